What follows belongs to an exercise in optimizing a design on an open flow for small area, a short achievable clock period and few clock cycles per item; a production flow would make more cautious choices.
Where RTL was checked, it was by simulation tests only, not by an equivalence proof against the original.
Runs are listed by start time; runs that overlapped did not see each other's results, and the first one shown may already differ from the original design.
Some runs may be left out. An edit can pass the tests and still lose a function that they never use.
For runs 2, 3, 6, 10, 11, 14, 16, 18, 33 and 35, only the layout was checked, not whether the RTL still works.
Power and IR drop assume default switching activity.

==> flow/design.v <==
module fpcvt (
    input  wire        clk,
    input  wire        rst,
    input  wire        in_valid,
    output wire        in_ready,
    input  wire [31:0] x,
    input  wire [3:0]  fmt,
    input  wire        ovf_ieee,
    input  wire        tern,
    output reg         out_valid,
    output reg  [31:0] y,
    output reg         flag_ovf,
    output reg         flag_nan
);
    assign in_ready = 1'b1;
    localparam [3:0] F_FP32 = 4'h0, F_BF16 = 4'h1, F_FP16 = 4'h2, F_E4M3 = 4'h3,
                     F_E5M2 = 4'h4, F_E3M2 = 4'h5, F_E2M3 = 4'h6, F_E2M1 = 4'h7,
                     F_I32  = 4'h8, F_I16  = 4'h9, F_I8   = 4'hA, F_U8   = 4'hB,
                     F_I4   = 4'hC, F_I2   = 4'hD, F_BIN1 = 4'hE;
    reg        v1;
    reg [31:0] x1;
    reg [3:0]  fmt1;
    reg        ovf_ieee1, tern1;
    always @(posedge clk) begin
        if (rst) v1 <= 1'b0;
        else     v1 <= in_valid;
        if (in_valid) begin
            x1        <= x;
            fmt1      <= fmt;
            ovf_ieee1 <= ovf_ieee;
            tern1     <= tern;
        end
    end
    wire        s   = x1[31];
    wire [7:0]  ex  = x1[30:23];
    wire [22:0] mx  = x1[22:0];
    wire        is_nan  = (ex == 8'hFF) && (mx != 23'd0);
    wire        is_inf  = (ex == 8'hFF) && (mx == 23'd0);
    wire        is_zero = (ex == 8'h00) && (mx == 23'd0);
    wire [23:0] sig = {(ex != 8'd0), mx};
    reg [4:0] lz;
    integer i;
    always @(*) begin
        lz = 5'd0;
        for (i = 0; i < 24; i = i + 1)
            if (sig[i]) lz = 5'd23 - i[4:0];
    end
    wire [23:0] nsig = sig << lz;                           
    wire signed [10:0] e_src = ((ex == 8'd0) ? 11'sd1 : $signed({3'b000, ex}))
                             - 11'sd127 - $signed({6'd0, lz});
    reg [3:0]  d_e;         
    reg [4:0]  d_m;         
    reg [7:0]  d_bias;
    reg        d_inf;       
    reg [30:0] d_maxenc;    
    reg [30:0] d_infenc;    
    reg [31:0] d_nan;       
    reg        d_hasnan;
    always @(*) begin
        d_e = 4'd8; d_m = 5'd23; d_bias = 8'd127; d_inf = 1'b1;
        d_maxenc = 31'h7F7FFFFF; d_infenc = 31'h7F800000;
        d_nan = 32'h7FC00000; d_hasnan = 1'b1;
        case (fmt1)
            F_BF16: begin d_e = 4'd8; d_m = 5'd7;  d_bias = 8'd127; d_inf = 1'b1;
                          d_maxenc = 31'h7F7F; d_infenc = 31'h7F80; d_nan = 32'h7FC0; d_hasnan = 1'b1; end
            F_FP16: begin d_e = 4'd5; d_m = 5'd10; d_bias = 8'd15;  d_inf = 1'b1;
                          d_maxenc = 31'h7BFF; d_infenc = 31'h7C00; d_nan = 32'h7E00; d_hasnan = 1'b1; end
            F_E4M3: begin d_e = 4'd4; d_m = 5'd3;  d_bias = 8'd7;   d_inf = 1'b0;
                          d_maxenc = 31'h7E;   d_infenc = 31'h0;    d_nan = 32'h7F;   d_hasnan = 1'b1; end
            F_E5M2: begin d_e = 4'd5; d_m = 5'd2;  d_bias = 8'd15;  d_inf = 1'b1;
                          d_maxenc = 31'h7B;   d_infenc = 31'h7C;   d_nan = 32'h7E;   d_hasnan = 1'b1; end
            F_E3M2: begin d_e = 4'd3; d_m = 5'd2;  d_bias = 8'd3;   d_inf = 1'b0;
                          d_maxenc = 31'h1F;   d_infenc = 31'h0;    d_nan = 32'h0;    d_hasnan = 1'b0; end
            F_E2M3: begin d_e = 4'd2; d_m = 5'd3;  d_bias = 8'd1;   d_inf = 1'b0;
                          d_maxenc = 31'h1F;   d_infenc = 31'h0;    d_nan = 32'h0;    d_hasnan = 1'b0; end
            F_E2M1: begin d_e = 4'd2; d_m = 5'd1;  d_bias = 8'd1;   d_inf = 1'b0;
                          d_maxenc = 31'h7;    d_infenc = 31'h0;    d_nan = 32'h0;    d_hasnan = 1'b0; end
            default: ;
        endcase
    end
    wire signed [10:0] ed = e_src + $signed({3'b000, d_bias});
    wire               f_subn = ed < 11'sd1;
    wire signed [10:0] fsh_s = $signed({6'd0, 5'd23 - d_m}) + (f_subn ? (11'sd1 - ed) : 11'sd0);
    wire        [5:0]  fsh   = (fsh_s > 11'sd30) ? 6'd30 : fsh_s[5:0];
    wire [53:0] f_wide  = {nsig, 30'd0} >> fsh;             
    wire [23:0] f_keep  = f_wide[53:30];
    wire        f_guard = f_wide[29];
    wire        f_stk   = |f_wide[28:0];
    wire        f_up    = f_guard & (f_stk | f_keep[0]);
    wire [24:0] f_rnd   = {1'b0, f_keep} + {24'd0, f_up};
    wire [10:0] f_em1   = f_subn ? 11'd0 : (ed[10:0] - 11'd1);
    wire [35:0] f_enc   = ({25'd0, f_em1} << d_m) + {11'd0, f_rnd};
    wire        f_ovf   = f_enc > {5'd0, d_maxenc};
    wire [4:0]  f_signpos = {1'b0, d_e} + d_m;              
    wire [31:0] f_sign    = {31'd0, s} << f_signpos;
    reg [31:0] f_res;
    reg        f_fovf, f_fnan;
    always @(*) begin
        f_fovf = 1'b0;
        f_fnan = 1'b0;
        if (is_nan) begin
            f_res  = d_hasnan ? d_nan : 32'd0;
            f_fnan = ~d_hasnan;
        end else if (is_inf) begin
            if (d_inf) f_res = f_sign | {1'b0, d_infenc};
            else begin f_res = f_sign | {1'b0, d_maxenc}; f_fovf = 1'b1; end
        end else if (is_zero) begin
            f_res = f_sign;
        end else if (f_ovf) begin
            f_fovf = 1'b1;
            if (d_inf && ovf_ieee1) f_res = f_sign | {1'b0, d_infenc};
            else                    f_res = f_sign | {1'b0, d_maxenc};
        end else begin
            f_res = f_sign | f_enc[31:0];
        end
    end
    wire        i_big   = e_src > 11'sd31;                   
    wire        i_small = e_src < -11'sd1;                   
    wire [5:0]  ish     = e_src[5:0] + 6'd9;                 
    wire [63:0] i_fx    = {40'd0, nsig} << ish;
    wire [31:0] i_int   = i_fx[63:32];
    wire        i_up    = i_fx[31] & ((|i_fx[30:0]) | i_int[0]);
    wire [32:0] i_mag   = i_small ? 33'd0 : ({1'b0, i_int} + {32'd0, i_up});
    reg [32:0] i_hi, i_lo;
    reg [5:0]  i_w;
    always @(*) begin
        i_hi = 33'h7FFFFFFF; i_lo = 33'h80000000; i_w = 6'd32;
        case (fmt1)
            F_I16: begin i_hi = 33'h7FFF; i_lo = 33'h8000; i_w = 6'd16; end
            F_I8:  begin i_hi = 33'h7F;   i_lo = 33'h80;   i_w = 6'd8;  end
            F_U8:  begin i_hi = 33'hFF;   i_lo = 33'h0;    i_w = 6'd8;  end
            F_I4:  begin i_hi = 33'h7;    i_lo = 33'h8;    i_w = 6'd4;  end
            F_I2:  begin i_hi = 33'h1;    i_lo = 33'h2;    i_w = 6'd2;  end
            default: ;
        endcase
        if (tern1 && fmt1 == F_I2) begin i_hi = 33'h1; i_lo = 33'h1; end
    end
    wire [31:0] i_mask = (i_w == 6'd32) ? 32'hFFFFFFFF : ((32'd1 << i_w) - 32'd1);
    reg [32:0] i_val;       
    reg        i_fovf, i_fnan;
    always @(*) begin
        i_fovf = 1'b0;
        i_fnan = 1'b0;
        if (is_nan) begin
            i_val  = 33'd0;
            i_fnan = 1'b1;
        end else if (is_inf || i_big) begin
            i_val  = s ? -i_lo : i_hi;
            i_fovf = 1'b1;
        end else if (s) begin
            if (i_mag > i_lo) begin i_val = -i_lo; i_fovf = 1'b1; end
            else                    i_val = -i_mag;
        end else begin
            if (i_mag > i_hi) begin i_val = i_hi;  i_fovf = 1'b1; end
            else                    i_val = i_mag;
        end
    end
    wire [31:0] i_res = i_val[31:0] & i_mask;
    wire [31:0] b_res = {31'd0, ~s & ~is_nan & ~is_zero};
    reg [31:0] res;
    reg        r_ovf, r_nan;
    always @(*) begin
        if (fmt1 == F_BIN1) begin
            res = b_res; r_ovf = 1'b0; r_nan = is_nan;
        end else if (fmt1[3]) begin
            res = i_res; r_ovf = i_fovf; r_nan = i_fnan;
        end else begin
            res = f_res; r_ovf = f_fovf; r_nan = f_fnan;
        end
    end
    always @(posedge clk) begin
        if (rst) out_valid <= 1'b0;
        else     out_valid <= v1;
        if (v1) begin
            y        <= res;
            flag_ovf <= r_ovf;
            flag_nan <= r_nan;
        end
    end
endmodule
==> flow/run.sh <==
#!/bin/bash
# synth_recipe.tcl (not shown) runs the flow's synth.tcl, then flattens the netlist and writes it again
# the make line also repeats each setting of config.mk as NAME=value (left out here)
make -C /OpenROAD-flow-scripts/flow DESIGN_CONFIG=/design/flow/config.mk WORK_HOME=/design/flow/orfs CLKGATE_MAP_FILE= SYNTH_SCRIPT=/design/flow/synth_recipe.tcl finish
==> flow/config.mk <==
export PLATFORM = sky130hd
export DESIGN_NAME = fpcvt
export DESIGN_NICKNAME = fpcvt
export VERILOG_FILES = /design/flow/design.v
export SDC_FILE = /design/flow/constraint.sdc
export NUM_CORES = 4
export LEC_CHECK = 0
export CAP_MARGIN = 20
export CORE_MARGIN = 2
export CORE_UTILIZATION = 40
export SLEW_MARGIN = 20
==> flow/constraint.sdc <==
create_clock -name core_clock -period 17.0 [get_ports {clk}]
set_input_delay 3.4000 -clock core_clock [delete_from_list [all_inputs] [get_ports {clk}]]
set_output_delay 3.4000 -clock core_clock [all_outputs]
set_load 0.01 [all_outputs]
==> flow_summary.toml, run 1 <==
[clock_tree]
clkTransAtPathRegs_ns = 0.08
cts.sinks = 74
htree_levels = 3
clockBufferDepth = 2
root_buffer = "clkbuf_16"
clk_latency_ns = 0.40
numCtsBuffers = 9
postCtsHoldBufs = 0
cts_tree = "built"

[power]
power_mw = 3.07
ir_drop_mv = 0.0868
power.density_mw_per_mm2 = 146
leakagePower_nw = 8.59

[outcome]
status = "complete, no violations"

[layout]
antennaDiodeCount = 0
final_cells = 3366
drive_gt1_frac = 0.0960
nets = 2920
layout_commonest_cell = "nor2_1"
syn_to_final_growth_pct = 11.0
final_cell_mix = "309 x nor2_1, 279 x nand2_1, 213 x a21oi_1"

[die]
die_h_um = 222
die_w_um = 222
rows = 79
die_area_sq_mm = 0.0493
pin_count = 77
start_util = 0.407
core_sq_mm = 0.0468

[worst_setup_path]
slowest_stage = "or4_1"
cp.arrival_ns = 16.27
required_ns = 17.11
slowest_delay_ns = 0.70
critPathMaxFanout = 20
crit_start = "x1[13]"
endpoint_kind = "flip-flop"
r2r-start = "x1[13]"
start_kind = "flip-flop"
criticalPathCategory = "flip-flop to flip-flop"
crit_top_cell = "nor2_1"

[placed_design]
dp_hpwl_mm = 71.2
port_buffers = 75
place_ws_ns = 0.364
place_congestion = 1.03
place_inst = 3331

[sta]
max_freq_ghz = 0.0619
slew-limit-headroom = 0.214
skew_ns = 0.0178
drv_slew = 0
fin_crit_sh = 0.950
tns_ns = 0
worst_slew_pin_slew_ns = 1.15
fin_ws_ns = 0.845
setup_viol = 0
finalHoldViolCount = 0
period_needed_ns = 16.16

[route]
wl_per_cell_um = 27.2
via_count = 23652
drt-initial-drc-count = 3618
drt-total-wl_mm = 91.6
first_pass_iters = 7
drt.antenna.violating_nets = 0
viasPerCell = 7.03
drc = 0

[yosys]
synth_async_sr_flop_share = 0
yosys_warnings = 1
synth_ff_type = "edfxtp_1"
netlist_area_sq_mm = 0.0190
yosys.cell_types.count = 114
synth.avg_cell_area_sq_um = 6.99
yosysSeqAreaShare = 0.116
syn_inst = 2722
synth-edff-count = 72
ys_ff_latch = 74

[global_route]
grt_max_degree = 53
grt_pass1_vias = 21786
grt-ovfl-total = 0
antenna_found_initial = 1
grt_pass1_wl_mm = 136
grt.total_usage = 0.356

[hold_path]
hold_path.class = "flip-flop to flip-flop"
min_from = "v1"

[run]
cap_viol_max_count = 0
## report_power, final
group	switching, mW	internal (mW)	total (mW)
combinational	1.70	0.896	2.59
clock	0.0946	0.129	0.223
sequential	0.0209	0.236	0.257
## through the flow
stage / util / area, sq um / hold slack [ns]
after floorplan: - / 19000 / 0.795
after global placement: 0.439 / 20500 / 0.776
after detailed placement: 0.439 / 20500 / 0.778
after CTS: 0.446 / 20900 / 0.797
after global routing: 0.452 / 21100 / 0.834
final: 0.452 / 21100 / 0.792
## final timing paths
check	end	slack, ns	cells past startpoint
hold / removal	y[17]	0.79	1
setup reg to reg	y[9]	0.84	72
hold reg to reg	y[17]	0.79	1
setup / recovery	y[9]	0.84	72
## final cells by class
| class | count | area, sq um |
|---|---|---|
| repair buffers | 188 | 1610 |
| well taps | 607 | 759 |
| multi-input cells | 2388 | 15900 |
| inverters | 93 | 354 |
| clock inverters | 6 | 88.8 |
| fillers | 4825 | 25600 |
| flip-flops and latches | 74 | 2200 |
| clock buffers | 10 | 229 |
## synth_stat cells, drive strengths merged (27+ instances only)
cell type / instances / area, sq um
and2: 40 / 253
a31oi: 42 / 293
mux2: 31 / 349
ha: 119 / 1490
mux2i: 73 / 743
edfxtp: 72 / 2160
and3: 30 / 188
o211ai: 53 / 398
inv: 90 / 343
xnor2: 64 / 561
nor3: 120 / 617
a21oi: 217 / 1090
o21ai: 163 / 820
buf: 40 / 260
nand2: 279 / 1050
nand3: 77 / 385
nand4: 46 / 288
xor2: 32 / 280
a21o: 59 / 443
o21a: 27 / 210
a211oi: 48 / 370
nor2: 314 / 1190
nor4: 43 / 300
clkbuf: 130 / 488
## state kept, by name (all words and copies together), names as in the netlist
register   cells
ovf_ieee1      1
flag_ovf       1
v1             1
flag_nan       1
x1            32
out_valid      1
fmt1           4
tern1          1
y             32
## cell families (layout without fill, tap and decap cells)
family / Yosys count / in the layout / synth area share
buffers and inverters: 263 / 297 / 0.0579
AOI/OAI and AO/OA: 949 / 949 / 0.348
xor gates and xnor gates: 99 / 99 / 0.0478
other: 2 / 5 / 0.000395
and+or+nand+nor: 1101 / 1101 / 0.282
adders and majority gates: 125 / 125 / 0.0846
muxes: 109 / 109 / 0.0633
DFF: 74 / 74 / 0.116
## layer usage
metal | share of wire | GRT usage | vias up | wire length (um)
li1 | - | - | 10496 | -
met1 | 0.40 | 0.460 | 11102 | 36500
met2 | 0.43 | 0.551 | 1650 | 39400
met3 | 0.10 | 0.0724 | 402 | 9420
met4 | 0.067 | 0.203 | 2 | 6160
met5 | 0.00014 | 0 | - | 13
## worst max-delay path, delay by kind of cell (launching register included)
family / cells / cell delay (ns)
adder cells (fa/ha/maj): 6 / 1.81
multiplexers: 3 / 1.21
AO/OA/AOI/OAI: 35 / 6.41
XOR/XNOR: 2 / 0.43
flip-flops: 1 / 0.54
buffers and inverters: 7 / 0.92
AND/OR/NAND/NOR: 19 / 4.56
## what timing repair did
action	CTS	global route
resized for setup	0	29
endpoints found under the setup margin	0	32
setup buffers	0	19
Testbench counts, summed over its fixed seeds: cycles 24,016, items 24,000.
==> inputs of run 2 (changes only) <==
==> flow/design.v (replaced) <==
module fpcvt (
    input  wire        clk,
    input  wire        rst,
    input  wire        in_valid,
    output wire        in_ready,
    input  wire [31:0] x,
    input  wire [3:0]  fmt,
    input  wire        ovf_ieee,
    input  wire        tern,
    output reg         out_valid,
    output reg  [31:0] y,
    output reg         flag_ovf,
    output reg         flag_nan
);
    assign in_ready = 1'b1;
    reg        v1;
    reg [31:0] x1;
    reg [3:0]  fmt1;
    reg        ovf_ieee1, tern1;
    always @(posedge clk) begin
        if (rst) v1 <= 1'b0;
        else     v1 <= in_valid;
        x1        <= x;
        fmt1      <= fmt;
        ovf_ieee1 <= ovf_ieee;
        tern1     <= tern;
    end
    wire        s    = x1[31];
    wire [7:0]  ex   = x1[30:23];
    wire [22:0] mx   = x1[22:0];
    wire        exz  = ~|ex;
    wire        exo  = &ex;
    wire        mxz  = ~|mx;
    wire        is_nan = exo & ~mxz;
    wire        is_inf = exo & mxz;
    wire [7:0]  ee   = {ex[7:1], ex[0] | exz};        
    wire [23:0] sig  = {~exz, mx};
    wire f_fp32 = fmt1 == 4'h0;
    wire f_bf16 = fmt1 == 4'h1;
    wire f_fp16 = fmt1 == 4'h2;
    wire f_e4m3 = fmt1 == 4'h3;
    wire f_e5m2 = fmt1 == 4'h4;
    wire f_e3m2 = fmt1 == 4'h5;
    wire f_e2m3 = fmt1 == 4'h6;
    wire f_e2m1 = fmt1 == 4'h7;
    wire f_i32  = fmt1 == 4'h8;
    wire f_i16  = fmt1 == 4'h9;
    wire f_i8   = fmt1 == 4'hA;
    wire f_u8   = fmt1 == 4'hB;
    wire f_i4   = fmt1 == 4'hC;
    wire f_i2   = fmt1 == 4'hD;
    wire f_bin  = fmt1 == 4'hE;
    wire isint  = fmt1[3];
    wire [7:0] c1 = f_fp32 ? 8'd9   : f_bf16 ? 8'd25  : f_fp16 ? 8'd134 : f_e4m3 ? 8'd149 :
                    f_e5m2 ? 8'd142 : f_e3m2 ? 8'd154 : f_e2m3 ? 8'd155 : f_e2m1 ? 8'd157 : 8'd158;
    wire [5:0] c2 = f_fp32 ? 6'd8   : f_bf16 ? 6'd24  : f_fp16 ? 6'd21  : (f_e4m3 | f_e2m3) ? 6'd28 :
                    (f_e5m2 | f_e3m2) ? 6'd29 : 6'd30;
    wire [7:0] nmin = (f_fp16 | f_e5m2) ? 8'd113 : f_e4m3 ? 8'd121 : f_e3m2 ? 8'd125 :
                      (f_e2m3 | f_e2m1) ? 8'd127 : 8'd1;
    wire [8:0] diff   = {1'b0, c1} - {1'b0, ee};
    wire       fnorm  = ~isint & (ee >= nmin);
    wire [5:0] tsub   = (diff[8] | diff[7] | diff[6]) ? 6'd63 : diff[5:0];
    wire [5:0] t      = fnorm ? c2 : tsub;
    wire [31:0] sw    = {sig, 8'd0};
    wire [32:0] shv   = {sw, 1'b0} >> t;
    wire [31:0] kept  = shv[32:1];
    wire        guard = shv[0];
    reg  [22:0] smask;
    integer k;
    always @(*)
        for (k = 0; k < 23; k = k + 1)
            smask[k] = (t > k + 9);
    wire        stk   = |(mx & smask);
    wire        up    = guard & (stk | kept[0]);
    reg [30:0] fpre;
    always @(*) begin
        fpre = 31'd0;
        case (fmt1)
            4'h0: fpre = {ex, mx};
            4'h1: fpre = {16'd0, ex, kept[6:0]};
            4'h2: fpre = {16'd0, fnorm ? {~ex[4], ex[3:0]} : 5'd0, kept[9:0]};
            4'h3: fpre = {24'd0, fnorm ? {~ex[3], ex[2:0]} : 4'd0, kept[2:0]};
            4'h4: fpre = {24'd0, fnorm ? {~ex[4], ex[3:0]} : 5'd0, kept[1:0]};
            4'h5: fpre = {26'd0, fnorm ? {~ex[2], ex[1:0]} : 3'd0, kept[1:0]};
            4'h6: fpre = {26'd0, fnorm ? {~ex[1], ex[0]}   : 2'd0, kept[2:0]};
            4'h7: fpre = {28'd0, fnorm ? {~ex[1], ex[0]}   : 2'd0, kept[0]};
            default: ;
        endcase
    end
    wire        neg   = isint & s;
    wire [31:0] ain   = isint ? (kept ^ {32{s}}) : {1'b0, fpre};
    wire [31:0] r     = ain + {31'd0, up ^ neg};
    reg        fbig, frov, fhasinf, fhasnan;
    reg [30:0] fmax, finf;
    reg [31:0] fnan, fsgn;
    always @(*) begin
        fbig = 1'b0; frov = 1'b0; fhasinf = 1'b1; fhasnan = 1'b1;
        fmax = 31'h7F7FFFFF; finf = 31'h7F800000; fnan = 32'h7FC00000;
        fsgn = {s, 31'd0};
        case (fmt1)
            4'h1: begin frov = &r[14:7]; fmax = 31'h7F7F; finf = 31'h7F80;
                        fnan = 32'h7FC0; fsgn = {16'd0, s, 15'd0}; end
            4'h2: begin fbig = ee > 8'd142; frov = &r[14:10]; fmax = 31'h7BFF; finf = 31'h7C00;
                        fnan = 32'h7E00; fsgn = {16'd0, s, 15'd0}; end
            4'h3: begin fbig = ee > 8'd135; frov = (&r[6:0]) | r[7]; fmax = 31'h7E; finf = 31'h7E;
                        fhasinf = 1'b0; fnan = 32'h7F; fsgn = {24'd0, s, 7'd0}; end
            4'h4: begin fbig = ee > 8'd142; frov = &r[6:2]; fmax = 31'h7B; finf = 31'h7C;
                        fnan = 32'h7E; fsgn = {24'd0, s, 7'd0}; end
            4'h5: begin fbig = ee > 8'd131; frov = r[5]; fmax = 31'h1F; finf = 31'h1F;
                        fhasinf = 1'b0; fhasnan = 1'b0; fnan = 32'h0; fsgn = {26'd0, s, 5'd0}; end
            4'h6: begin fbig = ee > 8'd129; frov = r[5]; fmax = 31'h1F; finf = 31'h1F;
                        fhasinf = 1'b0; fhasnan = 1'b0; fnan = 32'h0; fsgn = {26'd0, s, 5'd0}; end
            4'h7: begin fbig = ee > 8'd129; frov = r[3]; fmax = 31'h7; finf = 31'h7;
                        fhasinf = 1'b0; fhasnan = 1'b0; fnan = 32'h0; fsgn = {28'd0, s, 3'd0}; end
            default: ;
        endcase
    end
    reg [31:0] f_res;
    reg        f_ovf, f_nan;
    always @(*) begin
        f_ovf = 1'b0;
        f_nan = 1'b0;
        if (is_nan) begin
            f_res = fnan;
            f_nan = ~fhasnan;
        end else if (is_inf) begin
            f_res = fsgn | {1'b0, finf};
            f_ovf = ~fhasinf;
        end else if (fbig | frov) begin
            f_ovf = 1'b1;
            f_res = fsgn | {1'b0, (fhasinf & ovf_ieee1) ? finf : fmax};
        end else begin
            f_res = fsgn | {1'b0, r[30:0]};
        end
    end
    wire ibig   = is_inf | diff[8];                  
    wire magz   = t[5] & ~up;                         
    reg  [31:0] ipos_ok_m;    
    reg  [31:0] ineg_ok_m;    
    reg  [31:0] imask, ihi, ilo;
    always @(*) begin
        ipos_ok_m = 32'h80000000; ineg_ok_m = 32'h80000000;
        imask = 32'hFFFFFFFF; ihi = 32'h7FFFFFFF; ilo = 32'h80000000;
        case (fmt1)
            4'h9: begin ipos_ok_m = 32'hFFFF8000; ineg_ok_m = 32'hFFFF8000;
                        imask = 32'hFFFF; ihi = 32'h7FFF; ilo = 32'h8000; end
            4'hA: begin ipos_ok_m = 32'hFFFFFF80; ineg_ok_m = 32'hFFFFFF80;
                        imask = 32'hFF; ihi = 32'h7F; ilo = 32'h80; end
            4'hB: begin ipos_ok_m = 32'hFFFFFF00; ineg_ok_m = 32'hFFFFFFFF;
                        imask = 32'hFF; ihi = 32'hFF; ilo = 32'h0; end
            4'hC: begin ipos_ok_m = 32'hFFFFFFF8; ineg_ok_m = 32'hFFFFFFF8;
                        imask = 32'hF; ihi = 32'h7; ilo = 32'h8; end
            4'hD: begin ipos_ok_m = 32'hFFFFFFFE; ineg_ok_m = tern1 ? 32'hFFFFFFFF : 32'hFFFFFFFE;
                        imask = 32'h3; ihi = 32'h1; ilo = tern1 ? 32'h3 : 32'h2; end
            default: ;
        endcase
    end
    wire iovf_r = s ? ((((r & ineg_ok_m) != ineg_ok_m) | f_u8) & ~magz) : ((r & ipos_ok_m) != 32'd0);
    reg [31:0] i_res;
    reg        i_ovf, i_nan;
    always @(*) begin
        i_ovf = 1'b0;
        i_nan = 1'b0;
        if (is_nan) begin
            i_res = 32'd0;
            i_nan = 1'b1;
        end else if (ibig | iovf_r) begin
            i_res = s ? ilo : ihi;
            i_ovf = 1'b1;
        end else begin
            i_res = r & imask;
        end
    end
    wire bpos = ~s & ~is_nan & ~(exz & mxz);
    reg [31:0] res;
    reg        r_ovf, r_nan;
    always @(*) begin
        if (f_bin) begin
            res = {31'd0, bpos}; r_ovf = 1'b0; r_nan = is_nan;
        end else if (isint) begin
            res = i_res; r_ovf = i_ovf; r_nan = i_nan;
        end else begin
            res = f_res; r_ovf = f_ovf; r_nan = f_nan;
        end
    end
    always @(posedge clk) begin
        if (rst) out_valid <= 1'b0;
        else     out_valid <= v1;
        y        <= res;
        flag_ovf <= r_ovf;
        flag_nan <= r_nan;
    end
endmodule
==> flow_summary.toml, run 2 <==
[worst_setup_path]
required_ns = 17.27
critPathBufInv = 3
cp.arrival_ns = 11.25
critical-path-top-delay-family = "simple AND/OR/NAND/NOR gates"
start_kind = "flip-flop"
criticalPathCategory = "flip-flop to flip-flop"
r2r_end = "y[17]"
r2r_slack_ns = 6.02
worstRegToRegCells = 28
critPathMaxFanout = 31
slowest_stage = "o32ai_1"
endpoint_kind = "flip-flop"
crit_top_cell = "ha_1"
crit_cells = 28
r2r-start = "fmt1[3]"
slowest_delay_ns = 0.85

[yosys]
synth_async_sr_flop_share = 0
synth_compound_area_frac = 0.399
synth-edff-count = 0
synthAdderAreaFrac = 0.0219
synth_top_area_cell = "dfxtp_1"
synth.top_cell.area_share = 0.166
netlist_area_sq_mm = 0.00891
yosysSeqAreaShare = 0.166
yosys.cell_types.count = 116
syn_inst = 1226
ys_ff_latch = 74
synth_simple_gate_area_frac = 0.293
muxShareOfSynthArea = 0.0239
synth.avg_cell_area_sq_um = 7.27
synth_comb_area_leader = "compound AO/OA/AOI/OAI gates"
synthTopCellsByArea = "dfxtp_1 17%, nand2_1 4.7%, a21oi_1 4.5%"
synth_ff_type = "dfxtp_1"
synth_xor_area_frac = 0.0372
synth_commonest_cells = "112 x nand2_1, 95 x nor2_1, 81 x a21oi_1"
yosys_warnings = 1
yosysMostFrequentCell = "nand2_1"

[layout]
top_regs = "x1 (32), y (32), fmt1 (4)"
multi_input_area_sq_mm = 0.00693
regArea_sq_mm = 0.00148
antennaDiodeCount = 0
syn_to_final_growth_pct = 13.9
layout_commonest_cell = "nand2_1"
final_cell_mix = "112 x nand2_1, 95 x nor2_1, 81 x a21oi_1"
nets = 1313
stdcell_area_sq_mm = 0.0102
drive_gt1_frac = 0.108
fill_cells = 2231

[global_route]
use_met3 = 0.101
grt_util_met1 = 0.476
grt_max_degree = 63
grt.total_usage = 0.348
grt_busiest_layer = "met2"
grt_pass1_wl_mm = 63.3
antenna_found_initial = 2
grt_use_met2 = 0.511
grt-ovfl-total = 0
grt_pass1_vias = 10220

[sta]
skew_ns = 0.0212
fin_ws_ns = 6.02
worst_slew_pin_slew_ns = 1.21
setup_viol = 0
rsz0062_at_grt = "false"
slew-limit-headroom = 0.186
drv_slew = 0
max_freq_ghz = 0.0911
tns_ns = 0
fin_crit_sh = 0.646
period_needed_ns = 10.98
finalHoldViolCount = 0

[clock_tree]
postCtsHoldBufs = 0
postCtsSetupBuffers = 0
numCtsBuffers = 9
post_cts_resize_count = 0
clockBufferDepth = 2
cts.sinks = 74
clkTransAtPathRegs_ns = 0.06
clk_latency_ns = 0.37
htree_levels = 3
root_buffer = "clkbuf_16"
cts_tree = "built"

[die]
rows = 54
pin_count = 77
die_area_sq_mm = 0.0235
die_w_um = 153
die_h_um = 153
core_sq_mm = 0.0218
start_util = 0.408

[placed_design]
dp_hpwl_mm = 31.4
place_area_sq_mm = 0.00984
place_congestion = 1.06
port_buffers = 75
place_ws_ns = 6.49

[hold_path]
min_path_cells = 1
hold_end = "out_valid"
hold_path.class = "flip-flop to flip-flop"
min_from = "v1"

[route]
wl_per_cell_um = 27.3
first_pass_iters = 8
viasPerCell = 7.26
drt.antenna.violating_nets = 0
drc = 0
drt-initial-drc-count = 2110
via_count = 11186
drt-total-wl_mm = 42.1

[power]
leakagePower_nw = 3.56
ir_drop_mv = 0.0452
power.density_mw_per_mm2 = 76.1

[outcome]
status = "complete, no violations"

[run]
cap_viol_max_count = 0
run 2: changes by cell type in the layout (fill, tap and decap cells not counted), moves of 47 or more:
| cell | change |
|---|---|
| a21o_1 | -47 |
| a21oi_1 | -132 |
| buf_4 | -82 |
| dfxtp_1 | +71 |
| edfxtp_1 | -72 |
| ha_1 | -105 |
| inv_1 | -60 |
| mux2i_1 | -60 |
| nand2_1 | -167 |
| nor2_1 | -214 |
| nor3_1 | -69 |
| o21ai_0 | -66 |
run 2: metrics by stage:
stage / power (mW) / util / cells / hold slack [ns]
3_5_place_dp: 0.540 / 0.451 / 1526 / 0.427
3_3_place_gp: 0.545 / 0.451 / 1526 / 0.434
6_report: 0.773 / 0.465 / 1541 / 0.436
4_1_cts: 0.759 / 0.465 / 1541 / 0.442
2_1_floorplan: 0.425 / - / 1226 / 0.414
5_1_grt: 0.802 / 0.465 / 1541 / 0.457
run 2: final cells by class:
cell class / count / area share
multi-input cells: 1040 / 0.683
flip-flops and latches: 74 / 0.146
repair buffers: 104 / 0.0954
well taps: 280 / 0.0345
clock buffers: 9 / 0.0222
inverters: 28 / 0.0103
clock inverters: 6 / 0.00887
run 2: worst max path at each step:
stage	from	slack, ns	endpoint
2_1_floorplan	fmt1[3]	7.37	y[0]
6_report	fmt1[3]	6.02	y[17]
4_1_cts	fmt1[3]	6.48	y[17]
3_3_place_gp	fmt1[2]	6.66	y[17]
3_5_place_dp	fmt1[3]	6.49	y[17]
5_1_grt	fmt1[3]	5.53	y[16]
run 2: logic make-up after synthesis:
family,count (synthesis)
AO/OA/AOI/OAI,483
XOR/XNOR,37
adder cells (fa/ha/maj),15
buffers and inverters,112
flip-flops,74
multiplexers,20
other,1
AND/OR/NAND/NOR,484
run 2: power by group:
part	internal, mW	switching [mW]
combinational	0.125	0.222
sequential	0.190	0.0166
clock	0.129	0.0915
run 2: layer usage:
metal | vias up | part of all wire | routed length [um]
li1 | 4868 | - | -
met1 | 5279 | 0.41 | 17100
met2 | 866 | 0.41 | 17300
met3 | 171 | 0.13 | 5530
met4 | 2 | 0.051 | 2150
met5 | - | 0.00026 | 11
==> inputs of run 3 (changes only) <==
==> flow/design.v (replaced) <==
module fpcvt (
    input  wire        clk,
    input  wire        rst,
    input  wire        in_valid,
    output wire        in_ready,
    input  wire [31:0] x,
    input  wire [3:0]  fmt,
    input  wire        ovf_ieee,
    input  wire        tern,
    output reg         out_valid,
    output reg  [31:0] y,
    output reg         flag_ovf,
    output reg         flag_nan
);
    assign in_ready = 1'b1;
    reg        v1;
    reg [31:0] x1;
    reg [3:0]  fmt1;
    reg        ovf_ieee1, tern1;
    always @(posedge clk) begin
        if (rst) v1 <= 1'b0;
        else     v1 <= in_valid;
        x1        <= x;
        fmt1      <= fmt;
        ovf_ieee1 <= ovf_ieee;
        tern1     <= tern;
    end
    wire        s    = x1[31];
    wire [7:0]  ex   = x1[30:23];
    wire [22:0] mx   = x1[22:0];
    wire        exz  = ~|ex;
    wire        exo  = &ex;
    wire        mxz  = ~|mx;
    wire [7:0]  ee   = {ex[7:1], ex[0] | exz};        
    wire f_fp32 = fmt1 == 4'h0;
    wire f_bf16 = fmt1 == 4'h1;
    wire f_fp16 = fmt1 == 4'h2;
    wire f_e4m3 = fmt1 == 4'h3;
    wire f_e5m2 = fmt1 == 4'h4;
    wire f_e3m2 = fmt1 == 4'h5;
    wire f_e2m3 = fmt1 == 4'h6;
    wire f_e2m1 = fmt1 == 4'h7;
    wire [5:0] c1 = f_fp16 ? 6'd6 : f_e4m3 ? 6'd21 : f_e5m2 ? 6'd14 : f_e3m2 ? 6'd26 :
                    f_e2m3 ? 6'd27 : f_e2m1 ? 6'd29 : 6'd30;
    wire [5:0] c2 = f_fp32 ? 6'd8   : f_bf16 ? 6'd24  : f_fp16 ? 6'd21  : (f_e4m3 | f_e2m3) ? 6'd28 :
                    (f_e5m2 | f_e3m2) ? 6'd29 : 6'd30;
    wire       fnorm = f_fp32 | f_bf16 |
                       ((f_fp16 | f_e5m2) & (ee >= 8'd113)) | (f_e4m3 & (ee >= 8'd121)) |
                       (f_e3m2 & (ee >= 8'd125)) | ((f_e2m3 | f_e2m1) & (ee >= 8'd127));
    wire       tsat  = (f_fp16 & (ee <= 8'd70)) | (f_e4m3 & (ee <= 8'd85)) | (f_e5m2 & (ee <= 8'd78)) |
                       (f_e3m2 & (ee <= 8'd90)) | (f_e2m3 & (ee <= 8'd91)) | (f_e2m1 & (ee <= 8'd93)) |
                       (fmt1[3] & (ee <= 8'd94));
    wire [5:0] diff  = c1 - ee[5:0];
    wire [5:0] t     = fnorm ? c2 : (diff | {6{tsat}});
    wire [7:0] ehi =
          ({8{f_fp32 | f_bf16}} & ex)
        | ({8{fnorm & (f_fp16 | f_e5m2)}} & {3'd0, ~ex[4], ex[3:0]})
        | ({8{fnorm & f_e4m3}} & {4'd0, ~ex[3], ex[2:0]})
        | ({8{fnorm & f_e3m2}} & {5'd0, ~ex[2], ex[1:0]})
        | ({8{fnorm & (f_e2m3 | f_e2m1)}} & {6'd0, ~ex[1], ex[0]})
        | {7'd0, ~fnorm & ~exz};
    wire [38:0] w     = {ehi, mx, 8'd0};
    wire [39:0] shv   = {w, 1'b0} >> t;
    reg  [22:0] smask;
    integer k;
    always @(*)
        for (k = 0; k < 23; k = k + 1)
            smask[k] = (t > k + 9);
    wire neg1 = fmt1[3] & s;
    reg        v2;
    reg [31:0] ain;
    reg        guard, stk;
    reg        s2, neg, nan2, inf2, zero2, big2, kz2, ovf_ieee2, tern2;
    reg [3:0]  fmt2;
    always @(posedge clk) begin
        if (rst) v2 <= 1'b0;
        else     v2 <= v1;
        ain       <= shv[32:1] ^ {32{neg1}};
        guard     <= shv[0];
        stk       <= |(mx & smask);
        s2        <= s;
        neg       <= neg1;
        nan2      <= exo & ~mxz;
        inf2      <= exo & mxz;
        zero2     <= exz & mxz;
        big2      <= ((f_fp16 | f_e5m2) & (ee > 8'd142)) | (f_e4m3 & (ee > 8'd135)) |
                     (f_e3m2 & (ee > 8'd131)) | ((f_e2m3 | f_e2m1) & (ee > 8'd129)) |
                     (fmt1[3] & (ee > 8'd158));
        kz2       <= t[5];
        ovf_ieee2 <= ovf_ieee1;
        tern2     <= tern1;
        fmt2      <= fmt1;
    end
    wire g_fp32 = fmt2 == 4'h0;
    wire g_bf16 = fmt2 == 4'h1;
    wire g_fp16 = fmt2 == 4'h2;
    wire g_e4m3 = fmt2 == 4'h3;
    wire g_e5m2 = fmt2 == 4'h4;
    wire g_e3m2 = fmt2 == 4'h5;
    wire g_e2m3 = fmt2 == 4'h6;
    wire g_e2m1 = fmt2 == 4'h7;
    wire g_i32  = fmt2 == 4'h8;
    wire g_i16  = fmt2 == 4'h9;
    wire g_i8   = fmt2 == 4'hA;
    wire g_u8   = fmt2 == 4'hB;
    wire g_i4   = fmt2 == 4'hC;
    wire g_i2   = fmt2 == 4'hD;
    wire g_bin  = fmt2 == 4'hE;
    wire isint  = fmt2[3];
    wire        up    = guard & (stk | (ain[0] ^ neg));
    wire        cin   = up ^ neg;
    wire [31:0] r     = ain + {31'd0, cin};
    wire frov = (up & ((g_bf16 & (ain[14:0] == 15'h7F7F)) | (g_fp16 & (ain[14:0] == 15'h7BFF)) |
                       (g_e5m2 & (ain[6:0] == 7'h7B)) | (g_e4m3 & (ain[6:0] == 7'h7E)) |
                       ((g_e3m2 | g_e2m3) & (ain[4:0] == 5'h1F)) | (g_e2m1 & (ain[2:0] == 3'h7)))) |
                (g_e4m3 & (ain[6:0] == 7'h7F));
    wire pos_ok = (g_i32 & ~ain[31]) |
                  (g_i16 & ~(|ain[31:15]) & ~(up & (&ain[14:0]))) |
                  (g_i8  & ~(|ain[31:7])  & ~(up & (&ain[6:0]))) |
                  (g_u8  & ~(|ain[31:8])  & ~(up & (&ain[7:0]))) |
                  (g_i4  & ~(|ain[31:3])  & ~(up & (&ain[2:0]))) |
                  (g_i2  & ~(|ain[31:1])  & ~(up & ain[0]));
    wire neg_ok = (kz2 & ~up) |
                  (g_i32 & (ain[31] | (ain[30:0] == 31'h7FFFFFFF & ~up))) |
                  (g_i16 & ((&ain[31:15]) | ((&ain[31:16]) & ~ain[15] & (&ain[14:0]) & ~up))) |
                  (g_i8  & ((&ain[31:7])  | ((&ain[31:8])  & ~ain[7]  & (&ain[6:0]) & ~up))) |
                  (g_i4  & ((&ain[31:3])  | ((&ain[31:4])  & ~ain[3]  & (&ain[2:0]) & ~up))) |
                  (g_i2 & ~tern2 & ((&ain[31:1]) | ((&ain[31:2]) & ~ain[1] & ain[0] & ~up))) |
                  (g_i2 & tern2 & ((&ain) | ((&ain[31:1]) & ~ain[0] & ~up)));
    wire iovf   = big2 | inf2 | (s2 ? ~neg_ok : ~pos_ok);
    wire fovf   = big2 | frov;
    wire [31:0] wmask = g_fp32 | g_i32 ? 32'hFFFFFFFF :
                        (g_bf16 | g_fp16 | g_i16) ? 32'h0000FFFF :
                        (g_e4m3 | g_e5m2 | g_i8 | g_u8) ? 32'h000000FF :
                        (g_e3m2 | g_e2m3) ? 32'h0000003F :
                        (g_e2m1 | g_i4) ? 32'h0000000F :
                        g_i2 ? 32'h00000003 : 32'h00000001;
    wire [31:0] wtop  = wmask ^ {1'b0, wmask[31:1]};    
    wire fhasinf = g_fp32 | g_bf16 | g_fp16 | g_e5m2;
    wire fhasnan = fhasinf | g_e4m3;
    wire selr = ~nan2 & (isint ? ~iovf : ~inf2 & ~fovf) & ~g_bin;
    wire [31:0] fnan = g_fp32 ? 32'h7FC00000 : g_bf16 ? 32'h7FC0 : g_fp16 ? 32'h7E00 :
                       g_e5m2 ? 32'h7E : g_e4m3 ? 32'h7F : 32'd0;
    wire [31:0] finf = g_fp32 ? 32'h7F800000 : (g_bf16 ? 32'h7F80 : 32'd0) | (g_fp16 ? 32'h7C00 : 32'd0) |
                       (g_e5m2 ? 32'h7C : 32'd0);
    wire [31:0] fmax = g_fp32 ? 32'h7F7FFFFF : g_bf16 ? 32'h7F7F : g_fp16 ? 32'h7BFF :
                       g_e5m2 ? 32'h7B : g_e4m3 ? 32'h7E : (g_e3m2 | g_e2m3) ? 32'h1F : 32'h7;
    wire useinf = fhasinf & (inf2 | ovf_ieee2);
    wire [31:0] fcon = nan2 ? fnan : ((useinf ? finf : fmax) | (wtop & {32{s2}}));
    wire [31:0] icon = nan2 ? 32'd0 :
                       s2 ? (g_u8 ? 32'd0 : (g_i2 & tern2) ? 32'h3 : wtop) :
                            (g_u8 ? 32'hFF : {1'b0, wmask[31:1]});
    wire [31:0] ccon = g_bin ? {31'd0, ~s2 & ~nan2 & ~zero2} : isint ? icon : fcon;
    wire [31:0] res   = selr ? ((r & wmask) | (wtop & {32{s2 & ~isint}})) : ccon;
    wire        r_nan = nan2 & ~(fhasnan & ~isint);
    wire        r_ovf = ~nan2 & ~g_bin & (isint ? iovf : (inf2 ? ~fhasinf : fovf));
    always @(posedge clk) begin
        if (rst) out_valid <= 1'b0;
        else     out_valid <= v2;
        y        <= res;
        flag_ovf <= r_ovf;
        flag_nan <= r_nan;
    end
endmodule
==> flow_summary.toml, run 3 <==
[yosys]
synth-edff-count = 0
synth_commonest_cells = "122 x dfxtp_1, 103 x nor2_1, 88 x nand2_1"
synth_async_sr_flop_share = 0
ys_ff_latch = 122
synth.avg_cell_area_sq_um = 7.82
yosysSeqAreaShare = 0.300
yosysMostFrequentCell = "dfxtp_1"
yosys.cell_types.count = 77
synth_top_area_cell = "dfxtp_1"
syn_inst = 1041
yosys_warnings = 1
synth.top_cell.area_share = 0.300
synth_ff_type = "dfxtp_1"
synthTopCellsByArea = "dfxtp_1 30%, mux2i_1 8.0%, xnor2_1 5.6%"
netlist_area_sq_mm = 0.00815

[clock_tree]
post_cts_resize_count = 0
postCtsSetupBuffers = 0
clkTransAtPathRegs_ns = 0.06
htree_levels = 4
clk_latency_ns = 0.43
root_buffer = "clkbuf_16"
clockBufferDepth = 2
numCtsBuffers = 17
postCtsHoldBufs = 0
cts.sinks = 122
cts_tree = "built"

[placed_design]
place_congestion = 0.943
place_ws_ns = 11.82
dp_hpwl_mm = 19.1
port_buffers = 75
place_inst = 1320

[route]
drc = 0
drt.antenna.violating_nets = 0
wl_per_cell_um = 19.5
via_count = 8285
drt-total-wl_mm = 26.4
viasPerCell = 6.13
drt-initial-drc-count = 1018
first_pass_iters = 6

[sta]
fin_crit_sh = 0.310
worst_slew_pin_slew_ns = 0.944
rsz0062_at_grt = "false"
tns_ns = 0
drv_slew = 0
finalHoldViolCount = 0
setup_viol = 0
skew_ns = 0.0123
fin_ws_ns = 11.74
period_needed_ns = 5.26
max_freq_ghz = 0.190
slew-limit-headroom = 0.366

[outcome]
status = "complete, no violations"

[power]
leakagePower_nw = 3.43
ir_drop_mv = 0.0734
power_mw = 1.02
power.density_mw_per_mm2 = 107

[global_route]
grt_max_degree = 42
grt-ovfl-total = 0
antenna_found_initial = 0
grt_pass1_vias = 7344
grt.total_usage = 0.241
grt_pass1_wl_mm = 41.5

[layout]
layout_commonest_cell = "dfxtp_1"
drive_gt1_frac = 0.0610
top_regs = "ain (32), x1 (32), y (32)"
final_cell_mix = "122 x dfxtp_1, 103 x nor2_1, 88 x nand2_1"
nets = 1118
antennaDiodeCount = 0
syn_to_final_growth_pct = 17.1
fill_cells = 1952
final_cells = 1352

[worst_setup_path]
critPathMaxFanout = 15
criticalPathCategory = "flip-flop to flip-flop"
start_kind = "flip-flop"
cp.arrival_ns = 5.55
required_ns = 17.29
endpoint_kind = "flip-flop"

[die]
core_sq_mm = 0.0201
die_w_um = 147
die_area_sq_mm = 0.0215
pin_count = 77
rows = 52
die_h_um = 147
start_util = 0.405

[hold_path]
hold_path.class = "flip-flop to flip-flop"

[run]
cap_viol_max_count = 0
## run 3: changes by cell type in the layout (fill, tap and decap cells not counted), sizes merged, moves of 11 or more
cell / previous run / this run
dfxtp: 74 / 122
a211oi: 37 / 12
mux2i: 13 / 65
a221oi: 14 / 1
a21oi: 88 / 64
nor3: 48 / 30
o211ai: 25 / 14
nand2: 115 / 88
xnor2: 32 / 52
and3: 25 / 4
o21ai: 90 / 65
xor2: 5 / 18
buf: 29 / 11
## run 3: worst max-delay path: stages, from the launching register on
cell	delay, ns
dfxtp_1	0.48
or4_4	0.64
or4_1	0.58
nand2b_1	0.12
ha_1	0.18
nor2b_1	0.06
o31a_1	0.26
or4b_2	0.63
a31oi_1	0.18
a21o_1	0.20
inv_1	0.26
nor2_1	0.74
nand2_1	0.32
o22ai_1	0.20
a311oi_1	0.08
xnor2_1	0.17
## run 3: through the flow
stage	hold slack (ns)	instance area (sq um)	utilization
final	0.330	9540	0.475
after CTS	0.335	9540	0.475
after floorplan	0.310	8150	-
after global placement	0.312	8980	0.447
after global routing	0.332	9540	0.475
after detailed placement	0.323	8980	0.447
## run 3: layout make-up
| class | count | area [sq um] | area share |
|---|---|---|---|
| Clock inverter | 14 | 134 | 0.0140 |
| Tap cell | 270 | 338 | 0.0354 |
| Multi-Input combinational cell | 823 | 5290 | 0.555 |
| Clock buffer | 18 | 429 | 0.0450 |
| Timing Repair Buffer | 86 | 833 | 0.0873 |
| Sequential cell | 122 | 2440 | 0.256 |
| Inverter | 19 | 71.3 | 0.00748 |
## run 3: worst paths after layout
path / start / to / slack, ns / cells past startpoint
worst max-delay path: x1[26] / ain[10] / 11.74 / 15
worst min-delay path: ovf_ieee1 / ovf_ieee2 / 0.33 / 0
worst max register to register: x1[26] / ain[10] / 11.74 / 15
worst min register to register: ovf_ieee1 / ovf_ieee2 / 0.33 / 0
## run 3: report_power, final
part	internal (mW)	total [mW]	switching, mW
Combinational	0.124	0.298	0.173
Clock	0.204	0.352	0.148
Sequential	0.320	0.371	0.0510
Total	0.648	1.02	0.372
## run 3: cell families after synthesis
group,synth area share
simple gates,0.238
compound gates,0.232
flops,0.300
buf+inv,0.0504
xor+xnor,0.0753
mux,0.0896
fa+ha+maj,0.0144
other cells,0.000460
## run 3: per-layer routing
layer | global-route usage | up-vias | share of wire
li1 | - | 3885 | -
met4 | 0.110 | 0 | 0.035
met3 | 0.0385 | 68 | 0.082
met1 | 0.330 | 3830 | 0.43
met5 | 0 | - | 0
met2 | 0.372 | 502 | 0.46
==> inputs of run 4 (changes only) <==
==> flow/design.v (replaced) <==
module fpcvt (
    input  wire        clk,
    input  wire        rst,
    input  wire        in_valid,
    output wire        in_ready,
    input  wire [31:0] x,
    input  wire [3:0]  fmt,
    input  wire        ovf_ieee,
    input  wire        tern,
    output reg         out_valid,
    output reg  [31:0] y,
    output reg         flag_ovf,
    output reg         flag_nan
);
    assign in_ready = 1'b1;
    reg        v1;
    reg [31:0] x1;
    reg [3:0]  fmt1;
    reg        opt1;
    always @(posedge clk) begin
        if (rst) v1 <= 1'b0;
        else     v1 <= in_valid;
        x1   <= x;
        fmt1 <= fmt;
        opt1 <= fmt[3] ? tern : ovf_ieee;
    end
    wire        s    = x1[31];
    wire [7:0]  ex   = x1[30:23];
    wire [22:0] mx   = x1[22:0];
    wire        exz  = ~|ex;
    wire        exo  = &ex;
    wire        mxz  = ~|mx;
    wire f_fp32 = fmt1 == 4'h0;
    wire f_bf16 = fmt1 == 4'h1;
    wire f_fp16 = fmt1 == 4'h2;
    wire f_e4m3 = fmt1 == 4'h3;
    wire f_e5m2 = fmt1 == 4'h4;
    wire f_e3m2 = fmt1 == 4'h5;
    wire f_e2m3 = fmt1 == 4'h6;
    wire f_e2m1 = fmt1 == 4'h7;
    wire f_i32  = fmt1 == 4'h8;
    wire f_i16  = fmt1 == 4'h9;
    wire f_i8   = fmt1 == 4'hA;
    wire f_u8   = fmt1 == 4'hB;
    wire f_i4   = fmt1 == 4'hC;
    wire f_i2   = fmt1 == 4'hD;
    wire f_bin  = fmt1 == 4'hE;
    wire isint1 = fmt1[3];
    wire [5:0] c1 = f_fp16 ? 6'd6 : f_e4m3 ? 6'd21 : f_e5m2 ? 6'd14 : f_e3m2 ? 6'd26 :
                    f_e2m3 ? 6'd27 : f_e2m1 ? 6'd29 : 6'd30;
    wire [5:0] c2 = f_fp32 ? 6'd8   : f_bf16 ? 6'd24  : f_fp16 ? 6'd21  : (f_e4m3 | f_e2m3) ? 6'd28 :
                    (f_e5m2 | f_e3m2) ? 6'd29 : 6'd30;
    wire       fnorm = f_fp32 | f_bf16 |
                       ((f_fp16 | f_e5m2) & (ex >= 8'd113)) | (f_e4m3 & (ex >= 8'd121)) |
                       (f_e3m2 & (ex >= 8'd125)) | ((f_e2m3 | f_e2m1) & (ex >= 8'd127));
    wire       tsat  = (f_fp16 & (ex <= 8'd70)) | (f_e4m3 & (ex <= 8'd85)) | (f_e5m2 & (ex <= 8'd78)) |
                       (f_e3m2 & (ex <= 8'd90)) | (f_e2m3 & (ex <= 8'd91)) | (f_e2m1 & (ex <= 8'd93)) |
                       (isint1 & (ex <= 8'd94));
    wire [5:0] diff  = c1 - ex[5:0];
    wire [5:0] t     = fnorm ? c2 : (diff | {6{tsat}});
    wire [7:0] ehi =
          ({8{f_fp32 | f_bf16}} & ex)
        | ({8{fnorm & (f_fp16 | f_e5m2)}} & {3'd0, ~ex[4], ex[3:0]})
        | ({8{fnorm & f_e4m3}} & {4'd0, ~ex[3], ex[2:0]})
        | ({8{fnorm & f_e3m2}} & {5'd0, ~ex[2], ex[1:0]})
        | ({8{fnorm & (f_e2m3 | f_e2m1)}} & {6'd0, ~ex[1], ex[0]})
        | {7'd0, ~fnorm};
    wire [38:0] w     = {ehi, mx, 8'd0};
    wire [39:0] shv   = {w, 1'b0} >> t;
    reg  [22:0] smask;
    integer k;
    always @(*)
        for (k = 0; k < 23; k = k + 1)
            smask[k] = (t > k + 9);
    wire neg1 = isint1 & s;
    wire ipos_a = (f_i32 & (ex >= 8'd158)) | (f_i16 & (ex >= 8'd142)) | (f_i8 & (ex >= 8'd134)) |
                  (f_u8 & (ex >= 8'd135)) | (f_i4 & (ex >= 8'd130)) | (f_i2 & (ex >= 8'd128));
    wire ineg_a = (f_i32 & (ex >= 8'd159)) | (f_i16 & (ex >= 8'd143)) | (f_i8 & (ex >= 8'd135)) |
                  (f_u8 & (ex >= 8'd127)) | (f_i4 & (ex >= 8'd131)) |
                  (f_i2 & (opt1 ? (ex >= 8'd128) : (ex >= 8'd129)));
    wire ineg_c = (f_i32 & (ex == 8'd158)) | (f_i16 & (ex == 8'd142)) | (f_i8 & (ex == 8'd134)) |
                  f_u8 | (f_i4 & (ex == 8'd130)) |
                  (f_i2 & (opt1 ? (ex == 8'd127) : (ex == 8'd128)));
    wire fbig   = ((f_fp16 | f_e5m2) & (ex > 8'd142)) | (f_e4m3 & (ex > 8'd135)) |
                  (f_e3m2 & (ex > 8'd131)) | ((f_e2m3 | f_e2m1) & (ex > 8'd129));
    wire f_oa   = (fbig & ~exo) | (f_e4m3 & (ex == 8'd135) & (&mx[22:20]));
    wire f_oc   = (f_bf16 & (ex == 8'd254) & (&mx[22:16])) |
                  (f_fp16 & (ex == 8'd142) & (&mx[22:13])) |
                  (f_e5m2 & (ex == 8'd142) & (&mx[22:21])) |
                  (f_e4m3 & (ex == 8'd135) & (mx[22:20] == 3'b110)) |
                  (f_e3m2 & (ex == 8'd131) & (&mx[22:21])) |
                  (f_e2m3 & (ex == 8'd129) & (&mx[22:20])) |
                  (f_e2m1 & (ex == 8'd129) & mx[22]);
    wire bpos   = ~s & ~(exo & ~mxz) & ~(exz & mxz);
    wire oa1    = f_bin ? bpos : isint1 ? (s ? ineg_a : ipos_a) : f_oa;
    wire oc1    = isint1 ? (s ? ineg_c : 1'b1) : f_oc;
    reg        v2;
    reg [31:0] ain;
    reg        guard, stk;
    reg        s2, nan2, inf2, oa2, oc2, opt2;
    reg [3:0]  fmt2;
    always @(posedge clk) begin
        if (rst) v2 <= 1'b0;
        else     v2 <= v1;
        ain   <= shv[32:1] ^ {32{neg1}};
        guard <= shv[0];
        stk   <= |(mx & smask);
        s2    <= s;
        nan2  <= exo & ~mxz;
        inf2  <= exo & mxz;
        oa2   <= oa1;
        oc2   <= oc1;
        opt2  <= opt1;
        fmt2  <= fmt1;
    end
    wire g_fp32 = fmt2 == 4'h0;
    wire g_bf16 = fmt2 == 4'h1;
    wire g_fp16 = fmt2 == 4'h2;
    wire g_e4m3 = fmt2 == 4'h3;
    wire g_e5m2 = fmt2 == 4'h4;
    wire g_e3m2 = fmt2 == 4'h5;
    wire g_e2m3 = fmt2 == 4'h6;
    wire g_e2m1 = fmt2 == 4'h7;
    wire g_i32  = fmt2 == 4'h8;
    wire g_i16  = fmt2 == 4'h9;
    wire g_i8   = fmt2 == 4'hA;
    wire g_u8   = fmt2 == 4'hB;
    wire g_i4   = fmt2 == 4'hC;
    wire g_i2   = fmt2 == 4'hD;
    wire g_bin  = fmt2 == 4'hE;
    wire isint  = fmt2[3];
    wire neg    = isint & s2;
    wire        up    = guard & (stk | (ain[0] ^ neg));
    wire        cin   = up ^ neg;
    wire [31:0] r     = ain + {31'd0, cin};
    wire lb = (g_i32 & (&ain[30:0])) | (g_i16 & (&ain[14:0])) | (g_i8 & (&ain[6:0])) |
              (g_u8 & (s2 | (&ain[7:0]))) | (g_i4 & (&ain[2:0])) |
              (g_i2 & ((s2 & opt2) | ain[0])) | ~isint;
    wire ovf  = oa2 | (neg ? (oc2 & (~lb | up)) : (oc2 & up & lb));
    wire [31:0] wmask = g_fp32 | g_i32 ? 32'hFFFFFFFF :
                        (g_bf16 | g_fp16 | g_i16) ? 32'h0000FFFF :
                        (g_e4m3 | g_e5m2 | g_i8 | g_u8) ? 32'h000000FF :
                        (g_e3m2 | g_e2m3) ? 32'h0000003F :
                        (g_e2m1 | g_i4) ? 32'h0000000F :
                        g_i2 ? 32'h00000003 : 32'h00000001;
    wire [31:0] wtop  = wmask ^ {1'b0, wmask[31:1]};    
    wire fhasinf = g_fp32 | g_bf16 | g_fp16 | g_e5m2;
    wire fhasnan = fhasinf | g_e4m3;
    wire selr = ~nan2 & ~inf2 & ~ovf & ~g_bin;
    wire [31:0] fnan = g_fp32 ? 32'h7FC00000 : g_bf16 ? 32'h7FC0 : g_fp16 ? 32'h7E00 :
                       g_e5m2 ? 32'h7E : g_e4m3 ? 32'h7F : 32'd0;
    wire [31:0] finf = g_fp32 ? 32'h7F800000 : (g_bf16 ? 32'h7F80 : 32'd0) | (g_fp16 ? 32'h7C00 : 32'd0) |
                       (g_e5m2 ? 32'h7C : 32'd0);
    wire [31:0] fmax = g_fp32 ? 32'h7F7FFFFF : g_bf16 ? 32'h7F7F : g_fp16 ? 32'h7BFF :
                       g_e5m2 ? 32'h7B : g_e4m3 ? 32'h7E : (g_e3m2 | g_e2m3) ? 32'h1F : 32'h7;
    wire useinf = fhasinf & (inf2 | opt2);
    wire [31:0] fcon = nan2 ? fnan : ((useinf ? finf : fmax) | (wtop & {32{s2}}));
    wire [31:0] icon = nan2 ? 32'd0 :
                       s2 ? (g_u8 ? 32'd0 : (g_i2 & opt2) ? 32'h3 : wtop) :
                            (g_u8 ? 32'hFF : {1'b0, wmask[31:1]});
    wire [31:0] ccon = g_bin ? {31'd0, oa2} : isint ? icon : fcon;
    wire [31:0] res   = selr ? ((r & wmask) | (wtop & {32{s2 & ~isint}})) : ccon;
    wire        r_nan = nan2 & ~(fhasnan & ~isint);
    wire        r_ovf = ~nan2 & ~g_bin & ((inf2 & ~isint) ? ~fhasinf : ovf);
    always @(posedge clk) begin
        if (rst) out_valid <= 1'b0;
        else     out_valid <= v2;
        y        <= res;
        flag_ovf <= r_ovf;
        flag_nan <= r_nan;
    end
endmodule
==> flow_summary.toml, run 4 <==
[sta]
worst_slew_pin_slew_ns = 0.849
whs_ns = 0.392
skew_ns = 0.0132
slew-limit-headroom = 0.433
tns_ns = 0
fin_crit_sh = 0.289
finalHoldViolCount = 0
rsz0062_at_grt = "false"
max_freq_ghz = 0.204
setup_viol = 0
fin_ws_ns = 12.09
period_needed_ns = 4.91
drv_slew = 0

[run]
cap_viol_max_count = 0

[yosys]
yosys.cell_types.count = 91
synth.top_cell.area_share = 0.301
syn_inst = 1007
synth-edff-count = 0
yosys_warnings = 1
synth_ff_type = "dfxtp_1"
synth_async_sr_flop_share = 0
yosysSeqAreaShare = 0.301
netlist_area_sq_mm = 0.00786
synth_commonest_cells = "118 x dfxtp_1, 93 x nand2_1, 85 x o21ai_0"
ys_ff_latch = 118
synth_top_area_cell = "dfxtp_1"
synthTopCellsByArea = "dfxtp_1 30%, o21ai_0 5.4%, mux2i_1 4.7%"
yosysMostFrequentCell = "dfxtp_1"
synth.avg_cell_area_sq_um = 7.81

[route]
via_count = 8011
drt.antenna.violating_nets = 0
viasPerCell = 6.07
drt-initial-drc-count = 1030
drt-total-wl_mm = 25.0
first_pass_iters = 8
wl_per_cell_um = 19.0
drc = 0

[die]
pin_count = 77
rows = 51
core_sq_mm = 0.0194
die_area_sq_mm = 0.0208
die_h_um = 144
start_util = 0.405
die_w_um = 144

[placed_design]
place_ws_ns = 12.25
place_inst = 1287
place_area_sq_mm = 0.00869
port_buffers = 75
place_congestion = 0.967
dp_hpwl_mm = 17.8

[global_route]
grt_max_degree = 41
grt.total_usage = 0.244
grt_pass1_vias = 7284
grt-ovfl-total = 0
grt_pass1_wl_mm = 39.9
antenna_found_initial = 1

[worst_setup_path]
r2r_slack_ns = 12.09
crit_end = "ain[9]"
crit_top_cell = "nand2b_1"
criticalPathCategory = "flip-flop to flip-flop"
start_kind = "flip-flop"
crit_start = "fmt1[1]"
required_ns = 17.35
slowest_stage = "dfxtp_1"
r2r-start = "fmt1[1]"
r2r_end = "ain[9]"
slowest_delay_ns = 0.79
path_cells = "nand2b_1, nor3_1, nand2b_1, ha_1, inv_1, fa_1, xnor2_1, nand4_4, nand2_1, buf_4, mux2_2, a221oi_2, mux2i_1, a222oi_1, xor2_1"
cp.arrival_ns = 5.26
worstRegToRegCells = 15
endpoint_kind = "flip-flop"
critPathMaxFanout = 39

[layout]
postLayoutCoreUtil = 0.481
regArea_sq_mm = 0.00236
multi_input_area_sq_mm = 0.00504
fill_cells = 1957
final_cell_mix = "118 x dfxtp_1, 93 x nand2_1, 85 x o21ai_0"
nets = 1090
top_regs = "ain (32), x1 (32), y (32)"
final_cells = 1319
drive_gt1_frac = 0.0721
layout_commonest_cell = "dfxtp_1"
syn_to_final_growth_pct = 18.7
stdcell_area_sq_mm = 0.00933
antennaDiodeCount = 0

[clock_tree]
clkTransAtPathRegs_ns = 0.07
htree_levels = 4
clockBufferDepth = 2
cts.sinks = 118
cts_tree = "built"
post_cts_resize_count = 0
root_buffer = "clkbuf_16"
clk_latency_ns = 0.43
postCtsSetupBuffers = 0
postCtsHoldBufs = 0
numCtsBuffers = 17

[power]
ir_drop_mv = 0.0770
power.share.sequential = 0.334
leakagePower_nw = 3.40
power_frac_clock = 0.372
power_mw = 1.07
power.internal_mw = 0.687
combPwrFrac = 0.295
switching_share = 0.356
power.density_mw_per_mm2 = 114
switching_power_mw = 0.380

[outcome]
status = "complete, no violations"

[hold_path]
hold_path.class = "flip-flop to flip-flop"
## run 4: changes by cell type in the layout (fill, tap and decap cells not counted), moves of 9 or more
| cell | before | now |
|---|---|---|
| a21o_1 | 15 | 2 |
| a22oi_1 | 5 | 17 |
| inv_1 | 16 | 27 |
| mux2i_1 | 65 | 37 |
| nand3_1 | 50 | 39 |
| nor2_1 | 103 | 80 |
| o21ai_0 | 62 | 85 |
| o22ai_1 | 18 | 9 |
| o31ai_1 | 18 | 4 |
| xnor2_1 | 52 | 33 |
| xor2_1 | 18 | 36 |
## run 4: how the worst min path moves through the flow
stage | start | endpoint | slack (ns) | depth (start not counted)
6_report | opt1 | opt2 | 0.39 | 0
3_5_place_dp | opt1 | opt2 | 0.39 | 0
4_1_cts | opt1 | opt2 | 0.40 | 0
5_1_grt | opt1 | opt2 | 0.42 | 0
2_1_floorplan | fmt1[0] | fmt2[0] | 0.35 | 0
3_3_place_gp | opt1 | opt2 | 0.40 | 0
## run 4: critical path: cells and delay by family (launching register included)
family	cells	cell delay, ns
AO/OA/AOI/OAI	2	0.67
XOR/XNOR	2	0.52
adder cells (fa/ha/maj)	2	0.59
buffers and inverters	2	0.45
flip-flops	1	0.79
multiplexers	2	0.54
AND/OR/NAND/NOR	5	1.25
## run 4: logic make-up (layout without fill, tap and decap cells)
| family | after synthesis | in the layout | share of synthesized area |
|---|---|---|---|
| flops | 118 | 118 | 0.301 |
| compound gates | 292 | 292 | 0.244 |
| buf+inv | 101 | 148 | 0.0589 |
| fa+ha+maj | 9 | 9 | 0.0150 |
| other cells | 1 | 1 | 0.000477 |
| mux | 49 | 49 | 0.0653 |
| simple gates | 368 | 368 | 0.239 |
| xor+xnor | 69 | 69 | 0.0769 |
## run 4: metal layers
metal	up-vias	GRT usage	share of wire
met5	-	0	0.00044
met3	102	0.0566	0.084
met2	488	0.369	0.44
met4	2	0.133	0.048
met1	3620	0.322	0.43
li1	3799	-	-
## run 4: cell type report
type	instances	share of cell area
Multi-Input combinational cell	788	0.541
Sequential cell	118	0.253
Timing Repair Buffer	89	0.0917
Clock buffer	17	0.0456
Tap cell	265	0.0355
Clock inverter	15	0.0224
Inverter	27	0.0109
## run 4: power by group through the flow
| stage | logic [mW] | registers (mW) | clock network, mW |
|---|---|---|---|
| after global placement | 0.309 | 0.361 | 0 |
| after floorplan | 0.217 | 0.350 | 0 |
| final | 0.314 | 0.356 | 0.396 |
| after CTS | 0.309 | 0.356 | 0.402 |
| after detailed placement | 0.307 | 0.362 | 0 |
| after global routing | 0.341 | 0.360 | 0.414 |
Testbench counts for the RTL of run 4, summed over its fixed seeds: cycles 24,024, items 24,000.
==> inputs of run 5 (changes only) <==
==> flow/flow/run.sh (new file) <==
#!/bin/bash
# The standard layout, with the ports buffered by a plain buffer
# (sky130_fd_sc_hd__buf_2) instead of the delay buffer buffer_ports
# picks by default. Everything else is standard.sh unchanged.
set -euo pipefail
export BUFFER_PORTS_ARGS="-buffer_cell sky130_fd_sc_hd__buf_2"
bash standard.sh > standard.log 2>&1
==> flow/standard.sh (new file) <==
#!/bin/bash
# synth_recipe.tcl (not shown) runs the flow's synth.tcl, then flattens the netlist and writes it again
# the make line also repeats each setting of config.mk as NAME=value (left out here)
make -C /OpenROAD-flow-scripts/flow DESIGN_CONFIG=/design/flow/config.mk WORK_HOME=/design/flow/orfs CLKGATE_MAP_FILE= SYNTH_SCRIPT=/design/flow/synth_recipe.tcl "${@:-finish}"
removed: flow/run.sh
==> flow_summary.toml, run 5 <==
[layout]
postLayoutCoreUtil = 0.458
multi_input_area_sq_mm = 0.00504
antennaDiodeCount = 0
layout_commonest_cell = "dfxtp_1"
top_regs = "ain (32), x1 (32), y (32)"
drive_gt1_frac = 0.142
fill_cells = 1995
final_cell_mix = "118 x dfxtp_1, 93 x nand2_1, 85 x o21ai_0"
regArea_sq_mm = 0.00236
syn_to_final_growth_pct = 13.1
nets = 1090

[run]
cap_viol_max_count = 0

[sta]
worst_slew_pin_slew_ns = 0.924
slew-limit-headroom = 0.383
skew_ns = 0.0105
fin_crit_sh = 0.282
period_needed_ns = 4.80
finalHoldViolCount = 0
whs_ns = 0.426
drv_slew = 0
setup_viol = 0
rsz0062_at_grt = "false"
tns_ns = 0
max_freq_ghz = 0.208

[die]
pin_count = 77
die_w_um = 144
start_util = 0.405
core_sq_mm = 0.0194
die_h_um = 144
die_area_sq_mm = 0.0208
rows = 51

[route]
drt.antenna.violating_nets = 0
wl_per_cell_um = 19.3
first_pass_iters = 7
viasPerCell = 6.12
drt-total-wl_mm = 25.4
drt-initial-drc-count = 1070
drc = 0
via_count = 8073

[yosys]
ys_ff_latch = 118
yosys_warnings = 1
synth_top_area_cell = "dfxtp_1"
synth-edff-count = 0
syn_inst = 1007
synth_commonest_cells = "118 x dfxtp_1, 93 x nand2_1, 85 x o21ai_0"
synthTopCellsByArea = "dfxtp_1 30%, o21ai_0 5.4%, mux2i_1 4.7%"
yosysMostFrequentCell = "dfxtp_1"
synth.avg_cell_area_sq_um = 7.81
yosys.cell_types.count = 91
synth_ff_type = "dfxtp_1"
synth.top_cell.area_share = 0.301
synth_async_sr_flop_share = 0
yosysSeqAreaShare = 0.301
netlist_area_sq_mm = 0.00786

[outcome]
status = "complete, no violations"

[global_route]
grt_max_degree = 41
use_met3 = 0.0589
grt.total_usage = 0.246
grt_use_met2 = 0.380
grt_pass1_wl_mm = 40.0
grt-ovfl-total = 0
antenna_found_initial = 0
grt_busiest_layer = "met2"
grt_util_met1 = 0.328
grt_pass1_vias = 7272

[placed_design]
port_buffers = 75
place_congestion = 0.960
dp_hpwl_mm = 18.0

[hold_path]
hold_path.class = "flip-flop to flip-flop"

[clock_tree]
clk_latency_ns = 0.43
clockBufferDepth = 2
cts.sinks = 118
root_buffer = "clkbuf_16"
htree_levels = 4
numCtsBuffers = 17
clkTransAtPathRegs_ns = 0.06
postCtsHoldBufs = 0
cts_tree = "built"
postCtsSetupBuffers = 0
post_cts_resize_count = 0

[power]
ir_drop_mv = 0.0835
leakagePower_nw = 3.42
power.density_mw_per_mm2 = 114

[worst_setup_path]
start_kind = "flip-flop"
critPathMaxFanout = 39
r2r_slack_ns = 12.20
required_ns = 17.30
cp.arrival_ns = 5.09
endpoint_kind = "flip-flop"
criticalPathCategory = "flip-flop to flip-flop"
run 5: changes by cell type in the layout (fill, tap and decap cells not counted), sizes merged:
cell,before,now
buf,14,89
clkdlybuf4s50,75,0
clkinv,1,5
bufinv,3,1
inv,37,35
clkbuf,17,18
clkinvlp,1,0
run 5: layer usage:
layer  vias to the layer above  wire length (um)
li1                       3803                 -
met1                      3707             10900
met2                       470             11200
met3                        93              2360
met4                         0              1020
met5                         -                 0
run 5: worst paths after layout:
path / depth (start not counted) / from / endpoint
min: 0 / opt1 / opt2
max reg2reg: 15 / fmt1[1] / ain[9]
min reg2reg: 0 / opt1 / opt2
max: 15 / fmt1[1] / ain[9]
run 5: final cells by class:
class	instances	area share
clock buffer	18	0.0483
clock inverter	14	0.0159
inverter	27	0.0114
multi-input combinational	788	0.567
sequential	118	0.266
tap	265	0.0373
timing repair buffer	89	0.0540
run 5: critical path, stage by stage, from the launching register on:
cell,delay (ns)
dfxtp_1,0.77
nand2b_1,0.33
nor3_1,0.42
nand2b_1,0.18
ha_1,0.17
inv_1,0.06
fa_1,0.39
xnor2_1,0.35
nand4_4,0.20
nand2_1,0.12
buf_4,0.40
mux2_2,0.41
a221oi_2,0.34
mux2i_1,0.13
a222oi_1,0.29
xor2_1,0.11
run 5: per-stage QoR:
| stage | cells | instance area (sq um) | setup WS, ns | power, mW |
|---|---|---|---|---|
| finish | 1319 | 8890 | 12.20 | 1.01 |
| global route | 1319 | 8890 | 11.83 | 1.06 |
| CTS | 1319 | 8890 | 12.28 | 1.01 |
| detailed placement | 1287 | 8320 | 12.33 | 0.653 |
| global placement | 1287 | 8320 | 12.41 | 0.653 |
| floorplan | 1007 | 7860 | 13.12 | 0.567 |
run 5: cell families after synthesis:
kind of cell	Yosys count	share of synthesized area
adder cells (fa/ha/maj)	9	0.0150
AO/OA/AOI/OAI	292	0.244
other	1	0.000477
AND/OR/NAND/NOR	368	0.239
buffers and inverters	101	0.0589
flip-flops	118	0.301
multiplexers	49	0.0653
XOR/XNOR	69	0.0769
run 5: where the power goes:
group,switching [mW],total (mW),leakage [nW],internal (mW)
Clock,0.149,0.355,0.284,0.206
Sequential,0.0392,0.355,0.985,0.316
Combinational,0.186,0.302,2.15,0.116
==> inputs of run 6 (changes only) <==
--- a/flow/design.v
+++ b/flow/design.v
@@ -18,4 +18,5 @@
     reg [3:0]  fmt1;
     reg        opt1;
+    reg [5:0]  c1;
     always @(posedge clk) begin
         if (rst) v1 <= 1'b0;
@@ -24,4 +25,6 @@
         fmt1 <= fmt;
         opt1 <= fmt[3] ? tern : ovf_ieee;
+        c1   <= (fmt == 4'h2) ? 6'd6 : (fmt == 4'h3) ? 6'd21 : (fmt == 4'h4) ? 6'd14 : (fmt == 4'h5) ? 6'd26 :
+                (fmt == 4'h6) ? 6'd27 : (fmt == 4'h7) ? 6'd29 : 6'd30;
     end
     wire        s    = x1[31];
@@ -47,6 +50,4 @@
     wire f_bin  = fmt1 == 4'hE;
     wire isint1 = fmt1[3];
-    wire [5:0] c1 = f_fp16 ? 6'd6 : f_e4m3 ? 6'd21 : f_e5m2 ? 6'd14 : f_e3m2 ? 6'd26 :
-                    f_e2m3 ? 6'd27 : f_e2m1 ? 6'd29 : 6'd30;
     wire [5:0] c2 = f_fp32 ? 6'd8   : f_bf16 ? 6'd24  : f_fp16 ? 6'd21  : (f_e4m3 | f_e2m3) ? 6'd28 :
                     (f_e5m2 | f_e3m2) ? 6'd29 : 6'd30;
@@ -96,5 +97,5 @@
     wire oc1    = isint1 ? (s ? ineg_c : 1'b1) : f_oc;
     reg        v2;
-    reg [31:0] ain;
+    reg [31:0] kept;
     reg        guard, stk;
     reg        s2, nan2, inf2, oa2, oc2, opt2;
@@ -103,5 +104,5 @@
         if (rst) v2 <= 1'b0;
         else     v2 <= v1;
-        ain   <= shv[32:1] ^ {32{neg1}};
+        kept  <= shv[32:1];
         guard <= shv[0];
         stk   <= |(mx & smask);
@@ -131,5 +132,6 @@
     wire isint  = fmt2[3];
     wire neg    = isint & s2;
-    wire        up    = guard & (stk | (ain[0] ^ neg));
+    wire        up    = guard & (stk | kept[0]);
+    wire [31:0] ain   = kept ^ {32{neg}};
     wire        cin   = up ^ neg;
     wire [31:0] r     = ain + {31'd0, cin};
--- a/flow/config.mk
+++ b/flow/config.mk
@@ -9,3 +9,4 @@
 export CORE_MARGIN = 2
 export CORE_UTILIZATION = 40
+export CTS_BUF_LIST = sky130_fd_sc_hd__clkbuf_8
 export SLEW_MARGIN = 20
==> flow_summary.toml, run 6 <==
[worst_setup_path]
slowest_stage = "nor3_4"
criticalPathCategory = "flip-flop to flip-flop"
endpoint_kind = "flip-flop"
critical-path-top-delay-family = "simple AND/OR/NAND/NOR gates"
crit_top_cell = "buf_4"
worstRegToRegCells = 12
critPathMaxFanout = 35
path_cells = "buf_4, and2_1, buf_4, mux2i_1, nor4bb_1, nand3_1, a211oi_1, o31ai_1, a211o_2, nor3_4, nand2_2, o211ai_1"
critPathBufInv = 2
r2r-start = "fmt2[3]"
start_kind = "flip-flop"
r2r_end = "y[22]"
slowest_delay_ns = 0.77
cp.arrival_ns = 5.37
r2r_slack_ns = 11.99
required_ns = 17.37

[global_route]
grt_pass1_wl_mm = 48.3
grt_pass1_vias = 8579
grt-ovfl-total = 0
grt_max_degree = 37
antenna_found_initial = 0
grt.total_usage = 0.254

[sta]
whs_ns = 0.438
max_freq_ghz = 0.200
slew-limit-headroom = 0.236
tns_ns = 0
drv_slew = 0
setup_viol = 0
rsz0062_at_grt = "false"
fin_crit_sh = 0.294
worst_slew_pin_slew_ns = 1.14
finalHoldViolCount = 0
fin_ws_ns = 11.99
skew_ns = 0.0186
period_needed_ns = 5.01

[yosys]
synthTopCellsByArea = "dfxtp_1 27%, nor2_1 4.3%, a21oi_1 4.2%"
synth.avg_cell_area_sq_um = 7.80
yosys.cell_types.count = 104
yosysMostFrequentCell = "dfxtp_1"
syn_inst = 1149
yosysSeqAreaShare = 0.275
synth.top_cell.area_share = 0.275
ys_ff_latch = 123
yosys_warnings = 1
synth-edff-count = 0
synth_commonest_cells = "123 x dfxtp_1, 102 x nor2_1, 87 x nand2_1"
synth_async_sr_flop_share = 0
synth_ff_type = "dfxtp_1"
netlist_area_sq_mm = 0.00897
synth_top_area_cell = "dfxtp_1"

[clock_tree]
htree_levels = 4
cts_tree = "built"
clkTransAtPathRegs_ns = 0.08
postCtsHoldBufs = 0
cts.sinks = 123
clk_latency_ns = 0.47
clockBufferDepth = 2
post_cts_resize_count = 0
postCtsSetupBuffers = 0
numCtsBuffers = 17
root_buffer = "clkbuf_8"

[placed_design]
dp_hpwl_mm = 22.1
port_buffers = 75
place_congestion = 0.973
place_ws_ns = 12.08
place_inst = 1433
place_area_sq_mm = 0.00932

[die]
rows = 54
die_area_sq_mm = 0.0236
pin_count = 77
start_util = 0.410
die_w_um = 154
die_h_um = 154
core_sq_mm = 0.0219

[route]
drc = 0
wl_per_cell_um = 21.0
drt-total-wl_mm = 30.7
via_count = 9357
viasPerCell = 6.39
first_pass_iters = 6
drt-initial-drc-count = 1192
drt.antenna.violating_nets = 0

[outcome]
status = "complete, no violations"

[hold_path]
hold_end = "s2"
min_from = "x1[31]"
hold_path.class = "flip-flop to flip-flop"
min_path_cells = 0

[layout]
regArea_sq_mm = 0.00246
final_cells = 1465
antennaDiodeCount = 0
nets = 1221
layout_commonest_cell = "dfxtp_1"
syn_to_final_growth_pct = 8.68
fill_cells = 2257
stdcell_area_sq_mm = 0.00974
multi_input_area_sq_mm = 0.00596
drive_gt1_frac = 0.147
top_regs = "kept (32), x1 (32), y (32)"
final_cell_mix = "123 x dfxtp_1, 102 x nor2_1, 87 x nand2_1"

[run]
cap_viol_max_count = 0

[power]
leakagePower_nw = 3.72
power.density_mw_per_mm2 = 103
ir_drop_mv = 0.0510
## run 6: cell count changes in the layout (fill, tap and decap cells not counted), sizes merged, moves of 7 or more
cell	delta
xor2	-23
mux2i	-9
o21a	+10
a21oi	+19
nor4	-8
nand4	-11
nor2	+26
nand2b	+7
nor3	+10
or3	+7
o211ai	+10
nand3	+24
a31oi	-9
## run 6: metal layers
metal / GRT usage / wire length (um) / part of all wire / vias to the layer above
met5: 0 / 0 / 0 / -
met4: 0.122 / 1360 / 0.044 / 0
met3: 0.0465 / 2640 / 0.086 / 118
met2: 0.395 / 13900 / 0.45 / 602
met1: 0.341 / 12800 / 0.42 / 4282
li1: - / - / - / 4355
## run 6: cell type report
type                            instances  share of cell area
Clock buffer                           18              0.0254
Inverter                               25             0.00963
Sequential cell                       123               0.253
Clock inverter                         14              0.0177
Multi-Input combinational cell        919               0.612
Timing Repair Buffer                   86              0.0470
Tap cell                              280              0.0360
## run 6: how the worst max path moves through the flow
stage | start | end | slack (ns) | depth (start not counted)
floorplan | fmt[1] | c1[4] | 13.09 | 2
global placement | s2 | y[22] | 12.06 | 12
detailed placement | s2 | y[22] | 12.08 | 12
CTS | fmt2[3] | y[22] | 12.04 | 12
global route | s2 | y[22] | 11.59 | 12
finish | fmt2[3] | y[22] | 11.99 | 12
## run 6: power breakdown
group / switching (mW) / total, mW / internal [mW]
clock: 0.146 / 0.286 / 0.140
sequential: 0.0461 / 0.369 / 0.323
combinational: 0.216 / 0.351 / 0.134
## run 6: worst register-to-register path, cell delays in order, from the launching register on
cell,delay (ns)
dfxtp_1,0.32
buf_4,0.34
and2_1,0.62
buf_4,0.41
mux2i_1,0.41
nor4bb_1,0.31
nand3_1,0.19
a211oi_1,0.29
o31ai_1,0.15
a211o_2,0.44
nor3_4,0.77
nand2_2,0.37
o211ai_1,0.29
## run 6: cell families after synthesis
family	after synthesis	share of synthesized area
buffers and inverters	107	0.0607
other	1	0.000418
adders and majority gates	9	0.0131
DFF	123	0.275
xor gates and xnor gates	47	0.0459
AOI/OAI and AO/OA	364	0.278
and+or+nand+nor	453	0.266
muxes	45	0.0611
## run 6: stage by stage
stage	util	total power, mW
finish	0.445	1.01
global route	0.445	1.06
CTS	0.445	1.00
detailed placement	0.426	0.715
global placement	0.426	0.716
floorplan	-	0.617
==> inputs of run 7 (changes only) <==
--- a/flow/design.v
+++ b/flow/design.v
@@ -18,5 +18,4 @@
     reg [3:0]  fmt1;
     reg        opt1;
-    reg [5:0]  c1;
     always @(posedge clk) begin
         if (rst) v1 <= 1'b0;
@@ -25,6 +24,4 @@
         fmt1 <= fmt;
         opt1 <= fmt[3] ? tern : ovf_ieee;
-        c1   <= (fmt == 4'h2) ? 6'd6 : (fmt == 4'h3) ? 6'd21 : (fmt == 4'h4) ? 6'd14 : (fmt == 4'h5) ? 6'd26 :
-                (fmt == 4'h6) ? 6'd27 : (fmt == 4'h7) ? 6'd29 : 6'd30;
     end
     wire        s    = x1[31];
@@ -50,4 +47,6 @@
     wire f_bin  = fmt1 == 4'hE;
     wire isint1 = fmt1[3];
+    wire [5:0] c1 = f_fp16 ? 6'd6 : f_e4m3 ? 6'd21 : f_e5m2 ? 6'd14 : f_e3m2 ? 6'd26 :
+                    f_e2m3 ? 6'd27 : f_e2m1 ? 6'd29 : 6'd30;
     wire [5:0] c2 = f_fp32 ? 6'd8   : f_bf16 ? 6'd24  : f_fp16 ? 6'd21  : (f_e4m3 | f_e2m3) ? 6'd28 :
                     (f_e5m2 | f_e3m2) ? 6'd29 : 6'd30;
@@ -97,5 +96,5 @@
     wire oc1    = isint1 ? (s ? ineg_c : 1'b1) : f_oc;
     reg        v2;
-    reg [31:0] kept;
+    reg [31:0] ain;
     reg        guard, stk;
     reg        s2, nan2, inf2, oa2, oc2, opt2;
@@ -104,5 +103,5 @@
         if (rst) v2 <= 1'b0;
         else     v2 <= v1;
-        kept  <= shv[32:1];
+        ain   <= shv[32:1] ^ {32{neg1}};
         guard <= shv[0];
         stk   <= |(mx & smask);
@@ -132,6 +131,5 @@
     wire isint  = fmt2[3];
     wire neg    = isint & s2;
-    wire        up    = guard & (stk | kept[0]);
-    wire [31:0] ain   = kept ^ {32{neg}};
+    wire        up    = guard & (stk | (ain[0] ^ neg));
     wire        cin   = up ^ neg;
     wire [31:0] r     = ain + {31'd0, cin};
==> flow_summary.toml, run 7 <==
[clock_tree]
htree_levels = 4
post_cts_resize_count = 0
numCtsBuffers = 17
clkTransAtPathRegs_ns = 0.08
clk_latency_ns = 0.46
cts_tree = "built"
postCtsSetupBuffers = 0
clockBufferDepth = 2
cts.sinks = 118
root_buffer = "clkbuf_8"
postCtsHoldBufs = 0

[die]
start_util = 0.405
core_sq_mm = 0.0194
die_h_um = 144
pin_count = 77
die_w_um = 144
die_area_sq_mm = 0.0208
rows = 51

[power]
ir_drop_mv = 0.0583
power_mw = 0.913
leakagePower_nw = 3.34
power.density_mw_per_mm2 = 105

[yosys]
synth_ff_type = "dfxtp_1"
synth_async_sr_flop_share = 0
netlist_area_sq_mm = 0.00786
synth_top_area_cell = "dfxtp_1"
ys_ff_latch = 118
synth.avg_cell_area_sq_um = 7.81
yosys.cell_types.count = 91
synth-edff-count = 0
yosysSeqAreaShare = 0.301
yosys_warnings = 1
synth.top_cell.area_share = 0.301
yosysMostFrequentCell = "dfxtp_1"
syn_inst = 1007
synth_commonest_cells = "118 x dfxtp_1, 93 x nand2_1, 85 x o21ai_0"
synthTopCellsByArea = "dfxtp_1 30%, o21ai_0 5.4%, mux2i_1 4.7%"

[worst_setup_path]
required_ns = 17.39
path_cells = "nand2b_1, nor3_1, nand2b_1, ha_1, inv_1, fa_1, xnor2_1, nand4_4, nand2_1, buf_4, mux2_2, a221oi_2, mux2i_1, a222oi_1, xor2_1"
start_kind = "flip-flop"
slowest_delay_ns = 0.79
endpoint_kind = "flip-flop"
critPathMaxFanout = 39
cp.arrival_ns = 5.17
slowest_stage = "dfxtp_1"
worstRegToRegCells = 15
criticalPathCategory = "flip-flop to flip-flop"
crit_top_cell = "nand2b_1"

[layout]
layout_commonest_cell = "dfxtp_1"
top_regs = "ain (32), x1 (32), y (32)"
syn_to_final_growth_pct = 10.7
final_cell_mix = "118 x dfxtp_1, 93 x nand2_1, 85 x o21ai_0"
drive_gt1_frac = 0.142
final_cells = 1319
antennaDiodeCount = 0
nets = 1090

[placed_design]
port_buffers = 75
dp_hpwl_mm = 18.0
place_congestion = 0.960
place_inst = 1287

[sta]
setup_viol = 0
slew-limit-headroom = 0.369
finalHoldViolCount = 0
skew_ns = 0.0172
worst_slew_pin_slew_ns = 0.945
max_freq_ghz = 0.209
rsz0062_at_grt = "false"
fin_crit_sh = 0.281
period_needed_ns = 4.78
drv_slew = 0
tns_ns = 0

[hold_path]
min_path_cells = 0
hold_path.class = "flip-flop to flip-flop"

[route]
drt-total-wl_mm = 25.3
via_count = 8006
drt.antenna.violating_nets = 0
viasPerCell = 6.07
first_pass_iters = 6
wl_per_cell_um = 19.2
drc = 0
drt-initial-drc-count = 1115

[global_route]
grt-ovfl-total = 0
grt_pass1_vias = 7179
antenna_found_initial = 1
grt_pass1_wl_mm = 40.0
grt_max_degree = 41
grt.total_usage = 0.247

[outcome]
status = "complete, no violations"

[run]
cap_viol_max_count = 0
run 7: cells by family after synthesis:
family | after synthesis | synth area share
DFF | 118 | 0.301
and+or+nand+nor | 368 | 0.239
muxes | 49 | 0.0653
xor gates and xnor gates | 69 | 0.0769
buffers and inverters | 101 | 0.0589
AOI/OAI and AO/OA | 292 | 0.244
adders and majority gates | 9 | 0.0150
other | 1 | 0.000477
run 7: routing by layer:
metal  global-route usage  vias up  wire length [um]
met5                    0        -                 0
met4                0.112        0               845
met3               0.0589       70              2220
met2                0.378      437             11300
met1                0.330     3715             11000
li1                     -     3784                 -
run 7: through the flow:
step	cell area, sq um	utilization	hold slack, ns	setup slack, ns
after floorplan	7860	-	0.351	13.12
after global placement	8320	0.429	0.415	12.41
after detailed placement	8320	0.429	0.421	12.33
after CTS	8700	0.448	0.433	12.27
after global routing	8700	0.448	0.450	11.85
final	8700	0.448	0.441	12.22
run 7: power by group:
| part | switching (mW) | internal, mW | total (mW) | leakage (nW) |
|---|---|---|---|---|
| sequential | 0.0393 | 0.315 | 0.354 | 0.985 |
| combinational | 0.185 | 0.116 | 0.301 | 2.15 |
| clock | 0.138 | 0.120 | 0.257 | 0.201 |
| total | 0.363 | 0.551 | 0.913 | 3.34 |
run 7: layout make-up:
class,instances,area [sq um]
repair buffers,89,480
well taps,265,332
inverters,27,101
clock inverters,15,145
flip-flops and latches,118,2360
multi-input cells,788,5040
fillers,2031,10700
clock buffers,17,234
run 7: worst max-delay path, delay by kind of cell, from the launching register on:
family          cells  cell delay (ns)
simple gates        5             1.21
flops               1             0.79
compound gates      2             0.61
fa+ha+maj           2             0.56
mux                 2             0.55
xor+xnor            2             0.52
buf+inv             2             0.46
run 7: final timing paths:
path	from	endpoint	slack, ns
worst max-delay path	fmt1[1]	ain[9]	12.22
worst min register to register	opt1	opt2	0.44
worst max register to register	fmt1[1]	ain[9]	12.22
worst min-delay path	opt1	opt2	0.44
Testbench counts for the RTL of run 7, summed over its fixed seeds: cycles 24,024, items 24,000.
==> inputs of run 8 (changes only) <==
==> flow/flow/run.sh (replaced) <==
#!/bin/bash
set -euo pipefail
export BUFFER_PORTS_ARGS="-buffer_cell sky130_fd_sc_hd__buf_2"
export SETUP_SLACK_MARGIN=12.6
bash standard.sh > standard.log 2>&1
==> flow_summary.toml, run 8 <==
[power]
switching_share = 0.397
combPwrFrac = 0.331
power.internal_mw = 0.551
power_frac_clock = 0.282
switching_power_mw = 0.363
power_mw = 0.915
ir_drop_mv = 0.0589
power.density_mw_per_mm2 = 105
leakagePower_nw = 3.35
power.share.sequential = 0.388

[layout]
drive_gt1_frac = 0.155
layout_commonest_cell = "dfxtp_1"
top_regs = "ain (32), x1 (32), y (32)"
final_cell_mix = "109 x dfxtp_1, 93 x nand2_1, 85 x o21ai_0"
regArea_sq_mm = 0.00238
fill_cells = 2020
postLayoutCoreUtil = 0.451
syn_to_final_growth_pct = 11.3
nets = 1090
multi_input_area_sq_mm = 0.00507
final_cells = 1320

[placed_design]
port_buffers = 75
place_ws_ns = 12.33
place_inst = 1287
place_congestion = 0.960
dp_hpwl_mm = 18.0

[global_route]
antenna_found_initial = 1
grt-ovfl-total = 0
grt.total_usage = 0.247
grt_pass1_vias = 7187
grt_pass1_wl_mm = 39.9
grt_max_degree = 41

[worst_setup_path]
critPathBufInv = 1
r2r-start = "x1[30]"
slowest_delay_ns = 0.32
path_cells = "buf_2"
critPathMaxFanout = 1
start_kind = "flip-flop"
critical-path-top-delay-family = "flip-flops"
required_ns = 13.60
criticalPathCategory = "flip-flop to output pin"
cp.arrival_ns = 0.90
endpoint_kind = "output pin"
crit_start = "y[23]"
slowest_stage = "dfxtp_1"

[yosys]
yosysSeqAreaShare = 0.301
synth_commonest_cells = "118 x dfxtp_1, 93 x nand2_1, 85 x o21ai_0"
syn_inst = 1007
yosys_warnings = 1
synth_top_area_cell = "dfxtp_1"
ys_ff_latch = 118
synth.top_cell.area_share = 0.301
synth.avg_cell_area_sq_um = 7.81
netlist_area_sq_mm = 0.00786
synth_async_sr_flop_share = 0
synthTopCellsByArea = "dfxtp_1 30%, o21ai_0 5.4%, mux2i_1 4.7%"
yosys.cell_types.count = 91
synth-edff-count = 0
synth_ff_type = "dfxtp_1"
yosysMostFrequentCell = "dfxtp_1"

[die]
rows = 51
die_area_sq_mm = 0.0208
core_sq_mm = 0.0194
die_w_um = 144
pin_count = 77
start_util = 0.405
die_h_um = 144

[sta]
max_freq_ghz = 0.232
fin_ws_ns = 12.70
tns_ns = 0
drv_slew = 0
finalHoldViolCount = 0
fin_crit_sh = 0.253
skew_ns = 0.0188
rsz0062_at_grt = "false"
setup_viol = 0
worst_slew_pin_slew_ns = 0.855
slew-limit-headroom = 0.426
period_needed_ns = 4.30

[clock_tree]
clkTransAtPathRegs_ns = 0.08
clockBufferDepth = 2
clk_latency_ns = 0.47
htree_levels = 4
postCtsHoldBufs = 0
root_buffer = "clkbuf_8"
cts.sinks = 118
cts_tree = "built"
numCtsBuffers = 17

[route]
drt-initial-drc-count = 1053
drc = 0
drt-total-wl_mm = 25.3
first_pass_iters = 7
drt.antenna.violating_nets = 0
wl_per_cell_um = 19.2
viasPerCell = 6.08
via_count = 8020

[outcome]
status = "complete, no violations"

[run]
cap_viol_max_count = 0

[hold_path]
min_from = "opt1"
hold_path.class = "flip-flop to flip-flop"
## run 8: cell counts after synthesis
No cell type changed its count.
## run 8: area by class of cell
cell class	count	share of cell area
antenna	1	0.000286
clock buffer	17	0.0268
clock inverter	15	0.0166
inverter	27	0.0116
multi-input combinational	788	0.579
sequential	118	0.272
tap	265	0.0379
timing repair buffer	89	0.0554
## run 8: logic make-up after synthesis
kind of cell | synth area share
other | 0.000477
AO/OA/AOI/OAI | 0.244
flip-flops | 0.301
multiplexers | 0.0653
AND/OR/NAND/NOR | 0.239
adder cells (fa/ha/maj) | 0.0150
buffers and inverters | 0.0589
XOR/XNOR | 0.0769
## run 8: power groups by stage
| stage | Combinational (mW) | Sequential [mW] | Clock, mW |
|---|---|---|---|
| floorplan | 0.217 | 0.350 | 0 |
| global placement | 0.293 | 0.360 | 0 |
| detailed placement | 0.293 | 0.360 | 0 |
| CTS | 0.295 | 0.353 | 0.264 |
| global route | 0.329 | 0.360 | 0.278 |
| finish | 0.303 | 0.355 | 0.258 |
## run 8: worst paths after layout
kind	end	slack [ns]	depth (start not counted)
setup / recovery	y[23]	12.70	1
hold / removal	opt2	0.43	0
setup reg to reg	ain[14]	12.82	12
hold reg to reg	opt2	0.43	0
## run 8: through the flow
step                      instance area, sq um  hold WS [ns]
after floorplan                           7860         0.351
after global placement                    8320         0.415
after detailed placement                  8320         0.421
after CTS                                 8710         0.433
after global routing                      8740         0.450
final                                     8740         0.435
## run 8: what timing repair did
action                     4_1_cts  5_1_grt
setup endpoints to repair       25       31
gates resized for setup          3       15
gates cloned                     0        0
setup buffers                    0        0
## run 8: per-layer routing
layer / track usage / vias up / wire [um]
met3: 0.0589 / 95 / 2190
met2: 0.377 / 469 / 11300
li1: - / 3789 / -
met1: 0.330 / 3667 / 10900
met5: 0 / - / 0
met4: 0.113 / 0 / 940
==> inputs of run 9 (changes only) <==
==> flow/flow/run.sh (replaced) <==
#!/bin/bash
set -euo pipefail
export BUFFER_PORTS_ARGS="-buffer_cell sky130_fd_sc_hd__buf_2"
export SETUP_SLACK_MARGIN=13.0
bash standard.sh > standard.log 2>&1
==> flow_summary.toml, run 9 <==
[power]
combPwrFrac = 0.342
power.internal_mw = 0.563
power_frac_clock = 0.275
switching_power_mw = 0.368
power.share.sequential = 0.383
ir_drop_mv = 0.0588
switching_share = 0.395
power.density_mw_per_mm2 = 103
leakagePower_nw = 3.43

[global_route]
grt_pass1_wl_mm = 39.9
grt_pass1_vias = 7194
grt_max_degree = 41
antenna_found_initial = 0
grt-ovfl-total = 0
grt.total_usage = 0.247

[sta]
fin_crit_sh = 0.253
period_needed_ns = 4.30
slew-limit-headroom = 0.461
worst_slew_pin_slew_ns = 0.804
finalHoldViolCount = 0
whs_ns = 0.437
skew_ns = 0.0173
rsz0062_at_grt = "true"
max_freq_ghz = 0.232
tns_ns = 0
setup_viol = 0
drv_slew = 0

[yosys]
synth.top_cell.area_share = 0.301
synthTopCellsByArea = "dfxtp_1 30%, o21ai_0 5.4%, mux2i_1 4.7%"
syn_inst = 1007
yosys.cell_types.count = 91
synth-edff-count = 0
synth_async_sr_flop_share = 0
ys_ff_latch = 118
synth_ff_type = "dfxtp_1"
yosysMostFrequentCell = "dfxtp_1"
netlist_area_sq_mm = 0.00786
synth.avg_cell_area_sq_um = 7.81
yosysSeqAreaShare = 0.301
synth_commonest_cells = "118 x dfxtp_1, 93 x nand2_1, 85 x o21ai_0"
yosys_warnings = 1
synth_top_area_cell = "dfxtp_1"

[die]
die_w_um = 144
start_util = 0.405
core_sq_mm = 0.0194
die_h_um = 144
pin_count = 77
rows = 51
die_area_sq_mm = 0.0208

[clock_tree]
numCtsBuffers = 17
clk_latency_ns = 0.47
cts.sinks = 118
clkTransAtPathRegs_ns = 0.09
cts_tree = "built"
htree_levels = 4
clockBufferDepth = 2
root_buffer = "clkbuf_8"
postCtsHoldBufs = 0

[worst_setup_path]
critPathBufInv = 1
required_ns = 13.60
slowest_stage = "dfxtp_1"
r2r_slack_ns = 13.12
start_kind = "flip-flop"
critical-path-top-delay-family = "flip-flops"
criticalPathCategory = "flip-flop to output pin"
endpoint_kind = "output pin"
slowest_delay_ns = 0.31
path_cells = "buf_2"
cp.arrival_ns = 0.90
critPathMaxFanout = 1

[placed_design]
place_area_sq_mm = 0.00832
port_buffers = 75
dp_hpwl_mm = 18.0
place_congestion = 0.960

[outcome]
status = "complete, no violations"

[route]
first_pass_iters = 8
drc = 0
drt-initial-drc-count = 1114
viasPerCell = 6.15
drt-total-wl_mm = 25.8
wl_per_cell_um = 19.5
via_count = 8144
drt.antenna.violating_nets = 0

[layout]
layout_commonest_cell = "dfxtp_1"
stdcell_area_sq_mm = 0.00901
top_regs = "ain (32), x1 (32), y (32)"
nets = 1095
drive_gt1_frac = 0.185
final_cell_mix = "93 x dfxtp_1, 92 x nand2_1, 84 x o21ai_0"
antennaDiodeCount = 0
syn_to_final_growth_pct = 14.6

[run]
cap_viol_max_count = 0

[hold_path]
hold_path.class = "flip-flop to flip-flop"
==> run 9: layer usage <==
metal / share of wire / GRT usage
met2: 0.45 / 0.380
met5: 0 / 0
met1: 0.43 / 0.332
met3: 0.088 / 0.0546
met4: 0.035 / 0.108
==> run 9: power groups by stage <==
stage                     Combinational, mW  Clock (mW)  Sequential, mW
final                                 0.318       0.256           0.356
after global routing                  0.344       0.278           0.362
after CTS                             0.296       0.264           0.353
after detailed placement              0.293           0           0.360
after global placement                0.293           0           0.360
after floorplan                       0.217           0           0.350
==> run 9: cells by family (layout without fill, tap and decap cells) <==
group                      count (synthesis)  in the layout  synth area share
buffers and inverters                    101            153            0.0589
DFF                                      118            118             0.301
muxes                                     49             49            0.0653
and+or+nand+nor                          368            368             0.239
adders and majority gates                  9              9            0.0150
xor gates and xnor gates                  69             69            0.0769
AOI/OAI and AO/OA                        292            292             0.244
other                                      1              1          0.000477
==> run 9: worst register-to-register path, delay by kind of cell (launching register included) <==
family | cells | cell delay, ns
AOI/OAI and AO/OA | 6 | 1.36
xor gates and xnor gates | 1 | 0.17
buffers and inverters | 1 | 0.29
DFF | 1 | 0.57
muxes | 2 | 0.74
and+or+nand+nor | 2 | 0.69
==> run 9: layout make-up <==
type | count | area [sq um]
Multi-Input combinational cell | 788 | 5160
Timing Repair Buffer | 94 | 637
Inverter | 27 | 101
Fill cell | 1992 | 10400
Sequential cell | 118 | 2400
Tap cell | 265 | 332
Clock buffer | 17 | 234
Clock inverter | 15 | 145
==> run 9: path summary, 6_finish.rpt <==
path              cells past startpoint  endpoint  startpoint
setup / recovery                      1      y[1]        y[1]
hold / removal                        0      opt2        opt1
setup reg to reg                     12   ain[13]      x1[25]
hold reg to reg                       0      opt2        opt1
==> run 9: repair_timing <==
item | 4_1_cts | 5_1_grt
setup buffers | 0 | 4
setup endpoints to repair | 69 | 72
pin swaps | 0 | 4
resized for setup | 20 | 56
gates cloned | 0 | 1
==> run 9: metrics by stage <==
stage,worst slack [ns],power (mW),util,cells
finish,12.70,0.931,0.464,1324
global route,12.65,0.983,0.464,1324
detailed placement,12.33,0.653,0.429,1287
floorplan,13.12,0.567,-,1007
global placement,12.41,0.653,0.429,1287
CTS,12.67,0.913,0.451,1319
==> inputs of run 10 (changes only) <==
==> flow/design.v (replaced) <==
module fpcvt_align (
    input  wire [3:0]  fmt,
    input  wire [7:0]  ex,
    output wire [5:0]  t,
    output wire [7:0]  ehi
);
    wire f_fp32 = fmt == 4'h0;
    wire f_bf16 = fmt == 4'h1;
    wire f_fp16 = fmt == 4'h2;
    wire f_e4m3 = fmt == 4'h3;
    wire f_e5m2 = fmt == 4'h4;
    wire f_e3m2 = fmt == 4'h5;
    wire f_e2m3 = fmt == 4'h6;
    wire f_e2m1 = fmt == 4'h7;
    wire [7:0] c1 = f_fp16 ? 8'd134 : f_e4m3 ? 8'd149 : f_e5m2 ? 8'd142 : f_e3m2 ? 8'd154 :
                    f_e2m3 ? 8'd155 : f_e2m1 ? 8'd157 : 8'd158;
    wire [5:0] c2 = f_fp32 ? 6'd8   : f_bf16 ? 6'd24  : f_fp16 ? 6'd21  : (f_e4m3 | f_e2m3) ? 6'd28 :
                    (f_e5m2 | f_e3m2) ? 6'd29 : 6'd30;
    wire       fnorm = f_fp32 | f_bf16 |
                       ((f_fp16 | f_e5m2) & (ex >= 8'd113)) | (f_e4m3 & (ex >= 8'd121)) |
                       (f_e3m2 & (ex >= 8'd125)) | ((f_e2m3 | f_e2m1) & (ex >= 8'd127));
    wire [7:0] diff  = c1 - ex;
    wire       tsat  = diff[7] | diff[6];
    assign t = fnorm ? c2 : (diff[5:0] | {6{tsat}});
    assign ehi =
          ({8{f_fp32 | f_bf16}} & ex)
        | ({8{fnorm & (f_fp16 | f_e5m2)}} & {3'd0, ~ex[4], ex[3:0]})
        | ({8{fnorm & f_e4m3}} & {4'd0, ~ex[3], ex[2:0]})
        | ({8{fnorm & f_e3m2}} & {5'd0, ~ex[2], ex[1:0]})
        | ({8{fnorm & (f_e2m3 | f_e2m1)}} & {6'd0, ~ex[1], ex[0]})
        | {7'd0, ~fnorm};
endmodule
module fpcvt_shift (
    input  wire [7:0]  ehi,
    input  wire [22:0] mx,
    input  wire [5:0]  t,
    output wire [32:0] shv,
    output wire        stk
);
    wire [38:0] w     = {ehi, mx, 8'd0};
    wire [39:0] sh    = {w, 1'b0} >> t;
    assign shv = sh[32:0];
    reg  [22:0] smask;
    integer k;
    always @(*)
        for (k = 0; k < 23; k = k + 1)
            smask[k] = (t > k + 9);
    assign stk = |(mx & smask);
endmodule
module fpcvt_range (
    input  wire [3:0]  fmt,
    input  wire        opt,
    input  wire [31:0] x,
    output wire        oa,
    output wire        oc,
    output wire        nan,
    output wire        inf
);
    wire        s    = x[31];
    wire [7:0]  ex   = x[30:23];
    wire [22:0] mx   = x[22:0];
    wire        exz  = ~|ex;
    wire        exo  = &ex;
    wire        mxz  = ~|mx;
    wire f_bf16 = fmt == 4'h1;
    wire f_fp16 = fmt == 4'h2;
    wire f_e4m3 = fmt == 4'h3;
    wire f_e5m2 = fmt == 4'h4;
    wire f_e3m2 = fmt == 4'h5;
    wire f_e2m3 = fmt == 4'h6;
    wire f_e2m1 = fmt == 4'h7;
    wire f_i32  = fmt == 4'h8;
    wire f_i16  = fmt == 4'h9;
    wire f_i8   = fmt == 4'hA;
    wire f_u8   = fmt == 4'hB;
    wire f_i4   = fmt == 4'hC;
    wire f_i2   = fmt == 4'hD;
    wire f_bin  = fmt == 4'hE;
    wire f_fp32 = fmt == 4'h0;
    wire [7:0] kb = f_fp32 ? 8'd255 : f_bf16 ? 8'd254 : (f_fp16 | f_e5m2) ? 8'd142 :
                    f_e4m3 ? 8'd135 : f_e3m2 ? 8'd131 : (f_e2m3 | f_e2m1) ? 8'd129 :
                    f_i32 ? 8'd158 : f_i16 ? 8'd142 : f_i8 ? 8'd134 :
                    f_u8 ? (s ? 8'd126 : 8'd135) : f_i4 ? 8'd130 :
                    ((s & opt) ? 8'd127 : 8'd128);
    wire kge  = ex >= kb;
    wire keq  = ex == kb;
    wire kgt  = kge & ~keq;
    wire mpat = (f_bf16 & (&mx[22:16])) | (f_fp16 & (&mx[22:13])) |
                ((f_e5m2 | f_e3m2) & (&mx[22:21])) | (f_e4m3 & (mx[22:20] == 3'b110)) |
                (f_e2m3 & (&mx[22:20])) | (f_e2m1 & mx[22]);
    wire bpos   = ~s & ~(exo & ~mxz) & ~(exz & mxz);
    assign oa  = f_bin ? bpos : fmt[3] ? (s ? kgt : kge) : ((kgt & ~exo) | (f_e4m3 & keq & (&mx[22:20])));
    assign oc  = fmt[3] ? (~s | keq) : (keq & mpat);
    assign nan = exo & ~mxz;
    assign inf = exo & mxz;
endmodule
module fpcvt_round (
    input  wire [3:0]  fmt,
    input  wire        opt,
    input  wire        s,
    input  wire        nan,
    input  wire        inf,
    input  wire        oa,
    input  wire        oc,
    input  wire [31:0] ain,        
    input  wire        guard,
    input  wire        stk,
    output wire [31:0] res,
    output wire        r_ovf,
    output wire        r_nan
);
    wire g_fp32 = fmt == 4'h0;
    wire g_bf16 = fmt == 4'h1;
    wire g_fp16 = fmt == 4'h2;
    wire g_e4m3 = fmt == 4'h3;
    wire g_e5m2 = fmt == 4'h4;
    wire g_e3m2 = fmt == 4'h5;
    wire g_e2m3 = fmt == 4'h6;
    wire g_e2m1 = fmt == 4'h7;
    wire g_i32  = fmt == 4'h8;
    wire g_i16  = fmt == 4'h9;
    wire g_i8   = fmt == 4'hA;
    wire g_u8   = fmt == 4'hB;
    wire g_i4   = fmt == 4'hC;
    wire g_i2   = fmt == 4'hD;
    wire g_bin  = fmt == 4'hE;
    wire isint  = fmt[3];
    wire neg    = isint & s;
    wire        up    = guard & (stk | (ain[0] ^ neg));
    wire        cin   = up ^ neg;
    wire [7:0]  grp;
    wire [32:0] pre;
    genvar gi;
    generate for (gi = 0; gi < 8; gi = gi + 1) begin : g_grp
        assign grp[gi] = &ain[4*gi+3:4*gi];
    end endgenerate
    wire [8:0]  gpre;
    assign gpre[0] = 1'b1;
    generate for (gi = 1; gi < 9; gi = gi + 1) begin : g_gpre
        assign gpre[gi] = gpre[gi-1] & grp[gi-1];
    end endgenerate
    generate for (gi = 0; gi < 8; gi = gi + 1) begin : g_pre
        assign pre[4*gi]   = gpre[gi];
        assign pre[4*gi+1] = gpre[gi] & ain[4*gi];
        assign pre[4*gi+2] = gpre[gi] & (&ain[4*gi+1:4*gi]);
        assign pre[4*gi+3] = gpre[gi] & (&ain[4*gi+2:4*gi]);
    end endgenerate
    assign pre[32] = gpre[8];
    wire [31:0] r     = ain ^ ({32{cin}} & pre[31:0]);
    wire lb = (g_i32 & pre[31]) | (g_i16 & pre[15]) | (g_i8 & pre[7]) |
              (g_u8 & (s | pre[8])) | (g_i4 & pre[3]) |
              (g_i2 & ((s & opt) | ain[0])) | ~isint;
    wire ovf  = oa | (neg ? (oc & (~lb | up)) : (oc & up & lb));
    wire [31:0] wmask = g_fp32 | g_i32 ? 32'hFFFFFFFF :
                        (g_bf16 | g_fp16 | g_i16) ? 32'h0000FFFF :
                        (g_e4m3 | g_e5m2 | g_i8 | g_u8) ? 32'h000000FF :
                        (g_e3m2 | g_e2m3) ? 32'h0000003F :
                        (g_e2m1 | g_i4) ? 32'h0000000F :
                        g_i2 ? 32'h00000003 : 32'h00000001;
    wire [31:0] wtop  = wmask ^ {1'b0, wmask[31:1]};    
    wire fhasinf = g_fp32 | g_bf16 | g_fp16 | g_e5m2;
    wire fhasnan = fhasinf | g_e4m3;
    wire selr = ~nan & ~inf & ~ovf & ~g_bin;
    wire [31:0] fnan = g_fp32 ? 32'h7FC00000 : g_bf16 ? 32'h7FC0 : g_fp16 ? 32'h7E00 :
                       g_e5m2 ? 32'h7E : g_e4m3 ? 32'h7F : 32'd0;
    wire [31:0] finf = g_fp32 ? 32'h7F800000 : (g_bf16 ? 32'h7F80 : 32'd0) | (g_fp16 ? 32'h7C00 : 32'd0) |
                       (g_e5m2 ? 32'h7C : 32'd0);
    wire [31:0] fmax = g_fp32 ? 32'h7F7FFFFF : g_bf16 ? 32'h7F7F : g_fp16 ? 32'h7BFF :
                       g_e5m2 ? 32'h7B : g_e4m3 ? 32'h7E : (g_e3m2 | g_e2m3) ? 32'h1F : 32'h7;
    wire useinf = fhasinf & (inf | opt);
    wire [31:0] fcon = nan ? fnan : ((useinf ? finf : fmax) | (wtop & {32{s}}));
    wire [31:0] icon = nan ? 32'd0 :
                       s ? (g_u8 ? 32'd0 : (g_i2 & opt) ? 32'h3 : wtop) :
                           (g_u8 ? 32'hFF : {1'b0, wmask[31:1]});
    wire [31:0] ccon = g_bin ? {31'd0, oa} : isint ? icon : fcon;
    assign res   = selr ? ((r & wmask) | (wtop & {32{s & ~isint}})) : ccon;
    assign r_nan = nan & ~(fhasnan & ~isint);
    assign r_ovf = ~nan & ~g_bin & ((inf & ~isint) ? ~fhasinf : ovf);
endmodule
module fpcvt (
    input  wire        clk,
    input  wire        rst,
    input  wire        in_valid,
    output wire        in_ready,
    input  wire [31:0] x,
    input  wire [3:0]  fmt,
    input  wire        ovf_ieee,
    input  wire        tern,
    output reg         out_valid,
    output reg  [31:0] y,
    output reg         flag_ovf,
    output reg         flag_nan
);
    assign in_ready = 1'b1;
    reg        v1;
    reg [31:0] x1;
    reg [3:0]  fmt1;
    reg        opt1;
    always @(posedge clk) begin
        if (rst) v1 <= 1'b0;
        else     v1 <= in_valid;
        x1   <= x;
        fmt1 <= fmt;
        opt1 <= fmt[3] ? tern : ovf_ieee;
    end
    wire [5:0]  t;
    wire [7:0]  ehi;
    wire [32:0] shv;
    wire        stk1, oa1, oc1, nan1, inf1;
    fpcvt_align u_align (.fmt(fmt1), .ex(x1[30:23]), .t(t), .ehi(ehi));
    fpcvt_shift u_shift (.ehi(ehi), .mx(x1[22:0]), .t(t), .shv(shv), .stk(stk1));
    fpcvt_range u_range (.fmt(fmt1), .opt(opt1), .x(x1), .oa(oa1), .oc(oc1), .nan(nan1), .inf(inf1));
    reg        v2;
    reg [31:0] ain;
    reg        guard, stk;
    reg        s2, nan2, inf2, oa2, oc2, opt2;
    reg [3:0]  fmt2;
    always @(posedge clk) begin
        if (rst) v2 <= 1'b0;
        else     v2 <= v1;
        ain   <= shv[32:1] ^ {32{fmt1[3] & x1[31]}};
        guard <= shv[0];
        stk   <= stk1;
        s2    <= x1[31];
        nan2  <= nan1;
        inf2  <= inf1;
        oa2   <= oa1;
        oc2   <= oc1;
        opt2  <= opt1;
        fmt2  <= fmt1;
    end
    wire [31:0] res;
    wire        r_ovf, r_nan;
    fpcvt_round u_round (.fmt(fmt2), .opt(opt2), .s(s2), .nan(nan2), .inf(inf2), .oa(oa2), .oc(oc2),
                         .ain(ain), .guard(guard), .stk(stk), .res(res), .r_ovf(r_ovf), .r_nan(r_nan));
    always @(posedge clk) begin
        if (rst) out_valid <= 1'b0;
        else     out_valid <= v2;
        y        <= res;
        flag_ovf <= r_ovf;
        flag_nan <= r_nan;
    end
endmodule
==> flow/flow/run.sh (replaced) <==
#!/bin/bash
set -euo pipefail
export BUFFER_PORTS_ARGS="-buffer_cell sky130_fd_sc_hd__buf_2"
export SETUP_SLACK_MARGIN=12.6
bash standard.sh > standard.log 2>&1
==> flow_summary.toml, run 10 <==
[outcome]
status = "complete, no violations"

[route]
viasPerCell = 6.19
drc = 0
drt.antenna.violating_nets = 0
first_pass_iters = 9
wl_per_cell_um = 20.0
via_count = 8151
drt-total-wl_mm = 26.4
drt-initial-drc-count = 1039

[yosys]
muxShareOfSynthArea = 0.0699
synthAdderAreaFrac = 0.0264
synth_comb_area_leader = "compound AO/OA/AOI/OAI gates"
yosys.cell_types.count = 89
synthTopCellsByArea = "dfxtp_1 30%, mux2i_1 5.7%, o21ai_0 5.5%"
netlist_area_sq_mm = 0.00778
synth_async_sr_flop_share = 0
synth_commonest_cells = "118 x dfxtp_1, 92 x nand2_1, 85 x o21ai_0"
yosys_warnings = 2
synth_simple_gate_area_frac = 0.207
synth-edff-count = 0
synth_xor_area_frac = 0.0754
yosysSeqAreaShare = 0.303
synth_compound_area_frac = 0.266
ys_ff_latch = 118
yosysMostFrequentCell = "dfxtp_1"
synth_top_area_cell = "dfxtp_1"
syn_inst = 980
synth.top_cell.area_share = 0.303
synth_ff_type = "dfxtp_1"
synth.avg_cell_area_sq_um = 7.94

[layout]
final_cell_mix = "116 x dfxtp_1, 90 x nand2_1, 82 x o21ai_0"
syn_to_final_growth_pct = 16.1
drive_gt1_frac = 0.185
top_regs = "ain (32), x1 (32), y (32)"
nets = 1095
layout_commonest_cell = "dfxtp_1"
antennaDiodeCount = 0

[clock_tree]
cts.sinks = 118
numCtsBuffers = 17
clockBufferDepth = 2
clk_latency_ns = 0.46
cts_tree = "built"
clkTransAtPathRegs_ns = 0.09
htree_levels = 4
root_buffer = "clkbuf_8"

[power]
leakagePower_nw = 3.47
switching_power_mw = 0.323
combPwrFrac = 0.297
power.density_mw_per_mm2 = 93.3
power_frac_clock = 0.311
power_mw = 0.843
power.share.sequential = 0.392
ir_drop_mv = 0.0515
power.internal_mw = 0.520
switching_share = 0.383

[sta]
tns_ns = 0
max_freq_ghz = 0.230
worst_slew_pin_slew_ns = 1.06
skew_ns = 0.0211
rsz0062_at_grt = "true"
fin_ws_ns = 12.66
slew-limit-headroom = 0.287
finalHoldViolCount = 0
drv_slew = 0
setup_viol = 0
fin_crit_sh = 0.256
period_needed_ns = 4.34

[die]
die_h_um = 144
die_w_um = 144
start_util = 0.404
core_sq_mm = 0.0193
pin_count = 77
die_area_sq_mm = 0.0206
rows = 51

[worst_setup_path]
worstRegToRegCells = 15
criticalPathCategory = "flip-flop to flip-flop"
required_ns = 17.32
r2r_end = "ain[4]"
r2r_slack_ns = 12.66
critPathMaxFanout = 28
endpoint_kind = "flip-flop"
start_kind = "flip-flop"
cp.arrival_ns = 4.66
r2r-start = "fmt1[3]"

[run]
cap_viol_max_count = 0

[placed_design]
port_buffers = 75
place_congestion = 0.978
place_ws_ns = 11.59
dp_hpwl_mm = 17.7

[hold_path]
min_from = "v1"
hold_end = "v2"
hold_path.class = "flip-flop to flip-flop"
min_path_cells = 1

[global_route]
grt_max_degree = 40
antenna_found_initial = 0
grt-ovfl-total = 0
grt_pass1_vias = 7124
grt.total_usage = 0.248
grt_pass1_wl_mm = 39.8
-- run 10: cell count changes in the layout (fill, tap and decap cells not counted), sizes merged, moves of 9 or more --
| cell | previous run | this run |
|---|---|---|
| a31oi | 20 | 11 |
| and2 | 14 | 5 |
| inv | 36 | 27 |
| nand4 | 30 | 13 |
| nor4 | 18 | 6 |
-- run 10: through the flow --
| step | hold WS [ns] | utilization | cell area (sq um) | cells |
|---|---|---|---|---|
| after CTS | 0.453 | 0.453 | 8730 | 1300 |
| after global placement | 0.418 | 0.428 | 8250 | 1267 |
| after global routing | 0.453 | 0.469 | 9040 | 1317 |
| after detailed placement | 0.434 | 0.428 | 8250 | 1267 |
| after floorplan | 0.326 | - | 7780 | 980 |
| final | 0.451 | 0.469 | 9040 | 1317 |
-- run 10: worst max path at each step --
stage	start	end	slack, ns	cells past startpoint
after CTS	fmt1[3]	ain[13]	12.60	16
final	fmt1[3]	ain[4]	12.66	15
after global placement	fmt1[1]	ain[10]	11.60	15
after global routing	fmt1[3]	ain[9]	12.43	17
after floorplan	fmt1[1]	ain[1]	12.74	18
after detailed placement	fmt1[1]	ain[10]	11.59	15
-- run 10: area by class of cell --
type                       count  area, sq um
timing repair buffer          99          602
tap                          265          332
clock buffer                  17          234
clock inverter                15          156
inverter                      19         71.3
fill                        1951        10200
multi-input combinational    784         5270
sequential                   118         2370
-- run 10: kinds of logic (layout without fill, tap and decap cells) --
kind of cell / after synthesis / count (layout)
compound gates: 312 / 315
xor+xnor: 67 / 67
fa+ha+maj: 16 / 16
buf+inv: 82 / 150
flops: 118 / 118
mux: 53 / 53
other cells: 1 / 1
simple gates: 331 / 332
-- run 10: timing repair --
action	4_1_cts	5_1_grt
cloned	1	5
hold buffers	0	0
setup buffers	0	12
pin swaps	1	9
resized for setup	14	39
endpoints found under the setup margin	33	29
-- run 10: critical path, stage by stage (launching register included) --
cell,delay [ns]
dfxtp_1,0.30
buf_4,0.21
or2_1,0.27
or2_2,0.32
ha_2,0.43
nor3b_1,0.07
a31oi_1,0.13
o21ai_0,0.09
a311oi_1,0.77
o31ai_4,0.16
and2_2,0.34
nand2_1,0.33
nor3_1,0.18
a211oi_1,0.30
o21ai_1,0.14
xor2_1,0.16
-- run 10: per-layer routing --
metal,GRT usage,share of wire
met1,0.333,0.41
met2,0.389,0.45
met3,0.0570,0.10
met4,0.0888,0.044
met5,0,0
-- run 10: power by group through the flow --
stage / Sequential [mW] / Combinational (mW) / Clock, mW
5_1_grt: 0.334 / 0.269 / 0.282
4_1_cts: 0.330 / 0.223 / 0.270
3_3_place_gp: 0.336 / 0.218 / 0
6_report: 0.331 / 0.251 / 0.262
3_5_place_dp: 0.337 / 0.218 / 0
2_1_floorplan: 0.329 / 0.162 / 0
==> inputs of run 11 (changes only) <==
--- a/flow/config.mk
+++ b/flow/config.mk
@@ -8,5 +8,6 @@
 export CAP_MARGIN = 20
 export CORE_MARGIN = 2
-export CORE_UTILIZATION = 40
+export CORE_UTILIZATION = 55
 export CTS_BUF_LIST = sky130_fd_sc_hd__clkbuf_8
+export CTS_CLUSTER_SIZE = 30
 export SLEW_MARGIN = 20
==> flow_summary.toml, run 11 <==
[sta]
skew_ns = 0.0151
max_freq_ghz = 0.228
period_needed_ns = 4.38
fin_crit_sh = 0.258
drv_slew = 0
rsz0062_at_grt = "true"
finalHoldViolCount = 0
tns_ns = 0
setup_viol = 0
slew-limit-headroom = 0.170
worst_slew_pin_slew_ns = 1.23

[worst_setup_path]
crit_start = "fmt1[0]"
critical-path-top-delay-family = "compound AO/OA/AOI/OAI gates"
crit_end = "ain[7]"
crit_cells = 17
cp.arrival_ns = 4.75
slowest_stage = "o41a_4"
critPathBufInv = 3
path_cells = "inv_1, nor2_1, o21ai_0, ha_1, nor2b_2, o2111ai_1, and4_4, buf_4, nor2_4, o41a_4, buf_4, mux2_1, a32o_1, nor2_1, o2bb2ai_1, nor3_2, xor2_1"
endpoint_kind = "flip-flop"
r2r-start = "fmt1[0]"
worstRegToRegCells = 17
required_ns = 17.37
slowest_delay_ns = 0.56
r2r_slack_ns = 12.62
critPathMaxFanout = 18
start_kind = "flip-flop"
criticalPathCategory = "flip-flop to flip-flop"
r2r_end = "ain[7]"

[die]
die_w_um = 123
rows = 43
die_h_um = 123
pin_count = 77
die_area_sq_mm = 0.0151
core_sq_mm = 0.0138
start_util = 0.563

[clock_tree]
postCtsHoldBufs = 0
cts_tree = "built"
clk_latency_ns = 0.46
htree_levels = 4
clkTransAtPathRegs_ns = 0.08
root_buffer = "clkbuf_8"
cts.sinks = 118
clockBufferDepth = 2
numCtsBuffers = 17

[yosys]
synth_commonest_cells = "118 x dfxtp_1, 92 x nand2_1, 85 x o21ai_0"
ys_ff_latch = 118
synth_top_area_cell = "dfxtp_1"
synth.avg_cell_area_sq_um = 7.94
synth_xor_area_frac = 0.0754
yosysMostFrequentCell = "dfxtp_1"
synthTopCellsByArea = "dfxtp_1 30%, mux2i_1 5.7%, o21ai_0 5.5%"
synth_comb_area_leader = "compound AO/OA/AOI/OAI gates"
synth_compound_area_frac = 0.266
yosys_warnings = 2
syn_inst = 980
synth-edff-count = 0
synth_async_sr_flop_share = 0
netlist_area_sq_mm = 0.00778
synth.top_cell.area_share = 0.303
synth_simple_gate_area_frac = 0.207
yosysSeqAreaShare = 0.303
synthAdderAreaFrac = 0.0264
synth_ff_type = "dfxtp_1"
muxShareOfSynthArea = 0.0699
yosys.cell_types.count = 89

[global_route]
grt-ovfl-total = 0
grt_pass1_wl_mm = 40.3
antenna_found_initial = 0
grt_pass1_vias = 7458
grt.total_usage = 0.346
grt_max_degree = 40

[placed_design]
place_congestion = 1.03
dp_hpwl_mm = 18.0
port_buffers = 75
place_area_sq_mm = 0.00814

[power]
leakagePower_nw = 3.55
ir_drop_mv = 0.0610
power.density_mw_per_mm2 = 94.8

[layout]
top_regs = "ain (32), x1 (32), y (32)"
syn_to_final_growth_pct = 17.3
drive_gt1_frac = 0.204
layout_commonest_cell = "dfxtp_1"
nets = 1106
final_cell_mix = "115 x dfxtp_1, 89 x nand2_1, 81 x o21ai_0"
stdcell_area_sq_mm = 0.00913
antennaDiodeCount = 0

[route]
first_pass_iters = 8
drc = 0
wl_per_cell_um = 21.9
drt-initial-drc-count = 1311
via_count = 8415
viasPerCell = 6.77
drt.antenna.violating_nets = 0
drt-total-wl_mm = 27.3

[hold_path]
hold_path.class = "flip-flop to flip-flop"

[run]
cap_viol_max_count = 0

[outcome]
status = "complete, no violations"
run 11: worst min-delay path by stage:
stage / startpoint / end / slack (ns) / cells after the start
6_report: v2 / out_valid / 0.45 / 1
5_1_grt: v2 / out_valid / 0.46 / 1
4_1_cts: v2 / out_valid / 0.46 / 1
3_5_place_dp: v1 / v2 / 0.44 / 1
3_3_place_gp: v1 / v2 / 0.43 / 1
2_1_floorplan: x1[31] / s2 / 0.33 / 0
run 11: logic make-up after synthesis:
| logic type | count (synthesis) |
|---|---|
| compound gates | 312 |
| xor+xnor | 67 |
| fa+ha+maj | 16 |
| buf+inv | 82 |
| flops | 118 |
| mux | 53 |
| other cells | 1 |
| simple gates | 331 |
run 11: worst register-to-register path, stage by stage (launching register included):
cell	delay [ns]
dfxtp_4	0.46
inv_1	0.11
nor2_1	0.17
o21ai_0	0.14
ha_1	0.39
nor2b_2	0.20
o2111ai_1	0.30
and4_4	0.30
buf_4	0.14
nor2_4	0.06
o41a_4	0.56
buf_4	0.18
mux2_1	0.32
a32o_1	0.22
nor2_1	0.29
o2bb2ai_1	0.12
nor3_2	0.15
xor2_1	0.19
run 11: through the flow:
stage	setup WS (ns)	std cells	hold slack, ns	util	power, mW
after floorplan	12.74	980	0.326	-	0.491
after global placement	11.63	1181	0.430	0.589	0.553
after detailed placement	11.36	1181	0.445	0.589	0.555
after CTS	12.56	1216	0.463	0.630	0.833
after global routing	12.49	1243	0.458	0.660	0.902
final	12.62	1243	0.451	0.660	0.865
run 11: power breakdown:
part           total [mW]  switching (mW)  internal (mW)
combinational       0.265           0.161          0.104
clock               0.269           0.135          0.134
sequential          0.332          0.0297          0.302
total               0.865           0.326          0.539
run 11: final cells by class:
type	count	area, sq um
clock buffer	17	234
clock inverter	15	170
fill	1156	4700
inverter	19	71.3
multi-input combinational	785	5350
sequential	118	2370
tap	180	225
timing repair buffer	109	704
run 11: repair_timing:
item / in CTS / in global routing
setup buffers: 1 / 22
endpoints found under the setup margin: 33 / 33
endpoints found under the hold margin: 0 / 0
resized for setup: 29 / 44
gates cloned: 2 / 5
pin swaps: 1 / 10
run 11: per-layer routing:
metal,vias to the layer above,GRT usage,routed length [um]
met2,653,0.546,12100
met1,3803,0.436,10400
met4,0,0.175,1660
met5,-,0,0
met3,168,0.0904,3110
li1,3791,-,-
==> inputs of run 12 (changes only) <==
==> flow/design.v: back to that of run 4 <==
==> flow_summary.toml, run 12 <==
[route]
viasPerCell = 6.56
drt-initial-drc-count = 1134
drt-total-wl_mm = 24.1
drc = 0
wl_per_cell_um = 19.6
via_count = 8078
drt.antenna.violating_nets = 0
first_pass_iters = 6

[layout]
fill_cells = 1324
drive_gt1_frac = 0.157
antennaDiodeCount = 0
layout_commonest_cell = "dfxtp_1"
nets = 1088
top_regs = "ain (32), x1 (32), y (32)"
stdcell_area_sq_mm = 0.00867
syn_to_final_growth_pct = 10.4
final_cell_mix = "109 x dfxtp_1, 92 x nand2_1, 84 x o21ai_0"

[power]
switching_share = 0.390
leakagePower_nw = 3.35
switching_power_mw = 0.363
power.density_mw_per_mm2 = 107
power.share.sequential = 0.382
combPwrFrac = 0.320
ir_drop_mv = 0.0564
power_frac_clock = 0.298
power.internal_mw = 0.569

[worst_setup_path]
critPathBufInv = 1
endpoint_kind = "output pin"
cp.arrival_ns = 0.91
criticalPathCategory = "flip-flop to output pin"
required_ns = 13.60
slowest_stage = "dfxtp_1"
start_kind = "flip-flop"
critical-path-top-delay-family = "flip-flops"
path_cells = "buf_2"
slowest_delay_ns = 0.32
critPathMaxFanout = 1

[die]
core_sq_mm = 0.0139
start_util = 0.564
die_w_um = 124
die_h_um = 124
rows = 43
pin_count = 77
die_area_sq_mm = 0.0153

[yosys]
yosys.cell_types.count = 91
synthTopCellsByArea = "dfxtp_1 30%, o21ai_0 5.4%, mux2i_1 4.7%"
yosys_warnings = 1
synth_commonest_cells = "118 x dfxtp_1, 93 x nand2_1, 85 x o21ai_0"
synth_top_area_cell = "dfxtp_1"
synth_async_sr_flop_share = 0
synth-edff-count = 0
synth.top_cell.area_share = 0.301
synth.avg_cell_area_sq_um = 7.81
yosysMostFrequentCell = "dfxtp_1"
netlist_area_sq_mm = 0.00786
ys_ff_latch = 118
synth_ff_type = "dfxtp_1"
yosysSeqAreaShare = 0.301
syn_inst = 1007

[clock_tree]
root_buffer = "clkbuf_8"
htree_levels = 4
cts.sinks = 118
cts_tree = "built"
clockBufferDepth = 2
postCtsSetupBuffers = 0
clkTransAtPathRegs_ns = 0.08
numCtsBuffers = 17
postCtsHoldBufs = 0
clk_latency_ns = 0.49

[global_route]
grt-ovfl-total = 0
grt_pass1_vias = 7162
grt.total_usage = 0.323
antenna_found_initial = 0
grt_pass1_wl_mm = 38.3
grt_max_degree = 41

[outcome]
status = "complete, no violations"

[sta]
finalHoldViolCount = 0
max_freq_ghz = 0.232
skew_ns = 0.0311
drv_slew = 0
rsz0062_at_grt = "true"
tns_ns = 0
period_needed_ns = 4.31
slew-limit-headroom = 0.424
fin_ws_ns = 12.69
setup_viol = 0
fin_crit_sh = 0.253
worst_slew_pin_slew_ns = 0.862

[placed_design]
port_buffers = 75
dp_hpwl_mm = 17.3
place_congestion = 0.989
place_area_sq_mm = 0.00820
place_ws_ns = 11.85

[run]
cap_viol_max_count = 0

[hold_path]
hold_path.class = "flip-flop to flip-flop"
run 12: cell types whose count changed after synthesis, moves of 8 or more:
| cell | before | now |
|---|---|---|
| nor4_1 | 5 | 17 |
| a21oi_1 | 66 | 58 |
| clkbuf_1 | 27 | 44 |
| a31oi_1 | 11 | 20 |
| nand4_1 | 13 | 28 |
| inv_1 | 16 | 27 |
| o22ai_1 | 17 | 9 |
run 12: power groups by stage:
stage | sequential [mW] | combinational, mW | clock (mW)
2_1_floorplan | 0.350 | 0.217 | 0
3_3_place_gp | 0.361 | 0.289 | 0
3_5_place_dp | 0.361 | 0.289 | 0
4_1_cts | 0.355 | 0.290 | 0.280
5_1_grt | 0.361 | 0.323 | 0.294
6_report | 0.356 | 0.299 | 0.278
run 12: final timing paths:
path,depth (start not counted),start,end,slack [ns]
worst max-delay path,1,y[4],y[4],12.69
worst max register to register,11,fmt1[3],ain[4],12.80
worst min-delay path,0,opt1,opt2,0.41
worst min register to register,0,opt1,opt2,0.41
run 12: cells by family (layout without fill, tap and decap cells):
family                   count (synthesis)  count (layout)  synth area share
XOR/XNOR                                69              69            0.0769
AND/OR/NAND/NOR                        368             368             0.239
adder cells (fa/ha/maj)                  9               9            0.0150
AO/OA/AOI/OAI                          292             292             0.244
flip-flops                             118             118             0.301
buffers and inverters                  101             146            0.0589
other                                    1               1          0.000477
multiplexers                            49              49            0.0653
run 12: stage by stage:
step / power, mW / util / hold slack [ns] / instances
finish: 0.932 / 0.623 / 0.410 / 1232
floorplan: 0.567 / - / 0.351 / 1007
global route: 0.977 / 0.623 / 0.421 / 1232
detailed placement: 0.650 / 0.588 / 0.397 / 1200
CTS: 0.926 / 0.620 / 0.407 / 1232
global placement: 0.650 / 0.588 / 0.394 / 1200
run 12: final cells by class:
cell class                      count  area [sq um]  area share
Multi-Input combinational cell    788          5090       0.586
Sequential cell                   118          2380       0.274
Timing Repair Buffer               87           469      0.0541
Clock buffer                       17           234      0.0270
Tap cell                          180           225      0.0260
Clock inverter                     15           181      0.0209
Inverter                           27           101      0.0117
run 12: metal layers:
layer / vias to the layer above / share of wire / GRT usage
met1: 3722 / 0.42 / 0.432
met3: 81 / 0.088 / 0.0637
li1: 3810 / - / -
met4: 0 / 0.043 / 0.153
met2: 465 / 0.45 / 0.500
met5: - / 0 / 0
run 12: timing repair:
action / in CTS / in global routing
gates cloned: 0 / 0
endpoints found under the setup margin: 32 / 32
resized for setup: 7 / 16
endpoints found under the hold margin: 0 / 0
Testbench counts for the RTL of run 12, summed over its fixed seeds: cycles 24,024, items 24,000.
==> inputs of run 13 (changes only) <==
--- a/flow/config.mk
+++ b/flow/config.mk
@@ -8,6 +8,7 @@
 export CAP_MARGIN = 20
 export CORE_MARGIN = 2
-export CORE_UTILIZATION = 55
+export CORE_UTILIZATION = 40
 export CTS_BUF_LIST = sky130_fd_sc_hd__clkbuf_8
-export CTS_CLUSTER_SIZE = 30
+export CTS_CLUSTER_DIAMETER = 200
+export CTS_CLUSTER_SIZE = 40
 export SLEW_MARGIN = 20
==> flow_summary.toml, run 13 <==
[clock_tree]
clockBufferDepth = 2
root_buffer = "clkbuf_8"
postCtsSetupBuffers = 0
htree_levels = 4
cts_tree = "built"
clk_latency_ns = 0.47
clkTransAtPathRegs_ns = 0.08
cts.sinks = 118
numCtsBuffers = 17

[power]
power.share.sequential = 0.388
power.density_mw_per_mm2 = 105
combPwrFrac = 0.331
power_frac_clock = 0.282
leakagePower_nw = 3.35
power.internal_mw = 0.551
switching_share = 0.397
ir_drop_mv = 0.0589
switching_power_mw = 0.363

[worst_setup_path]
path_cells = "buf_2"
critPathBufInv = 1
slowest_delay_ns = 0.32
slowest_stage = "dfxtp_1"
endpoint_kind = "output pin"
start_kind = "flip-flop"
critical-path-top-delay-family = "flip-flops"
criticalPathCategory = "flip-flop to output pin"
cp.arrival_ns = 0.90
required_ns = 13.60
critPathMaxFanout = 1

[hold_path]
hold_path.class = "flip-flop to flip-flop"

[die]
core_sq_mm = 0.0194
die_w_um = 144
start_util = 0.405
pin_count = 77
die_area_sq_mm = 0.0208
rows = 51
die_h_um = 144

[sta]
worst_slew_pin_slew_ns = 0.855
skew_ns = 0.0188
slew-limit-headroom = 0.426
max_freq_ghz = 0.232
rsz0062_at_grt = "false"
fin_ws_ns = 12.70
setup_viol = 0
drv_slew = 0
tns_ns = 0
finalHoldViolCount = 0
period_needed_ns = 4.30
whs_ns = 0.435
fin_crit_sh = 0.253

[route]
drt.antenna.violating_nets = 0
drt-total-wl_mm = 25.3
viasPerCell = 6.08
first_pass_iters = 7
drt-initial-drc-count = 1053
via_count = 8020
wl_per_cell_um = 19.2
drc = 0

[yosys]
synth.top_cell.area_share = 0.301
synth_commonest_cells = "118 x dfxtp_1, 93 x nand2_1, 85 x o21ai_0"
synth_async_sr_flop_share = 0
yosysSeqAreaShare = 0.301
synth_top_area_cell = "dfxtp_1"
yosysMostFrequentCell = "dfxtp_1"
synth.avg_cell_area_sq_um = 7.81
synthTopCellsByArea = "dfxtp_1 30%, o21ai_0 5.4%, mux2i_1 4.7%"
yosys_warnings = 1
ys_ff_latch = 118
yosys.cell_types.count = 91
syn_inst = 1007
synth-edff-count = 0
synth_ff_type = "dfxtp_1"
netlist_area_sq_mm = 0.00786

[global_route]
grt_busiest_layer = "met2"
grt-ovfl-total = 0
grt_use_met2 = 0.377
use_met3 = 0.0589
grt_pass1_wl_mm = 39.9
grt_pass1_vias = 7187
grt_max_degree = 41
antenna_found_initial = 1
grt.total_usage = 0.247
grt_util_met1 = 0.330

[layout]
multi_input_area_sq_mm = 0.00507
layout_commonest_cell = "dfxtp_1"
nets = 1090
fill_cells = 2020
regArea_sq_mm = 0.00238
drive_gt1_frac = 0.155
final_cell_mix = "109 x dfxtp_1, 93 x nand2_1, 85 x o21ai_0"
syn_to_final_growth_pct = 11.3
top_regs = "ain (32), x1 (32), y (32)"

[placed_design]
place_congestion = 0.960
dp_hpwl_mm = 18.0
place_ws_ns = 12.33
port_buffers = 75

[run]
cap_viol_max_count = 0

[outcome]
status = "complete, no violations"
## run 13: cell counts after synthesis
Identical to the previous run, type by type.
## run 13: final cells by class
class / instances / area share
Tap cell: 265 / 0.0379
Clock inverter: 15 / 0.0166
Inverter: 27 / 0.0116
Multi-Input combinational cell: 788 / 0.579
Timing Repair Buffer: 89 / 0.0554
Sequential cell: 118 / 0.272
Antenna cell: 1 / 0.000286
Clock buffer: 17 / 0.0268
## run 13: logic make-up (layout without fill, tap and decap cells)
kind of cell / Yosys count / in the layout / synth area share
AND/OR/NAND/NOR: 368 / 368 / 0.239
XOR/XNOR: 69 / 69 / 0.0769
other: 1 / 2 / 0.000477
buffers and inverters: 101 / 148 / 0.0589
adder cells (fa/ha/maj): 9 / 9 / 0.0150
multiplexers: 49 / 49 / 0.0653
AO/OA/AOI/OAI: 292 / 292 / 0.244
flip-flops: 118 / 118 / 0.301
## run 13: repair_timing
| action | 4_1_cts | 5_1_grt |
|---|---|---|
| endpoints found under the setup margin | 25 | 31 |
| gates resized for setup | 3 | 15 |
| hold buffers | 0 | 0 |
## run 13: worst paths after layout
path	endpoint	slack, ns	depth (start not counted)	start
worst min register to register	opt2	0.43	0	opt1
worst max register to register	ain[14]	12.82	12	x1[30]
worst max-delay path	y[23]	12.70	1	y[23]
worst min-delay path	opt2	0.43	0	opt1
## run 13: through the flow
| stage | util | power [mW] | std cells | area [sq um] |
|---|---|---|---|---|
| after floorplan | - | 0.567 | 1007 | 7860 |
| after global placement | 0.429 | 0.653 | 1287 | 8320 |
| after detailed placement | 0.429 | 0.653 | 1287 | 8320 |
| after CTS | 0.449 | 0.912 | 1319 | 8710 |
| after global routing | 0.451 | 0.967 | 1319 | 8740 |
| final | 0.451 | 0.915 | 1320 | 8740 |
## run 13: per-layer routing
layer	up-vias	wire (um)
met1	3667	10900
met4	0	940
met3	95	2190
met2	469	11300
li1	3789	-
met5	-	0
## run 13: power groups by stage
stage | logic [mW] | clock network [mW] | registers [mW]
floorplan | 0.217 | 0 | 0.350
global placement | 0.293 | 0 | 0.360
detailed placement | 0.293 | 0 | 0.360
CTS | 0.295 | 0.264 | 0.353
global route | 0.329 | 0.278 | 0.360
finish | 0.303 | 0.258 | 0.355
==> inputs of run 14 (changes only) <==
--- a/flow/design.v
+++ b/flow/design.v
@@ -74,25 +74,20 @@
             smask[k] = (t > k + 9);
     wire neg1 = isint1 & s;
-    wire ipos_a = (f_i32 & (ex >= 8'd158)) | (f_i16 & (ex >= 8'd142)) | (f_i8 & (ex >= 8'd134)) |
-                  (f_u8 & (ex >= 8'd135)) | (f_i4 & (ex >= 8'd130)) | (f_i2 & (ex >= 8'd128));
-    wire ineg_a = (f_i32 & (ex >= 8'd159)) | (f_i16 & (ex >= 8'd143)) | (f_i8 & (ex >= 8'd135)) |
-                  (f_u8 & (ex >= 8'd127)) | (f_i4 & (ex >= 8'd131)) |
-                  (f_i2 & (opt1 ? (ex >= 8'd128) : (ex >= 8'd129)));
-    wire ineg_c = (f_i32 & (ex == 8'd158)) | (f_i16 & (ex == 8'd142)) | (f_i8 & (ex == 8'd134)) |
-                  f_u8 | (f_i4 & (ex == 8'd130)) |
-                  (f_i2 & (opt1 ? (ex == 8'd127) : (ex == 8'd128)));
-    wire fbig   = ((f_fp16 | f_e5m2) & (ex > 8'd142)) | (f_e4m3 & (ex > 8'd135)) |
-                  (f_e3m2 & (ex > 8'd131)) | ((f_e2m3 | f_e2m1) & (ex > 8'd129));
-    wire f_oa   = (fbig & ~exo) | (f_e4m3 & (ex == 8'd135) & (&mx[22:20]));
-    wire f_oc   = (f_bf16 & (ex == 8'd254) & (&mx[22:16])) |
-                  (f_fp16 & (ex == 8'd142) & (&mx[22:13])) |
-                  (f_e5m2 & (ex == 8'd142) & (&mx[22:21])) |
-                  (f_e4m3 & (ex == 8'd135) & (mx[22:20] == 3'b110)) |
-                  (f_e3m2 & (ex == 8'd131) & (&mx[22:21])) |
-                  (f_e2m3 & (ex == 8'd129) & (&mx[22:20])) |
-                  (f_e2m1 & (ex == 8'd129) & mx[22]);
-    wire bpos   = ~s & ~(exo & ~mxz) & ~(exz & mxz);
-    wire oa1    = f_bin ? bpos : isint1 ? (s ? ineg_a : ipos_a) : f_oa;
-    wire oc1    = isint1 ? (s ? ineg_c : 1'b1) : f_oc;
+    wire [7:0] kb = f_fp32 ? 8'd255 : f_bf16 ? 8'd254 : (f_fp16 | f_e5m2) ? 8'd142 :
+                    f_e4m3 ? 8'd135 : f_e3m2 ? 8'd131 : (f_e2m3 | f_e2m1) ? 8'd129 :
+                    f_i32 ? 8'd158 : f_i16 ? 8'd142 : f_i8 ? 8'd134 :
+                    f_u8 ? (s ? 8'd126 : 8'd135) : f_i4 ? 8'd130 :
+                    ((s & opt1) ? 8'd127 : 8'd128);
+    wire kge  = ex >= kb;
+    wire keq  = ex == kb;
+    wire kgt  = kge & ~keq;
+    wire mpat = (f_bf16 & (&mx[22:16])) | (f_fp16 & (&mx[22:13])) |
+                ((f_e5m2 | f_e3m2) & (&mx[22:21])) | (f_e4m3 & (mx[22:20] == 3'b110)) |
+                (f_e2m3 & (&mx[22:20])) | (f_e2m1 & mx[22]);
+    wire bpos = ~s & ~(exo & ~mxz) & ~(exz & mxz);
+    wire oa1  = f_bin ? bpos :
+                isint1 ? (s ? kgt : kge) :
+                ((kgt & ~exo) | (f_e4m3 & keq & (&mx[22:20])));
+    wire oc1  = isint1 ? (~s | keq) : (keq & mpat);
     reg        v2;
     reg [31:0] ain;
--- a/flow/config.mk
+++ b/flow/config.mk
@@ -10,5 +10,3 @@
 export CORE_UTILIZATION = 40
 export CTS_BUF_LIST = sky130_fd_sc_hd__clkbuf_8
-export CTS_CLUSTER_DIAMETER = 200
-export CTS_CLUSTER_SIZE = 40
 export SLEW_MARGIN = 20
==> flow_summary.toml, run 14 <==
[outcome]
status = "complete, no violations"

[die]
start_util = 0.409
die_w_um = 148
pin_count = 77
die_area_sq_mm = 0.0219
core_sq_mm = 0.0203
die_h_um = 148
rows = 52

[global_route]
grt.total_usage = 0.261
grt_pass1_vias = 7805
grt_pass1_wl_mm = 44.7
grt-ovfl-total = 0
grt_max_degree = 39
antenna_found_initial = 1

[worst_setup_path]
start_kind = "flip-flop"
endpoint_kind = "output pin"
path_cells = "buf_2"
worstRegToRegCells = 11
r2r-start = "x1[23]"
critPathBufInv = 1
slowest_delay_ns = 0.32
cp.arrival_ns = 0.90
slowest_stage = "dfxtp_1"
critPathMaxFanout = 1
required_ns = 13.60
critical-path-top-delay-family = "flip-flops"
r2r_end = "ain[4]"
criticalPathCategory = "flip-flop to output pin"
crit_start = "y[30]"
r2r_slack_ns = 12.73

[clock_tree]
clkTransAtPathRegs_ns = 0.08
cts.sinks = 118
cts_tree = "built"
htree_levels = 4
clockBufferDepth = 2
clk_latency_ns = 0.47
numCtsBuffers = 17
root_buffer = "clkbuf_8"

[placed_design]
place_ws_ns = 11.94
port_buffers = 75
place_area_sq_mm = 0.00873
place_congestion = 1.02
dp_hpwl_mm = 21.2

[layout]
drive_gt1_frac = 0.156
layout_commonest_cell = "dfxtp_1"
multi_input_area_sq_mm = 0.00554
syn_to_final_growth_pct = 12.1
regArea_sq_mm = 0.00238
final_cell_mix = "114 x dfxtp_1, 93 x nand2_1, 93 x nor2_1"
nets = 1142
top_regs = "ain (32), x1 (32), y (32)"
stdcell_area_sq_mm = 0.00930
fill_cells = 2106

[sta]
whs_ns = 0.442
tns_ns = 0
period_needed_ns = 4.30
fin_ws_ns = 12.70
drv_slew = 0
max_freq_ghz = 0.233
fin_crit_sh = 0.253
rsz0062_at_grt = "false"
worst_slew_pin_slew_ns = 1.07
finalHoldViolCount = 0
setup_viol = 0
slew-limit-headroom = 0.280
skew_ns = 0.0248

[power]
power.density_mw_per_mm2 = 107
power_mw = 0.991
ir_drop_mv = 0.0491
leakagePower_nw = 3.48

[route]
drt.antenna.violating_nets = 0
wl_per_cell_um = 21.1
wl_met1_mm = 12.3
dr_wl_met3_mm = 2.37
highest-signal-layer = "met4"
first_pass_iters = 6
via_count = 8547
wl_met2_mm = 12.8
drt-initial-drc-count = 949
drt-total-wl_mm = 28.9
viasPerCell = 6.24
drc = 0

[run]
cap_viol_max_count = 0

[hold_path]
hold_path.class = "flip-flop to flip-flop"
min_path_cells = 0
min_from = "x1[31]"
hold_end = "s2"

[yosys]
syn_inst = 1052
synth.avg_cell_area_sq_um = 7.89
synth-edff-count = 0
synth.top_cell.area_share = 0.285
synth_async_sr_flop_share = 0
synth_top_area_cell = "dfxtp_1"
yosysMostFrequentCell = "dfxtp_1"
netlist_area_sq_mm = 0.00830
yosys.cell_types.count = 85
yosysSeqAreaShare = 0.285
synth_commonest_cells = "118 x dfxtp_1, 95 x nor2_1, 94 x nand2_1"
yosys_warnings = 1
ys_ff_latch = 118
synthTopCellsByArea = "dfxtp_1 28%, xnor2_1 5.3%, nor2_1 4.3%"
synth_ff_type = "dfxtp_1"
## run 14: worst max-delay path by stage
| stage | to | slack (ns) | cells past startpoint |
|---|---|---|---|
| floorplan | stk | 12.97 | 14 |
| finish | y[30] | 12.70 | 1 |
| global route | ain[13] | 12.61 | 12 |
| global placement | stk | 12.07 | 13 |
| CTS | stk | 12.62 | 13 |
| detailed placement | stk | 11.94 | 13 |
## run 14: kinds of logic after synthesis
family                     Yosys count  share of synthesized area
AOI/OAI and AO/OA                  354                      0.305
and+or+nand+nor                    350                      0.205
DFF                                118                      0.285
buffers and inverters              105                     0.0593
xor gates and xnor gates            70                     0.0739
muxes                               37                     0.0452
adders and majority gates           17                     0.0262
other                                1                   0.000452
## run 14: what timing repair did
action | 4_1_cts | 5_1_grt
hold buffers | 0 | 0
resized for setup | 16 | 12
pin swaps | 0 | 1
cloned | 0 | 0
setup buffers | 0 | 4
setup endpoints to repair | 24 | 22
## run 14: through the flow
stage               instances  utilization
finish                   1369        0.458
floorplan                1052            -
CTS                      1364        0.454
global route             1368        0.458
global placement         1332        0.430
detailed placement       1332        0.430
## run 14: final cells by class
type	count	area share
antenna	1	0.000269
clock inverter	15	0.0207
multi-input combinational	829	0.596
inverter	28	0.0117
timing repair buffer	91	0.0537
tap	270	0.0363
sequential	118	0.256
clock buffer	17	0.0252
## run 14: layer usage
metal / vias up / GRT usage
met3: 103 / 0.0639
met5: - / 0
met2: 479 / 0.400
li1: 4048 / -
met4: 0 / 0.133
met1: 3917 / 0.341
## run 14: power breakdown
part	total [mW]	leakage, nW	switching [mW]	internal, mW
clock	0.287	0.219	0.138	0.149
sequential	0.356	0.986	0.0414	0.315
combinational	0.348	2.28	0.216	0.131
total	0.991	3.48	0.396	0.595
==> inputs of run 15 (changes only) <==
==> flow/design.v: back to that of run 4 <==
--- a/flow/config.mk
+++ b/flow/config.mk
@@ -6,7 +6,7 @@
 export NUM_CORES = 4
 export LEC_CHECK = 0
-export CAP_MARGIN = 20
+export CAP_MARGIN = 0
 export CORE_MARGIN = 2
 export CORE_UTILIZATION = 40
 export CTS_BUF_LIST = sky130_fd_sc_hd__clkbuf_8
-export SLEW_MARGIN = 20
+export SLEW_MARGIN = 0
==> flow_summary.toml, run 15 <==
[sta]
tns_ns = 0
finalHoldViolCount = 0
slew-limit-headroom = 0.426
period_needed_ns = 4.30
skew_ns = 0.0188
whs_ns = 0.435
fin_crit_sh = 0.253
worst_slew_pin_slew_ns = 0.855
max_freq_ghz = 0.232
rsz0062_at_grt = "false"
drv_slew = 0
setup_viol = 0

[route]
drt-initial-drc-count = 1053
drt-total-wl_mm = 25.3
drt.antenna.violating_nets = 0
via_count = 8020
viasPerCell = 6.08
first_pass_iters = 7
drc = 0
wl_per_cell_um = 19.2

[clock_tree]
clk_latency_ns = 0.47
root_buffer = "clkbuf_8"
cts_tree = "built"
cts.sinks = 118
clockBufferDepth = 2
postCtsHoldBufs = 0
numCtsBuffers = 17
htree_levels = 4
postCtsSetupBuffers = 0
clkTransAtPathRegs_ns = 0.08
post_cts_resize_count = 3

[yosys]
synth_async_sr_flop_share = 0
synth.top_cell.area_share = 0.301
netlist_area_sq_mm = 0.00786
yosysMostFrequentCell = "dfxtp_1"
synthTopCellsByArea = "dfxtp_1 30%, o21ai_0 5.4%, mux2i_1 4.7%"
synth_comb_area_leader = "compound AO/OA/AOI/OAI gates"
synthAdderAreaFrac = 0.0150
syn_inst = 1007
ys_ff_latch = 118
muxShareOfSynthArea = 0.0653
yosys_warnings = 1
synth_top_area_cell = "dfxtp_1"
synth_commonest_cells = "118 x dfxtp_1, 93 x nand2_1, 85 x o21ai_0"
synth_compound_area_frac = 0.244
yosysSeqAreaShare = 0.301
synth.avg_cell_area_sq_um = 7.81
synth-edff-count = 0
synth_simple_gate_area_frac = 0.239
synth_ff_type = "dfxtp_1"
synth_xor_area_frac = 0.0769
yosys.cell_types.count = 91

[hold_path]
hold_end = "opt2"
min_from = "opt1"
min_path_cells = 0
hold_path.class = "flip-flop to flip-flop"

[power]
power.density_mw_per_mm2 = 105
ir_drop_mv = 0.0589
power_mw = 0.915
leakagePower_nw = 3.35

[global_route]
grt-ovfl-total = 0
grt.total_usage = 0.247
grt_max_degree = 41
grt_pass1_wl_mm = 39.9
grt_pass1_vias = 7187
antenna_found_initial = 1

[placed_design]
place_congestion = 0.960
dp_hpwl_mm = 18.0
place_inst = 1287
port_buffers = 75
place_area_sq_mm = 0.00832

[layout]
multi_input_area_sq_mm = 0.00507
final_cell_mix = "109 x dfxtp_1, 93 x nand2_1, 85 x o21ai_0"
final_cells = 1320
layout_commonest_cell = "dfxtp_1"
top_regs = "ain (32), x1 (32), y (32)"
fill_cells = 2020
syn_to_final_growth_pct = 11.3
regArea_sq_mm = 0.00238
nets = 1090
drive_gt1_frac = 0.155
stdcell_area_sq_mm = 0.00874

[worst_setup_path]
criticalPathCategory = "flip-flop to output pin"
critical-path-top-delay-family = "flip-flops"
critPathBufInv = 1
critPathMaxFanout = 1
r2r_end = "ain[14]"
cp.arrival_ns = 0.90
worstRegToRegCells = 12
r2r_slack_ns = 12.82
slowest_delay_ns = 0.32
required_ns = 13.60
path_cells = "buf_2"
start_kind = "flip-flop"
endpoint_kind = "output pin"
r2r-start = "x1[30]"
crit_cells = 1
slowest_stage = "dfxtp_1"

[die]
die_area_sq_mm = 0.0208
die_w_um = 144
rows = 51
pin_count = 77
core_sq_mm = 0.0194
die_h_um = 144
start_util = 0.405

[outcome]
status = "complete, no violations"

[run]
cap_viol_max_count = 0
==> run 15: cell count changes in the layout (fill, tap and decap cells not counted), sizes merged, moves of 10 or more <==
cell / before / now
xor2: 20 / 36
o311ai: 13 / 3
a221oi: 14 / 4
o21ai: 64 / 86
nor2: 96 / 81
xnor2: 50 / 33
nand4: 16 / 30
o22ai: 26 / 9
nor3: 25 / 35
o31ai: 15 / 5
==> run 15: cell families after synthesis <==
logic type | count (synthesis)
other | 1
and+or+nand+nor | 368
adders and majority gates | 9
muxes | 49
DFF | 118
buffers and inverters | 101
AOI/OAI and AO/OA | 292
xor gates and xnor gates | 69
==> run 15: worst max path at each step <==
stage                     startpoint  endpoint  slack (ns)
after floorplan              fmt1[3]    ain[1]       13.12
after global placement       fmt1[1]    ain[9]       12.41
after detailed placement     fmt1[1]    ain[9]       12.33
after CTS                    fmt1[0]    ain[9]       12.61
after global routing          x1[30]   ain[14]       12.60
final                          y[23]     y[23]       12.70
==> run 15: per-layer routing <==
layer	share of wire	routed length [um]	track usage	vias up
met1	0.43	10900	0.330	3667
met3	0.087	2190	0.0589	95
met5	0	0	0	-
met4	0.037	940	0.113	0
met2	0.44	11300	0.377	469
li1	-	-	-	3789
==> run 15: area by class of cell <==
| cell class | instances | area share |
|---|---|---|
| flip-flops and latches | 118 | 0.272 |
| clock inverters | 15 | 0.0166 |
| diodes | 1 | 0.000286 |
| well taps | 265 | 0.0379 |
| repair buffers | 89 | 0.0554 |
| inverters | 27 | 0.0116 |
| multi-input cells | 788 | 0.579 |
| clock buffers | 17 | 0.0268 |
==> run 15: per-stage QoR <==
stage                     setup slack [ns]  utilization
after global routing                 12.60        0.451
after detailed placement             12.33        0.429
after floorplan                      13.12            -
final                                12.70        0.451
after CTS                            12.61        0.449
after global placement               12.41        0.429
==> run 15: where the power goes <==
group	total (mW)	leakage [nW]	internal [mW]	switching [mW]
combinational	0.303	2.16	0.117	0.186
sequential	0.355	0.986	0.315	0.0393
clock	0.258	0.201	0.120	0.138
Testbench counts for the RTL of run 15, summed over its fixed seeds: cycles 24,024, items 24,000.
==> inputs of run 16 (changes only) <==
--- a/flow/design.v
+++ b/flow/design.v
@@ -133,7 +133,25 @@
     wire        up    = guard & (stk | (ain[0] ^ neg));
     wire        cin   = up ^ neg;
-    wire [31:0] r     = ain + {31'd0, cin};
-    wire lb = (g_i32 & (&ain[30:0])) | (g_i16 & (&ain[14:0])) | (g_i8 & (&ain[6:0])) |
-              (g_u8 & (s2 | (&ain[7:0]))) | (g_i4 & (&ain[2:0])) |
+    wire [7:0]  grp;
+    wire [32:0] pre;
+    genvar gi;
+    generate for (gi = 0; gi < 8; gi = gi + 1) begin : g_grp
+        assign grp[gi] = &ain[4*gi+3:4*gi];
+    end endgenerate
+    wire [8:0]  gpre;
+    assign gpre[0] = 1'b1;
+    generate for (gi = 1; gi < 9; gi = gi + 1) begin : g_gpre
+        assign gpre[gi] = gpre[gi-1] & grp[gi-1];
+    end endgenerate
+    generate for (gi = 0; gi < 8; gi = gi + 1) begin : g_pre
+        assign pre[4*gi]   = gpre[gi];
+        assign pre[4*gi+1] = gpre[gi] & ain[4*gi];
+        assign pre[4*gi+2] = gpre[gi] & (&ain[4*gi+1:4*gi]);
+        assign pre[4*gi+3] = gpre[gi] & (&ain[4*gi+2:4*gi]);
+    end endgenerate
+    assign pre[32] = gpre[8];
+    wire [31:0] r     = ain ^ ({32{cin}} & pre[31:0]);
+    wire lb = (g_i32 & pre[31]) | (g_i16 & pre[15]) | (g_i8 & pre[7]) |
+              (g_u8 & (s2 | pre[8])) | (g_i4 & pre[3]) |
               (g_i2 & ((s2 & opt2) | ain[0])) | ~isint;
     wire ovf  = oa2 | (neg ? (oc2 & (~lb | up)) : (oc2 & up & lb));
==> flow/flow/run.sh (replaced) <==
#!/bin/bash
set -euo pipefail
export BUFFER_PORTS_ARGS="-buffer_cell sky130_fd_sc_hd__buf_2"
export SETUP_SLACK_MARGIN=12.6
export CTS_ARGS="-sink_clustering_enable -repair_clock_nets -buf_list sky130_fd_sc_hd__clkbuf_8 -dont_use_dummy_load"
bash standard.sh > standard.log 2>&1
--- a/flow/config.mk
+++ b/flow/config.mk
@@ -6,7 +6,7 @@
 export NUM_CORES = 4
 export LEC_CHECK = 0
-export CAP_MARGIN = 0
+export CAP_MARGIN = 20
 export CORE_MARGIN = 2
 export CORE_UTILIZATION = 40
 export CTS_BUF_LIST = sky130_fd_sc_hd__clkbuf_8
-export SLEW_MARGIN = 0
+export SLEW_MARGIN = 20
==> flow_summary.toml, run 16 <==
[yosys]
synth_async_sr_flop_share = 0
synth.avg_cell_area_sq_um = 7.89
yosys_warnings = 1
synth_commonest_cells = "118 x dfxtp_1, 109 x nand2_1, 92 x nor2_1"
synth_top_area_cell = "dfxtp_1"
synth-edff-count = 0
syn_inst = 1001
yosys.cell_types.count = 96
synth_ff_type = "dfxtp_1"
synthTopCellsByArea = "dfxtp_1 30%, mux2i_1 6.6%, nand2_1 5.2%"
yosysSeqAreaShare = 0.299
netlist_area_sq_mm = 0.00790
ys_ff_latch = 118
yosysMostFrequentCell = "dfxtp_1"
synth.top_cell.area_share = 0.299

[worst_setup_path]
critical-path-top-delay-family = "flip-flops"
criticalPathCategory = "flip-flop to output pin"
slowest_delay_ns = 0.32
path_cells = "buf_2"
r2r_slack_ns = 12.81
required_ns = 13.60
critPathBufInv = 1
start_kind = "flip-flop"
cp.arrival_ns = 0.90
endpoint_kind = "output pin"
critPathMaxFanout = 1
slowest_stage = "dfxtp_1"

[sta]
fin_crit_sh = 0.253
slew-limit-headroom = 0.460
worst_slew_pin_slew_ns = 0.808
setup_viol = 0
finalHoldViolCount = 0
rsz0062_at_grt = "true"
tns_ns = 0
drv_slew = 0
skew_ns = 0.0227
max_freq_ghz = 0.233
period_needed_ns = 4.30

[clock_tree]
cts.sinks = 118
htree_levels = 4
cts_tree = "built"
numCtsBuffers = 17
root_buffer = "clkbuf_8"
clkTransAtPathRegs_ns = 0.07
clk_latency_ns = 0.46
postCtsSetupBuffers = 0
clockBufferDepth = 2

[layout]
nets = 1093
antennaDiodeCount = 0
final_cell_mix = "114 x dfxtp_1, 109 x nand2_1, 91 x nor2_1"
layout_commonest_cell = "dfxtp_1"
stdcell_area_sq_mm = 0.00865
syn_to_final_growth_pct = 9.60
drive_gt1_frac = 0.149
top_regs = "ain (32), x1 (32), y (32)"

[run]
cap_viol_max_count = 0

[global_route]
grt_use_met2 = 0.382
antenna_found_initial = 0
use_met3 = 0.0464
grt_pass1_vias = 7108
grt_busiest_layer = "met2"
grt-ovfl-total = 0
grt_pass1_wl_mm = 39.7
grt_max_degree = 38
grt.total_usage = 0.245
grt_util_met1 = 0.333

[power]
power.density_mw_per_mm2 = 99.1
ir_drop_mv = 0.0620
leakagePower_nw = 3.31

[die]
rows = 51
start_util = 0.407
die_w_um = 145
die_area_sq_mm = 0.0209
die_h_um = 145
core_sq_mm = 0.0194
pin_count = 77

[route]
wl_per_cell_um = 19.4
drt-initial-drc-count = 949
viasPerCell = 6.08
drt.antenna.violating_nets = 0
first_pass_iters = 7
drc = 0
drt-total-wl_mm = 25.4
via_count = 7956

[outcome]
status = "complete, no violations"

[placed_design]
port_buffers = 75
place_area_sq_mm = 0.00838
dp_hpwl_mm = 17.9
place_congestion = 0.965

[hold_path]
hold_path.class = "flip-flop to flip-flop"
==> run 16: changes by cell type in the layout (fill, tap and decap cells not counted), sizes merged, moves of 10 or more <==
cell,change
inv,-22
nand4,-13
nand2,+15
a21oi,+15
mux2i,+15
nor2,+13
and2,-10
==> run 16: path summary, 6_finish.rpt <==
| kind | startpoint | depth (start not counted) | to |
|---|---|---|---|
| max | y[0] | 1 | y[0] |
| max reg2reg | fmt1[2] | 13 | ain[7] |
| min reg2reg | opt1 | 0 | opt2 |
| min | opt1 | 0 | opt2 |
==> run 16: cells by family (layout without fill, tap and decap cells) <==
kind of cell / Yosys count / in the layout / synth area share
other: 1 / 1 / 0.000475
xor gates and xnor gates: 64 / 64 / 0.0710
AOI/OAI and AO/OA: 300 / 301 / 0.255
muxes: 59 / 59 / 0.0768
buffers and inverters: 82 / 123 / 0.0518
adders and majority gates: 8 / 8 / 0.0133
DFF: 118 / 118 / 0.299
and+or+nand+nor: 369 / 369 / 0.232
==> run 16: report_power, final <==
| part | total, mW | internal [mW] | switching (mW) |
|---|---|---|---|
| Sequential | 0.352 | 0.313 | 0.0388 |
| Combinational | 0.311 | 0.116 | 0.195 |
| Clock | 0.194 | 0.0877 | 0.107 |
| Total | 0.857 | 0.517 | 0.340 |
==> run 16: layer usage <==
layer | vias to the layer above | part of all wire
met4 | 0 | 0.031
met2 | 488 | 0.45
met3 | 70 | 0.089
li1 | 3749 | -
met5 | - | 0
met1 | 3649 | 0.43
==> run 16: area by class of cell <==
class	instances	area [sq um]
clock buffer	17	234
fill	2058	10700
inverter	17	63.8
multi-input combinational	802	5180
sequential	118	2370
tap	265	332
timing repair buffer	89	480
==> run 16: timing repair <==
item | CTS | global route
cloned | 1 | 0
resized for setup | 2 | 7
setup endpoints to repair | 32 | 19
hold buffers | 0 | 0
pin swaps | 1 | 0
==> run 16: worst reg2reg max path, cell delays in order, from the launching register on <==
cell	delay (ns)
dfxtp_2	0.66
xor2_1	0.34
nand2_1	0.20
ha_1	0.38
a311o_1	0.37
a211oi_1	0.30
nor4_1	0.11
nor2_1	0.55
nor2_1	0.08
buf_4	0.23
nand2_1	0.26
o22ai_1	0.17
a311oi_2	0.30
xor2_1	0.17
==> run 16: through the flow <==
stage	setup WS, ns	hold slack, ns	cells	power (mW)	util
floorplan	13.18	0.351	1001	0.573	-
global placement	12.32	0.381	1290	0.657	0.432
detailed placement	12.22	0.380	1290	0.657	0.432
CTS	12.67	0.368	1308	0.853	0.445
global route	12.60	0.372	1308	0.903	0.446
finish	12.70	0.369	1308	0.857	0.446
==> inputs of run 17 (changes only) <==
--- a/flow/design.v
+++ b/flow/design.v
@@ -133,25 +133,7 @@
     wire        up    = guard & (stk | (ain[0] ^ neg));
     wire        cin   = up ^ neg;
-    wire [7:0]  grp;
-    wire [32:0] pre;
-    genvar gi;
-    generate for (gi = 0; gi < 8; gi = gi + 1) begin : g_grp
-        assign grp[gi] = &ain[4*gi+3:4*gi];
-    end endgenerate
-    wire [8:0]  gpre;
-    assign gpre[0] = 1'b1;
-    generate for (gi = 1; gi < 9; gi = gi + 1) begin : g_gpre
-        assign gpre[gi] = gpre[gi-1] & grp[gi-1];
-    end endgenerate
-    generate for (gi = 0; gi < 8; gi = gi + 1) begin : g_pre
-        assign pre[4*gi]   = gpre[gi];
-        assign pre[4*gi+1] = gpre[gi] & ain[4*gi];
-        assign pre[4*gi+2] = gpre[gi] & (&ain[4*gi+1:4*gi]);
-        assign pre[4*gi+3] = gpre[gi] & (&ain[4*gi+2:4*gi]);
-    end endgenerate
-    assign pre[32] = gpre[8];
-    wire [31:0] r     = ain ^ ({32{cin}} & pre[31:0]);
-    wire lb = (g_i32 & pre[31]) | (g_i16 & pre[15]) | (g_i8 & pre[7]) |
-              (g_u8 & (s2 | pre[8])) | (g_i4 & pre[3]) |
+    wire [31:0] r     = ain + {31'd0, cin};
+    wire lb = (g_i32 & (&ain[30:0])) | (g_i16 & (&ain[14:0])) | (g_i8 & (&ain[6:0])) |
+              (g_u8 & (s2 | (&ain[7:0]))) | (g_i4 & (&ain[2:0])) |
               (g_i2 & ((s2 & opt2) | ain[0])) | ~isint;
     wire ovf  = oa2 | (neg ? (oc2 & (~lb | up)) : (oc2 & up & lb));
==> flow_summary.toml, run 17 <==
[clock_tree]
postCtsSetupBuffers = 0
numCtsBuffers = 17
clkTransAtPathRegs_ns = 0.08
clk_latency_ns = 0.46
postCtsHoldBufs = 0
cts.sinks = 118
cts_tree = "built"
post_cts_resize_count = 2
root_buffer = "clkbuf_8"
htree_levels = 4
clockBufferDepth = 2

[worst_setup_path]
critical-path-top-delay-family = "flip-flops"
start_kind = "flip-flop"
required_ns = 13.60
cp.arrival_ns = 0.89
path_cells = "buf_2"
critPathMaxFanout = 1
slowest_stage = "dfxtp_1"
slowest_delay_ns = 0.32
endpoint_kind = "output pin"
critPathBufInv = 1
criticalPathCategory = "flip-flop to output pin"

[layout]
top_regs = "ain (32), x1 (32), y (32)"
layout_commonest_cell = "dfxtp_1"
nets = 1090
antennaDiodeCount = 0
syn_to_final_growth_pct = 9.38
final_cell_mix = "109 x dfxtp_1, 93 x nand2_1, 85 x o21ai_0"
drive_gt1_frac = 0.143
final_cells = 1304

[yosys]
syn_inst = 1007
netlist_area_sq_mm = 0.00786
synth-edff-count = 0
synth_commonest_cells = "118 x dfxtp_1, 93 x nand2_1, 85 x o21ai_0"
synth_ff_type = "dfxtp_1"
synth_async_sr_flop_share = 0
synth_top_area_cell = "dfxtp_1"
ys_ff_latch = 118
synthTopCellsByArea = "dfxtp_1 30%, o21ai_0 5.4%, mux2i_1 4.7%"
synth.top_cell.area_share = 0.301
yosys_warnings = 1
yosys.cell_types.count = 91
yosysMostFrequentCell = "dfxtp_1"
yosysSeqAreaShare = 0.301
synth.avg_cell_area_sq_um = 7.81

[global_route]
antenna_found_initial = 0
grt.total_usage = 0.245
grt-ovfl-total = 0
grt_pass1_vias = 7131
grt_pass1_wl_mm = 39.8
grt_max_degree = 41

[sta]
skew_ns = 0.0333
fin_crit_sh = 0.253
worst_slew_pin_slew_ns = 0.900
period_needed_ns = 4.29
fin_ws_ns = 12.71
slew-limit-headroom = 0.396
drv_slew = 0
max_freq_ghz = 0.233
rsz0062_at_grt = "false"
setup_viol = 0
tns_ns = 0
finalHoldViolCount = 0

[power]
ir_drop_mv = 0.0574
power.density_mw_per_mm2 = 98.5
leakagePower_nw = 3.27
power_mw = 0.847

[die]
start_util = 0.405
die_area_sq_mm = 0.0208
die_w_um = 144
core_sq_mm = 0.0194
die_h_um = 144
rows = 51
pin_count = 77

[route]
via_count = 7981
first_pass_iters = 9
drt-initial-drc-count = 1069
drt-total-wl_mm = 25.2
drt.antenna.violating_nets = 0
wl_per_cell_um = 19.3
drc = 0
viasPerCell = 6.12

[placed_design]
port_buffers = 75
place_ws_ns = 12.33
dp_hpwl_mm = 18.0
place_inst = 1287
place_congestion = 0.960

[outcome]
status = "complete, no violations"

[run]
cap_viol_max_count = 0

[hold_path]
hold_path.class = "flip-flop to flip-flop"
[run 17: changes by cell type after synthesis, moves of 14 or more]
cell,change
o21ai_1,-14
inv_1,+14
mux2i_1,-15
a21oi_1,-14
nand2_1,-16
clkbuf_1,+17
o21ai_0,+17
[run 17: worst paths after layout]
check              start   endpoint  slack (ns)  cells past startpoint
hold / removal        v2  out_valid        0.43                      1
setup / recovery   y[23]      y[23]       12.71                      1
setup reg to reg  x1[30]    ain[14]       12.82                     12
hold reg to reg       v2  out_valid        0.43                      1
[run 17: cell families after synthesis]
family	Yosys count	synth area share
adder cells (fa/ha/maj)	9	0.0150
AND/OR/NAND/NOR	368	0.239
other	1	0.000477
XOR/XNOR	69	0.0769
multiplexers	49	0.0653
AO/OA/AOI/OAI	292	0.244
buffers and inverters	101	0.0589
flip-flops	118	0.301
[run 17: final cells by class]
type | count | area, sq um
clock buffer | 17 | 234
fill | 2032 | 10800
inverter | 27 | 101
multi-input combinational | 788 | 5070
sequential | 118 | 2380
tap | 265 | 332
timing repair buffer | 89 | 484
[run 17: per-stage QoR]
stage	area, sq um	utilization	hold slack (ns)
2_1_floorplan	7860	-	0.351
3_3_place_gp	8320	0.429	0.415
3_5_place_dp	8320	0.429	0.421
4_1_cts	8560	0.441	0.429
5_1_grt	8600	0.443	0.448
6_report	8600	0.443	0.427
[run 17: power breakdown]
part           internal [mW]  switching [mW]
Combinational          0.117           0.186
Sequential             0.316          0.0391
Clock                 0.0877           0.102
[run 17: metal layers]
layer | vias up | track usage | part of all wire
li1 | 3778 | - | -
met1 | 3639 | 0.334 | 0.43
met2 | 487 | 0.378 | 0.45
met3 | 77 | 0.0513 | 0.086
met4 | 0 | 0.100 | 0.032
met5 | - | 0 | 0
Testbench counts for the RTL of run 17, summed over its fixed seeds: cycles 24,024, items 24,000.
==> inputs of run 18 (changes only) <==
--- a/flow/design.v
+++ b/flow/design.v
@@ -18,4 +18,5 @@
     reg [3:0]  fmt1;
     reg        opt1;
+    reg [5:0]  c1;
     always @(posedge clk) begin
         if (rst) v1 <= 1'b0;
@@ -24,4 +25,6 @@
         fmt1 <= fmt;
         opt1 <= fmt[3] ? tern : ovf_ieee;
+        c1   <= (fmt == 4'h2) ? 6'd6 : (fmt == 4'h3) ? 6'd21 : (fmt == 4'h4) ? 6'd14 : (fmt == 4'h5) ? 6'd26 :
+                (fmt == 4'h6) ? 6'd27 : (fmt == 4'h7) ? 6'd29 : 6'd30;
     end
     wire        s    = x1[31];
@@ -47,6 +50,4 @@
     wire f_bin  = fmt1 == 4'hE;
     wire isint1 = fmt1[3];
-    wire [5:0] c1 = f_fp16 ? 6'd6 : f_e4m3 ? 6'd21 : f_e5m2 ? 6'd14 : f_e3m2 ? 6'd26 :
-                    f_e2m3 ? 6'd27 : f_e2m1 ? 6'd29 : 6'd30;
     wire [5:0] c2 = f_fp32 ? 6'd8   : f_bf16 ? 6'd24  : f_fp16 ? 6'd21  : (f_e4m3 | f_e2m3) ? 6'd28 :
                     (f_e5m2 | f_e3m2) ? 6'd29 : 6'd30;
==> flow_summary.toml, run 18 <==
[outcome]
status = "complete, no violations"

[global_route]
grt-ovfl-total = 0
grt_pass1_vias = 8192
grt.total_usage = 0.253
antenna_found_initial = 0
grt_max_degree = 47
grt_pass1_wl_mm = 45.7

[placed_design]
place_area_sq_mm = 0.00894
port_buffers = 75
dp_hpwl_mm = 20.0
place_congestion = 0.968

[worst_setup_path]
r2r-start = "fmt1[1]"
r2r_slack_ns = 12.77
slowest_stage = "dfxtp_1"
critical-path-top-delay-family = "flip-flops"
slowest_delay_ns = 0.32
required_ns = 13.60
path_cells = "buf_2"
cp.arrival_ns = 0.87
criticalPathCategory = "flip-flop to output pin"
endpoint_kind = "output pin"
r2r_end = "ain[11]"
critPathBufInv = 1
critPathMaxFanout = 1
start_kind = "flip-flop"
worstRegToRegCells = 11

[layout]
nets = 1157
postLayoutCoreUtil = 0.445
final_cell_mix = "113 x dfxtp_1, 95 x nand2_1, 79 x nor2_1"
layout_commonest_cell = "dfxtp_1"
top_regs = "ain (32), x1 (32), y (32)"
drive_gt1_frac = 0.157
stdcell_area_sq_mm = 0.00933
antennaDiodeCount = 0
syn_to_final_growth_pct = 9.58

[sta]
tns_ns = 0
fin_crit_sh = 0.251
whs_ns = 0.419
slew-limit-headroom = 0.319
drv_slew = 0
rsz0062_at_grt = "true"
skew_ns = 0.0227
setup_viol = 0
worst_slew_pin_slew_ns = 1.02
period_needed_ns = 4.27
max_freq_ghz = 0.234
finalHoldViolCount = 0

[hold_path]
hold_path.class = "flip-flop to flip-flop"
min_from = "opt1"
min_path_cells = 0
hold_end = "opt2"

[yosys]
synthAdderAreaFrac = 0.0162
yosysSeqAreaShare = 0.289
syn_inst = 1080
synth_compound_area_frac = 0.323
synth-edff-count = 0
yosys.cell_types.count = 94
synth.avg_cell_area_sq_um = 7.88
synth_xor_area_frac = 0.0741
synth_simple_gate_area_frac = 0.221
synthTopCellsByArea = "dfxtp_1 29%, a2111oi_0 4.8%, xnor2_1 4.7%"
netlist_area_sq_mm = 0.00851
synth_comb_area_leader = "compound AO/OA/AOI/OAI gates"
synth_async_sr_flop_share = 0
synth_ff_type = "dfxtp_1"
synth.top_cell.area_share = 0.289
yosysMostFrequentCell = "dfxtp_1"
synth_top_area_cell = "dfxtp_1"
muxShareOfSynthArea = 0.0169
ys_ff_latch = 123
yosys_warnings = 1
synth_commonest_cells = "123 x dfxtp_1, 95 x nand2_1, 79 x nor2_1"

[clock_tree]
postCtsHoldBufs = 0
clk_latency_ns = 0.44
clkTransAtPathRegs_ns = 0.08
cts.sinks = 123
cts_tree = "built"
root_buffer = "clkbuf_8"
clockBufferDepth = 2
htree_levels = 4
numCtsBuffers = 17

[route]
via_count = 8891
drc = 0
viasPerCell = 6.44
drt-total-wl_mm = 28.5
drt-initial-drc-count = 1252
first_pass_iters = 7
wl_per_cell_um = 20.6
drt.antenna.violating_nets = 0

[die]
rows = 53
core_sq_mm = 0.0210
die_h_um = 150
die_area_sq_mm = 0.0225
pin_count = 77
die_w_um = 150
start_util = 0.406

[power]
power.density_mw_per_mm2 = 94.2
leakagePower_nw = 3.27
power_mw = 0.879
ir_drop_mv = 0.0462

[run]
cap_viol_max_count = 0
-- run 18: cell count changes after synthesis, moves of 8 or more --
cell       delta
buf_2        +14
nand3_1       -9
a2111oi_0    +46
nand2b_1      +8
xnor2_1      +13
nand4_1      -11
o21ai_0      -12
a211oi_1      +8
mux2i_1      -26
o31ai_1      +10
xor2_1       -10
-- run 18: area by class of cell --
cell class / instances / area, sq um
Multi-Input combinational cell: 848 / 5660
Fill cell: 2192 / 11600
Tap cell: 275 / 344
Clock buffer: 17 / 234
Sequential cell: 123 / 2480
Inverter: 23 / 86.3
Timing Repair Buffer: 95 / 527
-- run 18: worst max path at each step --
stage               startpoint       to  slack (ns)  cells past startpoint
CTS                     x1[23]  ain[11]       12.53                     11
global route           fmt1[1]   ain[5]       12.57                     11
floorplan               fmt[1]    c1[4]       13.09                      2
detailed placement     fmt1[0]   ain[3]       11.96                     11
finish                   y[18]    y[18]       12.73                      1
global placement       fmt1[1]   ain[8]       11.87                     11
-- run 18: cell families after synthesis --
family                     Yosys count
AOI/OAI and AO/OA                  384
xor gates and xnor gates            72
adders and majority gates           11
buffers and inverters              111
DFF                                123
muxes                               14
other                                1
and+or+nand+nor                    364
-- run 18: power by group --
part           internal (mW)  switching [mW]  leakage [nW]
sequential             0.325          0.0399          1.03
clock                 0.0879           0.101         0.122
combinational          0.121           0.205          2.12
total                  0.533           0.346          3.27
-- run 18: routing by layer --
layer	part of all wire	vias to the layer above	track usage	wire, um
met5	0	-	0	0
met4	0.030	0	0.0849	865
li1	-	4174	-	-
met1	0.43	4125	0.341	12300
met3	0.089	81	0.0540	2540
met2	0.45	511	0.400	12800
-- run 18: repair_timing --
action	4_1_cts	5_1_grt
gates resized for setup	12	15
setup endpoints to repair	30	31
gates cloned	1	1
setup buffers	1	3
pin swaps	3	2
-- run 18: stage by stage --
stage	setup WS (ns)	cells
2_1_floorplan	13.09	1080
3_3_place_gp	11.87	1357
3_5_place_dp	11.96	1358
4_1_cts	12.53	1377
5_1_grt	12.57	1381
6_report	12.73	1381
==> inputs of run 19 (changes only) <==
--- a/flow/design.v
+++ b/flow/design.v
@@ -18,5 +18,4 @@
     reg [3:0]  fmt1;
     reg        opt1;
-    reg [5:0]  c1;
     always @(posedge clk) begin
         if (rst) v1 <= 1'b0;
@@ -25,6 +24,4 @@
         fmt1 <= fmt;
         opt1 <= fmt[3] ? tern : ovf_ieee;
-        c1   <= (fmt == 4'h2) ? 6'd6 : (fmt == 4'h3) ? 6'd21 : (fmt == 4'h4) ? 6'd14 : (fmt == 4'h5) ? 6'd26 :
-                (fmt == 4'h6) ? 6'd27 : (fmt == 4'h7) ? 6'd29 : 6'd30;
     end
     wire        s    = x1[31];
@@ -50,4 +47,6 @@
     wire f_bin  = fmt1 == 4'hE;
     wire isint1 = fmt1[3];
+    wire [5:0] c1 = f_fp16 ? 6'd6 : f_e4m3 ? 6'd21 : f_e5m2 ? 6'd14 : f_e3m2 ? 6'd26 :
+                    f_e2m3 ? 6'd27 : f_e2m1 ? 6'd29 : 6'd30;
     wire [5:0] c2 = f_fp32 ? 6'd8   : f_bf16 ? 6'd24  : f_fp16 ? 6'd21  : (f_e4m3 | f_e2m3) ? 6'd28 :
                     (f_e5m2 | f_e3m2) ? 6'd29 : 6'd30;
==> flow/run.sh (new file) <==
#!/bin/bash
# synth_recipe.tcl (not shown) runs the flow's synth.tcl, then flattens the netlist and writes it again
# the make line also repeats each setting of config.mk as NAME=value (left out here)
make -C /OpenROAD-flow-scripts/flow DESIGN_CONFIG=/design/flow/config.mk WORK_HOME=/design/flow/orfs CLKGATE_MAP_FILE= SYNTH_SCRIPT=/design/flow/synth_recipe.tcl finish
removed: flow/flow/run.sh
removed: flow/standard.sh
==> flow_summary.toml, run 19 <==
[outcome]
status = "complete, no violations"

[yosys]
synth.avg_cell_area_sq_um = 7.81
yosysSeqAreaShare = 0.301
synth_top_area_cell = "dfxtp_1"
synth_ff_type = "dfxtp_1"
synthTopCellsByArea = "dfxtp_1 30%, o21ai_0 5.4%, mux2i_1 4.7%"
synth_async_sr_flop_share = 0
yosys.cell_types.count = 91
syn_inst = 1007
yosys_warnings = 1
synth_commonest_cells = "118 x dfxtp_1, 93 x nand2_1, 85 x o21ai_0"
netlist_area_sq_mm = 0.00786
ys_ff_latch = 118
yosysMostFrequentCell = "dfxtp_1"
synth-edff-count = 0
synth.top_cell.area_share = 0.301

[power]
switching_share = 0.379
power.internal_mw = 0.600
leakagePower_nw = 3.31
combPwrFrac = 0.325
switching_power_mw = 0.366
ir_drop_mv = 0.0535
power_frac_clock = 0.307
power.density_mw_per_mm2 = 106
power.share.sequential = 0.368

[global_route]
antenna_found_initial = 0
grt.total_usage = 0.242
grt_pass1_wl_mm = 39.7
grt_max_degree = 41
grt-ovfl-total = 0
grt_pass1_vias = 7268

[clock_tree]
htree_levels = 4
postCtsHoldBufs = 0
clkTransAtPathRegs_ns = 0.09
post_cts_resize_count = 0
cts_tree = "built"
postCtsSetupBuffers = 0
clk_latency_ns = 0.47
clockBufferDepth = 2
numCtsBuffers = 17
root_buffer = "clkbuf_8"
cts.sinks = 118

[die]
die_h_um = 144
start_util = 0.405
die_w_um = 144
rows = 51
pin_count = 77
die_area_sq_mm = 0.0208
core_sq_mm = 0.0194

[route]
wl_per_cell_um = 18.9
drt-initial-drc-count = 1115
drt-total-wl_mm = 24.9
viasPerCell = 6.09
drc = 0
drt.antenna.violating_nets = 0
via_count = 8027
first_pass_iters = 6

[layout]
layout_commonest_cell = "dfxtp_1"
top_regs = "ain (32), x1 (32), y (32)"
nets = 1090
antennaDiodeCount = 0
syn_to_final_growth_pct = 16.3
drive_gt1_frac = 0.0721
stdcell_area_sq_mm = 0.00914
final_cell_mix = "118 x dfxtp_1, 93 x nand2_1, 85 x o21ai_0"

[sta]
setup_viol = 0
drv_slew = 0
fin_crit_sh = 0.288
max_freq_ghz = 0.204
slew-limit-headroom = 0.436
worst_slew_pin_slew_ns = 0.844
tns_ns = 0
rsz0062_at_grt = "false"
skew_ns = 0.0206
finalHoldViolCount = 0
period_needed_ns = 4.90

[worst_setup_path]
start_kind = "flip-flop"
criticalPathCategory = "flip-flop to flip-flop"
critPathMaxFanout = 39
endpoint_kind = "flip-flop"
required_ns = 17.39
cp.arrival_ns = 5.29

[placed_design]
dp_hpwl_mm = 17.8
place_area_sq_mm = 0.00869
port_buffers = 75
place_congestion = 0.967

[run]
cap_viol_max_count = 0

[hold_path]
hold_path.class = "flip-flop to flip-flop"
==> run 19: cell types whose count changed after synthesis, sizes merged, moves of 9 or more <==
cell and change:
a2111oi -47, o21ai +9, a211oi -9, buf -11, o31ai -12, xor2 +10
xnor2 -13, mux2i +29, nand4 +13, nor4 -10
==> run 19: power groups by stage <==
stage                     Clock, mW  Combinational, mW  Sequential [mW]
after detailed placement          0              0.307            0.362
after global placement            0              0.309            0.361
after floorplan                   0              0.217            0.350
final                         0.297              0.314            0.355
after global routing          0.316              0.341            0.360
after CTS                     0.303              0.309            0.355
==> run 19: stage by stage <==
| step | total power, mW | std cells | hold slack, ns | worst slack, ns | utilization |
|---|---|---|---|---|---|
| after floorplan | 0.567 | 1007 | 0.351 | 13.12 | - |
| after global placement | 0.670 | 1287 | 0.398 | 12.36 | 0.448 |
| after detailed placement | 0.669 | 1287 | 0.392 | 12.25 | 0.448 |
| after CTS | 0.967 | 1319 | 0.396 | 12.20 | 0.471 |
| after global routing | 1.02 | 1319 | 0.419 | 11.80 | 0.471 |
| final | 0.967 | 1319 | 0.393 | 12.10 | 0.471 |
==> run 19: path summary, 6_finish.rpt <==
path	from	to	slack [ns]	depth (start not counted)
hold / removal	opt1	opt2	0.39	0
setup / recovery	fmt1[1]	ain[9]	12.10	15
hold reg to reg	opt1	opt2	0.39	0
setup reg to reg	fmt1[1]	ain[9]	12.10	15
==> run 19: logic make-up after synthesis <==
logic type | after synthesis | share of synthesized area
flip-flops | 118 | 0.301
XOR/XNOR | 69 | 0.0769
buffers and inverters | 101 | 0.0589
AO/OA/AOI/OAI | 292 | 0.244
other | 1 | 0.000477
multiplexers | 49 | 0.0653
AND/OR/NAND/NOR | 368 | 0.239
adder cells (fa/ha/maj) | 9 | 0.0150
==> run 19: area by class of cell <==
class / instances / area [sq um]
tap: 265 / 332
sequential: 118 / 2360
multi-input combinational: 788 / 5040
timing repair buffer: 89 / 856
fill: 1986 / 10300
clock buffer: 17 / 234
clock inverter: 15 / 209
inverter: 27 / 101
==> run 19: metal layers <==
layer / track usage / up-vias / routed length (um)
met3: 0.0573 / 100 / 2070
met4: 0.123 / 0 / 1150
met5: 0 / - / 0
li1: - / 3797 / -
met1: 0.321 / 3671 / 10700
met2: 0.369 / 459 / 11000
==> run 19: worst max-delay path, cell delays in order, from the launching register on <==
cell and delay (ns):
dfxtp_1 0.80, nand2b_1 0.32, nor3_1 0.44, nand2b_1 0.17, ha_1 0.19, inv_1 0.06, fa_1 0.39, xnor2_1 0.33
nand4_4 0.20, nand2_1 0.12, buf_4 0.39, mux2_2 0.41, a221oi_2 0.34, mux2i_1 0.13, a222oi_1 0.33, xor2_1 0.19
Testbench counts for the RTL of run 19, summed over its fixed seeds: cycles 24,024, items 24,000.
==> inputs of run 20 (changes only) <==
==> flow/flow/run.sh (new file) <==
#!/bin/bash
set -euo pipefail
export BUFFER_PORTS_ARGS="-buffer_cell sky130_fd_sc_hd__buf_2"
export SETUP_SLACK_MARGIN=12.6
export CTS_ARGS="-sink_clustering_enable -repair_clock_nets -root_buf sky130_fd_sc_hd__clkbuf_16 -buf_list sky130_fd_sc_hd__clkbuf_8 -dont_use_dummy_load"
bash standard.sh > standard.log 2>&1
==> flow/standard.sh (new file) <==
#!/bin/bash
# synth_recipe.tcl (not shown) runs the flow's synth.tcl, then flattens the netlist and writes it again
# the make line also repeats each setting of config.mk as NAME=value (left out here)
make -C /OpenROAD-flow-scripts/flow DESIGN_CONFIG=/design/flow/config.mk WORK_HOME=/design/flow/orfs CLKGATE_MAP_FILE= SYNTH_SCRIPT=/design/flow/synth_recipe.tcl "${@:-finish}"
removed: flow/run.sh
==> flow_summary.toml, run 20 <==
[outcome]
status = "complete, no violations"

[layout]
drive_gt1_frac = 0.143
layout_commonest_cell = "dfxtp_1"
postLayoutCoreUtil = 0.444
final_cell_mix = "109 x dfxtp_1, 93 x nand2_1, 85 x o21ai_0"
fill_cells = 2029
regArea_sq_mm = 0.00238
syn_to_final_growth_pct = 9.52
nets = 1090
multi_input_area_sq_mm = 0.00507
top_regs = "ain (32), x1 (32), y (32)"
antennaDiodeCount = 0

[route]
first_pass_iters = 5
drc = 0
viasPerCell = 6.12
drt-total-wl_mm = 25.3
wl_per_cell_um = 19.4
drt-initial-drc-count = 1043
via_count = 7979
drt.antenna.violating_nets = 0

[clock_tree]
postCtsSetupBuffers = 0
cts.sinks = 118
numCtsBuffers = 17
root_buffer = "clkbuf_16"
clk_latency_ns = 0.38
htree_levels = 4
clkTransAtPathRegs_ns = 0.08
cts_tree = "built"
clockBufferDepth = 2

[worst_setup_path]
criticalPathCategory = "flip-flop to output pin"
r2r_end = "ain[14]"
required_ns = 13.60
worstRegToRegCells = 12
endpoint_kind = "output pin"
critPathBufInv = 1
critical-path-top-delay-family = "flip-flops"
r2r-start = "x1[30]"
slowest_delay_ns = 0.32
slowest_stage = "dfxtp_1"
start_kind = "flip-flop"
r2r_slack_ns = 12.83
critPathMaxFanout = 1
path_cells = "buf_2"
cp.arrival_ns = 0.82

[placed_design]
dp_hpwl_mm = 18.0
place_congestion = 0.960
place_ws_ns = 12.33
port_buffers = 75

[sta]
fin_ws_ns = 12.78
fin_crit_sh = 0.248
whs_ns = 0.427
finalHoldViolCount = 0
slew-limit-headroom = 0.419
skew_ns = 0.0351
setup_viol = 0
worst_slew_pin_slew_ns = 0.866
tns_ns = 0
drv_slew = 0
period_needed_ns = 4.22
rsz0062_at_grt = "false"
max_freq_ghz = 0.237

[power]
ir_drop_mv = 0.0653
leakagePower_nw = 3.28
power_mw = 0.853
power.density_mw_per_mm2 = 99.1

[yosys]
yosysSeqAreaShare = 0.301
synth_async_sr_flop_share = 0
yosys.cell_types.count = 91
synth_top_area_cell = "dfxtp_1"
synth.avg_cell_area_sq_um = 7.81
synth_ff_type = "dfxtp_1"
yosysMostFrequentCell = "dfxtp_1"
synth-edff-count = 0
synthTopCellsByArea = "dfxtp_1 30%, o21ai_0 5.4%, mux2i_1 4.7%"
synth_commonest_cells = "118 x dfxtp_1, 93 x nand2_1, 85 x o21ai_0"
netlist_area_sq_mm = 0.00786
syn_inst = 1007
yosys_warnings = 1
synth.top_cell.area_share = 0.301
ys_ff_latch = 118

[die]
die_w_um = 144
rows = 51
die_area_sq_mm = 0.0208
core_sq_mm = 0.0194
die_h_um = 144
pin_count = 77
start_util = 0.405

[global_route]
grt_pass1_wl_mm = 39.8
grt_max_degree = 41
grt-ovfl-total = 0
grt.total_usage = 0.245
antenna_found_initial = 0
grt_pass1_vias = 7147

[hold_path]
min_from = "v2"
hold_end = "out_valid"
min_path_cells = 1
hold_path.class = "flip-flop to flip-flop"

[run]
cap_viol_max_count = 0
run 20: worst max path at each step:
stage / start / end / slack, ns / cells after the start
after detailed placement: fmt1[1] / ain[9] / 12.33 / 15
after CTS: fmt1[0] / ain[1] / 12.60 / 14
final: y[23] / y[23] / 12.78 / 1
after global placement: fmt1[1] / ain[9] / 12.41 / 15
after floorplan: fmt1[3] / ain[1] / 13.12 / 16
after global routing: x1[30] / ain[14] / 12.62 / 12
run 20: power by group:
part	internal, mW	switching [mW]	total (mW)
logic	0.117	0.186	0.303
registers	0.316	0.0391	0.355
clock network	0.0938	0.102	0.196
run 20: layout make-up:
cell class	instances	share of cell area
clock buffer	17	0.0285
inverter	27	0.0118
multi-input combinational	788	0.589
sequential	118	0.276
tap	265	0.0385
timing repair buffer	89	0.0562
run 20: logic make-up after synthesis:
| kind of cell | Yosys count | share of synthesized area |
|---|---|---|
| AND/OR/NAND/NOR | 368 | 0.239 |
| AO/OA/AOI/OAI | 292 | 0.244 |
| flip-flops | 118 | 0.301 |
| buffers and inverters | 101 | 0.0589 |
| XOR/XNOR | 69 | 0.0769 |
| multiplexers | 49 | 0.0653 |
| adder cells (fa/ha/maj) | 9 | 0.0150 |
| other | 1 | 0.000477 |
run 20: per-layer routing:
layer,global-route usage,share of wire
met1,0.333,0.43
met2,0.380,0.44
met3,0.0503,0.088
met4,0.0986,0.039
met5,0,0
run 20: worst reg2reg max path, cell delays in order, from the launching register on:
cell,delay (ns)
dfxtp_2,0.64
and4b_1,0.29
and2_1,0.19
o21ai_0,0.39
and3_1,0.44
a41o_1,0.23
buf_4,0.36
mux2i_1,0.41
a22oi_1,0.18
mux2i_1,0.33
mux2i_1,0.13
a222oi_1,0.31
xor2_1,0.20
run 20: metrics by stage:
step | instances | cell area, sq um
after floorplan | 1007 | 7860
after global placement | 1287 | 8320
after detailed placement | 1287 | 8320
after CTS | 1304 | 8570
after global routing | 1304 | 8610
final | 1304 | 8610
run 20: what timing repair did:
item                       in CTS  in global routing
setup endpoints to repair      23                 28
gates resized for setup         2                 15
hold buffers                    0                  0
gates cloned                    0                  0
==> inputs of run 21 (changes only) <==
==> flow/flow/run.sh (replaced) <==
#!/bin/bash
set -euo pipefail
export BUFFER_PORTS_ARGS="-buffer_cell sky130_fd_sc_hd__buf_1"
export SETUP_SLACK_MARGIN=12.7
export CTS_ARGS="-sink_clustering_enable -repair_clock_nets -buf_list sky130_fd_sc_hd__clkbuf_8 -dont_use_dummy_load"
bash standard.sh > standard.log 2>&1
==> flow_summary.toml, run 21 <==
[sta]
drv_slew = 0
slew-limit-headroom = 0.439
skew_ns = 0.0329
fin_crit_sh = 0.253
whs_ns = 0.401
worst_slew_pin_slew_ns = 0.837
tns_ns = 0
setup_viol = 0
period_needed_ns = 4.30
rsz0062_at_grt = "true"
fin_ws_ns = 12.70
finalHoldViolCount = 0
max_freq_ghz = 0.233

[global_route]
grt_pass1_wl_mm = 40.5
grt_pass1_vias = 7270
grt.total_usage = 0.251
grt-ovfl-total = 0
antenna_found_initial = 0
grt_max_degree = 41

[worst_setup_path]
critPathBufInv = 1
slowest_stage = "dfxtp_2"
required_ns = 13.60
critical-path-top-delay-family = "flip-flops"
criticalPathCategory = "flip-flop to output pin"
endpoint_kind = "output pin"
r2r_end = "ain[14]"
cp.arrival_ns = 0.90
critPathMaxFanout = 1
slowest_delay_ns = 0.33
r2r_slack_ns = 12.87
r2r-start = "x1[30]"
worstRegToRegCells = 13
path_cells = "buf_6"
start_kind = "flip-flop"

[route]
viasPerCell = 6.10
wl_met1_mm = 11.3
first_pass_iters = 9
highest-signal-layer = "met4"
dr_wl_met3_mm = 1.92
via_count = 7955
drc = 0
drt-initial-drc-count = 995
wl_per_cell_um = 19.7
wl_met2_mm = 11.4
drt.antenna.violating_nets = 0
drt-total-wl_mm = 25.6

[clock_tree]
cts_tree = "built"
numCtsBuffers = 17
htree_levels = 4
root_buffer = "clkbuf_8"
clockBufferDepth = 2
clkTransAtPathRegs_ns = 0.08
clk_latency_ns = 0.47
cts.sinks = 118

[layout]
nets = 1091
top_regs = "ain (32), x1 (32), y (32)"
fill_cells = 2014
antennaDiodeCount = 0
drive_gt1_frac = 0.130
syn_to_final_growth_pct = 11.1
final_cell_mix = "93 x nand2_1, 93 x dfxtp_1, 84 x o21ai_0"

[placed_design]
place_congestion = 0.974
dp_hpwl_mm = 18.4
port_buffers = 75
place_ws_ns = 12.04

[yosys]
synth.avg_cell_area_sq_um = 7.81
synthTopCellsByArea = "dfxtp_1 30%, o21ai_0 5.4%, mux2i_1 4.7%"
synth.top_cell.area_share = 0.301
synth_commonest_cells = "118 x dfxtp_1, 93 x nand2_1, 85 x o21ai_0"
yosys.cell_types.count = 91
ys_ff_latch = 118
synth_ff_type = "dfxtp_1"
yosys_warnings = 1
synth-edff-count = 0
syn_inst = 1007
synth_top_area_cell = "dfxtp_1"
synth_async_sr_flop_share = 0
yosysSeqAreaShare = 0.301
yosysMostFrequentCell = "dfxtp_1"
netlist_area_sq_mm = 0.00786

[power]
leakagePower_nw = 3.20
ir_drop_mv = 0.0549
power.density_mw_per_mm2 = 99.2

[die]
start_util = 0.405
die_area_sq_mm = 0.0208
core_sq_mm = 0.0194
pin_count = 77
die_w_um = 144
rows = 51
die_h_um = 144

[outcome]
status = "complete, no violations"

[hold_path]
hold_path.class = "flip-flop to flip-flop"
hold_end = "opt2"
min_path_cells = 0
min_from = "opt1"

[run]
cap_viol_max_count = 0
run 21: cell counts after synthesis:
Identical to the previous run, type by type.
run 21: kinds of logic (layout without fill, tap and decap cells):
group | Yosys count | count (layout) | share of synthesized area
mux | 49 | 49 | 0.0653
other cells | 1 | 1 | 0.000477
compound gates | 292 | 292 | 0.244
buf+inv | 101 | 134 | 0.0589
xor+xnor | 69 | 69 | 0.0769
flops | 118 | 118 | 0.301
simple gates | 368 | 368 | 0.239
fa+ha+maj | 9 | 9 | 0.0150
run 21: how the worst max path moves through the flow:
stage | from | end | slack [ns] | cells past startpoint
floorplan | fmt1[3] | ain[1] | 13.12 | 16
global placement | fmt1[2] | ain[1] | 12.22 | 13
detailed placement | fmt1[1] | ain[1] | 12.04 | 15
CTS | y[23] | y[23] | 12.68 | 1
global route | y[21] | y[21] | 12.65 | 1
finish | y[23] | y[23] | 12.70 | 1
run 21: layer usage:
metal,GRT usage,vias to the layer above
met1,0.344,3652
met3,0.0457,91
li1,-,3772
met2,0.385,440
met5,0,-
met4,0.109,0
run 21: through the flow:
step	instances	util	instance area [sq um]	power, mW
final	1305	0.450	8730	0.866
after global routing	1305	0.450	8730	0.912
after CTS	1303	0.440	8530	0.849
after detailed placement	1286	0.424	8220	0.652
after global placement	1286	0.424	8220	0.652
after floorplan	1007	-	7860	0.567
run 21: power breakdown:
| part | internal (mW) | switching, mW | leakage [nW] |
|---|---|---|---|
| clock | 0.0877 | 0.106 | 0.122 |
| combinational | 0.124 | 0.192 | 2.09 |
| sequential | 0.317 | 0.0389 | 0.991 |
| total | 0.529 | 0.337 | 3.20 |
run 21: timing repair:
item                                    in CTS  in global routing
hold buffers                                 0                  0
resized for setup                           42                 63
setup buffers                                0                  2
pin swaps                                    0                  1
endpoints found under the setup margin      64                 61
run 21: cell type report:
cell class,instances,area (sq um),area share
Multi-Input combinational cell,788,5120,0.587
Sequential cell,118,2400,0.275
Timing Repair Buffer,90,543,0.0622
Tap cell,265,332,0.0380
Clock buffer,17,234,0.0268
Inverter,27,101,0.0116
==> inputs of run 22 (changes only) <==
==> flow/flow/run.sh (replaced) <==
#!/bin/bash
set -euo pipefail
export BUFFER_PORTS_ARGS="-buffer_cell sky130_fd_sc_hd__buf_2"
export SETUP_SLACK_MARGIN=12.7
export CTS_ARGS="-sink_clustering_enable -repair_clock_nets -buf_list sky130_fd_sc_hd__clkbuf_8 -dont_use_dummy_load"
bash standard.sh > standard.log 2>&1
==> flow_summary.toml, run 22 <==
[power]
switching_share = 0.385
power.internal_mw = 0.525
power_mw = 0.854
combPwrFrac = 0.360
leakagePower_nw = 3.30
power.share.sequential = 0.418
power.density_mw_per_mm2 = 97.9
power_frac_clock = 0.222
ir_drop_mv = 0.0576
switching_power_mw = 0.328

[yosys]
synthAdderAreaFrac = 0.0150
synth.avg_cell_area_sq_um = 7.81
synth_ff_type = "dfxtp_1"
yosys_warnings = 1
synth_xor_area_frac = 0.0769
synth_async_sr_flop_share = 0
synthTopCellsByArea = "dfxtp_1 30%, o21ai_0 5.4%, mux2i_1 4.7%"
muxShareOfSynthArea = 0.0653
syn_inst = 1007
synth_simple_gate_area_frac = 0.239
synth.top_cell.area_share = 0.301
yosysSeqAreaShare = 0.301
synth_comb_area_leader = "compound AO/OA/AOI/OAI gates"
yosysMostFrequentCell = "dfxtp_1"
netlist_area_sq_mm = 0.00786
synth-edff-count = 0
ys_ff_latch = 118
synth_commonest_cells = "118 x dfxtp_1, 93 x nand2_1, 85 x o21ai_0"
synth_compound_area_frac = 0.244
synth_top_area_cell = "dfxtp_1"
yosys.cell_types.count = 91

[route]
drt-initial-drc-count = 991
via_count = 7997
viasPerCell = 6.13
first_pass_iters = 6
wl_per_cell_um = 19.4
drc = 0
drt-total-wl_mm = 25.3
drt.antenna.violating_nets = 0

[hold_path]
hold_path.class = "flip-flop to flip-flop"

[layout]
stdcell_area_sq_mm = 0.00872
antennaDiodeCount = 0
nets = 1090
drive_gt1_frac = 0.160
postLayoutCoreUtil = 0.450
top_regs = "ain (32), x1 (32), y (32)"
final_cell_mix = "94 x dfxtp_1, 93 x nand2_1, 85 x o21ai_0"
layout_commonest_cell = "dfxtp_1"
syn_to_final_growth_pct = 11.0

[worst_setup_path]
worstRegToRegCells = 13
critPathMaxFanout = 1
r2r-start = "fmt1[2]"
crit_cells = 1
start_kind = "flip-flop"
r2r_end = "ain[0]"
crit_end = "y[23]"
path_cells = "buf_6"
critical-path-top-delay-family = "flip-flops"
required_ns = 13.60
slowest_stage = "dfxtp_2"
cp.arrival_ns = 0.90
crit_start = "y[23]"
critPathBufInv = 1
slowest_delay_ns = 0.33
criticalPathCategory = "flip-flop to output pin"
endpoint_kind = "output pin"
r2r_slack_ns = 12.91

[placed_design]
port_buffers = 75
place_congestion = 0.960
place_area_sq_mm = 0.00832
dp_hpwl_mm = 18.0

[global_route]
grt-ovfl-total = 0
grt_max_degree = 41
grt_pass1_wl_mm = 39.8
grt_pass1_vias = 7131
antenna_found_initial = 0
grt.total_usage = 0.245

[sta]
worst_slew_pin_slew_ns = 0.887
setup_viol = 0
tns_ns = 0
finalHoldViolCount = 0
rsz0062_at_grt = "true"
drv_slew = 0
max_freq_ghz = 0.233
slew-limit-headroom = 0.405
skew_ns = 0.0340
period_needed_ns = 4.30
fin_crit_sh = 0.253
whs_ns = 0.424

[die]
rows = 51
die_area_sq_mm = 0.0208
pin_count = 77
start_util = 0.405
core_sq_mm = 0.0194
die_w_um = 144
die_h_um = 144

[clock_tree]
cts_tree = "built"
clockBufferDepth = 2
root_buffer = "clkbuf_8"
htree_levels = 4
clk_latency_ns = 0.46
cts.sinks = 118
postCtsSetupBuffers = 0
clkTransAtPathRegs_ns = 0.08
postCtsHoldBufs = 0
numCtsBuffers = 17

[outcome]
status = "complete, no violations"

[run]
cap_viol_max_count = 0
[run 22: cell types whose count changed in the layout (fill, tap and decap cells not counted), sizes merged]
cell	change
clkbuf	-1
[run 22: stage by stage]
stage,worst slack (ns),instances
floorplan,13.12,1007
global placement,12.41,1287
detailed placement,12.33,1287
CTS,12.68,1304
global route,12.67,1304
finish,12.70,1304
[run 22: power by group through the flow]
stage,Clock (mW),Combinational [mW],Sequential [mW]
5_1_grt,0.208,0.333,0.362
3_3_place_gp,0,0.293,0.360
6_report,0.190,0.308,0.357
3_5_place_dp,0,0.293,0.360
4_1_cts,0.195,0.295,0.354
2_1_floorplan,0,0.217,0.350
[run 22: what timing repair did]
action / CTS / global route
resized for setup: 6 / 46
hold endpoints to repair: 0 / 0
endpoints found under the setup margin: 41 / 66
gates cloned: 0 / 0
pin swaps: 0 / 0
[run 22: kinds of logic after synthesis]
| kind of cell | Yosys count |
|---|---|
| AND/OR/NAND/NOR | 368 |
| AO/OA/AOI/OAI | 292 |
| flip-flops | 118 |
| buffers and inverters | 101 |
| XOR/XNOR | 69 |
| multiplexers | 49 |
| adder cells (fa/ha/maj) | 9 |
| other | 1 |
[run 22: layer usage]
metal	global-route usage	wire [um]
met1	0.334	11200
met4	0.100	825
met2	0.378	11200
met3	0.0513	2030
met5	0	0
[run 22: cell type report]
cell class	count	area [sq um]
clock buffer	17	234
fill	2009	10700
inverter	27	101
multi-input combinational	788	5090
sequential	118	2400
tap	265	332
timing repair buffer	89	568
[run 22: worst min path at each step]
stage | start | endpoint | cells past startpoint
6_report | v2 | out_valid | 1
5_1_grt | opt1 | opt2 | 0
4_1_cts | v2 | out_valid | 1
3_5_place_dp | opt1 | opt2 | 0
3_3_place_gp | opt1 | opt2 | 0
2_1_floorplan | fmt1[0] | fmt2[0] | 0
[run 22: worst register-to-register path, delay by kind of cell (launching register included)]
family	cells	cell delay, ns
buf+inv	2	0.57
flops	1	0.30
mux	2	0.61
xor+xnor	1	0.15
simple gates	3	1.11
compound gates	5	1.22
==> inputs of run 23 (changes only) <==
==> flow/flow/run.sh (replaced) <==
#!/bin/bash
set -euo pipefail
export BUFFER_PORTS_ARGS="-buffer_cell sky130_fd_sc_hd__buf_2"
export SETUP_SLACK_MARGIN=12.4
export CTS_ARGS="-sink_clustering_enable -repair_clock_nets -buf_list sky130_fd_sc_hd__clkbuf_8 -dont_use_dummy_load"
bash standard.sh > standard.log 2>&1
==> flow_summary.toml, run 23 <==
[layout]
top_regs = "ain (32), x1 (32), y (32)"
stdcell_area_sq_mm = 0.00857
final_cells = 1304
final_cell_mix = "114 x dfxtp_1, 93 x nand2_1, 85 x o21ai_0"
antennaDiodeCount = 0
syn_to_final_growth_pct = 9.07
drive_gt1_frac = 0.138
nets = 1090
layout_commonest_cell = "dfxtp_1"

[sta]
worst_slew_pin_slew_ns = 0.843
finalHoldViolCount = 0
slew-limit-headroom = 0.434
period_needed_ns = 4.34
skew_ns = 0.0320
whs_ns = 0.426
rsz0062_at_grt = "false"
drv_slew = 0
tns_ns = 0
max_freq_ghz = 0.231
fin_crit_sh = 0.255
setup_viol = 0

[worst_setup_path]
slowest_delay_ns = 0.84
critPathBufInv = 1
endpoint_kind = "flip-flop"
r2r_slack_ns = 12.66
r2r-start = "x1[28]"
required_ns = 17.36
criticalPathCategory = "flip-flop to flip-flop"
crit_top_cell = "mux2i_1"
worstRegToRegCells = 12
r2r_end = "ain[14]"
critPathMaxFanout = 27
critical-path-top-delay-family = "simple AND/OR/NAND/NOR gates"
crit_end = "ain[14]"
crit_cells = 12
start_kind = "flip-flop"
crit_start = "x1[28]"
path_cells = "and4bb_2, a32oi_1, nor3_1, nor4_4, a41o_1, buf_4, mux2i_1, a22oi_1, mux2i_1, mux2i_1, a222oi_1, xor2_1"
slowest_stage = "dfxtp_1"
cp.arrival_ns = 4.70

[yosys]
synth_commonest_cells = "118 x dfxtp_1, 93 x nand2_1, 85 x o21ai_0"
synth-edff-count = 0
yosysSeqAreaShare = 0.301
synth.top_cell.area_share = 0.301
yosys_warnings = 1
yosysMostFrequentCell = "dfxtp_1"
yosys.cell_types.count = 91
ys_ff_latch = 118
synth_async_sr_flop_share = 0
synth_top_area_cell = "dfxtp_1"
synth.avg_cell_area_sq_um = 7.81
synthTopCellsByArea = "dfxtp_1 30%, o21ai_0 5.4%, mux2i_1 4.7%"
netlist_area_sq_mm = 0.00786
syn_inst = 1007
synth_ff_type = "dfxtp_1"

[die]
die_w_um = 144
start_util = 0.405
pin_count = 77
rows = 51
die_h_um = 144
core_sq_mm = 0.0194
die_area_sq_mm = 0.0208

[clock_tree]
clockBufferDepth = 2
htree_levels = 4
cts.sinks = 118
root_buffer = "clkbuf_8"
cts_tree = "built"
postCtsHoldBufs = 0
numCtsBuffers = 17
clk_latency_ns = 0.46
clkTransAtPathRegs_ns = 0.07

[power]
ir_drop_mv = 0.0572
leakagePower_nw = 3.26
power.density_mw_per_mm2 = 98.7
power_mw = 0.846

[hold_path]
hold_path.class = "flip-flop to flip-flop"
min_from = "v2"

[placed_design]
place_area_sq_mm = 0.00832
place_congestion = 0.960
port_buffers = 75
dp_hpwl_mm = 18.0
place_inst = 1287

[route]
wl_per_cell_um = 19.4
via_count = 8007
drc = 0
drt-total-wl_mm = 25.3
drt-initial-drc-count = 1062
drt.antenna.violating_nets = 0
viasPerCell = 6.14
first_pass_iters = 6

[global_route]
grt.total_usage = 0.245
antenna_found_initial = 0
grt_max_degree = 41
grt-ovfl-total = 0
grt_pass1_wl_mm = 39.8
grt_pass1_vias = 7139

[run]
cap_viol_max_count = 0

[outcome]
status = "complete, no violations"
-- run 23: kinds of logic after synthesis --
group / Yosys count / synth area share
XOR/XNOR: 69 / 0.0769
buffers and inverters: 101 / 0.0589
other: 1 / 0.000477
AND/OR/NAND/NOR: 368 / 0.239
multiplexers: 49 / 0.0653
AO/OA/AOI/OAI: 292 / 0.244
adder cells (fa/ha/maj): 9 / 0.0150
flip-flops: 118 / 0.301
-- run 23: report_power, final --
part           internal, mW  leakage (nW)  switching, mW
clock                0.0876         0.122          0.102
sequential            0.316         0.985         0.0391
combinational         0.116          2.15          0.186
-- run 23: how the worst min path moves through the flow --
stage,endpoint,slack [ns],depth (start not counted)
floorplan,fmt2[0],0.35,0
global placement,opt2,0.41,0
detailed placement,opt2,0.42,0
CTS,out_valid,0.43,1
global route,opt2,0.45,0
finish,out_valid,0.43,1
-- run 23: cell type report --
| class | instances | area, sq um |
|---|---|---|
| Clock buffer | 17 | 234 |
| Fill cell | 2035 | 10800 |
| Inverter | 27 | 101 |
| Multi-Input combinational cell | 788 | 5050 |
| Sequential cell | 118 | 2370 |
| Tap cell | 265 | 332 |
| Timing Repair Buffer | 89 | 484 |
-- run 23: metrics by stage --
stage / setup slack (ns) / util
final: 12.66 / 0.442
after detailed placement: 12.33 / 0.429
after global placement: 12.41 / 0.429
after global routing: 12.41 / 0.442
after floorplan: 13.12 / -
after CTS: 12.49 / 0.441
-- run 23: timing repair --
item / 4_1_cts / 5_1_grt
pin swaps: 0 / 0
setup endpoints to repair: 4 / 20
endpoints found under the hold margin: 0 / 0
resized for setup: 1 / 7
setup buffers: 0 / 0
-- run 23: layer usage --
metal / GRT usage / vias to the layer above / wire (um)
li1: - / 3771 / -
met1: 0.333 / 3730 / 11100
met2: 0.380 / 439 / 11300
met3: 0.0520 / 67 / 2140
met4: 0.0976 / 0 / 780
met5: 0 / - / 0
==> inputs of run 24 (changes only) <==
==> flow/flow/run.sh (replaced) <==
#!/bin/bash
set -euo pipefail
export BUFFER_PORTS_ARGS="-buffer_cell sky130_fd_sc_hd__buf_2"
export SETUP_SLACK_MARGIN=12.5
export CTS_ARGS="-sink_clustering_enable -repair_clock_nets -buf_list sky130_fd_sc_hd__clkbuf_8 -dont_use_dummy_load"
bash standard.sh > standard.log 2>&1
==> flow_summary.toml, run 24 <==
[global_route]
grt-ovfl-total = 0
grt.total_usage = 0.245
antenna_found_initial = 0
grt_pass1_vias = 7131
grt_max_degree = 41
grt_pass1_wl_mm = 39.8

[yosys]
syn_inst = 1007
synthTopCellsByArea = "dfxtp_1 30%, o21ai_0 5.4%, mux2i_1 4.7%"
yosys_warnings = 1
yosys.cell_types.count = 91
yosysMostFrequentCell = "dfxtp_1"
synth_top_area_cell = "dfxtp_1"
netlist_area_sq_mm = 0.00786
synth_commonest_cells = "118 x dfxtp_1, 93 x nand2_1, 85 x o21ai_0"
synth.top_cell.area_share = 0.301
ys_ff_latch = 118
synth.avg_cell_area_sq_um = 7.81
synth_ff_type = "dfxtp_1"
synth_async_sr_flop_share = 0
yosysSeqAreaShare = 0.301
synth-edff-count = 0

[outcome]
status = "complete, no violations"

[power]
ir_drop_mv = 0.0582
power.density_mw_per_mm2 = 98.6
leakagePower_nw = 3.27

[route]
dr_wl_met3_mm = 2.20
wl_per_cell_um = 19.3
first_pass_iters = 7
drt.antenna.violating_nets = 0
drt-initial-drc-count = 1047
via_count = 7993
drt-total-wl_mm = 25.2
highest-signal-layer = "met4"
wl_met2_mm = 11.2
wl_met1_mm = 10.9
drc = 0
viasPerCell = 6.13

[sta]
rsz0062_at_grt = "false"
fin_crit_sh = 0.253
period_needed_ns = 4.30
fin_ws_ns = 12.70
setup_viol = 0
drv_slew = 0
slew-limit-headroom = 0.404
tns_ns = 0
max_freq_ghz = 0.233
finalHoldViolCount = 0
worst_slew_pin_slew_ns = 0.889
skew_ns = 0.0343

[run]
cap_viol_max_count = 0

[placed_design]
place_ws_ns = 12.33
place_area_sq_mm = 0.00832
port_buffers = 75
place_congestion = 0.960
dp_hpwl_mm = 18.0

[clock_tree]
postCtsSetupBuffers = 0
htree_levels = 4
cts_tree = "built"
clockBufferDepth = 2
clkTransAtPathRegs_ns = 0.08
clk_latency_ns = 0.46
root_buffer = "clkbuf_8"
numCtsBuffers = 17
cts.sinks = 118

[die]
start_util = 0.405
pin_count = 77
die_h_um = 144
die_area_sq_mm = 0.0208
rows = 51
die_w_um = 144
core_sq_mm = 0.0194

[layout]
nets = 1090
layout_commonest_cell = "dfxtp_1"
top_regs = "ain (32), x1 (32), y (32)"
syn_to_final_growth_pct = 9.25
fill_cells = 2032
stdcell_area_sq_mm = 0.00859
drive_gt1_frac = 0.140
final_cell_mix = "113 x dfxtp_1, 93 x nand2_1, 85 x o21ai_0"
antennaDiodeCount = 0

[worst_setup_path]
required_ns = 13.60
critPathMaxFanout = 1
slowest_stage = "dfxtp_1"
critical-path-top-delay-family = "flip-flops"
critPathBufInv = 1
cp.arrival_ns = 0.90
slowest_delay_ns = 0.32
path_cells = "buf_2"
start_kind = "flip-flop"
criticalPathCategory = "flip-flop to output pin"
endpoint_kind = "output pin"

[hold_path]
hold_path.class = "flip-flop to flip-flop"
## run 24: final cells by class
type / count / area, sq um / share of cell area
multi-input cells: 788 / 5070 / 0.590
flip-flops and latches: 118 / 2370 / 0.276
repair buffers: 89 / 484 / 0.0564
well taps: 265 / 332 / 0.0386
clock buffers: 17 / 234 / 0.0272
inverters: 27 / 101 / 0.0118
## run 24: logic make-up (layout without fill, tap and decap cells)
kind of cell | count (synthesis) | after routing | share of synthesized area
AOI/OAI and AO/OA | 292 | 292 | 0.244
xor gates and xnor gates | 69 | 69 | 0.0769
adders and majority gates | 9 | 9 | 0.0150
buffers and inverters | 101 | 133 | 0.0589
DFF | 118 | 118 | 0.301
muxes | 49 | 49 | 0.0653
other | 1 | 1 | 0.000477
and+or+nand+nor | 368 | 368 | 0.239
## run 24: repair_timing
item                       CTS  global route
pin swaps                    0             0
setup endpoints to repair   17            20
hold buffers                 0             0
gates resized for setup      2             9
## run 24: final timing paths
kind | startpoint | to | slack (ns) | cells after the start
worst min register to register | v2 | out_valid | 0.43 | 1
worst min-delay path | v2 | out_valid | 0.43 | 1
worst max register to register | x1[28] | ain[14] | 12.72 | 12
worst max-delay path | y[23] | y[23] | 12.70 | 1
## run 24: per-stage QoR
step	total power, mW	instances	hold slack [ns]	util
floorplan	0.567	1007	0.351	-
global placement	0.653	1287	0.415	0.429
detailed placement	0.653	1287	0.421	0.429
CTS	0.844	1304	0.429	0.441
global route	0.897	1304	0.448	0.443
finish	0.846	1304	0.426	0.443
## run 24: per-layer routing
layer,vias to the layer above,global-route usage
met5,-,0
met4,0,0.100
met3,79,0.0513
met2,459,0.378
met1,3680,0.334
li1,3775,-
## run 24: power breakdown
group,switching (mW),internal (mW)
Clock,0.102,0.0876
Combinational,0.185,0.117
Sequential,0.0390,0.316
Total,0.326,0.520
==> inputs of run 25 (changes only) <==
==> flow/flow/run.sh (replaced) <==
#!/bin/bash
set -euo pipefail
export BUFFER_PORTS_ARGS="-buffer_cell sky130_fd_sc_hd__buf_2"
export SETUP_SLACK_MARGIN=12.6
export CTS_ARGS="-sink_clustering_enable -repair_clock_nets -buf_list sky130_fd_sc_hd__clkbuf_8 -dont_use_dummy_load"
bash standard.sh > standard.log 2>&1
--- a/flow/config.mk
+++ b/flow/config.mk
@@ -10,3 +10,4 @@
 export CORE_UTILIZATION = 40
 export CTS_BUF_LIST = sky130_fd_sc_hd__clkbuf_8
+export PLACE_DENSITY = 0.75
 export SLEW_MARGIN = 20
==> flow_summary.toml, run 25 <==
[route]
drt.antenna.violating_nets = 0
drc = 0
first_pass_iters = 7
drt-initial-drc-count = 830
drt-total-wl_mm = 24.4
via_count = 7937
viasPerCell = 6.11
wl_per_cell_um = 18.8

[worst_setup_path]
cp.arrival_ns = 0.90
path_cells = "buf_2"
required_ns = 13.60
slowest_delay_ns = 0.32
endpoint_kind = "output pin"
start_kind = "flip-flop"
worstRegToRegCells = 12
critPathMaxFanout = 1
critPathBufInv = 1
criticalPathCategory = "flip-flop to output pin"
slowest_stage = "dfxtp_1"
crit_cells = 1
critical-path-top-delay-family = "flip-flops"

[clock_tree]
postCtsHoldBufs = 0
cts.sinks = 118
clk_latency_ns = 0.46
clockBufferDepth = 2
postCtsSetupBuffers = 0
clkTransAtPathRegs_ns = 0.09
root_buffer = "clkbuf_8"
cts_tree = "built"
htree_levels = 4
numCtsBuffers = 17

[yosys]
synth.avg_cell_area_sq_um = 7.81
synth_top_area_cell = "dfxtp_1"
synth_ff_type = "dfxtp_1"
synth.top_cell.area_share = 0.301
synth-edff-count = 0
yosys_warnings = 1
ys_ff_latch = 118
syn_inst = 1007
yosys.cell_types.count = 91
synth_async_sr_flop_share = 0
yosysSeqAreaShare = 0.301
synthTopCellsByArea = "dfxtp_1 30%, o21ai_0 5.4%, mux2i_1 4.7%"
netlist_area_sq_mm = 0.00786
yosysMostFrequentCell = "dfxtp_1"
synth_commonest_cells = "118 x dfxtp_1, 93 x nand2_1, 85 x o21ai_0"

[layout]
drive_gt1_frac = 0.138
layout_commonest_cell = "dfxtp_1"
syn_to_final_growth_pct = 9.01
top_regs = "ain (32), x1 (32), y (32)"
postLayoutCoreUtil = 0.442
nets = 1086
antennaDiodeCount = 0
fill_cells = 1989
final_cell_mix = "112 x dfxtp_1, 93 x nand2_1, 85 x o21ai_0"

[sta]
finalHoldViolCount = 0
skew_ns = 0.0407
period_needed_ns = 4.30
slew-limit-headroom = 0.332
max_freq_ghz = 0.233
drv_slew = 0
tns_ns = 0
setup_viol = 0
fin_crit_sh = 0.253
rsz0062_at_grt = "true"
worst_slew_pin_slew_ns = 1.00

[global_route]
antenna_found_initial = 0
grt.total_usage = 0.239
grt_pass1_vias = 7271
grt_pass1_wl_mm = 39.1
grt_max_degree = 41
grt-ovfl-total = 0

[power]
ir_drop_mv = 0.0514
power.density_mw_per_mm2 = 98.4
leakagePower_nw = 3.25

[die]
rows = 51
start_util = 0.405
pin_count = 77
die_h_um = 144
die_w_um = 144
die_area_sq_mm = 0.0208
core_sq_mm = 0.0194

[placed_design]
dp_hpwl_mm = 17.8
place_congestion = 1.02
port_buffers = 75

[run]
cap_viol_max_count = 0

[hold_path]
hold_path.class = "flip-flop to flip-flop"
min_path_cells = 0

[outcome]
status = "complete, no violations"
run 25: final cells by class:
| type | count | area (sq um) | area share |
|---|---|---|---|
| Inverter | 27 | 101 | 0.0118 |
| Tap cell | 265 | 332 | 0.0387 |
| Sequential cell | 118 | 2370 | 0.277 |
| Multi-Input combinational cell | 788 | 5070 | 0.592 |
| Clock buffer | 17 | 234 | 0.0273 |
| Timing Repair Buffer | 85 | 457 | 0.0533 |
run 25: worst register-to-register path, stage by stage (launching register included):
cell	delay, ns
dfxtp_1	0.71
nor2_1	0.24
o311a_1	0.41
a31oi_1	0.21
and2_0	0.41
a41o_1	0.23
buf_4	0.35
mux2i_1	0.42
mux2i_1	0.13
mux2i_1	0.42
nand2_1	0.16
a31o_2	0.29
xnor2_1	0.20
run 25: per-stage QoR:
stage / std cells / power (mW) / worst slack (ns) / hold WS, ns / cell area (sq um)
2_1_floorplan: 1007 / 0.567 / 13.12 / 0.351 / 7860
3_3_place_gp: 1283 / 0.651 / 12.38 / 0.410 / 8290
3_5_place_dp: 1283 / 0.652 / 12.26 / 0.420 / 8290
4_1_cts: 1300 / 0.839 / 12.53 / 0.431 / 8530
5_1_grt: 1300 / 0.892 / 12.52 / 0.439 / 8570
6_report: 1300 / 0.843 / 12.70 / 0.423 / 8570
run 25: logic make-up (layout without fill, tap and decap cells):
kind of cell / after synthesis / count (layout) / share of synthesized area
multiplexers: 49 / 49 / 0.0653
buffers and inverters: 101 / 129 / 0.0589
AND/OR/NAND/NOR: 368 / 368 / 0.239
XOR/XNOR: 69 / 69 / 0.0769
flip-flops: 118 / 118 / 0.301
other: 1 / 1 / 0.000477
adder cells (fa/ha/maj): 9 / 9 / 0.0150
AO/OA/AOI/OAI: 292 / 292 / 0.244
run 25: where the power goes:
part           total (mW)  switching, mW  internal (mW)
registers           0.358         0.0420          0.316
clock network       0.186         0.0989         0.0875
logic               0.299          0.183          0.116
run 25: final timing paths:
| kind | startpoint | end | slack (ns) |
|---|---|---|---|
| max reg2reg | x1[26] | ain[15] | 12.76 |
| min reg2reg | opt1 | opt2 | 0.42 |
| min | opt1 | opt2 | 0.42 |
| max | y[24] | y[24] | 12.70 |
run 25: what timing repair did:
action	CTS	global route
setup endpoints to repair	25	33
resized for setup	3	14
endpoints found under the hold margin	0	0
pin swaps	0	0
run 25: layer usage:
metal / share of wire / track usage / vias up
met5: 0 / 0 / -
met1: 0.43 / 0.321 / 3641
met2: 0.45 / 0.376 / 460
met3: 0.084 / 0.0470 / 68
li1: - / - / 3768
met4: 0.032 / 0.0950 / 0
==> inputs of run 26 (changes only) <==
--- a/flow/config.mk
+++ b/flow/config.mk
@@ -10,4 +10,4 @@
 export CORE_UTILIZATION = 40
 export CTS_BUF_LIST = sky130_fd_sc_hd__clkbuf_8
-export PLACE_DENSITY = 0.75
+export PLACE_DENSITY = 0.9
 export SLEW_MARGIN = 20
==> flow_summary.toml, run 26 <==
[outcome]
status = "complete, no violations"

[yosys]
synth-edff-count = 0
yosysSeqAreaShare = 0.301
synth_async_sr_flop_share = 0
synth_ff_type = "dfxtp_1"
yosysMostFrequentCell = "dfxtp_1"
synth.top_cell.area_share = 0.301
synth_top_area_cell = "dfxtp_1"
synth_commonest_cells = "118 x dfxtp_1, 93 x nand2_1, 85 x o21ai_0"
ys_ff_latch = 118
yosys.cell_types.count = 91
yosys_warnings = 1
syn_inst = 1007
netlist_area_sq_mm = 0.00786
synth.avg_cell_area_sq_um = 7.81
synthTopCellsByArea = "dfxtp_1 30%, o21ai_0 5.4%, mux2i_1 4.7%"

[clock_tree]
root_buffer = "clkbuf_8"
clockBufferDepth = 2
postCtsHoldBufs = 0
clk_latency_ns = 0.45
cts_tree = "built"
cts.sinks = 118
htree_levels = 4
numCtsBuffers = 17
clkTransAtPathRegs_ns = 0.06
postCtsSetupBuffers = 0

[global_route]
grt_pass1_wl_mm = 38.0
antenna_found_initial = 1
grt-ovfl-total = 0
grt_max_degree = 41
grt.total_usage = 0.232
grt_pass1_vias = 7346

[worst_setup_path]
r2r-start = "x1[26]"
crit_cells = 12
worstRegToRegCells = 12
critPathMaxFanout = 27
cp.arrival_ns = 4.66
crit_top_cell = "mux2i_1"
start_kind = "flip-flop"
slowest_stage = "dfxtp_1"
critPathBufInv = 1
crit_end = "ain[9]"
path_cells = "nor2_1, o311a_1, a31oi_1, and2_0, a41o_1, buf_4, mux2i_2, mux2i_1, a221oi_2, mux2i_1, a222oi_1, xor2_1"
critical-path-top-delay-family = "compound AO/OA/AOI/OAI gates"
required_ns = 17.35
endpoint_kind = "flip-flop"
crit_start = "x1[26]"
r2r_end = "ain[9]"
criticalPathCategory = "flip-flop to flip-flop"
r2r_slack_ns = 12.69
slowest_delay_ns = 0.68

[sta]
drv_slew = 0
fin_crit_sh = 0.253
rsz0062_at_grt = "true"
skew_ns = 0.0296
finalHoldViolCount = 0
worst_slew_pin_slew_ns = 0.996
tns_ns = 0
max_freq_ghz = 0.232
fin_ws_ns = 12.69
period_needed_ns = 4.31
setup_viol = 0
slew-limit-headroom = 0.335

[route]
drt-total-wl_mm = 23.8
drc = 0
first_pass_iters = 6
viasPerCell = 6.24
wl_per_cell_um = 18.3
drt.antenna.violating_nets = 0
via_count = 8118
drt-initial-drc-count = 1014

[layout]
postLayoutCoreUtil = 0.442
final_cell_mix = "111 x dfxtp_1, 93 x nand2_1, 85 x o21ai_0"
nets = 1085
drive_gt1_frac = 0.141
layout_commonest_cell = "dfxtp_1"
syn_to_final_growth_pct = 9.15
top_regs = "ain (32), x1 (32), y (32)"

[power]
switching_share = 0.383
leakagePower_nw = 3.26
switching_power_mw = 0.322
combPwrFrac = 0.356
power.density_mw_per_mm2 = 98.0
ir_drop_mv = 0.0541
power_mw = 0.841
power.share.sequential = 0.426
power.internal_mw = 0.519
power_frac_clock = 0.218

[placed_design]
place_ws_ns = 12.05
dp_hpwl_mm = 17.3
place_congestion = 1.05
port_buffers = 75

[die]
die_w_um = 144
core_sq_mm = 0.0194
die_h_um = 144
start_util = 0.405
rows = 51
die_area_sq_mm = 0.0208
pin_count = 77

[run]
cap_viol_max_count = 0

[hold_path]
hold_path.class = "flip-flop to flip-flop"
min_from = "opt1"
[run 26: cells by family after synthesis]
| kind of cell | synth area share |
|---|---|
| and+or+nand+nor | 0.239 |
| AOI/OAI and AO/OA | 0.244 |
| DFF | 0.301 |
| buffers and inverters | 0.0589 |
| xor gates and xnor gates | 0.0769 |
| muxes | 0.0653 |
| adders and majority gates | 0.0150 |
| other | 0.000477 |
[run 26: final cells by class]
| cell class | instances | area, sq um |
|---|---|---|
| antenna | 1 | 2.50 |
| clock buffer | 17 | 234 |
| fill | 1986 | 10800 |
| inverter | 27 | 101 |
| multi-input combinational | 788 | 5090 |
| sequential | 118 | 2370 |
| tap | 265 | 332 |
| timing repair buffer | 84 | 447 |
[run 26: worst min-delay path by stage]
| stage | endpoint | slack (ns) | depth (start not counted) |
|---|---|---|---|
| CTS | opt2 | 0.42 | 0 |
| global route | opt2 | 0.43 | 0 |
| detailed placement | opt2 | 0.41 | 0 |
| finish | opt2 | 0.42 | 0 |
| floorplan | fmt2[0] | 0.35 | 0 |
| global placement | opt2 | 0.40 | 0 |
[run 26: power by group through the flow]
stage                     registers, mW  logic [mW]  clock network (mW)
after global routing              0.362       0.324               0.202
after floorplan                   0.350       0.217                   0
after global placement            0.360       0.286                   0
final                             0.358       0.299               0.184
after CTS                         0.356       0.290               0.188
after detailed placement          0.361       0.287                   0
[run 26: metal layers]
metal  vias to the layer above  track usage  part of all wire
li1                       3772            -                 -
met1                      3713        0.303              0.41
met2                       549        0.355              0.44
met3                        84       0.0689              0.12
met4                         0        0.100             0.037
met5                         -            0                 0
[run 26: metrics by stage]
step / hold slack (ns) / area, sq um / instances
after floorplan: 0.351 / 7860 / 1007
after global placement: 0.405 / 8280 / 1282
after detailed placement: 0.411 / 8280 / 1282
after CTS: 0.419 / 8540 / 1299
after global routing: 0.432 / 8580 / 1299
final: 0.422 / 8580 / 1300
[run 26: repair_timing]
item                                    4_1_cts  5_1_grt
gates resized for setup                       7       14
endpoints found under the setup margin       29       32
hold endpoints to repair                      0        0
==> inputs of run 27 (changes only) <==
==> flow/flow/run.sh (replaced) <==
#!/bin/bash
set -euo pipefail
export BUFFER_PORTS_ARGS="-buffer_cell sky130_fd_sc_hd__buf_2"
export SETUP_SLACK_MARGIN=12.6
export CTS_ARGS="-sink_clustering_enable -sink_clustering_size 60 -sink_clustering_max_diameter 300 -sink_clustering_levels 1 -repair_clock_nets -buf_list sky130_fd_sc_hd__clkbuf_8 -dont_use_dummy_load"
bash standard.sh > standard.log 2>&1
--- a/flow/config.mk
+++ b/flow/config.mk
@@ -10,4 +10,3 @@
 export CORE_UTILIZATION = 40
 export CTS_BUF_LIST = sky130_fd_sc_hd__clkbuf_8
-export PLACE_DENSITY = 0.9
 export SLEW_MARGIN = 20
==> flow_summary.toml, run 27 <==
[clock_tree]
clkTransAtPathRegs_ns = 0.08
cts.sinks = 118
htree_levels = 4
postCtsHoldBufs = 0
clockBufferDepth = 2
cts_tree = "built"
numCtsBuffers = 17
postCtsSetupBuffers = 0
clk_latency_ns = 0.46
root_buffer = "clkbuf_8"

[yosys]
synth.avg_cell_area_sq_um = 7.81
synth_commonest_cells = "118 x dfxtp_1, 93 x nand2_1, 85 x o21ai_0"
synth_async_sr_flop_share = 0
ys_ff_latch = 118
netlist_area_sq_mm = 0.00786
synth-edff-count = 0
synth.top_cell.area_share = 0.301
synth_ff_type = "dfxtp_1"
synth_top_area_cell = "dfxtp_1"
synthTopCellsByArea = "dfxtp_1 30%, o21ai_0 5.4%, mux2i_1 4.7%"
yosys.cell_types.count = 91
syn_inst = 1007
yosysMostFrequentCell = "dfxtp_1"
yosysSeqAreaShare = 0.301
yosys_warnings = 1

[power]
leakagePower_nw = 3.27
ir_drop_mv = 0.0574
power_frac_clock = 0.224
power.internal_mw = 0.520
switching_share = 0.386
power.share.sequential = 0.419
switching_power_mw = 0.327
power_mw = 0.847
power.density_mw_per_mm2 = 98.5
combPwrFrac = 0.357

[worst_setup_path]
r2r-start = "x1[30]"
start_kind = "flip-flop"
critPathMaxFanout = 1
cp.arrival_ns = 0.89
r2r_slack_ns = 12.82
critPathBufInv = 1
worstRegToRegCells = 12
path_cells = "buf_2"
required_ns = 13.60
slowest_stage = "dfxtp_1"
r2r_end = "ain[14]"
criticalPathCategory = "flip-flop to output pin"
critical-path-top-delay-family = "flip-flops"
endpoint_kind = "output pin"
slowest_delay_ns = 0.32

[sta]
period_needed_ns = 4.29
finalHoldViolCount = 0
setup_viol = 0
tns_ns = 0
rsz0062_at_grt = "false"
whs_ns = 0.427
worst_slew_pin_slew_ns = 0.900
fin_crit_sh = 0.253
max_freq_ghz = 0.233
drv_slew = 0
slew-limit-headroom = 0.396
skew_ns = 0.0333

[global_route]
grt_pass1_vias = 7131
grt-ovfl-total = 0
antenna_found_initial = 0
grt_pass1_wl_mm = 39.8
grt.total_usage = 0.245
grt_max_degree = 41

[hold_path]
hold_end = "out_valid"
hold_path.class = "flip-flop to flip-flop"
min_from = "v2"
min_path_cells = 1

[die]
die_area_sq_mm = 0.0208
die_w_um = 144
start_util = 0.405
die_h_um = 144
rows = 51
pin_count = 77
core_sq_mm = 0.0194

[layout]
nets = 1090
final_cell_mix = "109 x dfxtp_1, 93 x nand2_1, 85 x o21ai_0"
antennaDiodeCount = 0
drive_gt1_frac = 0.143
top_regs = "ain (32), x1 (32), y (32)"
syn_to_final_growth_pct = 9.38
layout_commonest_cell = "dfxtp_1"

[route]
wl_per_cell_um = 19.3
drt-total-wl_mm = 25.2
viasPerCell = 6.12
via_count = 7981
drt.antenna.violating_nets = 0
drt-initial-drc-count = 1069
first_pass_iters = 9
drc = 0

[placed_design]
port_buffers = 75
place_congestion = 0.960
dp_hpwl_mm = 18.0

[run]
cap_viol_max_count = 0

[outcome]
status = "complete, no violations"
## run 27: cell counts after synthesis
Identical to the previous run, type by type.
## run 27: cell type report
class	instances	area (sq um)
Timing Repair Buffer	89	484
Sequential cell	118	2380
Multi-Input combinational cell	788	5070
Inverter	27	101
Clock buffer	17	234
Tap cell	265	332
Fill cell	2032	10800
## run 27: per-layer routing
metal | GRT usage | up-vias | routed length (um)
li1 | - | 3778 | -
met1 | 0.334 | 3639 | 10900
met2 | 0.378 | 487 | 11300
met3 | 0.0513 | 77 | 2170
met4 | 0.100 | 0 | 811
met5 | 0 | - | 0
## run 27: what timing repair did
action,CTS,global route
resized for setup,2,15
setup endpoints to repair,23,28
pin swaps,0,0
## run 27: per-stage QoR
step	setup WS (ns)	area, sq um	util	std cells
floorplan	13.12	7860	-	1007
global placement	12.41	8320	0.429	1287
detailed placement	12.33	8320	0.429	1287
CTS	12.60	8560	0.441	1304
global route	12.61	8600	0.443	1304
finish	12.71	8600	0.443	1304
## run 27: worst max path at each step
stage / endpoint / slack [ns] / from / cells past startpoint
after floorplan: ain[1] / 13.12 / fmt1[3] / 16
final: y[23] / 12.71 / y[23] / 1
after CTS: ain[1] / 12.60 / fmt1[0] / 14
after detailed placement: ain[9] / 12.33 / fmt1[1] / 15
after global placement: ain[9] / 12.41 / fmt1[1] / 15
after global routing: ain[14] / 12.61 / x1[30] / 12
## run 27: kinds of logic (layout without fill, tap and decap cells)
kind of cell | after synthesis | after routing | synth area share
compound gates | 292 | 292 | 0.244
xor+xnor | 69 | 69 | 0.0769
fa+ha+maj | 9 | 9 | 0.0150
buf+inv | 101 | 133 | 0.0589
flops | 118 | 118 | 0.301
mux | 49 | 49 | 0.0653
other cells | 1 | 1 | 0.000477
simple gates | 368 | 368 | 0.239
## run 27: power by group through the flow
stage | clock, mW | sequential [mW] | combinational [mW]
2_1_floorplan | 0 | 0.350 | 0.217
3_3_place_gp | 0 | 0.360 | 0.293
3_5_place_dp | 0 | 0.360 | 0.293
4_1_cts | 0.195 | 0.354 | 0.295
5_1_grt | 0.208 | 0.360 | 0.328
6_report | 0.190 | 0.355 | 0.302
==> inputs of run 28 (changes only) <==
==> flow/flow/run.sh (replaced) <==
#!/bin/bash
set -euo pipefail
export BUFFER_PORTS_ARGS="-buffer_cell sky130_fd_sc_hd__buf_2"
export SETUP_SLACK_MARGIN=12.6
export CTS_ARGS="-repair_clock_nets -buf_list sky130_fd_sc_hd__clkbuf_8 -dont_use_dummy_load"
bash standard.sh > standard.log 2>&1
==> flow_summary.toml, run 28 <==
[route]
drt-initial-drc-count = 1069
first_pass_iters = 9
drt.antenna.violating_nets = 0
viasPerCell = 6.12
via_count = 7981
drt-total-wl_mm = 25.2
drc = 0
wl_per_cell_um = 19.3

[global_route]
grt.total_usage = 0.245
grt_pass1_wl_mm = 39.8
grt_max_degree = 41
grt_pass1_vias = 7131
grt-ovfl-total = 0
antenna_found_initial = 0

[die]
core_sq_mm = 0.0194
pin_count = 77
die_h_um = 144
rows = 51
start_util = 0.405
die_w_um = 144
die_area_sq_mm = 0.0208

[worst_setup_path]
r2r_slack_ns = 12.82
cp.arrival_ns = 0.89
criticalPathCategory = "flip-flop to output pin"
start_kind = "flip-flop"
crit_start = "y[23]"
critPathBufInv = 1
r2r-start = "x1[30]"
critical-path-top-delay-family = "flip-flops"
required_ns = 13.60
critPathMaxFanout = 1
slowest_delay_ns = 0.32
slowest_stage = "dfxtp_1"
endpoint_kind = "output pin"
path_cells = "buf_2"

[layout]
layout_commonest_cell = "dfxtp_1"
fill_cells = 2032
drive_gt1_frac = 0.143
top_regs = "ain (32), x1 (32), y (32)"
final_cells = 1304
antennaDiodeCount = 0
nets = 1090
syn_to_final_growth_pct = 9.38
multi_input_area_sq_mm = 0.00507
final_cell_mix = "109 x dfxtp_1, 93 x nand2_1, 85 x o21ai_0"
regArea_sq_mm = 0.00238

[yosys]
yosysSeqAreaShare = 0.301
synth_top_area_cell = "dfxtp_1"
synth-edff-count = 0
synth_commonest_cells = "118 x dfxtp_1, 93 x nand2_1, 85 x o21ai_0"
synth.avg_cell_area_sq_um = 7.81
synth_async_sr_flop_share = 0
ys_ff_latch = 118
yosys.cell_types.count = 91
synth.top_cell.area_share = 0.301
yosys_warnings = 1
synthTopCellsByArea = "dfxtp_1 30%, o21ai_0 5.4%, mux2i_1 4.7%"
syn_inst = 1007
netlist_area_sq_mm = 0.00786
yosysMostFrequentCell = "dfxtp_1"
synth_ff_type = "dfxtp_1"

[power]
switching_share = 0.386
power_frac_clock = 0.224
ir_drop_mv = 0.0574
switching_power_mw = 0.327
power_mw = 0.847
power.internal_mw = 0.520
leakagePower_nw = 3.27
power.share.sequential = 0.419
power.density_mw_per_mm2 = 98.5
combPwrFrac = 0.357

[sta]
max_freq_ghz = 0.233
skew_ns = 0.0333
setup_viol = 0
slew-limit-headroom = 0.396
fin_crit_sh = 0.253
finalHoldViolCount = 0
tns_ns = 0
worst_slew_pin_slew_ns = 0.900
period_needed_ns = 4.29
rsz0062_at_grt = "false"
drv_slew = 0

[clock_tree]
clk_latency_ns = 0.46
cts.sinks = 118
htree_levels = 4
clockBufferDepth = 2
cts_tree = "built"
numCtsBuffers = 17
postCtsHoldBufs = 0
root_buffer = "clkbuf_8"
clkTransAtPathRegs_ns = 0.08
postCtsSetupBuffers = 0

[hold_path]
hold_path.class = "flip-flop to flip-flop"
min_from = "v2"

[placed_design]
dp_hpwl_mm = 18.0
place_congestion = 0.960
port_buffers = 75
place_inst = 1287

[run]
cap_viol_max_count = 0

[outcome]
status = "complete, no violations"
-- run 28: cell counts in the layout (fill, tap and decap cells not counted) --
No cell type changed its count.
-- run 28: power by group through the flow --
| stage | sequential, mW | combinational [mW] | clock, mW |
|---|---|---|---|
| global placement | 0.360 | 0.293 | 0 |
| CTS | 0.354 | 0.295 | 0.195 |
| detailed placement | 0.360 | 0.293 | 0 |
| floorplan | 0.350 | 0.217 | 0 |
| finish | 0.355 | 0.302 | 0.190 |
| global route | 0.360 | 0.328 | 0.208 |
-- run 28: timing repair --
| item | 4_1_cts | 5_1_grt |
|---|---|---|
| resized for setup | 2 | 15 |
| endpoints found under the setup margin | 23 | 28 |
| gates cloned | 0 | 0 |
-- run 28: worst paths after layout --
path	to	cells past startpoint
max	y[23]	1
min	out_valid	1
max reg2reg	ain[14]	12
min reg2reg	out_valid	1
-- run 28: cell families after synthesis --
logic type | after synthesis | synth area share
AOI/OAI and AO/OA | 292 | 0.244
xor gates and xnor gates | 69 | 0.0769
DFF | 118 | 0.301
adders and majority gates | 9 | 0.0150
muxes | 49 | 0.0653
buffers and inverters | 101 | 0.0589
other | 1 | 0.000477
and+or+nand+nor | 368 | 0.239
-- run 28: routing by layer --
metal / wire length, um / GRT usage
met1: 10900 / 0.334
met2: 11300 / 0.378
met3: 2170 / 0.0513
met4: 811 / 0.100
met5: 0 / 0
-- run 28: final cells by class --
class / count / share of cell area
multi-input cells: 788 / 0.589
flip-flops and latches: 118 / 0.277
repair buffers: 89 / 0.0563
well taps: 265 / 0.0386
clock buffers: 17 / 0.0272
inverters: 27 / 0.0118
-- run 28: stage by stage --
stage / utilization / instance area, sq um / worst slack, ns / hold WS [ns]
floorplan: - / 7860 / 13.12 / 0.351
global placement: 0.429 / 8320 / 12.41 / 0.415
detailed placement: 0.429 / 8320 / 12.33 / 0.421
CTS: 0.441 / 8560 / 12.60 / 0.429
global route: 0.443 / 8600 / 12.61 / 0.448
finish: 0.443 / 8600 / 12.71 / 0.427
==> inputs of run 29 (changes only) <==
==> flow/flow/run.sh (replaced) <==
#!/bin/bash
set -euo pipefail
export BUFFER_PORTS_ARGS="-buffer_cell sky130_fd_sc_hd__buf_2"
export SETUP_SLACK_MARGIN=12.6
export CTS_ARGS="-sink_clustering_enable -repair_clock_nets -buf_list sky130_fd_sc_hd__clkbuf_8 -dont_use_dummy_load"
bash standard.sh > standard.log 2>&1
--- a/flow/config.mk
+++ b/flow/config.mk
@@ -10,3 +10,4 @@
 export CORE_UTILIZATION = 40
 export CTS_BUF_LIST = sky130_fd_sc_hd__clkbuf_8
+export GPL_TIMING_DRIVEN = 0
 export SLEW_MARGIN = 20
==> flow_summary.toml, run 29 <==
[die]
core_sq_mm = 0.0194
start_util = 0.405
die_w_um = 144
die_h_um = 144
die_area_sq_mm = 0.0208
pin_count = 77
rows = 51

[yosys]
yosysMostFrequentCell = "dfxtp_1"
synth_async_sr_flop_share = 0
yosys.cell_types.count = 91
synth.avg_cell_area_sq_um = 7.81
syn_inst = 1007
synth_top_area_cell = "dfxtp_1"
yosysSeqAreaShare = 0.301
synth-edff-count = 0
netlist_area_sq_mm = 0.00786
synth_ff_type = "dfxtp_1"
synth_commonest_cells = "118 x dfxtp_1, 93 x nand2_1, 85 x o21ai_0"
synthTopCellsByArea = "dfxtp_1 30%, o21ai_0 5.4%, mux2i_1 4.7%"
yosys_warnings = 1
synth.top_cell.area_share = 0.301
ys_ff_latch = 118

[global_route]
grt-ovfl-total = 0
antenna_found_initial = 0
grt_use_met2 = 0.420
grt_pass1_wl_mm = 41.8
use_met3 = 0.0619
grt_max_degree = 17
grt_util_met1 = 0.338
grt_busiest_layer = "met2"
grt_pass1_vias = 7551
grt.total_usage = 0.260

[layout]
final_cells = 1368
antennaDiodeCount = 0
top_regs = "ain (32), x1 (32), y (32)"
layout_commonest_cell = "dfxtp_1"
regArea_sq_mm = 0.00236
drive_gt1_frac = 0.152
final_cell_mix = "118 x dfxtp_1, 93 x nand2_1, 87 x buf_2"
multi_input_area_sq_mm = 0.00512
nets = 1154
syn_to_final_growth_pct = 13.6
fill_cells = 2006

[worst_setup_path]
cp.arrival_ns = 4.62
r2r_slack_ns = 12.68
criticalPathCategory = "flip-flop to flip-flop"
endpoint_kind = "flip-flop"
critPathMaxFanout = 10
worstRegToRegCells = 15
r2r_end = "ain[1]"
start_kind = "flip-flop"
required_ns = 17.30
r2r-start = "x1[25]"

[run]
cap_viol_max_count = 0

[route]
drt-total-wl_mm = 27.0
drt-initial-drc-count = 873
first_pass_iters = 7
drc = 0
drt.antenna.violating_nets = 0
viasPerCell = 6.05
via_count = 8270
wl_per_cell_um = 19.8

[clock_tree]
clk_latency_ns = 0.45
postCtsHoldBufs = 0
cts.sinks = 118
htree_levels = 4
clockBufferDepth = 2
clkTransAtPathRegs_ns = 0.06
numCtsBuffers = 17
cts_tree = "built"
root_buffer = "clkbuf_8"

[sta]
slew-limit-headroom = 0.192
setup_viol = 0
fin_crit_sh = 0.254
rsz0062_at_grt = "true"
skew_ns = 0.0317
max_freq_ghz = 0.231
worst_slew_pin_slew_ns = 1.20
tns_ns = 0
drv_slew = 0
period_needed_ns = 4.32
finalHoldViolCount = 0

[hold_path]
min_from = "fmt1[0]"
hold_path.class = "flip-flop to flip-flop"
hold_end = "fmt2[0]"
min_path_cells = 0

[placed_design]
port_buffers = 75
dp_hpwl_mm = 20.3
place_inst = 1347
place_congestion = 1.02

[power]
power.density_mw_per_mm2 = 97.5
leakagePower_nw = 3.43
ir_drop_mv = 0.0556

[outcome]
status = "complete, no violations"
[run 29: changes by cell type in the layout (fill, tap and decap cells not counted), moves of 3 or more]
cell / change
buf_6: +5
clkbuf_1: +38
dfxtp_2: -7
buf_2: +12
clkbuf_2: +7
buf_4: -3
buf_1: +4
dfxtp_1: +9
[run 29: cell families (layout without fill, tap and decap cells)]
| family | count (synthesis) | after routing | share of synthesized area |
|---|---|---|---|
| AO/OA/AOI/OAI | 292 | 292 | 0.244 |
| other | 1 | 1 | 0.000477 |
| adder cells (fa/ha/maj) | 9 | 9 | 0.0150 |
| XOR/XNOR | 69 | 69 | 0.0769 |
| buffers and inverters | 101 | 197 | 0.0589 |
| flip-flops | 118 | 118 | 0.301 |
| multiplexers | 49 | 49 | 0.0653 |
| AND/OR/NAND/NOR | 368 | 368 | 0.239 |
[run 29: per-stage QoR]
step	util	power, mW	setup slack, ns	instance area, sq um	hold WS, ns
after global routing	0.460	0.917	12.59	8930	0.380
after CTS	0.455	0.859	12.59	8830	0.380
final	0.460	0.870	12.68	8930	0.373
after detailed placement	0.442	0.668	12.01	8570	0.364
after global placement	0.442	0.671	11.92	8570	0.361
after floorplan	-	0.567	13.12	7860	0.351
[run 29: repair_timing]
action                     in CTS  in global routing
resized for setup               8                 19
pin swaps                       0                  3
cloned                          0                  0
setup buffers                   0                  4
setup endpoints to repair      34                 33
[run 29: worst max-delay path by stage]
stage / startpoint / end / slack (ns) / cells past startpoint
detailed placement: fmt1[3] / ain[1] / 12.01 / 16
floorplan: fmt1[3] / ain[1] / 13.12 / 16
global route: fmt1[1] / stk / 12.59 / 16
CTS: fmt1[1] / ain[1] / 12.59 / 16
finish: x1[25] / ain[1] / 12.68 / 15
global placement: fmt1[3] / ain[1] / 11.92 / 16
[run 29: area by class of cell]
type	count	share of cell area
flip-flops and latches	118	0.265
well taps	265	0.0371
multi-input cells	788	0.574
repair buffers	79	0.0454
clock buffers	17	0.0262
inverters	27	0.0114
plain buffers	74	0.0418
[run 29: where the power goes]
part | internal (mW) | switching [mW]
Sequential | 0.316 | 0.0292
Combinational | 0.127 | 0.211
Clock | 0.0875 | 0.0993
Total | 0.530 | 0.340
[run 29: per-layer routing]
metal  share of wire  up-vias  wire (um)
met3           0.095       89       2570
met2            0.45      518      12200
met1            0.42     3764      11300
met4           0.034        0        928
li1                -     3899          -
met5               0        -          0
[run 29: worst max-delay path: stages (launching register included)]
cell and delay [ns]:
dfxtp_1 0.32, buf_2 0.18, clkbuf_1 0.55, inv_1 0.28, ha_1 0.43, o21ai_0 0.15, a21boi_0 0.19, o21a_1 0.21
or3_1 0.38, a31oi_4 0.27, or2_1 0.14, clkbuf_2 0.20, nor2_1 0.12, a221oi_1 0.34, o211ai_1 0.23, xor2_1 0.19
==> inputs of run 30 (changes only) <==
--- a/flow/design.v
+++ b/flow/design.v
@@ -97,5 +97,5 @@
     reg        v2;
     reg [31:0] ain;
-    reg        guard, stk;
+    reg        up;
     reg        s2, nan2, inf2, oa2, oc2, opt2;
     reg [3:0]  fmt2;
@@ -104,6 +104,5 @@
         else     v2 <= v1;
         ain   <= shv[32:1] ^ {32{neg1}};
-        guard <= shv[0];
-        stk   <= |(mx & smask);
+        up    <= shv[0] & ((|(mx & smask)) | shv[1]);
         s2    <= s;
         nan2  <= exo & ~mxz;
@@ -131,5 +130,4 @@
     wire isint  = fmt2[3];
     wire neg    = isint & s2;
-    wire        up    = guard & (stk | (ain[0] ^ neg));
     wire        cin   = up ^ neg;
     wire [31:0] r     = ain + {31'd0, cin};
--- a/flow/config.mk
+++ b/flow/config.mk
@@ -10,4 +10,3 @@
 export CORE_UTILIZATION = 40
 export CTS_BUF_LIST = sky130_fd_sc_hd__clkbuf_8
-export GPL_TIMING_DRIVEN = 0
 export SLEW_MARGIN = 20
==> flow_summary.toml, run 30 <==
[outcome]
status = "complete, no violations"

[global_route]
grt_max_degree = 43
grt-ovfl-total = 0
grt.total_usage = 0.230
grt_pass1_wl_mm = 37.5
antenna_found_initial = 0
grt_pass1_vias = 6942

[route]
viasPerCell = 5.98
drt-initial-drc-count = 819
drt-total-wl_mm = 23.4
drt.antenna.violating_nets = 0
wl_per_cell_um = 18.5
via_count = 7564
first_pass_iters = 6
drc = 0

[placed_design]
place_congestion = 0.979
dp_hpwl_mm = 17.0
port_buffers = 75

[die]
die_h_um = 143
start_util = 0.404
die_area_sq_mm = 0.0206
core_sq_mm = 0.0193
die_w_um = 143
rows = 51
pin_count = 77

[worst_setup_path]
worstRegToRegCells = 14
cp.arrival_ns = 0.88
criticalPathCategory = "flip-flop to output pin"
crit_cells = 1
slowest_stage = "dfxtp_1"
path_cells = "buf_2"
endpoint_kind = "output pin"
critPathMaxFanout = 1
start_kind = "flip-flop"
critical-path-top-delay-family = "flip-flops"
required_ns = 13.60
critPathBufInv = 1
slowest_delay_ns = 0.32

[clock_tree]
clockBufferDepth = 2
root_buffer = "clkbuf_8"
numCtsBuffers = 17
cts_tree = "built"
clk_latency_ns = 0.44
cts.sinks = 117
postCtsSetupBuffers = 0
clkTransAtPathRegs_ns = 0.07
htree_levels = 4

[sta]
drv_slew = 0
max_freq_ghz = 0.234
skew_ns = 0.0244
rsz0062_at_grt = "false"
tns_ns = 0
slew-limit-headroom = 0.335
whs_ns = 0.386
worst_slew_pin_slew_ns = 0.995
period_needed_ns = 4.28
finalHoldViolCount = 0
setup_viol = 0
fin_crit_sh = 0.252

[power]
power.density_mw_per_mm2 = 98.3
leakagePower_nw = 3.16
ir_drop_mv = 0.0675

[yosys]
synth-edff-count = 0
netlist_area_sq_mm = 0.00778
synth_async_sr_flop_share = 0
synth_commonest_cells = "117 x dfxtp_1, 93 x nand2_1, 77 x mux2i_1"
yosys.cell_types.count = 76
synth.top_cell.area_share = 0.301
yosysMostFrequentCell = "dfxtp_1"
syn_inst = 976
synthTopCellsByArea = "dfxtp_1 30%, mux2i_1 9.9%, nand2_1 4.5%"
synth.avg_cell_area_sq_um = 7.97
synth_top_area_cell = "dfxtp_1"
ys_ff_latch = 117
synth_ff_type = "dfxtp_1"
yosysSeqAreaShare = 0.301
yosys_warnings = 1

[layout]
postLayoutCoreUtil = 0.442
layout_commonest_cell = "dfxtp_1"
nets = 1050
final_cell_mix = "110 x dfxtp_1, 93 x nand2_1, 76 x mux2i_1"
fill_cells = 1975
syn_to_final_growth_pct = 9.57
antennaDiodeCount = 0
regArea_sq_mm = 0.00235
drive_gt1_frac = 0.139
multi_input_area_sq_mm = 0.00505
top_regs = "ain (32), x1 (32), y (32)"

[hold_path]
min_path_cells = 0
hold_path.class = "flip-flop to flip-flop"

[run]
cap_viol_max_count = 0
## run 30: metrics by stage
stage | worst slack (ns) | total power, mW | cell area, sq um | cells
floorplan | 13.18 | 0.563 | 7780 | 976
global placement | 12.33 | 0.649 | 8220 | 1247
detailed placement | 12.29 | 0.648 | 8220 | 1247
CTS | 12.53 | 0.836 | 8480 | 1264
global route | 12.61 | 0.889 | 8520 | 1264
finish | 12.72 | 0.838 | 8520 | 1264
## run 30: power by group
| group | switching, mW | leakage, nW | internal [mW] | total [mW] |
|---|---|---|---|---|
| clock | 0.0972 | 0.122 | 0.0876 | 0.185 |
| combinational | 0.177 | 2.06 | 0.122 | 0.299 |
| sequential | 0.0419 | 0.977 | 0.312 | 0.354 |
| total | 0.317 | 3.16 | 0.521 | 0.838 |
## run 30: timing repair
item / in CTS / in global routing
setup endpoints to repair: 25 / 33
hold buffers: 0 / 0
gates resized for setup: 8 / 16
## run 30: cell families (layout without fill, tap and decap cells)
family                     Yosys count  after routing  synth area share
other                                1              1          0.000482
AOI/OAI and AO/OA                  280            280             0.245
and+or+nand+nor                    321            321             0.201
buffers and inverters              100            123            0.0560
xor gates and xnor gates            63             63            0.0709
adders and majority gates            9              9            0.0151
DFF                                117            117             0.301
muxes                               85             85             0.111
## run 30: routing by layer
metal  vias to the layer above  GRT usage  share of wire
met4                         0     0.0893          0.032
met1                      3494      0.310           0.45
li1                       3664          -              -
met3                        56     0.0530          0.074
met2                       350      0.357           0.44
met5                         -          0              0
## run 30: area by class of cell
cell class	count	share of cell area
tap	265	0.0389
timing repair buffer	87	0.0562
sequential	117	0.276
multi-input combinational	759	0.593
inverter	19	0.00837
clock buffer	17	0.0275
## run 30: path summary, 6_finish.rpt
path              startpoint    end  slack, ns
hold reg to reg         opt1   opt2       0.39
setup reg to reg     fmt1[3]     up      12.81
hold / removal          opt1   opt2       0.39
setup / recovery       y[22]  y[22]      12.72
Testbench counts for the RTL of run 30, summed over its fixed seeds: cycles 24,024, items 24,000.
==> inputs of run 31 (changes only) <==
--- a/flow/design.v
+++ b/flow/design.v
@@ -98,5 +98,5 @@
     reg [31:0] ain;
     reg        up;
-    reg        s2, nan2, inf2, oa2, oc2, opt2;
+    reg        s2, nan2, oa2, oc2, opt2;
     reg [3:0]  fmt2;
     always @(posedge clk) begin
@@ -107,7 +107,6 @@
         s2    <= s;
         nan2  <= exo & ~mxz;
-        inf2  <= exo & mxz;
-        oa2   <= oa1;
-        oc2   <= oc1;
+        oa2   <= oa1 | (~isint1 & exo & mxz);
+        oc2   <= oc1 | (~isint1 & exo & mxz);
         opt2  <= opt1;
         fmt2  <= fmt1;
@@ -130,4 +129,5 @@
     wire isint  = fmt2[3];
     wire neg    = isint & s2;
+    wire inf2   = ~isint & oa2 & oc2;
     wire        cin   = up ^ neg;
     wire [31:0] r     = ain + {31'd0, cin};
==> flow_summary.toml, run 31 <==
[outcome]
status = "complete, no violations"

[route]
first_pass_iters = 6
drt.antenna.violating_nets = 0
via_count = 7491
drt-initial-drc-count = 905
viasPerCell = 6.06
wl_per_cell_um = 19.1
drt-total-wl_mm = 23.6
drc = 0

[sta]
fin_crit_sh = 0.253
setup_viol = 0
drv_slew = 0
tns_ns = 0
slew-limit-headroom = 0.342
rsz0062_at_grt = "false"
finalHoldViolCount = 0
skew_ns = 0.0415
period_needed_ns = 4.30
fin_ws_ns = 12.70
worst_slew_pin_slew_ns = 0.981
max_freq_ghz = 0.233

[layout]
top_regs = "ain (32), x1 (32), y (32)"
layout_commonest_cell = "dfxtp_1"
syn_to_final_growth_pct = 9.76
postLayoutCoreUtil = 0.450
final_cell_mix = "112 x dfxtp_1, 103 x nand2_1, 84 x nor2_1"
final_cells = 1237
antennaDiodeCount = 0
fill_cells = 1935
nets = 1054
drive_gt1_frac = 0.152

[worst_setup_path]
cp.arrival_ns = 0.90
critPathMaxFanout = 1
required_ns = 13.60
endpoint_kind = "output pin"
critPathBufInv = 1
r2r_slack_ns = 12.80
slowest_stage = "dfxtp_1"
r2r_end = "ain[2]"
criticalPathCategory = "flip-flop to output pin"
critical-path-top-delay-family = "flip-flops"
r2r-start = "x1[30]"
slowest_delay_ns = 0.32
crit_start = "y[20]"
start_kind = "flip-flop"
worstRegToRegCells = 13
path_cells = "buf_2"

[placed_design]
port_buffers = 75
place_inst = 1216
place_ws_ns = 12.33
dp_hpwl_mm = 16.9
place_congestion = 0.958

[die]
start_util = 0.410
rows = 50
pin_count = 77
die_w_um = 143
die_area_sq_mm = 0.0203
core_sq_mm = 0.0188
die_h_um = 143

[power]
power_frac_clock = 0.225
switching_share = 0.382
power.internal_mw = 0.516
combPwrFrac = 0.357
switching_power_mw = 0.319
ir_drop_mv = 0.0526
leakagePower_nw = 3.38
power.share.sequential = 0.418
power_mw = 0.834
power.density_mw_per_mm2 = 98.8

[clock_tree]
numCtsBuffers = 17
root_buffer = "clkbuf_8"
clk_latency_ns = 0.46
cts.sinks = 116
postCtsHoldBufs = 0
htree_levels = 4
clkTransAtPathRegs_ns = 0.08
clockBufferDepth = 2
cts_tree = "built"

[global_route]
antenna_found_initial = 0
grt_pass1_wl_mm = 37.1
grt-ovfl-total = 0
grt.total_usage = 0.230
grt_max_degree = 44
grt_pass1_vias = 6771

[hold_path]
min_from = "opt1"
hold_end = "opt2"
hold_path.class = "flip-flop to flip-flop"
min_path_cells = 0

[yosys]
yosys.cell_types.count = 86
synth_compound_area_frac = 0.240
synth-edff-count = 0
yosys_warnings = 1
yosysSeqAreaShare = 0.302
syn_inst = 964
synth_simple_gate_area_frac = 0.216
muxShareOfSynthArea = 0.0911
synth.avg_cell_area_sq_um = 7.98
ys_ff_latch = 116
synth_ff_type = "dfxtp_1"
yosysMostFrequentCell = "dfxtp_1"
synthTopCellsByArea = "dfxtp_1 30%, mux2i_1 7.9%, nand2_1 5.1%"
netlist_area_sq_mm = 0.00769
synthAdderAreaFrac = 0.0218
synth_comb_area_leader = "compound AO/OA/AOI/OAI gates"
synth_top_area_cell = "dfxtp_1"
synth_commonest_cells = "116 x dfxtp_1, 104 x nand2_1, 86 x nor2_1"
synth_xor_area_frac = 0.0763
synth_async_sr_flop_share = 0
synth.top_cell.area_share = 0.302

[run]
cap_viol_max_count = 0
## run 31: area by class of cell
type | instances | area, sq um | area share
clock buffer | 17 | 234 | 0.0277
inverter | 15 | 56.3 | 0.00667
multi-input combinational | 765 | 5040 | 0.597
sequential | 116 | 2330 | 0.276
tap | 234 | 293 | 0.0347
timing repair buffer | 90 | 488 | 0.0578
## run 31: how the worst max path moves through the flow
stage | to | slack (ns) | cells after the start
after floorplan | opt1 | 13.18 | 1
after global placement | up | 12.37 | 11
after detailed placement | up | 12.33 | 11
after CTS | up | 12.63 | 16
after global routing | up | 12.61 | 12
final | y[20] | 12.70 | 1
## run 31: stage by stage
step	area [sq um]	hold WS, ns
finish	8440	0.416
global route	8440	0.423
CTS	8360	0.411
detailed placement	8110	0.402
global placement	8110	0.407
floorplan	7690	0.338
## run 31: cells by family after synthesis
logic type      after synthesis
other cells                   1
compound gates              269
simple gates                344
flops                       116
xor+xnor                     67
mux                          69
buf+inv                      84
fa+ha+maj                    14
## run 31: power groups by stage
stage                     Sequential (mW)  Combinational [mW]  Clock (mW)
after detailed placement            0.354               0.286           0
after floorplan                     0.343               0.216           0
after global placement              0.354               0.287           0
after CTS                           0.348               0.288       0.192
final                               0.348               0.298       0.188
after global routing                0.354               0.321       0.202
## run 31: layer usage
layer	GRT usage	share of wire	vias up
li1	-	-	3590
met3	0.0406	0.068	64
met2	0.355	0.44	352
met5	0	0	-
met1	0.320	0.46	3485
met4	0.0896	0.028	0
## run 31: repair_timing
item                                    4_1_cts  5_1_grt
setup buffers                                 0        3
endpoints found under the setup margin       27       32
gates cloned                                  0        1
pin swaps                                     0        1
gates resized for setup                       2       13
## run 31: worst register-to-register path, stage by stage, from the launching register on
cell	delay, ns
dfxtp_1	0.93
nor4bb_1	0.15
o2111a_1	0.20
o221ai_1	0.29
a221oi_4	0.17
buf_4	0.22
a22oi_4	0.13
buf_4	0.49
mux2i_1	0.40
mux2i_1	0.17
mux2_2	0.33
o211ai_1	0.30
a311oi_2	0.10
xnor2_1	0.18
Testbench counts for the RTL of run 31, summed over its fixed seeds: cycles 24,024, items 24,000.
==> inputs of run 32 (changes only) <==
--- a/flow/design.v
+++ b/flow/design.v
@@ -98,5 +98,5 @@
     reg [31:0] ain;
     reg        up;
-    reg        s2, nan2, oa2, oc2, opt2;
+    reg        s2, nan2, inf2, oa2, oc2, opt2;
     reg [3:0]  fmt2;
     always @(posedge clk) begin
@@ -107,6 +107,7 @@
         s2    <= s;
         nan2  <= exo & ~mxz;
-        oa2   <= oa1 | (~isint1 & exo & mxz);
-        oc2   <= oc1 | (~isint1 & exo & mxz);
+        inf2  <= exo & mxz;
+        oa2   <= oa1;
+        oc2   <= oc1;
         opt2  <= opt1;
         fmt2  <= fmt1;
@@ -129,5 +130,4 @@
     wire isint  = fmt2[3];
     wire neg    = isint & s2;
-    wire inf2   = ~isint & oa2 & oc2;
     wire        cin   = up ^ neg;
     wire [31:0] r     = ain + {31'd0, cin};
==> flow/flow/run.sh (replaced) <==
#!/bin/bash
set -euo pipefail
export BUFFER_PORTS_ARGS="-buffer_cell sky130_fd_sc_hd__buf_2"
export SETUP_SLACK_MARGIN=12.65
export CTS_ARGS="-sink_clustering_enable -repair_clock_nets -buf_list sky130_fd_sc_hd__clkbuf_8 -dont_use_dummy_load"
bash standard.sh > standard.log 2>&1
==> flow_summary.toml, run 32 <==
[worst_setup_path]
endpoint_kind = "output pin"
cp.arrival_ns = 0.88
critical-path-top-delay-family = "flip-flops"
r2r_slack_ns = 12.87
path_cells = "buf_2"
criticalPathCategory = "flip-flop to output pin"
required_ns = 13.60
start_kind = "flip-flop"
critPathMaxFanout = 1
critPathBufInv = 1
slowest_stage = "dfxtp_1"
slowest_delay_ns = 0.32

[yosys]
synth_async_sr_flop_share = 0
synth_commonest_cells = "117 x dfxtp_1, 93 x nand2_1, 77 x mux2i_1"
synth.avg_cell_area_sq_um = 7.97
yosys.cell_types.count = 76
yosysMostFrequentCell = "dfxtp_1"
synth-edff-count = 0
synth_top_area_cell = "dfxtp_1"
synth_ff_type = "dfxtp_1"
ys_ff_latch = 117
syn_inst = 976
synthTopCellsByArea = "dfxtp_1 30%, mux2i_1 9.9%, nand2_1 4.5%"
synth.top_cell.area_share = 0.301
yosys_warnings = 1
netlist_area_sq_mm = 0.00778
yosysSeqAreaShare = 0.301

[clock_tree]
numCtsBuffers = 17
clockBufferDepth = 2
postCtsHoldBufs = 0
cts_tree = "built"
root_buffer = "clkbuf_8"
clk_latency_ns = 0.44
cts.sinks = 117
clkTransAtPathRegs_ns = 0.07
htree_levels = 4

[layout]
layout_commonest_cell = "dfxtp_1"
antennaDiodeCount = 0
final_cell_mix = "108 x dfxtp_1, 93 x nand2_1, 76 x mux2i_1"
nets = 1051
top_regs = "ain (32), x1 (32), y (32)"
syn_to_final_growth_pct = 9.89
drive_gt1_frac = 0.143
fill_cells = 1978

[die]
rows = 51
pin_count = 77
die_w_um = 143
die_area_sq_mm = 0.0206
start_util = 0.404
core_sq_mm = 0.0193
die_h_um = 143

[route]
wl_per_cell_um = 18.6
drt.antenna.violating_nets = 0
drt-total-wl_mm = 23.5
drt-initial-drc-count = 827
first_pass_iters = 6
drc = 0
viasPerCell = 6.01
via_count = 7600

[sta]
max_freq_ghz = 0.234
slew-limit-headroom = 0.346
setup_viol = 0
fin_crit_sh = 0.252
drv_slew = 0
fin_ws_ns = 12.72
finalHoldViolCount = 0
whs_ns = 0.386
rsz0062_at_grt = "true"
tns_ns = 0
period_needed_ns = 4.28
worst_slew_pin_slew_ns = 0.978
skew_ns = 0.0233

[global_route]
antenna_found_initial = 0
grt_max_degree = 43
grt_pass1_wl_mm = 37.5
grt_pass1_vias = 6942
grt.total_usage = 0.230
grt-ovfl-total = 0

[power]
power.density_mw_per_mm2 = 98.3
power_mw = 0.840
ir_drop_mv = 0.0673
leakagePower_nw = 3.17

[placed_design]
place_ws_ns = 12.29
port_buffers = 75
place_congestion = 0.979
dp_hpwl_mm = 17.0

[run]
cap_viol_max_count = 0

[outcome]
status = "complete, no violations"

[hold_path]
hold_path.class = "flip-flop to flip-flop"
==> run 32: cell types whose count changed after synthesis, sizes merged, moves of 6 or more <==
cell | previous run | this run
a221oi | 2 | 13
buf | 35 | 25
clkbuf | 34 | 56
mux2i | 61 | 77
nand2 | 104 | 93
nand4 | 10 | 17
nor2 | 86 | 71
o21a | 11 | 5
xnor2 | 25 | 39
xor2 | 42 | 24
==> run 32: final cells by class <==
| cell class | count | area [sq um] | area share |
|---|---|---|---|
| flip-flops and latches | 117 | 2360 | 0.276 |
| repair buffers | 88 | 493 | 0.0577 |
| inverters | 19 | 71.3 | 0.00834 |
| well taps | 265 | 332 | 0.0388 |
| multi-input cells | 759 | 5060 | 0.592 |
| clock buffers | 17 | 234 | 0.0274 |
==> run 32: cells by family after synthesis <==
family          after synthesis  share of synthesized area
simple gates                321                      0.201
compound gates              280                      0.245
flops                       117                      0.301
buf+inv                     100                     0.0560
mux                          85                      0.111
xor+xnor                     63                     0.0709
fa+ha+maj                     9                     0.0151
other cells                   1                   0.000482
==> run 32: final timing paths <==
path | startpoint | endpoint | cells past startpoint
max | y[22] | y[22] | 1
min reg2reg | opt1 | opt2 | 0
min | opt1 | opt2 | 0
max reg2reg | fmt1[0] | ain[25] | 14
==> run 32: where the power goes <==
part           total, mW  internal, mW  switching [mW]
clock network      0.185        0.0876          0.0971
logic              0.301         0.123           0.178
registers          0.354         0.312          0.0419
total              0.840         0.523           0.317
==> run 32: metal layers <==
metal / vias to the layer above / track usage / part of all wire
met5: - / 0 / 0
met4: 0 / 0.0893 / 0.030
met1: 3506 / 0.310 / 0.45
met2: 376 / 0.357 / 0.45
met3: 56 / 0.0530 / 0.072
li1: 3662 / - / -
==> run 32: through the flow <==
stage          instances  cell area [sq um]   util
4_1_cts             1264               8480  0.440
5_1_grt             1265               8550  0.444
3_3_place_gp        1247               8220  0.427
2_1_floorplan        976               7780      -
3_5_place_dp        1247               8220  0.427
6_report            1265               8550  0.444
==> run 32: what timing repair did <==
item / CTS / global route
setup buffers: 0 / 1
resized for setup: 9 / 22
endpoints found under the setup margin: 30 / 36
pin swaps: 0 / 0
Testbench counts for the RTL of run 32, summed over its fixed seeds: cycles 24,024, items 24,000.
==> inputs of run 33 (changes only) <==
--- a/flow/design.v
+++ b/flow/design.v
@@ -80,5 +80,5 @@
                   (f_i2 & (opt1 ? (ex >= 8'd128) : (ex >= 8'd129)));
     wire ineg_c = (f_i32 & (ex == 8'd158)) | (f_i16 & (ex == 8'd142)) | (f_i8 & (ex == 8'd134)) |
-                  f_u8 | (f_i4 & (ex == 8'd130)) |
+                  (f_u8 & (ex < 8'd127)) | (f_i4 & (ex == 8'd130)) |
                   (f_i2 & (opt1 ? (ex == 8'd127) : (ex == 8'd128)));
     wire fbig   = ((f_fp16 | f_e5m2) & (ex > 8'd142)) | (f_e4m3 & (ex > 8'd135)) |
@@ -98,5 +98,5 @@
     reg [31:0] ain;
     reg        up;
-    reg        s2, nan2, inf2, oa2, oc2, opt2;
+    reg        s2, oa2, oc2, opt2;
     reg [3:0]  fmt2;
     always @(posedge clk) begin
@@ -105,10 +105,8 @@
         ain   <= shv[32:1] ^ {32{neg1}};
         up    <= shv[0] & ((|(mx & smask)) | shv[1]);
-        s2    <= s;
-        nan2  <= exo & ~mxz;
-        inf2  <= exo & mxz;
-        oa2   <= oa1;
-        oc2   <= oc1;
-        opt2  <= opt1;
+        s2    <= s | (isint1 & exo & ~mxz);
+        oa2   <= oa1 | (exo & (~isint1 | ~mxz));
+        oc2   <= oc1 | (exo & (~isint1 | ~mxz));
+        opt2  <= (~isint1 & exo) ? ~mxz : opt1;
         fmt2  <= fmt1;
     end
@@ -130,4 +128,7 @@
     wire isint  = fmt2[3];
     wire neg    = isint & s2;
+    wire spec2  = oa2 & oc2;
+    wire nan2   = spec2 & (isint ? s2 : opt2);
+    wire inf2   = spec2 & ~isint & ~opt2;
     wire        cin   = up ^ neg;
     wire [31:0] r     = ain + {31'd0, cin};
@@ -157,5 +158,5 @@
                        s2 ? (g_u8 ? 32'd0 : (g_i2 & opt2) ? 32'h3 : wtop) :
                             (g_u8 ? 32'hFF : {1'b0, wmask[31:1]});
-    wire [31:0] ccon = g_bin ? {31'd0, oa2} : isint ? icon : fcon;
+    wire [31:0] ccon = g_bin ? {31'd0, oa2 & ~nan2} : isint ? icon : fcon;
     wire [31:0] res   = selr ? ((r & wmask) | (wtop & {32{s2 & ~isint}})) : ccon;
     wire        r_nan = nan2 & ~(fhasnan & ~isint);
==> flow/flow/run.sh (replaced) <==
#!/bin/bash
set -euo pipefail
export BUFFER_PORTS_ARGS="-buffer_cell sky130_fd_sc_hd__buf_2"
export SETUP_SLACK_MARGIN=12.6
export CTS_ARGS="-sink_clustering_enable -repair_clock_nets -buf_list sky130_fd_sc_hd__clkbuf_8 -dont_use_dummy_load"
bash standard.sh > standard.log 2>&1
==> flow_summary.toml, run 33 <==
[layout]
fill_cells = 2069
regArea_sq_mm = 0.00231
drive_gt1_frac = 0.154
layout_commonest_cell = "dfxtp_1"
multi_input_area_sq_mm = 0.00535
top_regs = "ain (32), x1 (32), y (32)"
final_cell_mix = "110 x dfxtp_1, 94 x nand2_1, 87 x o21ai_0"
antennaDiodeCount = 0
nets = 1119
syn_to_final_growth_pct = 10.1

[run]
cap_viol_max_count = 0

[yosys]
yosys_warnings = 1
synth_ff_type = "dfxtp_1"
ys_ff_latch = 115
synth.avg_cell_area_sq_um = 7.79
yosysSeqAreaShare = 0.286
yosysMostFrequentCell = "dfxtp_1"
syn_inst = 1031
netlist_area_sq_mm = 0.00804
synth-edff-count = 0
synth_top_area_cell = "dfxtp_1"
synth_async_sr_flop_share = 0
synth.top_cell.area_share = 0.286
synthTopCellsByArea = "dfxtp_1 29%, o21ai_0 5.4%, mux2i_1 4.9%"
yosys.cell_types.count = 94
synth_commonest_cells = "115 x dfxtp_1, 94 x nand2_1, 87 x o21ai_0"

[die]
rows = 51
die_w_um = 146
pin_count = 77
core_sq_mm = 0.0196
die_area_sq_mm = 0.0212
die_h_um = 146
start_util = 0.410

[route]
highest-signal-layer = "met4"
wl_met1_mm = 11.1
drt.antenna.violating_nets = 0
viasPerCell = 6.08
via_count = 8098
dr_wl_met3_mm = 2.34
wl_met2_mm = 11.5
drt-initial-drc-count = 1137
drt-total-wl_mm = 25.9
first_pass_iters = 8
drc = 0
wl_per_cell_um = 19.4

[worst_setup_path]
endpoint_kind = "output pin"
required_ns = 13.60
criticalPathCategory = "flip-flop to output pin"
path_cells = "buf_2"
start_kind = "flip-flop"
cp.arrival_ns = 0.88
critPathMaxFanout = 1
slowest_delay_ns = 0.31
critical-path-top-delay-family = "flip-flops"
slowest_stage = "dfxtp_1"
critPathBufInv = 1

[placed_design]
dp_hpwl_mm = 18.3
port_buffers = 75
place_congestion = 0.941

[sta]
setup_viol = 0
finalHoldViolCount = 0
worst_slew_pin_slew_ns = 1.17
skew_ns = 0.0264
whs_ns = 0.443
slew-limit-headroom = 0.217
period_needed_ns = 4.28
fin_crit_sh = 0.252
rsz0062_at_grt = "false"
tns_ns = 0
max_freq_ghz = 0.234
drv_slew = 0

[clock_tree]
numCtsBuffers = 17
cts_tree = "built"
root_buffer = "clkbuf_8"
clk_latency_ns = 0.45
clockBufferDepth = 2
postCtsHoldBufs = 0
htree_levels = 4
clkTransAtPathRegs_ns = 0.07
cts.sinks = 115

[global_route]
grt_max_degree = 37
grt_pass1_wl_mm = 40.6
grt.total_usage = 0.236
grt_pass1_vias = 7397
antenna_found_initial = 0
grt-ovfl-total = 0

[power]
combPwrFrac = 0.381
power.internal_mw = 0.524
power_frac_clock = 0.213
power.density_mw_per_mm2 = 97.2
power.share.sequential = 0.407
switching_share = 0.391
switching_power_mw = 0.336
leakagePower_nw = 3.39
ir_drop_mv = 0.0525

[outcome]
status = "complete, no violations"

[hold_path]
hold_path.class = "flip-flop to flip-flop"
[run 33: cell count changes in the layout (fill, tap and decap cells not counted), sizes merged, moves of 12 or more]
cell	change
mux2i	-38
o21ai	+28
nand3	+18
nor2	+14
xor2	+13
a21oi	+12
[run 33: path summary, 6_finish.rpt]
check	start	endpoint	slack, ns	cells past startpoint
setup / recovery	y[3]	y[3]	12.72	1
hold / removal	v1	v2	0.44	1
setup reg to reg	x1[27]	ain[12]	12.73	11
hold reg to reg	v1	v2	0.44	1
[run 33: cell families after synthesis]
kind of cell             Yosys count  share of synthesized area
AO/OA/AOI/OAI                    298                      0.243
XOR/XNOR                          70                     0.0763
adder cells (fa/ha/maj)           11                     0.0171
buffers and inverters             96                     0.0607
flip-flops                       115                      0.286
multiplexers                      50                     0.0659
other                              1                   0.000467
AND/OR/NAND/NOR                  390                      0.250
[run 33: power groups by stage]
stage | Combinational [mW] | Sequential (mW) | Clock [mW]
2_1_floorplan | 0.231 | 0.342 | 0
3_3_place_gp | 0.304 | 0.355 | 0
3_5_place_dp | 0.304 | 0.355 | 0
4_1_cts | 0.306 | 0.349 | 0.190
5_1_grt | 0.352 | 0.355 | 0.202
6_report | 0.327 | 0.350 | 0.183
[run 33: worst reg2reg max path, cell delays in order, from the launching register on]
cell and delay, ns:
dfxtp_1 0.70, nand2_1 0.21, or4b_1 0.54, o2bb2ai_1 0.22
nor2_4 0.49, and4_1 0.56, o21ai_0 0.13, a31oi_1 0.43
mux2i_1 0.22, and2_1 0.21, o31ai_1 0.34, xnor2_1 0.15
[run 33: per-layer routing]
metal	vias up	global-route usage
li1	3857	-
met1	3659	0.318
met2	490	0.366
met3	92	0.0505
met4	0	0.0995
met5	-	0
[run 33: through the flow]
| step | util | power, mW | cell area, sq um | std cells | setup WS [ns] |
|---|---|---|---|---|---|
| 6_report | 0.452 | 0.860 | 8850 | 1333 | 12.72 |
| 5_1_grt | 0.452 | 0.909 | 8850 | 1333 | 12.54 |
| 3_3_place_gp | 0.428 | 0.659 | 8390 | 1302 | 12.22 |
| 3_5_place_dp | 0.428 | 0.659 | 8390 | 1302 | 12.07 |
| 4_1_cts | 0.442 | 0.845 | 8650 | 1319 | 12.57 |
| 2_1_floorplan | - | 0.573 | 8040 | 1031 | 12.81 |
[run 33: repair_timing]
| item | 4_1_cts | 5_1_grt |
|---|---|---|
| setup buffers | 0 | 12 |
| pin swaps | 0 | 4 |
| resized for setup | 6 | 16 |
| gates cloned | 0 | 2 |
| endpoints found under the hold margin | 0 | 0 |
| setup endpoints to repair | 29 | 26 |
[run 33: area by class of cell]
type                            count  share of cell area
Tap cell                          265              0.0375
Multi-Input combinational cell    822               0.604
Inverter                           18             0.00763
Timing Repair Buffer               96              0.0631
Sequential cell                   115               0.261
Clock buffer                       17              0.0264
==> inputs of run 34 (changes only) <==
--- a/flow/design.v
+++ b/flow/design.v
@@ -80,5 +80,5 @@
                   (f_i2 & (opt1 ? (ex >= 8'd128) : (ex >= 8'd129)));
     wire ineg_c = (f_i32 & (ex == 8'd158)) | (f_i16 & (ex == 8'd142)) | (f_i8 & (ex == 8'd134)) |
-                  (f_u8 & (ex < 8'd127)) | (f_i4 & (ex == 8'd130)) |
+                  f_u8 | (f_i4 & (ex == 8'd130)) |
                   (f_i2 & (opt1 ? (ex == 8'd127) : (ex == 8'd128)));
     wire fbig   = ((f_fp16 | f_e5m2) & (ex > 8'd142)) | (f_e4m3 & (ex > 8'd135)) |
@@ -98,5 +98,5 @@
     reg [31:0] ain;
     reg        up;
-    reg        s2, oa2, oc2, opt2;
+    reg        s2, nan2, oa2, oc2, opt2;
     reg [3:0]  fmt2;
     always @(posedge clk) begin
@@ -105,8 +105,9 @@
         ain   <= shv[32:1] ^ {32{neg1}};
         up    <= shv[0] & ((|(mx & smask)) | shv[1]);
-        s2    <= s | (isint1 & exo & ~mxz);
-        oa2   <= oa1 | (exo & (~isint1 | ~mxz));
-        oc2   <= oc1 | (exo & (~isint1 | ~mxz));
-        opt2  <= (~isint1 & exo) ? ~mxz : opt1;
+        s2    <= s;
+        nan2  <= exo & ~mxz;
+        oa2   <= oa1 | (~isint1 & exo & mxz);
+        oc2   <= oc1 | (~isint1 & exo & mxz);
+        opt2  <= opt1;
         fmt2  <= fmt1;
     end
@@ -128,7 +129,5 @@
     wire isint  = fmt2[3];
     wire neg    = isint & s2;
-    wire spec2  = oa2 & oc2;
-    wire nan2   = spec2 & (isint ? s2 : opt2);
-    wire inf2   = spec2 & ~isint & ~opt2;
+    wire inf2   = ~isint & oa2 & oc2;
     wire        cin   = up ^ neg;
     wire [31:0] r     = ain + {31'd0, cin};
@@ -158,5 +157,5 @@
                        s2 ? (g_u8 ? 32'd0 : (g_i2 & opt2) ? 32'h3 : wtop) :
                             (g_u8 ? 32'hFF : {1'b0, wmask[31:1]});
-    wire [31:0] ccon = g_bin ? {31'd0, oa2 & ~nan2} : isint ? icon : fcon;
+    wire [31:0] ccon = g_bin ? {31'd0, oa2} : isint ? icon : fcon;
     wire [31:0] res   = selr ? ((r & wmask) | (wtop & {32{s2 & ~isint}})) : ccon;
     wire        r_nan = nan2 & ~(fhasnan & ~isint);
==> flow/flow/run.sh (replaced) <==
#!/bin/bash
set -euo pipefail
export BUFFER_PORTS_ARGS="-buffer_cell sky130_fd_sc_hd__buf_2"
export SETUP_SLACK_MARGIN=12.7
export CTS_ARGS="-sink_clustering_enable -repair_clock_nets -buf_list sky130_fd_sc_hd__clkbuf_8 -dont_use_dummy_load"
bash standard.sh > standard.log 2>&1
==> flow_summary.toml, run 34 <==
[clock_tree]
postCtsHoldBufs = 0
cts.sinks = 116
clockBufferDepth = 2
htree_levels = 4
root_buffer = "clkbuf_8"
cts_tree = "built"
numCtsBuffers = 17
clkTransAtPathRegs_ns = 0.08
clk_latency_ns = 0.45

[layout]
nets = 1054
top_regs = "ain (32), x1 (32), y (32)"
final_cell_mix = "103 x nand2_1, 102 x dfxtp_1, 84 x nor2_1"
fill_cells = 1926
final_cells = 1237
postLayoutCoreUtil = 0.453
antennaDiodeCount = 0
layout_commonest_cell = "nand2_1"
stdcell_area_sq_mm = 0.00850
syn_to_final_growth_pct = 10.6
drive_gt1_frac = 0.163

[global_route]
grt_max_degree = 44
antenna_found_initial = 0
grt.total_usage = 0.231
grt_pass1_wl_mm = 37.2
grt-ovfl-total = 0
grt_pass1_vias = 6760

[worst_setup_path]
slowest_stage = "dfxtp_2"
path_cells = "buf_6"
critPathMaxFanout = 1
cp.arrival_ns = 0.89
start_kind = "flip-flop"
critPathBufInv = 1
required_ns = 13.60
criticalPathCategory = "flip-flop to output pin"
endpoint_kind = "output pin"
slowest_delay_ns = 0.33
critical-path-top-delay-family = "flip-flops"

[sta]
setup_viol = 0
slew-limit-headroom = 0.351
period_needed_ns = 4.29
tns_ns = 0
rsz0062_at_grt = "true"
drv_slew = 0
finalHoldViolCount = 0
fin_crit_sh = 0.252
max_freq_ghz = 0.233
skew_ns = 0.0356
worst_slew_pin_slew_ns = 0.968

[die]
die_area_sq_mm = 0.0203
pin_count = 77
die_w_um = 143
core_sq_mm = 0.0188
die_h_um = 143
rows = 50
start_util = 0.410

[outcome]
status = "complete, no violations"

[power]
leakagePower_nw = 3.39
power_mw = 0.836
power.density_mw_per_mm2 = 98.4
ir_drop_mv = 0.0525

[route]
drc = 0
first_pass_iters = 5
drt.antenna.violating_nets = 0
drt-initial-drc-count = 997
wl_per_cell_um = 19.0
via_count = 7467
drt-total-wl_mm = 23.5
viasPerCell = 6.04

[yosys]
ys_ff_latch = 116
synth.top_cell.area_share = 0.302
synth_ff_type = "dfxtp_1"
netlist_area_sq_mm = 0.00769
yosys_warnings = 1
synth.avg_cell_area_sq_um = 7.98
synthTopCellsByArea = "dfxtp_1 30%, mux2i_1 7.9%, nand2_1 5.1%"
yosysSeqAreaShare = 0.302
syn_inst = 964
synth-edff-count = 0
synth_top_area_cell = "dfxtp_1"
yosysMostFrequentCell = "dfxtp_1"
yosys.cell_types.count = 86
synth_async_sr_flop_share = 0
synth_commonest_cells = "116 x dfxtp_1, 104 x nand2_1, 86 x nor2_1"

[run]
cap_viol_max_count = 0

[placed_design]
place_congestion = 0.958
place_area_sq_mm = 0.00811
dp_hpwl_mm = 16.9
port_buffers = 75
place_inst = 1216

[hold_path]
hold_path.class = "flip-flop to flip-flop"
run 34: changes by cell type after synthesis, moves of 7 or more:
cell	delta
a21oi_1	-7
xnor2_1	-8
a22oi_1	-9
mux2i_1	+22
nand3_1	-17
o21ai_0	-28
clkbuf_1	-7
nor4_1	-12
nand2_1	+10
nor3_1	-7
run 34: final cells by class:
class | instances | area [sq um] | area share
clock buffer | 17 | 234 | 0.0275
inverter | 15 | 56.3 | 0.00662
multi-input combinational | 765 | 5040 | 0.593
sequential | 116 | 2340 | 0.276
tap | 234 | 293 | 0.0344
timing repair buffer | 90 | 536 | 0.0630
run 34: cells by family after synthesis:
group	Yosys count	share of synthesized area
other	1	0.000488
adder cells (fa/ha/maj)	14	0.0218
buffers and inverters	84	0.0519
flip-flops	116	0.302
XOR/XNOR	67	0.0763
multiplexers	69	0.0911
AO/OA/AOI/OAI	269	0.240
AND/OR/NAND/NOR	344	0.216
run 34: metrics by stage:
stage | worst slack (ns) | hold slack (ns)
floorplan | 13.18 | 0.338
global placement | 12.37 | 0.407
detailed placement | 12.33 | 0.402
CTS | 12.68 | 0.411
global route | 12.66 | 0.423
finish | 12.71 | 0.410
run 34: report_power, final:
group / internal, mW / leakage, nW / switching [mW]
logic: 0.120 / 2.30 / 0.180
registers: 0.310 / 0.973 / 0.0390
clock network: 0.0876 / 0.122 / 0.0992
total: 0.518 / 3.39 / 0.318
run 34: what timing repair did:
action | CTS | global route
cloned | 0 | 1
setup endpoints to repair | 40 | 48
resized for setup | 10 | 25
pin swaps | 0 | 1
setup buffers | 0 | 3
run 34: worst paths after layout:
path,startpoint,endpoint,slack (ns),cells past startpoint
worst max register to register,x1[28],ain[2],12.89,11
worst min register to register,opt1,opt2,0.41,0
worst min-delay path,opt1,opt2,0.41,0
worst max-delay path,y[24],y[24],12.71,1
run 34: routing by layer:
metal  track usage  vias up  part of all wire
met5             0        -                 0
met4        0.0797        0             0.023
met3        0.0423       53             0.068
met2         0.357      370              0.45
met1         0.323     3460              0.46
li1              -     3584                 -
Testbench counts for the RTL of run 34, summed over its fixed seeds: cycles 24,024, items 24,000.
==> inputs of run 35 (changes only) <==
--- a/flow/design.v
+++ b/flow/design.v
@@ -96,5 +96,5 @@
     wire oc1    = isint1 ? (s ? ineg_c : 1'b1) : f_oc;
     reg        v2;
-    reg [31:0] ain;
+    reg [31:0] kept;
     reg        up;
     reg        s2, nan2, oa2, oc2, opt2;
@@ -103,5 +103,5 @@
         if (rst) v2 <= 1'b0;
         else     v2 <= v1;
-        ain   <= shv[32:1] ^ {32{neg1}};
+        kept  <= shv[32:1];
         up    <= shv[0] & ((|(mx & smask)) | shv[1]);
         s2    <= s;
@@ -130,4 +130,5 @@
     wire neg    = isint & s2;
     wire inf2   = ~isint & oa2 & oc2;
+    wire [31:0] ain = kept ^ {32{neg}};      
     wire        cin   = up ^ neg;
     wire [31:0] r     = ain + {31'd0, cin};
==> flow_summary.toml, run 35 <==
[outcome]
status = "complete, no violations"

[power]
power_frac_clock = 0.216
power.internal_mw = 0.526
power.density_mw_per_mm2 = 94.8
combPwrFrac = 0.380
power_mw = 0.867
power.share.sequential = 0.404
leakagePower_nw = 3.51
ir_drop_mv = 0.0485
switching_power_mw = 0.341
switching_share = 0.393

[worst_setup_path]
slowest_delay_ns = 0.32
slowest_stage = "dfxtp_2"
critical-path-top-delay-family = "flip-flops"
crit_cells = 1
critPathBufInv = 1
required_ns = 13.60
critPathMaxFanout = 1
r2r_slack_ns = 12.82
endpoint_kind = "output pin"
worstRegToRegCells = 11
cp.arrival_ns = 0.88
path_cells = "buf_6"
start_kind = "flip-flop"
criticalPathCategory = "flip-flop to output pin"

[clock_tree]
numCtsBuffers = 17
postCtsHoldBufs = 0
clkTransAtPathRegs_ns = 0.07
htree_levels = 4
cts.sinks = 116
root_buffer = "clkbuf_8"
cts_tree = "built"
clockBufferDepth = 2
clk_latency_ns = 0.46

[die]
pin_count = 77
die_w_um = 148
rows = 52
core_sq_mm = 0.0203
start_util = 0.409
die_area_sq_mm = 0.0219
die_h_um = 148

[sta]
period_needed_ns = 4.28
fin_crit_sh = 0.252
drv_slew = 0
slew-limit-headroom = 0.368
whs_ns = 0.399
setup_viol = 0
fin_ws_ns = 12.72
tns_ns = 0
skew_ns = 0.0340
finalHoldViolCount = 0
max_freq_ghz = 0.234
worst_slew_pin_slew_ns = 0.938
rsz0062_at_grt = "true"

[yosys]
synth_top_area_cell = "dfxtp_1"
synth_async_sr_flop_share = 0
synth_compound_area_frac = 0.275
netlist_area_sq_mm = 0.00830
yosys.cell_types.count = 98
synth_xor_area_frac = 0.0454
synth-edff-count = 0
yosysMostFrequentCell = "dfxtp_1"
synth_commonest_cells = "116 x dfxtp_1, 107 x nor2_1, 79 x o21ai_0"
synthAdderAreaFrac = 0.0127
synthTopCellsByArea = "dfxtp_1 28%, mux2i_1 8.1%, nor2_1 4.8%"
synth.avg_cell_area_sq_um = 7.80
ys_ff_latch = 116
synth_ff_type = "dfxtp_1"
synth_comb_area_leader = "compound AO/OA/AOI/OAI gates"
muxShareOfSynthArea = 0.0984
synth.top_cell.area_share = 0.280
syn_inst = 1065
synth_simple_gate_area_frac = 0.230
yosys_warnings = 1
yosysSeqAreaShare = 0.280

[global_route]
grt_util_met1 = 0.335
grt_busiest_layer = "met2"
grt_pass1_wl_mm = 42.2
use_met3 = 0.0420
grt-ovfl-total = 0
grt.total_usage = 0.238
grt_max_degree = 50
grt_pass1_vias = 7760
grt_use_met2 = 0.364
antenna_found_initial = 1

[layout]
final_cell_mix = "105 x dfxtp_1, 104 x nor2_1, 79 x o21ai_0"
final_cells = 1371
postLayoutCoreUtil = 0.451
layout_commonest_cell = "dfxtp_1"
syn_to_final_growth_pct = 10.2
top_regs = "kept (32), x1 (32), y (32)"
drive_gt1_frac = 0.172
antennaDiodeCount = 0
stdcell_area_sq_mm = 0.00915
nets = 1151

[placed_design]
place_congestion = 0.930
place_inst = 1344
dp_hpwl_mm = 18.7
port_buffers = 75
place_area_sq_mm = 0.00874
place_ws_ns = 12.42

[route]
via_count = 8504
viasPerCell = 6.20
drt-initial-drc-count = 1125
drt-total-wl_mm = 26.4
drt.antenna.violating_nets = 0
drc = 0
wl_per_cell_um = 19.3
first_pass_iters = 7

[run]
cap_viol_max_count = 0

[hold_path]
hold_path.class = "flip-flop to flip-flop"
min_path_cells = 0
run 35: layout make-up:
class / instances / area (sq um)
Inverter: 28 / 105
Tap cell: 270 / 338
Clock buffer: 17 / 234
Timing Repair Buffer: 96 / 558
Fill cell: 2109 / 11100
Multi-Input combinational cell: 844 / 5580
Sequential cell: 116 / 2340
run 35: path summary, 6_finish.rpt:
| path | start | end |
|---|---|---|
| worst max-delay path | y[26] | y[26] |
| worst min register to register | opt1 | opt2 |
| worst max register to register | x1[25] | up |
| worst min-delay path | opt1 | opt2 |
run 35: kinds of logic (layout without fill, tap and decap cells):
family | Yosys count | after routing
flops | 116 | 116
simple gates | 375 | 376
mux | 80 | 80
xor+xnor | 43 | 43
compound gates | 335 | 336
fa+ha+maj | 8 | 8
other cells | 1 | 1
buf+inv | 107 | 141
run 35: power groups by stage:
| stage | combinational, mW | sequential, mW | clock [mW] |
|---|---|---|---|
| floorplan | 0.238 | 0.342 | 0 |
| global placement | 0.312 | 0.354 | 0 |
| detailed placement | 0.311 | 0.355 | 0 |
| CTS | 0.316 | 0.349 | 0.193 |
| global route | 0.355 | 0.355 | 0.203 |
| finish | 0.329 | 0.351 | 0.187 |
run 35: metal layers:
metal | part of all wire | up-vias
li1 | - | 4042
met1 | 0.44 | 3926
met2 | 0.44 | 464
met3 | 0.089 | 70
met4 | 0.026 | 2
met5 | 0.00030 | -
run 35: timing repair:
action,in CTS,in global routing
setup endpoints to repair,36,49
gates cloned,2,0
setup buffers,3,5
gates resized for setup,3,26
pin swaps,3,2

[separate check: timing with driven ports]
In the flow no input, the clock included, has a driving cell. The finished layouts below were timed again as built, in two steps.
Step 1 (the two cells are an assumption about what drives the block):
set clk [get_ports {clk}]
set_driving_cell -lib_cell sky130_fd_sc_hd__clkbuf_16 $clk
set_driving_cell -lib_cell sky130_fd_sc_hd__buf_2 [delete_from_list [all_inputs] $clk]
Step 2 adds t to the input delays and takes it off the output delays; t is the mean of the earliest and latest rising clock arrival at the registers after step 1. Input paths then give back, and output paths get back, about the clock's delay inside the block.
a / b / c = ideal ports / drivers / drivers and shift; a / b = the first two.
run | t (ns) | setup slack, ns | clock arrival spread, ns
run 1 | 0.443 | 0.845 / 0.845 / 0.845 | 0.018 / 0.019
run 2 | 0.409 | 6.017 / 6.017 / 6.017 | 0.021 / 0.021
run 3 | 0.469 | 11.738 / 11.738 / 11.738 | 0.012 / 0.012
run 4 | 0.474 | 12.089 / 12.089 / 12.089 | 0.015 / 0.015
run 5 | 0.474 | 12.202 / 12.202 / 12.202 | 0.010 / 0.011
run 6 | 0.498 | 11.995 / 11.995 / 11.995 | 0.020 / 0.020
run 7 | 0.496 | 12.217 / 12.217 / 12.217 | 0.018 / 0.017
run 8 | 0.499 | 12.697 / 12.657 / 12.816 | 0.020 / 0.019
run 9 | 0.502 | 12.699 / 12.655 / 13.074 | 0.018 / 0.018
run 10 | 0.495 | 12.656 / 12.656 / 12.656 | 0.021 / 0.021
run 11 | 0.489 | 12.619 / 12.619 / 12.619 | 0.016 / 0.015
run 12 | 0.514 | 12.695 / 12.651 / 12.799 | 0.031 / 0.031
run 13 | 0.499 | 12.697 / 12.657 / 12.816 | 0.020 / 0.019
run 14 | 0.495 | 12.702 / 12.661 / 12.726 | 0.025 / 0.024
run 15 | 0.499 | 12.697 / 12.657 / 12.816 | 0.020 / 0.019
run 16 | 0.485 | 12.699 / 12.660 / 12.808 | 0.022 / 0.023
run 17 | 0.483 | 12.707 / 12.663 / 12.816 | 0.034 / 0.033
run 18 | 0.466 | 12.728 / 12.687 / 12.770 | 0.024 / 0.024
run 19 | 0.508 | 12.098 / 12.098 / 12.098 | 0.021 / 0.022
run 20 | 0.410 | 12.783 / 12.736 / 12.835 | 0.035 / 0.035
run 21 | 0.488 | 12.700 / 12.661 / 12.868 | 0.033 / 0.034
run 22 | 0.483 | 12.705 / 12.662 / 12.908 | 0.034 / 0.034
run 23 | 0.483 | 12.663 / 12.663 / 12.663 | 0.032 / 0.032
run 24 | 0.489 | 12.701 / 12.656 / 12.722 | 0.035 / 0.034
run 25 | 0.476 | 12.702 / 12.663 / 12.756 | 0.041 / 0.041
run 26 | 0.476 | 12.692 / 12.668 / 12.692 | 0.033 / 0.032
run 27 | 0.483 | 12.707 / 12.663 / 12.816 | 0.034 / 0.033
run 28 | 0.483 | 12.707 / 12.663 / 12.816 | 0.034 / 0.033
run 29 | 0.478 | 12.678 / 12.666 / 12.678 | 0.032 / 0.032
run 30 | 0.468 | 12.719 / 12.680 / 12.808 | 0.024 / 0.025
run 31 | 0.477 | 12.701 / 12.658 / 12.802 | 0.042 / 0.042
run 32 | 0.467 | 12.720 / 12.682 / 12.870 | 0.023 / 0.023
run 33 | 0.478 | 12.720 / 12.679 / 12.733 | 0.026 / 0.026
run 34 | 0.476 | 12.713 / 12.670 / 12.888 | 0.036 / 0.036
run 35 | 0.481 | 12.719 / 12.680 / 12.816 | 0.034 / 0.034
After both steps every run listed still meets setup and hold.
